Context: an optimization exercise on an open-source flow, tuned for small area, a short achievable clock period and few clock cycles per item. The choices shown serve that exercise and are no tape-out recipe.
Where RTL was checked, it was by simulation tests only, not by an equivalence proof against the original.
Runs are listed by start time; runs that overlapped did not see each other's results, and the first one shown may already differ from the original design.
Some runs may be left out. An edit can pass the tests and still lose a function that they never use.
No functional check of the RTL was part of runs 9 to 11, 13 to 15, 17 to 19, 23, 31 and 32.

==> design/flow/design.v <==
module drrsched (
    input  wire         clk,
    input  wire         rst,
    input  wire         req_valid,
    output wire         req_ready,
    input  wire [7:0]   req_elig,       
    input  wire [7:0]   req_nonempty,   
    input  wire [111:0] req_len,        
    input  wire [23:0]  cfg_group,      
    input  wire [167:0] cfg_quantum,    
    output reg          resp_valid,
    output reg          resp_none,      
    output reg  [2:0]   resp_queue,
    output wire [175:0] deficit         
);
    localparam ST_IDLE  = 2'd0;
    localparam ST_GROUP = 2'd1;
    localparam ST_STEP  = 2'd2;
    reg [1:0]   state;
    reg [2:0]   g;                  
    reg [2:0]   ptr [0:7];          
    reg [21:0]  d   [0:7];          
    reg [7:0]   elig;
    reg [13:0]  len [0:7];
    reg [2:0]   grp [0:7];
    reg [20:0]  qnt [0:7];
    integer i;
    genvar gi;
    generate
        for (gi = 0; gi < 8; gi = gi + 1) begin : g_out
            assign deficit[22*gi +: 22] = d[gi];
        end
    endgenerate
    assign req_ready = (state == ST_IDLE);
    reg [7:0] elig_g;
    always @(*) begin
        for (i = 0; i < 8; i = i + 1)
            elig_g[i] = elig[i] && (grp[i] == g);
    end
    wire [2:0] q = ptr[g];
    reg  [2:0] nq;
    reg        nq_found;
    reg  [2:0] cand;
    always @(*) begin
        nq = q;
        nq_found = 1'b0;
        for (i = 1; i <= 8; i = i + 1) begin
            cand = q + i[2:0];
            if (!nq_found && grp[cand] == g) begin
                nq = cand;
                nq_found = 1'b1;
            end
        end
    end
    wire take = elig_g[q] && ({8'd0, len[q]} <= d[q]);
    always @(posedge clk) begin
        if (rst) begin
            state      <= ST_IDLE;
            resp_valid <= 1'b0;
            resp_none  <= 1'b0;
            resp_queue <= 3'd0;
            g          <= 3'd7;
            for (i = 0; i < 8; i = i + 1) begin
                ptr[i] <= 3'd0;
                d[i]   <= 22'd0;
            end
        end else begin
            resp_valid <= 1'b0;
            case (state)
                ST_IDLE: begin
                    if (req_valid) begin
                        elig <= req_elig;
                        for (i = 0; i < 8; i = i + 1) begin
                            len[i] <= req_len[14*i +: 14];
                            grp[i] <= cfg_group[3*i +: 3];
                            qnt[i] <= cfg_quantum[21*i +: 21];
                            if (!req_nonempty[i])
                                d[i] <= 22'd0;
                        end
                        g     <= 3'd7;
                        state <= ST_GROUP;
                    end
                end
                ST_GROUP: begin
                    if (elig_g != 8'd0) begin
                        state <= ST_STEP;
                    end else if (g == 3'd0) begin
                        resp_valid <= 1'b1;
                        resp_none  <= 1'b1;
                        resp_queue <= 3'd0;
                        state      <= ST_IDLE;
                    end else begin
                        g <= g - 3'd1;
                    end
                end
                ST_STEP: begin
                    if (take) begin
                        d[q]       <= d[q] - {8'd0, len[q]};
                        resp_valid <= 1'b1;
                        resp_none  <= 1'b0;
                        resp_queue <= q;
                        state      <= ST_IDLE;
                    end else begin
                        ptr[g] <= nq;
                        if (elig_g[nq])
                            d[nq] <= d[nq] + {1'b0, qnt[nq]};
                    end
                end
                default: state <= ST_IDLE;
            endcase
        end
    end
endmodule
==> design/flow/run.sh <==
#!/bin/bash
# synth_recipe.tcl (not shown) runs the flow's synth.tcl, then flattens the netlist and writes it again
# the make line also repeats each setting of config.mk as NAME=value (left out here)
make -C /OpenROAD-flow-scripts/flow DESIGN_CONFIG=/design/flow/config.mk WORK_HOME=/design/flow/orfs CLKGATE_MAP_FILE= SYNTH_SCRIPT=/design/flow/synth_recipe.tcl finish
==> design/flow/config.mk <==
export PLATFORM = sky130hd
export DESIGN_NAME = drrsched
export DESIGN_NICKNAME = drrsched
export VERILOG_FILES = /design/flow/design.v
export SDC_FILE = /design/flow/constraint.sdc
export NUM_CORES = 4
export LEC_CHECK = 0
export CAP_MARGIN = 20
export CORE_MARGIN = 2
export CORE_UTILIZATION = 40
export PLACE_DENSITY = 0.6
export SLEW_MARGIN = 20
==> design/flow/constraint.sdc <==
create_clock -name core_clock -period 9.0 [get_ports {clk}]
set_input_delay 1.8000 -clock core_clock [delete_from_list [all_inputs] [get_ports {clk}]]
set_output_delay 1.8000 -clock core_clock [all_outputs]
set_load 0.01 [all_outputs]
==> out/results.tsv, run 1 <==
metric	value	unit
asr flop ratio synth	0	%
WP data arrival	8.89	ns
skew final	0.0533	ns
clk buf depth	3	
Layout fillers	5844	
cell chosen for the clock root	clkbuf_16	
area of the multi-input gates	11300	µm²
worst min-delay path category	reg -> reg	
H-tree Lvls	2	
Post-Syn Area	27600	µm²
num rows	96	
Die Y	267	µm
max-slew violation count	0	
grt ovf	0	
clock period minus worst slack	8.52	ns
clock latency (worst-skew pair)	0.65	ns
area leader, netlist	edfxtp_1	
reg2reg path depth	33	
CP required	9.36	ns
R2R setup slack	0.48	ns
Post-synth top flop	edfxtp_1	
Post-synth EDFFs	512	
I/O Buffers	504	
Finished Layout Cells	3864	
synth top area cells	edfxtp_1 (56%), nand2_1 (4.9%), mux2i_1 (4.5%)	
ANT nets after route	0	
share of the synthesized area in the top cell type	55.8	%
syn_nets	2793	
CP max stage delay	0.71	ns
via count	22500	
most frequent cells after synthesis	edfxtp_1 (512), nand2_1 (362), nor2_1 (315)	
Routed WL	106000	µm
Max Cap Violations	0	
pin count of the biggest net entering global routing	169	
Worst Path Class, Setup	reg -> reg	
Avg Cell Area, Syn	11.5	µm²
CTS tree	done	
clk sinks	525	
Final #Nets	3320	
total CTS buffers	57	
pre-CTS setup slack	0.0846	ns
# IOs	505	
Hold Path Depth	2	
Syn Inst Count	2403	
Final setup viols	0	
HPWL Detailed	77000	µm
Worst Path Max Fanout	40	
drt pass-1 iters	6	
initial DRC count	2957	
die outline area	71100	µm²
worst reg2reg endpoint	d[3][21]$_SDFFCE_PN0P_	
share of cells above drive strength 1	12.1	%
sequential share of the synthesized area	56.7	%
Total GRT Usage	29.0	%
Wirelength per Cell	27.3	µm
Setup WS post-layout	0.475	ns
Max Freq	117	MHz
DIE WIDTH	267	µm
Core Box Area	68500	µm²
DRC	0	
GP Congestion	0.937	
Initial Utilization	40.3	%
status	no timing/DRC/antenna violations	
Synth cell types	86	
setup tns final	0	ns
cell with the most instances after synthesis	edfxtp_1	
Worst setup EP type	flop	
hold-critical path endpoint	state[1]$_SDFFE_PP0P_	
FF+latch count, synth	525	
synthesis-to-finish area growth	31.7	%
cell area after layout	36300	µm²
Max-slew headroom	20.7	%
fin crit share	94.7	%
first-pass GRT wire length	150000	µm
placed cell count	3745	
worst-margin pin slew	1.18	ns
critical path's slowest cell	or4b_2	
DP Area	34100	µm²
clock-pin slew on the worst setup and hold paths	0.07	ns
vias per cell	5.83	
initial antenna violation count	6	
Hold Path Origin	state[1]$_SDFFE_PP0P_	
Final Hold Fails	0	
Syn. warnings	4	
number of global-route vias before repair	21700	
register area	15600	µm²
crit start category	flop	
## logic make-up after synthesis
family                   after synthesis  share of synthesized area (%)
AO/OA/AOI/OAI                        406                           10.6
adder cells (fa/ha/maj)               67                           3.09
flip-flops                           525                           56.7
AND/OR/NAND/NOR                      903                           14.2
buffers and inverters                228                           3.38
multiplexers                         202                           9.62
XOR/XNOR                              72                           2.34
## sequential cells by signal, indices dropped and copies added, names as in the netlist, named ones only
signal	cells
qnt	168
grp	24
resp_queue	3
state	2
resp_valid	1
elig	8
g	3
resp_none	1
ptr	24
d	176
len	112
## what timing repair did
item	CTS	global route
setup buffers	0	8
hold buffers	0	0
resized for setup	0	29
setup endpoints to repair	0	74
## metal layers
metal | wire length [µm] | track usage [%] | part of all wire, %
met5 | 0 | 0 | 0
met3 | 10300 | 5.31 | 9.7
met1 | 41900 | 39.4 | 40
met4 | 3370 | 8.58 | 3.2
met2 | 50100 | 47.2 | 47
## worst max-delay path: cells and delay by family (launching register included)
family	cells	cell delay, ns
AO/OA/AOI/OAI	15	3.23
XOR/XNOR	2	0.40
adder cells (fa/ha/maj)	2	0.63
buffers and inverters	5	0.96
flip-flops	1	0.39
multiplexers	4	1.25
AND/OR/NAND/NOR	5	1.34
## how the worst max path moves through the flow
stage                     from                endpoint  cells past startpoint
after global routing      flop  d[3][21]$_SDFFCE_PN0P_                     36
after global placement    flop  d[2][20]$_SDFFCE_PN0P_                     34
after CTS                 flop  d[1][21]$_SDFFCE_PN0P_                     36
after floorplan           flop  d[0][20]$_SDFFCE_PN0P_                     44
after detailed placement  flop  d[1][21]$_SDFFCE_PN0P_                     36
final                     flop  d[3][21]$_SDFFCE_PN0P_                     33
## area by class of cell
| type | count | area share [%] |
|---|---|---|
| well taps | 882 | 3.04 |
| repair buffers | 627 | 16.7 |
| clock inverters | 43 | 1.51 |
| inverters | 69 | 0.716 |
| diodes | 6 | 0.0413 |
| clock buffers | 62 | 3.98 |
| flip-flops and latches | 525 | 43.1 |
| multi-input cells | 1650 | 31.0 |
## cell usage in the layout, fill, tap and decap left out, drive strengths merged, types with 37 or more instances in the layout
master and count:
nand3 37, nor2 315, a31oi 40, clkbuf 62, edfxtp 512, ha 65
and3 49, inv 70, mux4 47, xnor2 56, o21ai 54, nand2 363
mux2i 124, buf 123, a21oi 72, clkdlybuf4s50 504
## per-stage QoR
stage               hold slack, ns  utilization (%)
floorplan                    0.449                -
global placement             0.463             49.8
detailed placement           0.470             49.8
CTS                          0.478             52.8
global route                 0.504             53.1
finish                       0.477             53.1
Testbench counts, summed over its fixed seeds: cycles 29,386, decisions 3,200.
Power of run 1 is not shown: the default activity estimate is doubtful for this run.
==> inputs of run 2 (changes only) <==
==> design/flow/design.v (replaced) <==
module drrsched (
    input  wire         clk,
    input  wire         rst,
    input  wire         req_valid,
    output wire         req_ready,
    input  wire [7:0]   req_elig,       
    input  wire [7:0]   req_nonempty,   
    input  wire [111:0] req_len,        
    input  wire [23:0]  cfg_group,      
    input  wire [167:0] cfg_quantum,    
    output wire         resp_valid,
    output wire         resp_none,      
    output wire [2:0]   resp_queue,
    output wire [175:0] deficit         
);
    integer i, j;
    reg          busy;              
    reg  [2:0]   ptr [0:7];         
    reg  [21:0]  d   [0:7];         
    reg  [7:0]   e;                 
    reg  [2:0]   g;                 
    reg  [13:0]  len [0:7];
    reg  [20:0]  qnt [0:7];
    reg  [7:0]   gsel [0:7];        
    reg  [7:0]   has;               
    reg  [7:0]   topm;              
    reg  [2:0]   top;
    reg  [7:0]   e_in;
    always @(*) begin
        for (i = 0; i < 8; i = i + 1)
            for (j = 0; j < 8; j = j + 1)
                gsel[i][j] = req_elig[i] && (cfg_group[3*i +: 3] == j[2:0]);
        for (j = 0; j < 8; j = j + 1) begin
            has[j] = 1'b0;
            for (i = 0; i < 8; i = i + 1)
                has[j] = has[j] | gsel[i][j];
        end
        for (j = 0; j < 8; j = j + 1) begin
            topm[j] = has[j];
            for (i = j + 1; i < 8; i = i + 1)
                topm[j] = topm[j] & ~has[i];
        end
        top = 3'd0;
        for (j = 0; j < 8; j = j + 1)
            top = top | ({3{topm[j]}} & j[2:0]);
        for (i = 0; i < 8; i = i + 1) begin
            e_in[i] = 1'b0;
            for (j = 0; j < 8; j = j + 1)
                e_in[i] = e_in[i] | (gsel[i][j] & topm[j]);
        end
    end
    wire [2:0]  p = ptr[g];
    reg  [22:0] u   [0:7];          
    reg  [23:0] x   [0:7];          
    reg  [14:0] tlo [0:7];          
    reg  [7:0]  thi [0:7];
    reg  [7:0]  sat1;               
    reg  [7:0]  ge0;                
    always @(*) begin
        for (i = 0; i < 8; i = i + 1) begin
            u[i]    = {1'b0, d[i]} + {2'b0, qnt[i]};
            x[i]    = {2'b0, d[i]} + {3'b0, qnt[i]} - {10'd0, len[i]};
            sat1[i] = e[i] && (u[i][22] ? (x[i][23:22] == 2'b01) : !x[i][23]);
            tlo[i]  = {1'b0, d[i][13:0]} - {1'b0, len[i]};
            thi[i]  = d[i][21:14] - {7'd0, tlo[i][14]};
            ge0[i]  = (d[i][21:14] != 8'd0) || !tlo[i][14];
        end
    end
    wire sat0 = e[p] && ge0[p];
    reg  [7:0] pre, win1, add1;
    always @(*) begin
        for (i = 0; i < 8; i = i + 1) begin
            pre[i] = 1'b0;
            for (j = 0; j < 8; j = j + 1) begin
                if (j < i) begin
                    if (!(p >= j[2:0] && p < i[2:0])) pre[i] = pre[i] | sat1[j];
                end else if (j > i) begin
                    if (p >= i[2:0] && p < j[2:0]) pre[i] = pre[i] | sat1[j];
                end
            end
            win1[i] = sat1[i] & ~pre[i];
            add1[i] = e[i] & ~pre[i] & ~sat1[i];
        end
    end
    wire       none  = (e == 8'd0);
    wire       found = sat0 | (|sat1);
    wire       done  = none | found;
    reg  [2:0]  w1;
    always @(*) begin
        w1 = 3'd0;
        for (i = 0; i < 8; i = i + 1)
            if (win1[i]) w1 = i[2:0];
    end
    wire [2:0] w = sat0 ? p : w1;
    reg  [21:0] dn [0:7];
    reg         sel_s, sel_l, sel_t;
    always @(*) begin
        for (i = 0; i < 8; i = i + 1) begin
            sel_t = sat0 & (p == i[2:0]);
            sel_s = ~sat0 & win1[i];
            sel_l = ~sat0 & add1[i];
            dn[i] = ({22{sel_t}} & {thi[i], tlo[i][13:0]}) |
                    ({22{sel_s}} & x[i][21:0]) |
                    ({22{sel_l}} & {8'd0, u[i][13:0]}) |
                    ({22{~(sel_t | sel_s | sel_l)}} & d[i]);
        end
    end
    genvar gi;
    generate
        for (gi = 0; gi < 8; gi = gi + 1) begin : g_out
            assign deficit[22*gi +: 22] = dn[gi];
        end
    endgenerate
    assign resp_valid = busy & done;
    assign resp_none  = none;
    assign resp_queue = w;
    assign req_ready  = ~busy | done;
    wire take = req_valid & req_ready;
    always @(posedge clk) begin
        if (rst) begin
            busy <= 1'b0;
            for (i = 0; i < 8; i = i + 1) begin
                ptr[i] <= 3'd0;
                d[i]   <= 22'd0;
            end
        end else begin
            busy <= take | (busy & ~done);
            if (busy && found)
                ptr[g] <= w;
            for (i = 0; i < 8; i = i + 1) begin
                if (take && !req_nonempty[i])
                    d[i] <= 22'd0;
                else if (busy)
                    d[i] <= dn[i];
            end
        end
    end
    always @(posedge clk) begin
        if (take) begin
            e <= e_in;
            g <= top;
            for (i = 0; i < 8; i = i + 1) begin
                len[i] <= req_len[14*i +: 14];
                qnt[i] <= cfg_quantum[21*i +: 21];
            end
        end
    end
endmodule
==> run 2 against run 1 <==
  * Critical path type is now reg -> out
  * Final area rose by 57%
  * Flip-flop and latch count fell by 30
  * Still clean on timing, DRC and antenna
  * Maximum frequency fell by 0.94%
  * Die area rose by 72%
==> out/results.tsv, run 2 <==
metric	value	unit	change
HPWL Detailed	132000	µm	was 77000 µm
pin count of the biggest net entering global routing	82		was 169
cell with the most instances after synthesis	inv_1		was edfxtp_1
initial antenna violation count	9		was 6
Max-slew headroom	27.1	%	was 20.7%
Final #Nets	7077		was 3320
area leader, netlist	edfxtp_1		unchanged
worst min-delay path category	reg -> reg		unchanged
Simple-Gate Fraction of Synth Area	12.8	%	was 14.2%
DIE WIDTH	349	µm	was 267 µm
Largest register FFs	176		unchanged
XOR/XNOR Fraction of Synth Area	6.26	%	was 2.34%
ANT nets after route	0		unchanged
first-pass GRT wire length	250000	µm	was 150000 µm
Post-Syn Area	47700	µm²	was 27600 µm²
synth top area cells	edfxtp_1 (20%), ha_1 (14%), dfxtp_1 (7.6%)		was edfxtp_1 (56%), nand2_1 (4.9%), mux2i_1 (4.5%)
Avg Cell Area, Syn	8.54	µm²	was 11.5 µm²
grt ovf	0		unchanged
# IOs	505		unchanged
Max Cap Violations	0		unchanged
Die Y	349	µm	was 267 µm
register area	13100	µm²	was 15600 µm²
hold_ws	0.501	ns	was 0.477 ns
die outline area	122000	µm²	was 71100 µm²
largest registers	d (176), qnt (168), len (112)		unchanged
Worst Path Max Fanout	6		was 40
unrepaired setup endpoints after global routing	no		
R2R setup slack	1.92	ns	was 0.48 ns
max-slew violation count	0		unchanged
Syn. warnings	10		was 4
Final Util	48.2	%	was 53.1%
worst reg2reg endpoint	d[1][6]$_SDFFE_PP0P_		was d[3][21]$_SDFFCE_PN0P_
Wirelength per Cell	21.6	µm	was 27.3 µm
Synth cell types	114		was 86
crit start category	flop		unchanged
Worst setup EP type	output port		was flop
post-synthesis compound-gate area fraction	24.7	%	was 10.6%
initial DRC count	3432		was 2957
Layout fillers	11400		was 5844
Core Box Area	118000	µm²	was 68500 µm²
total CTS buffers	69		was 57
setup tns final	0	ns	unchanged
via count	43200		was 22500
adder-cell share of the synthesized area	19.6	%	was 3.09%
share of the synthesized area in the top cell type	19.8	%	was 55.8%
largest family of logic cells by synthesized area	compound AO/OA/AOI/OAI gates		was simple AND/OR/NAND/NOR gates
skew final	0.0475	ns	was 0.0533 ns
Hold Path Depth	2		unchanged
Initial Utilization	40.3	%	about the same
clock period minus worst slack	8.61	ns	was 8.52 ns
Post-synth EDFFs	315		was 512
clk buf depth	3		unchanged
CP required	7.20	ns	was 9.36 ns
status	no timing/DRC/antenna violations		unchanged
H-tree Lvls	3		was 2
synthesis-to-finish area growth	19.4	%	was 31.7%
multiplexer share of the synthesized area	0.682	%	was 9.62%
reg2reg path depth	17		was 33
Post-synth top flop	edfxtp_1		unchanged
vias per cell	5.63		was 5.83
Total GRT Usage	26.4	%	was 29.0%
clock latency (worst-skew pair)	0.69	ns	was 0.65 ns
FF+latch count, synth	495		was 525
I/O Buffers	504		unchanged
most frequent cells after synthesis	inv_1 (927), ha_1 (544), a21oi_1 (458)		was edfxtp_1 (512), nand2_1 (362), nor2_1 (315)
sequential share of the synthesized area	27.4	%	was 56.7%
Routed WL	166000	µm	was 106000 µm
Syn Inst Count	5583		was 2403
Worst Path Class, Setup	reg -> out		was reg -> reg
share of cells above drive strength 1	4.69	%	was 12.1%
num rows	126		was 96
asr flop ratio synth	0	%	unchanged
DRC	0		unchanged
Biggest register	d		unchanged
number of global-route vias before repair	42600		was 21700
CTS tree	done		unchanged
clock-pin slew on the worst setup and hold paths	0.06	ns	was 0.07 ns
cell chosen for the clock root	clkbuf_16		unchanged
fin crit share	95.6	%	was 94.7%
most common cell after layout, fill and taps aside	inv_1		was edfxtp_1
Max Freq	116	MHz	was 117 MHz
area of the multi-input gates	30600	µm²	was 11300 µm²
Critical R2R Launch	d[6][1]$_SDFFE_PP0P_		
drt pass-1 iters	8		was 6
commonest non-fill, non-tap cells in the layout	inv_1 (926), ha_1 (544), clkdlybuf4s50_1 (503)		was edfxtp_1 (512), clkdlybuf4s50_1 (504), nand2_1 (361)
hold-critical path endpoint	d[2][17]$_SDFFE_PP0P_		was state[1]$_SDFFE_PP0P_
Final Hold Fails	0		unchanged
syn_nets	6578		was 2793
worst-margin pin slew	1.09	ns	was 1.18 ns
clk sinks	495		was 525
Final setup viols	0		unchanged
WP data arrival	6.81	ns	was 8.89 ns
Hold Path Origin	d[2][17]$_SDFFE_PP0P_		was state[1]$_SDFFE_PP0P_
GP Congestion	0.940		was 0.937
Hold Buf Count CTS	0		unchanged
==> run 2: cell count changes after synthesis, moves of 66 or more <==
cell	previous run	this run
a21oi_1	72	458
a21o_1	14	176
xor2_1	16	111
nand3_1	36	110
mux2i_1	123	10
ha_1	65	544
dfxtp_1	13	180
nor3_1	19	101
a211oi_1	12	78
fa_1	2	128
edfxtp_1	512	315
o21ai_0	53	254
xnor2_1	54	230
inv_1	65	927
==> run 2: worst max-delay path: stages (launching register included) <==
cell,delay [ns]
dfxtp_1,0.40
inv_1,0.10
fa_1,0.56
inv_1,0.05
ha_1,0.31
o21ai_0,0.11
o21a_1,0.19
or4b_1,0.57
a211oi_2,0.39
o41ai_1,0.13
o21ai_1,0.56
nand2_1,0.41
a41oi_1,0.87
nor3_1,0.15
buf_4,0.22
a221o_1,0.30
a21oi_1,0.21
inv_1,0.07
clkdlybuf4s50_1,0.50
==> run 2: final cells by class <==
cell class,instances,share of cell area (%)
antenna,4,0.0176
tap,1536,3.37
multi-input combinational,4018,53.8
timing repair buffer,571,9.73
clock inverter,36,0.639
clock buffer,92,3.40
inverter,927,6.12
sequential,495,22.9
==> run 2: routing by layer <==
layer	GRT usage, %	routed length (µm)
met5	0	63
met4	9.07	5540
met3	4.48	10400
met2	44.4	77700
met1	34.3	72200
==> run 2: timing repair <==
| item | CTS | global route |
|---|---|---|
| endpoints found under the setup margin | 0 | 30 |
| resized for setup | 0 | 3 |
| setup buffers | 0 | 3 |
| hold endpoints to repair | 0 | 0 |
==> run 2: worst max path at each step <==
stage,from,end,slack [ns],depth (start not counted)
floorplan,d[4][1]$_SDFFE_PP0P_,deficit[2],2.71,16
finish,d[1][3]$_SDFFE_PP0P_,deficit[89],0.39,18
detailed placement,d[1][2]$_SDFFE_PP0P_,deficit[141],0.90,18
global placement,d[1][2]$_SDFFE_PP0P_,deficit[143],0.96,18
global route,d[4][1]$_SDFFE_PP0P_,resp_queue[2],0.01,17
CTS,d[1][1]$_SDFFE_PP0P_,deficit[141],0.13,18
==> run 2: kinds of logic after synthesis <==
kind of cell / after synthesis
DFF: 495
muxes: 24
AOI/OAI and AO/OA: 1717
xor gates and xnor gates: 341
and+or+nand+nor: 1264
buffers and inverters: 1070
adders and majority gates: 672
==> run 2: metrics by stage <==
| step | setup WS (ns) | std cells | area (µm²) |
|---|---|---|---|
| 2_1_floorplan | 2.71 | 5583 | 47700 |
| 3_3_place_gp | 0.963 | 7544 | 54600 |
| 3_5_place_dp | 0.904 | 7544 | 54600 |
| 4_1_cts | 0.128 | 7672 | 56900 |
| 5_1_grt | 0.0119 | 7677 | 57000 |
| 6_report | 0.395 | 7679 | 57000 |
Testbench counts for the RTL of run 2, summed over its fixed seeds: cycles 3,355, decisions 3,200.
Power of run 2 is not shown: the default activity estimate is doubtful for this run.
==> inputs of run 3 (changes only) <==
==> design/flow/design.v (replaced) <==
module drrsched (
    input  wire         clk,
    input  wire         rst,
    input  wire         req_valid,
    output wire         req_ready,
    input  wire [7:0]   req_elig,       
    input  wire [7:0]   req_nonempty,   
    input  wire [111:0] req_len,        
    input  wire [23:0]  cfg_group,      
    input  wire [167:0] cfg_quantum,    
    output reg          resp_valid,
    output reg          resp_none,      
    output reg  [2:0]   resp_queue,
    output wire [175:0] deficit         
);
    integer i, j, k;
    reg          more;              
    reg  [2:0]   ptr [0:7];         
    reg  [21:0]  d   [0:7];         
    reg  [7:0]   ke;                
    reg  [2:0]   kg;                
    reg  [7:0]   kp;                
    reg  [13:0]  klen [0:7];
    reg  [20:0]  kqnt [0:7];
    assign req_ready = ~more;
    wire take = req_valid & ~more;
    genvar gi;
    generate
        for (gi = 0; gi < 8; gi = gi + 1) begin : g_out
            assign deficit[22*gi +: 22] = d[gi];
        end
    endgenerate
    reg  [7:0]   gsel [0:7];        
    reg  [7:0]   has;               
    reg  [7:0]   topm;              
    reg  [2:0]   top;
    reg  [7:0]   e_in;
    reg  [2:0]   p_in;
    always @(*) begin
        for (i = 0; i < 8; i = i + 1)
            for (j = 0; j < 8; j = j + 1)
                gsel[i][j] = req_elig[i] && (cfg_group[3*i +: 3] == j[2:0]);
        for (j = 0; j < 8; j = j + 1) begin
            has[j] = 1'b0;
            for (i = 0; i < 8; i = i + 1)
                has[j] = has[j] | gsel[i][j];
        end
        for (j = 0; j < 8; j = j + 1) begin
            topm[j] = has[j];
            for (i = j + 1; i < 8; i = i + 1)
                topm[j] = topm[j] & ~has[i];
        end
        top = 3'd0;
        p_in = 3'd0;
        for (j = 0; j < 8; j = j + 1) begin
            top  = top  | ({3{topm[j]}} & j[2:0]);
            p_in = p_in | ({3{topm[j]}} & ptr[j]);
        end
        for (i = 0; i < 8; i = i + 1) begin
            e_in[i] = 1'b0;
            for (j = 0; j < 8; j = j + 1)
                e_in[i] = e_in[i] | (gsel[i][j] & topm[j]);
        end
    end
    reg  [7:0]  e;                  
    reg  [2:0]  g;
    reg  [7:0]  po;                 
    reg  [13:0] len [0:7];
    reg  [20:0] qnt [0:7];
    always @(*) begin
        for (i = 0; i < 8; i = i + 1) begin
            len[i] = more ? klen[i] : req_len[14*i +: 14];
            qnt[i] = more ? kqnt[i] : cfg_quantum[21*i +: 21];
            po[i]  = more ? kp[i]   : (p_in == i[2:0]);
        end
        e = more ? ke : (e_in & {8{req_valid}});
        g = more ? kg : top;
    end
    reg  [22:0] u   [0:7];          
    reg  [23:0] x   [0:7];          
    reg  [7:0]  sat1;               
    reg  [7:0]  ge0;                
    always @(*) begin
        for (i = 0; i < 8; i = i + 1) begin
            u[i]    = {1'b0, d[i]} + {2'b0, qnt[i]};
            x[i]    = {2'b0, d[i]} + {3'b0, qnt[i]} - {10'd0, len[i]};
            sat1[i] = e[i] && (u[i][22] ? (x[i][23:22] == 2'b01) : !x[i][23]);
            ge0[i]  = (d[i][21:14] != 8'd0) || (d[i][13:0] >= len[i]);
        end
    end
    wire        sat0 = |(e & po & ge0);
    reg  [21:0] dp;
    reg  [13:0] cp;
    always @(*) begin
        dp = 22'd0;
        cp = 14'd0;
        for (i = 0; i < 8; i = i + 1) begin
            dp = dp | ({22{po[i]}} & d[i]);
            cp = cp | ({14{po[i]}} & len[i]);
        end
    end
    wire [21:0] t0 = dp - {8'd0, cp};
    reg  [7:0] pre;
    reg  [7:0] bef [0:7];           
    always @(*) begin
        for (i = 0; i < 8; i = i + 1)
            for (j = 0; j < 8; j = j + 1) begin
                bef[i][j] = 1'b0;
                if (j < i) begin
                    bef[i][j] = 1'b1;
                    for (k = j; k < i; k = k + 1)
                        if (po[k]) bef[i][j] = 1'b0;
                end else if (j > i) begin
                    for (k = i; k < j; k = k + 1)
                        if (po[k]) bef[i][j] = 1'b1;
                end
            end
    end
    reg  [7:0] win1, add1;
    always @(*) begin
        for (i = 0; i < 8; i = i + 1) begin
            pre[i]  = |(bef[i] & sat1);
            win1[i] = sat1[i] & ~pre[i];
            add1[i] = e[i] & ~pre[i] & ~sat1[i];
        end
    end
    wire       none  = (e == 8'd0);
    wire       found = sat0 | (|sat1);
    wire       done  = none | found;
    reg  [2:0]  w;
    always @(*) begin
        w = 3'd0;
        for (i = 0; i < 8; i = i + 1)
            if (sat0 ? po[i] : win1[i]) w = w | i[2:0];
    end
    reg  [21:0] dn [0:7];
    reg         sel_s, sel_l, sel_t;
    always @(*) begin
        for (i = 0; i < 8; i = i + 1) begin
            sel_t = sat0 & po[i];
            sel_s = ~sat0 & win1[i];
            sel_l = ~sat0 & add1[i];
            dn[i] = ({22{sel_t}} & t0) |
                    ({22{sel_s}} & x[i][21:0]) |
                    ({22{sel_l}} & {8'd0, u[i][13:0]}) |
                    ({22{~(sel_t | sel_s | sel_l)}} & d[i]);
        end
    end
    always @(posedge clk) begin
        if (rst) begin
            more       <= 1'b0;
            resp_valid <= 1'b0;
            for (i = 0; i < 8; i = i + 1) begin
                ptr[i] <= 3'd0;
                d[i]   <= 22'd0;
            end
        end else begin
            more       <= (take | more) & ~done;
            resp_valid <= (take | more) & done;
            for (i = 0; i < 8; i = i + 1) begin
                if (found && g == i[2:0])
                    ptr[i] <= w;
                d[i] <= (take && !req_nonempty[i]) ? 22'd0 : dn[i];
            end
        end
    end
    always @(posedge clk) begin
        resp_none  <= none;
        resp_queue <= w;
        if (!more) begin
            ke <= e;
            kg <= g;
            kp <= po;
            for (i = 0; i < 8; i = i + 1) begin
                klen[i] <= len[i];
                kqnt[i] <= qnt[i];
            end
        end
    end
endmodule
==> run 3 against run 2 <==
  * Flip-flop and latch count rose by 10
  * Via count rose by 9.0%
  * Setup slack got worse by 0.0054 ns
  * Maximum frequency barely moved
  * Final area rose by 4.9%
  * Clock skew fell by 0.0089 ns
  * Utilization rose by 2.4 points
  * First-iteration DRC count rose by 61%
  * Sequential share of layout area fell by 1.0 points
  * Clock-buffer cell count rose by 2
  * Cell count rose by 1.4%
  * Die area rose by 0.19%
  * Critical endpoint is now d[1][21]$_SDFF_PP0_
  * Highest routed layer unchanged
==> out/results.tsv, run 3 <==
metric	value	unit	change
clk sinks	505		was 495
R2R setup slack	1.04	ns	was 1.92 ns
Hold Path Origin	ptr[3][2]$_SDFFE_PP0P_		was d[2][17]$_SDFFE_PP0P_
Post-Syn Area	47800	µm²	was 47700 µm²
synthesis-to-finish area growth	25.0	%	was 19.4%
HPWL Detailed	188000	µm	was 132000 µm
clock-pin slew on the worst setup and hold paths	0.06	ns	about the same
Post-synth top flop	edfxtp_1		unchanged
area leader, netlist	edfxtp_1		unchanged
Max-slew headroom	9.81	%	was 27.1%
Hold Path Depth	2		unchanged
Largest register FFs	176		unchanged
synth top area cells	edfxtp_1 (19%), ha_1 (14%), dfxtp_1 (8.6%)		was edfxtp_1 (20%), ha_1 (14%), dfxtp_1 (7.6%)
register area	13100	µm²	about the same
Worst Path Class, Setup	in -> reg		was reg -> out
Finished Layout Cells	7783		was 7679
hold-critical path endpoint	ptr[3][2]$_SDFFE_PP0P_		was d[2][17]$_SDFFE_PP0P_
cell with the most instances after synthesis	inv_1		unchanged
number of global-route vias before repair	45600		was 42600
Post-synth EDFFs	299		was 315
Total GRT Usage	36.8	%	was 26.4%
critical path's slowest cell	or4_1		was a41oi_1
area of the multi-input gates	30700	µm²	was 30600 µm²
Die Y	350	µm	was 349 µm
skew final	0.0386	ns	was 0.0475 ns
DIE WIDTH	350	µm	was 349 µm
CP required	9.52	ns	was 7.20 ns
Routed WL	231000	µm	was 166000 µm
Final setup viols	0		unchanged
clk buf depth	3		unchanged
crit start category	primary input		was flop
DRC	0		unchanged
asr flop ratio synth	0	%	unchanged
clock latency (worst-skew pair)	0.68	ns	was 0.69 ns
initial antenna violation count	13		was 9
CTS tree	done		unchanged
Final Hold Fails	0		unchanged
die outline area	122000	µm²	about the same
placed cell count	7645		was 7544
first-pass GRT wire length	325000	µm	was 250000 µm
GP Congestion	1.07		was 0.940
clock period minus worst slack	8.61	ns	about the same
Final #Nets	7170		was 7077
Hold Buf Count CTS	0		unchanged
Initial Utilization	40.4	%	was 40.3%
WP data arrival	9.13	ns	was 6.81 ns
worst reg2reg endpoint	d[0][18]$_SDFF_PP0_		was d[1][6]$_SDFFE_PP0P_
unrepaired setup endpoints after global routing	no		unchanged
Synth cell types	109		was 114
most frequent cells after synthesis	inv_1 (882), ha_1 (542), a21oi_1 (425)		was inv_1 (927), ha_1 (544), a21oi_1 (458)
cell chosen for the clock root	clkbuf_16		unchanged
max-slew violation count	0		unchanged
H-tree Lvls	3		unchanged
worst-margin pin slew	1.35	ns	was 1.09 ns
Biggest register	d		unchanged
Layout fillers	11200		was 11400
total CTS buffers	72		was 69
Max Freq	116	MHz	about the same
sequential share of the synthesized area	27.4	%	about the same
pin count of the biggest net entering global routing	73		was 82
worst min-delay path category	reg -> reg		unchanged
share of cells above drive strength 1	10.7	%	was 4.69%
Core Box Area	118000	µm²	unchanged
Worst setup EP type	flop		was output port
fin crit share	95.7	%	was 95.6%
pre-CTS setup slack	-0.419	ns	was 0.904 ns
commonest non-fill, non-tap cells in the layout	inv_1 (882), ha_1 (542), clkdlybuf4s50_1 (503)		was inv_1 (926), ha_1 (544), clkdlybuf4s50_1 (503)
Syn Inst Count	5410		was 5583
largest registers	d (176), kqnt (168), klen (112)		was d (176), qnt (168), len (112)
# IOs	505		unchanged
Setup WS post-layout	0.389	ns	was 0.395 ns
via count	47100		was 43200
status	no timing/DRC/antenna violations		unchanged
num rows	126		unchanged
grt ovf	0		unchanged
Worst Path Max Fanout	4		was 6
Wirelength per Cell	29.6	µm	was 21.6 µm
I/O Buffers	504		unchanged
vias per cell	6.06		was 5.63
Critical R2R Launch	more$_SDFF_PP0_		was d[6][1]$_SDFFE_PP0P_
hold_ws	0.512	ns	was 0.501 ns
most common cell after layout, fill and taps aside	inv_1		unchanged
share of the synthesized area in the top cell type	18.8	%	was 19.8%
reg2reg path depth	20		was 17
ANT nets after route	0		unchanged
Syn. warnings	12		was 10
initial DRC count	5527		was 3432
drt pass-1 iters	9		was 8
Final Util	50.5	%	was 48.2%
FF+latch count, synth	505		was 495
CP max stage delay	0.62	ns	was 0.87 ns
syn_nets	6396		was 6578
Max Cap Violations	0		unchanged
Avg Cell Area, Syn	8.84	µm²	was 8.54 µm²
==> run 3: cell count changes in the layout (fill, tap and decap cells not counted), moves of 44 or more <==
cell,change
a221o_1,-52
a22oi_1,+117
a222oi_1,+87
xnor2_1,-49
mux2_2,+80
nand2_1,-87
nor2_1,-57
inv_1,-44
o21ai_0,-77
a21o_1,-74
xor2_1,-53
buf_4,+301
mux2i_1,+188
==> run 3: worst max path at each step <==
| stage | to | cells past startpoint | from |
|---|---|---|---|
| after floorplan | d[2][21]$_SDFF_PP0_ | 29 | cfg_group[16] |
| after global placement | d[2][17]$_SDFF_PP0_ | 31 | cfg_group[16] |
| after detailed placement | d[1][17]$_SDFF_PP0_ | 31 | cfg_group[16] |
| after CTS | d[1][17]$_SDFF_PP0_ | 31 | cfg_group[16] |
| after global routing | d[2][16]$_SDFF_PP0_ | 34 | cfg_group[16] |
| final | d[1][21]$_SDFF_PP0_ | 31 | cfg_group[16] |
==> run 3: worst max-delay path, delay by kind of cell <==
kind            cells  cell delay (ns)
fa+ha+maj           1             0.26
simple gates       10             2.84
buf+inv             5             1.09
compound gates     15             3.14
==> run 3: layout make-up <==
cell class	instances	share of cell area, %
multi-input combinational	3829	51.4
sequential	505	21.9
timing repair buffer	888	13.6
inverter	888	5.59
clock buffer	94	3.35
tap	1536	3.22
clock inverter	37	0.932
antenna	6	0.0251
==> run 3: stage by stage <==
step	instance area (µm²)	TNS (ns)
after floorplan	47800	0
after global placement	57100	-16.89
after detailed placement	57100	-14.68
after CTS	59700	0
after global routing	59700	0
final	59700	0
==> run 3: cells by family (layout without fill, tap and decap cells) <==
kind of cell | after synthesis | in the layout | synth area share [%]
other | 0 | 6 | 0
AOI/OAI and AO/OA | 1540 | 1540 | 22.3
and+or+nand+nor | 1105 | 1105 | 11.9
muxes | 281 | 281 | 6.11
xor gates and xnor gates | 240 | 240 | 4.40
buffers and inverters | 1076 | 1907 | 8.62
DFF | 505 | 505 | 27.4
adders and majority gates | 663 | 663 | 19.3
==> run 3: what timing repair did <==
item,4_1_cts,5_1_grt
resized for setup,0,15
setup buffers,0,1
endpoints found under the hold margin,0,0
setup endpoints to repair,0,71
==> run 3: routing by layer <==
layer | wire length, µm | global-route usage (%) | part of all wire (%)
met5 | 71 | 0 | 0.031
met4 | 15300 | 21.8 | 6.6
met3 | 22000 | 7.98 | 9.5
met2 | 98000 | 55.8 | 43
met1 | 95100 | 48.0 | 41
Testbench counts for the RTL of run 3, summed over its fixed seeds: cycles 3,355, decisions 3,200.
Power of run 3 is not shown: the default activity estimate is doubtful for this run.
==> inputs of run 4 (changes only) <==
==> design/flow/design.v: back to that of run 2 <==
--- a/design/flow/config.mk
+++ b/design/flow/config.mk
@@ -11,2 +11,3 @@
 export PLACE_DENSITY = 0.6
+export SETUP_SLACK_MARGIN = 2.5
 export SLEW_MARGIN = 20
==> run 4 against run 3 <==
  * Still clean
  * Cell count grew 4.8%
  * First-iteration DRC count down 31%
  * Maximum frequency increased by 19%
  * Highest routed layer unchanged
==> out/results.tsv, run 4 <==
metric	value	unit	change
synth top area cells	edfxtp_1 (20%), ha_1 (14%), dfxtp_1 (7.6%)		was edfxtp_1 (19%), ha_1 (14%), dfxtp_1 (8.6%)
Initial Utilization	40.3	%	was 40.4%
clock-pin slew on the worst setup and hold paths	0.06	ns	about the same
Layout fillers	10600		was 11200
largest registers	d (176), qnt (168), len (112)		was d (176), kqnt (168), klen (112)
most common cell after layout, fill and taps aside	inv_1		unchanged
Post-synth EDFFs	315		was 299
Wirelength per Cell	22.2	µm	was 29.6 µm
FF+latch count, synth	495		was 505
CP required	7.20	ns	was 9.52 ns
crit start category	flop		was primary input
commonest non-fill, non-tap cells in the layout	inv_1 (895), ha_1 (495), a21oi_1 (407)		was inv_1 (882), ha_1 (542), clkdlybuf4s50_1 (503)
share of the synthesized area in the top cell type	19.8	%	was 18.8%
ANT nets after route	0		unchanged
synthesis-to-finish area growth	37.2	%	was 25.0%
vias per cell	5.68		was 6.06
sequential share of the synthesized area	27.4	%	about the same
Worst Path Max Fanout	5		was 4
Max-slew headroom	23.7	%	was 9.81%
status	no timing/DRC/antenna violations		unchanged
clock latency (worst-skew pair)	0.69	ns	was 0.68 ns
Avg Cell Area, Syn	8.54	µm²	was 8.84 µm²
fin crit share	80.3	%	was 95.7%
Die Y	349	µm	was 350 µm
Biggest register	d		unchanged
cell with the most instances after synthesis	inv_1		unchanged
grt ovf	0		unchanged
I/O Buffers	504		unchanged
Largest register FFs	176		unchanged
# IOs	505		unchanged
clock period minus worst slack	7.22	ns	was 8.61 ns
number of global-route vias before repair	45200		was 45600
setup tns final	0	ns	unchanged
Max Cap Violations	0		unchanged
skew final	0.0468	ns	was 0.0386 ns
HPWL Detailed	132000	µm	was 188000 µm
unrepaired setup endpoints after global routing	yes		was no
most frequent cells after synthesis	inv_1 (927), ha_1 (544), a21oi_1 (458)		was inv_1 (882), ha_1 (542), a21oi_1 (425)
worst-margin pin slew	1.15	ns	was 1.35 ns
Final setup viols	0		unchanged
drt pass-1 iters	6		was 9
DP Area	54600	µm²	was 57100 µm²
Syn. warnings	10		was 12
cell chosen for the clock root	clkbuf_16		unchanged
Syn Inst Count	5583		was 5410
total CTS buffers	69		was 72
Hold Buf Count CTS	0		unchanged
Synth cell types	114		was 109
clk sinks	495		was 505
initial DRC count	3789		was 5527
Max Freq	138	MHz	was 116 MHz
H-tree Lvls	3		unchanged
Final #Nets	7556		was 7170
worst min-delay path category	reg -> reg		unchanged
area leader, netlist	edfxtp_1		unchanged
via count	46300		was 47100
Post-synth top flop	edfxtp_1		unchanged
Core Box Area	118000	µm²	unchanged
DRC	0		unchanged
first-pass GRT wire length	266000	µm	was 325000 µm
Worst setup EP type	output port		was flop
Final Hold Fails	0		unchanged
pin count of the biggest net entering global routing	82		was 73
WP data arrival	5.42	ns	was 9.13 ns
syn_nets	6578		was 6396
cell area after layout	65500	µm²	was 59700 µm²
CTS tree	done		unchanged
initial antenna violation count	13		unchanged
die outline area	122000	µm²	about the same
clk buf depth	3		unchanged
Total GRT Usage	28.2	%	was 36.8%
Post-Syn Area	47700	µm²	was 47800 µm²
max-slew violation count	0		unchanged
Worst Path Class, Setup	reg -> out		was in -> reg
GP Congestion	0.940		was 1.07
share of cells above drive strength 1	22.8	%	was 10.7%
DIE WIDTH	349	µm	was 350 µm
asr flop ratio synth	0	%	unchanged
num rows	126		unchanged
Routed WL	181000	µm	was 231000 µm
[run 4: cell types whose count changed after synthesis, sizes merged, moves of 38 or more]
cell,previous run,this run
mux2,85,8
inv,887,927
a222oi,91,4
a22oi,153,35
mux2i,196,10
nand2,280,368
nor3,66,106
o21ai,186,287
a221o,10,62
xnor2,181,230
a21o,102,177
xor2,59,111
nor2,277,340
a21oi,427,465
[run 4: critical path, cell delays in order (launching register included)]
cell and delay, ns:
edfxtp_1 0.43, inv_2 0.09, fa_1 0.43, inv_2 0.10
ha_4 0.21, a211oi_4 0.22, o21bai_2 0.11, or4_4 0.50
a41o_1 0.30, a41oi_4 0.25, a221oi_4 0.14, buf_12 0.17
o21a_1 0.17, o31a_1 0.40, buf_6 0.18, o21a_4 0.25
buf_6 0.14, a221o_1 0.30, a21o_1 0.20, buf_6 0.14
[run 4: stage by stage]
stage / utilization (%) / std cells / setup slack (ns) / hold WS, ns
6_report: 55.4 / 8160 / 1.78 / 0.500
5_1_grt: 55.3 / 8157 / 1.64 / 0.524
4_1_cts: 52.4 / 7968 / 1.78 / 0.500
3_5_place_dp: 46.2 / 7544 / 0.904 / 0.492
3_3_place_gp: 46.2 / 7544 / 0.963 / 0.486
2_1_floorplan: - / 5583 / 2.71 / 0.461
[run 4: kinds of logic after synthesis]
kind of cell	synth area share, %
flip-flops	27.4
AO/OA/AOI/OAI	24.7
adder cells (fa/ha/maj)	19.6
XOR/XNOR	6.26
buffers and inverters	8.59
AND/OR/NAND/NOR	12.8
multiplexers	0.682
[run 4: path summary, 6_finish.rpt]
kind                          from                    end  slack [ns]  cells past startpoint
max            qnt[6][1]$_DFFE_PP_            deficit[31]        1.78                     19
min          d[1][10]$_SDFFE_PP0P_  d[1][10]$_SDFFE_PP0P_        0.50                      1
max reg2reg   d[0][4]$_SDFFE_PP0P_   d[2][4]$_SDFFE_PP0P_        2.73                     20
min reg2reg  d[1][10]$_SDFFE_PP0P_  d[1][10]$_SDFFE_PP0P_        0.50                      1
[run 4: metal layers]
layer | global-route usage [%] | up-vias | part of all wire, %
li1 | - | 21900 | -
met5 | 0 | - | 0.063
met4 | 11.1 | 16 | 4.4
met1 | 35.9 | 22300 | 42
met2 | 47.2 | 1634 | 47
met3 | 5.06 | 453 | 6.5
[run 4: layout make-up]
type | instances | area (µm²) | area share [%]
multi-input cells | 4023 | 34600 | 52.9
flip-flops and latches | 495 | 13200 | 20.2
repair buffers | 1045 | 9870 | 15.1
clock inverters | 36 | 364 | 0.556
clock buffers | 92 | 1940 | 2.96
diodes | 6 | 15.0 | 0.0229
well taps | 1536 | 1920 | 2.94
inverters | 927 | 3490 | 5.33
[run 4: timing repair]
| item | 4_1_cts | 5_1_grt |
|---|---|---|
| setup buffers | 280 | 183 |
| gates cloned | 16 | 3 |
| setup endpoints to repair | 335 | 221 |
| pin swaps | 235 | 205 |
| gates resized for setup | 1318 | 578 |
Testbench counts for the RTL of run 4, summed over its fixed seeds: cycles 3,355, decisions 3,200.
Power of run 4 is not shown: the default activity estimate is doubtful for this run.
==> inputs of run 5 (changes only) <==
==> design/flow/design.v (replaced) <==
module drrsched (
    input  wire         clk,
    input  wire         rst,
    input  wire         req_valid,
    output wire         req_ready,
    input  wire [7:0]   req_elig,       
    input  wire [7:0]   req_nonempty,   
    input  wire [111:0] req_len,        
    input  wire [23:0]  cfg_group,      
    input  wire [167:0] cfg_quantum,    
    output reg          resp_valid,
    output reg          resp_none,      
    output reg  [2:0]   resp_queue,
    output wire [175:0] deficit         
);
    integer i, j, k;
    reg          more;              
    reg  [2:0]   ptr [0:7];         
    reg  [21:0]  d   [0:7];         
    reg  [7:0]   ke;                
    reg  [2:0]   kg;                
    reg  [7:0]   kp;                
    reg  [13:0]  klen [0:7];
    reg  [20:0]  kqnt [0:7];
    assign req_ready = ~more;
    wire take = req_valid & ~more;
    genvar gi;
    generate
        for (gi = 0; gi < 8; gi = gi + 1) begin : g_out
            assign deficit[22*gi +: 22] = d[gi];
        end
    endgenerate
    reg  [7:0]   gsel [0:7];        
    reg  [7:0]   has;               
    reg  [7:0]   topm;              
    reg  [2:0]   top;
    reg  [7:0]   e_in;
    reg  [2:0]   p_in;
    always @(*) begin
        for (i = 0; i < 8; i = i + 1)
            for (j = 0; j < 8; j = j + 1)
                gsel[i][j] = req_elig[i] && (cfg_group[3*i +: 3] == j[2:0]);
        for (j = 0; j < 8; j = j + 1) begin
            has[j] = 1'b0;
            for (i = 0; i < 8; i = i + 1)
                has[j] = has[j] | gsel[i][j];
        end
        for (j = 0; j < 8; j = j + 1) begin
            topm[j] = has[j];
            for (i = j + 1; i < 8; i = i + 1)
                topm[j] = topm[j] & ~has[i];
        end
        top = 3'd0;
        p_in = 3'd0;
        for (j = 0; j < 8; j = j + 1) begin
            top  = top  | ({3{topm[j]}} & j[2:0]);
            p_in = p_in | ({3{topm[j]}} & ptr[j]);
        end
        for (i = 0; i < 8; i = i + 1) begin
            e_in[i] = 1'b0;
            for (j = 0; j < 8; j = j + 1)
                e_in[i] = e_in[i] | (gsel[i][j] & topm[j]);
        end
    end
    reg  [7:0]  e;                  
    reg  [2:0]  g;
    reg  [7:0]  po;                 
    reg  [13:0] len [0:7];
    reg  [20:0] qnt [0:7];
    always @(*) begin
        for (i = 0; i < 8; i = i + 1) begin
            len[i] = more ? klen[i] : req_len[14*i +: 14];
            qnt[i] = more ? kqnt[i] : cfg_quantum[21*i +: 21];
            po[i]  = more ? kp[i]   : (p_in == i[2:0]);
        end
        e = more ? ke : (e_in & {8{req_valid}});
        g = more ? kg : top;
    end
    reg  [22:0] u   [0:7];          
    reg  [23:0] x   [0:7];          
    reg  [7:0]  sat1;               
    reg  [14:0] tlo [0:7];          
    reg  [7:0]  thi [0:7];
    reg  [7:0]  ge0;                
    always @(*) begin
        for (i = 0; i < 8; i = i + 1) begin
            u[i]    = {1'b0, d[i]} + {2'b0, qnt[i]};
            x[i]    = {2'b0, d[i]} + {3'b0, qnt[i]} - {10'd0, len[i]};
            sat1[i] = e[i] && (u[i][22] ? (x[i][23:22] == 2'b01) : !x[i][23]);
            tlo[i]  = {1'b0, d[i][13:0]} - {1'b0, len[i]};
            thi[i]  = d[i][21:14] - {7'd0, tlo[i][14]};
            ge0[i]  = (d[i][21:14] != 8'd0) || !tlo[i][14];
        end
    end
    wire        sat0 = |(e & po & ge0);
    reg  [7:0] pre;
    reg  [7:0] bef [0:7];           
    always @(*) begin
        for (i = 0; i < 8; i = i + 1)
            for (j = 0; j < 8; j = j + 1) begin
                bef[i][j] = 1'b0;
                if (j < i) begin
                    bef[i][j] = 1'b1;
                    for (k = j; k < i; k = k + 1)
                        if (po[k]) bef[i][j] = 1'b0;
                end else if (j > i) begin
                    for (k = i; k < j; k = k + 1)
                        if (po[k]) bef[i][j] = 1'b1;
                end
            end
    end
    reg  [7:0] win1, add1;
    always @(*) begin
        for (i = 0; i < 8; i = i + 1) begin
            pre[i]  = |(bef[i] & sat1);
            win1[i] = sat1[i] & ~pre[i];
            add1[i] = e[i] & ~pre[i] & ~sat1[i];
        end
    end
    wire       none  = (e == 8'd0);
    wire       found = sat0 | (|sat1);
    wire       done  = none | found;
    reg  [2:0]  w;
    always @(*) begin
        w = 3'd0;
        for (i = 0; i < 8; i = i + 1)
            if (sat0 ? po[i] : win1[i]) w = w | i[2:0];
    end
    reg  [21:0] dn [0:7];
    reg         sel_s, sel_l, sel_t;
    always @(*) begin
        for (i = 0; i < 8; i = i + 1) begin
            sel_t = sat0 & po[i];
            sel_s = ~sat0 & win1[i];
            sel_l = ~sat0 & add1[i];
            dn[i] = ({22{sel_t}} & {thi[i], tlo[i][13:0]}) |
                    ({22{sel_s}} & x[i][21:0]) |
                    ({22{sel_l}} & {8'd0, u[i][13:0]}) |
                    ({22{~(sel_t | sel_s | sel_l)}} & d[i]);
        end
    end
    always @(posedge clk) begin
        if (rst) begin
            more       <= 1'b0;
            resp_valid <= 1'b0;
            for (i = 0; i < 8; i = i + 1) begin
                ptr[i] <= 3'd0;
                d[i]   <= 22'd0;
            end
        end else begin
            more       <= (take | more) & ~done;
            resp_valid <= (take | more) & done;
            for (i = 0; i < 8; i = i + 1) begin
                if (found && g == i[2:0])
                    ptr[i] <= w;
                d[i] <= (take && !req_nonempty[i]) ? 22'd0 : dn[i];
            end
        end
    end
    always @(posedge clk) begin
        resp_none  <= none;
        resp_queue <= w;
        if (!more) begin
            ke <= e;
            kg <= g;
            kp <= po;
            for (i = 0; i < 8; i = i + 1) begin
                klen[i] <= len[i];
                kqnt[i] <= qnt[i];
            end
        end
    end
endmodule
--- a/design/flow/config.mk
+++ b/design/flow/config.mk
@@ -11,3 +11,3 @@
 export PLACE_DENSITY = 0.6
-export SETUP_SLACK_MARGIN = 2.5
+export SETUP_SLACK_MARGIN = 3.0
 export SLEW_MARGIN = 20
==> run 5 against run 4 <==
  * Final area down 3.5%
  * Clock skew down 0.012 ns
  * Cell count down 2.2%
  * Wire length down 4.5%
  * Highest routed layer unchanged
  * Critical path type is now in -> reg
  * Critical path depth up 1
  * Setup slack better by 1.2 ns
  * Synthesized area up 1.1%
  * Clock-buffer cell count up 9
  * Die area up 1.1%
==> out/results.tsv, run 5 <==
metric	value	unit	change
Final Hold Fails	0		unchanged
clock period minus worst slack	6.05	ns	was 7.22 ns
Routed WL	173000	µm	was 181000 µm
Syn Inst Count	5550		was 5583
Core Box Area	120000	µm²	was 118000 µm²
Final setup viols	0		unchanged
synth top area cells	edfxtp_1 (19%), ha_1 (14%), dfxtp_1 (8.5%)		was edfxtp_1 (20%), ha_1 (14%), dfxtp_1 (7.6%)
initial DRC count	3558		was 3789
GP Congestion	0.952		was 0.940
share of the synthesized area in the top cell type	18.6	%	was 19.8%
H-tree Lvls	3		unchanged
Synth cell types	106		was 114
most common cell after layout, fill and taps aside	inv_1		unchanged
syn_nets	6537		was 6578
largest registers	d (176), kqnt (168), klen (112)		was d (176), qnt (168), len (112)
drt pass-1 iters	10		was 6
Largest register FFs	176		unchanged
Die Y	351	µm	was 349 µm
setup tns final	0	ns	unchanged
fin crit share	67.2	%	was 80.3%
Post-Syn Area	48200	µm²	was 47700 µm²
CP required	9.57	ns	was 7.20 ns
Post-synth EDFFs	299		was 315
Biggest register	d		unchanged
DIE WIDTH	351	µm	was 349 µm
initial antenna violation count	24		was 13
Final #Nets	7282		was 7556
Max-slew headroom	15.9	%	was 23.7%
num rows	127		was 126
# IOs	505		unchanged
cell with the most instances after synthesis	inv_1		unchanged
Worst Path Class, Setup	in -> reg		was reg -> out
Max Cap Violations	0		unchanged
FF+latch count, synth	505		was 495
vias per cell	5.60		was 5.68
I/O Buffers	504		unchanged
Total GRT Usage	26.2	%	was 28.2%
Worst setup EP type	flop		was output port
status	no timing/DRC/antenna violations		unchanged
synthesis-to-finish area growth	31.0	%	was 37.2%
grt ovf	0		unchanged
ANT nets after route	0		unchanged
via count	44700		was 46300
HPWL Detailed	126000	µm	was 132000 µm
unrepaired setup endpoints after global routing	yes		unchanged
skew final	0.0349	ns	was 0.0468 ns
CTS tree	done		unchanged
Initial Utilization	40.3	%	about the same
DRC	0		unchanged
worst min-delay path category	reg -> reg		unchanged
area leader, netlist	edfxtp_1		unchanged
Avg Cell Area, Syn	8.69	µm²	was 8.54 µm²
clock latency (worst-skew pair)	0.66	ns	was 0.69 ns
Syn. warnings	14		was 10
worst-margin pin slew	1.25	ns	was 1.15 ns
hold_ws	0.499	ns	was 0.500 ns
WP data arrival	6.62	ns	was 5.42 ns
Worst Path Max Fanout	7		was 5
total CTS buffers	71		was 69
max-slew violation count	0		unchanged
sequential share of the synthesized area	27.2	%	was 27.4%
clk buf depth	3		unchanged
most frequent cells after synthesis	inv_1 (927), ha_1 (536), a21oi_1 (421)		was inv_1 (927), ha_1 (544), a21oi_1 (458)
commonest non-fill, non-tap cells in the layout	inv_1 (890), ha_1 (487), clkdlybuf4s50_1 (435)		was inv_1 (895), ha_1 (495), a21oi_1 (407)
die outline area	123000	µm²	was 122000 µm²
clk sinks	505		was 495
Layout fillers	11200		was 10600
crit start category	primary input		was flop
first-pass GRT wire length	252000	µm	was 266000 µm
clock-pin slew on the worst setup and hold paths	0.06	ns	about the same
number of global-route vias before repair	43400		was 45200
Wirelength per Cell	21.7	µm	was 22.2 µm
cell chosen for the clock root	clkbuf_16		unchanged
Post-synth top flop	edfxtp_1		unchanged
asr flop ratio synth	0	%	unchanged
Max Freq	165	MHz	was 138 MHz
pin count of the biggest net entering global routing	113		was 82
share of cells above drive strength 1	15.0	%	was 22.8%
-- run 5: timing repair --
| item | 4_1_cts | 5_1_grt |
|---|---|---|
| cloned | 4 | 14 |
| pin swaps | 105 | 179 |
| endpoints found under the setup margin | 205 | 203 |
| setup buffers | 96 | 155 |
| gates resized for setup | 291 | 443 |
| hold buffers | 0 | 0 |
-- run 5: routing by layer --
| layer | global-route usage (%) | routed length [µm] | part of all wire [%] | vias to the layer above |
|---|---|---|---|---|
| met2 | 44.1 | 81700 | 47 | 1434 |
| li1 | - | - | - | 21400 |
| met5 | 0 | 34 | 0.020 | - |
| met3 | 5.50 | 12500 | 7.2 | 360 |
| met4 | 9.61 | 6910 | 4.0 | 6 |
| met1 | 32.8 | 72000 | 42 | 21500 |
-- run 5: layout make-up --
type	instances	area, µm²	area share (%)
inverters	929	3500	5.54
flip-flops and latches	505	13100	20.7
clock buffers	101	2060	3.27
clock inverters	30	262	0.414
well taps	1612	2020	3.19
diodes	17	42.5	0.0673
multi-input cells	3971	34100	54.0
repair buffers	817	8090	12.8
-- run 5: final timing paths --
| path | slack (ns) | to | startpoint | cells past startpoint |
|---|---|---|---|---|
| worst max-delay path | 2.95 | d[1][13]$_SDFF_PP0_ | req_len[70] | 20 |
| worst min-delay path | 0.50 | ptr[5][2]$_SDFFE_PP0P_ | ptr[5][2]$_SDFFE_PP0P_ | 2 |
| worst max register to register | 3.15 | d[1][13]$_SDFF_PP0_ | more$_SDFF_PP0_ | 21 |
| worst min register to register | 0.50 | ptr[5][2]$_SDFFE_PP0P_ | ptr[5][2]$_SDFFE_PP0P_ | 2 |
-- run 5: worst max-delay path, stage by stage --
cell,delay (ns)
clkdlybuf4s50_1,0.40
mux2_4,0.33
ha_1,0.28
inv_1,0.05
ha_2,0.18
fa_2,0.37
a21o_1,0.19
a21oi_4,0.15
o211ai_1,0.16
a31o_2,0.30
o211a_4,0.24
a221o_1,0.39
nand3_4,0.19
nor2_2,0.08
nor2_2,0.22
nor2_4,0.15
nor3_4,0.30
buf_4,0.17
or3b_2,0.46
a41oi_2,0.19
-- run 5: cells by family (layout without fill, tap and decap cells) --
logic type | Yosys count | after routing | share of synthesized area [%]
simple gates | 1225 | 1229 | 12.6
buf+inv | 1080 | 1877 | 8.68
compound gates | 1480 | 1482 | 20.7
xor+xnor | 308 | 308 | 5.59
mux | 288 | 288 | 6.02
flops | 505 | 505 | 27.2
other cells | 0 | 17 | 0
fa+ha+maj | 664 | 664 | 19.2
-- run 5: through the flow --
step / utilization, % / cells / setup slack [ns] / cell area, µm²
after CTS: 49.9 / 7796 / 3.00 / 59800
after global routing: 52.7 / 7974 / 2.89 / 63200
after floorplan: - / 5550 / 3.01 / 48400
final: 52.7 / 7982 / 2.95 / 63200
after detailed placement: 46.1 / 7565 / 0.756 / 55200
after global placement: 46.0 / 7565 / 0.868 / 55200
Testbench counts for the RTL of run 5, summed over its fixed seeds: cycles 3,355, decisions 3,200.
Power of run 5 is not shown: the default activity estimate is doubtful for this run.
==> inputs of run 6 (changes only) <==
--- a/design/flow/config.mk
+++ b/design/flow/config.mk
@@ -11,3 +11,2 @@
 export PLACE_DENSITY = 0.6
-export SETUP_SLACK_MARGIN = 3.0
 export SLEW_MARGIN = 20
==> run 6 against run 5 <==
  * Still clean
  * Wire length down 8.1%
  * First-iteration DRC count is 18% lower
  * Global-route usage shrank 1.0 points
  * Utilization shrank 4.6 points
  * Final area decreased by 8.7%
  * Die area unchanged
  * Critical path type is now reg -> reg
==> out/results.tsv, run 6 <==
metric	value	unit	change
status	no timing/DRC/antenna violations		unchanged
via count	42700		was 44700
Worst Path Class, Setup	reg -> reg		was in -> reg
sequential share of the synthesized area	27.2	%	unchanged
Post-synth top flop	edfxtp_1		unchanged
GRT busiest layer	met2		unchanged
H-tree Lvls	3		unchanged
Die Y	351	µm	unchanged
FF+latch count, synth	505		unchanged
Synth cell types	106		unchanged
Syn Inst Count	5550		unchanged
pre-CTS setup slack	0.472	ns	was 0.756 ns
Setup WS post-layout	1.45	ns	was 2.95 ns
Biggest register	d		unchanged
total CTS buffers	71		unchanged
max-slew violation count	0		unchanged
clk sinks	505		unchanged
clk buf depth	3		unchanged
vias per cell	5.53		was 5.60
share of cells above drive strength 1	4.51	%	was 15.0%
CTS tree	done		unchanged
Initial Utilization	40.3	%	unchanged
Total GRT Usage	25.2	%	was 26.2%
HPWL Detailed	124000	µm	was 126000 µm
post-CTS setup buffers	0		was 96
Hold Buf Count CTS	0		unchanged
unrepaired setup endpoints after global routing	no		was yes
Routed WL	159000	µm	was 173000 µm
initial antenna violation count	17		was 24
Syn. warnings	14		unchanged
met1 global-route usage	32.7	%	was 32.8%
Core Box Area	120000	µm²	unchanged
DRC	0		unchanged
synthesis-to-finish area growth	19.5	%	was 31.0%
cell area after layout	57700	µm²	was 63200 µm²
commonest non-fill, non-tap cells in the layout	inv_1 (926), ha_1 (536), clkdlybuf4s50_1 (503)		was inv_1 (890), ha_1 (487), clkdlybuf4s50_1 (435)
post-CTS sizing	0		was 291
ANT nets after route	0		unchanged
Post-Syn Area	48200	µm²	unchanged
cell chosen for the clock root	clkbuf_16		unchanged
initial DRC count	2918		was 3558
clock-pin slew on the worst setup and hold paths	0.06	ns	about the same
worst-margin pin slew	1.14	ns	was 1.25 ns
drt pass-1 iters	6		was 10
synth top area cells	edfxtp_1 (19%), ha_1 (14%), dfxtp_1 (8.5%)		unchanged
hold_ws	0.488	ns	was 0.499 ns
Final #Nets	7032		was 7282
crit start category	flop		was primary input
DP Area	55300	µm²	was 55200 µm²
most common cell after layout, fill and taps aside	inv_1		unchanged
Max-slew headroom	23.7	%	was 15.9%
share of the synthesized area in the top cell type	18.6	%	unchanged
CP required	9.53	ns	was 9.57 ns
WP data arrival	8.09	ns	was 6.62 ns
Avg Cell Area, Syn	8.69	µm²	unchanged
met3 usage	4.70	%	was 5.50%
asr flop ratio synth	0	%	unchanged
Max Cap Violations	0		unchanged
area leader, netlist	edfxtp_1		unchanged
skew final	0.0253	ns	was 0.0349 ns
most frequent cells after synthesis	inv_1 (927), ha_1 (536), a21oi_1 (421)		unchanged
number of global-route vias before repair	42500		was 43400
clock period minus worst slack	7.55	ns	was 6.05 ns
Post-synth EDFFs	299		unchanged
cell with the most instances after synthesis	inv_1		unchanged
Worst Path Max Fanout	45		was 7
worst min-delay path category	reg -> reg		unchanged
Largest register FFs	176		unchanged
DIE WIDTH	351	µm	unchanged
I/O Buffers	504		unchanged
clock latency (worst-skew pair)	0.65	ns	was 0.66 ns
# IOs	505		unchanged
die outline area	123000	µm²	unchanged
num rows	127		unchanged
Final setup viols	0		unchanged
pin count of the biggest net entering global routing	116		was 113
Worst setup EP type	flop		unchanged
syn_nets	6537		unchanged
first-pass GRT wire length	244000	µm	was 252000 µm
Wirelength per Cell	20.6	µm	was 21.7 µm
met2 Use GR	42.3	%	was 44.1%
largest registers	d (176), kqnt (168), klen (112)		unchanged
fin crit share	83.9	%	was 67.2%
Final Hold Fails	0		unchanged
GP Congestion	0.935		was 0.952
Max Freq	132	MHz	was 165 MHz
setup tns final	0	ns	unchanged
grt ovf	0		unchanged
run 6: cell count changes in the layout (fill, tap and decap cells not counted), sizes merged, moves of 2 or more:
cell / delta
buf: -233
clkdlybuf4s50: +68
dlymetal6s2s: -48
dlygate4sd2: -14
diode: -13
clkinv: -8
clkbuf: -4
and4bb: -2
clkdlybuf4s15: -2
o32a: -2
run 6: worst paths after layout:
| kind | startpoint | to | slack, ns | depth (start not counted) |
|---|---|---|---|---|
| setup / recovery | more$_SDFF_PP0_ | ptr[1][1]$_SDFFE_PP0P_ | 1.45 | 18 |
| hold / removal | d[6][20]$_SDFF_PP0_ | d[6][20]$_SDFF_PP0_ | 0.49 | 2 |
| setup reg to reg | more$_SDFF_PP0_ | ptr[1][1]$_SDFFE_PP0P_ | 1.45 | 18 |
| hold reg to reg | d[6][20]$_SDFF_PP0_ | d[6][20]$_SDFF_PP0_ | 0.49 | 2 |
run 6: metrics by stage:
step,instances,utilization (%)
final,7720,48.1
after global routing,7717,48.1
after CTS,7715,48.1
after detailed placement,7583,46.1
after global placement,7583,46.1
after floorplan,5550,-
run 6: layout make-up:
class / instances / area, µm²
well taps: 1612 / 2020
clock inverters: 21 / 193
inverters: 929 / 3490
repair buffers: 573 / 5620
multi-input cells: 3965 / 31100
fillers: 11700 / 62100
clock buffers: 111 / 2180
flip-flops and latches: 505 / 13100
diodes: 4 / 10.0
run 6: worst max-delay path, cell delays in order, from the launching register on:
cell,delay (ns)
dfxtp_4,0.99
buf_4,0.64
mux2i_1,0.31
inv_1,0.11
fa_1,0.51
inv_1,0.04
ha_1,0.35
a211oi_1,0.35
o21ai_0,0.27
o2111ai_1,0.24
o21ai_0,0.23
o221a_2,0.33
nor4b_1,0.42
or3_1,0.72
nand4_1,0.19
or4_1,0.51
nor3_2,0.53
nor3_1,0.28
a311oi_1,0.34
run 6: kinds of logic (layout without fill, tap and decap cells):
group	Yosys count	after routing	share of synthesized area [%]
compound gates	1480	1480	20.7
simple gates	1225	1225	12.6
buf+inv	1080	1634	8.68
fa+ha+maj	664	664	19.2
flops	505	505	27.2
xor+xnor	308	308	5.59
mux	288	288	6.02
other cells	0	4	0
run 6: layer usage:
| layer | part of all wire (%) | routed length (µm) |
|---|---|---|
| met1 | 44 | 70000 |
| met2 | 47 | 74100 |
| met3 | 6.4 | 10200 |
| met4 | 3.0 | 4790 |
| met5 | 0.079 | 125 |
Power of run 6 is not shown: the default activity estimate is doubtful for this run.
==> inputs of run 7 (changes only) <==
--- a/design/flow/config.mk
+++ b/design/flow/config.mk
@@ -7,2 +7,3 @@
 export LEC_CHECK = 0
+export ABC_CLOCK_PERIOD_IN_PS = 4000
 export CAP_MARGIN = 20
@@ -11,2 +12,3 @@
 export PLACE_DENSITY = 0.6
+export SETUP_SLACK_MARGIN = 3.0
 export SLEW_MARGIN = 20
==> run 7 against run 6 <==
  * Synthesized area unchanged
  * Worst hold slack improved by 0.012 ns
  * Cell count is 3.4% higher
  * Global-route usage up 1.0 points
  * Register-to-register slack better by 1.7 ns
  * Critical path type is now in -> reg
  * Largest cell class unchanged
==> out/results.tsv, run 7 <==
metric	value	unit	change
status	no timing/DRC/antenna violations		unchanged
die outline area	123000	µm²	unchanged
CTS tree	done		unchanged
multiplexer share of the synthesized area	6.02	%	unchanged
GP Congestion	0.952		was 0.935
largest family of logic cells by synthesized area	compound AO/OA/AOI/OAI gates		unchanged
worst-margin pin slew	1.25	ns	was 1.14 ns
Syn. warnings	14		unchanged
post-synthesis compound-gate area fraction	20.7	%	unchanged
Worst Path Class, Setup	in -> reg		was reg -> reg
share of cells above drive strength 1	15.0	%	was 4.51%
Hold Buf Count CTS	0		unchanged
Critical R2R Launch	more$_SDFF_PP0_		unchanged
worst reg2reg endpoint	d[1][13]$_SDFF_PP0_		was ptr[1][1]$_SDFFE_PP0P_
Die Y	351	µm	unchanged
most frequent cells after synthesis	inv_1 (927), ha_1 (536), a21oi_1 (421)		unchanged
via count	44700		was 42700
number of global-route vias before repair	43400		was 42500
area leader, netlist	edfxtp_1		unchanged
vias per cell	5.60		was 5.53
Core Box Area	120000	µm²	unchanged
Worst Path Max Fanout	7		was 45
synthesis-to-finish area growth	31.0	%	was 19.5%
commonest non-fill, non-tap cells in the layout	inv_1 (890), ha_1 (487), clkdlybuf4s50_1 (435)		was inv_1 (926), ha_1 (536), clkdlybuf4s50_1 (503)
largest registers	d (176), kqnt (168), klen (112)		unchanged
num rows	127		unchanged
drt pass-1 iters	10		was 6
clock-pin slew on the worst setup and hold paths	0.06	ns	about the same
setup tns final	0	ns	unchanged
Max-slew headroom	15.9	%	was 23.7%
initial antenna violation count	24		was 17
unrepaired setup endpoints after global routing	yes		was no
total CTS buffers	71		unchanged
# IOs	505		unchanged
Total GRT Usage	26.2	%	was 25.2%
Worst setup EP type	flop		unchanged
worst min-delay path category	reg -> reg		unchanged
Simple-Gate Fraction of Synth Area	12.6	%	unchanged
skew final	0.0349	ns	was 0.0253 ns
most common cell after layout, fill and taps aside	inv_1		unchanged
CP most frequent cell	nor2_2		
syn_nets	6537		unchanged
WP data arrival	6.62	ns	was 8.09 ns
Routed WL	173000	µm	was 159000 µm
CP Launch Point	req_len[70]		was more$_SDFF_PP0_
Final setup viols	0		unchanged
Largest delay share family, worst path	compound AO/OA/AOI/OAI gates		was simple AND/OR/NAND/NOR gates
share of the synthesized area in the top cell type	18.6	%	unchanged
cell with the most instances after synthesis	inv_1		unchanged
CP Depth	20		was 18
Wirelength per Cell	21.7	µm	was 20.6 µm
DIE WIDTH	351	µm	unchanged
Post-Syn Area	48200	µm²	unchanged
clk sinks	505		unchanged
fin crit share	67.2	%	was 83.9%
adder-cell share of the synthesized area	19.2	%	unchanged
Layout fillers	11200		was 11700
CP max stage delay	0.46	ns	was 0.99 ns
grt ovf	0		unchanged
cell chosen for the clock root	clkbuf_16		unchanged
Syn Inst Count	5550		unchanged
Largest register FFs	176		unchanged
clk buf depth	3		unchanged
first-pass GRT wire length	252000	µm	was 244000 µm
FF+latch count, synth	505		unchanged
ANT nets after route	0		unchanged
Final Hold Fails	0		unchanged
Final #Nets	7282		was 7032
critical path's slowest cell	or3b_2		was dfxtp_4
initial DRC count	3558		was 2918
pin count of the biggest net entering global routing	113		was 116
XOR/XNOR Fraction of Synth Area	5.59	%	unchanged
max-slew violation count	0		unchanged
asr flop ratio synth	0	%	unchanged
reg2reg path depth	21		was 18
I/O Buffers	504		unchanged
R2R setup slack	3.15	ns	was 1.45 ns
DRC	0		unchanged
H-tree Lvls	3		unchanged
CP required	9.57	ns	was 9.53 ns
hold_ws	0.499	ns	was 0.488 ns
Cell Chain, Critical Path	clkdlybuf4s50_1, mux2_4, ha_1, inv_1, ha_2, fa_2, a21o_1, a21oi_4, o211ai_1, a31o_2, o211a_4, a221o_1, nand3_4, nor2_2, nor2_2, nor2_4, nor3_4, buf_4, or3b_2, a41oi_2		was buf_4, mux2i_1, inv_1, fa_1, inv_1, ha_1, a211oi_1, o21ai_0, o2111ai_1, o21ai_0, o221a_2, nor4b_1, or3_1, nand4_1, or4_1, nor3_2, nor3_1, a311oi_1
Synth cell types	106		unchanged
Avg Cell Area, Syn	8.69	µm²	unchanged
crit start category	primary input		was flop
HPWL Detailed	126000	µm	was 124000 µm
sequential share of the synthesized area	27.2	%	unchanged
Critical Path End	d[1][13]$_SDFF_PP0_		was ptr[1][1]$_SDFFE_PP0P_
Post-synth top flop	edfxtp_1		unchanged
clock period minus worst slack	6.05	ns	was 7.55 ns
Max Cap Violations	0		unchanged
Max Freq	165	MHz	was 132 MHz
Initial Utilization	40.3	%	unchanged
Post-synth EDFFs	299		unchanged
clock latency (worst-skew pair)	0.66	ns	was 0.65 ns
Biggest register	d		unchanged
synth top area cells	edfxtp_1 (19%), ha_1 (14%), dfxtp_1 (8.5%)		unchanged
Bufs and invs on worst path	3		unchanged
-- run 7: cell counts after synthesis --
No cell type changed its count.
-- run 7: kinds of logic (layout without fill, tap and decap cells) --
group | after synthesis | after routing
XOR/XNOR | 308 | 308
other | 0 | 17
AND/OR/NAND/NOR | 1225 | 1229
AO/OA/AOI/OAI | 1480 | 1482
multiplexers | 288 | 288
flip-flops | 505 | 505
buffers and inverters | 1080 | 1877
adder cells (fa/ha/maj) | 664 | 664
-- run 7: cell type report --
cell class                 instances  area [µm²]  area share (%)
antenna                           17        42.5          0.0673
clock buffer                     101        2060            3.27
clock inverter                    30         262           0.414
inverter                         929        3500            5.54
multi-input combinational       3971       34100            54.0
sequential                       505       13100            20.7
tap                             1612        2020            3.19
timing repair buffer             817        8090            12.8
-- run 7: tightest hold or removal path: cells and delay by family, from the launching register on --
family	cells	cell delay, ns
AO/OA/AOI/OAI	1	0.05
flip-flops	1	0.31
AND/OR/NAND/NOR	1	0.10
-- run 7: how the worst min path moves through the flow --
stage / depth (start not counted) / to / startpoint
6_report: 2 / ptr[5][2]$_SDFFE_PP0P_ / ptr[5][2]$_SDFFE_PP0P_
3_3_place_gp: 2 / ptr[5][2]$_SDFFE_PP0P_ / ptr[5][2]$_SDFFE_PP0P_
4_1_cts: 2 / ptr[3][2]$_SDFFE_PP0P_ / ptr[3][2]$_SDFFE_PP0P_
2_1_floorplan: 2 / ptr[1][1]$_SDFFE_PP0P_ / ptr[1][1]$_SDFFE_PP0P_
5_1_grt: 2 / d[7][14]$_SDFF_PP0_ / d[7][14]$_SDFF_PP0_
3_5_place_dp: 2 / ptr[3][2]$_SDFFE_PP0P_ / ptr[3][2]$_SDFFE_PP0P_
-- run 7: stage by stage --
step                worst slack (ns)  instances  cell area, µm²  util [%]
detailed placement             0.756       7565           55200      46.1
finish                          2.95       7982           63200      52.7
CTS                             3.00       7796           59800      49.9
global placement               0.868       7565           55200      46.0
floorplan                       3.01       5550           48400         -
global route                    2.89       7974           63200      52.7
-- run 7: metal layers --
| metal | part of all wire (%) | vias to the layer above | GRT usage, % | wire length (µm) |
|---|---|---|---|---|
| met5 | 0.020 | - | 0 | 34 |
| met4 | 4.0 | 6 | 9.61 | 6910 |
| met3 | 7.2 | 360 | 5.50 | 12500 |
| met2 | 47 | 1434 | 44.1 | 81700 |
| met1 | 42 | 21500 | 32.8 | 72000 |
| li1 | - | 21400 | - | - |
-- run 7: repair_timing --
action	4_1_cts	5_1_grt
setup endpoints to repair	205	203
pin swaps	105	179
setup buffers	96	155
gates resized for setup	291	443
gates cloned	4	14
Power of run 7 is not shown: the default activity estimate is doubtful for this run.
==> inputs of run 8 (changes only) <==
--- a/design/flow/config.mk
+++ b/design/flow/config.mk
@@ -7,3 +7,2 @@
 export LEC_CHECK = 0
-export ABC_CLOCK_PERIOD_IN_PS = 4000
 export CAP_MARGIN = 20
@@ -12,3 +11,3 @@
 export PLACE_DENSITY = 0.6
-export SETUP_SLACK_MARGIN = 3.0
+export SETUP_SLACK_MARGIN = 4.5
 export SLEW_MARGIN = 20
==> run 8 against run 7 <==
  * Still clean
  * Flip-flop and latch count unchanged
  * Clock-buffer cell count grew 1
  * Critical path type unchanged
  * Critical path depth grew 4
  * Final area increased by 14%
  * Utilization is 7.4 points higher
==> out/results.tsv, run 8 <==
metric	value	unit	change
# IOs	505		unchanged
drt pass-1 iters	6		was 10
skew final	0.0324	ns	was 0.0349 ns
setup tns final	0	ns	unchanged
share of the synthesized area in the top cell type	18.6	%	unchanged
placed cell count	7563		was 7565
worst-margin pin slew	1.14	ns	was 1.25 ns
status	no timing/DRC/antenna violations		unchanged
DRC	0		unchanged
Syn Inst Count	5550		unchanged
Total GRT Usage	28.7	%	was 26.2%
FF+latch count, synth	505		unchanged
num rows	127		unchanged
WP data arrival	6.45	ns	was 6.62 ns
number of global-route vias before repair	47600		was 43400
largest registers	d (176), kqnt (168), klen (112)		unchanged
Worst setup EP type	flop		unchanged
Post-synth top flop	edfxtp_1		unchanged
Max Cap Violations	0		unchanged
worst min-delay path category	reg -> reg		unchanged
unrepaired setup endpoints after global routing	yes		unchanged
first-pass GRT wire length	276000	µm	was 252000 µm
most frequent cells after synthesis	inv_1 (927), ha_1 (536), a21oi_1 (421)		unchanged
commonest non-fill, non-tap cells in the layout	inv_1 (813), buf_4 (598), ha_1 (413)		was inv_1 (890), ha_1 (487), clkdlybuf4s50_1 (435)
DP Area	55800	µm²	was 55200 µm²
cell area after layout	72000	µm²	was 63200 µm²
die outline area	123000	µm²	unchanged
clock period minus worst slack	5.89	ns	was 6.05 ns
Largest register FFs	176		unchanged
I/O Buffers	504		unchanged
Post-Syn Area	48200	µm²	unchanged
vias per cell	5.62		was 5.60
HPWL Detailed	125000	µm	was 126000 µm
Routed WL	192000	µm	was 173000 µm
Final Hold Fails	0		unchanged
Biggest register	d		unchanged
initial DRC count	3666		was 3558
pin count of the biggest net entering global routing	148		was 113
Final #Nets	7899		was 7282
R2R setup slack	3.20	ns	was 3.15 ns
ANT nets after route	0		unchanged
via count	48400		was 44700
Worst Path Class, Setup	in -> reg		unchanged
crit start category	primary input		unchanged
Die Y	351	µm	unchanged
GP Congestion	0.930		was 0.952
clk sinks	505		unchanged
met3 usage	5.88	%	was 5.50%
met1 global-route usage	35.6	%	was 32.8%
register area	13100	µm²	unchanged
clock latency (worst-skew pair)	0.67	ns	was 0.66 ns
area of the multi-input gates	36600	µm²	was 34100 µm²
synth top area cells	edfxtp_1 (19%), ha_1 (14%), dfxtp_1 (8.5%)		unchanged
asr flop ratio synth	0	%	unchanged
share of cells above drive strength 1	29.0	%	was 15.0%
CP required	9.55	ns	was 9.57 ns
DIE WIDTH	351	µm	unchanged
initial antenna violation count	39		was 24
most common cell after layout, fill and taps aside	inv_1		unchanged
max-slew violation count	0		unchanged
Core Box Area	120000	µm²	unchanged
Synth cell types	106		unchanged
grt ovf	0		unchanged
Initial Utilization	40.3	%	unchanged
clk buf depth	3		unchanged
Final setup viols	0		unchanged
H-tree Lvls	3		unchanged
CTS tree	done		unchanged
Layout fillers	10100		was 11200
Max-slew headroom	23.8	%	was 15.9%
total CTS buffers	70		was 71
Finished Layout Cells	8603		was 7982
Post-synth EDFFs	299		unchanged
Hold Buf Count CTS	0		unchanged
met2 Use GR	48.2	%	was 44.1%
Avg Cell Area, Syn	8.69	µm²	unchanged
sequential share of the synthesized area	27.2	%	unchanged
Syn. warnings	14		unchanged
syn_nets	6537		unchanged
GRT busiest layer	met2		unchanged
cell with the most instances after synthesis	inv_1		unchanged
Wirelength per Cell	22.3	µm	was 21.7 µm
synthesis-to-finish area growth	49.3	%	was 31.0%
Max Freq	170	MHz	was 165 MHz
cell chosen for the clock root	clkbuf_16		unchanged
clock-pin slew on the worst setup and hold paths	0.06	ns	about the same
area leader, netlist	edfxtp_1		unchanged
fin crit share	65.5	%	was 67.2%
Worst Path Max Fanout	6		was 7
==> run 8: cell counts after synthesis <==
Identical to the previous run, type by type.
==> run 8: cell families (layout without fill, tap and decap cells) <==
kind of cell,Yosys count,count (layout),share of synthesized area [%]
AOI/OAI and AO/OA,1480,1482,20.7
xor gates and xnor gates,308,308,5.59
adders and majority gates,664,664,19.2
buffers and inverters,1080,2489,8.68
DFF,505,505,27.2
muxes,288,288,6.02
other,0,21,0
and+or+nand+nor,1225,1234,12.6
==> run 8: layer usage <==
layer | wire, µm | up-vias
met5 | 221 | -
met4 | 9500 | 34
met3 | 14100 | 508
met2 | 90600 | 1834
met1 | 77500 | 23400
li1 | - | 22600
==> run 8: cell type report <==
| type | count | share of cell area, % |
|---|---|---|
| timing repair buffer | 1430 | 19.9 |
| inverter | 929 | 4.88 |
| sequential | 505 | 18.2 |
| tap | 1612 | 2.80 |
| multi-input combinational | 3976 | 50.8 |
| antenna | 21 | 0.0730 |
| clock buffer | 102 | 2.87 |
| clock inverter | 28 | 0.400 |
==> run 8: timing repair <==
item | CTS | global route
setup buffers | 606 | 226
endpoints found under the hold margin | 0 | 0
endpoints found under the setup margin | 222 | 209
pin swaps | 373 | 360
resized for setup | 1094 | 590
gates cloned | 38 | 19
==> run 8: final timing paths <==
path	startpoint	end	cells past startpoint
max reg2reg	more$_SDFF_PP0_	ptr[2][0]$_SDFFE_PP0P_	25
min reg2reg	ptr[3][1]$_SDFFE_PP0P_	ptr[3][1]$_SDFFE_PP0P_	2
min	ptr[3][1]$_SDFFE_PP0P_	ptr[3][1]$_SDFFE_PP0P_	2
max	req_len[0]	ptr[2][0]$_SDFFE_PP0P_	24
==> run 8: through the flow <==
step                util, %  hold WS (ns)  worst slack, ns
CTS                    56.6         0.485             3.24
floorplan                 -         0.473             3.12
finish                 60.1         0.486             3.11
global placement       46.5         0.480            0.870
global route           60.1         0.519             2.98
detailed placement     46.5         0.492            0.623
==> run 8: critical path: stages <==
cell       delay (ns)
buf_6            0.06
mux2_4           0.15
ha_4             0.14
inv_4            0.03
fa_2             0.34
a21o_1           0.18
a21o_1           0.20
a21o_1           0.22
o311a_4          0.34
o41ai_4          0.35
o211ai_1         0.16
o21a_2           0.30
o311ai_4         0.33
and4b_2          0.31
buf_6            0.13
buf_6            0.10
nand3_4          0.11
buf_4            0.17
buf_6            0.11
buf_4            0.13
o21ai_4          0.21
nor3_4           0.11
clkbuf_16        0.17
a311oi_1         0.28
Power of run 8 is not shown: the default activity estimate is doubtful for this run.
==> inputs of run 9 (changes only) <==
--- a/design/flow/design.v
+++ b/design/flow/design.v
@@ -111,3 +111,3 @@
     end
-    reg  [7:0] win1, add1;
+    reg  [7:0] win1;
     always @(*) begin
@@ -116,3 +116,2 @@
             win1[i] = sat1[i] & ~pre[i];
-            add1[i] = e[i] & ~pre[i] & ~sat1[i];
         end
@@ -128,13 +127,17 @@
     end
+    reg  [7:0]  late;
+    reg  [21:0] da [0:7];           
+    reg  [21:0] db [0:7];           
     reg  [21:0] dn [0:7];
-    reg         sel_s, sel_l, sel_t;
+    reg         clr;
     always @(*) begin
         for (i = 0; i < 8; i = i + 1) begin
-            sel_t = sat0 & po[i];
-            sel_s = ~sat0 & win1[i];
-            sel_l = ~sat0 & add1[i];
-            dn[i] = ({22{sel_t}} & {thi[i], tlo[i][13:0]}) |
-                    ({22{sel_s}} & x[i][21:0]) |
-                    ({22{sel_l}} & {8'd0, u[i][13:0]}) |
-                    ({22{~(sel_t | sel_s | sel_l)}} & d[i]);
+            late[i] = sat0 | pre[i];
+            clr     = rst | (take & ~req_nonempty[i]);
+            da[i]   = clr ? 22'd0 :
+                      (po[i] & e[i] & ge0[i]) ? {thi[i], tlo[i][13:0]} : d[i];
+            db[i]   = clr ? 22'd0 :
+                      sat1[i] ? x[i][21:0] :
+                      e[i] ? {8'd0, u[i][13:0]} : d[i];
+            dn[i]   = late[i] ? da[i] : db[i];
         end
@@ -145,6 +148,4 @@
             resp_valid <= 1'b0;
-            for (i = 0; i < 8; i = i + 1) begin
+            for (i = 0; i < 8; i = i + 1)
                 ptr[i] <= 3'd0;
-                d[i]   <= 22'd0;
-            end
         end else begin
@@ -155,3 +156,2 @@
                     ptr[i] <= w;
-                d[i] <= (take && !req_nonempty[i]) ? 22'd0 : dn[i];
             end
@@ -160,2 +160,4 @@
     always @(posedge clk) begin
+        for (i = 0; i < 8; i = i + 1)
+            d[i] <= dn[i];
         resp_none  <= none;
--- a/design/flow/config.mk
+++ b/design/flow/config.mk
@@ -11,3 +11,3 @@
 export PLACE_DENSITY = 0.6
-export SETUP_SLACK_MARGIN = 4.5
+export SETUP_SLACK_MARGIN = 3.0
 export SLEW_MARGIN = 20
==> run 9 against run 8 <==
  * The layout now fails its checks (max-capacitance violations, max-slew violations)
  * Maximum frequency fell by 2.9%
  * Flip-flop and latch count did not move
  * Cell count fell by 7.2%
  * Sequential share of layout area rose by 4.3 points
  * Worst hold slack improved by 0.017 ns
  * Clock skew fell by 0.0043 ns
  * Via count fell by 11%
  * Setup slack got worse by 0.18 ns
  * Clock-buffer cell count fell by 12
  * Final area fell by 8.4%
  * Wire length fell by 12%
  * Synthesized area rose by 1.3%
==> out/results.tsv, run 9 <==
metric	value	unit	change
synth top area cells	edfxtp_1 (29%), ha_1 (14%), inv_1 (7.0%)		was edfxtp_1 (19%), ha_1 (14%), dfxtp_1 (8.5%)
Post-Syn Area	48900	µm²	was 48200 µm²
Worst Path Max Fanout	8		was 6
commonest non-fill, non-tap cells in the layout	inv_1 (842), edfxtp_1 (475), ha_1 (450)		was inv_1 (813), buf_4 (598), ha_1 (413)
setup tns final	0	ns	unchanged
syn_nets	6320		was 6537
total CTS buffers	68		was 70
Post-synth EDFFs	475		was 299
Final #Nets	7275		was 7899
pin count of the biggest net entering global routing	101		was 148
synthesis-to-finish area growth	35.0	%	was 49.3%
initial DRC count	2756		was 3666
Biggest register	d		unchanged
WP data arrival	6.44	ns	was 6.45 ns
grt ovf	0		unchanged
clk buf depth	3		unchanged
asr flop ratio synth	0	%	unchanged
largest registers	d (176), kqnt (168), klen (112)		unchanged
clock period minus worst slack	6.07	ns	was 5.89 ns
placed cell count	7368		was 7563
crit start category	primary input		unchanged
I/O Buffers	504		unchanged
met3 usage	4.39	%	was 5.88%
critical path's slowest cell	fa_1		was o41ai_4
Max Cap Violations	1		was 0
met2 Use GR	42.8	%	was 48.2%
H-tree Lvls	3		unchanged
share of cells above drive strength 1	20.3	%	was 29.0%
vias per cell	5.41		was 5.62
skew final	0.0282	ns	was 0.0324 ns
status	finished with violations		was no timing/DRC/antenna violations
CP max stage delay	0.52	ns	was 0.35 ns
clk sinks	505		unchanged
DIE WIDTH	354	µm	was 351 µm
Wirelength per Cell	21.2	µm	was 22.3 µm
max-slew violation count	9		was 0
cell chosen for the clock root	clkbuf_16		unchanged
# IOs	505		unchanged
register area	14900	µm²	was 13100 µm²
Finished Layout Cells	7986		was 8603
drt pass-1 iters	5		was 6
Initial Utilization	40.2	%	was 40.3%
fin crit share	67.4	%	was 65.5%
share of the synthesized area in the top cell type	29.2	%	was 18.6%
FF+latch count, synth	505		unchanged
Max Freq	165	MHz	was 170 MHz
worst-margin pin slew	1.52	ns	was 1.14 ns
Worst setup EP type	flop		unchanged
most frequent cells after synthesis	inv_1 (907), ha_1 (536), edfxtp_1 (475)		was inv_1 (927), ha_1 (536), a21oi_1 (421)
first-pass GRT wire length	251000	µm	was 276000 µm
number of global-route vias before repair	42800		was 47600
cell with the most instances after synthesis	inv_1		unchanged
CTS tree	done		unchanged
Core Box Area	122000	µm²	was 120000 µm²
unrepaired setup endpoints after global routing	yes		unchanged
Layout fillers	10800		was 10100
met1 global-route usage	33.5	%	was 35.6%
Syn Inst Count	5333		was 5550
Final Hold Fails	0		unchanged
num rows	128		was 127
Cell Chain, Critical Path	clkdlybuf4s50_1, mux2i_1, inv_1, fa_1, inv_2, ha_4, or4_4, o311a_1, nand3b_1, o211ai_1, nand4_1, o21ai_2, o221ai_4, o31ai_4, or2_4, nor4b_4, nor2_2, nor3_4, buf_6, buf_12, mux2i_2, nor2_1		was buf_6, mux2_4, ha_4, inv_4, fa_2, a21o_1, a21o_1, a21o_1, o311a_4, o41ai_4, o211ai_1, o21a_2, o311ai_4, and4b_2, buf_6, buf_6, nand3_4, buf_4, buf_6, buf_4, o21ai_4, nor3_4, clkbuf_16, a311oi_1
Max-slew headroom	-1.93	%	was 23.8%
violated checks	max-capacitance violations, max-slew violations		
most common cell after layout, fill and taps aside	inv_1		unchanged
Post-synth top flop	edfxtp_1		unchanged
area leader, netlist	edfxtp_1		unchanged
Synth cell types	105		was 106
Final setup viols	0		unchanged
DRC	0		unchanged
Routed WL	169000	µm	was 192000 µm
Largest register FFs	176		unchanged
clock latency (worst-skew pair)	0.65	ns	was 0.67 ns
HPWL Detailed	119000	µm	was 125000 µm
Worst Path Class, Setup	in -> reg		unchanged
area of the multi-input gates	33800	µm²	was 36600 µm²
die outline area	125000	µm²	was 123000 µm²
ANT nets after route	0		unchanged
clock-pin slew on the worst setup and hold paths	0.07	ns	was 0.06 ns
GP Congestion	0.916		was 0.930
Die Y	354	µm	was 351 µm
CP required	9.37	ns	was 9.55 ns
Syn. warnings	16		was 14
via count	43200		was 48400
initial antenna violation count	34		was 39
GRT busiest layer	met2		unchanged
sequential share of the synthesized area	30.4	%	was 27.2%
Avg Cell Area, Syn	9.17	µm²	was 8.69 µm²
worst min-delay path category	reg -> reg		unchanged
Total GRT Usage	25.6	%	was 28.7%
-- run 9: changes by cell type in the layout (fill, tap and decap cells not counted), sizes merged, moves of 39 or more --
cell	change
a211oi	+69
a21oi	-95
a222oi	-60
a22oi	-69
a31oi	-39
buf	-434
clkdlybuf4s50	+65
dfxtp	-176
edfxtp	+176
mux2i	+66
nand2	-54
nand3	-45
nor2	+61
nor3	-39
-- run 9: routing by layer --
metal  vias up  routed length, µm
met5         -                 21
met4         4               5760
met3       284              10300
met2      1212              80000
met1     21000              73000
li1      20700                  -
-- run 9: repair_timing --
action,CTS,global route
pin swaps,149,173
hold buffers,0,0
setup buffers,251,191
gates resized for setup,409,495
gates cloned,22,10
setup endpoints to repair,381,383
-- run 9: layout make-up --
| type | count | area share (%) |
|---|---|---|
| Inverter | 909 | 5.19 |
| Multi-Input combinational cell | 3795 | 51.2 |
| Clock inverter | 32 | 0.538 |
| Timing Repair Buffer | 1009 | 14.6 |
| Antenna cell | 21 | 0.0796 |
| Tap cell | 1625 | 3.08 |
| Sequential cell | 505 | 22.5 |
| Clock buffer | 90 | 2.86 |
-- run 9: kinds of logic after synthesis --
kind of cell / count (synthesis) / synth area share [%]
buffers and inverters: 1051 / 8.21
AOI/OAI and AO/OA: 1235 / 16.8
xor gates and xnor gates: 352 / 6.31
and+or+nand+nor: 1164 / 11.8
DFF: 505 / 30.4
muxes: 362 / 7.50
adders and majority gates: 664 / 19.0
-- run 9: worst paths after layout --
check | to | slack [ns] | depth (start not counted) | start
worst max-delay path | d[0][8]$_DFFE_PP_ | 2.93 | 22 | req_len[104]
worst min-delay path | ptr[4][1]$_SDFFE_PP0P_ | 0.50 | 2 | ptr[4][1]$_SDFFE_PP0P_
worst max register to register | d[0][8]$_DFFE_PP_ | 3.14 | 25 | more$_SDFF_PP0_
worst min register to register | ptr[4][1]$_SDFFE_PP0P_ | 0.50 | 2 | ptr[4][1]$_SDFFE_PP0P_
-- run 9: per-stage QoR --
stage / instance area (µm²) / hold WS (ns) / utilization, % / setup WS [ns]
after global placement: 56200 / 0.486 / 46.3 / 1.05
final: 66000 / 0.503 / 54.3 / 2.93
after CTS: 62500 / 0.502 / 51.4 / 2.92
after global routing: 66000 / 0.523 / 54.3 / 2.78
after detailed placement: 56200 / 0.493 / 46.3 / 1.06
after floorplan: 49400 / 0.474 / - / 2.69
-- run 9: worst max-delay path, delay by kind of cell --
family / cells / cell delay, ns
simple gates: 8 / 1.77
buf+inv: 5 / 0.92
compound gates: 5 / 0.83
fa+ha+maj: 2 / 0.69
mux: 2 / 0.39
Power of run 9 is not shown: the default activity estimate is doubtful for this run.
==> inputs of run 10 (changes only) <==
--- a/design/flow/design.v
+++ b/design/flow/design.v
@@ -78,13 +78,25 @@
     end
-    reg  [22:0] u   [0:7];          
-    reg  [23:0] x   [0:7];          
-    reg  [7:0]  sat1;               
+    reg  [14:0] lo  [0:7];          
+    reg  [15:0] z   [0:7];          
+    reg  [7:0]  shi [0:7];          
     reg  [14:0] tlo [0:7];          
     reg  [7:0]  thi [0:7];
+    reg  [7:0]  sat1;               
     reg  [7:0]  ge0;                
+    reg  [8:0]  va, vb, k255, k256;
+    reg         v0, v255, v256, hz;
     always @(*) begin
         for (i = 0; i < 8; i = i + 1) begin
-            u[i]    = {1'b0, d[i]} + {2'b0, qnt[i]};
-            x[i]    = {2'b0, d[i]} + {3'b0, qnt[i]} - {10'd0, len[i]};
-            sat1[i] = e[i] && (u[i][22] ? (x[i][23:22] == 2'b01) : !x[i][23]);
+            lo[i]  = {1'b0, d[i][13:0]} + {1'b0, qnt[i][13:0]};
+            z[i]   = {2'b0, d[i][13:0]} + {2'b0, qnt[i][13:0]} - {2'b0, len[i]};
+            shi[i] = d[i][21:14] + {1'b0, qnt[i][20:14]} + {{7{z[i][15]}}, z[i][14]};
+            va   = {1'b0, d[i][21:14]};
+            vb   = {2'b0, qnt[i][20:14]};
+            k255 = va ^ vb ^ 9'd255;
+            k256 = va ^ vb ^ 9'd256;
+            v255 = (k255 == {(va[7:0] & vb[7:0]) | ((va[7:0] ^ vb[7:0]) & ~8'd255), 1'b0});
+            v256 = (k256 == {(va[7:0] & vb[7:0]) | ((va[7:0] ^ vb[7:0]) & ~8'd0), 1'b0});
+            v0   = (d[i][21:14] == 8'd0) && (qnt[i][20:14] == 7'd0);
+            hz   = lo[i][14] ? v255 : (v0 | v256);
+            sat1[i] = e[i] && (!hz || (lo[i][14] ? (!z[i][15] && z[i][14]) : !z[i][15]));
             tlo[i]  = {1'b0, d[i][13:0]} - {1'b0, len[i]};
@@ -139,4 +151,4 @@
             db[i]   = clr ? 22'd0 :
-                      sat1[i] ? x[i][21:0] :
-                      e[i] ? {8'd0, u[i][13:0]} : d[i];
+                      sat1[i] ? {shi[i], z[i][13:0]} :
+                      e[i] ? {8'd0, lo[i][13:0]} : d[i];
             dn[i]   = late[i] ? da[i] : db[i];
==> run 10 against run 9 <==
  * Critical endpoint is now klen[3][6]$_DFFE_PN_
  * Maximum frequency rose by 0.36%
  * Critical path depth increased by 15
  * Clock-buffer cell count is 4 lower
  * Now clean on timing, DRC and antenna
  * Largest cell class unchanged
==> out/results.tsv, run 10 <==
metric	value	unit	change
status	no timing/DRC/antenna violations		was finished with violations
DIE WIDTH	357	µm	was 354 µm
Max-slew headroom	42.5	%	was -1.93%
Total GRT Usage	24.9	%	was 25.6%
Max Freq	165	MHz	about the same
sequential share of the synthesized area	29.8	%	was 30.4%
CP max stage delay	0.21	ns	was 0.52 ns
Core Box Area	124000	µm²	was 122000 µm²
cell with the most instances after synthesis	inv_1		unchanged
fin crit share	67.2	%	was 67.4%
clock-pin slew on the worst setup and hold paths	0.06	ns	was 0.07 ns
Biggest register	d		unchanged
synthesis-to-finish area growth	34.9	%	was 35.0%
num rows	129		was 128
HPWL Detailed	121000	µm	was 119000 µm
setup tns final	0	ns	unchanged
cell chosen for the clock root	clkbuf_16		unchanged
Worst Path Max Fanout	2		was 8
GP Congestion	0.907		was 0.916
drt pass-1 iters	7		was 5
worst min-delay path category	reg -> reg		unchanged
Largest register FFs	176		unchanged
crit start category	primary input		unchanged
Syn Inst Count	5270		was 5333
DRC	0		unchanged
routed length on met3	9660	µm	was 10300 µm
Post-synth top flop	edfxtp_1		unchanged
clock latency (worst-skew pair)	0.68	ns	was 0.65 ns
Final Hold Fails	0		unchanged
Final setup viols	0		unchanged
number of global-route vias before repair	43000		was 42800
FF+latch count, synth	505		unchanged
pin count of the biggest net entering global routing	115		was 101
skew final	0.0276	ns	was 0.0282 ns
Final #Nets	7213		was 7275
I/O Buffers	504		unchanged
CP most frequent cell	buf_4		
unrepaired setup endpoints after global routing	yes		unchanged
first-pass GRT wire length	248000	µm	was 251000 µm
# IOs	505		unchanged
critical path's slowest cell	mux2i_2		was fa_1
max-slew violation count	0		was 9
most common cell after layout, fill and taps aside	inv_1		unchanged
clk buf depth	3		unchanged
CP required	9.41	ns	was 9.37 ns
Syn. warnings	17		was 16
die outline area	127000	µm²	was 125000 µm²
initial DRC count	2890		was 2756
commonest non-fill, non-tap cells in the layout	inv_1 (697), edfxtp_1 (475), buf_4 (415)		was inv_1 (842), edfxtp_1 (475), ha_1 (450)
synth top area cells	edfxtp_1 (29%), ha_1 (13%), fa_1 (7.7%)		was edfxtp_1 (29%), ha_1 (14%), inv_1 (7.0%)
Avg Cell Area, Syn	9.46	µm²	was 9.17 µm²
DR WL met2	79800	µm	was 80000 µm
Wirelength per Cell	21.2	µm	about the same
CTS tree	done		unchanged
largest registers	d (176), kqnt (168), klen (112)		unchanged
clock period minus worst slack	6.05	ns	was 6.07 ns
initial antenna violation count	19		was 34
H-tree Lvls	3		unchanged
Hold Buf Count CTS	0		unchanged
worst-margin pin slew	0.863	ns	was 1.52 ns
Die Y	357	µm	was 354 µm
share of the synthesized area in the top cell type	28.6	%	was 29.2%
Max Cap Violations	0		was 1
WP data arrival	6.46	ns	was 6.44 ns
share of cells above drive strength 1	21.2	%	was 20.3%
wl on met1	72500	µm	was 73000 µm
Worst Path Class, Setup	in -> reg		unchanged
total CTS buffers	73		was 68
Worst setup EP type	flop		unchanged
Routed WL	167000	µm	was 169000 µm
clk sinks	505		unchanged
ANT nets after route	0		unchanged
Post-synth EDFFs	475		unchanged
Initial Utilization	40.3	%	was 40.2%
grt ovf	0		unchanged
via count	42800		was 43200
syn_nets	6297		was 6320
vias per cell	5.43		was 5.41
Post-Syn Area	49800	µm²	was 48900 µm²
area leader, netlist	edfxtp_1		unchanged
Synth cell types	100		was 105
uppermost layer routed	met5		unchanged
asr flop ratio synth	0	%	unchanged
most frequent cells after synthesis	inv_1 (792), ha_1 (512), edfxtp_1 (475)		was inv_1 (907), ha_1 (536), edfxtp_1 (475)
==> run 10: layout make-up <==
type	count	area [µm²]
Inverter	794	3010
Timing Repair Buffer	978	9350
Multi-Input combinational cell	3834	35700
Clock buffer	86	1960
Sequential cell	505	14900
Clock inverter	46	348
Antenna cell	2	5.00
Fill cell	11000	56400
Tap cell	1637	2050
==> run 10: timing repair <==
item | 4_1_cts | 5_1_grt
pin swaps | 211 | 322
endpoints found under the setup margin | 381 | 380
resized for setup | 442 | 470
gates cloned | 19 | 10
setup buffers | 235 | 173
==> run 10: metal layers <==
metal  GRT usage (%)  vias up
met4            7.61       22
met1            32.5    20800
li1                -    20600
met5               0        -
met3            4.58      258
met2            41.9     1171
==> run 10: cells by family (layout without fill, tap and decap cells) <==
kind of cell,Yosys count,after routing,synth area share [%]
buffers and inverters,946,1904,7.32
other,0,2,0
xor gates and xnor gates,444,444,7.80
and+or+nand+nor,1171,1178,11.7
muxes,387,387,7.83
adders and majority gates,704,704,20.6
DFF,505,505,29.8
AOI/OAI and AO/OA,1113,1121,15.0
==> run 10: path summary, 6_finish.rpt <==
path | from | endpoint | slack (ns) | depth (start not counted)
setup / recovery | req_len[48] | klen[3][6]$_DFFE_PN_ | 2.95 | 37
hold / removal | ptr[4][2]$_SDFFE_PP0P_ | ptr[4][2]$_SDFFE_PP0P_ | 0.51 | 2
setup reg to reg | more$_SDFF_PP0_ | klen[3][6]$_DFFE_PN_ | 3.08 | 37
hold reg to reg | ptr[4][2]$_SDFFE_PP0P_ | ptr[4][2]$_SDFFE_PP0P_ | 0.51 | 2
==> run 10: critical path: cells and delay by family <==
family	cells	cell delay [ns]
buf+inv	36	4.43
mux	1	0.21
==> run 10: stage by stage <==
stage / utilization, % / setup slack (ns) / area, µm² / hold WS (ns) / instances
floorplan: - / 2.47 / 50900 / 0.472 / 5270
global placement: 46.6 / 0.887 / 57600 / 0.494 / 7311
detailed placement: 46.6 / 0.889 / 57600 / 0.504 / 7311
CTS: 51.7 / 2.94 / 63900 / 0.507 / 7697
global route: 54.4 / 2.84 / 67200 / 0.537 / 7881
finish: 54.4 / 2.95 / 67200 / 0.505 / 7882
Power of run 10 is not shown: the default activity estimate is doubtful for this run.
==> inputs of run 11 (changes only) <==
--- a/design/flow/design.v
+++ b/design/flow/design.v
@@ -123,3 +123,3 @@
     end
-    reg  [7:0] win1;
+    reg  [7:0] win1, add1;
     always @(*) begin
@@ -128,2 +128,3 @@
             win1[i] = sat1[i] & ~pre[i];
+            add1[i] = e[i] & ~pre[i] & ~sat1[i];
         end
@@ -139,17 +140,13 @@
     end
-    reg  [7:0]  late;
-    reg  [21:0] da [0:7];           
-    reg  [21:0] db [0:7];           
     reg  [21:0] dn [0:7];
-    reg         clr;
+    reg         sel_s, sel_l, sel_t;
     always @(*) begin
         for (i = 0; i < 8; i = i + 1) begin
-            late[i] = sat0 | pre[i];
-            clr     = rst | (take & ~req_nonempty[i]);
-            da[i]   = clr ? 22'd0 :
-                      (po[i] & e[i] & ge0[i]) ? {thi[i], tlo[i][13:0]} : d[i];
-            db[i]   = clr ? 22'd0 :
-                      sat1[i] ? {shi[i], z[i][13:0]} :
-                      e[i] ? {8'd0, lo[i][13:0]} : d[i];
-            dn[i]   = late[i] ? da[i] : db[i];
+            sel_t = sat0 & po[i];
+            sel_s = ~sat0 & win1[i];
+            sel_l = ~sat0 & add1[i];
+            dn[i] = ({22{sel_t}} & {thi[i], tlo[i][13:0]}) |
+                    ({22{sel_s}} & {shi[i], z[i][13:0]}) |
+                    ({22{sel_l}} & {8'd0, lo[i][13:0]}) |
+                    ({22{~(sel_t | sel_s | sel_l)}} & d[i]);
         end
@@ -160,4 +157,6 @@
             resp_valid <= 1'b0;
-            for (i = 0; i < 8; i = i + 1)
+            for (i = 0; i < 8; i = i + 1) begin
                 ptr[i] <= 3'd0;
+                d[i]   <= 22'd0;
+            end
         end else begin
@@ -168,2 +167,3 @@
                     ptr[i] <= w;
+                d[i] <= (take && !req_nonempty[i]) ? 22'd0 : dn[i];
             end
@@ -172,4 +172,2 @@
     always @(posedge clk) begin
-        for (i = 0; i < 8; i = i + 1)
-            d[i] <= dn[i];
         resp_none  <= none;
==> run 11 against run 10 <==
  * Still clean on timing, DRC and antenna
  * Synthesized cell count is 2.4% higher
  * Setup slack better by 0.053 ns
  * Sequential share of layout area is 2.4 points lower
  * Critical path type unchanged
  * Highest routed layer unchanged
==> out/results.tsv, run 11 <==
metric	value	unit	change
worst reg2reg endpoint	ptr[4][2]$_SDFFE_PP0P_		was klen[3][6]$_DFFE_PN_
CTS tree	done		unchanged
Hold Buf Count CTS	0		unchanged
placed cell count	7429		was 7311
Final Hold Fails	0		unchanged
sequential share of the synthesized area	26.9	%	was 29.8%
# IOs	505		unchanged
Total GRT Usage	26.2	%	was 24.9%
Post-synth top flop	edfxtp_1		unchanged
initial DRC count	3182		was 2890
Final Util	54.9	%	was 54.4%
CP required	9.40	ns	was 9.41 ns
cell chosen for the clock root	clkbuf_16		unchanged
DIE WIDTH	353	µm	was 357 µm
asr flop ratio synth	0	%	unchanged
clock latency (worst-skew pair)	0.64	ns	was 0.68 ns
ANT nets after route	0		unchanged
clock-pin slew on the worst setup and hold paths	0.06	ns	about the same
number of global-route vias before repair	44300		was 43000
Routed WL	175000	µm	was 167000 µm
Synth cell types	105		was 100
Max-slew headroom	24.9	%	was 42.5%
share of the synthesized area in the top cell type	18.4	%	was 28.6%
pin count of the biggest net entering global routing	96		was 115
most frequent cells after synthesis	inv_1 (780), ha_1 (512), a21oi_1 (372)		was inv_1 (792), ha_1 (512), edfxtp_1 (475)
synth top area cells	edfxtp_1 (18%), ha_1 (13%), dfxtp_1 (8.5%)		was edfxtp_1 (29%), ha_1 (13%), fa_1 (7.7%)
fin crit share	66.6	%	was 67.2%
unrepaired setup endpoints after global routing	yes		unchanged
synthesis-to-finish area growth	36.5	%	was 34.9%
first-pass GRT wire length	259000	µm	was 248000 µm
syn_nets	6422		was 6297
drt pass-1 iters	8		was 7
vias per cell	5.57		was 5.43
hold-critical path endpoint	ptr[7][1]$_SDFFE_PP0P_		was ptr[4][2]$_SDFFE_PP0P_
Post-Syn Area	48800	µm²	was 49800 µm²
via count	44900		was 42800
Largest register FFs	176		unchanged
clk buf depth	3		unchanged
critical path's slowest cell	mux2i_2		unchanged
setup tns final	0	ns	unchanged
FF+latch count, synth	505		unchanged
Die Y	353	µm	was 357 µm
I/O Buffers	504		unchanged
R2R setup slack	3.13	ns	was 3.08 ns
Hold Path Origin	ptr[7][1]$_SDFFE_PP0P_		was ptr[4][2]$_SDFFE_PP0P_
grt ovf	0		unchanged
Post-synth EDFFs	299		was 475
skew final	0.0323	ns	was 0.0276 ns
DRC	0		unchanged
share of cells above drive strength 1	21.9	%	was 21.2%
status	no timing/DRC/antenna violations		unchanged
most common cell after layout, fill and taps aside	inv_1		unchanged
Finished Layout Cells	8071		was 7882
Syn Inst Count	5395		was 5270
initial antenna violation count	27		was 19
commonest non-fill, non-tap cells in the layout	inv_1 (674), buf_4 (479), ha_1 (407)		was inv_1 (697), edfxtp_1 (475), buf_4 (415)
clock period minus worst slack	6.00	ns	was 6.05 ns
Core Box Area	121000	µm²	was 124000 µm²
CP Launch Point	req_len[80]		was req_len[48]
Avg Cell Area, Syn	9.04	µm²	was 9.46 µm²
Worst setup EP type	flop		unchanged
crit start category	primary input		unchanged
Hold Path Depth	2		unchanged
Wirelength per Cell	21.7	µm	was 21.2 µm
Biggest register	d		unchanged
Critical R2R Launch	more$_SDFF_PP0_		unchanged
Final #Nets	7407		was 7213
num rows	128		was 129
Syn. warnings	15		was 17
clk sinks	505		unchanged
worst min-delay path category	reg -> reg		unchanged
die outline area	125000	µm²	was 127000 µm²
Initial Utilization	40.2	%	was 40.3%
CP most frequent cell	buf_4		unchanged
WP data arrival	6.39	ns	was 6.46 ns
area leader, netlist	edfxtp_1		unchanged
Max Cap Violations	0		unchanged
cell with the most instances after synthesis	inv_1		unchanged
reg2reg path depth	25		was 37
Max Freq	167	MHz	was 165 MHz
Final setup viols	0		unchanged
Worst Path Class, Setup	in -> reg		unchanged
GP Congestion	0.905		was 0.907
Worst Path Max Fanout	2		unchanged
largest registers	d (176), kqnt (168), klen (112)		unchanged
worst-margin pin slew	1.12	ns	was 0.863 ns
max-slew violation count	0		unchanged
CP max stage delay	0.19	ns	was 0.21 ns
HPWL Detailed	124000	µm	was 121000 µm
H-tree Lvls	3		unchanged
total CTS buffers	70		was 73
## run 11: cell count changes after synthesis, moves of 23 or more
cell,delta
dfxtp_1,+176
edfxtp_1,-176
a21oi_1,+119
mux2i_1,-90
a222oi_1,+65
nor2_1,-46
a22oi_1,+39
a211oi_1,-37
nand2_1,+37
a221oi_1,+36
o31ai_1,-33
o22ai_1,-23
## run 11: kinds of logic (layout without fill, tap and decap cells)
| logic type | after synthesis | after routing | share of synthesized area, % |
|---|---|---|---|
| other cells | 0 | 13 | 0 |
| fa+ha+maj | 704 | 704 | 21.0 |
| buf+inv | 940 | 1972 | 7.42 |
| mux | 294 | 294 | 6.08 |
| compound gates | 1315 | 1319 | 18.3 |
| simple gates | 1207 | 1209 | 12.6 |
| xor+xnor | 430 | 430 | 7.72 |
| flops | 505 | 505 | 26.9 |
## run 11: metrics by stage
stage | hold slack (ns) | instance area (µm²) | setup slack [ns]
2_1_floorplan | 0.474 | 49300 | 2.68
3_3_place_gp | 0.489 | 56100 | 0.790
3_5_place_dp | 0.493 | 56100 | 0.719
4_1_cts | 0.501 | 62200 | 2.97
5_1_grt | 0.517 | 66600 | 2.88
6_report | 0.507 | 66600 | 3.00
## run 11: area by class of cell
| type | count | area (µm²) |
|---|---|---|
| Sequential cell | 505 | 13100 |
| Inverter | 786 | 2980 |
| Timing Repair Buffer | 1061 | 9940 |
| Clock inverter | 26 | 198 |
| Antenna cell | 13 | 32.5 |
| Multi-Input combinational cell | 3956 | 36300 |
| Fill cell | 10900 | 54800 |
| Tap cell | 1625 | 2030 |
| Clock buffer | 99 | 1990 |
## run 11: timing repair
action	4_1_cts	5_1_grt
pin swaps	204	359
endpoints found under the setup margin	205	205
resized for setup	454	602
setup buffers	244	247
gates cloned	6	6
## run 11: worst max-delay path by stage
stage / endpoint / slack (ns) / depth (start not counted)
2_1_floorplan: d[3][21]$_SDFF_PP0_ / 2.68 / 32
3_3_place_gp: d[5][16]$_SDFF_PP0_ / 0.79 / 18
3_5_place_dp: d[5][18]$_SDFF_PP0_ / 0.72 / 18
4_1_cts: d[5][2]$_SDFF_PP0_ / 2.97 / 20
5_1_grt: d[5][21]$_SDFF_PP0_ / 2.88 / 22
6_report: klen[5][10]$_DFFE_PN_ / 3.00 / 37
## run 11: critical path: cells and delay by family
family	cells	cell delay, ns
muxes	1	0.19
buffers and inverters	36	4.38
## run 11: per-layer routing
layer,up-vias,wire length [µm],GRT usage [%]
li1,21300,-,-
met2,1456,83400,44.0
met3,305,11900,4.46
met1,21800,74200,34.2
met4,18,5190,8.02
met5,-,102,0
Power of run 11 is not shown: the default activity estimate is doubtful for this run.
==> inputs of run 12 (changes only) <==
--- a/design/flow/design.v
+++ b/design/flow/design.v
@@ -78,25 +78,13 @@
     end
-    reg  [14:0] lo  [0:7];          
-    reg  [15:0] z   [0:7];          
-    reg  [7:0]  shi [0:7];          
+    reg  [22:0] u   [0:7];          
+    reg  [23:0] x   [0:7];          
+    reg  [7:0]  sat1;               
     reg  [14:0] tlo [0:7];          
     reg  [7:0]  thi [0:7];
-    reg  [7:0]  sat1;               
     reg  [7:0]  ge0;                
-    reg  [8:0]  va, vb, k255, k256;
-    reg         v0, v255, v256, hz;
     always @(*) begin
         for (i = 0; i < 8; i = i + 1) begin
-            lo[i]  = {1'b0, d[i][13:0]} + {1'b0, qnt[i][13:0]};
-            z[i]   = {2'b0, d[i][13:0]} + {2'b0, qnt[i][13:0]} - {2'b0, len[i]};
-            shi[i] = d[i][21:14] + {1'b0, qnt[i][20:14]} + {{7{z[i][15]}}, z[i][14]};
-            va   = {1'b0, d[i][21:14]};
-            vb   = {2'b0, qnt[i][20:14]};
-            k255 = va ^ vb ^ 9'd255;
-            k256 = va ^ vb ^ 9'd256;
-            v255 = (k255 == {(va[7:0] & vb[7:0]) | ((va[7:0] ^ vb[7:0]) & ~8'd255), 1'b0});
-            v256 = (k256 == {(va[7:0] & vb[7:0]) | ((va[7:0] ^ vb[7:0]) & ~8'd0), 1'b0});
-            v0   = (d[i][21:14] == 8'd0) && (qnt[i][20:14] == 7'd0);
-            hz   = lo[i][14] ? v255 : (v0 | v256);
-            sat1[i] = e[i] && (!hz || (lo[i][14] ? (!z[i][15] && z[i][14]) : !z[i][15]));
+            u[i]    = {1'b0, d[i]} + {2'b0, qnt[i]};
+            x[i]    = {2'b0, d[i]} + {3'b0, qnt[i]} - {10'd0, len[i]};
+            sat1[i] = e[i] && (u[i][22] ? (x[i][23:22] == 2'b01) : !x[i][23]);
             tlo[i]  = {1'b0, d[i][13:0]} - {1'b0, len[i]};
@@ -148,4 +136,4 @@
             dn[i] = ({22{sel_t}} & {thi[i], tlo[i][13:0]}) |
-                    ({22{sel_s}} & {shi[i], z[i][13:0]}) |
-                    ({22{sel_l}} & {8'd0, lo[i][13:0]}) |
+                    ({22{sel_s}} & x[i][21:0]) |
+                    ({22{sel_l}} & {8'd0, u[i][13:0]}) |
                     ({22{~(sel_t | sel_s | sel_l)}} & d[i]);
==> design/flow/flow/run.sh (new file) <==
#!/bin/bash
# The standard layout, with the port buffers made of buf_2 cells instead of
# the resizer's default choice; the repair steps resize them as timing needs.
cp standard.sh standard.sh.txt
export BUFFER_PORTS_ARGS="-buffer_cell sky130_fd_sc_hd__buf_2"
bash standard.sh > standard.log 2>&1
==> design/flow/standard.sh (new file) <==
#!/bin/bash
# synth_recipe.tcl (not shown) runs the flow's synth.tcl, then flattens the netlist and writes it again
# the make line also repeats each setting of config.mk as NAME=value (left out here)
make -C /OpenROAD-flow-scripts/flow DESIGN_CONFIG=/design/flow/config.mk WORK_HOME=/design/flow/orfs CLKGATE_MAP_FILE= SYNTH_SCRIPT=/design/flow/synth_recipe.tcl "${@:-finish}"
removed: design/flow/run.sh
==> run 12 against run 11 <==
  * First-iteration DRC count rose by 3.8%
  * Via count fell by 3.2%
  * Clock skew rose by 0.0059 ns
  * Register-to-register slack improved by 0.09 ns
  * Clock-buffer cell count rose by 1
  * Global-route usage fell by 0.78 points
  * Synthesized cell count rose by 2.9%
  * Non-clock buffer count fell by 406
  * Utilization fell by 6.8 points
  * Worst hold slack got worse by 0.014 ns
  * Setup slack improved by 0.043 ns
  * Critical path type unchanged
  * Critical endpoint is now d[4][10]$_SDFF_PP0_
  * Highest routed layer unchanged
==> out/results.tsv, run 12 <==
metric	value	unit	change
Critical R2R Launch	more$_SDFF_PP0_		unchanged
Wirelength per Cell	21.2	µm	was 21.7 µm
# IOs	505		unchanged
num rows	127		was 128
unrepaired setup endpoints after global routing	yes		unchanged
total CTS buffers	72		was 70
drt pass-1 iters	7		was 8
cell chosen for the clock root	clkbuf_16		unchanged
Die Y	351	µm	was 353 µm
clock period minus worst slack	5.95	ns	was 6.00 ns
ANT nets after route	0		unchanged
Final setup viols	0		unchanged
Worst setup EP type	flop		unchanged
Syn. warnings	14		was 15
Finished Layout Cells	7814		was 8071
Final #Nets	7119		was 7407
clk sinks	505		unchanged
FF+latch count, synth	505		unchanged
clk buf depth	3		unchanged
worst-margin pin slew	1.20	ns	was 1.12 ns
syn_nets	6537		was 6422
most common cell after layout, fill and taps aside	inv_1		unchanged
number of global-route vias before repair	42600		was 44300
share of cells above drive strength 1	17.0	%	was 21.9%
Largest register FFs	176		unchanged
R2R setup slack	3.22	ns	was 3.13 ns
synthesis-to-finish area growth	19.4	%	was 36.5%
Max-slew headroom	19.5	%	was 24.9%
setup tns final	0	ns	unchanged
via count	43500		was 44900
H-tree Lvls	3		unchanged
Routed WL	166000	µm	was 175000 µm
commonest non-fill, non-tap cells in the layout	inv_1 (922), ha_1 (532), buf_2 (504)		was inv_1 (674), buf_4 (479), ha_1 (407)
WP data arrival	6.50	ns	was 6.39 ns
first-pass GRT wire length	245000	µm	was 259000 µm
Post-synth EDFFs	299		unchanged
cell with the most instances after synthesis	inv_1		unchanged
DRC	0		unchanged
Critical Path End	d[4][10]$_SDFF_PP0_		was klen[5][10]$_DFFE_PN_
Post-synth top flop	edfxtp_1		unchanged
Syn Inst Count	5550		was 5395
Synth cell types	106		was 105
clock latency (worst-skew pair)	0.69	ns	was 0.64 ns
Biggest register	d		unchanged
Core Box Area	120000	µm²	was 121000 µm²
reg2reg path depth	24		was 25
sequential share of the synthesized area	27.2	%	was 26.9%
grt ovf	0		unchanged
worst reg2reg endpoint	d[7][10]$_SDFF_PP0_		was ptr[4][2]$_SDFFE_PP0P_
max-slew violation count	0		unchanged
DIE WIDTH	351	µm	was 353 µm
I/O Buffers	504		unchanged
CP Launch Point	cfg_group[15]		was req_len[80]
area leader, netlist	edfxtp_1		unchanged
fin crit share	66.1	%	was 66.6%
placed cell count	7571		was 7429
status	no timing/DRC/antenna violations		unchanged
Avg Cell Area, Syn	8.69	µm²	was 9.04 µm²
initial DRC count	3304		was 3182
vias per cell	5.57		about the same
Max Cap Violations	0		unchanged
HPWL Detailed	126000	µm	was 124000 µm
Post-Syn Area	48200	µm²	was 48800 µm²
clock-pin slew on the worst setup and hold paths	0.06	ns	about the same
crit start category	primary input		unchanged
Max Freq	168	MHz	was 167 MHz
Final Hold Fails	0		unchanged
largest registers	d (176), kqnt (168), klen (112)		unchanged
share of the synthesized area in the top cell type	18.6	%	was 18.4%
initial antenna violation count	28		was 27
Initial Utilization	40.3	%	was 40.2%
most frequent cells after synthesis	inv_1 (927), ha_1 (536), a21oi_1 (421)		was inv_1 (780), ha_1 (512), a21oi_1 (372)
die outline area	123000	µm²	was 125000 µm²
CP required	9.55	ns	was 9.40 ns
Total GRT Usage	25.4	%	was 26.2%
asr flop ratio synth	0	%	unchanged
synth top area cells	edfxtp_1 (19%), ha_1 (14%), dfxtp_1 (8.5%)		was edfxtp_1 (18%), ha_1 (13%), dfxtp_1 (8.5%)
CTS tree	done		unchanged
Worst Path Class, Setup	in -> reg		unchanged
skew final	0.0381	ns	was 0.0323 ns
Worst Path Max Fanout	12		was 2
pin count of the biggest net entering global routing	97		was 96
worst min-delay path category	reg -> reg		unchanged
GP Congestion	0.933		was 0.905
## run 12: worst min path at each step
| stage | from | endpoint | slack (ns) | cells after the start |
|---|---|---|---|---|
| after floorplan | ptr[1][1]$_SDFFE_PP0P_ | ptr[1][1]$_SDFFE_PP0P_ | 0.47 | 2 |
| after global placement | d[6][20]$_SDFF_PP0_ | d[6][20]$_SDFF_PP0_ | 0.48 | 2 |
| after detailed placement | d[6][20]$_SDFF_PP0_ | d[6][20]$_SDFF_PP0_ | 0.48 | 2 |
| after CTS | d[6][20]$_SDFF_PP0_ | d[6][20]$_SDFF_PP0_ | 0.50 | 2 |
| after global routing | ptr[3][2]$_SDFFE_PP0P_ | ptr[3][2]$_SDFFE_PP0P_ | 0.52 | 2 |
| final | d[6][20]$_SDFF_PP0_ | d[6][20]$_SDFF_PP0_ | 0.49 | 2 |
## run 12: area by class of cell
cell class	count	area [µm²]
antenna	12	30.0
fill	11600	62200
clock buffer	100	2070
sequential	505	13100
clock inverter	32	367
tap	1612	2020
inverter	929	3490
multi-input combinational	3969	32400
timing repair buffer	655	4100
## run 12: worst max-delay path: stages
cell and delay, ns:
buf_2 0.16, nor4b_1 0.72, a2111oi_0 0.15, nand3_1 0.23
and4_2 0.36, nand3_1 0.13, and4_4 0.25, o41a_4 0.58
a311o_1 0.38, and3_2 0.26, buf_4 0.22, a21oi_4 0.21
buf_12 0.18, a41oi_4 0.05, buf_12 0.18, buf_12 0.14
a222oi_1 0.33, a21oi_1 0.11
## run 12: through the flow
stage                     utilization [%]  setup WS [ns]  hold WS (ns)  cell area (µm²)
after global placement               44.0           1.03         0.482            52700
after CTS                            46.7           2.90         0.498            55900
after detailed placement             44.0           1.07         0.484            52700
after floorplan                         -           3.01         0.473            48400
after global routing                 48.1           2.93         0.525            57600
final                                48.1           3.05         0.493            57600
## run 12: cells by family after synthesis
family | count (synthesis) | share of synthesized area (%)
xor+xnor | 308 | 5.59
buf+inv | 1080 | 8.68
compound gates | 1480 | 20.7
simple gates | 1225 | 12.6
mux | 288 | 6.02
fa+ha+maj | 664 | 19.2
flops | 505 | 27.2
## run 12: repair_timing
item                                    CTS  global route
hold buffers                              0             0
setup buffers                            29            61
hold endpoints to repair                  0             0
cloned                                    0             9
gates resized for setup                 105           200
pin swaps                                12            81
endpoints found under the setup margin  205           203
## run 12: layer usage
metal,up-vias,global-route usage (%),part of all wire (%)
met2,1367,42.9,47
met4,10,8.42,3.0
met1,20800,31.8,42
met5,-,0,0.043
li1,21000,-,-
met3,284,5.80,7.5
Testbench counts for the RTL of run 12, summed over its fixed seeds: cycles 3,355, decisions 3,200.
Power of run 12 is not shown: the default activity estimate is doubtful for this run.
==> inputs of run 13 (changes only) <==
--- a/design/flow/design.v
+++ b/design/flow/design.v
@@ -21,3 +21,3 @@
     reg  [2:0]   kg;                
-    reg  [7:0]   kp;                
+    reg  [2:0]   kp;                
     reg  [13:0]  klen [0:7];
@@ -66,3 +66,5 @@
     reg  [2:0]  g;
-    reg  [7:0]  po;                 
+    reg  [2:0]  pl  [0:7];          
+    reg  [7:0]  isp;                
+    reg  [2:0]  pv;                 
     reg  [13:0] len [0:7];
@@ -71,20 +73,34 @@
         for (i = 0; i < 8; i = i + 1) begin
-            len[i] = more ? klen[i] : req_len[14*i +: 14];
-            qnt[i] = more ? kqnt[i] : cfg_quantum[21*i +: 21];
-            po[i]  = more ? kp[i]   : (p_in == i[2:0]);
+            len[i] = ({14{more}} & klen[i]) | ({14{~more}} & req_len[14*i +: 14]);
+            qnt[i] = ({21{more}} & kqnt[i]) | ({21{~more}} & cfg_quantum[21*i +: 21]);
+            pl[i]  = ({3{more}} & kp) | ({3{~more}} & ptr[cfg_group[3*i +: 3]]);
+            isp[i] = (pl[i] == i[2:0]);
         end
-        e = more ? ke : (e_in & {8{req_valid}});
-        g = more ? kg : top;
+        e = ({8{more}} & ke) | ({8{~more}} & e_in & {8{req_valid}});
+        g = ({3{more}} & kg) | ({3{~more}} & top);
+        pv = ({3{more}} & kp) | ({3{~more}} & p_in);
     end
-    reg  [22:0] u   [0:7];          
-    reg  [23:0] x   [0:7];          
-    reg  [7:0]  sat1;               
+    reg  [14:0] lo  [0:7];          
+    reg  [15:0] z   [0:7];          
+    reg  [7:0]  shi [0:7];          
     reg  [14:0] tlo [0:7];          
     reg  [7:0]  thi [0:7];
+    reg  [7:0]  sat1;               
     reg  [7:0]  ge0;                
+    reg  [8:0]  va, vb, k255, k256;
+    reg         v0, v255, v256, hz;
     always @(*) begin
         for (i = 0; i < 8; i = i + 1) begin
-            u[i]    = {1'b0, d[i]} + {2'b0, qnt[i]};
-            x[i]    = {2'b0, d[i]} + {3'b0, qnt[i]} - {10'd0, len[i]};
-            sat1[i] = e[i] && (u[i][22] ? (x[i][23:22] == 2'b01) : !x[i][23]);
+            lo[i]  = {1'b0, d[i][13:0]} + {1'b0, qnt[i][13:0]};
+            z[i]   = {2'b0, d[i][13:0]} + {2'b0, qnt[i][13:0]} - {2'b0, len[i]};
+            shi[i] = d[i][21:14] + {1'b0, qnt[i][20:14]} + {{7{z[i][15]}}, z[i][14]};
+            va   = {1'b0, d[i][21:14]};
+            vb   = {2'b0, qnt[i][20:14]};
+            k255 = va ^ vb ^ 9'd255;
+            k256 = va ^ vb ^ 9'd256;
+            v255 = (k255 == {(va[7:0] & vb[7:0]) | ((va[7:0] ^ vb[7:0]) & ~8'd255), 1'b0});
+            v256 = (k256 == {(va[7:0] & vb[7:0]) | ((va[7:0] ^ vb[7:0]) & ~8'd0), 1'b0});
+            v0   = (d[i][21:14] == 8'd0) && (qnt[i][20:14] == 7'd0);
+            hz   = lo[i][14] ? v255 : (v0 | v256);
+            sat1[i] = e[i] && (!hz || (lo[i][14] ? (!z[i][15] && z[i][14]) : !z[i][15]));
             tlo[i]  = {1'b0, d[i][13:0]} - {1'b0, len[i]};
@@ -94,5 +110,6 @@
     end
-    wire        sat0 = |(e & po & ge0);
+    wire        sat0 = |(e & isp & ge0);
     reg  [7:0] pre;
     reg  [7:0] bef [0:7];           
+    reg  [2:0] oi, oj;
     always @(*) begin
@@ -100,11 +117,5 @@
             for (j = 0; j < 8; j = j + 1) begin
-                bef[i][j] = 1'b0;
-                if (j < i) begin
-                    bef[i][j] = 1'b1;
-                    for (k = j; k < i; k = k + 1)
-                        if (po[k]) bef[i][j] = 1'b0;
-                end else if (j > i) begin
-                    for (k = i; k < j; k = k + 1)
-                        if (po[k]) bef[i][j] = 1'b1;
-                end
+                oi = i[2:0] - pl[i] - 3'd1;
+                oj = j[2:0] - pl[i] - 3'd1;
+                bef[i][j] = (oj < oi);
             end
@@ -126,3 +137,3 @@
         for (i = 0; i < 8; i = i + 1)
-            if (sat0 ? po[i] : win1[i]) w = w | i[2:0];
+            if (sat0 ? (e[i] & isp[i]) : win1[i]) w = w | i[2:0];
     end
@@ -132,3 +143,3 @@
         for (i = 0; i < 8; i = i + 1) begin
-            sel_t = sat0 & po[i];
+            sel_t = sat0 & e[i] & isp[i];
             sel_s = ~sat0 & win1[i];
@@ -136,4 +147,4 @@
             dn[i] = ({22{sel_t}} & {thi[i], tlo[i][13:0]}) |
-                    ({22{sel_s}} & x[i][21:0]) |
-                    ({22{sel_l}} & {8'd0, u[i][13:0]}) |
+                    ({22{sel_s}} & {shi[i], z[i][13:0]}) |
+                    ({22{sel_l}} & {8'd0, lo[i][13:0]}) |
                     ({22{~(sel_t | sel_s | sel_l)}} & d[i]);
@@ -162,10 +173,8 @@
         resp_queue <= w;
-        if (!more) begin
-            ke <= e;
-            kg <= g;
-            kp <= po;
-            for (i = 0; i < 8; i = i + 1) begin
-                klen[i] <= len[i];
-                kqnt[i] <= qnt[i];
-            end
+        ke <= e;
+        kg <= g;
+        kp <= pv;
+        for (i = 0; i < 8; i = i + 1) begin
+            klen[i] <= len[i];
+            kqnt[i] <= qnt[i];
         end
==> run 13 against run 12 <==
  * Still clean
  * Final area up 2.5%
  * Setup slack worse by 0.036 ns
  * Sequential share of layout area decreased by 5.7 points
  * Global-route usage is 0.68 points higher
  * Clock-buffer cell count up 10
  * Flip-flop and latch count decreased by 5
  * Clock skew fell by 0.013 ns
  * Utilization is 0.23 points higher
  * Maximum frequency fell by 0.60%
  * Synthesized area is 2.5% higher
  * Cell count rose by 3.7%
==> out/results.tsv, run 13 <==
metric	value	unit	change
Post-Syn Area	49400	µm²	was 48200 µm²
H-tree Lvls	3		unchanged
ANT nets after route	0		unchanged
HPWL Detailed	132000	µm	was 126000 µm
skew final	0.0255	ns	was 0.0381 ns
critical path's slowest cell	or4_4		was nor4b_1
cell with the most instances after synthesis	inv_1		unchanged
Finished Layout Cells	8102		was 7814
Final #Nets	7478		was 7119
max-slew violation count	0		unchanged
CTS tree	done		unchanged
Die Y	356	µm	was 351 µm
GP Congestion	0.954		was 0.933
synth top area cells	dfxtp_1 (20%), ha_1 (14%), fa_1 (7.8%)		was edfxtp_1 (19%), ha_1 (14%), dfxtp_1 (8.5%)
total CTS buffers	71		was 72
Hold Buf Count CTS	0		unchanged
via count	45800		was 43500
Post-synth EDFFs	3		was 299
asr flop ratio synth	0	%	unchanged
syn_nets	6915		was 6537
clock-pin slew on the worst setup and hold paths	0.06	ns	about the same
most common cell after layout, fill and taps aside	inv_1		unchanged
number of global-route vias before repair	45000		was 42600
Synth cell types	125		was 106
synthesis-to-finish area growth	19.5	%	was 19.4%
crit start category	primary input		unchanged
clk sinks	500		was 505
Max Freq	167	MHz	was 168 MHz
Avg Cell Area, Syn	8.46	µm²	was 8.69 µm²
I/O Buffers	504		unchanged
clock period minus worst slack	5.99	ns	was 5.95 ns
initial DRC count	3585		was 3304
initial antenna violation count	27		was 28
share of the synthesized area in the top cell type	20.1	%	was 18.6%
hold_ws	0.481	ns	was 0.493 ns
Syn Inst Count	5844		was 5550
CP most frequent cell	a32o_2		was buf_12
FF+latch count, synth	500		was 505
DIE WIDTH	356	µm	was 351 µm
Worst Path Max Fanout	6		was 12
sequential share of the synthesized area	20.3	%	was 27.2%
Setup WS post-layout	3.01	ns	was 3.05 ns
CP max stage delay	0.60	ns	was 0.72 ns
worst-margin pin slew	1.22	ns	was 1.20 ns
area leader, netlist	dfxtp_1		was edfxtp_1
Post-synth top flop	dfxtp_1		was edfxtp_1
Worst Path Class, Setup	in -> reg		unchanged
clk buf depth	3		unchanged
vias per cell	5.65		was 5.57
status	no timing/DRC/antenna violations		unchanged
worst min-delay path category	reg -> reg		unchanged
share of cells above drive strength 1	18.5	%	was 17.0%
CP required	9.53	ns	was 9.55 ns
setup tns final	0	ns	unchanged
Wirelength per Cell	21.2	µm	about the same
grt ovf	0		unchanged
first-pass GRT wire length	261000	µm	was 245000 µm
unrepaired setup endpoints after global routing	yes		unchanged
most frequent cells after synthesis	inv_1 (818), ha_1 (556), dfxtp_1 (497)		was inv_1 (927), ha_1 (536), a21oi_1 (421)
fin crit share	66.5	%	was 66.1%
Max Cap Violations	0		unchanged
WP data arrival	6.52	ns	was 6.50 ns
Total GRT Usage	26.1	%	was 25.4%
num rows	128		was 127
DRC	0		unchanged
die outline area	126000	µm²	was 123000 µm²
Max-slew headroom	18.4	%	was 19.5%
Final Hold Fails	0		unchanged
# IOs	505		unchanged
commonest non-fill, non-tap cells in the layout	inv_1 (796), ha_1 (523), buf_2 (500)		was inv_1 (922), ha_1 (532), buf_2 (504)
Largest register FFs	176		unchanged
Biggest register	d		unchanged
Layout fillers	11800		was 11600
placed cell count	7841		was 7571
Core Box Area	122000	µm²	was 120000 µm²
Final setup viols	0		unchanged
Worst setup EP type	flop		unchanged
Cell Chain, Critical Path	buf_2, mux2_2, ha_1, inv_1, fa_1, a211oi_1, o21bai_1, o31a_1, nand4_1, a32o_2, nand3_2, a32o_2, or4_4, a211o_4, o31a_4, buf_6, a222oi_1, a21oi_1		was buf_2, nor4b_1, a2111oi_0, nand3_1, and4_2, nand3_1, and4_4, o41a_4, a311o_1, and3_2, buf_4, a21oi_4, buf_12, a41oi_4, buf_12, buf_12, a222oi_1, a21oi_1
Routed WL	172000	µm	was 166000 µm
cell chosen for the clock root	clkbuf_16		unchanged
clock latency (worst-skew pair)	0.68	ns	was 0.69 ns
drt pass-1 iters	9		was 7
largest registers	d (176), kqnt (168), klen (112)		unchanged
Syn. warnings	16		was 14
pre-CTS setup slack	1.23	ns	was 1.07 ns
Initial Utilization	40.4	%	was 40.3%
pin count of the biggest net entering global routing	68		was 97
==> run 13: cell types whose count changed after synthesis, sizes merged, moves of 64 or more <==
cell | previous run | this run
dfxtp | 206 | 497
xor2 | 87 | 153
fa | 128 | 192
xnor2 | 221 | 297
inv | 929 | 822
edfxtp | 299 | 3
==> run 13: metrics by stage <==
step	utilization [%]	area, µm²
6_report	48.3	59000
5_1_grt	48.3	59000
4_1_cts	47.1	57500
3_5_place_dp	44.4	54200
3_3_place_gp	44.4	54200
2_1_floorplan	-	50100
==> run 13: cell families after synthesis <==
group | count (synthesis) | share of synthesized area [%]
XOR/XNOR | 450 | 7.97
AND/OR/NAND/NOR | 1317 | 13.8
buffers and inverters | 1020 | 8.02
flip-flops | 500 | 20.3
multiplexers | 333 | 7.15
adder cells (fa/ha/maj) | 748 | 21.9
AO/OA/AOI/OAI | 1476 | 20.9
==> run 13: worst paths after layout <==
path	from	to	slack, ns	cells after the start
setup reg to reg	more$_SDFF_PP0_	d[0][21]$_SDFF_PP0_	3.09	25
hold reg to reg	klen[4][0]$_DFF_P_	klen[4][0]$_DFF_P_	0.48	1
setup / recovery	req_len[84]	d[5][5]$_SDFF_PP0_	3.01	18
hold / removal	klen[4][0]$_DFF_P_	klen[4][0]$_DFF_P_	0.48	1
==> run 13: worst max-delay path: cells and delay by family <==
kind / cells / cell delay [ns]
AO/OA/AOI/OAI: 9 / 2.62
adder cells (fa/ha/maj): 2 / 0.63
buffers and inverters: 3 / 0.33
multiplexers: 1 / 0.18
AND/OR/NAND/NOR: 3 / 0.94
==> run 13: layout make-up <==
| class | instances | area (µm²) | area share [%] |
|---|---|---|---|
| Antenna cell | 17 | 42.5 | 0.0720 |
| Clock inverter | 16 | 214 | 0.362 |
| Inverter | 822 | 3100 | 5.24 |
| Clock buffer | 110 | 2130 | 3.60 |
| Sequential cell | 500 | 10000 | 17.0 |
| Multi-Input combinational cell | 4328 | 37300 | 63.1 |
| Tap cell | 1625 | 2030 | 3.44 |
| Timing Repair Buffer | 684 | 4240 | 7.17 |
==> run 13: layer usage <==
metal / track usage (%) / vias to the layer above / part of all wire (%)
met4: 10.4 / 16 / 3.8
met1: 34.0 / 22000 / 43
met5: 0 / - / 0.050
met2: 43.3 / 1486 / 47
li1: - / 21900 / -
met3: 3.72 / 317 / 6.0
==> run 13: what timing repair did <==
item	CTS	global route
setup buffers	51	61
pin swaps	47	103
endpoints found under the setup margin	205	201
cloned	2	4
gates resized for setup	84	217
Power of run 13 is not shown: the default activity estimate is doubtful for this run.
==> inputs of run 14 (changes only) <==
--- a/design/flow/design.v
+++ b/design/flow/design.v
@@ -21,3 +21,3 @@
     reg  [2:0]   kg;                
-    reg  [2:0]   kp;                
+    reg  [7:0]   kp;                
     reg  [13:0]  klen [0:7];
@@ -66,5 +66,3 @@
     reg  [2:0]  g;
-    reg  [2:0]  pl  [0:7];          
-    reg  [7:0]  isp;                
-    reg  [2:0]  pv;                 
+    reg  [7:0]  po;                 
     reg  [13:0] len [0:7];
@@ -75,4 +73,3 @@
             qnt[i] = ({21{more}} & kqnt[i]) | ({21{~more}} & cfg_quantum[21*i +: 21]);
-            pl[i]  = ({3{more}} & kp) | ({3{~more}} & ptr[cfg_group[3*i +: 3]]);
-            isp[i] = (pl[i] == i[2:0]);
+            po[i]  = (more & kp[i]) | (~more & (p_in == i[2:0]));
         end
@@ -80,3 +77,2 @@
         g = ({3{more}} & kg) | ({3{~more}} & top);
-        pv = ({3{more}} & kp) | ({3{~more}} & p_in);
     end
@@ -110,6 +106,5 @@
     end
-    wire        sat0 = |(e & isp & ge0);
+    wire        sat0 = |(e & po & ge0);
     reg  [7:0] pre;
     reg  [7:0] bef [0:7];           
-    reg  [2:0] oi, oj;
     always @(*) begin
@@ -117,5 +112,11 @@
             for (j = 0; j < 8; j = j + 1) begin
-                oi = i[2:0] - pl[i] - 3'd1;
-                oj = j[2:0] - pl[i] - 3'd1;
-                bef[i][j] = (oj < oi);
+                bef[i][j] = 1'b0;
+                if (j < i) begin
+                    bef[i][j] = 1'b1;
+                    for (k = j; k < i; k = k + 1)
+                        if (po[k]) bef[i][j] = 1'b0;
+                end else if (j > i) begin
+                    for (k = i; k < j; k = k + 1)
+                        if (po[k]) bef[i][j] = 1'b1;
+                end
             end
@@ -137,3 +138,3 @@
         for (i = 0; i < 8; i = i + 1)
-            if (sat0 ? (e[i] & isp[i]) : win1[i]) w = w | i[2:0];
+            if (sat0 ? po[i] : win1[i]) w = w | i[2:0];
     end
@@ -143,3 +144,3 @@
         for (i = 0; i < 8; i = i + 1) begin
-            sel_t = sat0 & e[i] & isp[i];
+            sel_t = sat0 & po[i];
             sel_s = ~sat0 & win1[i];
@@ -175,3 +176,3 @@
         kg <= g;
-        kp <= pv;
+        kp <= po;
         for (i = 0; i < 8; i = i + 1) begin
==> run 14 against run 13 <==
  * Flip-flop and latch count increased by 5
  * Via count decreased by 10%
  * Wire length decreased by 11%
  * Utilization increased by 1.2 points
  * Synthesized area decreased by 7.9%
  * Clock-buffer cell count decreased by 10
  * Final area decreased by 5.6%
  * Die area decreased by 7.8%
  * Setup slack got worse by 0.032 ns
  * Maximum frequency decreased by 0.54%
  * Clock skew increased by 0.0026 ns
  * Critical path type unchanged
  * Critical endpoint is now ptr[4][1]$_SDFFE_PP0P_
==> out/results.tsv, run 14 <==
metric	value	unit	change
clk buf depth	3		unchanged
share of cells above drive strength 1	20.7	%	was 18.5%
commonest non-fill, non-tap cells in the layout	inv_1 (780), dfxtp_1 (504), buf_2 (502)		was inv_1 (796), ha_1 (523), buf_2 (500)
clock period minus worst slack	6.02	ns	was 5.99 ns
unrepaired setup endpoints after global routing	yes		unchanged
adder-cell share of the synthesized area	22.5	%	was 21.9%
status	no timing/DRC/antenna violations		unchanged
Avg Cell Area, Syn	8.50	µm²	was 8.46 µm²
CTS tree	done		unchanged
Routed WL	153000	µm	was 172000 µm
Worst Path Max Fanout	5		was 6
largest family of logic cells by synthesized area	adder cells		unchanged
Max Freq	166	MHz	was 167 MHz
# IOs	505		unchanged
Post-Syn Area	45500	µm²	was 49400 µm²
Die Y	341	µm	was 356 µm
Largest register FFs	176		unchanged
reg2reg path depth	25		unchanged
CP Launch Point	req_len[85]		was req_len[84]
Post-synth top flop	dfxtp_1		unchanged
first-pass GRT wire length	232000	µm	was 261000 µm
num rows	123		was 128
initial antenna violation count	17		was 27
Worst Path Class, Setup	in -> reg		unchanged
worst reg2reg endpoint	ptr[4][1]$_SDFFE_PP0P_		was d[0][21]$_SDFF_PP0_
synthesis-to-finish area growth	22.4	%	was 19.5%
cell chosen for the clock root	clkbuf_16		unchanged
H-tree Lvls	3		unchanged
GP Congestion	0.925		was 0.954
pin count of the biggest net entering global routing	59		was 68
grt ovf	0		unchanged
Critical R2R Launch	more$_SDFF_PP0_		unchanged
most frequent cells after synthesis	inv_1 (800), ha_1 (512), dfxtp_1 (505)		was inv_1 (818), ha_1 (556), dfxtp_1 (497)
Initial Utilization	40.4	%	about the same
Hold Buf Count CTS	0		unchanged
total CTS buffers	70		was 71
Synth cell types	102		was 125
Syn. warnings	15		was 16
HPWL Detailed	118000	µm	was 132000 µm
cell with the most instances after synthesis	inv_1		unchanged
largest registers	d (176), kqnt (168), klen (112)		unchanged
Finished Layout Cells	7527		was 8102
setup tns final	0	ns	unchanged
Critical Path End	ptr[4][1]$_SDFFE_PP0P_		was d[5][5]$_SDFF_PP0_
clock-pin slew on the worst setup and hold paths	0.06	ns	about the same
sequential share of the synthesized area	22.2	%	was 20.3%
DIE WIDTH	341	µm	was 356 µm
WP data arrival	6.53	ns	was 6.52 ns
Max Cap Violations	0		unchanged
Setup WS post-layout	2.98	ns	was 3.01 ns
pre-CTS setup slack	1.32	ns	was 1.23 ns
hold_ws	0.477	ns	was 0.481 ns
Max-slew headroom	24.3	%	was 18.4%
asr flop ratio synth	0	%	unchanged
drt pass-1 iters	7		was 9
most common cell after layout, fill and taps aside	inv_1		unchanged
initial DRC count	3017		was 3585
CP required	9.51	ns	was 9.53 ns
Worst setup EP type	flop		unchanged
DRC	0		unchanged
synth top area cells	dfxtp_1 (22%), ha_1 (14%), fa_1 (8.4%)		was dfxtp_1 (20%), ha_1 (14%), fa_1 (7.8%)
share of the synthesized area in the top cell type	22.2	%	was 20.1%
Final setup viols	0		unchanged
worst min-delay path category	reg -> reg		unchanged
Final Hold Fails	0		unchanged
post-synthesis compound-gate area fraction	19.2	%	was 20.9%
FF+latch count, synth	505		was 500
clk sinks	505		was 500
worst-margin pin slew	1.13	ns	was 1.22 ns
max-slew violation count	0		unchanged
crit start category	primary input		unchanged
ANT nets after route	0		unchanged
via count	41200		was 45800
die outline area	117000	µm²	was 126000 µm²
placed cell count	7250		was 7841
Simple-Gate Fraction of Synth Area	13.2	%	was 13.8%
Core Box Area	113000	µm²	was 122000 µm²
syn_nets	6382		was 6915
multiplexer share of the synthesized area	6.38	%	was 7.15%
Post-synth EDFFs	0		was 3
Final #Nets	6989		was 7478
number of global-route vias before repair	40900		was 45000
area leader, netlist	dfxtp_1		unchanged
Wirelength per Cell	20.3	µm	was 21.2 µm
clock latency (worst-skew pair)	0.66	ns	was 0.68 ns
Biggest register	d		unchanged
vias per cell	5.47		was 5.65
Syn Inst Count	5355		was 5844
XOR/XNOR Fraction of Synth Area	8.37	%	was 7.97%
fin crit share	66.9	%	was 66.5%
skew final	0.0281	ns	was 0.0255 ns
I/O Buffers	504		unchanged
Total GRT Usage	25.2	%	was 26.1%
R2R setup slack	3.15	ns	was 3.09 ns
[run 14: cell types whose count changed in the layout (fill, tap and decap cells not counted), sizes merged, moves of 28 or more]
| cell | before | now |
|---|---|---|
| a211oi | 72 | 44 |
| a221o | 34 | 6 |
| a21o | 101 | 139 |
| ha | 556 | 512 |
| o21ai | 208 | 170 |
| nor2 | 365 | 298 |
| nor3 | 127 | 84 |
[run 14: worst min path at each step]
stage                                   from                  to  depth (start not counted)
after global placement         kg[1]$_DFF_P_       kg[1]$_DFF_P_                          2
after floorplan                kg[1]$_DFF_P_       kg[1]$_DFF_P_                          2
final                     klen[1][0]$_DFF_P_  klen[1][0]$_DFF_P_                          1
after CTS                      kg[1]$_DFF_P_       kg[1]$_DFF_P_                          2
after detailed placement       kg[1]$_DFF_P_       kg[1]$_DFF_P_                          2
after global routing      klen[6][0]$_DFF_P_  klen[6][0]$_DFF_P_                          1
[run 14: logic make-up after synthesis]
group           after synthesis
flops                       505
compound gates             1295
xor+xnor                    435
buf+inv                     963
mux                         288
simple gates               1165
fa+ha+maj                   704
[run 14: worst max-delay path: stages]
cell	delay, ns
buf_6	0.10
mux2i_4	0.15
inv_2	0.07
fa_1	0.55
inv_2	0.05
fa_2	0.41
a21oi_2	0.19
nor2_2	0.07
o2111a_1	0.28
o22ai_2	0.18
xor2_1	0.09
buf_4	0.15
o21a_1	0.21
a211o_4	0.36
a21boi_4	0.19
buf_6	0.14
o21ai_4	0.28
nor4_4	0.10
buf_4	0.15
buf_6	0.11
buf_6	0.11
or4_4	0.48
nor2_4	0.21
a211oi_2	0.09
[run 14: final cells by class]
class                      count  area, µm²
tap                         1500       1880
fill                       10900      56900
clock buffer                 100       2060
sequential                   505      10100
multi-input combinational   3892      34000
timing repair buffer         687       4270
inverter                     806       3040
clock inverter                29        384
antenna                        8       20.0
[run 14: repair_timing]
action                                  in CTS  in global routing
gates resized for setup                    140                238
gates cloned                                 5                  4
endpoints found under the hold margin        0                  0
setup buffers                               55                 76
endpoints found under the setup margin     203                198
pin swaps                                   45                149
[run 14: per-layer routing]
| metal | GRT usage [%] | wire length [µm] |
|---|---|---|
| met1 | 33.2 | 67700 |
| met2 | 41.7 | 70500 |
| met3 | 4.48 | 9590 |
| met4 | 8.28 | 5190 |
| met5 | 0 | 66 |
[run 14: stage by stage]
step | instance area, µm² | utilization (%)
6_report | 55700 | 49.5
5_1_grt | 55700 | 49.5
4_1_cts | 53900 | 47.9
3_5_place_dp | 50300 | 44.7
3_3_place_gp | 50300 | 44.7
2_1_floorplan | 46300 | -
Power of run 14 is not shown: the default activity estimate is doubtful for this run.
==> inputs of run 15 (changes only) <==
--- a/design/flow/design.v
+++ b/design/flow/design.v
@@ -21,3 +21,3 @@
     reg  [2:0]   kg;                
-    reg  [7:0]   kp;                
+    reg  [2:0]   kp;                
     reg  [13:0]  klen [0:7];
@@ -66,3 +66,5 @@
     reg  [2:0]  g;
-    reg  [7:0]  po;                 
+    reg  [2:0]  pl  [0:7];          
+    reg  [7:0]  isp;                
+    reg  [2:0]  pv;                 
     reg  [13:0] len [0:7];
@@ -73,3 +75,4 @@
             qnt[i] = ({21{more}} & kqnt[i]) | ({21{~more}} & cfg_quantum[21*i +: 21]);
-            po[i]  = (more & kp[i]) | (~more & (p_in == i[2:0]));
+            pl[i]  = ({3{more}} & kp) | ({3{~more}} & ptr[cfg_group[3*i +: 3]]);
+            isp[i] = (pl[i] == i[2:0]);
         end
@@ -77,3 +80,27 @@
         g = ({3{more}} & kg) | ({3{~more}} & top);
-    end
+        pv = ({3{more}} & kp) | ({3{~more}} & p_in);
+    end
+    function [16:0] bk16;
+        input [15:0] x, y;
+        reg   [15:0] gg, pp, cg, cp;
+        integer m, n;
+        begin
+            gg = x & y;
+            pp = x ^ y;
+            cg = gg;
+            cp = pp;
+            for (m = 1; m < 16; m = m * 2)
+                for (n = 2*m - 1; n < 16; n = n + 2*m) begin
+                    cg[n] = cg[n] | (cp[n] & cg[n-m]);
+                    cp[n] = cp[n] & cp[n-m];
+                end
+            for (m = 4; m >= 1; m = m / 2)
+                for (n = 3*m - 1; n < 16; n = n + 2*m) begin
+                    cg[n] = cg[n] | (cp[n] & cg[n-m]);
+                    cp[n] = cp[n] & cp[n-m];
+                end
+            bk16 = {cg[15], pp ^ {cg[14:0], 1'b0}};
+        end
+    endfunction
+    reg  [16:0] lsum, tsum;
     reg  [14:0] lo  [0:7];          
@@ -89,3 +116,4 @@
         for (i = 0; i < 8; i = i + 1) begin
-            lo[i]  = {1'b0, d[i][13:0]} + {1'b0, qnt[i][13:0]};
+            lsum   = bk16({d[i][13:0], 2'b00}, {qnt[i][13:0], 2'b00});
+            lo[i]  = {lsum[16], lsum[15:2]};
             z[i]   = {2'b0, d[i][13:0]} + {2'b0, qnt[i][13:0]} - {2'b0, len[i]};
@@ -101,3 +129,4 @@
             sat1[i] = e[i] && (!hz || (lo[i][14] ? (!z[i][15] && z[i][14]) : !z[i][15]));
-            tlo[i]  = {1'b0, d[i][13:0]} - {1'b0, len[i]};
+            tsum    = bk16({d[i][13:0], 2'b01}, {~len[i], 2'b11});
+            tlo[i]  = {~tsum[16], tsum[15:2]};
             thi[i]  = d[i][21:14] - {7'd0, tlo[i][14]};
@@ -106,5 +135,6 @@
     end
-    wire        sat0 = |(e & po & ge0);
+    wire        sat0 = |(e & isp & ge0);
     reg  [7:0] pre;
     reg  [7:0] bef [0:7];           
+    reg  [2:0] oi, oj;
     always @(*) begin
@@ -112,19 +142,14 @@
             for (j = 0; j < 8; j = j + 1) begin
-                bef[i][j] = 1'b0;
-                if (j < i) begin
-                    bef[i][j] = 1'b1;
-                    for (k = j; k < i; k = k + 1)
-                        if (po[k]) bef[i][j] = 1'b0;
-                end else if (j > i) begin
-                    for (k = i; k < j; k = k + 1)
-                        if (po[k]) bef[i][j] = 1'b1;
-                end
+                oi = i[2:0] - pl[i] - 3'd1;
+                oj = j[2:0] - pl[i] - 3'd1;
+                bef[i][j] = (oj < oi);
             end
     end
-    reg  [7:0] win1, add1;
-    always @(*) begin
-        for (i = 0; i < 8; i = i + 1) begin
-            pre[i]  = |(bef[i] & sat1);
+    reg  [7:0] bm  [0:7];
+    reg  [7:0] win1;
+    always @(*) begin
+        for (i = 0; i < 8; i = i + 1) begin
+            bm[i]   = bef[i] & e;
+            pre[i]  = |(bm[i] & sat1);
             win1[i] = sat1[i] & ~pre[i];
-            add1[i] = e[i] & ~pre[i] & ~sat1[i];
         end
@@ -138,15 +163,22 @@
         for (i = 0; i < 8; i = i + 1)
-            if (sat0 ? po[i] : win1[i]) w = w | i[2:0];
-    end
+            if (sat0 ? (e[i] & isp[i]) : win1[i]) w = w | i[2:0];
+    end
+    reg  [7:0]  late;
+    reg  [21:0] da [0:7];
+    reg  [21:0] db [0:7];
     reg  [21:0] dn [0:7];
-    reg         sel_s, sel_l, sel_t;
-    always @(*) begin
-        for (i = 0; i < 8; i = i + 1) begin
-            sel_t = sat0 & po[i];
-            sel_s = ~sat0 & win1[i];
-            sel_l = ~sat0 & add1[i];
-            dn[i] = ({22{sel_t}} & {thi[i], tlo[i][13:0]}) |
-                    ({22{sel_s}} & {shi[i], z[i][13:0]}) |
-                    ({22{sel_l}} & {8'd0, lo[i][13:0]}) |
-                    ({22{~(sel_t | sel_s | sel_l)}} & d[i]);
+    reg         kill, selt, sels, sell;
+    always @(*) begin
+        for (i = 0; i < 8; i = i + 1) begin
+            late[i] = sat0 | pre[i];
+            kill    = rst | (take & ~req_nonempty[i]);
+            selt    = e[i] & isp[i] & ge0[i];
+            sels    = sat1[i];
+            sell    = e[i] & ~sat1[i];
+            da[i]   = {22{~kill}} & (({22{selt}} & {thi[i], tlo[i][13:0]}) |
+                                     ({22{~selt}} & d[i]));
+            db[i]   = {22{~kill}} & (({22{sels}} & {shi[i], z[i][13:0]}) |
+                                     ({22{sell}} & {8'd0, lo[i][13:0]}) |
+                                     ({22{~sels & ~sell}} & d[i]));
+            dn[i]   = ({22{late[i]}} & da[i]) | ({22{~late[i]}} & db[i]);
         end
@@ -157,6 +189,4 @@
             resp_valid <= 1'b0;
-            for (i = 0; i < 8; i = i + 1) begin
+            for (i = 0; i < 8; i = i + 1)
                 ptr[i] <= 3'd0;
-                d[i]   <= 22'd0;
-            end
         end else begin
@@ -167,3 +197,2 @@
                     ptr[i] <= w;
-                d[i] <= (take && !req_nonempty[i]) ? 22'd0 : dn[i];
             end
@@ -172,2 +201,4 @@
     always @(posedge clk) begin
+        for (i = 0; i < 8; i = i + 1)
+            d[i] <= dn[i];
         resp_none  <= none;
@@ -176,3 +207,3 @@
         kg <= g;
-        kp <= po;
+        kp <= pv;
         for (i = 0; i < 8; i = i + 1) begin
==> run 15 against run 14 <==
  * Clock-buffer cell count shrank 6
  * Worst hold slack improved by 0.024 ns
  * Synthesized area grew 9.7%
  * Final area grew 7.6%
==> out/results.tsv, run 15 <==
metric	value	unit	change
Final #Nets	7536		was 6989
FF+latch count, synth	500		was 505
cell with the most instances after synthesis	inv_1		unchanged
syn_nets	7015		was 6382
share of the synthesized area in the top cell type	19.9	%	was 22.2%
via count	44800		was 41200
first-pass GRT wire length	253000	µm	was 232000 µm
max-slew violation count	0		unchanged
WP data arrival	6.60	ns	was 6.53 ns
# IOs	505		unchanged
Final setup viols	0		unchanged
Layout fillers	11900		was 10900
Routed WL	166000	µm	was 153000 µm
ANT nets after route	0		unchanged
skew final	0.0392	ns	was 0.0281 ns
share of cells above drive strength 1	18.9	%	was 20.7%
crit start category	primary input		unchanged
worst-margin pin slew	1.14	ns	was 1.13 ns
clk sinks	500		was 505
CP required	9.51	ns	about the same
most common cell after layout, fill and taps aside	inv_1		unchanged
Wirelength per Cell	20.6	µm	was 20.3 µm
status	no timing/DRC/antenna violations		unchanged
asr flop ratio synth	0	%	unchanged
Biggest register	d		unchanged
Syn. warnings	19		was 15
DRC	0		unchanged
clock latency (worst-skew pair)	0.68	ns	was 0.66 ns
grt ovf	0		unchanged
pin count of the biggest net entering global routing	46		was 59
number of global-route vias before repair	44100		was 40900
Final Hold Fails	0		unchanged
DP Area	54700	µm²	was 50300 µm²
Initial Utilization	40.3	%	was 40.4%
Post-synth EDFFs	3		was 0
Worst Path Class, Setup	in -> reg		unchanged
I/O Buffers	504		unchanged
total CTS buffers	72		was 70
initial DRC count	3303		was 3017
Post-Syn Area	49900	µm²	was 45500 µm²
Worst setup EP type	flop		unchanged
drt pass-1 iters	7		unchanged
synthesis-to-finish area growth	20.1	%	was 22.4%
synth top area cells	dfxtp_1 (20%), ha_1 (14%), fa_1 (11%)		was dfxtp_1 (22%), ha_1 (14%), fa_1 (8.4%)
vias per cell	5.55		was 5.47
Post-synth top flop	dfxtp_1		unchanged
Synth cell types	98		was 102
H-tree Lvls	3		unchanged
Hold Buf Count CTS	0		unchanged
clock-pin slew on the worst setup and hold paths	0.06	ns	about the same
cell chosen for the clock root	clkbuf_16		unchanged
commonest non-fill, non-tap cells in the layout	inv_1 (740), ha_1 (513), dfxtp_1 (496), buf_2 (496), nor2_1 (419)		was inv_1 (780), dfxtp_1 (504), buf_2 (502)
die outline area	128000	µm²	was 117000 µm²
sequential share of the synthesized area	20.1	%	was 22.2%
Avg Cell Area, Syn	8.54	µm²	was 8.50 µm²
placed cell count	7809		was 7250
Largest register FFs	176		unchanged
GP Congestion	0.941		was 0.925
Worst Path Max Fanout	9		was 5
setup tns final	0	ns	unchanged
Max Freq	164	MHz	was 166 MHz
num rows	129		was 123
HPWL Detailed	127000	µm	was 118000 µm
initial antenna violation count	40		was 17
most frequent cells after synthesis	inv_1 (771), ha_1 (563), dfxtp_1 (497)		was inv_1 (800), ha_1 (512), dfxtp_1 (505)
Finished Layout Cells	8074		was 7527
fin crit share	67.8	%	was 66.9%
Total GRT Usage	25.2	%	about the same
area leader, netlist	dfxtp_1		unchanged
clock period minus worst slack	6.10	ns	was 6.02 ns
DIE WIDTH	357	µm	was 341 µm
worst min-delay path category	reg -> reg		unchanged
clk buf depth	3		unchanged
Max Cap Violations	0		unchanged
largest registers	d (176), kqnt (168), klen (112)		unchanged
unrepaired setup endpoints after global routing	yes		unchanged
Core Box Area	124000	µm²	was 113000 µm²
Die Y	357	µm	was 341 µm
CTS tree	done		unchanged
Syn Inst Count	5849		was 5355
Max-slew headroom	23.5	%	was 24.3%
cell area after layout	60000	µm²	was 55700 µm²
-- run 15: changes by cell type after synthesis, sizes merged, moves of 45 or more --
cell,before,now
a211oi,44,165
nor2,296,427
clkbuf,79,173
o211ai,23,68
ha,512,563
a222oi,59,3
fa,192,280
mux2i,269,371
xnor2,279,193
-- run 15: worst paths after layout --
| kind | start | to | slack [ns] | cells past startpoint |
|---|---|---|---|---|
| setup / recovery | req_len[15] | ptr[6][0]$_SDFFE_PP0P_ | 2.90 | 21 |
| hold / removal | klen[0][0]$_DFF_P_ | klen[0][0]$_DFF_P_ | 0.50 | 2 |
| setup reg to reg | more$_SDFF_PP0_ | ptr[6][0]$_SDFFE_PP0P_ | 3.03 | 22 |
| hold reg to reg | klen[0][0]$_DFF_P_ | klen[0][0]$_DFF_P_ | 0.50 | 2 |
-- run 15: layout make-up --
type | count | area (µm²) | share of cell area, %
Clock buffer | 94 | 2000 | 3.33
Timing Repair Buffer | 693 | 4400 | 7.33
Multi-Input combinational cell | 4327 | 38000 | 63.4
Antenna cell | 13 | 32.5 | 0.0542
Inverter | 776 | 2930 | 4.88
Sequential cell | 500 | 10000 | 16.7
Tap cell | 1637 | 2050 | 3.41
Clock inverter | 34 | 494 | 0.824
-- run 15: repair_timing --
| action | in CTS | in global routing |
|---|---|---|
| setup endpoints to repair | 205 | 171 |
| cloned | 4 | 2 |
| setup buffers | 63 | 55 |
| pin swaps | 53 | 92 |
| resized for setup | 132 | 225 |
-- run 15: critical path, cell delays in order --
cell	delay (ns)
buf_6	0.09
mux2i_4	0.14
inv_2	0.07
fa_1	0.56
inv_2	0.06
fa_2	0.39
a211o_1	0.36
a2111oi_4	0.37
o211ai_1	0.17
nor4b_1	0.30
a2111oi_1	0.10
a21o_2	0.27
a211o_4	0.37
nor2_2	0.17
nor4_4	0.04
buf_4	0.19
and3_2	0.25
or2_4	0.32
a2111oi_4	0.28
buf_6	0.18
a311oi_2	0.09
-- run 15: kinds of logic (layout without fill, tap and decap cells) --
| group | Yosys count | after routing | synth area share [%] |
|---|---|---|---|
| compound gates | 1395 | 1395 | 18.5 |
| other cells | 0 | 13 | 0 |
| fa+ha+maj | 843 | 843 | 25.3 |
| flops | 500 | 500 | 20.1 |
| buf+inv | 1023 | 1597 | 7.77 |
| mux | 413 | 413 | 8.79 |
| xor+xnor | 371 | 371 | 6.51 |
| simple gates | 1304 | 1305 | 13.0 |
-- run 15: through the flow --
| stage | util (%) | setup slack, ns | hold slack (ns) |
|---|---|---|---|
| 6_report | 48.4 | 2.90 | 0.501 |
| 5_1_grt | 48.4 | 2.67 | 0.526 |
| 4_1_cts | 47.2 | 2.98 | 0.509 |
| 3_5_place_dp | 44.2 | 1.32 | 0.487 |
| 3_3_place_gp | 44.2 | 1.37 | 0.486 |
| 2_1_floorplan | - | 2.62 | 0.455 |
-- run 15: per-layer routing --
metal / up-vias / global-route usage (%) / routed length (µm) / share of wire (%)
met1: 21500 / 32.2 / 71100 / 43
met2: 1360 / 41.9 / 77100 / 46
met3: 367 / 5.62 / 11800 / 7.1
met5: - / 0 / 303 / 0.18
li1: 21500 / - / - / -
met4: 50 / 8.55 / 6060 / 3.6
Power of run 15 is not shown: the default activity estimate is doubtful for this run.
==> inputs of run 16 (changes only) <==
==> design/flow/design.v: back to that of run 5 <==
==> design/flow/flow/run.sh (replaced) <==
#!/bin/bash
cp standard.sh standard.sh.txt
export BUFFER_PORTS_ARGS="-buffer_cell sky130_fd_sc_hd__buf_2"
export RECOVER_POWER=100
bash standard.sh > standard.log 2>&1
==> run 16 against run 15 <==
  * Now fails the layout checks on max-capacitance violations, max-slew violations
  * Utilization decreased by 0.81 points
  * First-iteration DRC count decreased by 3.0%
  * Wire length decreased by 0.44%
  * Worst hold slack got worse by 0.0049 ns
  * Critical path depth increased by 3
  * Via count decreased by 3.1%
  * Clock-buffer cell count increased by 6
  * Register-to-register slack got worse by 1.2 ns
  * Flip-flop and latch count increased by 5
  * Cell count decreased by 3.2%
  * Final area decreased by 4.8%
  * Critical path type is now reg -> reg
==> out/results.tsv, run 16 <==
metric	value	unit	change
most frequent cells after synthesis	inv_1 (927), ha_1 (536), a21oi_1 (421)		was inv_1 (771), ha_1 (563), dfxtp_1 (497)
Layout fillers	11800		was 11900
DIE WIDTH	351	µm	was 357 µm
Final setup viols	0		unchanged
Post-synth EDFFs	299		was 3
CTS tree	done		unchanged
cell chosen for the clock root	clkbuf_16		unchanged
total CTS buffers	72		unchanged
ANT nets after route	0		unchanged
Routed WL	166000	µm	about the same
unrepaired setup endpoints after global routing	yes		unchanged
adder-cell share of the synthesized area	19.2	%	was 25.3%
Wirelength per Cell	21.2	µm	was 20.6 µm
most common cell after layout, fill and taps aside	inv_1		unchanged
critical path's slowest cell	clkbuf_1		was fa_1
largest registers	d (176), kqnt (168), klen (112)		unchanged
Biggest register	d		unchanged
Worst setup EP type	flop		unchanged
area of the multi-input gates	32300	µm²	was 38000 µm²
Simple-Gate Fraction of Synth Area	12.6	%	was 13.0%
CP max stage delay	1.49	ns	was 0.56 ns
Final #Nets	7119		was 7536
I/O Buffers	504		unchanged
die outline area	123000	µm²	was 128000 µm²
Synth cell types	106		was 98
GP Congestion	0.933		was 0.941
Post-Syn Area	48200	µm²	was 49900 µm²
Max-slew headroom	-132	%	was 23.5%
Max Freq	139	MHz	was 164 MHz
status	finished with violations		was no timing/DRC/antenna violations
cell with the most instances after synthesis	inv_1		unchanged
H-tree Lvls	3		unchanged
via count	43500		was 44800
Initial Utilization	40.3	%	about the same
pin count of the biggest net entering global routing	97		was 46
Bufs and invs on worst path	8		was 5
Post-synth top flop	edfxtp_1		was dfxtp_1
Syn. warnings	14		was 19
register area	13100	µm²	was 10000 µm²
Largest delay share family, worst path	compound AO/OA/AOI/OAI gates		unchanged
vias per cell	5.56		was 5.55
Core Box Area	120000	µm²	was 124000 µm²
clk sinks	505		was 500
placed cell count	7571		was 7809
crit start category	flop		was primary input
Syn Inst Count	5550		was 5849
Max Cap Violations	5		was 0
Total GRT Usage	25.4	%	was 25.2%
area leader, netlist	edfxtp_1		was dfxtp_1
# IOs	505		unchanged
Cell Chain, Critical Path	buf_4, buf_4, clkbuf_1, buf_12, mux2i_2, inv_1, fa_1, inv_1, ha_1, a21o_1, a21o_1, a21oi_2, nand2b_1, o211a_1, a221o_1, nand3_4, o21ai_1, o21ai_2, a21oi_4, buf_12, buf_12, o31a_2, a222oi_1, a21oi_1		was buf_6, mux2i_4, inv_2, fa_1, inv_2, fa_2, a211o_1, a2111oi_4, o211ai_1, nor4b_1, a2111oi_1, a21o_2, a211o_4, nor2_2, nor4_4, buf_4, and3_2, or2_4, a2111oi_4, buf_6, a311oi_2
share of cells above drive strength 1	12.7	%	was 18.9%
multiplexer share of the synthesized area	6.02	%	was 8.79%
Final Hold Fails	0		unchanged
share of the synthesized area in the top cell type	18.6	%	was 19.9%
commonest non-fill, non-tap cells in the layout	inv_1 (923), ha_1 (532), a21oi_1 (406)		was inv_1 (740), ha_1 (513), dfxtp_1 (496), buf_2 (496), nor2_1 (419)
syn_nets	6537		was 7015
asr flop ratio synth	0	%	unchanged
WP data arrival	7.72	ns	was 6.60 ns
setup tns final	0	ns	unchanged
worst min-delay path category	reg -> reg		unchanged
sequential share of the synthesized area	27.2	%	was 20.1%
drt pass-1 iters	9		was 7
synth top area cells	edfxtp_1 (19%), ha_1 (14%), dfxtp_1 (8.5%)		was dfxtp_1 (20%), ha_1 (14%), fa_1 (11%)
worst-margin pin slew	3.47	ns	was 1.14 ns
largest family of logic cells by synthesized area	compound AO/OA/AOI/OAI gates		was adder cells
max-slew violation count	220		was 0
num rows	127		was 129
Hold Buf Count CTS	0		unchanged
FF+latch count, synth	505		was 500
clock-pin slew on the worst setup and hold paths	0.06	ns	about the same
DRC	0		unchanged
CP required	9.53	ns	was 9.51 ns
first-pass GRT wire length	245000	µm	was 253000 µm
initial DRC count	3205		was 3303
Die Y	351	µm	was 357 µm
number of global-route vias before repair	42600		was 44100
synthesis-to-finish area growth	18.3	%	was 20.1%
clk buf depth	3		unchanged
Avg Cell Area, Syn	8.69	µm²	was 8.54 µm²
XOR/XNOR Fraction of Synth Area	5.59	%	was 6.51%
Largest register FFs	176		unchanged
violated checks	max-capacitance violations, max-slew violations		
Worst Path Max Fanout	33		was 9
fin crit share	79.9	%	was 67.8%
HPWL Detailed	126000	µm	was 127000 µm
grt ovf	0		unchanged
Worst Path Class, Setup	reg -> reg		was in -> reg
Finished Layout Cells	7813		was 8074
initial antenna violation count	28		was 40
clock period minus worst slack	7.19	ns	was 6.10 ns
post-synthesis compound-gate area fraction	20.7	%	was 18.5%
clock latency (worst-skew pair)	0.69	ns	was 0.68 ns
CP most frequent cell	buf_12		
skew final	0.0373	ns	was 0.0392 ns
run 16: cell count changes after synthesis, sizes merged, moves of 35 or more:
cell,delta
nor2,-78
dfxtp,-291
inv,+154
clkbuf,-116
a222oi,+58
fa,-152
a31oi,+35
mux2i,-101
xor2,-91
a211oi,-112
a22oi,+63
edfxtp,+296
run 16: tightest hold or removal path, stage by stage (launching register included):
cell	delay, ns
dfxtp_1	0.34
nand2_1	0.06
a21oi_1	0.05
run 16: per-stage QoR:
stage | cell area, µm² | util [%] | hold WS (ns) | worst slack, ns
final | 57100 | 47.6 | 0.496 | 1.81
after global routing | 57100 | 47.6 | 0.525 | 1.48
after CTS | 55900 | 46.7 | 0.498 | 2.90
after detailed placement | 52700 | 44.0 | 0.484 | 1.07
after global placement | 52700 | 44.0 | 0.482 | 1.03
after floorplan | 48400 | - | 0.473 | 3.01
run 16: path summary, 6_finish.rpt:
path / end / slack [ns] / startpoint / cells past startpoint
setup / recovery: d[7][10]$_SDFF_PP0_ / 1.81 / more$_SDFF_PP0_ / 24
hold / removal: d[6][20]$_SDFF_PP0_ / 0.50 / d[6][20]$_SDFF_PP0_ / 2
setup reg to reg: d[7][10]$_SDFF_PP0_ / 1.81 / more$_SDFF_PP0_ / 24
hold reg to reg: d[6][20]$_SDFF_PP0_ / 0.50 / d[6][20]$_SDFF_PP0_ / 2
run 16: per-layer routing:
layer / vias to the layer above / routed length [µm] / track usage [%]
met5: - / 73 / 0
met4: 10 / 4840 / 8.42
met3: 269 / 13000 / 5.80
met2: 1354 / 78300 / 42.9
met1: 20800 / 69500 / 31.8
li1: 21000 / - / -
run 16: cells by family (layout without fill, tap and decap cells):
logic type               Yosys count  count (layout)
AND/OR/NAND/NOR                 1225            1225
other                              0              11
multiplexers                     288             288
XOR/XNOR                         308             308
AO/OA/AOI/OAI                   1480            1484
flip-flops                       505             505
adder cells (fa/ha/maj)          664             664
buffers and inverters           1080            1716
run 16: cell type report:
cell class	count	area share, %
Multi-Input combinational cell	3969	56.5
Sequential cell	505	23.0
Timing Repair Buffer	655	6.55
Inverter	929	6.12
Clock buffer	100	3.63
Tap cell	1612	3.53
Clock inverter	32	0.642
Antenna cell	11	0.0482
run 16: what timing repair did:
action | CTS | global route
pin swaps | 12 | 81
setup endpoints to repair | 205 | 203
gates cloned | 0 | 9
setup buffers | 29 | 61
gates resized for setup | 105 | 200
Testbench counts for the RTL of run 16, summed over its fixed seeds: cycles 3,355, decisions 3,200.
Power of run 16 is not shown: the default activity estimate is doubtful for this run.
==> inputs of run 17 (changes only) <==
==> design/flow/design.v: back to that of run 14 <==
==> design/flow/flow/run.sh (replaced) <==
#!/bin/bash
# The standard layout, with the port buffers made of buf_2 cells instead of
# the resizer's default choice; the repair steps resize them as timing needs.
cp standard.sh standard.sh.txt
export BUFFER_PORTS_ARGS="-buffer_cell sky130_fd_sc_hd__buf_2"
bash standard.sh > standard.log 2>&1
--- a/design/flow/config.mk
+++ b/design/flow/config.mk
@@ -11,3 +11,3 @@
 export PLACE_DENSITY = 0.6
-export SETUP_SLACK_MARGIN = 3.0
+export SETUP_SLACK_MARGIN = 3.6
 export SLEW_MARGIN = 20
==> run 17 against run 16 <==
  * Now clean on timing, DRC and antenna
  * Flip-flop and latch count is the same
  * Global-route usage up 0.33 points
  * Critical endpoint is now d[2][12]$_SDFF_PP0_
  * Register-to-register slack improved by 1.2 ns
  * Largest cell class unchanged
  * First-iteration DRC count shrank 16%
==> out/results.tsv, run 17 <==
metric	value	unit	change
reg2reg path depth	27		was 24
CP required	9.53	ns	about the same
hold-critical path endpoint	klen[5][0]$_DFF_P_		was d[6][20]$_SDFF_PP0_
share of the synthesized area in the top cell type	22.2	%	was 18.6%
Hold Buf Count CTS	0		unchanged
GRT busiest layer	met2		unchanged
syn_nets	6382		was 6537
via count	42000		was 43500
Initial Utilization	40.4	%	was 40.3%
met3 usage	4.43	%	was 5.80%
synth top area cells	dfxtp_1 (22%), ha_1 (14%), fa_1 (8.4%)		was edfxtp_1 (19%), ha_1 (14%), dfxtp_1 (8.5%)
skew final	0.0317	ns	was 0.0373 ns
met1 global-route usage	32.7	%	was 31.8%
Final setup viols	0		unchanged
CP max stage delay	0.40	ns	was 1.49 ns
area leader, netlist	dfxtp_1		was edfxtp_1
drt pass-1 iters	8		was 9
max-slew violation count	0		was 220
Worst Path Max Fanout	2		was 33
worst-margin pin slew	1.08	ns	was 3.47 ns
synthesis-to-finish area growth	28.5	%	was 18.3%
FF+latch count, synth	505		unchanged
CP most frequent cell	buf_6		was buf_12
die outline area	117000	µm²	was 123000 µm²
DRC	0		unchanged
Post-synth EDFFs	0		was 299
Routed WL	156000	µm	was 166000 µm
setup tns final	0	ns	unchanged
Max Freq	165	MHz	was 139 MHz
vias per cell	5.46		was 5.56
GP Congestion	0.898		was 0.933
Syn Inst Count	5355		was 5550
Total GRT Usage	25.7	%	was 25.4%
Final Util	51.9	%	was 47.6%
fin crit share	67.5	%	was 79.9%
Core Box Area	113000	µm²	was 120000 µm²
area of the multi-input gates	35000	µm²	was 32300 µm²
Max Cap Violations	0		was 5
cell area after layout	58500	µm²	was 57100 µm²
HPWL Detailed	116000	µm	was 126000 µm
Critical R2R Launch	more$_SDFF_PP0_		unchanged
Synth cell types	102		was 106
WP data arrival	6.61	ns	was 7.72 ns
Layout fillers	10600		was 11800
unrepaired setup endpoints after global routing	yes		unchanged
largest registers	d (176), kqnt (168), klen (112)		unchanged
status	no timing/DRC/antenna violations		was finished with violations
met2 Use GR	43.9	%	was 42.9%
Hold Path Depth	1		was 2
most common cell after layout, fill and taps aside	inv_1		unchanged
total CTS buffers	69		was 72
clock latency (worst-skew pair)	0.66	ns	was 0.69 ns
Max-slew headroom	28.0	%	was -132%
cell with the most instances after synthesis	inv_1		unchanged
Wirelength per Cell	20.3	µm	was 21.2 µm
Finished Layout Cells	7689		was 7813
asr flop ratio synth	0	%	unchanged
H-tree Lvls	3		unchanged
critical path's slowest cell	fa_2		was clkbuf_1
Avg Cell Area, Syn	8.50	µm²	was 8.69 µm²
Final Hold Fails	0		unchanged
placed cell count	7243		was 7571
Hold Path Origin	klen[5][0]$_DFF_P_		was d[6][20]$_SDFF_PP0_
pin count of the biggest net entering global routing	73		was 97
worst reg2reg endpoint	d[5][16]$_SDFF_PP0_		was d[7][10]$_SDFF_PP0_
worst min-delay path category	reg -> reg		unchanged
grt ovf	0		unchanged
num rows	123		was 127
cell chosen for the clock root	clkbuf_16		unchanged
clk buf depth	3		unchanged
Largest register FFs	176		unchanged
first-pass GRT wire length	237000	µm	was 245000 µm
Biggest register	d		unchanged
initial antenna violation count	33		was 28
initial DRC count	2685		was 3205
most frequent cells after synthesis	inv_1 (800), ha_1 (512), dfxtp_1 (505)		was inv_1 (927), ha_1 (536), a21oi_1 (421)
I/O Buffers	504		unchanged
DIE WIDTH	341	µm	was 351 µm
number of global-route vias before repair	41400		was 42600
Die Y	341	µm	was 351 µm
Post-synth top flop	dfxtp_1		was edfxtp_1
DP Area	50800	µm²	was 52700 µm²
Post-Syn Area	45500	µm²	was 48200 µm²
sequential share of the synthesized area	22.2	%	was 27.2%
Worst setup EP type	flop		unchanged
clock-pin slew on the worst setup and hold paths	0.06	ns	about the same
clk sinks	505		unchanged
commonest non-fill, non-tap cells in the layout	inv_1 (773), dfxtp_1 (504), buf_2 (499)		was inv_1 (923), ha_1 (532), a21oi_1 (406)
clock period minus worst slack	6.08	ns	was 7.19 ns
R2R setup slack	2.96	ns	was 1.81 ns
CTS tree	done		unchanged
Worst Path Class, Setup	in -> reg		was reg -> reg
# IOs	505		unchanged
share of cells above drive strength 1	25.2	%	was 12.7%
register area	10100	µm²	was 13100 µm²
Syn. warnings	15		was 14
ANT nets after route	0		unchanged
crit start category	primary input		was flop
Final #Nets	7147		was 7119
[run 17: cell type report]
type                    instances  area share, %
inverters                     806           5.18
repair buffers                840           10.5
flip-flops and latches        505           17.3
well taps                    1500           3.21
multi-input cells            3898           59.8
clock buffers                 101           3.61
diodes                         17         0.0727
clock inverters                22          0.417
[run 17: layer usage]
layer | vias to the layer above | wire [µm]
li1 | 20400 | -
met1 | 20100 | 66700
met2 | 1209 | 74100
met3 | 275 | 9920
met4 | 34 | 5280
met5 | - | 226
[run 17: how the worst max path moves through the flow]
stage / start / endpoint / slack, ns / depth (start not counted)
after floorplan: req_len[15] / d[1][21]$_SDFF_PP0_ / 2.76 / 22
after global placement: req_len[42] / d[0][3]$_SDFF_PP0_ / 1.55 / 19
after detailed placement: req_len[42] / d[0][5]$_SDFF_PP0_ / 1.43 / 19
after CTS: req_len[1] / d[0][21]$_SDFF_PP0_ / 3.03 / 24
after global routing: req_len[29] / d[2][12]$_SDFF_PP0_ / 2.78 / 33
final: req_len[28] / d[2][12]$_SDFF_PP0_ / 2.92 / 33
[run 17: timing repair]
action | CTS | global route
endpoints found under the setup margin | 205 | 205
setup buffers | 208 | 69
cloned | 24 | 5
pin swaps | 175 | 170
resized for setup | 369 | 200
[run 17: logic make-up after synthesis]
kind of cell,Yosys count,synth area share [%]
adder cells (fa/ha/maj),704,22.5
multiplexers,288,6.38
AO/OA/AOI/OAI,1295,19.2
XOR/XNOR,435,8.37
buffers and inverters,963,8.15
AND/OR/NAND/NOR,1165,13.2
flip-flops,505,22.2
[run 17: stage by stage]
stage	setup slack, ns	hold WS [ns]
5_1_grt	2.78	0.487
2_1_floorplan	2.76	0.452
3_3_place_gp	1.55	0.462
6_report	2.92	0.475
4_1_cts	3.03	0.476
3_5_place_dp	1.43	0.463
[run 17: worst max-delay path, delay by kind of cell]
kind	cells	cell delay (ns)
and+or+nand+nor	1	0.14
adders and majority gates	3	0.84
muxes	1	0.28
buffers and inverters	21	2.19
xor gates and xnor gates	1	0.10
AOI/OAI and AO/OA	6	1.23
Power of run 17 is not shown: the default activity estimate is doubtful for this run.
==> inputs of run 18 (changes only) <==
--- a/design/flow/design.v
+++ b/design/flow/design.v
@@ -78,31 +78,31 @@
     end
-    reg  [14:0] lo  [0:7];          
-    reg  [15:0] z   [0:7];          
-    reg  [7:0]  shi [0:7];          
-    reg  [14:0] tlo [0:7];          
-    reg  [7:0]  thi [0:7];
+    reg  [22:0] u   [0:7];          
+    reg  [23:0] x   [0:7];          
     reg  [7:0]  sat1;               
-    reg  [7:0]  ge0;                
-    reg  [8:0]  va, vb, k255, k256;
-    reg         v0, v255, v256, hz;
     always @(*) begin
         for (i = 0; i < 8; i = i + 1) begin
-            lo[i]  = {1'b0, d[i][13:0]} + {1'b0, qnt[i][13:0]};
-            z[i]   = {2'b0, d[i][13:0]} + {2'b0, qnt[i][13:0]} - {2'b0, len[i]};
-            shi[i] = d[i][21:14] + {1'b0, qnt[i][20:14]} + {{7{z[i][15]}}, z[i][14]};
-            va   = {1'b0, d[i][21:14]};
-            vb   = {2'b0, qnt[i][20:14]};
-            k255 = va ^ vb ^ 9'd255;
-            k256 = va ^ vb ^ 9'd256;
-            v255 = (k255 == {(va[7:0] & vb[7:0]) | ((va[7:0] ^ vb[7:0]) & ~8'd255), 1'b0});
-            v256 = (k256 == {(va[7:0] & vb[7:0]) | ((va[7:0] ^ vb[7:0]) & ~8'd0), 1'b0});
-            v0   = (d[i][21:14] == 8'd0) && (qnt[i][20:14] == 7'd0);
-            hz   = lo[i][14] ? v255 : (v0 | v256);
-            sat1[i] = e[i] && (!hz || (lo[i][14] ? (!z[i][15] && z[i][14]) : !z[i][15]));
-            tlo[i]  = {1'b0, d[i][13:0]} - {1'b0, len[i]};
-            thi[i]  = d[i][21:14] - {7'd0, tlo[i][14]};
-            ge0[i]  = (d[i][21:14] != 8'd0) || !tlo[i][14];
+            u[i]    = {1'b0, d[i]} + {2'b0, qnt[i]};
+            x[i]    = {2'b0, d[i]} + {3'b0, qnt[i]} - {10'd0, len[i]};
+            sat1[i] = e[i] && (u[i][22] ? (x[i][23:22] == 2'b01) : !x[i][23]);
         end
     end
-    wire        sat0 = |(e & po & ge0);
+    reg  [7:0]  isp;
+    reg  [21:0] dp;
+    reg  [13:0] cp;
+    always @(*) begin
+        for (i = 0; i < 8; i = i + 1) begin
+            isp[i] = 1'b0;
+            for (j = 0; j < 8; j = j + 1)
+                isp[i] = isp[i] | ((more ? po[i] : (cfg_group[3*i +: 3] == j[2:0])) &
+                                   (more | (ptr[j] == i[2:0])));
+        end
+        dp = 22'd0;
+        cp = 14'd0;
+        for (i = 0; i < 8; i = i + 1) begin
+            dp = dp | ({22{e[i] & isp[i]}} & d[i]);
+            cp = cp | ({14{e[i] & isp[i]}} & len[i]);
+        end
+    end
+    wire [22:0] t0   = {1'b0, dp} - {9'd0, cp};
+    wire        sat0 = (|(e & isp)) & ~t0[22];
     reg  [7:0] pre;
@@ -138,3 +138,3 @@
         for (i = 0; i < 8; i = i + 1)
-            if (sat0 ? po[i] : win1[i]) w = w | i[2:0];
+            if (sat0 ? (e[i] & isp[i]) : win1[i]) w = w | i[2:0];
     end
@@ -144,8 +144,8 @@
         for (i = 0; i < 8; i = i + 1) begin
-            sel_t = sat0 & po[i];
+            sel_t = sat0 & e[i] & isp[i];
             sel_s = ~sat0 & win1[i];
             sel_l = ~sat0 & add1[i];
-            dn[i] = ({22{sel_t}} & {thi[i], tlo[i][13:0]}) |
-                    ({22{sel_s}} & {shi[i], z[i][13:0]}) |
-                    ({22{sel_l}} & {8'd0, lo[i][13:0]}) |
+            dn[i] = ({22{sel_t}} & t0[21:0]) |
+                    ({22{sel_s}} & x[i][21:0]) |
+                    ({22{sel_l}} & {8'd0, u[i][13:0]}) |
                     ({22{~(sel_t | sel_s | sel_l)}} & d[i]);
--- a/design/flow/config.mk
+++ b/design/flow/config.mk
@@ -11,3 +11,3 @@
 export PLACE_DENSITY = 0.6
-export SETUP_SLACK_MARGIN = 3.6
+export SETUP_SLACK_MARGIN = 3.0
 export SLEW_MARGIN = 20
==> run 18 against run 17 <==
  * Setup slack got worse by 1.3 ns
  * Global-route usage increased by 8.6 points
  * Wire length increased by 27%
  * Via count increased by 3.8%
  * Utilization decreased by 1.6 points
  * Synthesized area decreased by 5.9%
  * Synthesized cell count decreased by 4.6%
  * Critical path type unchanged
==> out/results.tsv, run 18 <==
metric	value	unit	change
Final setup viols	0		unchanged
Initial Utilization	40.2	%	was 40.4%
Max-slew headroom	20.4	%	was 28.0%
sequential share of the synthesized area	23.6	%	was 22.2%
I/O Buffers	504		unchanged
cell with the most instances after synthesis	inv_1		unchanged
clock period minus worst slack	7.39	ns	was 6.08 ns
setup tns final	0	ns	unchanged
Syn. warnings	12		was 15
Worst Path Max Fanout	13		was 2
Largest register FFs	176		unchanged
drt pass-1 iters	11		was 8
most common cell after layout, fill and taps aside	inv_1		unchanged
total CTS buffers	60		was 69
number of global-route vias before repair	40500		was 41400
vias per cell	6.00		was 5.46
syn_nets	5981		was 6382
asr flop ratio synth	0	%	unchanged
most frequent cells after synthesis	inv_1 (758), dfxtp_1 (504), ha_1 (430)		was inv_1 (800), ha_1 (512), dfxtp_1 (505)
worst min-delay path category	reg -> reg		unchanged
FF+latch count, synth	505		unchanged
Max Freq	135	MHz	was 165 MHz
Final Hold Fails	0		unchanged
Hold Buf Count CTS	0		unchanged
Final #Nets	6671		was 7147
CP max stage delay	0.69	ns	was 0.40 ns
initial DRC count	4915		was 2685
pin count of the biggest net entering global routing	84		was 73
H-tree Lvls	2		was 3
Post-Syn Area	42800	µm²	was 45500 µm²
unrepaired setup endpoints after global routing	yes		unchanged
largest family of logic cells by synthesized area	compound AO/OA/AOI/OAI gates		was adder cells
largest registers	d (176), kqnt (168), klen (112)		unchanged
synthesis-to-finish area growth	25.3	%	was 28.5%
Syn Inst Count	5107		was 5355
Simple-Gate Fraction of Synth Area	13.7	%	was 13.2%
CTS tree	done		unchanged
area leader, netlist	dfxtp_1		unchanged
Layout fillers	10300		was 10600
reg2reg path depth	23		was 27
clock-pin slew on the worst setup and hold paths	0.06	ns	about the same
clock latency (worst-skew pair)	0.70	ns	was 0.66 ns
R2R setup slack	2.00	ns	was 2.96 ns
skew final	0.0401	ns	was 0.0317 ns
Post-synth EDFFs	1		was 0
clk buf depth	3		unchanged
# IOs	505		unchanged
adder-cell share of the synthesized area	18.2	%	was 22.5%
Avg Cell Area, Syn	8.39	µm²	was 8.50 µm²
share of the synthesized area in the top cell type	23.6	%	was 22.2%
Routed WL	198000	µm	was 156000 µm
via count	43500		was 42000
initial antenna violation count	12		was 33
max-slew violation count	0		unchanged
share of cells above drive strength 1	23.0	%	was 25.2%
Max Cap Violations	0		unchanged
Die Y	331	µm	was 341 µm
DIE WIDTH	331	µm	was 341 µm
multiplexer share of the synthesized area	7.07	%	was 6.38%
grt ovf	0		unchanged
Worst setup EP type	flop		unchanged
Biggest register	d		unchanged
Hold Path Depth	2		was 1
Core Box Area	107000	µm²	was 113000 µm²
num rows	120		was 123
CP most frequent cell	buf_4		was buf_6
clk sinks	505		unchanged
commonest non-fill, non-tap cells in the layout	inv_1 (756), dfxtp_1 (503), buf_2 (473)		was inv_1 (773), dfxtp_1 (504), buf_2 (499)
Synth cell types	112		was 102
Worst Path Class, Setup	in -> reg		unchanged
Post-synth top flop	dfxtp_1		unchanged
die outline area	110000	µm²	was 117000 µm²
worst-margin pin slew	1.19	ns	was 1.08 ns
Total GRT Usage	34.3	%	was 25.7%
GP Congestion	1.02		was 0.898
fin crit share	82.1	%	was 67.5%
crit start category	primary input		unchanged
status	no timing/DRC/antenna violations		unchanged
ANT nets after route	0		unchanged
cell chosen for the clock root	clkbuf_16		unchanged
CP required	9.52	ns	was 9.53 ns
post-synthesis compound-gate area fraction	23.2	%	was 19.2%
DRC	0		unchanged
Wirelength per Cell	27.3	µm	was 20.3 µm
first-pass GRT wire length	275000	µm	was 237000 µm
WP data arrival	7.91	ns	was 6.61 ns
synth top area cells	dfxtp_1 (24%), ha_1 (13%), inv_1 (6.6%)		was dfxtp_1 (22%), ha_1 (14%), fa_1 (8.4%)
critical path's slowest cell	nor4b_1		was fa_2
HPWL Detailed	157000	µm	was 116000 µm
XOR/XNOR Fraction of Synth Area	5.17	%	was 8.37%
[run 18: cell types whose count changed after synthesis, moves of 51 or more]
cell	previous run	this run
xor2_1	156	72
mux2_2	19	121
fa_1	192	121
mux2i_1	269	164
a222oi_1	59	110
xnor2_1	279	181
clkbuf_1	79	135
nand3_1	84	135
ha_1	512	430
nor2_1	293	233
[run 18: layout make-up]
class | instances | area [µm²] | area share (%)
multi-input combinational | 3615 | 30300 | 56.6
sequential | 505 | 10100 | 18.9
clock buffer | 80 | 1710 | 3.18
clock inverter | 31 | 373 | 0.695
tap | 1403 | 1760 | 3.27
inverter | 761 | 2860 | 5.33
timing repair buffer | 854 | 6490 | 12.1
antenna | 4 | 10.0 | 0.0187
[run 18: worst paths after layout]
path | endpoint | from
worst min-delay path | kqnt[5][19]$_DFF_P_ | kqnt[5][19]$_DFF_P_
worst max register to register | d[6][16]$_SDFF_PP0_ | more$_SDFF_PP0_
worst min register to register | kqnt[5][19]$_DFF_P_ | kqnt[5][19]$_DFF_P_
worst max-delay path | ptr[4][2]$_SDFFE_PP0P_ | cfg_group[0]
[run 18: layer usage]
layer  global-route usage (%)  share of wire, %  vias up
li1                         -                 -    19800
met1                     43.0                39    20900
met2                     53.7                44     2265
met3                     9.04                11      612
met4                     18.6               6.5       10
met5                        0             0.031        -
[run 18: timing repair]
item,CTS,global route
cloned,10,15
endpoints found under the setup margin,205,205
hold endpoints to repair,0,0
pin swaps,75,141
gates resized for setup,171,200
setup buffers,78,63
[run 18: cell families after synthesis]
group | after synthesis
buffers and inverters | 989
muxes | 286
AOI/OAI and AO/OA | 1411
xor gates and xnor gates | 253
and+or+nand+nor | 1112
DFF | 505
adders and majority gates | 551
[run 18: metrics by stage]
step / std cells / utilization [%] / instance area (µm²) / hold WS (ns) / setup WS, ns
finish: 7253 / 50.3 / 53700 / 0.492 / 1.61
global route: 7250 / 50.3 / 53700 / 0.528 / 1.57
CTS: 7171 / 48.7 / 51900 / 0.492 / 1.77
detailed placement: 6972 / 45.2 / 48200 / 0.478 / 0.401
global placement: 6972 / 45.2 / 48200 / 0.473 / 0.405
floorplan: 5107 / - / 43300 / 0.456 / 1.38
[run 18: worst max-delay path: cells and delay by family]
family | cells | cell delay [ns]
buffers and inverters | 6 | 0.92
AND/OR/NAND/NOR | 8 | 1.96
AO/OA/AOI/OAI | 15 | 2.74
adder cells (fa/ha/maj) | 2 | 0.48
Power of run 18 is not shown: the default activity estimate is doubtful for this run.
==> inputs of run 19 (changes only) <==
--- a/design/flow/config.mk
+++ b/design/flow/config.mk
@@ -11,3 +11,3 @@
 export PLACE_DENSITY = 0.6
-export SETUP_SLACK_MARGIN = 3.0
+export SETUP_SLACK_MARGIN = 2.5
 export SLEW_MARGIN = 20
==> run 19 against run 18 <==
  * Still clean on timing, DRC and antenna
  * Cell count is the same
  * Sequential share of layout area unchanged
  * Wire length stayed put
  * Worst hold slack is the same
  * Critical path depth did not move
  * Register-to-register slack barely moved
  * Critical path type unchanged
  * Critical endpoint unchanged
==> out/results.tsv, run 19 <==
metric	value	unit	change
status	no timing/DRC/antenna violations		unchanged
Post-synth EDFFs	1		unchanged
# IOs	505		unchanged
Initial Utilization	40.2	%	unchanged
Final setup viols	0		unchanged
synth top area cells	dfxtp_1 (24%), ha_1 (13%), inv_1 (6.6%)		unchanged
Biggest register	d		unchanged
share of cells above drive strength 1	23.0	%	unchanged
CP max stage delay	0.69	ns	about the same
clock-pin slew on the worst setup and hold paths	0.06	ns	about the same
clock period minus worst slack	7.39	ns	unchanged
Worst setup EP type	flop		unchanged
HPWL Detailed	157000	µm	unchanged
largest registers	d (176), kqnt (168), klen (112)		unchanged
num rows	120		unchanged
Post-Syn Area	42800	µm²	unchanged
most frequent cells after synthesis	inv_1 (758), dfxtp_1 (504), ha_1 (430)		unchanged
fin crit share	82.1	%	unchanged
number of global-route vias before repair	40500		unchanged
WP data arrival	7.91	ns	about the same
Worst Path Class, Setup	in -> reg		unchanged
initial antenna violation count	12		unchanged
Wirelength per Cell	27.3	µm	unchanged
first-pass GRT wire length	275000	µm	unchanged
syn_nets	5981		unchanged
Routed WL	198000	µm	unchanged
CP most frequent cell	buf_4		unchanged
pin count of the biggest net entering global routing	84		unchanged
clock latency (worst-skew pair)	0.70	ns	about the same
skew final	0.0401	ns	unchanged
Avg Cell Area, Syn	8.39	µm²	unchanged
CP required	9.52	ns	about the same
area of the multi-input gates	30300	µm²	unchanged
crit start category	primary input		unchanged
clk sinks	505		unchanged
setup tns final	0	ns	unchanged
die outline area	110000	µm²	unchanged
I/O Buffers	504		unchanged
Syn Inst Count	5107		unchanged
hold_ws	0.492	ns	unchanged
Post-synth top flop	dfxtp_1		unchanged
synthesis-to-finish area growth	25.3	%	unchanged
via count	43500		unchanged
GP Congestion	1.02		unchanged
DIE WIDTH	331	µm	unchanged
total CTS buffers	60		unchanged
Max Cap Violations	0		unchanged
Worst Path Max Fanout	13		unchanged
Core Box Area	107000	µm²	unchanged
share of the synthesized area in the top cell type	23.6	%	unchanged
Max Freq	135	MHz	unchanged
Syn. warnings	12		unchanged
H-tree Lvls	2		unchanged
initial DRC count	4915		unchanged
Max-slew headroom	20.4	%	unchanged
FF+latch count, synth	505		unchanged
Synth cell types	112		unchanged
unrepaired setup endpoints after global routing	yes		unchanged
Final #Nets	6671		unchanged
commonest non-fill, non-tap cells in the layout	inv_1 (756), dfxtp_1 (503), buf_2 (473)		unchanged
register area	10100	µm²	unchanged
clk buf depth	3		unchanged
cell with the most instances after synthesis	inv_1		unchanged
DRC	0		unchanged
worst min-delay path category	reg -> reg		unchanged
Total GRT Usage	34.3	%	unchanged
vias per cell	6.00		unchanged
asr flop ratio synth	0	%	unchanged
Die Y	331	µm	unchanged
area leader, netlist	dfxtp_1		unchanged
drt pass-1 iters	11		unchanged
sequential share of the synthesized area	23.6	%	unchanged
most common cell after layout, fill and taps aside	inv_1		unchanged
Largest register FFs	176		unchanged
Final Hold Fails	0		unchanged
critical path's slowest cell	nor4b_1		unchanged
cell chosen for the clock root	clkbuf_16		unchanged
grt ovf	0		unchanged
worst-margin pin slew	1.19	ns	unchanged
max-slew violation count	0		unchanged
ANT nets after route	0		unchanged
CTS tree	done		unchanged
Layout fillers	10300		unchanged
run 19: layer usage:
metal	routed length, µm	GRT usage (%)	share of wire, %	up-vias
li1	-	-	-	19800
met1	77500	43.0	39	20900
met2	86300	53.7	44	2265
met3	21000	9.04	11	612
met4	12800	18.6	6.5	10
met5	62	0	0.031	-
run 19: timing repair:
item	in CTS	in global routing
resized for setup	171	200
hold buffers	0	0
setup buffers	78	63
gates cloned	10	15
pin swaps	75	141
endpoints found under the setup margin	205	205
run 19: cell families after synthesis:
group	share of synthesized area (%)
xor gates and xnor gates	5.17
AOI/OAI and AO/OA	23.2
DFF	23.6
and+or+nand+nor	13.7
adders and majority gates	18.2
muxes	7.07
buffers and inverters	9.00
run 19: worst max-delay path: cells and delay by family:
family | cells | cell delay (ns)
fa+ha+maj | 2 | 0.48
compound gates | 15 | 2.74
buf+inv | 6 | 0.92
simple gates | 8 | 1.96
run 19: area by class of cell:
class / count / share of cell area (%)
Antenna cell: 4 / 0.0187
Tap cell: 1403 / 3.27
Clock inverter: 31 / 0.695
Sequential cell: 505 / 18.9
Clock buffer: 80 / 3.18
Multi-Input combinational cell: 3615 / 56.6
Inverter: 761 / 5.33
Timing Repair Buffer: 854 / 12.1
run 19: final timing paths:
kind	startpoint	endpoint	slack, ns	cells after the start
worst max register to register	more$_SDFF_PP0_	d[6][16]$_SDFF_PP0_	2.00	23
worst min-delay path	kqnt[5][19]$_DFF_P_	kqnt[5][19]$_DFF_P_	0.49	2
worst max-delay path	cfg_group[0]	ptr[4][2]$_SDFFE_PP0P_	1.61	31
worst min register to register	kqnt[5][19]$_DFF_P_	kqnt[5][19]$_DFF_P_	0.49	2
run 19: metrics by stage:
stage | cell area (µm²) | setup slack (ns) | cells | util (%)
6_report | 53700 | 1.61 | 7253 | 50.3
3_5_place_dp | 48200 | 0.401 | 6972 | 45.2
5_1_grt | 53700 | 1.57 | 7250 | 50.3
2_1_floorplan | 43300 | 1.38 | 5107 | -
4_1_cts | 51900 | 1.77 | 7171 | 48.7
3_3_place_gp | 48200 | 0.405 | 6972 | 45.2
Power of run 19 is not shown: the default activity estimate is doubtful for this run.
==> inputs of run 20 (changes only) <==
--- a/design/flow/design.v
+++ b/design/flow/design.v
@@ -81,2 +81,5 @@
     reg  [7:0]  sat1;               
+    reg  [14:0] tlo [0:7];          
+    reg  [7:0]  thi [0:7];
+    reg  [7:0]  ge0;                
     always @(*) begin
@@ -86,23 +89,8 @@
             sat1[i] = e[i] && (u[i][22] ? (x[i][23:22] == 2'b01) : !x[i][23]);
+            tlo[i]  = {1'b0, d[i][13:0]} - {1'b0, len[i]};
+            thi[i]  = d[i][21:14] - {7'd0, tlo[i][14]};
+            ge0[i]  = (d[i][21:14] != 8'd0) || !tlo[i][14];
         end
     end
-    reg  [7:0]  isp;
-    reg  [21:0] dp;
-    reg  [13:0] cp;
-    always @(*) begin
-        for (i = 0; i < 8; i = i + 1) begin
-            isp[i] = 1'b0;
-            for (j = 0; j < 8; j = j + 1)
-                isp[i] = isp[i] | ((more ? po[i] : (cfg_group[3*i +: 3] == j[2:0])) &
-                                   (more | (ptr[j] == i[2:0])));
-        end
-        dp = 22'd0;
-        cp = 14'd0;
-        for (i = 0; i < 8; i = i + 1) begin
-            dp = dp | ({22{e[i] & isp[i]}} & d[i]);
-            cp = cp | ({14{e[i] & isp[i]}} & len[i]);
-        end
-    end
-    wire [22:0] t0   = {1'b0, dp} - {9'd0, cp};
-    wire        sat0 = (|(e & isp)) & ~t0[22];
+    wire        sat0 = |(e & po & ge0);
     reg  [7:0] pre;
@@ -138,3 +126,3 @@
         for (i = 0; i < 8; i = i + 1)
-            if (sat0 ? (e[i] & isp[i]) : win1[i]) w = w | i[2:0];
+            if (sat0 ? po[i] : win1[i]) w = w | i[2:0];
     end
@@ -144,6 +132,6 @@
         for (i = 0; i < 8; i = i + 1) begin
-            sel_t = sat0 & e[i] & isp[i];
+            sel_t = sat0 & po[i];
             sel_s = ~sat0 & win1[i];
             sel_l = ~sat0 & add1[i];
-            dn[i] = ({22{sel_t}} & t0[21:0]) |
+            dn[i] = ({22{sel_t}} & {thi[i], tlo[i][13:0]}) |
                     ({22{sel_s}} & x[i][21:0]) |
--- a/design/flow/config.mk
+++ b/design/flow/config.mk
@@ -11,3 +11,3 @@
 export PLACE_DENSITY = 0.6
-export SETUP_SLACK_MARGIN = 2.5
+export SETUP_SLACK_MARGIN = 3.0
 export SLEW_MARGIN = 20
==> run 20 against run 19 <==
  * Highest routed layer unchanged
  * Critical path type unchanged
  * Sequential share of layout area shrank 0.40 points
  * Critical path depth down 13
  * Still clean on timing, DRC and antenna
  * Synthesized cell count up 6.2%
  * Worst hold slack worse by 0.013 ns
  * Setup slack better by 1.2 ns
  * Non-clock buffer count shrank 134
  * Cell count increased by 5.2%
  * Maximum frequency up 20%
  * Clock-buffer cell count rose by 20
==> out/results.tsv, run 20 <==
metric	value	unit	change
status	no timing/DRC/antenna violations		unchanged
max-slew violation count	0		unchanged
asr flop ratio synth	0	%	unchanged
Post-Syn Area	44500	µm²	was 42800 µm²
Core Box Area	111000	µm²	was 107000 µm²
initial antenna violation count	18		was 12
initial DRC count	3163		was 4915
Syn Inst Count	5424		was 5107
cell chosen for the clock root	clkbuf_16		unchanged
critical path's slowest cell	or4_4		was nor4b_1
I/O Buffers	504		unchanged
vias per cell	5.49		was 6.00
Avg Cell Area, Syn	8.20	µm²	was 8.39 µm²
num rows	122		was 120
synthesis-to-finish area growth	23.2	%	was 25.3%
ANT nets after route	0		unchanged
worst reg2reg endpoint	ptr[3][2]$_SDFFE_PP0P_		was d[6][16]$_SDFF_PP0_
setup tns final	0	ns	unchanged
clk sinks	505		unchanged
total CTS buffers	70		was 60
commonest non-fill, non-tap cells in the layout	inv_1 (894), ha_1 (505), buf_2 (504), dfxtp_1 (504), a21oi_1 (425)		was inv_1 (756), dfxtp_1 (503), buf_2 (473)
Biggest register	d		unchanged
CP Launch Point	req_elig[1]		was cfg_group[0]
Hold Buf Count CTS	0		unchanged
reg2reg path depth	21		was 23
Total GRT Usage	25.3	%	was 34.3%
Die Y	337	µm	was 331 µm
unrepaired setup endpoints after global routing	yes		unchanged
pin count of the biggest net entering global routing	44		was 84
share of cells above drive strength 1	19.8	%	was 23.0%
Max Cap Violations	0		unchanged
clock period minus worst slack	6.15	ns	was 7.39 ns
skew final	0.0216	ns	was 0.0401 ns
crit start category	primary input		unchanged
Critical R2R Launch	more$_SDFF_PP0_		unchanged
Worst Path Class, Setup	in -> reg		unchanged
drt pass-1 iters	6		was 11
Layout fillers	10700		was 10300
Routed WL	154000	µm	was 198000 µm
cell with the most instances after synthesis	inv_1		unchanged
Syn. warnings	14		was 12
fin crit share	68.3	%	was 82.1%
via count	41900		was 43500
share of the synthesized area in the top cell type	22.7	%	was 23.6%
clock latency (worst-skew pair)	0.65	ns	was 0.70 ns
clk buf depth	3		unchanged
largest registers	d (176), kqnt (168), klen (112)		unchanged
CP required	9.50	ns	was 9.52 ns
Worst Path Max Fanout	9		was 13
worst min-delay path category	reg -> reg		unchanged
Critical Path End	ptr[3][2]$_SDFFE_PP0P_		was ptr[4][2]$_SDFFE_PP0P_
grt ovf	0		unchanged
Wirelength per Cell	20.2	µm	was 27.3 µm
Final Hold Fails	0		unchanged
clock-pin slew on the worst setup and hold paths	0.06	ns	about the same
DRC	0		unchanged
WP data arrival	6.65	ns	was 7.91 ns
# IOs	505		unchanged
Synth cell types	97		was 112
Cell Chain, Critical Path	buf_2, nor2b_1, a311oi_2, and3_4, nor2b_1, a221o_1, a221o_2, or2_4, o31a_4, clkinv_2, a311oi_2, buf_4, and3_2, and4_4, or4_4, nor4b_4, clkbuf_16, a211oi_2		
Largest register FFs	176		unchanged
FF+latch count, synth	505		unchanged
synth top area cells	dfxtp_1 (23%), ha_1 (15%), inv_1 (7.7%)		was dfxtp_1 (24%), ha_1 (13%), inv_1 (6.6%)
Initial Utilization	40.2	%	about the same
Max-slew headroom	37.2	%	was 20.4%
Post-synth EDFFs	0		was 1
Max Freq	163	MHz	was 135 MHz
worst-margin pin slew	0.933	ns	was 1.19 ns
syn_nets	6411		was 5981
most frequent cells after synthesis	inv_1 (912), ha_1 (536), dfxtp_1 (505)		was inv_1 (758), dfxtp_1 (504), ha_1 (430)
CTS tree	done		unchanged
most common cell after layout, fill and taps aside	inv_1		unchanged
H-tree Lvls	3		was 2
die outline area	114000	µm²	was 110000 µm²
HPWL Detailed	115000	µm	was 157000 µm
Worst setup EP type	flop		unchanged
Final #Nets	7065		was 6671
Final setup viols	0		unchanged
DIE WIDTH	337	µm	was 331 µm
number of global-route vias before repair	40200		was 40500
area leader, netlist	dfxtp_1		unchanged
Post-synth top flop	dfxtp_1		unchanged
CP max stage delay	0.52	ns	was 0.69 ns
first-pass GRT wire length	227000	µm	was 275000 µm
GP Congestion	0.910		was 1.02
R2R setup slack	2.98	ns	was 2.00 ns
sequential share of the synthesized area	22.7	%	was 23.6%
## run 20: worst max-delay path: cells and delay by family
| kind | cells | cell delay (ns) |
|---|---|---|
| buffers and inverters | 4 | 0.71 |
| and+or+nand+nor | 8 | 2.37 |
| AOI/OAI and AO/OA | 6 | 1.76 |
## run 20: how the worst min path moves through the flow
stage	start	end	slack, ns	cells after the start
6_report	klen[1][0]$_DFF_P_	klen[1][0]$_DFF_P_	0.48	1
5_1_grt	klen[6][0]$_DFF_P_	klen[6][0]$_DFF_P_	0.50	1
4_1_cts	klen[1][0]$_DFF_P_	klen[1][0]$_DFF_P_	0.48	1
3_5_place_dp	klen[6][0]$_DFF_P_	klen[6][0]$_DFF_P_	0.47	1
3_3_place_gp	klen[1][0]$_DFF_P_	klen[1][0]$_DFF_P_	0.46	1
2_1_floorplan	klen[2][0]$_DFF_P_	klen[2][0]$_DFF_P_	0.45	1
## run 20: cells by family (layout without fill, tap and decap cells)
kind of cell | Yosys count | count (layout) | synth area share, %
buffers and inverters | 1067 | 1763 | 9.17
flip-flops | 505 | 505 | 22.7
AO/OA/AOI/OAI | 1446 | 1449 | 21.8
XOR/XNOR | 323 | 323 | 6.36
multiplexers | 282 | 282 | 6.39
AND/OR/NAND/NOR | 1137 | 1145 | 12.7
adder cells (fa/ha/maj) | 664 | 664 | 20.8
other | 0 | 9 | 0
## run 20: cell type report
| cell class | instances | area, µm² | share of cell area (%) |
|---|---|---|---|
| antenna | 9 | 22.5 | 0.0411 |
| clock buffer | 100 | 2030 | 3.70 |
| clock inverter | 25 | 313 | 0.571 |
| inverter | 918 | 3450 | 6.30 |
| multi-input combinational | 3863 | 32500 | 59.3 |
| sequential | 505 | 10100 | 18.5 |
| tap | 1488 | 1860 | 3.40 |
| timing repair buffer | 720 | 4500 | 8.21 |
## run 20: metrics by stage
step                setup WS, ns  cell area [µm²]  hold WS, ns  std cells  utilization (%)
finish                      2.85            54800        0.479       7628             49.6
global placement            1.43            49100        0.461       7325             44.5
global route                2.77            54800        0.498       7624             49.6
CTS                         2.92            52500        0.484       7503             47.5
detailed placement          1.26            49100        0.471       7325             44.5
floorplan                   2.96            44800        0.452       5424                -
## run 20: layer usage
metal / part of all wire [%] / up-vias / GRT usage, %
li1: - / 20400 / -
met1: 44 / 20000 / 33.1
met2: 46 / 1320 / 42.0
met3: 7.2 / 256 / 4.60
met4: 2.8 / 14 / 8.36
met5: 0.057 / - / 0
## run 20: timing repair
| action | in CTS | in global routing |
|---|---|---|
| setup buffers | 50 | 100 |
| cloned | 3 | 16 |
| resized for setup | 124 | 275 |
| pin swaps | 34 | 116 |
| setup endpoints to repair | 205 | 205 |
Testbench counts for the RTL of run 20, summed over its fixed seeds: cycles 3,355, decisions 3,200.
Power of run 20 is not shown: the default activity estimate is doubtful for this run.
==> inputs of run 21 (changes only) <==
--- a/design/flow/config.mk
+++ b/design/flow/config.mk
@@ -9,4 +9,4 @@
 export CORE_MARGIN = 2
-export CORE_UTILIZATION = 40
-export PLACE_DENSITY = 0.6
+export CORE_UTILIZATION = 70
+export PLACE_DENSITY = 0.85
 export SETUP_SLACK_MARGIN = 3.0
==> run 21 against run 20 <==
  * Final area down 2.0%
  * Clock skew grew 0.012 ns
  * Global-route usage grew 16 points
  * Clock-buffer cell count decreased by 16
  * Utilization is 36 points higher
  * Setup slack worse by 0.066 ns
  * Die area is 42% lower
  * Largest cell class unchanged
  * Highest routed layer unchanged
==> out/results.tsv, run 21 <==
metric	value	unit	change
WP data arrival	6.70	ns	was 6.65 ns
CP max stage delay	0.46	ns	was 0.52 ns
Final #Nets	7045		was 7065
initial antenna violation count	27		was 18
Core Box Area	63000	µm²	was 111000 µm²
largest registers	d (176), kqnt (168), klen (112)		unchanged
Biggest register	d		unchanged
Simple-Gate Fraction of Synth Area	12.7	%	unchanged
pin count of the biggest net entering global routing	57		was 44
setup tns final	0	ns	unchanged
clk sinks	505		unchanged
area leader, netlist	dfxtp_1		unchanged
CP required	9.48	ns	was 9.50 ns
crit start category	primary input		unchanged
max-slew violation count	0		unchanged
total CTS buffers	58		was 70
Critical R2R Launch	more$_SDFF_PP0_		unchanged
most frequent cells after synthesis	inv_1 (912), ha_1 (536), dfxtp_1 (505)		unchanged
DRC	0		unchanged
critical path's slowest cell	or4_4		unchanged
share of the synthesized area in the top cell type	22.7	%	unchanged
GP Congestion	1.01		was 0.910
Syn. warnings	14		unchanged
Wirelength per Cell	21.9	µm	was 20.2 µm
clock latency (worst-skew pair)	0.66	ns	was 0.65 ns
DIE WIDTH	256	µm	was 337 µm
sequential share of the synthesized area	22.7	%	unchanged
Cell Chain, Critical Path	buf_6, mux2_4, ha_4, fa_2, a211oi_2, o211ai_1, a41oi_2, and4b_1, a211o_1, a32o_2, buf_6, a221oi_4, nor2_1, a221oi_2, a2111o_1, nor4_4, or4_4, nor4b_4, buf_4, a211oi_2		was buf_2, nor2b_1, a311oi_2, and3_4, nor2b_1, a221o_1, a221o_2, or2_4, o31a_4, clkinv_2, a311oi_2, buf_4, and3_2, and4_4, or4_4, nor4b_4, clkbuf_16, a211oi_2
share of cells above drive strength 1	19.6	%	was 19.8%
Total GRT Usage	41.2	%	was 25.3%
Worst Path Class, Setup	in -> reg		unchanged
wl on met1	55500	µm	was 67300 µm
Initial Utilization	70.6	%	was 40.2%
adder-cell share of the synthesized area	20.8	%	unchanged
Largest register FFs	176		unchanged
H-tree Lvls	2		was 3
multiplexer share of the synthesized area	6.39	%	unchanged
Hold Path Origin	klen[6][0]$_DFF_P_		was klen[1][0]$_DFF_P_
synth top area cells	dfxtp_1 (23%), ha_1 (15%), inv_1 (7.7%)		unchanged
Post-synth EDFFs	0		unchanged
commonest non-fill, non-tap cells in the layout	inv_1 (898), dfxtp_1 (504), ha_1 (502)		was inv_1 (894), ha_1 (505), buf_2 (504), dfxtp_1 (504), a21oi_1 (425)
hold-critical path endpoint	klen[6][0]$_DFF_P_		was klen[1][0]$_DFF_P_
status	no timing/DRC/antenna violations		unchanged
drt pass-1 iters	12		was 6
worst reg2reg endpoint	ptr[3][1]$_SDFFE_PP0P_		was ptr[3][2]$_SDFFE_PP0P_
first-pass GRT wire length	220000	µm	was 227000 µm
Final setup viols	0		unchanged
fin crit share	69.1	%	was 68.3%
Worst Path Max Fanout	4		was 9
clk buf depth	3		unchanged
syn_nets	6411		unchanged
Max Freq	161	MHz	was 163 MHz
Max Cap Violations	0		unchanged
Die Y	256	µm	was 337 µm
R2R setup slack	2.91	ns	was 2.98 ns
clock-pin slew on the worst setup and hold paths	0.06	ns	about the same
die outline area	65600	µm²	was 114000 µm²
CTS tree	done		unchanged
vias per cell	6.46		was 5.49
# IOs	505		unchanged
HPWL Detailed	106000	µm	was 115000 µm
post-synthesis compound-gate area fraction	21.8	%	unchanged
Post-Syn Area	44500	µm²	unchanged
synthesis-to-finish area growth	20.7	%	was 23.2%
initial DRC count	5083		was 3163
routed length on met3	16100	µm	was 11100 µm
Post-synth top flop	dfxtp_1		unchanged
largest family of logic cells by synthesized area	compound AO/OA/AOI/OAI gates		unchanged
Hold Path Depth	1		unchanged
reg2reg path depth	22		was 21
worst min-delay path category	reg -> reg		unchanged
number of global-route vias before repair	42500		was 40200
Worst setup EP type	flop		unchanged
DR WL met2	69700	µm	was 71000 µm
worst-margin pin slew	1.21	ns	was 0.933 ns
Max-slew headroom	19.3	%	was 37.2%
Routed WL	153000	µm	was 154000 µm
hold_ws	0.484	ns	was 0.479 ns
unrepaired setup endpoints after global routing	yes		unchanged
via count	45000		was 41900
ANT nets after route	0		unchanged
grt ovf	0		unchanged
I/O Buffers	504		unchanged
uppermost layer routed	met5		unchanged
most common cell after layout, fill and taps aside	inv_1		unchanged
skew final	0.0331	ns	was 0.0216 ns
cell with the most instances after synthesis	inv_1		unchanged
Avg Cell Area, Syn	8.20	µm²	unchanged
num rows	92		was 122
Syn Inst Count	5424		unchanged
FF+latch count, synth	505		unchanged
clock period minus worst slack	6.22	ns	was 6.15 ns
XOR/XNOR Fraction of Synth Area	6.36	%	unchanged
asr flop ratio synth	0	%	unchanged
Final Hold Fails	0		unchanged
cell chosen for the clock root	clkbuf_16		unchanged
Hold Buf Count CTS	0		unchanged
Synth cell types	97		unchanged
[run 21: cell counts after synthesis]
No cell type changed its count.
[run 21: layout make-up]
type,count,area (µm²)
multi-input combinational,3860,32500
sequential,505,10100
fill,3745,9280
timing repair buffer,715,4410
inverter,918,3450
clock buffer,84,1740
tap,846,1060
clock inverter,23,319
antenna,19,47.5
[run 21: worst max-delay path by stage]
stage | to | from | cells past startpoint
floorplan | ptr[0][0]$_SDFFE_PP0P_ | req_len[99] | 19
global placement | d[5][10]$_SDFF_PP0_ | cfg_group[15] | 16
detailed placement | d[4][11]$_SDFF_PP0_ | cfg_group[15] | 16
CTS | ptr[6][0]$_SDFFE_PP0P_ | req_len[86] | 19
global route | ptr[5][1]$_SDFFE_PP0P_ | req_len[9] | 20
finish | ptr[3][1]$_SDFFE_PP0P_ | cfg_quantum[84] | 20
[run 21: cell families (layout without fill, tap and decap cells)]
logic type                 count (synthesis)  count (layout)
xor gates and xnor gates                 323             323
buffers and inverters                   1067            1740
other                                      0              19
muxes                                    282             282
adders and majority gates                664             664
AOI/OAI and AO/OA                       1446            1448
DFF                                      505             505
and+or+nand+nor                         1137            1143
[run 21: stage by stage]
stage	instance area [µm²]	setup WS [ns]	std cells	util, %
final	53700	2.78	6970	85.3
after global routing	53700	2.71	6968	85.3
after CTS	51100	2.94	6823	81.1
after detailed placement	48200	1.45	6672	76.6
after global placement	48200	1.55	6672	76.6
after floorplan	44800	2.96	5424	-
[run 21: layer usage]
metal	global-route usage, %	vias up
li1	-	20300
met1	50.0	21100
met2	68.0	2868
met3	7.72	779
met4	24.5	18
met5	0	-
[run 21: what timing repair did]
action                     4_1_cts  5_1_grt
setup buffers                   40      116
setup endpoints to repair      205      201
pin swaps                       30      122
gates cloned                     4       12
resized for setup              101      312
[run 21: critical path, delay by kind of cell]
kind / cells / cell delay (ns)
AO/OA/AOI/OAI: 9 / 2.26
adder cells (fa/ha/maj): 2 / 0.57
buffers and inverters: 3 / 0.47
multiplexers: 1 / 0.30
AND/OR/NAND/NOR: 5 / 1.30
Power of run 21 is not shown: the default activity estimate is doubtful for this run.
==> inputs of run 22 (changes only) <==
--- a/design/flow/config.mk
+++ b/design/flow/config.mk
@@ -9,5 +9,5 @@
 export CORE_MARGIN = 2
-export CORE_UTILIZATION = 70
-export PLACE_DENSITY = 0.85
-export SETUP_SLACK_MARGIN = 3.0
+export CORE_UTILIZATION = 60
+export PLACE_DENSITY = 0.78
+export SETUP_SLACK_MARGIN = 3.2
 export SLEW_MARGIN = 20
==> run 22 against run 21 <==
  * Wire length shrank 1.7%
  * First-iteration DRC count shrank 12%
  * Utilization shrank 9.5 points
  * Via count shrank 2.4%
  * Maximum frequency grew 0.27%
  * Clock skew shrank 0.0079 ns
  * Cell count grew 2.9%
  * Non-clock buffer count grew 74
  * Worst hold slack lost 0.0015 ns
  * Clock-buffer cell count grew 2
  * Critical endpoint is now d[5][9]$_SDFF_PP0_
  * Largest cell class unchanged
==> out/results.tsv, run 22 <==
metric	value	unit	change
status	no timing/DRC/antenna violations		unchanged
Core Box Area	73200	µm²	was 63000 µm²
Initial Utilization	60.7	%	was 70.6%
drt pass-1 iters	9		was 12
Syn Inst Count	5424		unchanged
DRC	0		unchanged
Max Freq	161	MHz	about the same
clock latency (worst-skew pair)	0.66	ns	about the same
num rows	99		was 92
unrepaired setup endpoints after global routing	yes		unchanged
grt ovf	0		unchanged
total CTS buffers	61		was 58
Max Cap Violations	0		unchanged
syn_nets	6411		unchanged
placed cell count	6785		was 6672
GRT busiest layer	met2		unchanged
clk buf depth	3		unchanged
clock period minus worst slack	6.20	ns	was 6.22 ns
initial antenna violation count	29		was 27
worst min-delay path category	reg -> reg		unchanged
HPWL Detailed	106000	µm	about the same
Final Hold Fails	0		unchanged
die outline area	76300	µm²	was 65600 µm²
ANT nets after route	0		unchanged
met3 usage	5.86	%	was 7.72%
area leader, netlist	dfxtp_1		unchanged
WP data arrival	6.72	ns	was 6.70 ns
cell with the most instances after synthesis	inv_1		unchanged
clock-pin slew on the worst setup and hold paths	0.06	ns	about the same
sequential share of the synthesized area	22.7	%	unchanged
Cell Chain, Critical Path	buf_2, mux2i_1, inv_1, fa_1, inv_1, ha_1, o21ai_0, o21bai_1, a21oi_2, o21ai_4, a311oi_2, o211ai_1, o211a_2, o211a_4, o311ai_2, nand3_1, or4_4, and2_2, a222oi_1, a21oi_1		was buf_6, mux2_4, ha_4, fa_2, a211oi_2, o211ai_1, a41oi_2, and4b_1, a211o_1, a32o_2, buf_6, a221oi_4, nor2_1, a221oi_2, a2111o_1, nor4_4, or4_4, nor4b_4, buf_4, a211oi_2
Die Y	276	µm	was 256 µm
cell chosen for the clock root	clkbuf_16		unchanged
pin count of the biggest net entering global routing	48		was 57
Largest register FFs	176		unchanged
most common cell after layout, fill and taps aside	inv_1		unchanged
commonest non-fill, non-tap cells in the layout	inv_1 (873), dfxtp_1 (504), buf_2 (498)		was inv_1 (898), dfxtp_1 (504), ha_1 (502)
max-slew violation count	0		unchanged
Worst Path Max Fanout	7		was 4
share of the synthesized area in the top cell type	22.7	%	unchanged
CP required	9.52	ns	was 9.48 ns
Post-synth top flop	dfxtp_1		unchanged
Syn. warnings	14		unchanged
Wirelength per Cell	20.9	µm	was 21.9 µm
GP Congestion	0.973		was 1.01
CTS tree	done		unchanged
synth top area cells	dfxtp_1 (23%), ha_1 (15%), inv_1 (7.7%)		unchanged
Routed WL	150000	µm	was 153000 µm
Post-synth EDFFs	0		unchanged
first-pass GRT wire length	225000	µm	was 220000 µm
Final setup viols	0		unchanged
CP most frequent cell	inv_1		
met2 Use GR	59.9	%	was 68.0%
Biggest register	d		unchanged
vias per cell	6.13		was 6.46
Synth cell types	97		unchanged
initial DRC count	4456		was 5083
skew final	0.0252	ns	was 0.0331 ns
share of cells above drive strength 1	22.3	%	was 19.6%
Worst Path Class, Setup	in -> reg		unchanged
met1 global-route usage	45.0	%	was 50.0%
Finished Layout Cells	7172		was 6970
CP max stage delay	0.58	ns	was 0.46 ns
DIE WIDTH	276	µm	was 256 µm
# IOs	505		unchanged
number of global-route vias before repair	42600		was 42500
asr flop ratio synth	0	%	unchanged
Final #Nets	7125		was 7045
Hold Buf Count CTS	0		unchanged
Total GRT Usage	36.0	%	was 41.2%
synthesis-to-finish area growth	24.7	%	was 20.7%
H-tree Lvls	2		unchanged
Worst setup EP type	flop		unchanged
clk sinks	505		unchanged
critical path's slowest cell	or4_4		unchanged
setup tns final	0	ns	unchanged
Post-Syn Area	44500	µm²	unchanged
largest registers	d (176), kqnt (168), klen (112)		unchanged
Max-slew headroom	23.5	%	was 19.3%
most frequent cells after synthesis	inv_1 (912), ha_1 (536), dfxtp_1 (505)		unchanged
crit start category	primary input		unchanged
worst-margin pin slew	1.15	ns	was 1.21 ns
I/O Buffers	504		unchanged
via count	43900		was 45000
Avg Cell Area, Syn	8.20	µm²	unchanged
fin crit share	68.9	%	was 69.1%
FF+latch count, synth	505		unchanged
[run 22: cell families after synthesis]
kind of cell    Yosys count  synth area share (%)
compound gates         1446                  21.8
xor+xnor                323                  6.36
fa+ha+maj               664                  20.8
buf+inv                1067                  9.17
flops                   505                  22.7
mux                     282                  6.39
simple gates           1137                  12.7
[run 22: metrics by stage]
step	hold WS, ns	util, %	worst slack, ns	instance area, µm²
after floorplan	0.452	-	3.00	45000
after global placement	0.459	66.1	1.28	48400
after detailed placement	0.464	66.2	1.31	48400
after CTS	0.478	72.4	3.08	53000
after global routing	0.489	75.7	2.79	55500
final	0.483	75.8	2.80	55500
[run 22: cell type report]
| cell class | count | area, µm² |
|---|---|---|
| Multi-Input combinational cell | 3863 | 33100 |
| Fill cell | 5309 | 17700 |
| Sequential cell | 505 | 10100 |
| Timing Repair Buffer | 789 | 5340 |
| Inverter | 918 | 3450 |
| Clock buffer | 86 | 1740 |
| Tap cell | 959 | 1200 |
| Clock inverter | 29 | 415 |
| Antenna cell | 23 | 57.6 |
[run 22: what timing repair did]
action	CTS	global route
resized for setup	261	311
setup buffers	127	96
gates cloned	13	13
setup endpoints to repair	205	202
pin swaps	97	196
[run 22: critical path: cells and delay by family]
| kind | cells | cell delay, ns |
|---|---|---|
| AND/OR/NAND/NOR | 3 | 1.03 |
| AO/OA/AOI/OAI | 11 | 2.51 |
| adder cells (fa/ha/maj) | 2 | 0.83 |
| multiplexers | 1 | 0.24 |
| buffers and inverters | 3 | 0.28 |
[run 22: path summary, 6_finish.rpt]
kind | from | endpoint | slack (ns) | cells after the start
max | req_len[31] | d[5][9]$_SDFF_PP0_ | 2.80 | 20
min | klen[2][0]$_DFF_P_ | klen[2][0]$_DFF_P_ | 0.48 | 1
max reg2reg | more$_SDFF_PP0_ | d[5][9]$_SDFF_PP0_ | 2.95 | 21
min reg2reg | klen[2][0]$_DFF_P_ | klen[2][0]$_DFF_P_ | 0.48 | 1
[run 22: per-layer routing]
layer  share of wire [%]  vias to the layer above  wire, µm
met5               0.050                        -        75
li1                    -                    20500         -
met4                 5.8                       12      8710
met2                  46                     2150     69800
met1                  39                    20700     59100
met3                 8.3                      541     12500
Power of run 22 is not shown: the default activity estimate is doubtful for this run.
==> inputs of run 23 (changes only) <==
--- a/design/flow/design.v
+++ b/design/flow/design.v
@@ -20,3 +20,3 @@
     reg  [7:0]   ke;                
-    reg  [2:0]   kg;                
+    reg  [7:0]   kg;                
     reg  [7:0]   kp;                
@@ -35,5 +35,4 @@
     reg  [7:0]   topm;              
-    reg  [2:0]   top;
     reg  [7:0]   e_in;
-    reg  [2:0]   p_in;
+    reg  [7:0]   pin;               
     always @(*) begin
@@ -52,7 +51,6 @@
         end
-        top = 3'd0;
-        p_in = 3'd0;
-        for (j = 0; j < 8; j = j + 1) begin
-            top  = top  | ({3{topm[j]}} & j[2:0]);
-            p_in = p_in | ({3{topm[j]}} & ptr[j]);
+        for (i = 0; i < 8; i = i + 1) begin
+            pin[i] = 1'b0;
+            for (j = 0; j < 8; j = j + 1)
+                pin[i] = pin[i] | (topm[j] & (ptr[j] == i[2:0]));
         end
@@ -65,3 +63,3 @@
     reg  [7:0]  e;                  
-    reg  [2:0]  g;
+    reg  [7:0]  g;                  
     reg  [7:0]  po;                 
@@ -73,6 +71,6 @@
             qnt[i] = ({21{more}} & kqnt[i]) | ({21{~more}} & cfg_quantum[21*i +: 21]);
-            po[i]  = (more & kp[i]) | (~more & (p_in == i[2:0]));
+            po[i]  = (more & kp[i]) | (~more & pin[i]);
         end
         e = ({8{more}} & ke) | ({8{~more}} & e_in & {8{req_valid}});
-        g = ({3{more}} & kg) | ({3{~more}} & top);
+        g = ({8{more}} & kg) | ({8{~more}} & topm);
     end
@@ -153,3 +151,3 @@
             for (i = 0; i < 8; i = i + 1) begin
-                if (found && g == i[2:0])
+                if (found && g[i])
                     ptr[i] <= w;
--- a/design/flow/config.mk
+++ b/design/flow/config.mk
@@ -9,5 +9,5 @@
 export CORE_MARGIN = 2
-export CORE_UTILIZATION = 60
-export PLACE_DENSITY = 0.78
-export SETUP_SLACK_MARGIN = 3.2
+export CORE_UTILIZATION = 55
+export PLACE_DENSITY = 0.72
+export SETUP_SLACK_MARGIN = 3.0
 export SLEW_MARGIN = 20
==> run 23 against run 22 <==
  * Still clean on timing, DRC and antenna
  * Synthesized cell count is 3.0% higher
  * Synthesized area is 3.5% higher
  * Setup slack better by 0.19 ns
  * Worst hold slack worse by 0.0038 ns
  * Final area is 0.75% lower
  * Non-clock buffer count is 98 lower
==> out/results.tsv, run 23 <==
metric	value	unit	change
status	no timing/DRC/antenna violations		unchanged
unrepaired setup endpoints after global routing	yes		unchanged
cell chosen for the clock root	clkbuf_16		unchanged
clk sinks	510		was 505
Core Box Area	83300	µm²	was 73200 µm²
crit start category	primary input		unchanged
Max Freq	166	MHz	was 161 MHz
Layout fillers	7116		was 5309
initial antenna violation count	32		was 29
Worst setup EP type	flop		unchanged
Final setup viols	0		unchanged
Finished Layout Cells	7356		was 7172
setup tns final	0	ns	unchanged
commonest non-fill, non-tap cells in the layout	inv_1 (891), ha_1 (529), dfxtp_1 (509)		was inv_1 (873), dfxtp_1 (504), buf_2 (498)
largest registers	d (176), kqnt (168), klen (112)		unchanged
Post-synth top flop	dfxtp_1		unchanged
share of the synthesized area in the top cell type	22.2	%	was 22.7%
DRC	0		unchanged
Largest register FFs	176		unchanged
clock-pin slew on the worst setup and hold paths	0.06	ns	about the same
area leader, netlist	dfxtp_1		unchanged
via count	44100		was 43900
FF+latch count, synth	510		was 505
CTS tree	done		unchanged
reg2reg path depth	24		was 21
clk buf depth	3		unchanged
Worst Path Max Fanout	11		was 7
Syn. warnings	14		unchanged
ANT nets after route	0		unchanged
first-pass GRT wire length	230000	µm	was 225000 µm
area of the multi-input gates	33300	µm²	was 33100 µm²
most common cell after layout, fill and taps aside	inv_1		unchanged
Final Hold Fails	0		unchanged
CP required	9.54	ns	was 9.52 ns
clock period minus worst slack	6.01	ns	was 6.20 ns
cell with the most instances after synthesis	inv_1		unchanged
initial DRC count	3940		was 4456
grt ovf	0		unchanged
worst-margin pin slew	0.989	ns	was 1.15 ns
synthesis-to-finish area growth	19.6	%	was 24.7%
HPWL Detailed	114000	µm	was 106000 µm
drt pass-1 iters	9		unchanged
GP Congestion	0.965		was 0.973
Max-slew headroom	34.0	%	was 23.5%
Wirelength per Cell	20.9	µm	about the same
Final #Nets	7197		was 7125
num rows	106		was 99
Post-synth EDFFs	0		unchanged
Synth cell types	117		was 97
asr flop ratio synth	0	%	unchanged
H-tree Lvls	3		was 2
most frequent cells after synthesis	inv_1 (899), ha_1 (536), dfxtp_1 (510)		was inv_1 (912), ha_1 (536), dfxtp_1 (505)
max-slew violation count	0		unchanged
total CTS buffers	67		was 61
Routed WL	154000	µm	was 150000 µm
number of global-route vias before repair	42200		was 42600
cell area after layout	55000	µm²	was 55500 µm²
Initial Utilization	55.2	%	was 60.7%
Worst Path Class, Setup	in -> reg		unchanged
worst min-delay path category	reg -> reg		unchanged
Hold Path Depth	1		unchanged
die outline area	86000	µm²	was 76300 µm²
# IOs	505		unchanged
synth top area cells	dfxtp_1 (22%), ha_1 (15%), inv_1 (7.3%)		was dfxtp_1 (23%), ha_1 (15%), inv_1 (7.7%)
vias per cell	5.99		was 6.13
syn_nets	6575		was 6411
Total GRT Usage	33.5	%	was 36.0%
pin count of the biggest net entering global routing	50		was 48
clock latency (worst-skew pair)	0.63	ns	was 0.66 ns
share of cells above drive strength 1	18.6	%	was 22.3%
DIE WIDTH	293	µm	was 276 µm
sequential share of the synthesized area	22.2	%	was 22.7%
Post-Syn Area	46000	µm²	was 44500 µm²
fin crit share	66.7	%	was 68.9%
DP Area	49600	µm²	was 48400 µm²
Biggest register	d		unchanged
I/O Buffers	504		unchanged
register area	10200	µm²	was 10100 µm²
Max Cap Violations	0		unchanged
placed cell count	7058		was 6785
Die Y	293	µm	was 276 µm
WP data arrival	6.55	ns	was 6.72 ns
Avg Cell Area, Syn	8.23	µm²	was 8.20 µm²
Syn Inst Count	5588		was 5424
skew final	0.0270	ns	was 0.0252 ns
==> run 23: layout make-up <==
type | count | area share (%)
well taps | 1080 | 2.45
inverters | 904 | 6.17
repair buffers | 691 | 7.92
multi-input cells | 4036 | 60.6
diodes | 17 | 0.0773
clock buffers | 92 | 3.59
flip-flops and latches | 510 | 18.6
clock inverters | 26 | 0.673
==> run 23: critical path: stages <==
cell	delay, ns
buf_2	0.16
and2_1	0.20
a221oi_1	0.50
nand3_1	0.34
nor4_4	0.40
nand2_4	0.18
or4b_4	0.54
a32oi_4	0.50
a32oi_2	0.23
nand4_1	0.21
buf_6	0.19
buf_4	0.14
nor2_4	0.07
buf_4	0.16
nor3_1	0.62
a21oi_1	0.13
a31oi_1	0.19
==> run 23: cell families (layout without fill, tap and decap cells) <==
kind of cell	count (synthesis)	in the layout	synth area share (%)
AOI/OAI and AO/OA	1485	1491	22.2
xor gates and xnor gates	317	317	6.03
adders and majority gates	664	664	20.1
buffers and inverters	1056	1713	9.05
DFF	510	510	22.2
muxes	283	283	6.21
other	0	17	0
and+or+nand+nor	1273	1281	14.2
==> run 23: path summary, 6_finish.rpt <==
| path | from | endpoint | slack (ns) |
|---|---|---|---|
| worst max-delay path | cfg_group[7] | d[0][8]$_SDFF_PP0_ | 2.99 |
| worst min-delay path | kg[7]$_DFF_P_ | kg[7]$_DFF_P_ | 0.48 |
| worst max register to register | more$_SDFF_PP0_ | d[0][5]$_SDFF_PP0_ | 3.16 |
| worst min register to register | kg[7]$_DFF_P_ | kg[7]$_DFF_P_ | 0.48 |
==> run 23: metal layers <==
layer	vias up	part of all wire [%]	global-route usage [%]
li1	21000	-	-
met1	20900	41	42.6
met2	1794	46	55.6
met3	396	8.0	6.20
met4	26	4.4	14.5
met5	-	0.12	0
==> run 23: what timing repair did <==
item                                    in CTS  in global routing
pin swaps                                   49                115
cloned                                       7                 15
hold buffers                                 0                  0
gates resized for setup                    121                203
endpoints found under the setup margin     205                203
setup buffers                               57                 84
==> run 23: through the flow <==
stage	setup slack, ns	hold WS (ns)	util, %
5_1_grt	2.78	0.487	66.1
3_5_place_dp	1.22	0.466	59.6
6_report	2.99	0.479	66.1
3_3_place_gp	1.29	0.453	59.5
2_1_floorplan	3.00	0.427	-
4_1_cts	2.99	0.480	63.8
Power of run 23 is not shown: the default activity estimate is doubtful for this run.
==> inputs of run 24 (changes only) <==
--- a/design/flow/design.v
+++ b/design/flow/design.v
@@ -20,3 +20,3 @@
     reg  [7:0]   ke;                
-    reg  [7:0]   kg;                
+    reg  [2:0]   kg;                
     reg  [7:0]   kp;                
@@ -35,4 +35,5 @@
     reg  [7:0]   topm;              
+    reg  [2:0]   top;
     reg  [7:0]   e_in;
-    reg  [7:0]   pin;               
+    reg  [2:0]   p_in;
     always @(*) begin
@@ -51,6 +52,7 @@
         end
-        for (i = 0; i < 8; i = i + 1) begin
-            pin[i] = 1'b0;
-            for (j = 0; j < 8; j = j + 1)
-                pin[i] = pin[i] | (topm[j] & (ptr[j] == i[2:0]));
+        top = 3'd0;
+        p_in = 3'd0;
+        for (j = 0; j < 8; j = j + 1) begin
+            top  = top  | ({3{topm[j]}} & j[2:0]);
+            p_in = p_in | ({3{topm[j]}} & ptr[j]);
         end
@@ -63,3 +65,3 @@
     reg  [7:0]  e;                  
-    reg  [7:0]  g;                  
+    reg  [2:0]  g;
     reg  [7:0]  po;                 
@@ -71,6 +73,6 @@
             qnt[i] = ({21{more}} & kqnt[i]) | ({21{~more}} & cfg_quantum[21*i +: 21]);
-            po[i]  = (more & kp[i]) | (~more & pin[i]);
+            po[i]  = (more & kp[i]) | (~more & (p_in == i[2:0]));
         end
         e = ({8{more}} & ke) | ({8{~more}} & e_in & {8{req_valid}});
-        g = ({8{more}} & kg) | ({8{~more}} & topm);
+        g = ({3{more}} & kg) | ({3{~more}} & top);
     end
@@ -151,3 +153,3 @@
             for (i = 0; i < 8; i = i + 1) begin
-                if (found && g[i])
+                if (found && g == i[2:0])
                     ptr[i] <= w;
==> design/flow/flow/run.sh (replaced) <==
#!/bin/bash
# The standard layout, with the port buffers made of buf_1 cells instead of
# the resizer's default choice; the repair steps resize them as timing needs.
cp standard.sh standard.sh.txt
export BUFFER_PORTS_ARGS="-buffer_cell sky130_fd_sc_hd__buf_1"
bash standard.sh > standard.log 2>&1
==> run 24 against run 23 <==
  * Still clean
  * Maximum frequency decreased by 3.1%
  * Die area shrank 3.3%
  * First-iteration DRC count shrank 21%
  * Critical path type unchanged
  * Critical endpoint is now ptr[0][2]$_SDFFE_PP0P_
  * Largest cell class unchanged
  * Highest routed layer unchanged
==> out/results.tsv, run 24 <==
metric	value	unit	change
CP required	9.44	ns	was 9.54 ns
FF+latch count, synth	505		was 510
Worst Path Max Fanout	4		was 11
Biggest register	d		unchanged
Core Box Area	80300	µm²	was 83300 µm²
via count	42700		was 44100
worst reg2reg endpoint	ptr[0][2]$_SDFFE_PP0P_		was d[0][5]$_SDFF_PP0_
H-tree Lvls	3		unchanged
Final Hold Fails	0		unchanged
vias per cell	5.89		was 5.99
most frequent cells after synthesis	inv_1 (912), ha_1 (536), dfxtp_1 (505)		was inv_1 (899), ha_1 (536), dfxtp_1 (510)
CTS tree	done		unchanged
Routed WL	146000	µm	was 154000 µm
cell chosen for the clock root	clkbuf_16		unchanged
GP Congestion	0.932		was 0.965
Max-slew headroom	20.2	%	was 34.0%
DIE WIDTH	288	µm	was 293 µm
reg2reg path depth	21		was 24
skew final	0.0346	ns	was 0.0270 ns
Final #Nets	7122		was 7197
most common cell after layout, fill and taps aside	inv_1		unchanged
clk buf depth	3		unchanged
Die Y	288	µm	was 293 µm
hold-critical path endpoint	klen[4][0]$_DFF_P_		was kg[7]$_DFF_P_
Final Util	67.3	%	was 66.1%
unrepaired setup endpoints after global routing	yes		unchanged
asr flop ratio synth	0	%	unchanged
met3 usage	5.24	%	was 6.20%
Largest register FFs	176		unchanged
Worst Path Class, Setup	in -> reg		unchanged
worst min-delay path category	reg -> reg		unchanged
ANT nets after route	0		unchanged
Hold Path Origin	klen[4][0]$_DFF_P_		was kg[7]$_DFF_P_
Worst setup EP type	flop		unchanged
clock-pin slew on the worst setup and hold paths	0.06	ns	about the same
crit start category	primary input		unchanged
initial DRC count	3125		was 3940
cell with the most instances after synthesis	inv_1		unchanged
synthesis-to-finish area growth	21.6	%	was 19.6%
Syn. warnings	14		unchanged
Post-Syn Area	44500	µm²	was 46000 µm²
drt pass-1 iters	10		was 9
area leader, netlist	dfxtp_1		unchanged
first-pass GRT wire length	217000	µm	was 230000 µm
pin count of the biggest net entering global routing	50		unchanged
status	no timing/DRC/antenna violations		unchanged
num rows	104		was 106
synth top area cells	dfxtp_1 (23%), ha_1 (15%), inv_1 (7.7%)		was dfxtp_1 (22%), ha_1 (15%), inv_1 (7.3%)
GRT busiest layer	met2		unchanged
Critical R2R Launch	more$_SDFF_PP0_		unchanged
register area	10100	µm²	was 10200 µm²
largest registers	d (176), kqnt (168), klen (112)		unchanged
die outline area	83100	µm²	was 86000 µm²
sequential share of the synthesized area	22.7	%	was 22.2%
Synth cell types	97		was 117
Hold Path Depth	1		unchanged
number of global-route vias before repair	40800		was 42200
Avg Cell Area, Syn	8.20	µm²	was 8.23 µm²
Total GRT Usage	32.4	%	was 33.5%
# IOs	505		unchanged
DRC	0		unchanged
syn_nets	6411		was 6575
Syn Inst Count	5424		was 5588
Max Freq	161	MHz	was 166 MHz
initial antenna violation count	13		was 32
share of cells above drive strength 1	13.1	%	was 18.6%
share of the synthesized area in the top cell type	22.7	%	was 22.2%
WP data arrival	6.64	ns	was 6.55 ns
commonest non-fill, non-tap cells in the layout	inv_1 (891), dfxtp_1 (504), ha_1 (498)		was inv_1 (891), ha_1 (529), dfxtp_1 (509)
Post-synth EDFFs	0		unchanged
met1 global-route usage	40.6	%	was 42.6%
Wirelength per Cell	20.2	µm	was 20.9 µm
worst-margin pin slew	1.19	ns	was 0.989 ns
max-slew violation count	0		unchanged
Initial Utilization	55.4	%	was 55.2%
fin crit share	68.9	%	was 66.7%
Post-synth top flop	dfxtp_1		unchanged
I/O Buffers	504		unchanged
setup tns final	0	ns	unchanged
Final setup viols	0		unchanged
HPWL Detailed	107000	µm	was 114000 µm
R2R setup slack	3.03	ns	was 3.16 ns
area of the multi-input gates	32600	µm²	was 33300 µm²
Max Cap Violations	0		unchanged
clock period minus worst slack	6.20	ns	was 6.01 ns
Layout fillers	6811		was 7116
clk sinks	505		was 510
total CTS buffers	66		was 67
clock latency (worst-skew pair)	0.61	ns	was 0.63 ns
met2 Use GR	55.8	%	was 55.6%
grt ovf	0		unchanged
[run 24: changes by cell type in the layout (fill, tap and decap cells not counted), sizes merged, moves of 14 or more]
cell	previous run	this run
a21oi	381	455
buf	684	750
nand3	121	78
nor2	348	308
a222oi	58	97
a31oi	78	40
clkbuf	98	124
a311oi	25	6
or3	37	19
a21boi	23	39
a22oi	53	37
a211oi	57	72
nand2b	48	33
nor2b	62	48
[run 24: per-layer routing]
metal / wire, µm / share of wire (%)
met4: 6120 / 4.2
met1: 60000 / 41
met2: 69900 / 48
met3: 10300 / 7.0
met5: 67 / 0.046
[run 24: how the worst max path moves through the flow]
stage,start,to,slack (ns)
3_5_place_dp,cfg_group[15],d[4][4]$_SDFF_PP0_,1.19
3_3_place_gp,cfg_group[18],d[4][12]$_SDFF_PP0_,1.39
6_report,cfg_quantum[84],ptr[0][2]$_SDFFE_PP0P_,2.80
2_1_floorplan,req_len[99],ptr[0][0]$_SDFFE_PP0P_,2.96
4_1_cts,req_len[1],d[4][11]$_SDFF_PP0_,2.94
5_1_grt,cfg_quantum[84],ptr[0][2]$_SDFFE_PP0P_,2.66
[run 24: kinds of logic after synthesis]
logic type      Yosys count  synth area share [%]
fa+ha+maj               664                  20.8
xor+xnor                323                  6.36
flops                   505                  22.7
compound gates         1446                  21.8
simple gates           1137                  12.7
mux                     282                  6.39
buf+inv                1067                  9.17
[run 24: layout make-up]
class,count,share of cell area (%)
Multi-Input combinational cell,3862,60.2
Sequential cell,505,18.7
Timing Repair Buffer,782,8.26
Inverter,918,6.38
Clock buffer,93,3.43
Tap cell,1060,2.45
Clock inverter,18,0.511
Antenna cell,9,0.0417
[run 24: worst max-delay path, stage by stage]
cell	delay, ns
buf_1	0.07
mux2_2	0.28
ha_2	0.20
fa_2	0.37
a211oi_4	0.28
o211ai_1	0.20
a41oi_2	0.28
and4b_1	0.22
a211o_1	0.23
a32o_2	0.34
a221oi_4	0.31
nor2_2	0.09
a221oi_2	0.29
a2111o_1	0.24
buf_4	0.14
buf_6	0.09
nor4_4	0.03
or4_4	0.52
nor4b_4	0.35
buf_2	0.22
a211oi_1	0.07
[run 24: timing repair]
action,CTS,global route
hold buffers,0,0
cloned,3,18
endpoints found under the setup margin,205,201
resized for setup,130,351
pin swaps,45,143
setup buffers,57,156
[run 24: metrics by stage]
step / instances / hold slack (ns) / setup slack, ns / instance area [µm²]
finish: 7247 / 0.477 / 2.80 / 54100
global route: 7246 / 0.489 / 2.66 / 54100
CTS: 7064 / 0.479 / 2.94 / 51100
detailed placement: 6893 / 0.465 / 1.19 / 47900
global placement: 6893 / 0.459 / 1.39 / 47900
floorplan: 5424 / 0.452 / 2.96 / 44800
Testbench counts for the RTL of run 24, summed over its fixed seeds: cycles 3,355, decisions 3,200.
Power of run 24 is not shown: the default activity estimate is doubtful for this run.
==> inputs of run 25 (changes only) <==
==> design/flow/flow/run.sh (replaced) <==
#!/bin/bash
# The standard layout, with the port buffers made of buf_2 cells instead of
# the resizer's default choice; the repair steps resize them as timing needs.
cp standard.sh standard.sh.txt
export BUFFER_PORTS_ARGS="-buffer_cell sky130_fd_sc_hd__buf_2"
bash standard.sh > standard.log 2>&1
==> run 25 against run 24 <==
  * Still clean
  * Clock-buffer cell count shrank 1
  * Via count fell by 1.7%
  * Clock skew is 0.012 ns lower
  * Maximum frequency rose by 2.5%
  * Sequential share of layout area increased by 0.18 points
  * Final area shrank 0.97%
  * Global-route usage down 0.19 points
  * Cell count fell by 1.1%
  * Worst hold slack worse by 0.0011 ns
  * Critical path type unchanged
  * Critical endpoint is now ptr[0][0]$_SDFFE_PP0P_
  * Largest cell class unchanged
==> out/results.tsv, run 25 <==
metric	value	unit	change
unrepaired setup endpoints after global routing	yes		unchanged
clock-pin slew on the worst setup and hold paths	0.05	ns	was 0.06 ns
setup tns final	0	ns	unchanged
first-pass GRT wire length	215000	µm	was 217000 µm
status	no timing/DRC/antenna violations		unchanged
Synth cell types	97		unchanged
most common cell after layout, fill and taps aside	inv_1		unchanged
Die Y	288	µm	unchanged
GP Congestion	0.942		was 0.932
critical path's slowest cell	or4_4		unchanged
Wirelength per Cell	20.0	µm	was 20.2 µm
Hold Path Origin	klen[4][0]$_DFF_P_		unchanged
Worst Path Class, Setup	in -> reg		unchanged
number of global-route vias before repair	40400		was 40800
total CTS buffers	66		unchanged
Routed WL	143000	µm	was 146000 µm
initial DRC count	2875		was 3125
commonest non-fill, non-tap cells in the layout	inv_1 (896), ha_1 (505), dfxtp_1 (504)		was inv_1 (891), dfxtp_1 (504), ha_1 (498)
clock latency (worst-skew pair)	0.61	ns	about the same
Critical R2R Launch	more$_SDFF_PP0_		unchanged
synthesis-to-finish area growth	20.4	%	was 21.6%
Max Cap Violations	0		unchanged
max-slew violation count	0		unchanged
largest registers	d (176), kqnt (168), klen (112)		unchanged
share of the synthesized area in the top cell type	22.7	%	unchanged
DRC	0		unchanged
CP required	9.44	ns	about the same
via count	42000		was 42700
asr flop ratio synth	0	%	unchanged
HPWL Detailed	108000	µm	was 107000 µm
ANT nets after route	0		unchanged
pin count of the biggest net entering global routing	63		was 50
clk buf depth	3		unchanged
crit start category	primary input		unchanged
I/O Buffers	504		unchanged
CTS tree	done		unchanged
most frequent cells after synthesis	inv_1 (912), ha_1 (536), dfxtp_1 (505)		unchanged
Cell Chain, Critical Path	buf_2, mux2_2, ha_1, fa_1, a211oi_1, nor2_1, o2111a_1, o21ai_1, a211oi_2, buf_4, buf_6, a211oi_4, o211ai_1, nand2_1, a22oi_2, nand4_1, nor3_4, buf_6, or4_4, nor4b_4, buf_6, a211oi_2		was buf_1, mux2_2, ha_2, fa_2, a211oi_4, o211ai_1, a41oi_2, and4b_1, a211o_1, a32o_2, a221oi_4, nor2_2, a221oi_2, a2111o_1, buf_4, buf_6, nor4_4, or4_4, nor4b_4, buf_2, a211oi_1
Post-synth top flop	dfxtp_1		unchanged
worst reg2reg endpoint	ptr[0][0]$_SDFFE_PP0P_		was ptr[0][2]$_SDFFE_PP0P_
FF+latch count, synth	505		unchanged
drt pass-1 iters	8		was 10
Syn Inst Count	5424		unchanged
R2R setup slack	3.09	ns	was 3.03 ns
Largest register FFs	176		unchanged
area leader, netlist	dfxtp_1		unchanged
DIE WIDTH	288	µm	unchanged
Initial Utilization	55.4	%	unchanged
clk sinks	505		unchanged
Core Box Area	80300	µm²	unchanged
vias per cell	5.86		was 5.89
Biggest register	d		unchanged
worst-margin pin slew	1.12	ns	was 1.19 ns
reg2reg path depth	23		was 21
H-tree Lvls	3		unchanged
clock period minus worst slack	6.05	ns	was 6.20 ns
syn_nets	6411		unchanged
synth top area cells	dfxtp_1 (23%), ha_1 (15%), inv_1 (7.7%)		unchanged
share of cells above drive strength 1	18.8	%	was 13.1%
Max-slew headroom	25.0	%	was 20.2%
sequential share of the synthesized area	22.7	%	unchanged
Final Hold Fails	0		unchanged
CP most frequent cell	buf_6		
worst min-delay path category	reg -> reg		unchanged
Bufs and invs on worst path	5		was 4
fin crit share	67.2	%	was 68.9%
# IOs	505		unchanged
Hold Path Depth	1		unchanged
Post-Syn Area	44500	µm²	unchanged
hold-critical path endpoint	klen[4][0]$_DFF_P_		unchanged
Max Freq	165	MHz	was 161 MHz
Final #Nets	7042		was 7122
num rows	104		unchanged
grt ovf	0		unchanged
Worst setup EP type	flop		unchanged
Total GRT Usage	32.3	%	was 32.4%
skew final	0.0224	ns	was 0.0346 ns
Largest delay share family, worst path	compound AO/OA/AOI/OAI gates		unchanged
cell with the most instances after synthesis	inv_1		unchanged
CP Depth	22		was 21
Worst Path Max Fanout	5		was 4
cell chosen for the clock root	clkbuf_16		unchanged
Post-synth EDFFs	0		unchanged
Final setup viols	0		unchanged
initial antenna violation count	17		was 13
die outline area	83100	µm²	unchanged
CP max stage delay	0.54	ns	was 0.52 ns
WP data arrival	6.48	ns	was 6.64 ns
Avg Cell Area, Syn	8.20	µm²	unchanged
Syn. warnings	14		unchanged
## run 25: cell counts after synthesis
No cell type changed its count.
## run 25: cell families after synthesis
family                   Yosys count  share of synthesized area, %
AO/OA/AOI/OAI                   1446                          21.8
AND/OR/NAND/NOR                 1137                          12.7
buffers and inverters           1067                          9.17
adder cells (fa/ha/maj)          664                          20.8
flip-flops                       505                          22.7
XOR/XNOR                         323                          6.36
multiplexers                     282                          6.39
## run 25: timing repair
| action | in CTS | in global routing |
|---|---|---|
| hold buffers | 0 | 0 |
| resized for setup | 137 | 195 |
| gates cloned | 6 | 8 |
| setup buffers | 72 | 63 |
| endpoints found under the setup margin | 205 | 194 |
| pin swaps | 60 | 96 |
## run 25: how the worst max path moves through the flow
| stage | slack [ns] | endpoint | from |
|---|---|---|---|
| finish | 2.95 | ptr[0][0]$_SDFFE_PP0P_ | cfg_quantum[0] |
| global route | 2.78 | ptr[6][0]$_SDFFE_PP0P_ | req_len[10] |
| CTS | 2.97 | ptr[3][0]$_SDFFE_PP0P_ | req_len[72] |
| detailed placement | 1.35 | d[4][4]$_SDFF_PP0_ | req_len[56] |
| global placement | 1.41 | d[4][12]$_SDFF_PP0_ | req_len[56] |
| floorplan | 2.96 | ptr[0][0]$_SDFFE_PP0P_ | req_len[99] |
## run 25: stage by stage
stage / cells / hold WS, ns / util (%) / setup WS (ns) / instance area [µm²]
final: 7164 / 0.476 / 66.7 / 2.95 / 53500
after floorplan: 5424 / 0.452 / - / 2.96 / 44800
after global routing: 7160 / 0.500 / 66.7 / 2.78 / 53500
after CTS: 7083 / 0.479 / 64.7 / 2.97 / 52000
after detailed placement: 6897 / 0.467 / 60.5 / 1.35 / 48600
after global placement: 6897 / 0.462 / 60.5 / 1.41 / 48600
## run 25: area by class of cell
class                   instances  area [µm²]
multi-input cells            3858       32200
inverters                     918        3450
fillers                      6825       26800
repair buffers                706        4250
clock inverters                16         194
flip-flops and latches        505       10100
diodes                          9        22.5
well taps                    1060        1330
clock buffers                  92        1940
## run 25: layer usage
metal,up-vias,routed length (µm),part of all wire (%),global-route usage [%]
met2,1508,67800,47,55.4
met5,-,73,0.051,0
li1,20300,-,-,-
met1,19800,59100,41,40.1
met4,12,6230,4.4,13.6
met3,324,9780,6.8,4.99
Power of run 25 is not shown: the default activity estimate is doubtful for this run.
==> inputs of run 26 (changes only) <==
--- a/design/flow/config.mk
+++ b/design/flow/config.mk
@@ -9,4 +9,4 @@
 export CORE_MARGIN = 2
-export CORE_UTILIZATION = 55
-export PLACE_DENSITY = 0.72
+export CORE_UTILIZATION = 50
+export PLACE_DENSITY = 0.68
 export SETUP_SLACK_MARGIN = 3.0
==> run 26 against run 25 <==
  * Worst hold slack better by 0.0045 ns
  * Die area up 9.9%
  * Critical path depth down 5
  * Critical endpoint is now ptr[5][1]$_SDFFE_PP0P_
==> out/results.tsv, run 26 <==
metric	value	unit	change
status	no timing/DRC/antenna violations		unchanged
CTS tree	done		unchanged
synthesis-to-finish area growth	23.2	%	was 20.4%
share of cells above drive strength 1	20.6	%	was 18.8%
Critical R2R Launch	more$_SDFF_PP0_		unchanged
initial DRC count	2969		was 2875
Worst Path Class, Setup	in -> reg		unchanged
reg2reg path depth	22		was 23
Routed WL	147000	µm	was 143000 µm
clock latency (worst-skew pair)	0.63	ns	was 0.61 ns
commonest non-fill, non-tap cells in the layout	inv_1 (889), dfxtp_1 (504), buf_2 (497)		was inv_1 (896), ha_1 (505), dfxtp_1 (504)
H-tree Lvls	3		unchanged
DR WL met2	69600	µm	was 67800 µm
via count	42300		was 42000
Worst setup EP type	flop		unchanged
hold-critical path endpoint	klen[4][0]$_DFF_P_		unchanged
num rows	109		was 104
clk sinks	505		unchanged
DP Area	48700	µm²	was 48600 µm²
Wirelength per Cell	20.1	µm	was 20.0 µm
synth top area cells	dfxtp_1 (23%), ha_1 (15%), inv_1 (7.7%)		unchanged
Hold Path Origin	klen[4][0]$_DFF_P_		unchanged
CP required	9.45	ns	was 9.44 ns
Synth cell types	97		unchanged
unrepaired setup endpoints after global routing	yes		unchanged
I/O Buffers	504		unchanged
most frequent cells after synthesis	inv_1 (912), ha_1 (536), dfxtp_1 (505)		unchanged
Post-synth top flop	dfxtp_1		unchanged
drt pass-1 iters	9		was 8
Final Util	62.1	%	was 66.7%
fin crit share	69.2	%	was 67.2%
wl on met1	60900	µm	was 59100 µm
placed cell count	6995		was 6897
DRC	0		unchanged
Hold Path Depth	1		unchanged
R2R setup slack	3.06	ns	was 3.09 ns
Post-synth EDFFs	0		unchanged
die outline area	91300	µm²	was 83100 µm²
max-slew violation count	0		unchanged
sequential share of the synthesized area	22.7	%	unchanged
first-pass GRT wire length	219000	µm	was 215000 µm
clock-pin slew on the worst setup and hold paths	0.06	ns	was 0.05 ns
Worst Path Max Fanout	12		was 5
Biggest register	d		unchanged
number of global-route vias before repair	40800		was 40400
pin count of the biggest net entering global routing	62		was 63
# IOs	505		unchanged
Max-slew headroom	26.0	%	was 25.0%
grt ovf	0		unchanged
cell chosen for the clock root	clkbuf_16		unchanged
Finished Layout Cells	7319		was 7164
Max Freq	161	MHz	was 165 MHz
routed length on met3	9870	µm	was 9780 µm
Avg Cell Area, Syn	8.20	µm²	unchanged
asr flop ratio synth	0	%	unchanged
cell with the most instances after synthesis	inv_1		unchanged
area leader, netlist	dfxtp_1		unchanged
ANT nets after route	0		unchanged
HPWL Detailed	109000	µm	was 108000 µm
worst-margin pin slew	1.11	ns	was 1.12 ns
Initial Utilization	50.4	%	was 55.4%
Final setup viols	0		unchanged
FF+latch count, synth	505		unchanged
Max Cap Violations	0		unchanged
worst reg2reg endpoint	ptr[5][1]$_SDFFE_PP0P_		was ptr[0][0]$_SDFFE_PP0P_
Core Box Area	88200	µm²	was 80300 µm²
share of the synthesized area in the top cell type	22.7	%	unchanged
setup tns final	0	ns	unchanged
largest registers	d (176), kqnt (168), klen (112)		unchanged
initial antenna violation count	17		unchanged
syn_nets	6411		unchanged
skew final	0.0327	ns	was 0.0224 ns
Die Y	302	µm	was 288 µm
Total GRT Usage	30.1	%	was 32.3%
Hold Buf Count CTS	0		unchanged
Syn Inst Count	5424		unchanged
most common cell after layout, fill and taps aside	inv_1		unchanged
uppermost layer routed	met5		unchanged
clock period minus worst slack	6.23	ns	was 6.05 ns
GP Congestion	0.928		was 0.942
cell area after layout	54800	µm²	was 53500 µm²
clk buf depth	3		unchanged
DIE WIDTH	302	µm	was 288 µm
Final Hold Fails	0		unchanged
Largest register FFs	176		unchanged
WP data arrival	6.67	ns	was 6.48 ns
Post-Syn Area	44500	µm²	unchanged
Final #Nets	7082		was 7042
worst min-delay path category	reg -> reg		unchanged
total CTS buffers	67		was 66
Syn. warnings	14		unchanged
crit start category	primary input		unchanged
vias per cell	5.78		was 5.86
-- run 26: cell counts after synthesis --
No cell type changed its count.
-- run 26: metal layers --
| layer | track usage, % | up-vias |
|---|---|---|
| li1 | - | 20400 |
| met1 | 37.1 | 20000 |
| met2 | 51.1 | 1496 |
| met3 | 4.92 | 365 |
| met4 | 14.1 | 14 |
| met5 | 0 | - |
-- run 26: worst max-delay path by stage --
| stage | endpoint | depth (start not counted) | start | slack, ns |
|---|---|---|---|---|
| 2_1_floorplan | ptr[0][0]$_SDFFE_PP0P_ | 19 | req_len[99] | 2.96 |
| 3_3_place_gp | d[3][8]$_SDFF_PP0_ | 17 | cfg_group[22] | 1.34 |
| 3_5_place_dp | ptr[6][0]$_SDFFE_PP0P_ | 20 | req_len[28] | 1.35 |
| 4_1_cts | d[5][6]$_SDFF_PP0_ | 21 | req_len[68] | 2.97 |
| 5_1_grt | ptr[1][1]$_SDFFE_PP0P_ | 17 | cfg_group[22] | 2.72 |
| 6_report | ptr[5][1]$_SDFFE_PP0P_ | 17 | cfg_group[22] | 2.77 |
-- run 26: what timing repair did --
| action | CTS | global route |
|---|---|---|
| gates resized for setup | 142 | 316 |
| hold endpoints to repair | 0 | 0 |
| setup buffers | 62 | 115 |
| pin swaps | 40 | 186 |
| cloned | 6 | 13 |
| endpoints found under the setup margin | 205 | 197 |
-- run 26: area by class of cell --
type | count | area (µm²)
inverters | 918 | 3450
clock inverters | 25 | 289
repair buffers | 740 | 4770
clock buffers | 91 | 1970
diodes | 12 | 30.0
fillers | 7770 | 33500
well taps | 1165 | 1460
multi-input cells | 3863 | 32700
flip-flops and latches | 505 | 10100
-- run 26: cells by family after synthesis --
family | after synthesis | share of synthesized area (%)
adder cells (fa/ha/maj) | 664 | 20.8
AND/OR/NAND/NOR | 1137 | 12.7
buffers and inverters | 1067 | 9.17
AO/OA/AOI/OAI | 1446 | 21.8
XOR/XNOR | 323 | 6.36
flip-flops | 505 | 22.7
multiplexers | 282 | 6.39
-- run 26: critical path: stages --
cell and delay (ns):
buf_2 0.20, nor4bb_1 0.54, nor4_4 0.08, and2_4 0.22
and3_1 0.18, a221o_1 0.26, a221o_2 0.46, o2111ai_1 0.51
nand2_1 0.44, a211oi_4 0.36, a21boi_4 0.12, and4_4 0.21
buf_4 0.14, or4_4 0.57, nor4b_4 0.31, buf_4 0.19
a211oi_1 0.08
-- run 26: per-stage QoR --
step / setup WS, ns / hold WS, ns
2_1_floorplan: 2.96 / 0.452
3_3_place_gp: 1.34 / 0.461
3_5_place_dp: 1.35 / 0.466
4_1_cts: 2.97 / 0.484
5_1_grt: 2.72 / 0.500
6_report: 2.77 / 0.480
Power of run 26 is not shown: the default activity estimate is doubtful for this run.
==> inputs of run 27 (changes only) <==
--- a/design/flow/config.mk
+++ b/design/flow/config.mk
@@ -9,5 +9,5 @@
 export CORE_MARGIN = 2
-export CORE_UTILIZATION = 50
-export PLACE_DENSITY = 0.68
-export SETUP_SLACK_MARGIN = 3.0
+export CORE_UTILIZATION = 55
+export PLACE_DENSITY = 0.72
+export SETUP_SLACK_MARGIN = 2.7
 export SLEW_MARGIN = 20
==> run 27 against run 26 <==
  * Still clean on timing, DRC and antenna
  * Clock-buffer cell count is 7 higher
  * Die area is 9.0% lower
  * Non-clock buffer count is 118 lower
  * First-iteration DRC count is 5.4% higher
  * Synthesized cell count stayed put
  * Critical endpoint is now ptr[7][1]$_SDFFE_PP0P_
==> out/results.tsv, run 27 <==
metric	value	unit	change
status	no timing/DRC/antenna violations		unchanged
cell chosen for the clock root	clkbuf_16		unchanged
syn_nets	6411		unchanged
met1 global-route usage	41.4	%	was 37.1%
via count	41600		was 42300
share of cells above drive strength 1	15.7	%	was 20.6%
CP required	9.44	ns	was 9.45 ns
vias per cell	5.87		was 5.78
Max Cap Violations	0		unchanged
Core Box Area	80300	µm²	was 88200 µm²
unrepaired setup endpoints after global routing	yes		unchanged
synthesis-to-finish area growth	16.8	%	was 23.2%
reg2reg path depth	19		was 22
Final Hold Fails	0		unchanged
Final setup viols	0		unchanged
max-slew violation count	0		unchanged
number of global-route vias before repair	40500		was 40800
CP Launch Point	cfg_quantum[84]		was cfg_group[22]
Routed WL	140000	µm	was 147000 µm
pin count of the biggest net entering global routing	52		was 62
HPWL Detailed	108000	µm	was 109000 µm
Layout fillers	6892		was 7770
met3 usage	4.94	%	was 4.92%
# IOs	505		unchanged
WP data arrival	6.66	ns	was 6.67 ns
Die Y	288	µm	was 302 µm
most common cell after layout, fill and taps aside	inv_1		unchanged
FF+latch count, synth	505		unchanged
grt ovf	0		unchanged
commonest non-fill, non-tap cells in the layout	inv_1 (911), ha_1 (531), buf_2 (505)		was inv_1 (889), dfxtp_1 (504), buf_2 (497)
R2R setup slack	2.92	ns	was 3.06 ns
share of the synthesized area in the top cell type	22.7	%	unchanged
most frequent cells after synthesis	inv_1 (912), ha_1 (536), dfxtp_1 (505)		unchanged
register area	10100	µm²	unchanged
CTS tree	done		unchanged
total CTS buffers	66		was 67
Hold Buf Count CTS	0		unchanged
Critical Path End	ptr[7][1]$_SDFFE_PP0P_		was ptr[5][1]$_SDFFE_PP0P_
die outline area	83100	µm²	was 91300 µm²
largest registers	d (176), kqnt (168), klen (112)		unchanged
crit start category	primary input		unchanged
initial antenna violation count	17		unchanged
H-tree Lvls	3		unchanged
worst reg2reg endpoint	ptr[7][1]$_SDFFE_PP0P_		was ptr[5][1]$_SDFFE_PP0P_
initial DRC count	3128		was 2969
Worst Path Class, Setup	in -> reg		unchanged
Max Freq	161	MHz	about the same
Max-slew headroom	30.0	%	was 26.0%
DRC	0		unchanged
first-pass GRT wire length	216000	µm	was 219000 µm
met2 Use GR	54.0	%	was 51.1%
worst min-delay path category	reg -> reg		unchanged
clk buf depth	3		unchanged
Post-synth EDFFs	0		unchanged
area leader, netlist	dfxtp_1		unchanged
Largest register FFs	176		unchanged
GRT busiest layer	met2		unchanged
I/O Buffers	504		unchanged
ANT nets after route	0		unchanged
Synth cell types	97		unchanged
skew final	0.0406	ns	was 0.0327 ns
DIE WIDTH	288	µm	was 302 µm
drt pass-1 iters	10		was 9
asr flop ratio synth	0	%	unchanged
Post-Syn Area	44500	µm²	unchanged
Initial Utilization	55.4	%	was 50.4%
sequential share of the synthesized area	22.7	%	unchanged
Post-synth top flop	dfxtp_1		unchanged
clock period minus worst slack	6.21	ns	was 6.23 ns
Worst setup EP type	flop		unchanged
cell with the most instances after synthesis	inv_1		unchanged
num rows	104		was 109
fin crit share	69.0	%	was 69.2%
setup tns final	0	ns	unchanged
Syn. warnings	14		unchanged
worst-margin pin slew	1.05	ns	was 1.11 ns
Critical R2R Launch	more$_SDFF_PP0_		unchanged
clock-pin slew on the worst setup and hold paths	0.06	ns	about the same
area of the multi-input gates	31300	µm²	was 32700 µm²
Wirelength per Cell	19.8	µm	was 20.1 µm
synth top area cells	dfxtp_1 (23%), ha_1 (15%), inv_1 (7.7%)		unchanged
Syn Inst Count	5424		unchanged
GP Congestion	0.964		was 0.928
Worst Path Max Fanout	9		was 12
Total GRT Usage	32.5	%	was 30.1%
Final #Nets	6954		was 7082
Avg Cell Area, Syn	8.20	µm²	unchanged
clock latency (worst-skew pair)	0.63	ns	about the same
Biggest register	d		unchanged
clk sinks	505		unchanged
[run 27: changes by cell type in the layout (fill, tap and decap cells not counted), moves of 10 or more]
cell / delta
buf_12: -10
a21oi_2: -15
inv_2: -21
mux2i_4: -15
ha_2: -10
buf_4: -96
ha_4: -27
inv_1: +22
mux2i_2: -14
buf_6: -14
mux2i_1: +29
o21ai_0: +11
a21oi_1: +19
ha_1: +37
[run 27: repair_timing]
action,CTS,global route
gates resized for setup,63,137
pin swaps,9,55
cloned,1,3
endpoints found under the setup margin,201,199
setup buffers,25,45
[run 27: layout make-up]
| cell class | instances | share of cell area, % |
|---|---|---|
| multi-input cells | 3854 | 60.2 |
| flip-flops and latches | 505 | 19.5 |
| repair buffers | 622 | 6.93 |
| inverters | 918 | 6.64 |
| clock buffers | 98 | 3.78 |
| well taps | 1060 | 2.55 |
| clock inverters | 19 | 0.359 |
| diodes | 8 | 0.0386 |
[run 27: through the flow]
stage	worst slack, ns	utilization (%)	hold WS, ns	area [µm²]	cells
after floorplan	2.71	-	0.452	44500	5424
after global placement	1.30	60.1	0.462	48200	6884
after detailed placement	1.32	60.1	0.468	48300	6885
after CTS	2.71	63.4	0.481	50900	7028
after global routing	2.59	64.7	0.488	51900	7083
final	2.79	64.7	0.477	51900	7084
[run 27: cells by family after synthesis]
family                   count (synthesis)  share of synthesized area, %
XOR/XNOR                               323                          6.36
buffers and inverters                 1067                          9.17
adder cells (fa/ha/maj)                664                          20.8
AO/OA/AOI/OAI                         1446                          21.8
multiplexers                           282                          6.39
AND/OR/NAND/NOR                       1137                          12.7
flip-flops                             505                          22.7
[run 27: how the worst min path moves through the flow]
stage / slack, ns / cells past startpoint / end / from
6_report: 0.48 / 1 / klen[0][0]$_DFF_P_ / klen[0][0]$_DFF_P_
5_1_grt: 0.49 / 1 / klen[0][0]$_DFF_P_ / klen[0][0]$_DFF_P_
2_1_floorplan: 0.45 / 1 / klen[2][0]$_DFF_P_ / klen[2][0]$_DFF_P_
3_5_place_dp: 0.47 / 1 / klen[5][0]$_DFF_P_ / klen[5][0]$_DFF_P_
4_1_cts: 0.48 / 1 / klen[5][0]$_DFF_P_ / klen[5][0]$_DFF_P_
3_3_place_gp: 0.46 / 1 / klen[5][0]$_DFF_P_ / klen[5][0]$_DFF_P_
[run 27: layer usage]
layer / wire [µm] / share of wire [%]
met5: 110 / 0.079
met2: 64800 / 46
met3: 10300 / 7.3
met4: 6470 / 4.6
met1: 58500 / 42
[run 27: worst max-delay path, stage by stage]
cell and delay [ns]:
buf_2 0.10, mux2_2 0.29, ha_1 0.23, fa_1 0.45, a211oi_1 0.31, o211ai_1 0.24, a41oi_2 0.32, and4b_1 0.23
a211o_1 0.25, a32o_2 0.34, a221oi_4 0.30, nor2_1 0.09, a221oi_1 0.32, a2111o_1 0.26, nor4_2 0.08, or4_4 0.50
nor4b_4 0.28, buf_6 0.18, a211oi_1 0.07
Power of run 27 is not shown: the default activity estimate is doubtful for this run.
==> inputs of run 28 (changes only) <==
--- a/design/flow/config.mk
+++ b/design/flow/config.mk
@@ -11,3 +11,4 @@
 export PLACE_DENSITY = 0.72
-export SETUP_SLACK_MARGIN = 2.7
+export SETUP_SLACK_MARGIN = 3.0
 export SLEW_MARGIN = 20
+export TNS_END_PERCENT = 5
==> run 28 against run 27 <==
  * Setup slack got worse by 0.036 ns
  * Clock-buffer cell count fell by 10
  * First-iteration DRC count rose by 3.1%
  * Clock skew fell by 0.016 ns
  * Worst hold slack improved by 0.0031 ns
  * Die area did not move
  * Wire length fell by 0.89%
  * Sequential share of layout area fell by 0.11 points
  * Synthesized cell count did not move
  * Largest cell class unchanged
==> out/results.tsv, run 28 <==
metric	value	unit	change
Max-slew headroom	28.9	%	was 30.0%
Max Freq	160	MHz	was 161 MHz
Post-synth EDFFs	0		unchanged
first-pass GRT wire length	215000	µm	was 216000 µm
Routed WL	139000	µm	was 140000 µm
Initial Utilization	55.4	%	unchanged
CP max stage delay	0.43	ns	was 0.50 ns
Final setup viols	0		unchanged
Total GRT Usage	32.2	%	was 32.5%
most frequent cells after synthesis	inv_1 (912), ha_1 (536), dfxtp_1 (505)		unchanged
initial DRC count	3224		was 3128
clock-pin slew on the worst setup and hold paths	0.06	ns	about the same
critical path's slowest cell	fa_2		was or4_4
area leader, netlist	dfxtp_1		unchanged
clk sinks	505		unchanged
GP Congestion	0.957		was 0.964
setup tns final	0	ns	unchanged
Bufs and invs on worst path	5		was 2
Final #Nets	6973		was 6954
fin crit share	69.4	%	was 69.0%
Layout fillers	6922		was 6892
Largest register FFs	176		unchanged
number of global-route vias before repair	40700		was 40500
unrepaired setup endpoints after global routing	yes		unchanged
Worst Path Max Fanout	21		was 9
cell with the most instances after synthesis	inv_1		unchanged
Max Cap Violations	0		unchanged
Cell Chain, Critical Path	buf_2, mux2_2, ha_1, inv_1, ha_2, fa_2, a211oi_2, nor2_2, o21a_1, a21o_1, a311o_1, a31o_2, o21ai_4, o21ai_1, a21oi_2, buf_4, o2111ai_2, nor4_4, buf_6, a21oi_1, buf_6, a222oi_1, a21oi_1		was buf_2, mux2_2, ha_1, fa_1, a211oi_1, o211ai_1, a41oi_2, and4b_1, a211o_1, a32o_2, a221oi_4, nor2_1, a221oi_1, a2111o_1, nor4_2, or4_4, nor4b_4, buf_6, a211oi_1
CP required	9.47	ns	was 9.44 ns
max-slew violation count	0		unchanged
share of the synthesized area in the top cell type	22.7	%	unchanged
most common cell after layout, fill and taps aside	inv_1		unchanged
share of cells above drive strength 1	16.4	%	was 15.7%
DR WL met2	64700	µm	was 64800 µm
register area	10100	µm²	unchanged
Synth cell types	97		unchanged
initial antenna violation count	17		unchanged
total CTS buffers	66		unchanged
ANT nets after route	0		unchanged
cell chosen for the clock root	clkbuf_16		unchanged
skew final	0.0250	ns	was 0.0406 ns
num rows	104		unchanged
wl on met1	58700	µm	was 58500 µm
Worst Path Class, Setup	in -> reg		unchanged
routed length on met3	8860	µm	was 10300 µm
clock period minus worst slack	6.25	ns	was 6.21 ns
I/O Buffers	504		unchanged
sequential share of the synthesized area	22.7	%	unchanged
via count	41600		about the same
HPWL Detailed	106000	µm	was 108000 µm
synth top area cells	dfxtp_1 (23%), ha_1 (15%), inv_1 (7.7%)		unchanged
Post-synth top flop	dfxtp_1		unchanged
Syn. warnings	14		unchanged
area of the multi-input gates	31400	µm²	was 31300 µm²
Largest delay share family, worst path	compound AO/OA/AOI/OAI gates		unchanged
WP data arrival	6.71	ns	was 6.66 ns
vias per cell	5.85		was 5.87
Wirelength per Cell	19.5	µm	was 19.8 µm
Final Hold Fails	0		unchanged
Die Y	288	µm	unchanged
Post-Syn Area	44500	µm²	unchanged
largest registers	d (176), kqnt (168), klen (112)		unchanged
syn_nets	6411		unchanged
synthesis-to-finish area growth	17.4	%	was 16.8%
Worst setup EP type	flop		unchanged
grt ovf	0		unchanged
DIE WIDTH	288	µm	unchanged
clock latency (worst-skew pair)	0.62	ns	was 0.63 ns
Syn Inst Count	5424		unchanged
worst-margin pin slew	1.07	ns	was 1.05 ns
FF+latch count, synth	505		unchanged
CTS tree	done		unchanged
worst min-delay path category	reg -> reg		unchanged
asr flop ratio synth	0	%	unchanged
die outline area	83100	µm²	unchanged
DRC	0		unchanged
pin count of the biggest net entering global routing	42		was 52
Core Box Area	80300	µm²	unchanged
clk buf depth	3		unchanged
Avg Cell Area, Syn	8.20	µm²	unchanged
crit start category	primary input		unchanged
uppermost layer routed	met5		unchanged
status	no timing/DRC/antenna violations		unchanged
commonest non-fill, non-tap cells in the layout	inv_1 (910), ha_1 (527), buf_2 (506)		was inv_1 (911), ha_1 (531), buf_2 (505)
# IOs	505		unchanged
H-tree Lvls	3		unchanged
drt pass-1 iters	7		was 10
Biggest register	d		unchanged
[run 28: changes by cell type in the layout (fill, tap and decap cells not counted), moves of 4 or more]
cell | previous run | this run
bufinv_16 | 2 | 6
buf_12 | 11 | 4
clkbuf_1 | 15 | 6
mux2i_1 | 249 | 245
ha_4 | 2 | 7
ha_1 | 531 | 527
buf_4 | 92 | 119
o21ai_0 | 206 | 210
diode_2 | 8 | 15
[run 28: final timing paths]
kind / cells past startpoint / to / startpoint / slack [ns]
worst max register to register: 22 / ptr[4][0]$_SDFFE_PP0P_ / more$_SDFF_PP0_ / 2.90
worst min-delay path: 1 / klen[4][0]$_DFF_P_ / klen[4][0]$_DFF_P_ / 0.48
worst min register to register: 1 / klen[4][0]$_DFF_P_ / klen[4][0]$_DFF_P_ / 0.48
worst max-delay path: 23 / d[0][3]$_SDFF_PP0_ / req_len[98] / 2.75
[run 28: repair_timing]
action                                  in CTS  in global routing
endpoints found under the setup margin     205                202
hold buffers                                 0                  0
gates cloned                                 2                  2
setup buffers                               40                 41
pin swaps                                   39                 33
gates resized for setup                    106                 74
[run 28: per-layer routing]
metal	global-route usage, %	up-vias
met3	4.22	337
met5	0	-
li1	-	20200
met2	54.5	1434
met4	14.5	10
met1	40.9	19600
[run 28: logic make-up after synthesis]
group           Yosys count  synth area share [%]
flops                   505                  22.7
compound gates         1446                  21.8
xor+xnor                323                  6.36
fa+ha+maj               664                  20.8
mux                     282                  6.39
simple gates           1137                  12.7
buf+inv                1067                  9.17
[run 28: stage by stage]
| stage | instance area (µm²) | hold slack (ns) | utilization [%] | setup WS (ns) | cells |
|---|---|---|---|---|---|
| after floorplan | 44700 | 0.452 | - | 2.93 | 5424 |
| after global placement | 48400 | 0.464 | 60.3 | 1.56 | 6892 |
| after detailed placement | 48400 | 0.467 | 60.3 | 1.47 | 6893 |
| after CTS | 51500 | 0.480 | 64.1 | 2.86 | 7051 |
| after global routing | 52200 | 0.501 | 65.0 | 2.60 | 7105 |
| final | 52200 | 0.480 | 65.0 | 2.75 | 7109 |
[run 28: cell type report]
class	instances	area share, %
Timing Repair Buffer	641	7.01
Antenna cell	15	0.0719
Clock buffer	88	3.71
Tap cell	1060	2.54
Sequential cell	505	19.4
Clock inverter	28	0.609
Multi-Input combinational cell	3854	60.1
Inverter	918	6.60
Power of run 28 is not shown: the default activity estimate is doubtful for this run.
==> inputs of run 29 (changes only) <==
--- a/design/flow/config.mk
+++ b/design/flow/config.mk
@@ -11,3 +11,3 @@
 export PLACE_DENSITY = 0.72
-export SETUP_SLACK_MARGIN = 3.0
+export SETUP_SLACK_MARGIN = 4.0
 export SLEW_MARGIN = 20
==> run 29 against run 28 <==
  * Still clean on timing, DRC and antenna
  * First-iteration DRC count grew 10%
  * Via count grew 1.4%
  * Worst hold slack hardly changed
  * Sequential share of layout area down 0.40 points
  * Utilization increased by 1.4 points
  * Setup slack better by 0.17 ns
  * Non-clock buffer count rose by 59
  * Flip-flop and latch count unchanged
  * Clock skew rose by 0.0068 ns
  * Synthesized cell count stayed put
  * Die area is the same
  * Critical path type unchanged
==> out/results.tsv, run 29 <==
metric	value	unit	change
clk buf depth	3		unchanged
die outline area	83100	µm²	unchanged
H-tree Lvls	2		was 3
Syn. warnings	14		unchanged
Avg Cell Area, Syn	8.20	µm²	unchanged
Post-synth top flop	dfxtp_1		unchanged
worst-margin pin slew	1.11	ns	was 1.07 ns
Max-slew headroom	25.8	%	was 28.9%
Synth cell types	97		unchanged
number of global-route vias before repair	40700		about the same
Worst Path Class, Setup	in -> reg		unchanged
Post-synth EDFFs	0		unchanged
most frequent cells after synthesis	inv_1 (912), ha_1 (536), dfxtp_1 (505)		unchanged
clk sinks	505		unchanged
Max Freq	165	MHz	was 160 MHz
vias per cell	5.88		was 5.85
Wirelength per Cell	20.1	µm	was 19.5 µm
pin count of the biggest net entering global routing	36		was 42
ANT nets after route	0		unchanged
asr flop ratio synth	0	%	unchanged
routed length on met3	10700	µm	was 8860 µm
critical path's slowest cell	o21ai_1		was fa_2
cell chosen for the clock root	clkbuf_16		unchanged
total CTS buffers	61		was 66
reg2reg path depth	22		unchanged
grt ovf	0		unchanged
WP data arrival	6.63	ns	was 6.71 ns
clock latency (worst-skew pair)	0.65	ns	was 0.62 ns
cell with the most instances after synthesis	inv_1		unchanged
Biggest register	d		unchanged
Worst Path Max Fanout	16		was 21
Cell Chain, Critical Path	buf_2, nand3_1, o2111ai_1, nor2_1, buf_4, o21ai_0, a2bb2oi_1, nand2_1, and3_1, a31o_1, or2_4, buf_4, o21ai_1, and2_2, buf_4, buf_4, nand2_1, a21oi_1		was buf_2, mux2_2, ha_1, inv_1, ha_2, fa_2, a211oi_2, nor2_2, o21a_1, a21o_1, a311o_1, a31o_2, o21ai_4, o21ai_1, a21oi_2, buf_4, o2111ai_2, nor4_4, buf_6, a21oi_1, buf_6, a222oi_1, a21oi_1
max-slew violation count	0		unchanged
syn_nets	6411		unchanged
CP required	9.56	ns	was 9.47 ns
first-pass GRT wire length	218000	µm	was 215000 µm
Core Box Area	80300	µm²	unchanged
clock period minus worst slack	6.08	ns	was 6.25 ns
GP Congestion	0.963		was 0.957
synth top area cells	dfxtp_1 (23%), ha_1 (15%), inv_1 (7.7%)		unchanged
setup tns final	0	ns	unchanged
clock-pin slew on the worst setup and hold paths	0.06	ns	about the same
Layout fillers	6824		was 6922
largest registers	d (176), kqnt (168), klen (112)		unchanged
Final Hold Fails	0		unchanged
synthesis-to-finish area growth	19.9	%	was 17.4%
skew final	0.0318	ns	was 0.0250 ns
Worst setup EP type	flop		unchanged
sequential share of the synthesized area	22.7	%	unchanged
DR WL met2	67100	µm	was 64700 µm
Syn Inst Count	5424		unchanged
register area	10100	µm²	unchanged
via count	42200		was 41600
Initial Utilization	55.4	%	unchanged
Die Y	288	µm	unchanged
initial antenna violation count	15		was 17
share of cells above drive strength 1	18.4	%	was 16.4%
DIE WIDTH	288	µm	unchanged
wl on met1	60300	µm	was 58700 µm
unrepaired setup endpoints after global routing	yes		unchanged
HPWL Detailed	109000	µm	was 106000 µm
CP most frequent cell	buf_4		
Largest register FFs	176		unchanged
Total GRT Usage	32.6	%	was 32.2%
share of the synthesized area in the top cell type	22.7	%	unchanged
Final #Nets	7033		was 6973
Hold Path Depth	1		unchanged
# IOs	505		unchanged
initial DRC count	3553		was 3224
most common cell after layout, fill and taps aside	inv_1		unchanged
CTS tree	done		unchanged
worst min-delay path category	reg -> reg		unchanged
Max Cap Violations	0		unchanged
Routed WL	144000	µm	was 139000 µm
I/O Buffers	504		unchanged
area of the multi-input gates	31900	µm²	was 31400 µm²
commonest non-fill, non-tap cells in the layout	inv_1 (897), ha_1 (512), buf_2 (507)		was inv_1 (910), ha_1 (527), buf_2 (506)
DRC	0		unchanged
uppermost layer routed	met5		unchanged
Final setup viols	0		unchanged
FF+latch count, synth	505		unchanged
status	no timing/DRC/antenna violations		unchanged
Post-Syn Area	44500	µm²	unchanged
num rows	104		unchanged
crit start category	primary input		unchanged
area leader, netlist	dfxtp_1		unchanged
Hold Buf Count CTS	0		unchanged
drt pass-1 iters	7		unchanged
fin crit share	67.5	%	was 69.4%
CP max stage delay	0.57	ns	was 0.43 ns
## run 29: cell counts after synthesis
No cell type changed its count.
## run 29: routing by layer
layer  GRT usage, %  vias to the layer above
li1               -                    20300
met1           42.5                    19900
met2           54.4                     1618
met3           4.67                      318
met4           12.6                       10
met5              0                        -
## run 29: cell type report
| class | instances | area share, % |
|---|---|---|
| Sequential cell | 505 | 19.0 |
| Timing Repair Buffer | 700 | 8.07 |
| Clock buffer | 88 | 3.40 |
| Clock inverter | 24 | 0.671 |
| Tap cell | 1060 | 2.49 |
| Multi-Input combinational cell | 3860 | 59.9 |
| Inverter | 918 | 6.47 |
| Antenna cell | 10 | 0.0469 |
## run 29: final timing paths
path                           start                endpoint  slack [ns]
setup / recovery       cfg_group[22]      d[4][0]$_SDFF_PP0_        2.92
hold / removal    klen[4][0]$_DFF_P_      klen[4][0]$_DFF_P_        0.48
setup reg to reg     more$_SDFF_PP0_  ptr[2][1]$_SDFFE_PP0P_        3.03
hold reg to reg   klen[4][0]$_DFF_P_      klen[4][0]$_DFF_P_        0.48
## run 29: stage by stage
stage | hold WS, ns | cells | setup WS (ns) | utilization, % | cell area [µm²]
detailed placement | 0.469 | 6888 | 1.34 | 60.5 | 48600
finish | 0.480 | 7165 | 2.92 | 66.4 | 53300
CTS | 0.483 | 7082 | 3.04 | 64.7 | 52000
floorplan | 0.452 | 5424 | 3.00 | - | 44900
global route | 0.493 | 7162 | 2.79 | 66.4 | 53300
global placement | 0.466 | 6888 | 1.43 | 60.4 | 48500
## run 29: repair_timing
| item | CTS | global route |
|---|---|---|
| gates resized for setup | 130 | 168 |
| setup buffers | 76 | 60 |
| pin swaps | 52 | 102 |
| endpoints found under the setup margin | 205 | 205 |
| gates cloned | 6 | 12 |
## run 29: worst max-delay path, delay by kind of cell
| family | cells | cell delay [ns] |
|---|---|---|
| and+or+nand+nor | 7 | 1.76 |
| buffers and inverters | 5 | 0.91 |
| AOI/OAI and AO/OA | 6 | 2.16 |
## run 29: logic make-up after synthesis
group / count (synthesis) / synth area share, %
buffers and inverters: 1067 / 9.17
muxes: 282 / 6.39
and+or+nand+nor: 1137 / 12.7
AOI/OAI and AO/OA: 1446 / 21.8
adders and majority gates: 664 / 20.8
xor gates and xnor gates: 323 / 6.36
DFF: 505 / 22.7
Power of run 29 is not shown: the default activity estimate is doubtful for this run.
==> inputs of run 30 (changes only) <==
--- a/design/flow/config.mk
+++ b/design/flow/config.mk
@@ -11,3 +11,3 @@
 export PLACE_DENSITY = 0.72
-export SETUP_SLACK_MARGIN = 4.0
+export SETUP_SLACK_MARGIN = 3.5
 export SLEW_MARGIN = 20
==> run 30 against run 29 <==
  * Via count unchanged
  * First-iteration DRC count unchanged
  * Synthesized area unchanged
  * Non-clock buffer count unchanged
  * Register-to-register slack about the same
  * Critical path type unchanged
  * Highest routed layer unchanged
==> out/results.tsv, run 30 <==
metric	value	unit	change
worst min-delay path category	reg -> reg		unchanged
Die Y	288	µm	unchanged
I/O Buffers	504		unchanged
Post-Syn Area	44500	µm²	unchanged
Cell Chain, Critical Path	buf_2, nand3_1, o2111ai_1, nor2_1, buf_4, o21ai_0, a2bb2oi_1, nand2_1, and3_1, a31o_1, or2_4, buf_4, o21ai_1, and2_2, buf_4, buf_4, nand2_1, a21oi_1		unchanged
initial DRC count	3553		unchanged
Largest register FFs	176		unchanged
Initial Utilization	55.4	%	unchanged
drt pass-1 iters	7		unchanged
Worst Path Max Fanout	16		unchanged
Wirelength per Cell	20.1	µm	unchanged
Final Hold Fails	0		unchanged
GRT busiest layer	met2		unchanged
met3 usage	4.67	%	unchanged
fin crit share	67.5	%	unchanged
first-pass GRT wire length	218000	µm	unchanged
die outline area	83100	µm²	unchanged
clock period minus worst slack	6.08	ns	unchanged
FF+latch count, synth	505		unchanged
CP most frequent cell	buf_4		unchanged
met2 Use GR	54.4	%	unchanged
Avg Cell Area, Syn	8.20	µm²	unchanged
Synth cell types	97		unchanged
area of the multi-input gates	31900	µm²	unchanged
Syn. warnings	14		unchanged
Critical R2R Launch	more$_SDFF_PP0_		unchanged
CP max stage delay	0.57	ns	about the same
critical path's slowest cell	o21ai_1		unchanged
grt ovf	0		unchanged
initial antenna violation count	15		unchanged
largest registers	d (176), kqnt (168), klen (112)		unchanged
Max Cap Violations	0		unchanged
Routed WL	144000	µm	unchanged
synth top area cells	dfxtp_1 (23%), ha_1 (15%), inv_1 (7.7%)		unchanged
H-tree Lvls	2		unchanged
hold-critical path endpoint	klen[4][0]$_DFF_P_		unchanged
most common cell after layout, fill and taps aside	inv_1		unchanged
DIE WIDTH	288	µm	unchanged
# IOs	505		unchanged
status	no timing/DRC/antenna violations		unchanged
met1 global-route usage	42.5	%	unchanged
clock-pin slew on the worst setup and hold paths	0.06	ns	about the same
largest family of logic cells by synthesized area	compound AO/OA/AOI/OAI gates		unchanged
reg2reg path depth	22		unchanged
adder-cell share of the synthesized area	20.8	%	unchanged
Core Box Area	80300	µm²	unchanged
pin count of the biggest net entering global routing	36		unchanged
unrepaired setup endpoints after global routing	yes		unchanged
commonest non-fill, non-tap cells in the layout	inv_1 (897), ha_1 (512), buf_2 (507)		unchanged
vias per cell	5.88		unchanged
clock latency (worst-skew pair)	0.65	ns	about the same
Post-synth EDFFs	0		unchanged
Total GRT Usage	32.6	%	unchanged
worst-margin pin slew	1.11	ns	unchanged
Layout fillers	6824		unchanged
syn_nets	6411		unchanged
number of global-route vias before repair	40700		unchanged
worst reg2reg endpoint	ptr[2][1]$_SDFFE_PP0P_		unchanged
total CTS buffers	61		unchanged
num rows	104		unchanged
Worst setup EP type	flop		unchanged
Largest delay share family, worst path	compound AO/OA/AOI/OAI gates		unchanged
Biggest register	d		unchanged
Final #Nets	7033		unchanged
Final setup viols	0		unchanged
Syn Inst Count	5424		unchanged
GP Congestion	0.963		unchanged
Max-slew headroom	25.8	%	unchanged
crit start category	primary input		unchanged
Worst Path Class, Setup	in -> reg		unchanged
area leader, netlist	dfxtp_1		unchanged
max-slew violation count	0		unchanged
cell chosen for the clock root	clkbuf_16		unchanged
register area	10100	µm²	unchanged
via count	42200		unchanged
cell with the most instances after synthesis	inv_1		unchanged
setup tns final	0	ns	unchanged
multiplexer share of the synthesized area	6.39	%	unchanged
Post-synth top flop	dfxtp_1		unchanged
Hold Path Depth	1		unchanged
synthesis-to-finish area growth	19.9	%	unchanged
DRC	0		unchanged
Hold Path Origin	klen[4][0]$_DFF_P_		unchanged
skew final	0.0318	ns	unchanged
CTS tree	done		unchanged
most frequent cells after synthesis	inv_1 (912), ha_1 (536), dfxtp_1 (505)		unchanged
R2R setup slack	3.03	ns	about the same
share of cells above drive strength 1	18.4	%	unchanged
Max Freq	165	MHz	unchanged
Bufs and invs on worst path	5		unchanged
WP data arrival	6.63	ns	about the same
clk sinks	505		unchanged
post-synthesis compound-gate area fraction	21.8	%	unchanged
HPWL Detailed	109000	µm	unchanged
share of the synthesized area in the top cell type	22.7	%	unchanged
XOR/XNOR Fraction of Synth Area	6.36	%	unchanged
Simple-Gate Fraction of Synth Area	12.7	%	unchanged
sequential share of the synthesized area	22.7	%	unchanged
CP required	9.56	ns	about the same
asr flop ratio synth	0	%	unchanged
clk buf depth	3		unchanged
ANT nets after route	0		unchanged
-- run 30: routing by layer --
metal  routed length (µm)  vias to the layer above
li1                     -                    20300
met1                60300                    19900
met2                67100                     1618
met3                10700                      318
met4                 5670                       10
met5                   59                        -
-- run 30: area by class of cell --
class | count | area share, %
diodes | 10 | 0.0469
clock buffers | 88 | 3.40
clock inverters | 24 | 0.671
inverters | 918 | 6.47
multi-input cells | 3860 | 59.9
flip-flops and latches | 505 | 19.0
well taps | 1060 | 2.49
repair buffers | 700 | 8.07
-- run 30: kinds of logic (layout without fill, tap and decap cells) --
| family | after synthesis | in the layout |
|---|---|---|
| AO/OA/AOI/OAI | 1446 | 1451 |
| XOR/XNOR | 323 | 323 |
| multiplexers | 282 | 282 |
| buffers and inverters | 1067 | 1730 |
| adder cells (fa/ha/maj) | 664 | 664 |
| other | 0 | 10 |
| AND/OR/NAND/NOR | 1137 | 1140 |
| flip-flops | 505 | 505 |
-- run 30: stage by stage --
stage	util, %	hold WS, ns	cell area (µm²)	setup WS [ns]	instances
finish	66.4	0.480	53300	2.92	7165
global route	66.4	0.493	53300	2.79	7162
CTS	64.7	0.483	52000	3.04	7082
detailed placement	60.5	0.469	48600	1.34	6888
global placement	60.4	0.466	48500	1.43	6888
floorplan	-	0.452	44900	3.00	5424
-- run 30: how the worst max path moves through the flow --
stage | startpoint | end | slack (ns) | depth (start not counted)
4_1_cts | req_len[99] | d[0][9]$_SDFF_PP0_ | 3.04 | 22
3_3_place_gp | req_len[28] | ptr[0][2]$_SDFFE_PP0P_ | 1.43 | 19
2_1_floorplan | req_len[99] | ptr[0][2]$_SDFFE_PP0P_ | 3.00 | 19
6_report | cfg_group[22] | d[4][0]$_SDFF_PP0_ | 2.92 | 18
5_1_grt | req_len[8] | ptr[2][1]$_SDFFE_PP0P_ | 2.79 | 21
3_5_place_dp | req_len[28] | ptr[1][0]$_SDFFE_PP0P_ | 1.34 | 19
-- run 30: repair_timing --
action / 4_1_cts / 5_1_grt
gates resized for setup: 130 / 168
pin swaps: 52 / 102
hold buffers: 0 / 0
setup buffers: 76 / 60
endpoints found under the setup margin: 205 / 205
gates cloned: 6 / 12
Power of run 30 is not shown: the default activity estimate is doubtful for this run.
==> inputs of run 31 (changes only) <==
--- a/design/flow/design.v
+++ b/design/flow/design.v
@@ -78,13 +78,25 @@
     end
-    reg  [22:0] u   [0:7];          
-    reg  [23:0] x   [0:7];          
-    reg  [7:0]  sat1;               
+    reg  [14:0] lo  [0:7];          
+    reg  [15:0] z   [0:7];          
+    reg  [7:0]  shi [0:7];          
     reg  [14:0] tlo [0:7];          
     reg  [7:0]  thi [0:7];
+    reg  [7:0]  sat1;               
     reg  [7:0]  ge0;                
+    reg  [8:0]  va, vb, k255, k256;
+    reg         v0, v255, v256, hz;
     always @(*) begin
         for (i = 0; i < 8; i = i + 1) begin
-            u[i]    = {1'b0, d[i]} + {2'b0, qnt[i]};
-            x[i]    = {2'b0, d[i]} + {3'b0, qnt[i]} - {10'd0, len[i]};
-            sat1[i] = e[i] && (u[i][22] ? (x[i][23:22] == 2'b01) : !x[i][23]);
+            lo[i]  = {1'b0, d[i][13:0]} + {1'b0, qnt[i][13:0]};
+            z[i]   = {2'b0, d[i][13:0]} + {2'b0, qnt[i][13:0]} - {2'b0, len[i]};
+            shi[i] = d[i][21:14] + {1'b0, qnt[i][20:14]} + {{7{z[i][15]}}, z[i][14]};
+            va   = {1'b0, d[i][21:14]};
+            vb   = {2'b0, qnt[i][20:14]};
+            k255 = va ^ vb ^ 9'd255;
+            k256 = va ^ vb ^ 9'd256;
+            v255 = (k255 == {(va[7:0] & vb[7:0]) | ((va[7:0] ^ vb[7:0]) & ~8'd255), 1'b0});
+            v256 = (k256 == {(va[7:0] & vb[7:0]) | ((va[7:0] ^ vb[7:0]) & ~8'd0), 1'b0});
+            v0   = (d[i][21:14] == 8'd0) && (qnt[i][20:14] == 7'd0);
+            hz   = lo[i][14] ? v255 : (v0 | v256);
+            sat1[i] = e[i] && (!hz || (lo[i][14] ? (!z[i][15] && z[i][14]) : !z[i][15]));
             tlo[i]  = {1'b0, d[i][13:0]} - {1'b0, len[i]};
@@ -136,4 +148,4 @@
             dn[i] = ({22{sel_t}} & {thi[i], tlo[i][13:0]}) |
-                    ({22{sel_s}} & x[i][21:0]) |
-                    ({22{sel_l}} & {8'd0, u[i][13:0]}) |
+                    ({22{sel_s}} & {shi[i], z[i][13:0]}) |
+                    ({22{sel_l}} & {8'd0, lo[i][13:0]}) |
                     ({22{~(sel_t | sel_s | sel_l)}} & d[i]);
--- a/design/flow/config.mk
+++ b/design/flow/config.mk
@@ -11,4 +11,3 @@
 export PLACE_DENSITY = 0.72
-export SETUP_SLACK_MARGIN = 3.5
+export SETUP_SLACK_MARGIN = 2.7
 export SLEW_MARGIN = 20
-export TNS_END_PERCENT = 5
==> run 31 against run 30 <==
  * First-iteration DRC count fell by 12%
  * Via count shrank 3.0%
  * Die area increased by 2.3%
  * Synthesized cell count is 1.3% lower
  * Critical path depth increased by 8
  * Setup slack lost 0.088 ns
  * Maximum frequency down 1.4%
  * Clock skew hardly changed
  * Wire length fell by 2.3%
  * Global-route usage decreased by 0.90 points
  * Highest routed layer unchanged
==> out/results.tsv, run 31 <==
metric	value	unit	change
Worst setup EP type	flop		unchanged
ANT nets after route	0		unchanged
Largest register FFs	176		unchanged
synthesis-to-finish area growth	15.8	%	was 19.9%
Syn Inst Count	5355		was 5424
initial antenna violation count	28		was 15
Final setup viols	0		unchanged
register area	10100	µm²	unchanged
Post-synth top flop	dfxtp_1		unchanged
asr flop ratio synth	0	%	unchanged
Syn. warnings	15		was 14
Final Hold Fails	0		unchanged
area of the multi-input gates	32800	µm²	was 31900 µm²
share of cells above drive strength 1	15.8	%	was 18.4%
Synth cell types	102		was 97
Max Freq	162	MHz	was 165 MHz
num rows	105		was 104
syn_nets	6382		was 6411
unrepaired setup endpoints after global routing	yes		unchanged
clk sinks	505		unchanged
Critical R2R Launch	more$_SDFF_PP0_		unchanged
cell with the most instances after synthesis	inv_1		unchanged
cell chosen for the clock root	clkbuf_16		unchanged
number of global-route vias before repair	39800		was 40700
clk buf depth	3		unchanged
synth top area cells	dfxtp_1 (22%), ha_1 (14%), fa_1 (8.4%)		was dfxtp_1 (23%), ha_1 (15%), inv_1 (7.7%)
fin crit share	68.5	%	was 67.5%
DRC	0		unchanged
I/O Buffers	504		unchanged
commonest non-fill, non-tap cells in the layout	inv_1 (792), ha_1 (504), dfxtp_1 (504), buf_2 (504), a21oi_1 (369)		was inv_1 (897), ha_1 (512), buf_2 (507)
Total GRT Usage	31.7	%	was 32.6%
Hold Path Origin	klen[5][0]$_DFF_P_		was klen[4][0]$_DFF_P_
worst min-delay path category	reg -> reg		unchanged
Post-Syn Area	45500	µm²	was 44500 µm²
grt ovf	0		unchanged
first-pass GRT wire length	217000	µm	was 218000 µm
Final #Nets	6882		was 7033
Core Box Area	82000	µm²	was 80300 µm²
Final Util	64.3	%	was 66.4%
crit start category	primary input		unchanged
largest registers	d (176), kqnt (168), klen (112)		unchanged
clock period minus worst slack	6.16	ns	was 6.08 ns
CP Launch Point	req_len[71]		was cfg_group[22]
Wirelength per Cell	20.1	µm	about the same
HPWL Detailed	109000	µm	about the same
CTS tree	done		unchanged
Worst Path Max Fanout	3		was 16
Die Y	292	µm	was 288 µm
pre-CTS setup slack	1.12	ns	was 1.34 ns
Biggest register	d		unchanged
Hold Buf Count CTS	0		unchanged
vias per cell	5.84		was 5.88
die outline area	85100	µm²	was 83100 µm²
worst-margin pin slew	1.06	ns	was 1.11 ns
status	no timing/DRC/antenna violations		unchanged
# IOs	505		unchanged
Avg Cell Area, Syn	8.50	µm²	was 8.20 µm²
share of the synthesized area in the top cell type	22.2	%	was 22.7%
clock-pin slew on the worst setup and hold paths	0.06	ns	about the same
cell area after layout	52700	µm²	was 53300 µm²
initial DRC count	3139		was 3553
Setup WS post-layout	2.84	ns	was 2.92 ns
Initial Utilization	55.5	%	was 55.4%
Post-synth EDFFs	0		unchanged
drt pass-1 iters	9		was 7
clock latency (worst-skew pair)	0.66	ns	was 0.65 ns
pin count of the biggest net entering global routing	51		was 36
skew final	0.0321	ns	was 0.0318 ns
H-tree Lvls	2		unchanged
area leader, netlist	dfxtp_1		unchanged
DIE WIDTH	292	µm	was 288 µm
DP Area	49400	µm²	was 48600 µm²
Routed WL	141000	µm	was 144000 µm
GP Congestion	0.969		was 0.963
Worst Path Class, Setup	in -> reg		unchanged
CP required	9.54	ns	was 9.56 ns
most frequent cells after synthesis	inv_1 (800), ha_1 (512), dfxtp_1 (505)		was inv_1 (912), ha_1 (536), dfxtp_1 (505)
Max-slew headroom	29.4	%	was 25.8%
max-slew violation count	0		unchanged
most common cell after layout, fill and taps aside	inv_1		unchanged
via count	40900		was 42200
sequential share of the synthesized area	22.2	%	was 22.7%
WP data arrival	6.70	ns	was 6.63 ns
FF+latch count, synth	505		unchanged
Max Cap Violations	0		unchanged
setup tns final	0	ns	unchanged
total CTS buffers	61		unchanged
Layout fillers	7215		was 6824
-- run 31: cell types whose count changed in the layout (fill, tap and decap cells not counted), moves of 18 or more --
| cell | change |
|---|---|
| inv_1 | -105 |
| diode_2 | +25 |
| a31oi_1 | +20 |
| buf_4 | -78 |
| o21ai_0 | -43 |
| xnor2_1 | +47 |
| xor2_1 | +65 |
| a22oi_1 | +20 |
| nor4_1 | +20 |
| nand2_1 | -22 |
| a21oi_1 | -61 |
| fa_1 | +66 |
| a222oi_1 | -38 |
| a221oi_1 | +18 |
-- run 31: layer usage --
| metal | GRT usage (%) | vias to the layer above | share of wire [%] |
|---|---|---|---|
| li1 | - | 19800 | - |
| met1 | 40.8 | 19400 | 42 |
| met2 | 52.8 | 1411 | 47 |
| met3 | 4.56 | 325 | 6.8 |
| met4 | 13.9 | 4 | 4.4 |
| met5 | 0 | - | 0.014 |
-- run 31: kinds of logic (layout without fill, tap and decap cells) --
| kind of cell | after synthesis | after routing | share of synthesized area, % |
|---|---|---|---|
| compound gates | 1295 | 1296 | 19.2 |
| simple gates | 1165 | 1166 | 13.2 |
| buf+inv | 963 | 1509 | 8.15 |
| flops | 505 | 505 | 22.2 |
| xor+xnor | 435 | 435 | 8.37 |
| mux | 288 | 288 | 6.38 |
| fa+ha+maj | 704 | 704 | 22.5 |
| other cells | 0 | 35 | 0 |
-- run 31: cell type report --
class / count / area share (%)
multi-input combinational: 3889 / 62.1
sequential: 505 / 19.2
timing repair buffer: 592 / 6.31
inverter: 806 / 5.74
clock buffer: 92 / 3.50
tap: 1070 / 2.54
clock inverter: 19 / 0.441
antenna: 35 / 0.166
-- run 31: path summary, 6_finish.rpt --
path | endpoint | slack [ns] | cells after the start
worst max-delay path | d[5][21]$_SDFF_PP0_ | 2.84 | 26
worst min-delay path | klen[5][0]$_DFF_P_ | 0.49 | 1
worst max register to register | ptr[1][1]$_SDFFE_PP0P_ | 3.04 | 21
worst min register to register | klen[5][0]$_DFF_P_ | 0.49 | 1
-- run 31: through the flow --
| stage | hold slack [ns] | cells |
|---|---|---|
| 2_1_floorplan | 0.432 | 5355 |
| 3_3_place_gp | 0.461 | 6816 |
| 3_5_place_dp | 0.470 | 6816 |
| 4_1_cts | 0.484 | 6945 |
| 5_1_grt | 0.500 | 6995 |
| 6_report | 0.485 | 7008 |
-- run 31: worst max-delay path, stage by stage --
cell and delay, ns:
buf_2 0.12, mux2i_4 0.15, inv_1 0.09, fa_1 0.50, inv_1 0.07, fa_2 0.38
a21o_1 0.20, a21oi_4 0.22, o21bai_2 0.13, a31oi_2 0.21, nor2_2 0.09, a21o_1 0.18
a21oi_1 0.17, xor2_1 0.33, fa_2 0.27, inv_1 0.04, ha_1 0.24, fa_2 0.41
a21o_1 0.17, a21oi_2 0.16, o21bai_1 0.11, a21oi_2 0.15, xnor2_1 0.14, xnor2_1 0.09
a22oi_1 0.19, a21oi_1 0.09
-- run 31: timing repair --
item / CTS / global route
setup buffers: 18 / 26
setup endpoints to repair: 203 / 187
gates cloned: 0 / 2
pin swaps: 8 / 41
resized for setup: 52 / 105
Power of run 31 is not shown: the default activity estimate is doubtful for this run.
==> inputs of run 32 (changes only) <==
--- a/design/flow/design.v
+++ b/design/flow/design.v
@@ -21,3 +21,3 @@
     reg  [2:0]   kg;                
-    reg  [7:0]   kp;                
+    reg  [2:0]   kp;                
     reg  [13:0]  klen [0:7];
@@ -66,3 +66,5 @@
     reg  [2:0]  g;
-    reg  [7:0]  po;                 
+    reg  [2:0]  pl  [0:7];          
+    reg  [7:0]  isp;                
+    reg  [2:0]  pv;                 
     reg  [13:0] len [0:7];
@@ -73,3 +75,4 @@
             qnt[i] = ({21{more}} & kqnt[i]) | ({21{~more}} & cfg_quantum[21*i +: 21]);
-            po[i]  = (more & kp[i]) | (~more & (p_in == i[2:0]));
+            pl[i]  = ({3{more}} & kp) | ({3{~more}} & ptr[cfg_group[3*i +: 3]]);
+            isp[i] = (pl[i] == i[2:0]);
         end
@@ -77,26 +80,15 @@
         g = ({3{more}} & kg) | ({3{~more}} & top);
+        pv = ({3{more}} & kp) | ({3{~more}} & p_in);
     end
-    reg  [14:0] lo  [0:7];          
-    reg  [15:0] z   [0:7];          
-    reg  [7:0]  shi [0:7];          
+    reg  [22:0] u   [0:7];          
+    reg  [23:0] x   [0:7];          
+    reg  [7:0]  sat1;               
     reg  [14:0] tlo [0:7];          
     reg  [7:0]  thi [0:7];
-    reg  [7:0]  sat1;               
     reg  [7:0]  ge0;                
-    reg  [8:0]  va, vb, k255, k256;
-    reg         v0, v255, v256, hz;
     always @(*) begin
         for (i = 0; i < 8; i = i + 1) begin
-            lo[i]  = {1'b0, d[i][13:0]} + {1'b0, qnt[i][13:0]};
-            z[i]   = {2'b0, d[i][13:0]} + {2'b0, qnt[i][13:0]} - {2'b0, len[i]};
-            shi[i] = d[i][21:14] + {1'b0, qnt[i][20:14]} + {{7{z[i][15]}}, z[i][14]};
-            va   = {1'b0, d[i][21:14]};
-            vb   = {2'b0, qnt[i][20:14]};
-            k255 = va ^ vb ^ 9'd255;
-            k256 = va ^ vb ^ 9'd256;
-            v255 = (k255 == {(va[7:0] & vb[7:0]) | ((va[7:0] ^ vb[7:0]) & ~8'd255), 1'b0});
-            v256 = (k256 == {(va[7:0] & vb[7:0]) | ((va[7:0] ^ vb[7:0]) & ~8'd0), 1'b0});
-            v0   = (d[i][21:14] == 8'd0) && (qnt[i][20:14] == 7'd0);
-            hz   = lo[i][14] ? v255 : (v0 | v256);
-            sat1[i] = e[i] && (!hz || (lo[i][14] ? (!z[i][15] && z[i][14]) : !z[i][15]));
+            u[i]    = {1'b0, d[i]} + {2'b0, qnt[i]};
+            x[i]    = {2'b0, d[i]} + {3'b0, qnt[i]} - {10'd0, len[i]};
+            sat1[i] = e[i] && (u[i][22] ? (x[i][23:22] == 2'b01) : !x[i][23]);
             tlo[i]  = {1'b0, d[i][13:0]} - {1'b0, len[i]};
@@ -106,5 +98,6 @@
     end
-    wire        sat0 = |(e & po & ge0);
+    wire        sat0 = |(e & isp & ge0);
     reg  [7:0] pre;
     reg  [7:0] bef [0:7];           
+    reg  [2:0] oi, oj;
     always @(*) begin
@@ -112,11 +105,5 @@
             for (j = 0; j < 8; j = j + 1) begin
-                bef[i][j] = 1'b0;
-                if (j < i) begin
-                    bef[i][j] = 1'b1;
-                    for (k = j; k < i; k = k + 1)
-                        if (po[k]) bef[i][j] = 1'b0;
-                end else if (j > i) begin
-                    for (k = i; k < j; k = k + 1)
-                        if (po[k]) bef[i][j] = 1'b1;
-                end
+                oi = i[2:0] - pl[i] - 3'd1;
+                oj = j[2:0] - pl[i] - 3'd1;
+                bef[i][j] = (oj < oi);
             end
@@ -138,3 +125,3 @@
         for (i = 0; i < 8; i = i + 1)
-            if (sat0 ? po[i] : win1[i]) w = w | i[2:0];
+            if (sat0 ? (e[i] & isp[i]) : win1[i]) w = w | i[2:0];
     end
@@ -144,3 +131,3 @@
         for (i = 0; i < 8; i = i + 1) begin
-            sel_t = sat0 & po[i];
+            sel_t = sat0 & e[i] & isp[i];
             sel_s = ~sat0 & win1[i];
@@ -148,4 +135,4 @@
             dn[i] = ({22{sel_t}} & {thi[i], tlo[i][13:0]}) |
-                    ({22{sel_s}} & {shi[i], z[i][13:0]}) |
-                    ({22{sel_l}} & {8'd0, lo[i][13:0]}) |
+                    ({22{sel_s}} & x[i][21:0]) |
+                    ({22{sel_l}} & {8'd0, u[i][13:0]}) |
                     ({22{~(sel_t | sel_s | sel_l)}} & d[i]);
@@ -176,3 +163,3 @@
         kg <= g;
-        kp <= po;
+        kp <= pv;
         for (i = 0; i < 8; i = i + 1) begin
==> run 32 against run 31 <==
  * Via count increased by 12%
  * Maximum frequency decreased by 2.0%
  * Critical path depth decreased by 11
  * Largest cell class unchanged
==> out/results.tsv, run 32 <==
metric	value	unit	change
area of the multi-input gates	34700	µm²	was 32800 µm²
HPWL Detailed	120000	µm	was 109000 µm
Cell Chain, Critical Path	buf_2, and4b_1, or4_4, nor4_4, nand3_4, a211o_1, a32o_1, a311oi_2, or4b_4, nor3_4, buf_6, buf_4, and3_2, nor4_4, a311oi_1		
syn_nets	6947		was 6382
most common cell after layout, fill and taps aside	inv_1		unchanged
asr flop ratio synth	0	%	unchanged
clock period minus worst slack	6.29	ns	was 6.16 ns
Syn Inst Count	5916		was 5355
worst-margin pin slew	1.04	ns	was 1.06 ns
H-tree Lvls	2		unchanged
Biggest register	d		unchanged
first-pass GRT wire length	242000	µm	was 217000 µm
Layout fillers	7682		was 7215
clk sinks	500		was 505
num rows	108		was 105
share of the synthesized area in the top cell type	20.5	%	was 22.2%
pin count of the biggest net entering global routing	38		was 51
Final setup viols	0		unchanged
number of global-route vias before repair	44300		was 39800
Critical R2R Launch	more$_SDFF_PP0_		unchanged
drt pass-1 iters	8		was 9
Die Y	301	µm	was 292 µm
area leader, netlist	dfxtp_1		unchanged
setup tns final	0	ns	unchanged
Post-Syn Area	48500	µm²	was 45500 µm²
Initial Utilization	55.7	%	was 55.5%
clk buf depth	3		unchanged
uppermost layer routed	met5		unchanged
Routed WL	156000	µm	was 141000 µm
GP Congestion	0.983		was 0.969
Largest register FFs	176		unchanged
Total GRT Usage	33.2	%	was 31.7%
I/O Buffers	504		unchanged
Largest delay share family, worst path	simple AND/OR/NAND/NOR gates		was compound AO/OA/AOI/OAI gates
R2R setup slack	2.93	ns	was 3.04 ns
worst reg2reg endpoint	ptr[1][0]$_SDFFE_PP0P_		was ptr[1][1]$_SDFFE_PP0P_
max-slew violation count	0		unchanged
Synth cell types	109		was 102
reg2reg path depth	22		was 21
Final #Nets	7398		was 6882
most frequent cells after synthesis	inv_1 (926), ha_1 (580), dfxtp_1 (497)		was inv_1 (800), ha_1 (512), dfxtp_1 (505)
Hold Path Depth	1		unchanged
DIE WIDTH	301	µm	was 292 µm
vias per cell	6.05		was 5.84
sequential share of the synthesized area	20.7	%	was 22.2%
Post-synth EDFFs	3		was 0
worst min-delay path category	reg -> reg		unchanged
initial antenna violation count	29		was 28
FF+latch count, synth	500		was 505
die outline area	90600	µm²	was 85100 µm²
Final Hold Fails	0		unchanged
commonest non-fill, non-tap cells in the layout	inv_1 (925), ha_1 (577), buf_2 (504)		was inv_1 (792), ha_1 (504), dfxtp_1 (504), buf_2 (504), a21oi_1 (369)
Worst Path Class, Setup	in -> reg		unchanged
# IOs	505		unchanged
total CTS buffers	60		was 61
largest registers	d (176), kqnt (168), klen (112)		unchanged
routed length on met3	13400	µm	was 9520 µm
initial DRC count	3972		was 3139
status	no timing/DRC/antenna violations		unchanged
Syn. warnings	15		unchanged
cell chosen for the clock root	clkbuf_16		unchanged
share of cells above drive strength 1	14.2	%	was 15.8%
crit start category	primary input		unchanged
wl on met1	65200	µm	was 59200 µm
clock latency (worst-skew pair)	0.70	ns	was 0.66 ns
cell with the most instances after synthesis	inv_1		unchanged
via count	46000		was 40900
skew final	0.0341	ns	was 0.0321 ns
CP Launch Point	cfg_group[7]		was req_len[71]
CTS tree	done		unchanged
critical path's slowest cell	nor4_4		was fa_1
DRC	0		unchanged
Wirelength per Cell	20.5	µm	was 20.1 µm
Max-slew headroom	29.6	%	was 29.4%
unrepaired setup endpoints after global routing	yes		unchanged
WP data arrival	6.82	ns	was 6.70 ns
CP max stage delay	0.67	ns	was 0.50 ns
Worst Path Max Fanout	22		was 3
clock-pin slew on the worst setup and hold paths	0.06	ns	about the same
Core Box Area	87200	µm²	was 82000 µm²
fin crit share	69.9	%	was 68.5%
Bufs and invs on worst path	3		was 4
register area	10000	µm²	was 10100 µm²
Worst setup EP type	flop		unchanged
ANT nets after route	0		unchanged
CP most frequent cell	nor4_4		
Max Cap Violations	0		unchanged
DR WL met2	70200	µm	was 65800 µm
CP required	9.53	ns	was 9.54 ns
grt ovf	0		unchanged
Post-synth top flop	dfxtp_1		unchanged
synthesis-to-finish area growth	13.7	%	was 15.8%
Max Freq	159	MHz	was 162 MHz
Hold Path Origin	klen[4][0]$_DFF_P_		was klen[5][0]$_DFF_P_
hold-critical path endpoint	klen[4][0]$_DFF_P_		was klen[5][0]$_DFF_P_
synth top area cells	dfxtp_1 (21%), ha_1 (15%), inv_1 (7.2%)		was dfxtp_1 (22%), ha_1 (14%), fa_1 (8.4%)
Avg Cell Area, Syn	8.20	µm²	was 8.50 µm²
run 32: cell types whose count changed after synthesis, moves of 53 or more:
cell | before | now
a21oi_1 | 389 | 449
fa_1 | 192 | 128
ha_1 | 512 | 580
inv_1 | 800 | 926
o21ai_0 | 168 | 221
xnor2_1 | 279 | 216
run 32: area by class of cell:
cell class,count,area share [%]
inverters,929,6.32
well taps,1155,2.62
clock inverters,17,0.449
repair buffers,597,6.18
clock buffers,93,3.27
diodes,30,0.136
multi-input cells,4279,62.8
flip-flops and latches,500,18.2
run 32: what timing repair did:
action	CTS	global route
hold buffers	0	0
setup buffers	13	22
pin swaps	5	22
gates cloned	2	4
resized for setup	37	83
setup endpoints to repair	205	198
run 32: kinds of logic after synthesis:
| kind of cell | after synthesis | synth area share (%) |
|---|---|---|
| mux | 333 | 7.37 |
| xor+xnor | 329 | 5.94 |
| flops | 500 | 20.7 |
| buf+inv | 1141 | 9.12 |
| compound gates | 1608 | 22.9 |
| fa+ha+maj | 708 | 20.2 |
| simple gates | 1297 | 13.7 |
run 32: through the flow:
| step | cell area, µm² | hold slack [ns] | instances | util, % | setup slack (ns) |
|---|---|---|---|---|---|
| after CTS | 54500 | 0.479 | 7544 | 62.5 | 2.70 |
| final | 55200 | 0.481 | 7600 | 63.3 | 2.71 |
| after global routing | 55200 | 0.494 | 7587 | 63.3 | 2.68 |
| after detailed placement | 52100 | 0.464 | 7419 | 59.8 | 1.13 |
| after floorplan | 48600 | 0.452 | 5916 | - | 2.73 |
| after global placement | 52100 | 0.462 | 7419 | 59.8 | 1.32 |
run 32: how the worst max path moves through the flow:
stage | end | slack (ns) | cells after the start
after floorplan | d[7][11]$_SDFF_PP0_ | 2.73 | 24
after global placement | ptr[3][2]$_SDFFE_PP0P_ | 1.32 | 19
after detailed placement | ptr[7][0]$_SDFFE_PP0P_ | 1.13 | 19
after CTS | ptr[0][1]$_SDFFE_PP0P_ | 2.70 | 21
after global routing | d[5][12]$_SDFF_PP0_ | 2.68 | 19
final | ptr[1][0]$_SDFFE_PP0P_ | 2.71 | 15
run 32: routing by layer:
layer,vias up,track usage (%)
li1,22000,-
met1,21600,43.1
met2,1955,53.3
met3,404,6.27
met4,18,15.0
met5,-,0
run 32: worst reg2reg max path, cell delays in order, from the launching register on:
cell and delay, ns:
dfxtp_4 0.38, buf_12 0.19, buf_12 0.29, buf_4 0.33, mux2i_1 0.28, inv_1 0.11, fa_1 0.52, inv_1 0.05
ha_1 0.36, o21ai_0 0.13, o21ai_0 0.33, a211oi_2 0.13, buf_4 0.16, o22ai_1 0.22, o21a_1 0.17, o32a_2 0.34
nand2_4 0.17, o21ai_0 0.85, nor4_4 0.04, buf_6 0.23, nor4_4 0.33, buf_12 0.19, a311oi_1 0.11
Power of run 32 is not shown: the default activity estimate is doubtful for this run.

## afterwards: timing with drivers on the ports
The results above use ideal ports. As a check the final layouts listed here were re-extracted and re-timed, cells and wires unchanged. Step 1 (the two cells are an assumption about what drives the block):
set clk [get_ports {clk}]
set_driving_cell -lib_cell sky130_fd_sc_hd__clkbuf_16 $clk
set_driving_cell -lib_cell sky130_fd_sc_hd__buf_2 [delete_from_list [all_inputs] $clk]
Step 2 moves the port delays by t, midway between the first and last clock arrival at a register: inputs arrive t later, outputs are due t later. That takes back most of the time a late clock gives input paths. Slacks: ideal / step 1 / step 2; pairs: ideal / step 1.
run | t (ns) | slack for setup (ns) | worst setup path after step 2 | worst data-port slew with drivers (ns)
run 1 | 0.689 | 0.475 / 0.475 / 0.475 | register to register | 0.09
run 2 | 0.743 | 0.395 / 0.317 / 1.060 | register to output | 0.14
run 3 | 0.741 | 0.389 / 0.443 / -0.298 | input to register | 0.09
run 4 | 0.746 | 1.777 / 1.698 / 2.444 | register to output | 0.14
run 5 | 0.714 | 2.953 / 2.971 / 2.258 | input to register | 0.17
run 6 | 0.706 | 1.448 / 1.448 / 0.798 | input to register | 0.13
run 7 | 0.714 | 2.953 / 2.971 / 2.258 | input to register | 0.17
run 8 | 0.724 | 3.106 / 3.140 / 2.415 | input to register | 0.22
run 9 | 0.717 | 2.930 / 2.979 / 2.262 | input to register | 0.15
run 10 | 0.738 | 2.952 / 2.991 / 2.253 | input to register | 0.17
run 11 | 0.704 | 3.005 / 2.980 / 2.276 | input to register | 0.17
run 12 | 0.746 | 3.048 / 3.077 / 2.331 | input to register | 0.15
run 13 | 0.748 | 3.012 / 3.028 / 2.280 | input to register | 0.13
run 14 | 0.719 | 2.979 / 3.023 / 2.304 | input to register | 0.15
run 15 | 0.744 | 2.902 / 2.899 / 2.154 | input to register | 0.15
run 16 | 0.748 | 1.808 / 1.808 / 1.695 | input to register | 0.15
run 17 | 0.718 | 2.924 / 2.955 / 2.239 | input to register | 0.18
run 18 | 0.760 | 1.614 / 1.664 / 0.904 | input to register | 0.13
run 19 | 0.760 | 1.614 / 1.664 / 0.904 | input to register | 0.13
run 20 | 0.720 | 2.850 / 2.829 / 2.108 | input to register | 0.20
run 21 | 0.715 | 2.784 / 2.788 / 2.073 | input to register | 0.13
run 22 | 0.708 | 2.801 / 2.800 / 2.092 | input to register | 0.13
run 23 | 0.686 | 2.993 / 2.923 / 2.237 | input to register | 0.17
run 24 | 0.667 | 2.802 / 2.822 / 2.156 | input to register | 0.17
run 25 | 0.674 | 2.953 / 2.963 / 2.289 | input to register | 0.17
run 26 | 0.683 | 2.774 / 2.806 / 2.122 | input to register | 0.13
run 27 | 0.676 | 2.789 / 2.832 / 2.156 | input to register | 0.12
run 28 | 0.673 | 2.753 / 2.800 / 2.127 | input to register | 0.11
run 29 | 0.701 | 2.924 / 2.959 / 2.258 | input to register | 0.11
run 30 | 0.701 | 2.924 / 2.959 / 2.258 | input to register | 0.11
run 31 | 0.716 | 2.836 / 2.826 / 2.110 | input to register | 0.14
run 32 | 0.760 | 2.710 / 2.703 / 1.942 | input to register | 0.11
Met with ideal ports but missed after step 2: setup timing in run 3. The setup slack of run 32, which loses most, moves by -0.007 ns with the drivers and by -0.768 ns with both steps.
